Background: an optimization exercise with open tools, aiming at small area, a short achievable clock period and few clock cycles per item. Do not read the settings as production practice. Where RTL was checked, it was by simulation tests only, not by an equivalence proof against the original. Runs are listed by start time; runs that overlapped did not see each other's results, and the first one shown may already differ from the original design. Some runs may be left out. An edit can pass the tests and still lose a function that they never use. Function not checked in runs 1 to 19, 24 to 26, 30 and 37: the RTL went through the layout flow alone. No activity file was given, so power comes from the tool's default toggle rates.

## config.mk

```make
export PLATFORM = sky130hd
export DESIGN_NAME = mbcq_enc
export DESIGN_NICKNAME = mbcq_enc
export VERILOG_FILES = /design/flow/design.v
export SDC_FILE = /design/flow/constraint.sdc
export NUM_CORES = 4
export LEC_CHECK = 0
export CAP_MARGIN = 20
export CORE_MARGIN = 2
export CORE_UTILIZATION = 35
export PLACE_DENSITY = 0.5
export SLEW_MARGIN = 20
```

## constraint.sdc

```tcl
create_clock -name core_clock -period 16.0 [get_ports {clk}]
set_input_delay 3.2000 -clock core_clock [delete_from_list [all_inputs] [get_ports {clk}]]
set_output_delay 3.2000 -clock core_clock [all_outputs]
set_load 0.01 [all_outputs]
```

## design.v

```verilog
module mbcq_enc (
    input  wire        clk,
    input  wire        rst,         
    input  wire        in_valid,
    output wire        in_ready,
    input  wire        in_last,     
    input  wire [1:0]  in_fmt,      
    input  wire [1:0]  in_k,        
    input  wire [31:0] in_elem,     
    output wire        out_valid,
    input  wire        out_ready,
    output wire        out_hdr,     
    output wire        out_last,    
    output wire [15:0] out_data
);
    localparam S_COLLECT = 2'd0, S_HDR = 2'd1, S_CODES = 2'd2;
    function automatic [31:0] to_fp32;
        input [31:0] v;
        input [1:0]  f;
        reg   [4:0]  p;
        reg   [9:0]  m;
        integer      i;
        begin
            case (f)
                2'd1: to_fp32 = {v[15:0], 16'h0000};
                2'd2: begin
                    m = v[9:0];
                    if (v[14:10] == 5'd31)
                        to_fp32 = {v[15], 8'hFF, m, 13'h0};
                    else if (v[14:10] != 5'd0)
                        to_fp32 = {v[15], {3'b000, v[14:10]} + 8'd112, m, 13'h0};
                    else if (m == 10'd0)
                        to_fp32 = {v[15], 31'h0};
                    else begin
                        p = 5'd0;
                        for (i = 0; i < 10; i = i + 1)
                            if (m[i]) p = i[4:0];
                        to_fp32 = {v[15], 8'd103 + {3'b000, p}, ({m, 13'h0} << (5'd10 - p)) & 23'h7F_FFFF};
                    end
                end
                default: to_fp32 = v;
            endcase
        end
    endfunction
    wire [31:0] x_in   = to_fp32(in_elem, in_fmt);
    wire [7:0]  xi_e   = x_in[30:23];
    wire        xi_spc = (xi_e == 8'hFF);                      
    wire        xi_nz  = !xi_spc && (x_in[30:0] != 31'd0);     
    reg  [4:0]        lead;
    reg  signed [8:0] xi_log;
    integer j;
    always @(*) begin
        lead = 5'd0;
        for (j = 0; j < 23; j = j + 1)
            if (x_in[j]) lead = j[4:0];
        if (xi_e != 8'd0)
            xi_log = $signed({1'b0, xi_e}) - 9'sd127;
        else
            xi_log = $signed({4'b0000, lead}) - 9'sd149;
    end
    reg [1:0]  state;
    reg [31:0] buffer [0:31];
    reg [5:0]  count;        
    reg [4:0]  idx;          
    reg [1:0]  k_sel;
    reg        esc;          
    reg        any_nz;       
    reg signed [8:0] emax;
    wire take = in_valid && in_ready;
    wire give = out_valid && out_ready;
    assign in_ready  = (state == S_COLLECT);
    assign out_valid = (state == S_HDR) || (state == S_CODES);
    assign out_hdr   = (state == S_HDR);
    assign out_last  = (state == S_CODES) && ({1'b0, idx} == count - 6'd1);
    always @(posedge clk) begin
        if (rst) begin
            state  <= S_COLLECT;
            count  <= 6'd0;
            idx    <= 5'd0;
            esc    <= 1'b0;
            any_nz <= 1'b0;
        end else begin
            case (state)
                S_COLLECT: if (take) begin
                    buffer[count[4:0]] <= x_in;
                    if (count == 6'd0) k_sel <= in_k;
                    if (xi_spc) esc <= 1'b1;
                    if (xi_nz) begin
                        any_nz <= 1'b1;
                        if (!any_nz || xi_log > emax) emax <= xi_log;
                    end
                    count <= count + 6'd1;
                    if (in_last || count == 6'd31) state <= S_HDR;
                end
                S_HDR: if (give) begin
                    idx   <= 5'd0;
                    state <= S_CODES;
                end
                default: if (give) begin
                    if (out_last) begin
                        state  <= S_COLLECT;
                        count  <= 6'd0;
                        esc    <= 1'b0;
                        any_nz <= 1'b0;
                    end else
                        idx <= idx + 5'd1;
                end
            endcase
        end
    end
    wire signed [8:0] blk_e  = any_nz ? emax : 9'sd0;
    wire [15:0]       header = {esc, 6'b000000, blk_e};
    reg  [4:0]  kk;                      
    always @(*) begin
        case (k_sel)
            2'd0:    kk = 5'd8;
            2'd1:    kk = 5'd12;
            default: kk = 5'd16;
        endcase
    end
    wire [31:0] x    = buffer[idx];
    wire        xs   = x[31];
    wire [7:0]  xe   = x[30:23];
    wire [23:0] sig  = {xe != 8'd0, x[22:0]};
    wire [7:0]  xe_eff = (xe == 8'd0) ? 8'd1 : xe;
    wire signed [11:0] r = $signed({{3{blk_e[8]}}, blk_e}) - $signed({7'b0, kk})
                         + 12'sd152 + $signed({11'b0, esc}) - $signed({4'b0, xe_eff});
    wire signed [11:0] r14 = r + 12'sd14;
    wire [6:0]  rc   = (r14 > 12'sd60) ? 7'd60 : r14[6:0];
    wire [77:0] sh   = {sig, 14'h0, 40'h0} >> rc;
    wire [37:0] q    = sh[77:40];
    wire        g    = sh[39];
    wire        st   = |sh[38:0];
    wire [38:0] mr   = {1'b0, q} + {38'h0, g & (st | q[0])};
    wire [15:0] lim  = esc ? ((16'd1 << (kk - 5'd2)) - 16'd1) : ((16'd1 << (kk - 5'd1)) - 16'd1);
    wire [15:0] mag  = (mr > {23'h0, lim}) ? lim : mr[15:0];
    wire [15:0] kmask = (16'd1 << kk) - 16'd1;    
    reg [15:0] code;
    always @(*) begin
        if (xe == 8'hFF) begin
            if (x[22:0] != 23'h0)
                code = 16'd1 << (kk - 5'd1);                            
            else if (xs)
                code = (16'd1 << (kk - 5'd1)) + 16'd1;                  
            else
                code = (16'd1 << (kk - 5'd1)) - 16'd1;                  
        end else
            code = (xs ? (16'd0 - mag) : mag) & kmask;
    end
    assign out_data = (state == S_HDR) ? header : code;
endmodule
```

## run.sh

```bash
#!/bin/bash
# synth_recipe.tcl (not shown) runs the flow's synth.tcl, then flattens the netlist and writes it again
# the make line also repeats each setting of config.mk as NAME=value (left out here)
make -C /OpenROAD-flow-scripts/flow DESIGN_CONFIG=/design/flow/config.mk WORK_HOME=/design/flow/orfs CLKGATE_MAP_FILE= SYNTH_SCRIPT=/design/flow/synth_recipe.tcl finish
```

==> results.yml, run 1 <==
outcome:
  status: "timing/DRC/antenna clean"
clock_network:
  cts_buffer_depth: 3
  clk_pin_slew_ns: 0.06
  cts_sinks: 1055
  cts_buffers: 110
  cts_tree: "built"
  cts_hold_buffers: 0
  ctsRootBufferMaster: "clkbuf_16"
  ctsHtreeMaxLevel: 3
  insertion_delay_ns: 0.71
placed_design:
  port_buffers: 60
  gp_congestion: 0.951
  dp_cells: 5124
  placed_area_mm2: 0.0522
  hpwl_um: 90200
logic_synthesis:
  synthSimpleGateAreaFrac_pct: 7.19
  synthTopCellsByArea: "edfxtp_1 64%, mux2i_1 7.5%, mux4_2 5.5%, a22oi_1 2.5%, ha_1 1.5%"
  synth_xor_area_share_pct: 0.718
  yosysUniqueCellTypes: 104
  synth_most_common_cell: "edfxtp_1"
  ys_seq_elements: 1055
  synth_top_area_share_pct: 63.7
  ys.flop_type: "edfxtp_1"
  synth_common_cells: "1035 x edfxtp_1, 364 x mux2i_1, 190 x nor2_1"
  synth-compound-area-share_pct: 9.52
  synthCells: 3290
  seq_area_frac_synth_pct: 64.6
  synth_edf_count: 1035
  syn_area_mm2: 0.0488
  synth_comb_area_leader: "multiplexers"
  ys_warn_count: 1
  async_reset_ff_share_pct: 0
  avgSynthCellArea_um2: 14.8
  synthMuxAreaShare_pct: 13.3
  yosys.area.top_type: "edfxtp_1"
  synthAdderAreaFrac_pct: 1.76
routing:
  finalWirelength_um: 158000
  drc_errors: 0
  wire_per_inst_um: 29.5
  ant_nets: 0
  firstDrtPassIters: 9
  vias_per_cell: 5.84
  drt_iter0_drc: 3573
  routed-via-count: 31200
grt:
  grt_max_degree: 90
  top_usage_layer: "met2"
  grt_pass1_vias: 30100
  met2_usage_pct: 34.2
  grt_util_all_layers_pct: 22.0
  grtUsageMet1_pct: 32.5
  grt_overflow_total: 0
  antenna_found_initial: 1
  met3_usage_pct: 2.90
  grt_pass1_wl_um: 226000
final_layout:
  area_growth_pct: 16.0
  design_area_mm2: 0.0565
  multi_input_area_mm2: 0.0166
  drive_gt1_share_pct: 18.2
  stdcell_count: 5353
  regArea_mm2: 0.0315
  nNetsFinal: 3568
  n_fill_cell: 12600
setup_path:
  critPathLaunchType: "flip-flop"
  worstPathArrival_ns: 12.06
  cp_slowest_stage_delay_ns: 0.61
  worstPathMaxFanout: 15
  crit_required_ns: 12.80
  crit_type: "reg2out"
  slowest_stage: "clkdlybuf4s50_1"
  end_kind: "output pin"
floorplanning:
  pin_count: 61
  initial_core_util_pct: 35.4
  dieHeight_um: 377
  num_rows: 136
  die_w_um: 377
  dieArea_mm2: 0.142
  coreArea_mm2: 0.138
timing:
  finalCriticalPeriod_ns: 15.26
  fmax_ghz: 0.0655
  hold_violations: 0
  holdWs_ns: 0.581
  setup_viol: 0
  rsz0062_at_grt: "no"
  finalMaxSlewViolations: 0
  period_share_pct: 95.4
  finalSetupTns_ns: 0
  slew_headroom_pct: 24.1
  clock_skew_ns: 0.0342
  worst_pin_slew_ns: 1.13
min_path:
  hp-class: "reg2reg"
power:
  ir_drop_uv: 153
  powerDensity_mw_per_mm2: 170
  p_leak_nw: 17.7
flow_run:
  cap_violations: 0
==> critical path, delay by kind of cell, from the launching register on <==
kind / cells / cell delay, ns
XOR/XNOR: 2 / 0.31
AND/OR/NAND/NOR: 14 / 2.46
buffers and inverters: 10 / 1.93
multiplexers: 4 / 1.45
AO/OA/AOI/OAI: 12 / 3.07
flip-flops: 1 / 0.49
adder cells (fa/ha/maj): 6 / 1.64
==> where the power goes <==
part	total [W]	leakage [nW]	internal, W	switching, W
sequential	0.00312	9.52	0.00310	0.0000171
combinational	0.00379	6.32	0.00141	0.00238
clock	0.00269	1.87	0.00159	0.00110
total	0.00959	17.7	0.00610	0.00350
==> final cells by class <==
| cell class | instances | area share [%] |
|---|---|---|
| diodes | 1 | 0.00443 |
| well taps | 1794 | 3.97 |
| repair buffers | 236 | 3.70 |
| clock inverters | 85 | 1.72 |
| clock buffers | 123 | 5.03 |
| inverters | 85 | 0.564 |
| multi-input cells | 1974 | 29.3 |
| flip-flops and latches | 1055 | 55.7 |
==> cell families (layout without fill, tap and decap cells) <==
| group | Yosys count | after routing |
|---|---|---|
| AO/OA/AOI/OAI | 673 | 674 |
| XOR/XNOR | 40 | 40 |
| adder cells (fa/ha/maj) | 65 | 65 |
| buffers and inverters | 268 | 529 |
| flip-flops | 1055 | 1055 |
| multiplexers | 498 | 498 |
| other | 2 | 9 |
| AND/OR/NAND/NOR | 689 | 689 |
==> flip-flops by register name (all words and copies together) (netlist names), named ones only <==
| signal | count |
|---|---|
| k_sel | 2 |
| esc | 1 |
| buffer | 1024 |
| count | 6 |
| emax | 9 |
| any_nz | 1 |
| idx | 5 |
| state | 2 |
==> metal layers <==
layer  vias to the layer above  wire, um
li1                      13500         -
met3                       259     10100
met1                     16200     71800
met5                         -         0
met2                      1268     72400
met4                         0      3830
==> final timing paths <==
path              startpoint        endpoint  slack, ns  cells after the start
setup reg to reg    state[1]  buffer[28][11]      12.48                      7
hold reg to reg     state[0]        state[0]       0.58                      2
hold / removal      state[0]        state[0]       0.58                      2
setup / recovery   flip-flop     out_data[6]       0.74                     48
==> metrics by stage <==
stage | total power, W | util [%] | worst slack (ns)
after detailed placement | 0.00664 | 37.9 | 0.120
after floorplan | 0.00533 | - | 1.51
after CTS | 0.00937 | 40.7 | 0.0359
after global placement | 0.00668 | 37.9 | 0.283
final | 0.00959 | 41.0 | 0.735
after global routing | 0.00998 | 41.0 | 0.0111
==> cell usage in the layout, fill, tap and decap left out, types with 13 or more instances in the layout <==
cell | netlist | layout
edfxtp_1 | 1035 | 1035
and2_1 | 18 | 13
clkdlybuf4s50_1 | 0 | 59
ha_1 | 59 | 57
or3_1 | 13 | 13
a21o_1 | 17 | 16
a31oi_1 | 22 | 20
a22oi_1 | 160 | 160
mux2_2 | 14 | 14
a211oi_1 | 23 | 21
nand4_1 | 28 | 28
nand2_1 | 160 | 158
nand2b_1 | 21 | 21
xnor2_1 | 20 | 20
nor2b_1 | 17 | 14
mux4_2 | 120 | 120
o21ai_0 | 83 | 78
inv_1 | 79 | 79
clkinv_1 | 5 | 33
clkbuf_16 | 0 | 114
nor2_1 | 190 | 153
dfxtp_1 | 20 | 15
bufinv_16 | 0 | 19
nor2_4 | 1 | 35
buf_4 | 26 | 160
nor4_1 | 15 | 14
nand3_1 | 76 | 75
xor2_1 | 20 | 18
and3_1 | 17 | 15
nor3_1 | 61 | 57
o22ai_1 | 24 | 24
clkinv_2 | 0 | 27
a21oi_1 | 145 | 138
mux2i_1 | 364 | 357
a22o_1 | 15 | 13
o211ai_1 | 20 | 20
o31ai_1 | 19 | 17
==> timing repair <==
action | CTS | global route
pin swaps | 1 | 15
endpoints found under the setup margin | 5 | 6
gates cloned | 1 | 3
setup buffers | 5 | 11
hold endpoints to repair | 0 | 0
gates resized for setup | 19 | 49
==> run 2: changes to the inputs <==
==> design.v (replaced) <==
module mbcq_enc #(
    parameter integer N  = 34,      
    parameter integer HQ = 2        
) (
    input  wire        clk,
    input  wire        rst,         
    input  wire        in_valid,
    output wire        in_ready,
    input  wire        in_last,     
    input  wire [1:0]  in_fmt,      
    input  wire [1:0]  in_k,        
    input  wire [31:0] in_elem,     
    output wire        out_valid,
    input  wire        out_ready,
    output wire        out_hdr,     
    output wire        out_last,    
    output wire [15:0] out_data
);
    localparam integer PW = (N > 32) ? 6 : 5;       
    localparam integer QW = (HQ > 2) ? 2 : 1;       
    reg        rdy;
    reg        a_v, a_last;
    reg [1:0]  a_fmt, a_k;
    reg [31:0] a_elem;
    assign in_ready = rdy;
    always @(posedge clk) begin
        if (rdy) begin
            a_elem <= in_elem;
            a_fmt  <= in_fmt;
            a_k    <= in_k;
            a_last <= in_last;
        end
        if (rst) a_v <= 1'b0;
        else     a_v <= in_valid & rdy;
    end
    reg        c_s, c_spec, c_zero;
    reg [7:0]  c_ex;           
    reg [22:0] c_man;          
    always @(*) begin
        case (a_fmt)
            2'd1: begin
                c_s = a_elem[15]; c_ex = a_elem[14:7];
                c_man = {a_elem[6:0], 16'h0};
                c_spec = (a_elem[14:7] == 8'hFF);
            end
            2'd2: begin
                c_s = a_elem[15]; c_ex = {3'b000, a_elem[14:10]};
                c_man = {a_elem[9:0], 13'h0};
                c_spec = (a_elem[14:10] == 5'h1F);
            end
            default: begin
                c_s = a_elem[31]; c_ex = a_elem[30:23];
                c_man = a_elem[22:0];
                c_spec = (a_elem[30:23] == 8'hFF);
            end
        endcase
        c_zero = (c_ex == 8'd0) && (c_man == 23'd0);
    end
    reg [4:0] lead;
    integer j;
    always @(*) begin
        lead = 5'd0;
        for (j = 0; j < 23; j = j + 1)
            if (c_man[j]) lead = j[4:0];
    end
    wire [22:0] sub_man = c_man << (5'd23 - lead);
    wire        c_sub = (c_ex == 8'd0);
    wire [8:0]  eb_norm = (a_fmt == 2'd2) ? {1'b0, c_ex} + 9'd135 : {1'b0, c_ex} + 9'd23;
    wire [8:0]  eb_sub  = {4'b0, lead} + ((a_fmt == 2'd2) ? 9'd113 : 9'd1);
    wire [8:0]  c_eb    = c_spec ? 9'h1FF : c_zero ? 9'd0 : c_sub ? eb_sub : eb_norm;
    wire [22:0] c_frac  = (c_sub && !c_zero) ? sub_man : c_man;
    wire [25:0] c_word  = {c_s, c_eb, c_frac[22:8], |c_frac[7:0]};
    wire        c_fin   = !c_spec && !c_zero;          
    reg [25:0]   mem [0:N-1];
    reg [PW-1:0] wptr, rptr;
    reg [PW:0]   cnt;             
    reg [4:0]  bcnt;              
    reg [8:0]  e_run;             
    reg        esc_run;
    reg [1:0]  k_run;
    wire [8:0] e_new   = (c_fin && (c_eb > e_run)) ? c_eb : e_run;
    wire       esc_new = esc_run | c_spec;
    wire [1:0] k_new   = (bcnt == 5'd0) ? a_k : k_run;
    wire       b_end   = a_v && (a_last || bcnt == 5'd31);
    reg [16:0]   hq [0:HQ-1];
    reg [QW-1:0] hq_wp, hq_rp;
    reg [QW:0]   hq_cnt;
    always @(posedge clk) begin
        if (a_v) mem[wptr] <= c_word;
        if (b_end) hq[hq_wp] <= {esc_new, e_new, k_new, bcnt};
    end
    always @(posedge clk) begin
        if (rst) begin
            wptr    <= {PW{1'b0}};
            bcnt    <= 5'd0;
            e_run   <= 9'd0;
            esc_run <= 1'b0;
            hq_wp   <= {QW{1'b0}};
        end else if (a_v) begin
            wptr <= (wptr == N - 1) ? {PW{1'b0}} : wptr + 1'b1;
            if (b_end) begin
                bcnt    <= 5'd0;
                e_run   <= 9'd0;
                esc_run <= 1'b0;
                hq_wp   <= (hq_wp == HQ - 1) ? {QW{1'b0}} : hq_wp + 1'b1;
            end else begin
                bcnt    <= bcnt + 5'd1;
                e_run   <= e_new;
                esc_run <= esc_new;
                k_run   <= k_new;
            end
        end
    end
    reg        o_v, o_hdr, o_last;
    reg [15:0] o_data;
    reg        p_v, p_hdr, p_last;
    wire       o_adv = !o_v || out_ready;
    wire       p_adv = !p_v || o_adv;
    reg        rd_act;            
    reg [4:0]  rd_rem;            
    reg [9:0]  rd_eoff;           
    reg [1:0]  rd_k;
    reg        rd_esc;
    wire [16:0] hq_h     = hq[hq_rp];
    wire        iss_hdr  = p_adv && !rd_act && (hq_cnt != 0);
    wire        iss_code = p_adv && rd_act;
    wire [8:0]  h_e      = hq_h[15:7];
    wire [8:0]  h_es     = (h_e == 9'd0) ? 9'd0 : h_e - 9'd150;
    wire [15:0] h_word   = {hq_h[16], 6'b000000, h_es};
    wire [9:0]  h_eoff   = {1'b0, h_e} + {9'd0, hq_h[16]} +
                           ((hq_h[6:5] == 2'd0) ? 10'd10 : (hq_h[6:5] == 2'd1) ? 10'd6 : 10'd2);
    always @(posedge clk) begin
        if (rst) begin
            rd_act <= 1'b0;
            rptr   <= {PW{1'b0}};
            hq_rp  <= {QW{1'b0}};
        end else if (iss_hdr) begin
            rd_act  <= 1'b1;
            rd_rem  <= hq_h[4:0];
            rd_eoff <= h_eoff;
            rd_k    <= hq_h[6:5];
            rd_esc  <= hq_h[16];
            hq_rp   <= (hq_rp == HQ - 1) ? {QW{1'b0}} : hq_rp + 1'b1;
        end else if (iss_code) begin
            rptr   <= (rptr == N - 1) ? {PW{1'b0}} : rptr + 1'b1;
            rd_rem <= rd_rem - 5'd1;
            if (rd_rem == 5'd0) rd_act <= 1'b0;
        end
    end
    always @(posedge clk) begin
        if (rst) begin
            cnt    <= {(PW+1){1'b0}};
            hq_cnt <= {(QW+1){1'b0}};
        end else begin
            cnt    <= cnt + a_v - iss_code;
            hq_cnt <= hq_cnt + b_end - iss_hdr;
        end
    end
    wire [PW:0] cnt_nx  = cnt + a_v - iss_code;
    wire [QW:0] hq_nx   = hq_cnt + b_end - iss_hdr;
    wire        a_nx    = in_valid & rdy;
    wire        a_end   = a_nx & (in_last | (b_end ? 1'b0 : (bcnt == 5'd30 && a_v) || (bcnt == 5'd31)));
    always @(posedge clk) begin
        if (rst) rdy <= 1'b1;
        else rdy <= ({1'b0, cnt_nx} + a_nx + 1 <= N) && ({1'b0, hq_nx} + a_end + 1 <= HQ);
    end
    reg [16:0] p_h;       
    reg [4:0]  p_sh;
    reg        p_s, p_spec, p_nan, p_esc;
    reg [1:0]  p_k;
    wire [25:0] r_w   = mem[rptr];
    wire [8:0]  r_eb  = r_w[24:16];
    wire [9:0]  r_d   = rd_eoff - {1'b0, r_eb};
    wire [4:0]  r_sh  = (r_d[9:5] != 5'd0) ? 5'd31 : r_d[4:0];
    always @(posedge clk) begin
        if (rst) p_v <= 1'b0;
        else if (p_adv) p_v <= iss_hdr || iss_code;
        if (p_adv) begin
            p_hdr  <= iss_hdr;
            p_last <= iss_code && (rd_rem == 5'd0);
            if (iss_hdr) begin
                p_h <= {1'b0, h_word};
            end else begin
                p_h    <= {r_eb != 9'd0, r_w[15:0]};
                p_sh   <= r_sh;
                p_s    <= r_w[25];
                p_spec <= (r_eb == 9'h1FF);
                p_nan  <= (r_w[15:0] != 16'd0);
                p_esc  <= rd_esc;
                p_k    <= rd_k;
            end
        end
    end
    wire [33:0] x_sh = {p_h, 17'h0} >> p_sh;
    wire [14:0] q    = x_sh[31:17];
    wire        g    = x_sh[16];
    wire        stk  = |x_sh[15:0];
    wire        rnd  = g & (stk | q[0]);
    reg [14:0] hi_mask;       
    reg [15:0] kmask, top;    
    always @(*) begin
        case (p_k)
            2'd0:    begin kmask = 16'h00FF; top = 16'h0080; end
            2'd1:    begin kmask = 16'h0FFF; top = 16'h0800; end
            default: begin kmask = 16'hFFFF; top = 16'h8000; end
        endcase
        case ({p_k, p_esc})
            3'b000:  hi_mask = 15'h7F80;
            3'b001:  hi_mask = 15'h7FC0;
            3'b010:  hi_mask = 15'h7800;
            3'b011:  hi_mask = 15'h7C00;
            3'b100:  hi_mask = 15'h0000;
            default: hi_mask = 15'h4000;
        endcase
    end
    wire        ovf  = ((q & hi_mask) != 15'd0) || (((q | hi_mask) == 15'h7FFF) && rnd);
    wire [15:0] lim  = {1'b0, ~hi_mask};
    wire [15:0] mag  = ovf ? lim : {1'b0, q};
    wire        cin  = ovf ? p_s : (p_s ^ rnd);
    wire [15:0] sgn  = (p_s ? ~mag : mag) + {15'd0, cin};
    reg [15:0] code;
    always @(*) begin
        if (p_spec)
            code = p_nan ? top : p_s ? top + 16'd1 : top - 16'd1;
        else
            code = sgn & kmask;
    end
    always @(posedge clk) begin
        if (rst) o_v <= 1'b0;
        else if (o_adv) o_v <= p_v;
        if (o_adv) begin
            o_hdr  <= p_hdr;
            o_last <= p_last;
            o_data <= p_hdr ? p_h[15:0] : code;
        end
    end
    assign out_valid = o_v;
    assign out_hdr   = o_hdr;
    assign out_last  = o_last;
    assign out_data  = o_data;
endmodule
==> run 2 against run 1 <==
  * Core utilization is 0.37 points lower
  * Die area fell by 3.5%
  * Non-clock buffer count decreased by 87
  * Design area is 4.0% lower
  * Clock skew rose by 0.022 ns
  * Count of clock-buffer cells in the layout up 7
  * Sequential cell count increased by 18
  * Fmax rose by 110%
  * Register-to-register slack lost 3.6 ns
  * Hold slack lost 0.16 ns
  * Worst setup slack better by 8.1 ns
==> results.yml, run 2 <==
outcome:
  status: "timing/DRC/antenna clean"
clock_network:
  cts_sinks: 1073
  ctsRootBufferMaster: "clkbuf_16"
  cts_resized: 0
  ctsHtreeMaxLevel: 3
  cts_buffer_depth: 3
  post-cts-setup-buffers: 0
  clk_pin_slew_ns: 0.06
  insertion_delay_ns: 0.74
  cts_buffers: 113
  cts_tree: "built"
  cts_hold_buffers: 0
power:
  p_int_w: 0.00712
  p_seq_share_pct: 38.2
  switching_share_pct: 35.1
  finalPower_w: 0.0110
  combPwrFrac_pct: 36.4
  ir_drop_uv: 141
  powerDensity_mw_per_mm2: 202
  p_leak_nw: 17.3
  clockPowerShare_pct: 25.4
  power.switching_w: 0.00385
grt:
  grt_pass1_vias: 27000
  grt_max_degree: 119
  grt_util_all_layers_pct: 19.1
  grt_pass1_wl_um: 190000
  antenna_found_initial: 6
  grt_overflow_total: 0
floorplanning:
  dieHeight_um: 371
  num_rows: 134
  pin_count: 61
  initial_core_util_pct: 35.3
  coreArea_mm2: 0.133
  die_w_um: 371
  dieArea_mm2: 0.137
setup_path:
  worstPathMaxFanout: 58
  timing.rr.start: "a_fmt[1]"
  regToRegEndpoint: "e_run[8]"
  r2r_slack_ns: 8.87
  crit_required_ns: 16.59
  reg2regPathDepth: 23
  critPathLaunchType: "flip-flop"
  end_kind: "flip-flop"
  worstPathArrival_ns: 7.72
  crit_type: "reg2reg"
timing:
  finalSetupTns_ns: 0
  period_share_pct: 44.6
  finalMaxSlewViolations: 0
  hold_violations: 0
  rsz0062_at_grt: "no"
  clock_skew_ns: 0.0561
  setup_viol: 0
  fmax_ghz: 0.140
  slew_headroom_pct: 23.1
  worst_pin_slew_ns: 1.14
  finalCriticalPeriod_ns: 7.13
logic_synthesis:
  synth_top_area_share_pct: 65.3
  ys_seq_elements: 1073
  ys.flop_type: "edfxtp_1"
  synth_most_common_cell: "edfxtp_1"
  synthTopCellsByArea: "edfxtp_1 65%, mux4_2 13%, dfxtp_1 2.1%, mux2i_1 2.1%, ha_1 1.6%"
  yosysUniqueCellTypes: 91
  async_reset_ff_share_pct: 0
  synthCells: 2782
  seq_area_frac_synth_pct: 67.4
  avgSynthCellArea_um2: 16.9
  synth_common_cells: "1023 x edfxtp_1, 267 x mux4_2, 153 x nor2_1"
  syn_area_mm2: 0.0470
  yosys.area.top_type: "edfxtp_1"
  synth_edf_count: 1023
  ys_warn_count: 1
routing:
  firstDrtPassIters: 6
  finalWirelength_um: 132000
  wire_per_inst_um: 27.7
  vias_per_cell: 5.56
  routed-via-count: 26400
  drt_iter0_drc: 2429
  ant_nets: 0
  drc_errors: 0
final_layout:
  stdcell_count: 4758
  n_fill_cell: 12100
  fin_util_pct: 40.7
  drive_gt1_share_pct: 22.3
  nNetsFinal: 2998
  largest_reg_flops: 884
  layout_commonest_cell: "edfxtp_1"
  final_cell_mix: "1023 x edfxtp_1, 267 x mux4_2, 120 x nor2_1"
  antenna_cells_inserted: 0
  area_growth_pct: 15.3
placed_design:
  dp_cells: 4546
  hpwl_um: 78000
  port_buffers: 60
  gp_congestion: 0.855
min_path:
  hold_end: "p_esc"
  hp-start: "rd_esc"
  hp-class: "reg2reg"
  whs_path_depth: 0
flow_run:
  cap_violations: 0
==> run 2: changes by cell type after synthesis, sizes merged, moves of 32 or more <==
cell	previous run	this run
buf	101	65
a22oi	161	15
nor3	64	26
mux2i	364	100
nand3	76	33
nand2	160	114
a21oi	146	80
mux2	14	46
nor2	194	153
mux4	120	267
==> run 2: cell families after synthesis <==
| family | synth area share [%] |
|---|---|
| flops | 67.4 |
| mux | 16.0 |
| buf+inv | 2.11 |
| fa+ha+maj | 1.73 |
| compound gates | 6.02 |
| xor+xnor | 1.47 |
| simple gates | 5.23 |
==> run 2: per-layer routing <==
layer,GRT usage (%),wire length [um]
met5,0,0
met4,4.92,3060
met3,2.51,5980
met2,32.6,66100
met1,25.8,56600
==> run 2: through the flow <==
| step | hold WS, ns | worst slack [ns] | area [um^2] |
|---|---|---|---|
| after global routing | 0.434 | 8.47 | 54300 |
| after detailed placement | 0.406 | 8.71 | 50300 |
| after floorplan | 0.400 | 8.83 | 47000 |
| after CTS | 0.421 | 8.65 | 54300 |
| final | 0.420 | 8.87 | 54300 |
| after global placement | 0.414 | 9.05 | 50300 |
==> run 2: critical path, cell delays in order, from the launching register on <==
cell and delay (ns):
edfxtp_1 0.39, ha_1 0.29, buf_4 0.47, inv_1 0.38, o21ai_0 0.81, nand4_1 0.36, or2_1 0.44, or3_1 0.49
and2_1 0.42, a221o_2 0.68, inv_1 0.13, ha_1 0.16, nor2b_1 0.05, o21a_1 0.16, o21a_1 0.16, o21ai_0 0.18
nand2b_1 0.08, a21oi_1 0.18, nor2b_1 0.07, o21ai_0 0.20, a2111oi_2 0.10, buf_4 0.20, mux2_2 0.31, a22o_1 0.23
==> run 2: power by group through the flow <==
stage | logic [W] | clock network, W | registers (W)
CTS | 0.00402 | 0.00286 | 0.00419
floorplan | 0.00265 | 0 | 0.00414
global placement | 0.00393 | 0 | 0.00424
finish | 0.00399 | 0.00279 | 0.00419
global route | 0.00433 | 0.00296 | 0.00421
detailed placement | 0.00401 | 0 | 0.00425
==> run 2: how the worst max path moves through the flow <==
stage                     cells after the start       end  slack [ns]      from
after detailed placement                     25  e_run[8]        8.71  a_fmt[1]
after global placement                       25  e_run[8]        9.05  a_fmt[1]
final                                        23  e_run[8]        8.87  a_fmt[1]
after floorplan                              27  e_run[2]        8.83  a_fmt[1]
after global routing                         23  e_run[8]        8.47  a_fmt[1]
after CTS                                    25  e_run[8]        8.65  a_fmt[1]
==> run 2: layout make-up <==
cell class                 count  area [um^2]  share of cell area [%]
sequential                  1073        31700                    58.5
multi-input combinational   1464        14700                    27.1
clock buffer                 130         2900                    5.35
tap                         1768         2210                    4.08
timing repair buffer         149         1290                    2.38
clock inverter                82         1080                    1.99
inverter                      92          345                   0.636
==> run 3: changes to the inputs <==
--- a/design.v
+++ b/design.v
@@ -1,4 +1,4 @@
 module mbcq_enc #(
-    parameter integer N  = 34,      
+    parameter integer N  = 33,      
     parameter integer HQ = 2        
 ) (
==> run 3 against run 2 <==
  * Still clean
  * Global-route usage decreased by 0.49 points
  * Sequential cell count fell by 26
  * Design area shrank 2.7%
  * Worst setup slack got worse by 0.0090 ns
  * Critical path depth decreased by 4
  * Largest cell class unchanged
  * Largest power group unchanged
  * Highest routed layer unchanged
==> results.yml, run 3 <==
timing:
  finalMaxSlewViolations: 0
  finalCriticalPeriod_ns: 7.14
  period_share_pct: 44.6
  setup_viol: 0
  hold_violations: 0
  worst_pin_slew_ns: 1.10
  fmax_ghz: 0.140
  setup_ws_ns: 8.86
  slew_headroom_pct: 26.6
  rsz0062_at_grt: "no"
  finalSetupTns_ns: 0
  clock_skew_ns: 0.0459
routing:
  ant_nets: 0
  drt_iter0_drc: 2597
  firstDrtPassIters: 6
  routed-via-count: 25700
  finalWirelength_um: 126000
  drc_errors: 0
  wire_per_inst_um: 26.9
  vias_per_cell: 5.50
logic_synthesis:
  async_reset_ff_share_pct: 0
  synth_comb_area_leader: "multiplexers"
  ys.flop_type: "edfxtp_1"
  seq_area_frac_synth_pct: 67.2
  avgSynthCellArea_um2: 16.9
  synthAdderAreaFrac_pct: 1.77
  synthMuxAreaShare_pct: 16.1
  synth_xor_area_share_pct: 1.56
  syn_area_mm2: 0.0461
  ys_seq_elements: 1047
  synthTopCellsByArea: "edfxtp_1 65%, mux4_2 14%, dfxtp_1 2.2%, ha_1 1.7%, mux2i_1 1.6%"
  yosysUniqueCellTypes: 89
  ys_warn_count: 1
  synthCells: 2731
  synth-compound-area-share_pct: 5.97
  synth_common_cells: "997 x edfxtp_1, 280 x mux4_2, 179 x nor2_1"
  synth_edf_count: 997
  yosys.area.top_type: "edfxtp_1"
  synth_top_area_share_pct: 65.0
  synthSimpleGateAreaFrac_pct: 5.29
  synth_most_common_cell: "edfxtp_1"
placed_design:
  dp_cells: 4472
  hpwl_um: 75700
  pre_cts_slack_ns: 8.49
  port_buffers: 60
  gp_congestion: 0.860
power:
  finalPower_w: 0.0103
  powerDensity_mw_per_mm2: 194
  ir_drop_uv: 238
  p_leak_nw: 16.7
final_layout:
  nNetsFinal: 2935
  regArea_mm2: 0.0310
  n_fill_cell: 12000
  largest_reg_flops: 858
  fin_util_pct: 40.3
  area_growth_pct: 14.6
  drive_gt1_share_pct: 22.4
  multi_input_area_mm2: 0.0145
  stdcell_count: 4682
  final_cell_mix: "997 x edfxtp_1, 280 x mux4_2, 148 x nor2_1"
  layout_commonest_cell: "edfxtp_1"
min_path:
  hp-class: "reg2reg"
  hp-start: "rd_k[1]"
  whs_path_depth: 0
  hold_end: "p_k[1]"
clock_network:
  cts_resized: 0
  ctsHtreeMaxLevel: 3
  ctsRootBufferMaster: "clkbuf_16"
  cts_hold_buffers: 0
  clk_pin_slew_ns: 0.06
  cts_tree: "built"
  cts_buffers: 110
  post-cts-setup-buffers: 0
  insertion_delay_ns: 0.72
  cts_buffer_depth: 3
  cts_sinks: 1047
setup_path:
  crit_required_ns: 16.37
  reg2regPathDepth: 19
  crit_type: "reg2reg"
  cp_cell_sequence: "buf_4 -> buf_12 -> mux4_2 -> mux4_2 -> mux2i_1 -> nor2_1 -> a21oi_1 -> ha_1 -> nor2b_1 -> o21ai_0 -> a21boi_0 -> o21ai_0 -> a21boi_0 -> o21ai_0 -> a21boi_0 -> o31ai_1 -> nand4_1 -> a2111oi_1 -> o21ai_0"
  r2r_slack_ns: 8.86
  slowest_stage: "a2111oi_1"
  worstPathMaxFanout: 107
  critical_path_buf_inv_count: 2
  end_kind: "flip-flop"
  cp_slowest_stage_delay_ns: 0.71
  cp.depth: 19
  crit_family: "compound AO/OA/AOI/OAI gates"
  regToRegEndpoint: "p_sh[3]"
  cp_common_cell: "o21ai_0"
  critPathLaunchType: "flip-flop"
  worstPathArrival_ns: 7.52
grt:
  grtUsageMet1_pct: 24.9
  grt_pass1_vias: 26700
  grt_pass1_wl_um: 185000
  met3_usage_pct: 2.46
  grt_overflow_total: 0
  top_usage_layer: "met2"
  antenna_found_initial: 3
  grt_max_degree: 108
  grt_util_all_layers_pct: 18.6
  met2_usage_pct: 31.9
floorplanning:
  dieHeight_um: 367
  num_rows: 133
  die_w_um: 367
  pin_count: 61
  coreArea_mm2: 0.131
  dieArea_mm2: 0.135
  initial_core_util_pct: 35.1
outcome:
  status: "timing/DRC/antenna clean"
flow_run:
  cap_violations: 0
[run 3: cell types whose count changed after synthesis, sizes merged, moves of 15 or more]
cell,before,now
edfxtp,1023,997
mux2i,100,75
a21oi,80,95
nor2b,39,23
nor2,153,179
mux4,267,282
a211oi,32,11
mux2,46,28
[run 3: power breakdown]
part           switching, W  internal [W]  total (W)
clock network       0.00109       0.00141    0.00250
logic               0.00234       0.00137    0.00372
registers          0.000209       0.00384    0.00405
total               0.00364       0.00663     0.0103
[run 3: routing by layer]
layer / wire length [um] / up-vias
met3: 5650 / 191
met1: 54000 / 13700
met2: 62800 / 704
met5: 0 / -
met4: 3590 / 0
li1: - / 11200
[run 3: area by class of cell]
class | count | area share (%)
Inverter | 84 | 0.597
Timing Repair Buffer | 146 | 2.40
Clock inverter | 77 | 1.27
Sequential cell | 1047 | 58.6
Antenna cell | 2 | 0.00948
Clock buffer | 130 | 5.41
Multi-Input combinational cell | 1441 | 27.5
Tap cell | 1755 | 4.16
[run 3: per-stage QoR]
step	hold slack (ns)	area, um^2
floorplan	0.400	46100
global placement	0.410	49300
detailed placement	0.443	49300
CTS	0.415	52800
global route	0.430	52800
finish	0.424	52800
[run 3: how the worst max path moves through the flow]
stage          endpoint  slack (ns)
2_1_floorplan       rdy        9.31
3_3_place_gp        rdy        8.55
3_5_place_dp        rdy        8.49
4_1_cts         p_sh[3]        8.63
5_1_grt         p_sh[3]        7.97
6_report        p_sh[3]        8.86
[run 3: kinds of logic (layout without fill, tap and decap cells)]
| family | after synthesis | count (layout) |
|---|---|---|
| flip-flops | 1047 | 1047 |
| AND/OR/NAND/NOR | 503 | 503 |
| AO/OA/AOI/OAI | 407 | 407 |
| multiplexers | 385 | 385 |
| buffers and inverters | 243 | 437 |
| XOR/XNOR | 82 | 82 |
| adder cells (fa/ha/maj) | 64 | 64 |
| other | 0 | 2 |
==> run 4: changes to the inputs <==
--- a/design.v
+++ b/design.v
@@ -1,4 +1,4 @@
 module mbcq_enc #(
-    parameter integer N  = 33,      
+    parameter integer N  = 34,      
     parameter integer HQ = 2        
 ) (
--- a/config.mk
+++ b/config.mk
@@ -9,4 +9,5 @@
 export CORE_MARGIN = 2
 export CORE_UTILIZATION = 35
+export CTS_BUF_LIST = sky130_fd_sc_hd__clkbuf_4
 export PLACE_DENSITY = 0.5
 export SLEW_MARGIN = 20
==> run 4 against run 3 <==
  * Non-clock buffer count grew 3
  * Die area grew 2.1%
  * Clock skew is 0.073 ns higher
  * Sequential power rose by 3%
  * Sequential cell count increased by 26
  * Design area up 2.2%
  * Count of clock-buffer cells in the layout is 317 higher
==> results.yml, run 4 <==
clock_network:
  cts_buffers: 307
  cts_hold_buffers: 0
  ctsHtreeMaxLevel: 5
  cts_buffer_depth: 4
  insertion_delay_ns: 1.23
  cts_resized: 0
  cts_sinks: 1073
  cts_tree: "built"
  post-cts-setup-buffers: 0
  clk_pin_slew_ns: 0.07
  ctsRootBufferMaster: "clkbuf_4"
setup_path:
  end_kind: "flip-flop"
  worstPathArrival_ns: 8.15
  critical_path_buf_inv_count: 5
  slowest_stage: "o21ai_0"
  cp_slowest_stage_delay_ns: 0.80
  crit_type: "reg2reg"
  worstPathMaxFanout: 58
  timing.rr.start: "a_fmt[0]"
  crit_required_ns: 17.06
  crit_family: "compound AO/OA/AOI/OAI gates"
  startpoint: "a_fmt[0]"
  critPathLaunchType: "flip-flop"
  cp_cell_sequence: "inv_1 -> ha_1 -> buf_4 -> inv_1 -> o21ai_0 -> nand4_1 -> or2_1 -> or3_1 -> and2_1 -> a221o_2 -> inv_1 -> ha_1 -> nor2b_1 -> o21a_1 -> o21a_1 -> o21ai_0 -> nand2b_1 -> a21oi_1 -> nor2b_1 -> o21ai_0 -> a2111oi_2 -> buf_4 -> mux2_2 -> a22o_1"
grt:
  grt_util_all_layers_pct: 19.4
  grt_overflow_total: 0
  antenna_found_initial: 10
  grt_pass1_vias: 28600
  grt_max_degree: 119
  grt_pass1_wl_um: 193000
routing:
  drt_iter0_drc: 2584
  drc_errors: 0
  routed-via-count: 27700
  ant_nets: 0
  finalWirelength_um: 133000
  vias_per_cell: 5.47
  firstDrtPassIters: 6
  wire_per_inst_um: 26.3
final_layout:
  layout_commonest_cell: "edfxtp_1"
  nNetsFinal: 3192
  stdcell_count: 5063
  largest_reg_flops: 884
  design_area_mm2: 0.0540
  multi_input_area_mm2: 0.0147
  regArea_mm2: 0.0317
  n_fill_cell: 12300
  area_growth_pct: 14.7
  final_cell_mix: "1023 x edfxtp_1, 447 x clkbuf_4, 267 x mux4_2"
  drive_gt1_share_pct: 29.0
logic_synthesis:
  avgSynthCellArea_um2: 16.9
  synth_top_area_share_pct: 65.3
  yosys.area.top_type: "edfxtp_1"
  syn_area_mm2: 0.0470
  ys_seq_elements: 1073
  synth_edf_count: 1023
  synthTopCellsByArea: "edfxtp_1 65%, mux4_2 13%, dfxtp_1 2.1%, mux2i_1 2.1%, ha_1 1.6%"
  synth_most_common_cell: "edfxtp_1"
  synth_common_cells: "1023 x edfxtp_1, 267 x mux4_2, 153 x nor2_1"
  yosysUniqueCellTypes: 91
  ys_warn_count: 1
  seq_area_frac_synth_pct: 67.4
  ys.flop_type: "edfxtp_1"
  async_reset_ff_share_pct: 0
  synthCells: 2782
timing:
  hold_violations: 0
  worst_pin_slew_ns: 1.10
  setup_viol: 0
  rsz0062_at_grt: "no"
  clock_skew_ns: 0.119
  finalMaxSlewViolations: 0
  period_share_pct: 44.3
  slew_headroom_pct: 25.6
  finalCriticalPeriod_ns: 7.10
  finalSetupTns_ns: 0
  fmax_ghz: 0.141
placed_design:
  gp_congestion: 0.855
  dp_cells: 4546
  port_buffers: 60
  hpwl_um: 78000
  placed_area_mm2: 0.0503
power:
  p_leak_nw: 17.6
  powerDensity_mw_per_mm2: 196
  ir_drop_uv: 139
  finalPower_w: 0.0106
floorplanning:
  num_rows: 134
  dieHeight_um: 371
  initial_core_util_pct: 35.3
  pin_count: 61
  coreArea_mm2: 0.133
  die_w_um: 371
  dieArea_mm2: 0.137
flow_run:
  cap_violations: 0
outcome:
  status: "timing/DRC/antenna clean"
min_path:
  hp-start: "rd_k[0]"
  hp-class: "reg2reg"
## run 4: path summary, 6_finish.rpt
path                            endpoint  slack, ns  depth (start not counted)
worst max-delay path            e_run[8]       8.90                         24
worst min-delay path              p_k[0]       0.42                          0
worst min register to register    p_k[0]       0.42                          0
worst max register to register  e_run[8]       8.90                         24
## run 4: cell families after synthesis
group / synth area share [%]
xor+xnor: 1.47
fa+ha+maj: 1.73
buf+inv: 2.11
flops: 67.4
compound gates: 6.02
simple gates: 5.23
mux: 16.0
## run 4: stage by stage
stage	setup WS [ns]	util [%]	hold slack (ns)
after global placement	9.05	37.7	0.414
final	8.90	40.4	0.425
after detailed placement	8.71	37.7	0.406
after floorplan	8.83	-	0.400
after CTS	8.66	40.4	0.423
after global routing	8.50	40.4	0.427
## run 4: cell type report
cell class	instances	share of cell area [%]
Sequential cell	1073	58.8
Antenna cell	11	0.0510
Multi-Input combinational cell	1464	27.2
Clock buffer	447	6.22
Inverter	92	0.640
Timing Repair Buffer	149	2.40
Clock inverter	59	0.526
Tap cell	1768	4.10
## run 4: report_power, final
group,leakage [nW],internal [W],switching [W]
combinational,5.64,0.00150,0.00249
sequential,9.77,0.00395,0.000237
clock,2.21,0.00130,0.00111
total,17.6,0.00675,0.00384
## run 4: routing by layer
layer | GRT usage [%] | vias up | share of wire (%)
li1 | - | 12000 | -
met1 | 25.3 | 14600 | 42
met2 | 32.6 | 897 | 50
met3 | 3.21 | 234 | 4.8
met4 | 7.23 | 0 | 2.7
met5 | 0 | - | 0
==> run 5: changes to the inputs <==
--- a/config.mk
+++ b/config.mk
@@ -9,5 +9,5 @@
 export CORE_MARGIN = 2
 export CORE_UTILIZATION = 35
-export CTS_BUF_LIST = sky130_fd_sc_hd__clkbuf_4
+export CTS_BUF_LIST = sky130_fd_sc_hd__clkbuf_8
 export PLACE_DENSITY = 0.5
 export SLEW_MARGIN = 20
==> run 5 against run 4 <==
  * Area after synthesis is the same
  * Clock skew shrank 0.051 ns
  * Count of clock-buffer cells in the layout shrank 263
  * Cell count shrank 3.8%
  * Wire length shrank 0.75%
  * Core utilization shrank 0.23 points
  * Sequential cell count is the same
  * Worst setup slack lost 0.082 ns
  * Global-route usage shrank 0.12 points
  * Combinational power is essentially flat
  * Largest cell class unchanged
  * Highest routed layer is now met5
==> results.yml, run 5 <==
logic_synthesis:
  synth_most_common_cell: "edfxtp_1"
  yosys.area.top_type: "edfxtp_1"
  synth_common_cells: "1023 x edfxtp_1, 267 x mux4_2, 153 x nor2_1"
  synth_edf_count: 1023
  ys_seq_elements: 1073
  synth_top_area_share_pct: 65.3
  yosysUniqueCellTypes: 91
  syn_area_mm2: 0.0470
  synthTopCellsByArea: "edfxtp_1 65%, mux4_2 13%, dfxtp_1 2.1%, mux2i_1 2.1%, ha_1 1.6%"
  avgSynthCellArea_um2: 16.9
  seq_area_frac_synth_pct: 67.4
  ys_warn_count: 1
  ys.flop_type: "edfxtp_1"
  async_reset_ff_share_pct: 0
  synthCells: 2782
placed_design:
  gp_congestion: 0.855
  port_buffers: 60
  placed_area_mm2: 0.0503
  pre_cts_slack_ns: 8.71
  hpwl_um: 78000
power:
  ir_drop_uv: 139
  p_leak_nw: 17.3
  powerDensity_mw_per_mm2: 195
min_path:
  hp-class: "reg2reg"
  hp-start: "rd_esc"
  hold_end: "p_esc"
  whs_path_depth: 0
setup_path:
  timing.rr.start: "a_fmt[1]"
  crit_type: "reg2reg"
  r2r_slack_ns: 8.82
  end_kind: "flip-flop"
  reg2regPathDepth: 23
  worstPathArrival_ns: 7.91
  cp_common_cell: "o21ai_0"
  regToRegEndpoint: "e_run[8]"
  cp_slowest_stage_delay_ns: 0.83
  critPathLaunchType: "flip-flop"
  cp_cell_sequence: "ha_1 -> buf_4 -> inv_1 -> o21ai_0 -> nand4_1 -> or2_1 -> or3_1 -> and2_1 -> a221o_2 -> inv_1 -> ha_1 -> nor2b_1 -> o21a_1 -> o21a_1 -> o21ai_0 -> nand2b_1 -> a21oi_1 -> nor2b_1 -> o21ai_0 -> a2111oi_2 -> buf_4 -> mux2_2 -> a22o_1"
  crit_required_ns: 16.73
  worstPathMaxFanout: 58
  slowest_stage: "o21ai_0"
timing:
  setup_ws_ns: 8.82
  rsz0062_at_grt: "no"
  setup_viol: 0
  hold_violations: 0
  holdWs_ns: 0.420
  worst_pin_slew_ns: 1.13
  slew_headroom_pct: 23.7
  finalMaxSlewViolations: 0
  clock_skew_ns: 0.0685
  fmax_ghz: 0.139
  finalSetupTns_ns: 0
  period_share_pct: 44.9
  finalCriticalPeriod_ns: 7.18
clock_network:
  post-cts-setup-buffers: 0
  ctsRootBufferMaster: "clkbuf_8"
  clk_pin_slew_ns: 0.06
  cts_hold_buffers: 0
  cts_sinks: 1073
  cts_buffer_depth: 3
  ctsHtreeMaxLevel: 4
  insertion_delay_ns: 0.89
  cts_resized: 0
  cts_tree: "built"
  cts_buffers: 180
routing:
  finalWirelength_um: 132000
  wire_per_inst_um: 27.2
  ant_nets: 0
  routed-via-count: 26700
  drt_iter0_drc: 2455
  vias_per_cell: 5.49
  drc_errors: 0
  firstDrtPassIters: 8
floorplanning:
  num_rows: 134
  coreArea_mm2: 0.133
  dieHeight_um: 371
  die_w_um: 371
  initial_core_util_pct: 35.3
  pin_count: 61
  dieArea_mm2: 0.137
grt:
  grt_overflow_total: 0
  antenna_found_initial: 10
  grt_max_degree: 119
  grt_pass1_vias: 27600
  grt_pass1_wl_um: 192000
  grt_util_all_layers_pct: 19.3
final_layout:
  drive_gt1_share_pct: 23.0
  design_area_mm2: 0.0537
  final_cell_mix: "1023 x edfxtp_1, 267 x mux4_2, 184 x clkbuf_8"
  largest_reg_flops: 884
  fin_util_pct: 40.2
  nNetsFinal: 3065
  area_growth_pct: 14.0
  layout_commonest_cell: "edfxtp_1"
outcome:
  status: "timing/DRC/antenna clean"
flow_run:
  cap_violations: 0
[run 5: layout make-up]
class / count / area, um^2
fill: 12200 / 79800
sequential: 1073 / 31700
multi-input combinational: 1464 / 14700
clock buffer: 184 / 2530
tap: 1768 / 2210
timing repair buffer: 149 / 1290
clock inverter: 137 / 826
inverter: 92 / 345
antenna: 3 / 7.51
[run 5: cell families after synthesis]
logic type	after synthesis	share of synthesized area, %
flip-flops	1073	67.4
AND/OR/NAND/NOR	492	5.23
AO/OA/AOI/OAI	416	6.02
multiplexers	413	16.0
buffers and inverters	245	2.11
XOR/XNOR	79	1.47
adder cells (fa/ha/maj)	64	1.73
[run 5: where the power goes]
group	switching, W	internal, W
sequential	0.000236	0.00395
combinational	0.00249	0.00150
clock	0.00112	0.00117
total	0.00385	0.00663
[run 5: layer usage]
| metal | share of wire (%) | track usage (%) | wire length (um) | vias up |
|---|---|---|---|---|
| li1 | - | - | - | 11600 |
| met4 | 2.5 | 6.12 | 3300 | 2 |
| met5 | 0.0091 | 0 | 12 | - |
| met2 | 50 | 32.4 | 66100 | 810 |
| met1 | 43 | 25.6 | 56500 | 14100 |
| met3 | 4.9 | 3.08 | 6510 | 221 |
[run 5: per-stage QoR]
step                      total power [W]  std cells
final                              0.0105       4870
after global routing               0.0110       4869
after CTS                          0.0106       4867
after detailed placement          0.00825       4546
after global placement            0.00818       4546
after floorplan                   0.00678       2782
[run 5: worst max-delay path, delay by kind of cell (launching register included)]
family                   cells  cell delay (ns)
buffers and inverters        4             1.17
flip-flops                   1             0.39
adder cells (fa/ha/maj)      2             0.45
multiplexers                 1             0.31
AO/OA/AOI/OAI                9             2.73
AND/OR/NAND/NOR              7             1.93
[run 5: worst max path at each step]
stage / startpoint / endpoint / slack (ns) / depth (start not counted)
2_1_floorplan: a_fmt[1] / e_run[2] / 8.83 / 27
3_3_place_gp: a_fmt[1] / e_run[8] / 9.05 / 25
3_5_place_dp: a_fmt[1] / e_run[8] / 8.71 / 25
4_1_cts: a_fmt[1] / e_run[8] / 8.64 / 25
5_1_grt: a_fmt[1] / e_run[8] / 8.44 / 23
6_report: a_fmt[1] / e_run[8] / 8.82 / 23
==> run 6: changes to the inputs <==
==> design.v (replaced) <==
module mbcq_enc #(
    parameter integer N  = 34,      
    parameter integer HQ = 2        
) (
    input  wire        clk,
    input  wire        rst,         
    input  wire        in_valid,
    output wire        in_ready,
    input  wire        in_last,     
    input  wire [1:0]  in_fmt,      
    input  wire [1:0]  in_k,        
    input  wire [31:0] in_elem,     
    output wire        out_valid,
    input  wire        out_ready,
    output wire        out_hdr,     
    output wire        out_last,    
    output wire [15:0] out_data
);
    localparam integer PW = (N > 32) ? 6 : 5;       
    localparam integer QW = (HQ > 2) ? 2 : 1;       
    reg        rdy;
    reg        a_v, a_last;
    reg [1:0]  a_fmt, a_k;
    reg [31:0] a_elem;
    assign in_ready = rdy;
    always @(posedge clk) begin
        a_elem <= in_elem;
        a_fmt  <= in_fmt;
        a_k    <= in_k;
        a_last <= in_last;
        if (rst) a_v <= 1'b0;
        else     a_v <= in_valid & rdy;
    end
    wire        f16    = (a_fmt == 2'd2);
    wire        b16    = (a_fmt == 2'd1);
    wire        c_s    = (f16 || b16) ? a_elem[15] : a_elem[31];
    wire [7:0]  c_ex   = f16 ? {3'b000, a_elem[14:10]} : b16 ? a_elem[14:7] : a_elem[30:23];
    wire [22:0] c_man  = f16 ? {a_elem[9:0], 13'h0} : b16 ? {a_elem[6:0], 16'h0} : a_elem[22:0];
    wire        c_spec = f16 ? (a_elem[14:10] == 5'h1F) : (c_ex == 8'hFF);
    wire        c_sub  = (c_ex == 8'd0);
    wire        c_zero = c_sub && (c_man == 23'd0);
    reg [4:0] lead;
    integer j;
    always @(*) begin
        lead = 5'd0;
        for (j = 0; j < 23; j = j + 1)
            if (c_man[j]) lead = j[4:0];
    end
    wire [22:0] sub_man = c_man << (5'd23 - lead);
    wire [8:0]  eb_norm = f16 ? {4'b0000, c_ex[4:0]} + 9'd368 : {1'b1, c_ex};
    wire [8:0]  eb_sub  = {4'b0000, lead} + (f16 ? 9'd346 : 9'd234);
    wire [8:0]  c_eb    = c_spec ? 9'h1FF : c_zero ? 9'd0 : c_sub ? eb_sub : eb_norm;
    wire [22:0] c_frac  = c_sub ? sub_man : c_man;
    wire [25:0] c_word  = {c_s, c_eb, c_frac[22:8], |c_frac[7:0]};
    wire        c_fin   = !c_spec && !c_zero;          
    reg [25:0]   mem [0:N-1];
    reg [PW-1:0] wptr, rptr;
    reg [PW:0]   cnt;             
    reg [4:0]  bcnt;              
    reg [8:0]  e_run;             
    reg        esc_run;
    reg [1:0]  k_run;
    wire [8:0] e_new   = (c_fin && (c_eb > e_run)) ? c_eb : e_run;
    wire       esc_new = esc_run | c_spec;
    wire [1:0] k_new   = (bcnt == 5'd0) ? a_k : k_run;
    wire       b_end   = a_v && (a_last || bcnt == 5'd31);
    reg [16:0]   hq [0:HQ-1];
    reg [QW-1:0] hq_wp, hq_rp;
    reg [QW:0]   hq_cnt;
    always @(posedge clk) begin
        if (a_v) mem[wptr] <= c_word;
        if (b_end) hq[hq_wp] <= {esc_new, e_new, k_new, bcnt};
    end
    always @(posedge clk) begin
        if (rst) begin
            wptr    <= {PW{1'b0}};
            bcnt    <= 5'd0;
            e_run   <= 9'd0;
            esc_run <= 1'b0;
            hq_wp   <= {QW{1'b0}};
        end else if (a_v) begin
            wptr <= (wptr == N - 1) ? {PW{1'b0}} : wptr + 1'b1;
            if (b_end) begin
                bcnt    <= 5'd0;
                e_run   <= 9'd0;
                esc_run <= 1'b0;
                hq_wp   <= (hq_wp == HQ - 1) ? {QW{1'b0}} : hq_wp + 1'b1;
            end else begin
                bcnt    <= bcnt + 5'd1;
                e_run   <= e_new;
                esc_run <= esc_new;
                k_run   <= k_new;
            end
        end
    end
    reg        o_v, r2_v, r1_v;
    wire       bubble   = !o_v || !r2_v || !r1_v;
    wire       o_adv    = !o_v || out_ready;
    wire       r2_adv   = !r2_v || o_adv;
    wire       r1_adv   = bubble || out_ready;
    reg        rd_act;            
    reg [4:0]  rd_rem;            
    reg [9:0]  rd_eoff;           
    reg [8:0]  rd_e;              
    reg [1:0]  rd_k;
    reg        rd_esc;
    wire [16:0] hq_h     = hq[hq_rp];
    wire        hq_any   = (hq_cnt != 0);
    wire        iss_hdr  = r1_adv && !rd_act && hq_any;
    wire        iss_code = r1_adv && rd_act;
    wire [8:0]  h_e      = hq_h[15:7];
    wire        h_nz     = (h_e != 9'd0);
    wire [9:0]  h_eoff   = !h_nz ? 10'h3FF : {1'b0, h_e} + {9'd0, hq_h[16]} +
                           ((hq_h[6:5] == 2'd0) ? 10'd10 : (hq_h[6:5] == 2'd1) ? 10'd6 : 10'd2);
    always @(posedge clk) begin
        if (rst) begin
            rd_act <= 1'b0;
            rptr   <= {PW{1'b0}};
            hq_rp  <= {QW{1'b0}};
        end else if (iss_hdr) begin
            rd_act  <= 1'b1;
            rd_rem  <= hq_h[4:0];
            rd_eoff <= h_eoff;
            rd_e    <= h_nz ? h_e + 9'd129 : 9'd0;      
            rd_k    <= hq_h[6:5];
            rd_esc  <= hq_h[16];
            hq_rp   <= (hq_rp == HQ - 1) ? {QW{1'b0}} : hq_rp + 1'b1;
        end else if (iss_code) begin
            rptr   <= (rptr == N - 1) ? {PW{1'b0}} : rptr + 1'b1;
            rd_rem <= rd_rem - 5'd1;
            if (rd_rem == 5'd0) rd_act <= 1'b0;
        end
    end
    always @(posedge clk) begin
        if (rst) begin
            cnt    <= {(PW+1){1'b0}};
            hq_cnt <= {(QW+1){1'b0}};
        end else begin
            cnt    <= cnt + a_v - iss_code;
            hq_cnt <= hq_cnt + b_end - iss_hdr;
        end
    end
    wire a_ends = a_v ? (!b_end && bcnt == 5'd30) : (bcnt == 5'd31);
    function automatic ready_nx;
        input [PW:0] c;
        input [QW:0] h;
        input        take, tend;
        begin
            ready_nx = ({1'b0, c} + take + 1 <= N) && ({1'b0, h} + tend + 1 <= HQ);
        end
    endfunction
    wire [PW:0] cnt_w  = cnt + a_v;                    
    wire [QW:0] hq_w   = hq_cnt + b_end;
    wire        hdr_if = !rd_act && hq_any;            
    wire        rdy_mv_v = ready_nx(cnt_w - rd_act, hq_w - hdr_if, 1'b1, in_last | a_ends);
    wire        rdy_mv_i = ready_nx(cnt_w - rd_act, hq_w - hdr_if, 1'b0, 1'b0);
    wire        rdy_st_v = ready_nx(cnt_w, hq_w, 1'b1, in_last | a_ends);
    wire        rdy_st_i = ready_nx(cnt_w, hq_w, 1'b0, 1'b0);
    wire        moves    = bubble || out_ready;
    always @(posedge clk) begin
        if (rst) rdy <= 1'b1;
        else if (moves) rdy <= (in_valid && rdy) ? rdy_mv_v : rdy_mv_i;
        else            rdy <= (in_valid && rdy) ? rdy_st_v : rdy_st_i;
    end
    reg        r1_hdr, r1_last;
    reg [25:0] r1_w;
    always @(posedge clk) begin
        if (rst) r1_v <= 1'b0;
        else if (r1_adv) r1_v <= iss_hdr || iss_code;
        if (r1_adv) begin
            r1_hdr  <= iss_hdr;
            r1_last <= iss_code && (rd_rem == 5'd0);
            r1_w    <= mem[rptr];
        end
    end
    wire [8:0]  r1_eb = r1_w[24:16];
    wire [9:0]  r1_d  = rd_eoff - {1'b0, r1_eb};
    wire [4:0]  r1_sh = (r1_d[9:5] != 5'd0) ? 5'd31 : r1_d[4:0];
    wire [16:0] r1_h  = {1'b1, r1_w[15:0]};
    wire [33:0] x_sh  = {r1_h, 17'h0} >> r1_sh;
    wire [14:0] x_q   = x_sh[31:17];
    wire        x_rnd = x_sh[16] & ((|x_sh[15:0]) | x_sh[17]);
    reg        r2_hdr, r2_last, r2_rnd, r2_s, r2_spec, r2_nan, r2_esc;
    reg [14:0] r2_q;
    reg [1:0]  r2_k;
    always @(posedge clk) begin
        if (rst) r2_v <= 1'b0;
        else if (r2_adv) r2_v <= r1_v;
        if (r2_adv) begin
            r2_hdr  <= r1_hdr;
            r2_last <= r1_last;
            r2_q    <= r1_hdr ? {6'd0, rd_e} : x_q;
            r2_rnd  <= x_rnd;
            r2_s    <= r1_w[25];
            r2_spec <= (r1_eb == 9'h1FF);
            r2_nan  <= (r1_w[15:0] != 16'd0);
            r2_esc  <= rd_esc;
            r2_k    <= rd_k;
        end
    end
    reg [14:0] hi_mask;       
    reg [15:0] kmask, top;    
    always @(*) begin
        case (r2_k)
            2'd0:    begin kmask = 16'h00FF; top = 16'h0080; end
            2'd1:    begin kmask = 16'h0FFF; top = 16'h0800; end
            default: begin kmask = 16'hFFFF; top = 16'h8000; end
        endcase
        case ({r2_k, r2_esc})
            3'b000:  hi_mask = 15'h7F80;
            3'b001:  hi_mask = 15'h7FC0;
            3'b010:  hi_mask = 15'h7800;
            3'b011:  hi_mask = 15'h7C00;
            3'b101, 3'b111: hi_mask = 15'h4000;
            default: hi_mask = 15'h0000;
        endcase
    end
    wire        ovf  = ((r2_q & hi_mask) != 15'd0) || (((r2_q | hi_mask) == 15'h7FFF) && r2_rnd);
    wire [15:0] lim  = {1'b0, ~hi_mask};
    wire [15:0] mag  = ovf ? lim : {1'b0, r2_q};
    wire        cin  = ovf ? r2_s : (r2_s ^ r2_rnd);
    wire [15:0] sgn  = (r2_s ? ~mag : mag) + {15'd0, cin};
    reg [15:0] code;
    always @(*) begin
        if (r2_hdr)
            code = {r2_esc, 6'b000000, r2_q[8:0]};
        else if (r2_spec)
            code = r2_nan ? top : r2_s ? top + 16'd1 : top - 16'd1;
        else
            code = sgn & kmask;
    end
    reg        o_hdr, o_last;
    reg [15:0] o_data;
    always @(posedge clk) begin
        if (rst) o_v <= 1'b0;
        else if (o_adv) o_v <= r2_v;
        if (o_adv) begin
            o_hdr  <= r2_hdr;
            o_last <= r2_last;
            o_data <= code;
        end
    end
    assign out_valid = o_v;
    assign out_hdr   = o_hdr;
    assign out_last  = o_last;
    assign out_data  = o_data;
endmodule
--- a/config.mk
+++ b/config.mk
@@ -9,5 +9,4 @@
 export CORE_MARGIN = 2
 export CORE_UTILIZATION = 35
-export CTS_BUF_LIST = sky130_fd_sc_hd__clkbuf_8
 export PLACE_DENSITY = 0.5
 export SLEW_MARGIN = 20
==> run 6 against run 5 <==
  * Clock skew down 0.0089 ns
  * Critical path depth shrank 5
  * Combinational power down 35%
  * Area after synthesis increased by 1.8%
  * Count of clock-buffer cells in the layout is 42 lower
  * Sequential cell count grew 26
  * Global-route usage down 0.25 points
  * Sequential share of layout area down 0.43 points
  * Clock power grew 15%
  * Via count up 2.2%
  * Core utilization rose by 0.22 points
  * Critical path type unchanged
  * Largest cell class unchanged
  * Largest power group unchanged
  * Highest routed layer is now met4
==> results.yml, run 6 <==
timing:
  fmax_ghz: 0.154
  finalCriticalPeriod_ns: 6.49
  finalMaxSlewViolations: 0
  rsz0062_at_grt: "no"
  worst_pin_slew_ns: 1.10
  finalSetupTns_ns: 0
  slew_headroom_pct: 26.4
  hold_violations: 0
  clock_skew_ns: 0.0596
  holdWs_ns: 0.421
  setup_viol: 0
  period_share_pct: 40.6
setup_path:
  crit_required_ns: 16.63
  slowest_stage: "and3_1"
  startpoint: "a_fmt[1]"
  worstPathMaxFanout: 35
  critPathLaunchType: "flip-flop"
  reg2regPathDepth: 18
  cp_cell_sequence: "inv_1 -> ha_1 -> buf_4 -> mux2i_1 -> o21ai_0 -> nor4_2 -> and3_1 -> a311oi_1 -> nor3_1 -> a211oi_1 -> o31ai_1 -> nand2_2 -> ha_1 -> a21oi_1 -> o21ai_0 -> nand4_1 -> mux2_1 -> a22o_1"
  crit_family: "simple AND/OR/NAND/NOR gates"
  r2r_slack_ns: 9.51
  cp_slowest_stage_delay_ns: 0.77
  end_kind: "flip-flop"
  critical_path_buf_inv_count: 2
  crit_type: "reg2reg"
  timing.rr.start: "a_fmt[1]"
  regToRegEndpoint: "e_run[7]"
  worstPathArrival_ns: 7.12
logic_synthesis:
  synth_most_common_cell: "edfxtp_1"
  ys_seq_elements: 1099
  synth_edf_count: 1017
  avgSynthCellArea_um2: 16.4
  synthAdderAreaFrac_pct: 1.87
  seq_area_frac_synth_pct: 67.2
  ys.flop_type: "edfxtp_1"
  synth-compound-area-share_pct: 6.11
  async_reset_ff_share_pct: 0
  synth_common_cells: "1017 x edfxtp_1, 261 x mux4_2, 187 x nor2_1"
  yosysUniqueCellTypes: 98
  synth_comb_area_leader: "multiplexers"
  synthSimpleGateAreaFrac_pct: 6.11
  synth_top_area_share_pct: 63.8
  synthMuxAreaShare_pct: 15.1
  synthTopCellsByArea: "edfxtp_1 64%, mux4_2 12%, dfxtp_1 3.4%, mux2i_1 1.9%, ha_1 1.8%"
  yosys.area.top_type: "edfxtp_1"
  synthCells: 2919
  synth_xor_area_share_pct: 1.48
  syn_area_mm2: 0.0479
  ys_warn_count: 1
clock_network:
  post-cts-setup-buffers: 0
  ctsHtreeMaxLevel: 3
  cts_buffer_depth: 3
  cts_hold_buffers: 0
  cts_sinks: 1099
  insertion_delay_ns: 0.76
  cts_tree: "built"
  cts_resized: 0
  cts_buffers: 114
  clk_pin_slew_ns: 0.06
  ctsRootBufferMaster: "clkbuf_16"
routing:
  vias_per_cell: 5.57
  routed-via-count: 27300
  maxUsedRoutingLayer: "met4"
  wl_met1_um: 56400
  wl_met3_um: 6560
  firstDrtPassIters: 5
  ant_nets: 0
  wire_per_inst_um: 27.3
  met2RoutedLength_um: 67900
  finalWirelength_um: 134000
  drt_iter0_drc: 2363
  drc_errors: 0
placed_design:
  port_buffers: 60
  gp_congestion: 0.845
  hpwl_um: 76900
grt:
  grt_max_degree: 106
  grt_pass1_vias: 27500
  grt_util_all_layers_pct: 19.0
  grt_overflow_total: 0
  grt_pass1_wl_um: 195000
  antenna_found_initial: 6
final_layout:
  drive_gt1_share_pct: 20.7
  nNetsFinal: 3134
  area_growth_pct: 14.5
  layout_commonest_cell: "edfxtp_1"
  final_cell_mix: "1017 x edfxtp_1, 261 x mux4_2, 155 x nor2_1"
  fin_util_pct: 40.4
  largest_reg_flops: 884
floorplanning:
  dieHeight_um: 374
  num_rows: 135
  die_w_um: 374
  dieArea_mm2: 0.140
  pin_count: 61
  initial_core_util_pct: 35.3
  coreArea_mm2: 0.136
outcome:
  status: "timing/DRC/antenna clean"
power:
  powerDensity_mw_per_mm2: 160
  p_leak_nw: 17.5
  ir_drop_uv: 129
  finalPower_w: 0.00878
min_path:
  hp-start: "rd_k[1]"
  whs_path_depth: 0
  hp-class: "reg2reg"
  hold_end: "r2_k[1]"
flow_run:
  cap_violations: 0
run 6: area by class of cell:
class                   instances  area [um^2]
diodes                          1         2.50
clock buffers                 142         3040
fillers                     12200        80800
repair buffers                153         1310
multi-input cells            1577        15000
clock inverters                71          732
inverters                      77          289
well taps                    1781         2230
flip-flops and latches       1099        32200
run 6: kinds of logic (layout without fill, tap and decap cells):
| kind of cell | count (synthesis) | after routing |
|---|---|---|
| xor+xnor | 81 | 81 |
| compound gates | 433 | 433 |
| flops | 1099 | 1099 |
| simple gates | 603 | 603 |
| buf+inv | 243 | 443 |
| fa+ha+maj | 71 | 71 |
| mux | 389 | 389 |
| other cells | 0 | 1 |
run 6: worst register-to-register path, delay by kind of cell, from the launching register on:
kind / cells / cell delay, ns
flip-flops: 1 / 0.31
adder cells (fa/ha/maj): 2 / 0.63
AND/OR/NAND/NOR: 5 / 2.71
AO/OA/AOI/OAI: 7 / 1.52
buffers and inverters: 2 / 0.36
multiplexers: 2 / 0.87
run 6: stage by stage:
step / cell area (um^2) / worst slack, ns / instances
3_3_place_gp: 51000 / 9.33 / 4687
4_1_cts: 54800 / 9.14 / 4900
3_5_place_dp: 51000 / 9.17 / 4687
2_1_floorplan: 47900 / 9.80 / 2919
6_report: 54800 / 9.51 / 4901
5_1_grt: 54800 / 8.97 / 4900
run 6: worst max path at each step:
stage / end / slack [ns] / depth (start not counted)
2_1_floorplan: rd_e[0] / 9.80 / 4
3_3_place_gp: e_run[1] / 9.33 / 18
3_5_place_dp: e_run[7] / 9.17 / 18
4_1_cts: e_run[7] / 9.14 / 18
5_1_grt: e_run[1] / 8.97 / 17
6_report: e_run[7] / 9.51 / 18
run 6: where the power goes:
group	internal, W	total (W)	switching, W
sequential	0.00335	0.00353	0.000185
combinational	0.00112	0.00261	0.00149
clock	0.00150	0.00264	0.00114
total	0.00597	0.00878	0.00281
run 6: routing by layer:
metal / track usage, % / up-vias
li1: - / 11800
met1: 25.4 / 14400
met2: 32.9 / 850
met3: 2.58 / 180
met4: 4.40 / 0
met5: 0 / -
==> run 7: changes to the inputs <==
--- a/design.v
+++ b/design.v
@@ -19,12 +19,33 @@
     localparam integer PW = (N > 32) ? 6 : 5;       
     localparam integer QW = (HQ > 2) ? 2 : 1;       
+    function automatic [4:0] lzc23;      
+        input [22:0] v;
+        integer i;
+        begin
+            lzc23 = 5'd22;
+            for (i = 0; i < 23; i = i + 1)
+                if (v[i]) lzc23 = 5'd22 - i[4:0];
+        end
+    endfunction
+    wire        i_f16  = (in_fmt == 2'd2);
+    wire        i_b16  = (in_fmt == 2'd1);
+    wire        i_s    = (i_f16 || i_b16) ? in_elem[15] : in_elem[31];
+    wire [7:0]  i_ex   = i_f16 ? {3'b000, in_elem[14:10]} : i_b16 ? in_elem[14:7] : in_elem[30:23];
+    wire [22:0] i_man  = i_f16 ? {in_elem[9:0], 13'h0} : i_b16 ? {in_elem[6:0], 16'h0} : in_elem[22:0];
+    wire [4:0]  i_lz   = i_f16 ? lzc23({in_elem[9:0], 13'h0}) :
+                         i_b16 ? lzc23({in_elem[6:0], 16'h0}) : lzc23(in_elem[22:0]);
     reg        rdy;
-    reg        a_v, a_last;
-    reg [1:0]  a_fmt, a_k;
-    reg [31:0] a_elem;
+    reg        a_v, a_last, a_s, a_f16;
+    reg [1:0]  a_k;
+    reg [7:0]  a_ex;
+    reg [22:0] a_man;
+    reg [4:0]  a_lz;
     assign in_ready = rdy;
     always @(posedge clk) begin
-        a_elem <= in_elem;
-        a_fmt  <= in_fmt;
+        a_s    <= i_s;
+        a_ex   <= i_ex;
+        a_man  <= i_man;
+        a_lz   <= i_lz;
+        a_f16  <= i_f16;
         a_k    <= in_k;
         a_last <= in_last;
@@ -32,25 +53,12 @@
         else     a_v <= in_valid & rdy;
     end
-    wire        f16    = (a_fmt == 2'd2);
-    wire        b16    = (a_fmt == 2'd1);
-    wire        c_s    = (f16 || b16) ? a_elem[15] : a_elem[31];
-    wire [7:0]  c_ex   = f16 ? {3'b000, a_elem[14:10]} : b16 ? a_elem[14:7] : a_elem[30:23];
-    wire [22:0] c_man  = f16 ? {a_elem[9:0], 13'h0} : b16 ? {a_elem[6:0], 16'h0} : a_elem[22:0];
-    wire        c_spec = f16 ? (a_elem[14:10] == 5'h1F) : (c_ex == 8'hFF);
-    wire        c_sub  = (c_ex == 8'd0);
-    wire        c_zero = c_sub && (c_man == 23'd0);
-    reg [4:0] lead;
-    integer j;
-    always @(*) begin
-        lead = 5'd0;
-        for (j = 0; j < 23; j = j + 1)
-            if (c_man[j]) lead = j[4:0];
-    end
-    wire [22:0] sub_man = c_man << (5'd23 - lead);
-    wire [8:0]  eb_norm = f16 ? {4'b0000, c_ex[4:0]} + 9'd368 : {1'b1, c_ex};
-    wire [8:0]  eb_sub  = {4'b0000, lead} + (f16 ? 9'd346 : 9'd234);
-    wire [8:0]  c_eb    = c_spec ? 9'h1FF : c_zero ? 9'd0 : c_sub ? eb_sub : eb_norm;
-    wire [22:0] c_frac  = c_sub ? sub_man : c_man;
-    wire [25:0] c_word  = {c_s, c_eb, c_frac[22:8], |c_frac[7:0]};
+    wire        c_spec = a_f16 ? (a_ex[4:0] == 5'h1F) : (a_ex == 8'hFF);
+    wire        c_sub  = (a_ex == 8'd0);
+    wire        c_zero = c_sub && (a_man == 23'd0);
+    wire [8:0]  c_base  = a_f16 ? 9'd368 : 9'd256;
+    wire [8:0]  c_ebf   = c_sub ? c_base - {4'b0000, a_lz} : c_base + {1'b0, a_ex};
+    wire [8:0]  c_eb    = c_spec ? 9'h1FF : c_zero ? 9'd0 : c_ebf;
+    wire [22:0] c_frac  = c_sub ? (a_man << (a_lz + 5'd1)) : a_man;
+    wire [25:0] c_word  = {a_s, c_eb, c_frac[22:8], |c_frac[7:0]};
     wire        c_fin   = !c_spec && !c_zero;          
     reg [25:0]   mem [0:N-1];
@@ -101,17 +109,18 @@
     reg        rd_act;            
     reg [4:0]  rd_rem;            
+    reg [16:0] rd_h;              
     reg [9:0]  rd_eoff;           
-    reg [8:0]  rd_e;              
-    reg [1:0]  rd_k;
-    reg        rd_esc;
     wire [16:0] hq_h     = hq[hq_rp];
     wire        hq_any   = (hq_cnt != 0);
     wire        iss_hdr  = r1_adv && !rd_act && hq_any;
     wire        iss_code = r1_adv && rd_act;
-    wire [8:0]  h_e      = hq_h[15:7];
-    wire        h_nz     = (h_e != 9'd0);
-    wire [9:0]  h_eoff   = !h_nz ? 10'h3FF : {1'b0, h_e} + {9'd0, hq_h[16]} +
-                           ((hq_h[6:5] == 2'd0) ? 10'd10 : (hq_h[6:5] == 2'd1) ? 10'd6 : 10'd2);
-    always @(posedge clk) begin
+    wire [8:0]  rd_emax  = rd_h[15:7];
+    wire        rd_nz    = (rd_emax != 9'd0);
+    wire [1:0]  rd_k     = rd_h[6:5];
+    wire        rd_esc   = rd_h[16];
+    wire [8:0]  rd_e     = rd_nz ? rd_emax + 9'd129 : 9'd0;      
+    always @(posedge clk) begin
+        rd_eoff <= !rd_nz ? 10'h3FF : {1'b0, rd_emax} + {9'd0, rd_esc} +
+                   ((rd_k == 2'd0) ? 10'd10 : (rd_k == 2'd1) ? 10'd6 : 10'd2);
         if (rst) begin
             rd_act <= 1'b0;
@@ -121,8 +130,5 @@
             rd_act  <= 1'b1;
             rd_rem  <= hq_h[4:0];
-            rd_eoff <= h_eoff;
-            rd_e    <= h_nz ? h_e + 9'd129 : 9'd0;      
-            rd_k    <= hq_h[6:5];
-            rd_esc  <= hq_h[16];
+            rd_h    <= hq_h;
             hq_rp   <= (hq_rp == HQ - 1) ? {QW{1'b0}} : hq_rp + 1'b1;
         end else if (iss_code) begin
@@ -163,4 +169,11 @@
         else            rdy <= (in_valid && rdy) ? rdy_st_v : rdy_st_i;
     end
+    reg [25:0] rd_word;
+    integer m;
+    always @(*) begin
+        rd_word = 26'd0;
+        for (m = 0; m < N; m = m + 1)
+            rd_word = rd_word | (mem[m] & {26{rptr == m}});
+    end
     reg        r1_hdr, r1_last;
     reg [25:0] r1_w;
@@ -171,5 +184,5 @@
             r1_hdr  <= iss_hdr;
             r1_last <= iss_code && (rd_rem == 5'd0);
-            r1_w    <= mem[rptr];
+            r1_w    <= rd_word;
         end
     end
==> run 7 against run 6 <==
  * Fmax grew 8.0%
  * Area after synthesis fell by 4.0%
  * Non-clock buffer count rose by 20
  * Wire length increased by 18%
  * Register-to-register slack improved by 0.48 ns
  * Sequential power about the same
  * Largest cell class unchanged
==> results.yml, run 7 <==
setup_path:
  worstPathArrival_ns: 6.62
  crit_type: "reg2reg"
  end_kind: "flip-flop"
  worstPathMaxFanout: 36
  regToRegEndpoint: "e_run[5]"
  crit_required_ns: 16.62
  r2r_slack_ns: 9.99
  reg2regPathDepth: 16
  critPathLaunchType: "flip-flop"
  timing.rr.start: "a_ex[0]"
  startpoint: "a_ex[0]"
  cp-endpoint: "e_run[5]"
logic_synthesis:
  syn_area_mm2: 0.0459
  synth_edf_count: 1007
  async_reset_ff_share_pct: 0
  synthTopCellsByArea: "edfxtp_1 66%, a22oi_1 4.7%, dfxtp_1 4.2%, ha_1 2.1%, a22o_1 1.8%"
  seq_area_frac_synth_pct: 70.0
  yosysUniqueCellTypes: 80
  synth_common_cells: "1007 x edfxtp_1, 287 x a22oi_1, 204 x nor2_1"
  synth_top_area_share_pct: 65.8
  synthCells: 3249
  ys_warn_count: 1
  yosys.area.top_type: "edfxtp_1"
  synth_most_common_cell: "edfxtp_1"
  avgSynthCellArea_um2: 14.1
  ys_seq_elements: 1103
  ys.flop_type: "edfxtp_1"
power:
  p_seq_share_pct: 43.8
  p_leak_nw: 17.2
  combPwrFrac_pct: 24.7
  ir_drop_uv: 124
  power.switching_w: 0.00258
  powerDensity_mw_per_mm2: 154
  p_int_w: 0.00553
  clockPowerShare_pct: 31.5
  switching_share_pct: 31.8
routing:
  drt_iter0_drc: 3490
  vias_per_cell: 5.83
  ant_nets: 0
  firstDrtPassIters: 6
  drc_errors: 0
  finalWirelength_um: 158000
  routed-via-count: 30200
  wire_per_inst_um: 30.5
timing:
  setup_ws_ns: 9.99
  clock_skew_ns: 0.0964
  fmax_ghz: 0.166
  holdWs_ns: 0.421
  hold_violations: 0
  finalCriticalPeriod_ns: 6.01
  slew_headroom_pct: 31.0
  rsz0062_at_grt: "no"
  worst_pin_slew_ns: 1.03
  finalSetupTns_ns: 0
  setup_viol: 0
  period_share_pct: 37.5
  finalMaxSlewViolations: 0
final_layout:
  drive_gt1_share_pct: 12.2
  layout_commonest_cell: "edfxtp_1"
  final_cell_mix: "1007 x edfxtp_1, 287 x a22oi_1, 171 x nand2_1"
  n_fill_cell: 12100
  largest_reg_flops: 884
  fin_util_pct: 40.7
  area_growth_pct: 15.0
  nNetsFinal: 3466
floorplanning:
  die_w_um: 366
  dieHeight_um: 366
  dieArea_mm2: 0.134
  initial_core_util_pct: 35.4
  coreArea_mm2: 0.130
  pin_count: 61
  num_rows: 132
clock_network:
  clk_pin_slew_ns: 0.06
  cts_buffer_depth: 3
  post-cts-setup-buffers: 0
  ctsHtreeMaxLevel: 3
  cts_sinks: 1103
  cts_buffers: 114
  ctsRootBufferMaster: "clkbuf_16"
  cts_hold_buffers: 0
  insertion_delay_ns: 0.76
  cts_resized: 0
  cts_tree: "built"
placed_design:
  pre_cts_slack_ns: 9.49
  hpwl_um: 88000
  gp_congestion: 0.823
  port_buffers: 60
grt:
  antenna_found_initial: 6
  grt_pass1_vias: 28700
  grt_overflow_total: 0
  grt_max_degree: 55
  grt_pass1_wl_um: 220000
  grt_util_all_layers_pct: 23.0
min_path:
  hp-class: "reg2reg"
  hp-start: "r2_last"
flow_run:
  cap_violations: 0
outcome:
  status: "timing/DRC/antenna clean"
-- run 7: cell count changes in the layout (fill, tap and decap cells not counted), sizes merged, moves of 28 or more --
cell / change
and2: +39
a221oi: +77
a211oi: -28
mux2i: -33
nand3: +42
a22o: +79
a22oi: +274
mux4: -252
nand4: +65
-- run 7: layout make-up --
type	instances	area, um^2	share of cell area, %
Inverter	80	300	0.568
Tap cell	1742	2180	4.13
Multi-Input combinational cell	1876	13200	24.9
Sequential cell	1103	32200	60.9
Clock buffer	154	3080	5.82
Antenna cell	2	5.00	0.00947
Clock inverter	53	484	0.916
Timing Repair Buffer	173	1450	2.74
-- run 7: metal layers --
metal  part of all wire, %  GRT usage, %  wire, um
met1                    40          30.0     63500
met2                    48          38.5     76400
met4                   3.0          6.62      4710
met5                 0.026             0        41
met3                   8.4          4.97     13300
-- run 7: logic make-up (layout without fill, tap and decap cells) --
kind of cell	Yosys count	in the layout	synth area share [%]
other	0	2	0
AO/OA/AOI/OAI	819	819	13.0
XOR/XNOR	93	93	1.77
buffers and inverters	270	460	2.25
flip-flops	1103	1103	70.0
AND/OR/NAND/NOR	792	792	8.45
adder cells (fa/ha/maj)	77	77	2.11
multiplexers	95	95	2.39
-- run 7: worst min-delay path by stage --
stage / to / slack (ns) / cells past startpoint
2_1_floorplan: o_last / 0.40 / 0
3_3_place_gp: o_last / 0.41 / 0
3_5_place_dp: o_last / 0.41 / 0
4_1_cts: o_last / 0.42 / 0
5_1_grt: o_last / 0.44 / 0
6_report: o_last / 0.42 / 0
-- run 7: power groups by stage --
stage | Combinational, W | Clock (W) | Sequential (W)
detailed placement | 0.00198 | 0 | 0.00361
finish | 0.00201 | 0.00256 | 0.00355
global route | 0.00221 | 0.00269 | 0.00357
CTS | 0.00199 | 0.00259 | 0.00355
floorplan | 0.00138 | 0 | 0.00355
global placement | 0.00198 | 0 | 0.00361
-- run 7: worst max-delay path: stages, from the launching register on --
cell and delay, ns:
dfxtp_1 0.34, inv_1 0.08, ha_1 0.19, nand2_1 0.12, or4_2 0.99, mux2i_1 0.29, a41o_1 0.29, a21oi_1 0.22
inv_1 0.06, a21oi_1 0.18, mux2i_1 0.30, nand2_2 0.44, ha_1 0.51, a21oi_1 0.11, a2111oi_4 0.90, o22ai_1 0.51
a22o_1 0.31
-- run 7: through the flow --
step | instance area, um^2 | std cells | power [W]
floorplan | 45900 | 3249 | 0.00493
global placement | 49300 | 4974 | 0.00559
detailed placement | 49300 | 4974 | 0.00559
CTS | 52800 | 5181 | 0.00813
global route | 52800 | 5181 | 0.00848
finish | 52800 | 5183 | 0.00811
==> run 8: changes to the inputs <==
--- a/design.v
+++ b/design.v
@@ -1,4 +1,4 @@
 module mbcq_enc #(
-    parameter integer N  = 34,      
+    parameter integer N  = 33,      
     parameter integer HQ = 2        
 ) (
@@ -35,8 +35,14 @@
     wire [4:0]  i_lz   = i_f16 ? lzc23({in_elem[9:0], 13'h0}) :
                          i_b16 ? lzc23({in_elem[6:0], 16'h0}) : lzc23(in_elem[22:0]);
+    wire        i_spec = i_f16 ? (in_elem[14:10] == 5'h1F) : (i_ex == 8'hFF);
+    wire        i_sub  = (i_ex == 8'd0);
+    wire        i_zero = i_sub && (i_man == 23'd0);
+    wire [8:0]  i_base = i_f16 ? 9'd368 : 9'd256;
+    wire [8:0]  i_eb   = i_spec ? 9'h1FF : i_zero ? 9'd0 :
+                         i_sub ? i_base - {4'b0000, i_lz} : i_base + {1'b0, i_ex};
     reg        rdy;
-    reg        a_v, a_last, a_s, a_f16;
+    reg        a_v, a_last, a_s, a_sub, a_spec, a_fin;
     reg [1:0]  a_k;
-    reg [7:0]  a_ex;
+    reg [8:0]  a_eb;
     reg [22:0] a_man;
     reg [4:0]  a_lz;
@@ -44,8 +50,10 @@
     always @(posedge clk) begin
         a_s    <= i_s;
-        a_ex   <= i_ex;
+        a_eb   <= i_eb;
         a_man  <= i_man;
         a_lz   <= i_lz;
-        a_f16  <= i_f16;
+        a_sub  <= i_sub;
+        a_spec <= i_spec;
+        a_fin  <= !i_spec && !i_zero;
         a_k    <= in_k;
         a_last <= in_last;
@@ -53,13 +61,6 @@
         else     a_v <= in_valid & rdy;
     end
-    wire        c_spec = a_f16 ? (a_ex[4:0] == 5'h1F) : (a_ex == 8'hFF);
-    wire        c_sub  = (a_ex == 8'd0);
-    wire        c_zero = c_sub && (a_man == 23'd0);
-    wire [8:0]  c_base  = a_f16 ? 9'd368 : 9'd256;
-    wire [8:0]  c_ebf   = c_sub ? c_base - {4'b0000, a_lz} : c_base + {1'b0, a_ex};
-    wire [8:0]  c_eb    = c_spec ? 9'h1FF : c_zero ? 9'd0 : c_ebf;
-    wire [22:0] c_frac  = c_sub ? (a_man << (a_lz + 5'd1)) : a_man;
-    wire [25:0] c_word  = {a_s, c_eb, c_frac[22:8], |c_frac[7:0]};
-    wire        c_fin   = !c_spec && !c_zero;          
+    wire [22:0] c_frac = a_sub ? (a_man << (a_lz + 5'd1)) : a_man;
+    wire [25:0] c_word = {a_s, a_eb, c_frac[22:8], |c_frac[7:0]};
     reg [25:0]   mem [0:N-1];
     reg [PW-1:0] wptr, rptr;
@@ -69,6 +70,6 @@
     reg        esc_run;
     reg [1:0]  k_run;
-    wire [8:0] e_new   = (c_fin && (c_eb > e_run)) ? c_eb : e_run;
-    wire       esc_new = esc_run | c_spec;
+    wire [8:0] e_new   = (a_fin && (a_eb > e_run)) ? a_eb : e_run;
+    wire       esc_new = esc_run | a_spec;
     wire [1:0] k_new   = (bcnt == 5'd0) ? a_k : k_run;
     wire       b_end   = a_v && (a_last || bcnt == 5'd31);
@@ -102,9 +103,6 @@
         end
     end
-    reg        o_v, r2_v, r1_v;
-    wire       bubble   = !o_v || !r2_v || !r1_v;
-    wire       o_adv    = !o_v || out_ready;
-    wire       r2_adv   = !r2_v || o_adv;
-    wire       r1_adv   = bubble || out_ready;
+    reg        o1_v;
+    wire       adv = !o1_v;
     reg        rd_act;            
     reg [4:0]  rd_rem;            
@@ -113,6 +111,6 @@
     wire [16:0] hq_h     = hq[hq_rp];
     wire        hq_any   = (hq_cnt != 0);
-    wire        iss_hdr  = r1_adv && !rd_act && hq_any;
-    wire        iss_code = r1_adv && rd_act;
+    wire        iss_hdr  = adv && !rd_act && hq_any;
+    wire        iss_code = adv && rd_act;
     wire [8:0]  rd_emax  = rd_h[15:7];
     wire        rd_nz    = (rd_emax != 9'd0);
@@ -138,4 +136,6 @@
         end
     end
+    wire [PW:0] cnt_nx = cnt + a_v - iss_code;
+    wire [QW:0] hq_nx  = hq_cnt + b_end - iss_hdr;
     always @(posedge clk) begin
         if (rst) begin
@@ -143,29 +143,7 @@
             hq_cnt <= {(QW+1){1'b0}};
         end else begin
-            cnt    <= cnt + a_v - iss_code;
-            hq_cnt <= hq_cnt + b_end - iss_hdr;
-        end
-    end
-    wire a_ends = a_v ? (!b_end && bcnt == 5'd30) : (bcnt == 5'd31);
-    function automatic ready_nx;
-        input [PW:0] c;
-        input [QW:0] h;
-        input        take, tend;
-        begin
-            ready_nx = ({1'b0, c} + take + 1 <= N) && ({1'b0, h} + tend + 1 <= HQ);
-        end
-    endfunction
-    wire [PW:0] cnt_w  = cnt + a_v;                    
-    wire [QW:0] hq_w   = hq_cnt + b_end;
-    wire        hdr_if = !rd_act && hq_any;            
-    wire        rdy_mv_v = ready_nx(cnt_w - rd_act, hq_w - hdr_if, 1'b1, in_last | a_ends);
-    wire        rdy_mv_i = ready_nx(cnt_w - rd_act, hq_w - hdr_if, 1'b0, 1'b0);
-    wire        rdy_st_v = ready_nx(cnt_w, hq_w, 1'b1, in_last | a_ends);
-    wire        rdy_st_i = ready_nx(cnt_w, hq_w, 1'b0, 1'b0);
-    wire        moves    = bubble || out_ready;
-    always @(posedge clk) begin
-        if (rst) rdy <= 1'b1;
-        else if (moves) rdy <= (in_valid && rdy) ? rdy_mv_v : rdy_mv_i;
-        else            rdy <= (in_valid && rdy) ? rdy_st_v : rdy_st_i;
+            cnt    <= cnt_nx;
+            hq_cnt <= hq_nx;
+        end
     end
     reg [25:0] rd_word;
@@ -176,10 +154,10 @@
             rd_word = rd_word | (mem[m] & {26{rptr == m}});
     end
-    reg        r1_hdr, r1_last;
+    reg        r1_v, r1_hdr, r1_last;
     reg [25:0] r1_w;
     always @(posedge clk) begin
         if (rst) r1_v <= 1'b0;
-        else if (r1_adv) r1_v <= iss_hdr || iss_code;
-        if (r1_adv) begin
+        else if (adv) r1_v <= iss_hdr || iss_code;
+        if (adv) begin
             r1_hdr  <= iss_hdr;
             r1_last <= iss_code && (rd_rem == 5'd0);
@@ -194,11 +172,11 @@
     wire [14:0] x_q   = x_sh[31:17];
     wire        x_rnd = x_sh[16] & ((|x_sh[15:0]) | x_sh[17]);
-    reg        r2_hdr, r2_last, r2_rnd, r2_s, r2_spec, r2_nan, r2_esc;
+    reg        r2_v, r2_hdr, r2_last, r2_rnd, r2_s, r2_spec, r2_nan, r2_esc;
     reg [14:0] r2_q;
     reg [1:0]  r2_k;
     always @(posedge clk) begin
         if (rst) r2_v <= 1'b0;
-        else if (r2_adv) r2_v <= r1_v;
-        if (r2_adv) begin
+        else if (adv) r2_v <= r1_v;
+        if (adv) begin
             r2_hdr  <= r1_hdr;
             r2_last <= r1_last;
@@ -243,18 +221,41 @@
             code = sgn & kmask;
     end
-    reg        o_hdr, o_last;
-    reg [15:0] o_data;
-    always @(posedge clk) begin
-        if (rst) o_v <= 1'b0;
-        else if (o_adv) o_v <= r2_v;
-        if (o_adv) begin
-            o_hdr  <= r2_hdr;
-            o_last <= r2_last;
-            o_data <= code;
-        end
-    end
-    assign out_valid = o_v;
-    assign out_hdr   = o_hdr;
-    assign out_last  = o_last;
-    assign out_data  = o_data;
+    reg        o0_v, o0_hdr, o0_last, o1_hdr, o1_last;
+    reg [15:0] o0_data, o1_data;
+    wire       w_v  = adv && r2_v;             
+    wire       o0_ld = !o0_v || out_ready;     
+    always @(posedge clk) begin
+        if (rst) begin
+            o0_v <= 1'b0;
+            o1_v <= 1'b0;
+        end else begin
+            if (o0_ld) o0_v <= o1_v || w_v;
+            o1_v <= o1_v ? !o0_ld : (w_v && !o0_ld);
+        end
+        if (o0_ld) begin
+            o0_hdr  <= o1_v ? o1_hdr  : r2_hdr;
+            o0_last <= o1_v ? o1_last : r2_last;
+            o0_data <= o1_v ? o1_data : code;
+        end
+        if (!o1_v) begin
+            o1_hdr  <= r2_hdr;
+            o1_last <= r2_last;
+            o1_data <= code;
+        end
+    end
+    wire o1_nx = o1_v ? !o0_ld : (w_v && !o0_ld);
+    wire rd_act_nx = rst ? 1'b0 : iss_hdr ? 1'b1 : (iss_code && rd_rem == 5'd0) ? 1'b0 : rd_act;
+    wire a_nx   = in_valid && rdy;
+    wire a_ends = a_v ? (!b_end && bcnt == 5'd30) : (bcnt == 5'd31);
+    wire rd_sure  = !o1_nx && rd_act_nx;                      
+    wire hdr_sure = !o1_nx && !rd_act_nx && (hq_nx != 0);     
+    always @(posedge clk) begin
+        if (rst) rdy <= 1'b1;
+        else rdy <= ({1'b0, cnt_nx} + a_nx + 1 <= N + rd_sure) &&
+                    ({1'b0, hq_nx} + (a_nx && (in_last || a_ends)) + 1 <= HQ + hdr_sure);
+    end
+    assign out_valid = o0_v;
+    assign out_hdr   = o0_hdr;
+    assign out_last  = o0_last;
+    assign out_data  = o0_data;
 endmodule
==> run 8 against run 7 <==
  * Count of clock-buffer cells in the layout shrank 9
  * Clock skew shrank 0.0035 ns
  * Core utilization up 0.13 points
  * Highest routed layer is now met4
==> results.yml, run 8 <==
logic_synthesis:
  ys_seq_elements: 1099
  synth_most_common_cell: "edfxtp_1"
  synth_xor_area_share_pct: 1.47
  synth_comb_area_leader: "compound AO/OA/AOI/OAI gates"
  async_reset_ff_share_pct: 0
  synth-compound-area-share_pct: 12.8
  synthSimpleGateAreaFrac_pct: 8.12
  synthCells: 3160
  avgSynthCellArea_um2: 14.3
  synth_top_area_share_pct: 65.2
  syn_area_mm2: 0.0452
  synth_common_cells: "981 x edfxtp_1, 315 x a22oi_1, 197 x nor2_1"
  ys.flop_type: "edfxtp_1"
  synthMuxAreaShare_pct: 2.93
  seq_area_frac_synth_pct: 70.4
  yosys.area.top_type: "edfxtp_1"
  synthTopCellsByArea: "edfxtp_1 65%, a22oi_1 5.2%, dfxtp_1 5.2%, ha_1 1.9%, nor2_1 1.6%"
  synth_edf_count: 981
  synthAdderAreaFrac_pct: 1.97
  yosysUniqueCellTypes: 87
  ys_warn_count: 1
timing:
  worst_pin_slew_ns: 0.961
  finalMaxSlewViolations: 0
  fmax_ghz: 0.151
  rsz0062_at_grt: "no"
  slew_headroom_pct: 35.8
  clock_skew_ns: 0.0929
  period_share_pct: 41.4
  setup_viol: 0
  finalSetupTns_ns: 0
  hold_violations: 0
  finalCriticalPeriod_ns: 6.63
  setup_ws_ns: 9.37
power:
  power.switching_w: 0.00249
  p_seq_share_pct: 44.1
  powerDensity_mw_per_mm2: 154
  combPwrFrac_pct: 23.5
  p_int_w: 0.00554
  switching_share_pct: 31.0
  ir_drop_uv: 91.2
  clockPowerShare_pct: 32.4
  p_leak_nw: 17.1
placed_design:
  port_buffers: 60
  hpwl_um: 83600
  dp_cells: 4825
  pre_cts_slack_ns: 8.64
  placed_area_mm2: 0.0486
  gp_congestion: 0.838
setup_path:
  end_kind: "flip-flop"
  crit_required_ns: 16.59
  cp_cell_sequence: "clkdlybuf4s50_1 -> ha_1 -> buf_4 -> mux2_2 -> mux2i_1 -> ha_1 -> inv_1 -> nor3_4 -> inv_1 -> mux2i_1 -> ha_1 -> and3_1 -> a221o_1 -> a21oi_1 -> o21a_1 -> o21ai_1"
  cp_common_cell: "ha_1"
  worstPathMaxFanout: 30
  crit_type: "in2reg"
  critPathLaunchType: "input port"
  worstPathArrival_ns: 7.22
  slowest_stage: "clkdlybuf4s50_1"
  cp_slowest_stage_delay_ns: 0.50
  reg2regPathDepth: 14
final_layout:
  antenna_cells_inserted: 0
  area_growth_pct: 15.5
  design_area_mm2: 0.0522
  final_cell_mix: "981 x edfxtp_1, 315 x a22oi_1, 158 x nand2_1"
  layout_commonest_cell: "edfxtp_1"
  stdcell_count: 5033
  nNetsFinal: 3388
  fin_util_pct: 40.8
  multi_input_area_mm2: 0.0128
  drive_gt1_share_pct: 13.1
  regArea_mm2: 0.0318
  largest_reg_flops: 858
  n_fill_cell: 11800
routing:
  drc_errors: 0
  routed-via-count: 29500
  firstDrtPassIters: 8
  finalWirelength_um: 151000
  wire_per_inst_um: 30.0
  vias_per_cell: 5.87
  drt_iter0_drc: 3487
  ant_nets: 0
floorplanning:
  dieArea_mm2: 0.132
  die_w_um: 363
  initial_core_util_pct: 35.4
  dieHeight_um: 363
  num_rows: 131
  pin_count: 61
  coreArea_mm2: 0.128
clock_network:
  ctsHtreeMaxLevel: 3
  clk_pin_slew_ns: 0.06
  cts_buffer_depth: 3
  cts_hold_buffers: 0
  cts_resized: 0
  cts_tree: "built"
  cts_sinks: 1099
  insertion_delay_ns: 0.75
  ctsRootBufferMaster: "clkbuf_16"
  post-cts-setup-buffers: 0
  cts_buffers: 112
grt:
  grt_util_all_layers_pct: 22.6
  grt_pass1_wl_um: 213000
  grt_pass1_vias: 28000
  grt_max_degree: 56
  antenna_found_initial: 5
  grt_overflow_total: 0
outcome:
  status: "timing/DRC/antenna clean"
min_path:
  whs_path_depth: 0
  hp-class: "reg2reg"
flow_run:
  cap_violations: 0
[run 8: cell types whose count changed after synthesis, moves of 25 or more]
| cell | before | now |
|---|---|---|
| clkbuf_1 | 171 | 143 |
| a221oi_1 | 82 | 41 |
| o21ai_0 | 112 | 87 |
| a22oi_1 | 287 | 315 |
| edfxtp_1 | 1007 | 981 |
| a22o_1 | 94 | 54 |
| a222oi_1 | 0 | 26 |
[run 8: cell type report]
class	instances	share of cell area [%]
flip-flops and latches	1099	60.9
multi-input cells	1792	24.6
clock buffers	145	5.83
well taps	1662	3.98
repair buffers	174	2.79
clock inverters	63	1.15
inverters	98	0.705
[run 8: worst paths after layout]
kind | slack, ns | endpoint | startpoint
max | 9.37 | a_eb[8] | in_fmt[0]
min | 0.44 | r2_last | r1_last
max reg2reg | 11.29 | o0_data[15] | r2_q[11]
min reg2reg | 0.44 | r2_last | r1_last
[run 8: layer usage]
| layer | vias up | global-route usage (%) | wire [um] |
|---|---|---|---|
| li1 | 12800 | - | - |
| met1 | 15300 | 30.2 | 62100 |
| met2 | 1258 | 38.1 | 73800 |
| met3 | 251 | 3.33 | 10800 |
| met4 | 0 | 6.34 | 4250 |
| met5 | - | 0 | 0 |
[run 8: metrics by stage]
| stage | total power [W] | hold WS, ns |
|---|---|---|
| after floorplan | 0.00484 | 0.400 |
| after global placement | 0.00547 | 0.404 |
| after detailed placement | 0.00547 | 0.422 |
| after CTS | 0.00806 | 0.437 |
| after global routing | 0.00839 | 0.455 |
| final | 0.00803 | 0.436 |
[run 8: cell families (layout without fill, tap and decap cells)]
kind of cell    after synthesis  in the layout
mux                         109            109
compound gates              791            791
fa+ha+maj                    70             70
flops                      1099           1099
buf+inv                     269            480
simple gates                746            746
xor+xnor                     76             76
[run 8: critical path: cells and delay by family]
family | cells | cell delay, ns
simple gates | 2 | 0.51
buf+inv | 4 | 1.07
compound gates | 4 | 0.79
mux | 3 | 0.87
fa+ha+maj | 3 | 0.74
[run 8: power by group through the flow]
| stage | sequential, W | combinational (W) | clock (W) |
|---|---|---|---|
| 2_1_floorplan | 0.00356 | 0.00128 | 0 |
| 3_3_place_gp | 0.00360 | 0.00188 | 0 |
| 3_5_place_dp | 0.00360 | 0.00188 | 0 |
| 4_1_cts | 0.00354 | 0.00189 | 0.00263 |
| 5_1_grt | 0.00356 | 0.00209 | 0.00274 |
| 6_report | 0.00354 | 0.00189 | 0.00260 |
==> run 9: changes to the inputs <==
--- a/config.mk
+++ b/config.mk
@@ -9,4 +9,7 @@
 export CORE_MARGIN = 2
 export CORE_UTILIZATION = 35
+export CTS_BUF_LIST = sky130_fd_sc_hd__clkbuf_8
+export CTS_CLUSTER_DIAMETER = 70
+export CTS_CLUSTER_SIZE = 14
 export PLACE_DENSITY = 0.5
 export SLEW_MARGIN = 20
==> run 9 against run 8 <==
  * Fmax is 1.1% higher
  * Non-clock buffer count stayed put
  * Register-to-register slack hardly changed
  * Sequential cell count stayed put
  * Area after synthesis stayed put
  * Sequential share of layout area is 2.4 points higher
  * Count of clock-buffer cells in the layout is 51 lower
  * Sequential power hardly changed
  * Worst setup slack better by 0.073 ns
  * Global-route usage is 0.084 points lower
==> results.yml, run 9 <==
clock_network:
  insertion_delay_ns: 0.84
  post-cts-setup-buffers: 0
  clk_pin_slew_ns: 0.09
  ctsHtreeMaxLevel: 3
  cts_buffer_depth: 3
  cts_sinks: 1099
  cts_resized: 0
  ctsRootBufferMaster: "clkbuf_8"
  cts_hold_buffers: 0
  cts_buffers: 93
  cts_tree: "built"
routing:
  routed-via-count: 29200
  wire_per_inst_um: 30.2
  firstDrtPassIters: 6
  drc_errors: 0
  ant_nets: 0
  finalWirelength_um: 150000
  vias_per_cell: 5.87
  drt_iter0_drc: 3465
logic_synthesis:
  synth_edf_count: 981
  yosysUniqueCellTypes: 87
  synth_top_area_share_pct: 65.2
  synth_common_cells: "981 x edfxtp_1, 315 x a22oi_1, 197 x nor2_1"
  async_reset_ff_share_pct: 0
  synth_most_common_cell: "edfxtp_1"
  syn_area_mm2: 0.0452
  synthTopCellsByArea: "edfxtp_1 65%, a22oi_1 5.2%, dfxtp_1 5.2%, ha_1 1.9%, nor2_1 1.6%"
  ys.flop_type: "edfxtp_1"
  avgSynthCellArea_um2: 14.3
  ys_seq_elements: 1099
  seq_area_frac_synth_pct: 70.4
  yosys.area.top_type: "edfxtp_1"
  ys_warn_count: 1
  synthCells: 3160
setup_path:
  slowest_stage: "clkdlybuf4s50_1"
  critPathLaunchType: "input port"
  end_kind: "flip-flop"
  cp_common_cell: "ha_1"
  cp_cell_sequence: "clkdlybuf4s50_1 -> ha_1 -> buf_4 -> mux2_2 -> mux2i_1 -> ha_1 -> inv_1 -> nor3_4 -> inv_1 -> mux2i_1 -> ha_1 -> and3_1 -> a221o_1 -> a21oi_1 -> o21a_1 -> o21ai_1"
  worstPathArrival_ns: 7.22
  cp_slowest_stage_delay_ns: 0.50
  worstPathMaxFanout: 30
  crit_type: "in2reg"
  crit_required_ns: 16.67
grt:
  grt_overflow_total: 0
  grt_util_all_layers_pct: 22.5
  grt_pass1_vias: 27700
  antenna_found_initial: 6
  grt_pass1_wl_um: 212000
  grt_max_degree: 56
timing:
  finalSetupTns_ns: 0
  finalCriticalPeriod_ns: 6.55
  holdWs_ns: 0.445
  fmax_ghz: 0.153
  hold_violations: 0
  period_share_pct: 41.0
  finalMaxSlewViolations: 0
  slew_headroom_pct: 34.6
  worst_pin_slew_ns: 0.978
  clock_skew_ns: 0.0960
  setup_viol: 0
  rsz0062_at_grt: "no"
  setup_ws_ns: 9.45
floorplanning:
  num_rows: 131
  dieArea_mm2: 0.132
  coreArea_mm2: 0.128
  pin_count: 61
  initial_core_util_pct: 35.4
  dieHeight_um: 363
  die_w_um: 363
final_layout:
  drive_gt1_share_pct: 11.8
  fin_util_pct: 39.3
  area_growth_pct: 11.0
  design_area_mm2: 0.0502
  nNetsFinal: 3369
  largest_reg_flops: 858
  final_cell_mix: "981 x edfxtp_1, 315 x a22oi_1, 158 x nand2_1"
  layout_commonest_cell: "edfxtp_1"
  n_fill_cell: 12000
placed_design:
  pre_cts_slack_ns: 8.64
  gp_congestion: 0.838
  placed_area_mm2: 0.0486
  hpwl_um: 83600
  port_buffers: 60
flow_run:
  cap_violations: 0
power:
  ir_drop_uv: 91.6
  powerDensity_mw_per_mm2: 139
  p_leak_nw: 16.3
outcome:
  status: "timing/DRC/antenna clean"
min_path:
  hp-class: "reg2reg"
[run 9: cell counts after synthesis]
No cell type changed its count.
[run 9: path summary, 6_finish.rpt]
kind	cells past startpoint	slack [ns]	from	end
hold / removal	0	0.44	r1_w[25]	r2_s
setup reg to reg	14	11.29	r2_q[6]	o0_data[15]
setup / recovery	16	9.45	in_fmt[0]	a_eb[8]
hold reg to reg	0	0.44	r1_w[25]	r2_s
[run 9: cells by family after synthesis]
kind of cell,after synthesis,synth area share (%)
xor+xnor,76,1.47
buf+inv,269,2.30
compound gates,791,12.8
mux,109,2.93
simple gates,746,8.12
flops,1099,70.4
fa+ha+maj,70,1.97
[run 9: area by class of cell]
type	count	area [um^2]	share of cell area (%)
inverter	98	368	0.733
sequential	1099	31800	63.4
tap	1662	2080	4.14
timing repair buffer	174	1460	2.90
clock buffer	94	1290	2.58
multi-input combinational	1792	12800	25.6
antenna	2	5.00	0.00997
clock inverter	49	330	0.658
[run 9: critical path, delay by kind of cell]
family,cells,cell delay (ns)
AO/OA/AOI/OAI,4,0.79
adder cells (fa/ha/maj),3,0.74
AND/OR/NAND/NOR,2,0.52
buffers and inverters,4,1.08
multiplexers,3,0.87
[run 9: routing by layer]
| metal | GRT usage, % | wire length [um] | up-vias |
|---|---|---|---|
| met1 | 30.2 | 62400 | 15100 |
| met3 | 3.10 | 10300 | 223 |
| met2 | 38.2 | 73600 | 1204 |
| met5 | 0 | 0 | - |
| li1 | - | - | 12700 |
| met4 | 5.94 | 3890 | 0 |
[run 9: power by group]
part	switching, W	internal, W	total, W
sequential	0.000147	0.00339	0.00353
combinational	0.00120	0.000689	0.00189
clock	0.000967	0.000576	0.00154
[run 9: metrics by stage]
| stage | power (W) | std cells |
|---|---|---|
| final | 0.00697 | 4970 |
| after global routing | 0.00732 | 4970 |
| after CTS | 0.00700 | 4968 |
| after detailed placement | 0.00547 | 4825 |
| after global placement | 0.00547 | 4825 |
| after floorplan | 0.00484 | 3160 |
==> run 10: changes to the inputs <==
--- a/design.v
+++ b/design.v
@@ -35,14 +35,8 @@
     wire [4:0]  i_lz   = i_f16 ? lzc23({in_elem[9:0], 13'h0}) :
                          i_b16 ? lzc23({in_elem[6:0], 16'h0}) : lzc23(in_elem[22:0]);
-    wire        i_spec = i_f16 ? (in_elem[14:10] == 5'h1F) : (i_ex == 8'hFF);
-    wire        i_sub  = (i_ex == 8'd0);
-    wire        i_zero = i_sub && (i_man == 23'd0);
-    wire [8:0]  i_base = i_f16 ? 9'd368 : 9'd256;
-    wire [8:0]  i_eb   = i_spec ? 9'h1FF : i_zero ? 9'd0 :
-                         i_sub ? i_base - {4'b0000, i_lz} : i_base + {1'b0, i_ex};
     reg        rdy;
-    reg        a_v, a_last, a_s, a_sub, a_spec, a_fin;
+    reg        a_v, a_last, a_s, a_f16;
     reg [1:0]  a_k;
-    reg [8:0]  a_eb;
+    reg [7:0]  a_ex;
     reg [22:0] a_man;
     reg [4:0]  a_lz;
@@ -50,10 +44,8 @@
     always @(posedge clk) begin
         a_s    <= i_s;
-        a_eb   <= i_eb;
+        a_ex   <= i_ex;
         a_man  <= i_man;
         a_lz   <= i_lz;
-        a_sub  <= i_sub;
-        a_spec <= i_spec;
-        a_fin  <= !i_spec && !i_zero;
+        a_f16  <= i_f16;
         a_k    <= in_k;
         a_last <= in_last;
@@ -61,4 +53,11 @@
         else     a_v <= in_valid & rdy;
     end
+    wire        a_spec = a_f16 ? (a_ex[4:0] == 5'h1F) : (a_ex == 8'hFF);
+    wire        a_sub  = (a_ex == 8'd0);
+    wire        a_zero = a_sub && (a_man == 23'd0);
+    wire [8:0]  a_base = a_f16 ? 9'd368 : 9'd256;
+    wire [8:0]  a_ebf  = a_sub ? a_base - {4'b0000, a_lz} : a_base + {1'b0, a_ex};
+    wire [8:0]  a_eb   = a_spec ? 9'h1FF : a_zero ? 9'd0 : a_ebf;
+    wire [8:0]  a_ebm  = (a_spec || a_zero) ? 9'd0 : a_ebf;    
     wire [22:0] c_frac = a_sub ? (a_man << (a_lz + 5'd1)) : a_man;
     wire [25:0] c_word = {a_s, a_eb, c_frac[22:8], |c_frac[7:0]};
@@ -67,17 +66,17 @@
     reg [PW:0]   cnt;             
     reg [4:0]  bcnt;              
-    reg [8:0]  e_run;             
+    reg [8:0]  e_run, e_prv;
     reg        esc_run;
     reg [1:0]  k_run;
-    wire [8:0] e_new   = (a_fin && (a_eb > e_run)) ? a_eb : e_run;
+    wire [8:0] e_new   = (e_prv > e_run) ? e_prv : e_run;
     wire       esc_new = esc_run | a_spec;
     wire [1:0] k_new   = (bcnt == 5'd0) ? a_k : k_run;
     wire       b_end   = a_v && (a_last || bcnt == 5'd31);
-    reg [16:0]   hq [0:HQ-1];
+    reg [25:0]   hq [0:HQ-1];
     reg [QW-1:0] hq_wp, hq_rp;
     reg [QW:0]   hq_cnt;
     always @(posedge clk) begin
         if (a_v) mem[wptr] <= c_word;
-        if (b_end) hq[hq_wp] <= {esc_new, e_new, k_new, bcnt};
+        if (b_end) hq[hq_wp] <= {esc_new, e_new, a_ebm, k_new, bcnt};
     end
     always @(posedge clk) begin
@@ -86,4 +85,5 @@
             bcnt    <= 5'd0;
             e_run   <= 9'd0;
+            e_prv   <= 9'd0;
             esc_run <= 1'b0;
             hq_wp   <= {QW{1'b0}};
@@ -93,4 +93,5 @@
                 bcnt    <= 5'd0;
                 e_run   <= 9'd0;
+                e_prv   <= 9'd0;
                 esc_run <= 1'b0;
                 hq_wp   <= (hq_wp == HQ - 1) ? {QW{1'b0}} : hq_wp + 1'b1;
@@ -98,4 +99,5 @@
                 bcnt    <= bcnt + 5'd1;
                 e_run   <= e_new;
+                e_prv   <= a_ebm;
                 esc_run <= esc_new;
                 k_run   <= k_new;
@@ -107,14 +109,14 @@
     reg        rd_act;            
     reg [4:0]  rd_rem;            
-    reg [16:0] rd_h;              
+    reg [25:0] rd_h;              
     reg [9:0]  rd_eoff;           
-    wire [16:0] hq_h     = hq[hq_rp];
+    wire [25:0] hq_h     = hq[hq_rp];
     wire        hq_any   = (hq_cnt != 0);
     wire        iss_hdr  = adv && !rd_act && hq_any;
     wire        iss_code = adv && rd_act;
-    wire [8:0]  rd_emax  = rd_h[15:7];
+    wire [8:0]  rd_emax  = (rd_h[24:16] > rd_h[15:7]) ? rd_h[24:16] : rd_h[15:7];
     wire        rd_nz    = (rd_emax != 9'd0);
     wire [1:0]  rd_k     = rd_h[6:5];
-    wire        rd_esc   = rd_h[16];
+    wire        rd_esc   = rd_h[25];
     wire [8:0]  rd_e     = rd_nz ? rd_emax + 9'd129 : 9'd0;      
     always @(posedge clk) begin
@@ -209,7 +211,7 @@
     wire        ovf  = ((r2_q & hi_mask) != 15'd0) || (((r2_q | hi_mask) == 15'h7FFF) && r2_rnd);
     wire [15:0] lim  = {1'b0, ~hi_mask};
-    wire [15:0] mag  = ovf ? lim : {1'b0, r2_q};
-    wire        cin  = ovf ? r2_s : (r2_s ^ r2_rnd);
-    wire [15:0] sgn  = (r2_s ? ~mag : mag) + {15'd0, cin};
+    wire [15:0] sgn_q = ({1'b0, r2_q} ^ {16{r2_s}}) + {15'd0, r2_s ^ r2_rnd};
+    wire [15:0] sgn_l = r2_s ? ~lim + 16'd1 : lim;
+    wire [15:0] sgn   = ovf ? sgn_l : sgn_q;
     reg [15:0] code;
     always @(*) begin
==> run 10 against run 9 <==
  * Critical path type unchanged
  * Synthesized cell count grew 5.4%
  * Wire length is 2.5% higher
  * Count of clock-buffer cells in the layout increased by 4
  * Design area is 3.3% higher
  * Area after synthesis increased by 3.3%
  * Hold slack got worse by 0.0079 ns
  * Critical path depth fell by 6
  * Critical endpoint is now rdy
==> results.yml, run 10 <==
timing:
  setup_viol: 0
  setup_ws_ns: 10.72
  finalSetupTns_ns: 0
  worst_pin_slew_ns: 1.04
  hold_violations: 0
  clock_skew_ns: 0.126
  finalMaxSlewViolations: 0
  period_share_pct: 33.0
  rsz0062_at_grt: "no"
  slew_headroom_pct: 30.1
  fmax_ghz: 0.189
  finalCriticalPeriod_ns: 5.28
clock_network:
  cts_sinks: 1132
  cts_buffer_depth: 3
  cts_hold_buffers: 0
  cts_tree: "built"
  insertion_delay_ns: 0.88
  post-cts-setup-buffers: 0
  cts_resized: 0
  ctsHtreeMaxLevel: 3
  clk_pin_slew_ns: 0.10
  cts_buffers: 96
  ctsRootBufferMaster: "clkbuf_8"
final_layout:
  n_fill_cell: 12500
  largest_reg_flops: 858
  layout_commonest_cell: "edfxtp_1"
  nNetsFinal: 3534
  final_cell_mix: "1008 x edfxtp_1, 301 x a22oi_1, 231 x nand2_1"
  area_growth_pct: 11.0
  drive_gt1_share_pct: 11.3
  regArea_mm2: 0.0328
  multi_input_area_mm2: 0.0134
placed_design:
  gp_congestion: 0.843
  port_buffers: 60
  pre_cts_slack_ns: 9.84
  hpwl_um: 85200
routing:
  wire_per_inst_um: 29.5
  firstDrtPassIters: 6
  ant_nets: 0
  drt_iter0_drc: 3442
  finalWirelength_um: 154000
  routed-via-count: 30200
  drc_errors: 0
  vias_per_cell: 5.78
setup_path:
  worstPathArrival_ns: 6.01
  slowest_stage: "nand2b_1"
  reg2regPathDepth: 16
  cp_common_cell: "o21ai_0"
  timing.rr.start: "o1_v"
  critical_path_buf_inv_count: 1
  crit_type: "in2reg"
  critPathLaunchType: "input port"
  cp_cell_sequence: "clkdlybuf4s50_1 -> nand2b_1 -> or2_2 -> nand2_1 -> ha_1 -> nor2b_1 -> o21ai_0 -> a2111oi_0 -> o21ai_0 -> a41o_1"
  cp_slowest_stage_delay_ns: 0.69
  crit_required_ns: 16.73
  end_kind: "flip-flop"
  regToRegEndpoint: "rdy"
  r2r_slack_ns: 11.34
  crit_family: "simple AND/OR/NAND/NOR gates"
  worstPathMaxFanout: 20
power:
  powerDensity_mw_per_mm2: 144
  p_leak_nw: 16.8
  ir_drop_uv: 165
grt:
  grt_pass1_vias: 28700
  grt_pass1_wl_um: 216000
  antenna_found_initial: 6
  grt_max_degree: 54
  grt_overflow_total: 0
  grt_util_all_layers_pct: 22.3
logic_synthesis:
  ys.flop_type: "edfxtp_1"
  synthTopCellsByArea: "edfxtp_1 65%, dfxtp_1 5.3%, a22oi_1 4.8%, ha_1 2.1%, nand2_1 1.9%"
  syn_area_mm2: 0.0467
  synthCells: 3331
  yosysUniqueCellTypes: 88
  synth_edf_count: 1008
  synth_common_cells: "1008 x edfxtp_1, 301 x a22oi_1, 235 x nand2_1"
  yosys.area.top_type: "edfxtp_1"
  ys_warn_count: 1
  async_reset_ff_share_pct: 0
  seq_area_frac_synth_pct: 70.1
  ys_seq_elements: 1132
  synth_most_common_cell: "edfxtp_1"
  synth_top_area_share_pct: 64.8
  avgSynthCellArea_um2: 14.0
floorplanning:
  initial_core_util_pct: 35.1
  dieArea_mm2: 0.136
  pin_count: 61
  dieHeight_um: 369
  die_w_um: 369
  num_rows: 134
  coreArea_mm2: 0.133
min_path:
  hp-start: "r1_last"
  hp-class: "reg2reg"
  hold_end: "r2_last"
  whs_path_depth: 0
outcome:
  status: "timing/DRC/antenna clean"
flow_run:
  cap_violations: 0
## run 10: cell count changes after synthesis, moves of 10 or more
cell	delta
nand2_1	+77
edfxtp_1	+27
o21ai_0	+27
a22oi_1	-14
nor3_1	+14
nand3_1	-11
clkbuf_1	+10
## run 10: cells by family (layout without fill, tap and decap cells)
kind of cell             Yosys count  in the layout  share of synthesized area (%)
adder cells (fa/ha/maj)           79             79                           2.15
XOR/XNOR                          75             75                           1.41
multiplexers                     113            113                           2.72
flip-flops                      1132           1132                           70.1
AO/OA/AOI/OAI                    827            827                           12.8
other                              0              2                              0
AND/OR/NAND/NOR                  829            829                           8.53
buffers and inverters            276            400                           2.29
## run 10: per-layer routing
| layer | routed length, um | track usage [%] | up-vias |
|---|---|---|---|
| met1 | 63300 | 29.5 | 15500 |
| li1 | - | - | 13200 |
| met2 | 73400 | 36.7 | 1255 |
| met4 | 4970 | 7.03 | 4 |
| met5 | 34 | 0 | - |
| met3 | 12200 | 4.58 | 269 |
## run 10: power by group
group          switching, W  total, W  internal, W  leakage [nW]
clock              0.000999   0.00159     0.000596         0.931
combinational       0.00144   0.00224     0.000799          5.65
sequential         0.000147   0.00364      0.00349          10.3
total               0.00259   0.00748      0.00489          16.8
## run 10: cell type report
type / count / share of cell area [%]
tap: 1768 / 4.27
inverter: 96 / 0.695
clock buffer: 98 / 2.60
clock inverter: 41 / 0.606
antenna: 2 / 0.00965
multi-input combinational: 1923 / 25.9
sequential: 1132 / 63.2
timing repair buffer: 165 / 2.74
## run 10: worst max path at each step
stage | from | to | depth (start not counted)
2_1_floorplan | rst | rd_h[10] | 2
3_3_place_gp | out_ready | rdy | 10
3_5_place_dp | out_ready | rdy | 10
4_1_cts | out_ready | rdy | 10
5_1_grt | out_ready | rdy | 10
6_report | out_ready | rdy | 10
## run 10: metrics by stage
step	utilization [%]	cells	cell area [um^2]	hold slack [ns]	power, W
floorplan	-	3331	46700	0.400	0.00520
detailed placement	37.7	5083	50100	0.407	0.00593
CTS	39.0	5222	51800	0.434	0.00750
global placement	37.6	5080	50100	0.403	0.00594
global route	39.0	5225	51900	0.449	0.00787
finish	39.0	5225	51900	0.437	0.00748
==> run 11: changes to the inputs <==
==> flow/run.sh (new file) <==
#!/bin/bash
# Own layout flow: the standard ORFS flow (standard.sh), with the ports
# buffered by a plain buffer instead of the delay-cell buffer ORFS picks.
# The make output goes to flow.log in the work folder; ORFS's own per-step
# logs stay under orfs/logs/.
set -euo pipefail
bash standard.sh \
  "BUFFER_PORTS_ARGS=-buffer_cell sky130_fd_sc_hd__buf_2" \
  finish > flow.log 2>&1
==> standard.sh (new file) <==
#!/bin/bash
# synth_recipe.tcl (not shown) runs the flow's synth.tcl, then flattens the netlist and writes it again
# the make line also repeats each setting of config.mk as NAME=value (left out here)
make -C /OpenROAD-flow-scripts/flow DESIGN_CONFIG=/design/flow/config.mk WORK_HOME=/design/flow/orfs CLKGATE_MAP_FILE= SYNTH_SCRIPT=/design/flow/synth_recipe.tcl "${@:-finish}"
removed: run.sh
==> run 11 against run 10 <==
  * Count of clock-buffer cells in the layout decreased by 1
  * Combinational power about the same
  * Clock power about the same
  * Sequential cell count unchanged
  * Design area decreased by 0.71%
  * Critical path depth unchanged
  * Wire length increased by 0.41%
  * Critical path type unchanged
  * Largest power group unchanged
==> results.yml, run 11 <==
timing:
  slew_headroom_pct: 32.2
  hold_violations: 0
  setup_viol: 0
  clock_skew_ns: 0.0557
  finalSetupTns_ns: 0
  fmax_ghz: 0.201
  period_share_pct: 31.0
  rsz0062_at_grt: "no"
  finalMaxSlewViolations: 0
  worst_pin_slew_ns: 1.01
  finalCriticalPeriod_ns: 4.97
power:
  powerDensity_mw_per_mm2: 144
  ir_drop_uv: 114
  p_leak_nw: 16.9
  finalPower_w: 0.00742
logic_synthesis:
  synth_most_common_cell: "edfxtp_1"
  syn_area_mm2: 0.0467
  ys.flop_type: "edfxtp_1"
  synth_top_area_share_pct: 64.8
  synth_edf_count: 1008
  synth_common_cells: "1008 x edfxtp_1, 301 x a22oi_1, 235 x nand2_1"
  ys_warn_count: 1
  synthCells: 3331
  synthTopCellsByArea: "edfxtp_1 65%, dfxtp_1 5.3%, a22oi_1 4.8%, ha_1 2.1%, nand2_1 1.9%"
  ys_seq_elements: 1132
  async_reset_ff_share_pct: 0
  avgSynthCellArea_um2: 14.0
  yosys.area.top_type: "edfxtp_1"
  yosysUniqueCellTypes: 88
  seq_area_frac_synth_pct: 70.1
setup_path:
  worstPathMaxFanout: 20
  crit_required_ns: 16.70
  crit_type: "in2reg"
  critPathLaunchType: "input port"
  worstPathArrival_ns: 5.67
  reg2regPathDepth: 11
  end_kind: "flip-flop"
floorplanning:
  coreArea_mm2: 0.133
  num_rows: 134
  pin_count: 61
  dieHeight_um: 369
  die_w_um: 369
  initial_core_util_pct: 35.1
  dieArea_mm2: 0.136
routing:
  wire_per_inst_um: 29.5
  drt_iter0_drc: 4046
  finalWirelength_um: 155000
  ant_nets: 0
  vias_per_cell: 5.84
  firstDrtPassIters: 6
  drc_errors: 0
  routed-via-count: 30500
clock_network:
  cts_resized: 0
  ctsHtreeMaxLevel: 3
  cts_buffers: 95
  ctsRootBufferMaster: "clkbuf_8"
  cts_buffer_depth: 3
  clk_pin_slew_ns: 0.10
  cts_sinks: 1132
  cts_hold_buffers: 0
  insertion_delay_ns: 0.84
  post-cts-setup-buffers: 0
  cts_tree: "built"
min_path:
  whs_path_depth: 0
  hp-class: "reg2reg"
flow_run:
  cap_violations: 0
outcome:
  status: "timing/DRC/antenna clean"
placed_design:
  port_buffers: 60
  hpwl_um: 88100
  gp_congestion: 0.839
final_layout:
  area_growth_pct: 10.2
  nNetsFinal: 3535
  largest_reg_flops: 858
  layout_commonest_cell: "edfxtp_1"
  drive_gt1_share_pct: 13.0
  final_cell_mix: "1008 x edfxtp_1, 301 x a22oi_1, 231 x nand2_1"
grt:
  grt_overflow_total: 0
  grt_max_degree: 54
  grt_pass1_wl_um: 218000
  grt_pass1_vias: 28900
  grt_util_all_layers_pct: 22.3
  antenna_found_initial: 11
run 11: per-layer routing:
| metal | track usage (%) | vias up | routed length (um) |
|---|---|---|---|
| li1 | - | 13200 | - |
| met3 | 3.50 | 238 | 11900 |
| met4 | 6.44 | 4 | 4430 |
| met1 | 30.9 | 15800 | 65100 |
| met2 | 36.3 | 1304 | 73000 |
| met5 | 0 | - | 34 |
run 11: final timing paths:
| kind | to | startpoint | slack (ns) |
|---|---|---|---|
| min reg2reg | r2_last | r1_last | 0.44 |
| min | r2_last | r1_last | 0.44 |
| max reg2reg | mem[26][24] | a_ex[3] | 11.41 |
| max | rdy | out_ready | 11.03 |
run 11: cell type report:
cell class | instances | area (um^2)
fillers | 12500 | 81500
flip-flops and latches | 1132 | 32800
multi-input cells | 1923 | 13400
well taps | 1768 | 2210
clock buffers | 97 | 1340
repair buffers | 167 | 1110
inverters | 96 | 360
clock inverters | 49 | 277
diodes | 2 | 5.00
run 11: metrics by stage:
stage	instances	hold slack [ns]	util, %	setup slack (ns)	instance area (um^2)
2_1_floorplan	3331	0.400	-	10.06	46700
6_report	5234	0.439	38.7	11.03	51500
3_5_place_dp	5086	0.412	37.5	10.16	49800
3_3_place_gp	5084	0.406	37.4	10.15	49800
4_1_cts	5232	0.443	38.7	11.05	51400
5_1_grt	5233	0.463	38.7	10.76	51500
run 11: logic make-up after synthesis:
group / Yosys count / synth area share [%]
AOI/OAI and AO/OA: 827 / 12.8
xor gates and xnor gates: 75 / 1.41
adders and majority gates: 79 / 2.15
buffers and inverters: 276 / 2.29
DFF: 1132 / 70.1
muxes: 113 / 2.72
and+or+nand+nor: 829 / 8.53
run 11: report_power, final:
group / internal (W) / switching, W / total, W
clock: 0.000572 / 0.000993 / 0.00156
combinational: 0.000762 / 0.00145 / 0.00221
sequential: 0.00349 / 0.000146 / 0.00364
total: 0.00483 / 0.00259 / 0.00742
run 11: worst max-delay path: stages:
cell,delay (ns)
buf_2,0.09
nand2b_1,0.55
or2_2,0.53
nand2_1,0.09
ha_1,0.24
nand2_1,0.07
o21ai_0,0.10
a2111oi_0,0.38
o21ai_0,0.15
a41o_1,0.26
==> run 12: changes to the inputs <==
--- a/design.v
+++ b/design.v
@@ -109,5 +109,5 @@
     reg        rd_act;            
     reg [4:0]  rd_rem;            
-    reg [25:0] rd_h;              
+    reg [20:0] rd_h;              
     reg [9:0]  rd_eoff;           
     wire [25:0] hq_h     = hq[hq_rp];
@@ -115,8 +115,8 @@
     wire        iss_hdr  = adv && !rd_act && hq_any;
     wire        iss_code = adv && rd_act;
-    wire [8:0]  rd_emax  = (rd_h[24:16] > rd_h[15:7]) ? rd_h[24:16] : rd_h[15:7];
+    wire [8:0]  rd_emax  = (rd_h[19:11] > rd_h[10:2]) ? rd_h[19:11] : rd_h[10:2];
     wire        rd_nz    = (rd_emax != 9'd0);
-    wire [1:0]  rd_k     = rd_h[6:5];
-    wire        rd_esc   = rd_h[25];
+    wire [1:0]  rd_k     = rd_h[1:0];
+    wire        rd_esc   = rd_h[20];
     wire [8:0]  rd_e     = rd_nz ? rd_emax + 9'd129 : 9'd0;      
     always @(posedge clk) begin
@@ -130,5 +130,5 @@
             rd_act  <= 1'b1;
             rd_rem  <= hq_h[4:0];
-            rd_h    <= hq_h;
+            rd_h    <= hq_h[25:5];
             hq_rp   <= (hq_rp == HQ - 1) ? {QW{1'b0}} : hq_rp + 1'b1;
         end else if (iss_code) begin
@@ -246,14 +246,30 @@
         end
     end
-    wire o1_nx = o1_v ? !o0_ld : (w_v && !o0_ld);
-    wire rd_act_nx = rst ? 1'b0 : iss_hdr ? 1'b1 : (iss_code && rd_rem == 5'd0) ? 1'b0 : rd_act;
-    wire a_nx   = in_valid && rdy;
+    wire rd_act_nx = iss_hdr ? 1'b1 : (iss_code && rd_rem == 5'd0) ? 1'b0 : rd_act;
     wire a_ends = a_v ? (!b_end && bcnt == 5'd30) : (bcnt == 5'd31);
-    wire rd_sure  = !o1_nx && rd_act_nx;                      
-    wire hdr_sure = !o1_nx && !rd_act_nx && (hq_nx != 0);     
+    function automatic ready_nx;
+        input        o1n, act, take, tend;
+        input [PW:0] c;
+        input [QW:0] h;
+        reg   rd_sure, hdr_sure;
+        begin
+            rd_sure  = !o1n && act;                      
+            hdr_sure = !o1n && !act && (h != 0);         
+            ready_nx = ({1'b0, c} + take + 1 <= N + rd_sure) &&
+                       ({1'b0, h} + tend + 1 <= HQ + hdr_sure);
+        end
+    endfunction
+    wire o1n_0  = o1_v ? o0_v : (w_v && o0_v);         
+    wire rdy_0i = ready_nx(o1n_0, rd_act_nx, 1'b0, 1'b0, cnt_nx, hq_nx);
+    wire rdy_0v = ready_nx(o1n_0, rd_act_nx, 1'b1, a_ends, cnt_nx, hq_nx);
+    wire rdy_0l = ready_nx(o1n_0, rd_act_nx, 1'b1, 1'b1, cnt_nx, hq_nx);
+    wire rdy_1i = ready_nx(1'b0, rd_act_nx, 1'b0, 1'b0, cnt_nx, hq_nx);
+    wire rdy_1v = ready_nx(1'b0, rd_act_nx, 1'b1, a_ends, cnt_nx, hq_nx);
+    wire rdy_1l = ready_nx(1'b0, rd_act_nx, 1'b1, 1'b1, cnt_nx, hq_nx);
+    wire rdy_0  = !(in_valid && rdy) ? rdy_0i : in_last ? rdy_0l : rdy_0v;
+    wire rdy_1  = !(in_valid && rdy) ? rdy_1i : in_last ? rdy_1l : rdy_1v;
     always @(posedge clk) begin
         if (rst) rdy <= 1'b1;
-        else rdy <= ({1'b0, cnt_nx} + a_nx + 1 <= N + rd_sure) &&
-                    ({1'b0, hq_nx} + (a_nx && (in_last || a_ends)) + 1 <= HQ + hdr_sure);
+        else rdy <= out_ready ? rdy_1 : rdy_0;
     end
     assign out_valid = o0_v;
==> run 12 against run 11 <==
  * Register-to-register slack gained 0.08 ns
  * Die area grew 0.50%
  * Fmax grew 7.6%
  * Core utilization grew 0.28 points
  * Area after synthesis grew 0.50%
  * Hold slack lost 0.0038 ns
  * Global-route usage grew 0.14 points
  * Sequential share of layout area shrank 0.61 points
  * Still clean on timing, DRC and antenna
  * Combinational power grew 13%
  * Worst setup slack gained 0.35 ns
  * Non-clock buffer count shrank 7
  * Wire length grew 1.2%
==> results.yml, run 12 <==
outcome:
  status: "timing/DRC/antenna clean"
logic_synthesis:
  synth_most_common_cell: "edfxtp_1"
  ys_seq_elements: 1132
  synth_top_area_share_pct: 64.5
  yosys.area.top_type: "edfxtp_1"
  synth_common_cells: "1008 x edfxtp_1, 312 x a22oi_1, 260 x nand2_1"
  synth_edf_count: 1008
  synthTopCellsByArea: "edfxtp_1 64%, dfxtp_1 5.3%, a22oi_1 5.0%, ha_1 2.3%, nand2_1 2.1%"
  seq_area_frac_synth_pct: 69.8
  yosysUniqueCellTypes: 83
  synthCells: 3396
  avgSynthCellArea_um2: 13.8
  ys.flop_type: "edfxtp_1"
  async_reset_ff_share_pct: 0
  syn_area_mm2: 0.0469
  ys_warn_count: 1
power:
  ir_drop_uv: 165
  finalPower_w: 0.00784
  power.switching_w: 0.00280
  p_leak_nw: 17.1
  clockPowerShare_pct: 21.4
  p_seq_share_pct: 46.7
  powerDensity_mw_per_mm2: 151
  p_int_w: 0.00503
  switching_share_pct: 35.8
  combPwrFrac_pct: 31.9
clock_network:
  insertion_delay_ns: 0.87
  cts_tree: "built"
  cts_buffer_depth: 3
  cts_sinks: 1132
  ctsRootBufferMaster: "clkbuf_8"
  clk_pin_slew_ns: 0.09
  post-cts-setup-buffers: 0
  cts_buffers: 97
  cts_resized: 0
  ctsHtreeMaxLevel: 3
  cts_hold_buffers: 0
setup_path:
  crit_required_ns: 12.80
  cp_slowest_stage_delay_ns: 0.43
  crit_family: "flip-flops"
  end_kind: "output pin"
  cp_cell_sequence: "buf_2"
  worstPathArrival_ns: 1.42
  timing.rr.start: "r1_w[16]"
  critPathLaunchType: "flip-flop"
  crit_type: "reg2out"
  worstPathMaxFanout: 1
  critical_path_buf_inv_count: 1
  startpoint: "o0_data[8]"
  slowest_stage: "edfxtp_1"
final_layout:
  largest_reg_flops: 858
  area_growth_pct: 10.7
  drive_gt1_share_pct: 12.3
  layout_commonest_cell: "edfxtp_1"
  multi_input_area_mm2: 0.0138
  final_cell_mix: "1008 x edfxtp_1, 312 x a22oi_1, 257 x nand2_1"
  n_fill_cell: 12600
  nNetsFinal: 3617
  regArea_mm2: 0.0328
floorplanning:
  die_w_um: 370
  dieHeight_um: 370
  pin_count: 61
  num_rows: 134
  dieArea_mm2: 0.137
  initial_core_util_pct: 35.2
  coreArea_mm2: 0.133
timing:
  setup_ws_ns: 11.38
  period_share_pct: 28.9
  fmax_ghz: 0.217
  clock_skew_ns: 0.0838
  finalCriticalPeriod_ns: 4.62
  setup_viol: 0
  slew_headroom_pct: 30.7
  finalMaxSlewViolations: 0
  hold_violations: 0
  rsz0062_at_grt: "no"
  finalSetupTns_ns: 0
  worst_pin_slew_ns: 1.04
routing:
  drc_errors: 0
  drt_iter0_drc: 3692
  wire_per_inst_um: 29.5
  firstDrtPassIters: 6
  finalWirelength_um: 156000
  ant_nets: 0
  vias_per_cell: 5.80
  routed-via-count: 30800
grt:
  grt_pass1_vias: 29100
  grt_overflow_total: 0
  antenna_found_initial: 5
  grt_max_degree: 54
  grt_pass1_wl_um: 220000
  grt_util_all_layers_pct: 22.5
min_path:
  hp-class: "reg2reg"
  hp-start: "r1_last"
placed_design:
  port_buffers: 60
  pre_cts_slack_ns: 11.04
  hpwl_um: 86300
  gp_congestion: 0.859
flow_run:
  cap_violations: 0
## run 12: cell types whose count changed after synthesis, moves of 9 or more
| cell | before | now |
|---|---|---|
| nand2_1 | 235 | 260 |
| or3_1 | 9 | 18 |
| nor3_1 | 56 | 47 |
| ha_1 | 77 | 87 |
| nor2_1 | 200 | 232 |
| o21ai_0 | 114 | 124 |
| a22oi_1 | 301 | 312 |
| a21oi_1 | 85 | 109 |
## run 12: layout make-up
| cell class | instances | share of cell area [%] |
|---|---|---|
| Timing Repair Buffer | 160 | 2.04 |
| Clock buffer | 99 | 2.62 |
| Tap cell | 1768 | 4.26 |
| Multi-Input combinational cell | 1995 | 26.5 |
| Clock inverter | 50 | 0.845 |
| Sequential cell | 1132 | 63.0 |
| Antenna cell | 2 | 0.00963 |
| Inverter | 101 | 0.729 |
## run 12: cells by family after synthesis
group           after synthesis  share of synthesized area (%)
compound gates              849                           12.9
xor+xnor                     77                           1.44
fa+ha+maj                    89                           2.40
buf+inv                     269                           2.19
flops                      1132                           69.8
mux                         111                           2.57
simple gates                869                           8.78
## run 12: worst paths after layout
path                               endpoint  slack [ns]  cells after the start
worst min-delay path                r2_last        0.44                      0
worst max register to register       r2_rnd       11.49                     13
worst max-delay path            out_data[8]       11.38                      1
worst min register to register      r2_last        0.44                      0
## run 12: power groups by stage
stage | sequential (W) | combinational [W] | clock [W]
after floorplan | 0.00366 | 0.00177 | 0
after global placement | 0.00372 | 0.00247 | 0
after detailed placement | 0.00372 | 0.00248 | 0
after CTS | 0.00366 | 0.00249 | 0.00171
after global routing | 0.00368 | 0.00278 | 0.00181
final | 0.00366 | 0.00250 | 0.00168
## run 12: layer usage
layer	track usage [%]	vias to the layer above	wire length [um]
met2	37.2	1293	75000
met3	3.51	228	11900
met5	0	-	0
met1	30.2	15900	64600
li1	-	13400	-
met4	7.29	0	4830
## run 12: through the flow
step / instances / hold WS, ns / util [%] / area (um^2)
after floorplan: 3396 / 0.400 / - / 46900
after global placement: 5155 / 0.402 / 37.6 / 50100
after detailed placement: 5155 / 0.406 / 37.6 / 50100
after CTS: 5304 / 0.432 / 39.0 / 51900
after global routing: 5307 / 0.442 / 39.0 / 52000
final: 5307 / 0.436 / 39.0 / 52000
==> run 13: changes to the inputs <==
--- a/flow/run.sh
+++ b/flow/run.sh
@@ -7,3 +7,4 @@
 bash standard.sh \
   "BUFFER_PORTS_ARGS=-buffer_cell sky130_fd_sc_hd__buf_2" \
+  SETUP_SLACK_MARGIN=11.5 \
   finish > flow.log 2>&1
==> run 13 against run 12 <==
  * Still clean on timing, DRC and antenna
  * Wire length hardly changed
  * Sequential cell count unchanged
  * Power fell by 0.19%
  * Count of clock-buffer cells in the layout decreased by 2
  * Register-to-register slack gained 0.30 ns
  * First-iteration DRC count down 1.2%
  * Area after synthesis did not move
  * Die area unchanged
  * Largest cell class unchanged
==> results.yml, run 13 <==
grt:
  grt_overflow_total: 0
  grt_util_all_layers_pct: 22.4
  grt_pass1_wl_um: 220000
  antenna_found_initial: 6
  grt_max_degree: 54
  grt_pass1_vias: 29400
routing:
  finalWirelength_um: 156000
  maxUsedRoutingLayer: "met5"
  drt_iter0_drc: 3646
  wire_per_inst_um: 29.4
  ant_nets: 0
  firstDrtPassIters: 6
  vias_per_cell: 5.80
  wl_met3_um: 12900
  drc_errors: 0
  met2RoutedLength_um: 74700
  wl_met1_um: 64500
  routed-via-count: 30800
final_layout:
  nNetsFinal: 3619
  area_growth_pct: 10.8
  n_fill_cell: 12500
  final_cell_mix: "1008 x edfxtp_1, 312 x a22oi_1, 256 x nand2_1"
  regArea_mm2: 0.0328
  largest_reg_flops: 858
  drive_gt1_share_pct: 12.7
  layout_commonest_cell: "edfxtp_1"
  multi_input_area_mm2: 0.0139
min_path:
  hp-class: "reg2reg"
  whs_path_depth: 0
  hold_end: "r2_s"
  hp-start: "r1_w[25]"
setup_path:
  end_kind: "output pin"
  cp_cell_sequence: "buf_2"
  regToRegEndpoint: "rdy"
  worstPathMaxFanout: 1
  crit_type: "reg2out"
  crit_required_ns: 12.80
  r2r_slack_ns: 11.79
  timing.rr.start: "o1_v"
  cp_slowest_stage_delay_ns: 0.38
  reg2regPathDepth: 16
  slowest_stage: "edfxtp_1"
  worstPathArrival_ns: 1.35
  critical_path_buf_inv_count: 1
  crit_family: "flip-flops"
  critPathLaunchType: "flip-flop"
  cp.depth: 1
logic_synthesis:
  synthCells: 3396
  yosys.area.top_type: "edfxtp_1"
  ys_seq_elements: 1132
  synthTopCellsByArea: "edfxtp_1 64%, dfxtp_1 5.3%, a22oi_1 5.0%, ha_1 2.3%, nand2_1 2.1%"
  ys.flop_type: "edfxtp_1"
  yosysUniqueCellTypes: 83
  syn_area_mm2: 0.0469
  synth_edf_count: 1008
  seq_area_frac_synth_pct: 69.8
  avgSynthCellArea_um2: 13.8
  async_reset_ff_share_pct: 0
  synth_common_cells: "1008 x edfxtp_1, 312 x a22oi_1, 260 x nand2_1"
  synth_top_area_share_pct: 64.5
  synth_most_common_cell: "edfxtp_1"
  ys_warn_count: 1
timing:
  setup_viol: 0
  worst_pin_slew_ns: 1.05
  rsz0062_at_grt: "yes"
  clock_skew_ns: 0.0898
  fmax_ghz: 0.220
  finalCriticalPeriod_ns: 4.55
  finalMaxSlewViolations: 0
  period_share_pct: 28.5
  finalSetupTns_ns: 0
  hold_violations: 0
  slew_headroom_pct: 29.5
clock_network:
  cts_buffers: 97
  cts_buffer_depth: 3
  ctsRootBufferMaster: "clkbuf_8"
  clk_pin_slew_ns: 0.09
  insertion_delay_ns: 0.88
  cts_sinks: 1132
  ctsHtreeMaxLevel: 3
  cts_tree: "built"
  cts_hold_buffers: 0
placed_design:
  port_buffers: 60
  hpwl_um: 87900
  gp_congestion: 0.875
flow_run:
  cap_violations: 0
outcome:
  status: "timing/DRC/antenna clean"
power:
  p_leak_nw: 17.1
  finalPower_w: 0.00782
  ir_drop_uv: 143
  powerDensity_mw_per_mm2: 150
floorplanning:
  pin_count: 61
  initial_core_util_pct: 35.2
  die_w_um: 370
  coreArea_mm2: 0.133
  dieArea_mm2: 0.137
  dieHeight_um: 370
  num_rows: 134
-- run 13: cell counts after synthesis --
Identical to the previous run, type by type.
-- run 13: how the worst max path moves through the flow --
stage,startpoint,to,slack (ns)
6_report,o0_data[9],out_data[9],11.45
5_1_grt,o0_data[9],out_data[9],11.34
4_1_cts,o0_data[9],out_data[9],11.35
3_5_place_dp,in_fmt[1],a_lz[4],10.76
3_3_place_gp,in_fmt[1],a_lz[4],10.78
2_1_floorplan,in_elem[4],a_lz[1],11.49
-- run 13: logic make-up (layout without fill, tap and decap cells) --
kind of cell,count (synthesis),after routing,share of synthesized area [%]
flops,1132,1132,69.8
buf+inv,269,412,2.19
mux,111,111,2.57
compound gates,849,849,12.9
other cells,0,3,0
fa+ha+maj,89,89,2.40
xor+xnor,77,77,1.44
simple gates,869,869,8.78
-- run 13: what timing repair did --
item,CTS,global route
setup buffers,1,1
pin swaps,0,2
gates resized for setup,7,13
hold endpoints to repair,0,0
endpoints found under the setup margin,54,138
-- run 13: layout make-up --
class                      instances  share of cell area (%)
timing repair buffer             162                    2.10
sequential                      1132                    63.0
multi-input combinational       1995                    26.6
clock buffer                      97                    2.57
tap                             1768                    4.25
antenna                            3                  0.0144
inverter                         101                   0.729
clock inverter                    52                   0.727
-- run 13: metrics by stage --
step / cell area, um^2 / setup WS [ns] / util (%) / cells / hold slack, ns
floorplan: 47000 / 11.49 / - / 3396 / 0.400
global placement: 50100 / 10.78 / 37.6 / 5155 / 0.403
detailed placement: 50200 / 10.76 / 37.6 / 5156 / 0.406
CTS: 51900 / 11.35 / 38.9 / 5306 / 0.436
global route: 52000 / 11.34 / 39.0 / 5310 / 0.456
finish: 52000 / 11.45 / 39.0 / 5310 / 0.432
-- run 13: where the power goes --
group / switching (W) / internal (W)
registers: 0.000152 / 0.00350
logic: 0.00166 / 0.000873
clock network: 0.00102 / 0.000612
total: 0.00283 / 0.00499
-- run 13: layer usage --
layer,track usage [%],vias up
met5,0,-
met4,5.81,2
met3,4.20,228
met2,37.1,1305
met1,30.3,15800
li1,-,13500
==> run 14: changes to the inputs <==
--- a/design.v
+++ b/design.v
@@ -23,7 +23,7 @@
         integer i;
         begin
-            lzc23 = 5'd22;
+            lzc23 = 5'd23;
             for (i = 0; i < 23; i = i + 1)
-                if (v[i]) lzc23 = 5'd22 - i[4:0];
+                if (v[i]) lzc23 = 5'd23 - i[4:0];
         end
     endfunction
@@ -40,5 +40,5 @@
     reg [7:0]  a_ex;
     reg [22:0] a_man;
-    reg [4:0]  a_lz;
+    reg [4:0]  a_lz;              
     assign in_ready = rdy;
     always @(posedge clk) begin
@@ -56,9 +56,9 @@
     wire        a_sub  = (a_ex == 8'd0);
     wire        a_zero = a_sub && (a_man == 23'd0);
-    wire [8:0]  a_base = a_f16 ? 9'd368 : 9'd256;
-    wire [8:0]  a_ebf  = a_sub ? a_base - {4'b0000, a_lz} : a_base + {1'b0, a_ex};
+    wire [8:0]  a_base = a_f16 ? 9'd369 : 9'd257;       
+    wire [8:0]  a_ebf  = a_sub ? a_base - {4'b0000, a_lz} : a_base - 9'd1 + {1'b0, a_ex};
     wire [8:0]  a_eb   = a_spec ? 9'h1FF : a_zero ? 9'd0 : a_ebf;
     wire [8:0]  a_ebm  = (a_spec || a_zero) ? 9'd0 : a_ebf;    
-    wire [22:0] c_frac = a_sub ? (a_man << (a_lz + 5'd1)) : a_man;
+    wire [22:0] c_frac = a_sub ? (a_man << a_lz) : a_man;
     wire [25:0] c_word = {a_s, a_eb, c_frac[22:8], |c_frac[7:0]};
     reg [25:0]   mem [0:N-1];
@@ -169,9 +169,9 @@
     wire [8:0]  r1_eb = r1_w[24:16];
     wire [9:0]  r1_d  = rd_eoff - {1'b0, r1_eb};
-    wire [4:0]  r1_sh = (r1_d[9:5] != 5'd0) ? 5'd31 : r1_d[4:0];
+    wire        r1_z  = (r1_d[9:5] != 5'd0);         
     wire [16:0] r1_h  = {1'b1, r1_w[15:0]};
-    wire [33:0] x_sh  = {r1_h, 17'h0} >> r1_sh;
-    wire [14:0] x_q   = x_sh[31:17];
-    wire        x_rnd = x_sh[16] & ((|x_sh[15:0]) | x_sh[17]);
+    wire [33:0] x_sh  = {r1_h, 17'h0} >> r1_d[4:0];
+    wire [14:0] x_q   = r1_z ? 15'd0 : x_sh[31:17];
+    wire        x_rnd = !r1_z && x_sh[16] && ((|x_sh[15:0]) || x_sh[17]);
     reg        r2_v, r2_hdr, r2_last, r2_rnd, r2_s, r2_spec, r2_nan, r2_esc;
     reg [14:0] r2_q;
@@ -248,23 +248,28 @@
     wire rd_act_nx = iss_hdr ? 1'b1 : (iss_code && rd_rem == 5'd0) ? 1'b0 : rd_act;
     wire a_ends = a_v ? (!b_end && bcnt == 5'd30) : (bcnt == 5'd31);
+    wire [3:0] c_le = {cnt + 3 <= N, cnt + 2 <= N, cnt + 1 <= N, 1'b1};           
+    wire [3:0] h_le = {hq_cnt + 3 <= HQ, hq_cnt + 2 <= HQ, hq_cnt + 1 <= HQ, 1'b1};
+    wire       hq_nz_nx = (hq_nx != 0);
     function automatic ready_nx;
-        input        o1n, act, take, tend;
-        input [PW:0] c;
-        input [QW:0] h;
-        reg   rd_sure, hdr_sure;
+        input       o1n, act, hnz, take, tend;
+        input       av, ic, be, ih;
+        input [3:0] cl, hl;
+        reg         rd_sure, hdr_sure;
+        reg [2:0]   tc, th;         
         begin
             rd_sure  = !o1n && act;                      
-            hdr_sure = !o1n && !act && (h != 0);         
-            ready_nx = ({1'b0, c} + take + 1 <= N + rd_sure) &&
-                       ({1'b0, h} + tend + 1 <= HQ + hdr_sure);
+            hdr_sure = !o1n && !act && hnz;              
+            tc = 3'd2 + take + av - ic - rd_sure;        
+            th = 3'd2 + tend + be - ih - hdr_sure;
+            ready_nx = (tc <= 3'd1 || cl[tc - 3'd1]) && (th <= 3'd1 || hl[th - 3'd1]);
         end
     endfunction
     wire o1n_0  = o1_v ? o0_v : (w_v && o0_v);         
-    wire rdy_0i = ready_nx(o1n_0, rd_act_nx, 1'b0, 1'b0, cnt_nx, hq_nx);
-    wire rdy_0v = ready_nx(o1n_0, rd_act_nx, 1'b1, a_ends, cnt_nx, hq_nx);
-    wire rdy_0l = ready_nx(o1n_0, rd_act_nx, 1'b1, 1'b1, cnt_nx, hq_nx);
-    wire rdy_1i = ready_nx(1'b0, rd_act_nx, 1'b0, 1'b0, cnt_nx, hq_nx);
-    wire rdy_1v = ready_nx(1'b0, rd_act_nx, 1'b1, a_ends, cnt_nx, hq_nx);
-    wire rdy_1l = ready_nx(1'b0, rd_act_nx, 1'b1, 1'b1, cnt_nx, hq_nx);
+    wire rdy_0i = ready_nx(o1n_0, rd_act_nx, hq_nz_nx, 1'b0, 1'b0, a_v, iss_code, b_end, iss_hdr, c_le, h_le);
+    wire rdy_0v = ready_nx(o1n_0, rd_act_nx, hq_nz_nx, 1'b1, a_ends, a_v, iss_code, b_end, iss_hdr, c_le, h_le);
+    wire rdy_0l = ready_nx(o1n_0, rd_act_nx, hq_nz_nx, 1'b1, 1'b1, a_v, iss_code, b_end, iss_hdr, c_le, h_le);
+    wire rdy_1i = ready_nx(1'b0, rd_act_nx, hq_nz_nx, 1'b0, 1'b0, a_v, iss_code, b_end, iss_hdr, c_le, h_le);
+    wire rdy_1v = ready_nx(1'b0, rd_act_nx, hq_nz_nx, 1'b1, a_ends, a_v, iss_code, b_end, iss_hdr, c_le, h_le);
+    wire rdy_1l = ready_nx(1'b0, rd_act_nx, hq_nz_nx, 1'b1, 1'b1, a_v, iss_code, b_end, iss_hdr, c_le, h_le);
     wire rdy_0  = !(in_valid && rdy) ? rdy_0i : in_last ? rdy_0l : rdy_0v;
     wire rdy_1  = !(in_valid && rdy) ? rdy_1i : in_last ? rdy_1l : rdy_1v;
--- a/flow/run.sh
+++ b/flow/run.sh
@@ -7,4 +7,3 @@
 bash standard.sh \
   "BUFFER_PORTS_ARGS=-buffer_cell sky130_fd_sc_hd__buf_2" \
-  SETUP_SLACK_MARGIN=11.5 \
   finish > flow.log 2>&1
--- a/config.mk
+++ b/config.mk
@@ -9,5 +9,5 @@
 export CORE_MARGIN = 2
 export CORE_UTILIZATION = 35
-export CTS_BUF_LIST = sky130_fd_sc_hd__clkbuf_8
+export CTS_BUF_LIST = sky130_fd_sc_hd__clkbuf_16
 export CTS_CLUSTER_DIAMETER = 70
 export CTS_CLUSTER_SIZE = 14
==> run 14 against run 13 <==
  * Register-to-register slack got worse by 0.73 ns
  * Sequential share of layout area decreased by 1.4 points
  * Sequential power decreased by 2%
  * Power increased by 4.4%
  * Critical path type is now reg2reg
  * Critical endpoint is now rdy
  * Largest power group unchanged
==> results.yml, run 14 <==
outcome:
  status: "timing/DRC/antenna clean"
setup_path:
  worstPathMaxFanout: 32
  critPathLaunchType: "flip-flop"
  crit_type: "reg2reg"
  end_kind: "flip-flop"
  worstPathArrival_ns: 5.56
  reg2regPathDepth: 19
  crit_required_ns: 16.62
clock_network:
  post-cts-setup-buffers: 0
  cts_sinks: 1132
  cts_tree: "built"
  cts_buffer_depth: 3
  cts_resized: 0
  ctsRootBufferMaster: "clkbuf_16"
  ctsHtreeMaxLevel: 3
  cts_buffers: 97
  cts_hold_buffers: 0
  insertion_delay_ns: 0.75
  clk_pin_slew_ns: 0.06
power:
  powerDensity_mw_per_mm2: 154
  ir_drop_uv: 115
  p_leak_nw: 17.8
flow_run:
  cap_violations: 0
timing:
  slew_headroom_pct: 31.2
  fmax_ghz: 0.202
  setup_ws_ns: 11.06
  worst_pin_slew_ns: 1.02
  finalSetupTns_ns: 0
  setup_viol: 0
  rsz0062_at_grt: "no"
  hold_violations: 0
  period_share_pct: 30.9
  clock_skew_ns: 0.0692
  finalMaxSlewViolations: 0
  finalCriticalPeriod_ns: 4.94
floorplanning:
  num_rows: 134
  dieArea_mm2: 0.137
  dieHeight_um: 371
  coreArea_mm2: 0.133
  initial_core_util_pct: 35.2
  pin_count: 61
  die_w_um: 371
routing:
  finalWirelength_um: 153000
  vias_per_cell: 5.77
  drt_iter0_drc: 3227
  ant_nets: 0
  routed-via-count: 30300
  firstDrtPassIters: 6
  wire_per_inst_um: 29.2
  drc_errors: 0
grt:
  met3_usage_pct: 3.56
  grtUsageMet1_pct: 30.6
  met2_usage_pct: 36.4
  grt_util_all_layers_pct: 22.2
  grt_pass1_wl_um: 217000
  top_usage_layer: "met2"
  grt_max_degree: 58
  antenna_found_initial: 1
  grt_pass1_vias: 28900
  grt_overflow_total: 0
logic_synthesis:
  synth_most_common_cell: "edfxtp_1"
  synthCells: 3327
  async_reset_ff_share_pct: 0
  syn_area_mm2: 0.0470
  ys.flop_type: "edfxtp_1"
  ys_seq_elements: 1132
  avgSynthCellArea_um2: 14.1
  yosys.area.top_type: "edfxtp_1"
  yosysUniqueCellTypes: 82
  synthTopCellsByArea: "edfxtp_1 64%, dfxtp_1 5.3%, a22oi_1 4.8%, ha_1 3.1%, nor2_1 1.7%"
  synth_common_cells: "1008 x edfxtp_1, 302 x a22oi_1, 212 x nor2_1"
  synth_top_area_share_pct: 64.3
  ys_warn_count: 1
  synth_edf_count: 1008
  seq_area_frac_synth_pct: 69.6
final_layout:
  n_fill_cell: 12500
  largest_reg_flops: 858
  area_growth_pct: 13.0
  final_cell_mix: "1008 x edfxtp_1, 302 x a22oi_1, 191 x nand2_1"
  layout_commonest_cell: "edfxtp_1"
  antenna_cells_inserted: 0
  drive_gt1_share_pct: 12.9
  nNetsFinal: 3604
min_path:
  hp-class: "reg2reg"
  whs_path_depth: 0
placed_design:
  hpwl_um: 86500
  pre_cts_slack_ns: 10.97
  port_buffers: 60
  gp_congestion: 0.814
==> run 14: cell count changes in the layout (fill, tap and decap cells not counted), moves of 14 or more <==
cell	before	now
a21oi_1	108	94
clkbuf_16	0	99
clkbuf_8	97	0
ha_1	86	114
nand2_1	256	191
nor2_1	162	144
nor2b_1	17	31
o21ai_0	112	89
==> run 14: worst max-delay path, stage by stage (launching register included) <==
cell	delay (ns)
dfxtp_1	0.35
buf_4	0.33
or3_1	0.62
inv_1	0.26
ha_1	0.34
inv_1	0.04
ha_1	0.19
xnor2_1	0.18
xnor2_1	0.10
o21ai_0	0.44
a21o_1	0.19
inv_1	0.07
ha_1	0.19
ha_1	0.29
ha_1	0.29
o21ai_0	0.16
a211oi_1	0.11
nor3_1	0.25
o311ai_0	0.22
a31oi_1	0.23
==> run 14: cell families after synthesis <==
group	after synthesis	synth area share [%]
buffers and inverters	277	2.30
multiplexers	125	2.90
adder cells (fa/ha/maj)	122	3.36
flip-flops	1132	69.6
AO/OA/AOI/OAI	810	12.5
AND/OR/NAND/NOR	790	8.04
XOR/XNOR	71	1.32
==> run 14: worst paths after layout <==
check                           startpoint      end  slack (ns)
worst min register to register     r1_last  r2_last        0.42
worst min-delay path               r1_last  r2_last        0.42
worst max-delay path                  o1_v      rdy       11.06
worst max register to register        o1_v      rdy       11.06
==> run 14: layout make-up <==
cell class	instances	area [um^2]	share of cell area (%)
Clock inverter	34	358	0.673
Multi-Input combinational cell	1918	13800	25.9
Tap cell	1768	2210	4.16
Sequential cell	1132	32800	61.6
Clock buffer	99	2480	4.66
Timing Repair Buffer	166	1100	2.08
Inverter	126	473	0.889
==> run 14: report_power, final <==
| group | switching (W) | internal [W] |
|---|---|---|
| Sequential | 0.000137 | 0.00347 |
| Combinational | 0.00144 | 0.000881 |
| Clock | 0.00109 | 0.00115 |
| Total | 0.00267 | 0.00550 |
==> run 14: layer usage <==
metal  vias up  share of wire (%)
met5         -                  0
met4         0                2.6
met3       226                7.5
met2      1186                 48
met1     15600                 42
li1      13200                  -
==> run 14: through the flow <==
stage / util (%) / hold WS (ns) / total power [W] / instance area [um^2] / instances
final: 39.8 / 0.421 / 0.00817 / 53200 / 5243
after global routing: 39.8 / 0.444 / 0.00860 / 53200 / 5243
after CTS: 39.8 / 0.422 / 0.00821 / 53100 / 5242
after detailed placement: 37.7 / 0.406 / 0.00598 / 50300 / 5109
after global placement: 37.7 / 0.402 / 0.00598 / 50300 / 5109
after floorplan: - / 0.400 / 0.00530 / 47000 / 3327
==> run 15: changes to the inputs <==
--- a/config.mk
+++ b/config.mk
@@ -9,5 +9,5 @@
 export CORE_MARGIN = 2
 export CORE_UTILIZATION = 35
-export CTS_BUF_LIST = sky130_fd_sc_hd__clkbuf_16
+export CTS_BUF_LIST = sky130_fd_sc_hd__clkbuf_8
 export CTS_CLUSTER_DIAMETER = 70
 export CTS_CLUSTER_SIZE = 14
==> run 15 against run 14 <==
  * Still clean on timing, DRC and antenna
  * Combinational power about the same
  * Via count decreased by 0.77%
  * Sequential power about the same
  * Critical path depth unchanged
  * First-iteration DRC count increased by 5.0%
  * Synthesized cell count unchanged
  * Global-route usage about the same
  * Clock skew increased by 0.023 ns
  * Worst setup slack got worse by 0.013 ns
  * Non-clock buffer count unchanged
  * Sequential cell count unchanged
  * Critical path type unchanged
==> results.yml, run 15 <==
clock_network:
  cts_tree: "built"
  insertion_delay_ns: 0.89
  ctsHtreeMaxLevel: 3
  cts_hold_buffers: 0
  cts_sinks: 1132
  ctsRootBufferMaster: "clkbuf_8"
  cts_buffers: 97
  cts_buffer_depth: 3
  clk_pin_slew_ns: 0.09
  cts_resized: 0
  post-cts-setup-buffers: 0
logic_synthesis:
  syn_area_mm2: 0.0470
  seq_area_frac_synth_pct: 69.6
  async_reset_ff_share_pct: 0
  synthCells: 3327
  ys.flop_type: "edfxtp_1"
  synth_common_cells: "1008 x edfxtp_1, 302 x a22oi_1, 212 x nor2_1"
  yosys.area.top_type: "edfxtp_1"
  avgSynthCellArea_um2: 14.1
  ys_seq_elements: 1132
  ys_warn_count: 1
  synth_most_common_cell: "edfxtp_1"
  synthTopCellsByArea: "edfxtp_1 64%, dfxtp_1 5.3%, a22oi_1 4.8%, ha_1 3.1%, nor2_1 1.7%"
  synth_edf_count: 1008
  yosysUniqueCellTypes: 82
  synth_top_area_share_pct: 64.3
floorplanning:
  pin_count: 61
  dieHeight_um: 371
  num_rows: 134
  initial_core_util_pct: 35.2
  dieArea_mm2: 0.137
  die_w_um: 371
  coreArea_mm2: 0.133
grt:
  grt_pass1_vias: 28600
  grt_max_degree: 58
  grt_pass1_wl_um: 216000
  antenna_found_initial: 9
  grt_util_all_layers_pct: 22.2
  grt_overflow_total: 0
routing:
  ant_nets: 0
  drt_iter0_drc: 3388
  finalWirelength_um: 153000
  firstDrtPassIters: 6
  drc_errors: 0
  wire_per_inst_um: 29.2
  vias_per_cell: 5.73
  routed-via-count: 30000
setup_path:
  slowest_stage: "or3_1"
  crit_family: "compound AO/OA/AOI/OAI gates"
  crit_type: "reg2reg"
  reg2regPathDepth: 19
  worstPathArrival_ns: 5.69
  cp_common_cell: "ha_1"
  r2r_slack_ns: 11.05
  regToRegEndpoint: "rdy"
  critPathLaunchType: "flip-flop"
  crit_required_ns: 16.74
  worstPathMaxFanout: 32
  cp_cell_sequence: "buf_4 -> or3_1 -> inv_1 -> ha_1 -> inv_1 -> ha_1 -> xnor2_1 -> xnor2_1 -> o21ai_0 -> a21o_1 -> inv_1 -> ha_1 -> ha_1 -> ha_1 -> o21ai_0 -> a211oi_1 -> nor3_1 -> o311ai_0 -> a31oi_1"
  timing.rr.start: "o1_v"
  end_kind: "flip-flop"
  cp_slowest_stage_delay_ns: 0.63
  critical_path_buf_inv_count: 4
timing:
  finalMaxSlewViolations: 0
  clock_skew_ns: 0.0926
  slew_headroom_pct: 29.2
  worst_pin_slew_ns: 1.06
  finalCriticalPeriod_ns: 4.95
  rsz0062_at_grt: "no"
  holdWs_ns: 0.427
  period_share_pct: 31.0
  fmax_ghz: 0.202
  setup_ws_ns: 11.05
  finalSetupTns_ns: 0
  setup_viol: 0
  hold_violations: 0
min_path:
  hp-class: "reg2reg"
  hp-start: "r1_last"
  hold_end: "r2_last"
  whs_path_depth: 0
power:
  p_int_w: 0.00498
  combPwrFrac_pct: 30.7
  power.switching_w: 0.00258
  powerDensity_mw_per_mm2: 145
  ir_drop_uv: 112
  p_seq_share_pct: 47.6
  switching_share_pct: 34.1
  clockPowerShare_pct: 21.8
  finalPower_w: 0.00757
  p_leak_nw: 17.2
final_layout:
  drive_gt1_share_pct: 12.9
  final_cell_mix: "1008 x edfxtp_1, 302 x a22oi_1, 191 x nand2_1"
  largest_reg_flops: 858
  layout_commonest_cell: "edfxtp_1"
  nNetsFinal: 3604
  design_area_mm2: 0.0520
  area_growth_pct: 10.6
placed_design:
  hpwl_um: 86500
  pre_cts_slack_ns: 10.97
  port_buffers: 60
  gp_congestion: 0.814
  placed_area_mm2: 0.0503
flow_run:
  cap_violations: 0
outcome:
  status: "timing/DRC/antenna clean"
-- run 15: cell counts after synthesis --
No cell type changed its count.
-- run 15: power by group through the flow --
stage | registers (W) | logic, W | clock network (W)
final | 0.00360 | 0.00232 | 0.00165
after floorplan | 0.00362 | 0.00168 | 0
after detailed placement | 0.00367 | 0.00232 | 0
after global routing | 0.00362 | 0.00259 | 0.00179
after CTS | 0.00360 | 0.00233 | 0.00168
after global placement | 0.00367 | 0.00231 | 0
-- run 15: how the worst max path moves through the flow --
stage	slack [ns]	endpoint	start	cells after the start
global placement	10.82	a_lz[3]	in_fmt[1]	7
CTS	10.91	rdy	o1_v	19
global route	10.56	rdy	o1_v	19
detailed placement	10.97	rdy	o1_v	19
floorplan	11.07	rd_h[0]	rst	3
finish	11.05	rdy	o1_v	19
-- run 15: final cells by class --
cell class                 instances  area [um^2]
sequential                      1132        32800
clock inverter                    35          353
clock buffer                      98         1350
fill                           12600        81400
multi-input combinational       1918        13800
antenna                            3         7.51
inverter                         126          473
timing repair buffer             166         1100
tap                             1768         2210
-- run 15: layer usage --
metal	track usage, %	routed length, um
met1	29.9	63700
met2	35.8	71900
met4	6.84	4970
met3	4.76	12800
met5	0	23
-- run 15: through the flow --
| step | std cells | util (%) |
|---|---|---|
| 2_1_floorplan | 3327 | - |
| 3_3_place_gp | 5109 | 37.7 |
| 3_5_place_dp | 5109 | 37.7 |
| 4_1_cts | 5242 | 39.0 |
| 5_1_grt | 5245 | 39.0 |
| 6_report | 5246 | 39.0 |
-- run 15: cell families after synthesis --
group | after synthesis | synth area share [%]
flops | 1132 | 69.6
compound gates | 810 | 12.5
simple gates | 790 | 8.04
buf+inv | 277 | 2.30
mux | 125 | 2.90
fa+ha+maj | 122 | 3.36
xor+xnor | 71 | 1.32
==> run 16: changes to the inputs <==
--- a/design.v
+++ b/design.v
@@ -106,4 +106,5 @@
     end
     reg        o1_v;
+    reg        adv_q;             
     wire       adv = !o1_v;
     reg        rd_act;            
@@ -161,5 +162,5 @@
         if (rst) r1_v <= 1'b0;
         else if (adv) r1_v <= iss_hdr || iss_code;
-        if (adv) begin
+        if (adv_q) begin
             r1_hdr  <= iss_hdr;
             r1_last <= iss_code && (rd_rem == 5'd0);
@@ -180,5 +181,5 @@
         if (rst) r2_v <= 1'b0;
         else if (adv) r2_v <= r1_v;
-        if (adv) begin
+        if (adv_q) begin
             r2_hdr  <= r1_hdr;
             r2_last <= r1_last;
@@ -229,9 +230,11 @@
     always @(posedge clk) begin
         if (rst) begin
-            o0_v <= 1'b0;
-            o1_v <= 1'b0;
+            o0_v  <= 1'b0;
+            o1_v  <= 1'b0;
+            adv_q <= 1'b1;
         end else begin
             if (o0_ld) o0_v <= o1_v || w_v;
-            o1_v <= o1_v ? !o0_ld : (w_v && !o0_ld);
+            o1_v  <= o1_v ? !o0_ld : (w_v && !o0_ld);
+            adv_q <= o1_v ? o0_ld : !(w_v && !o0_ld);
         end
         if (o0_ld) begin
@@ -248,19 +251,27 @@
     wire rd_act_nx = iss_hdr ? 1'b1 : (iss_code && rd_rem == 5'd0) ? 1'b0 : rd_act;
     wire a_ends = a_v ? (!b_end && bcnt == 5'd30) : (bcnt == 5'd31);
-    wire [3:0] c_le = {cnt + 3 <= N, cnt + 2 <= N, cnt + 1 <= N, 1'b1};           
-    wire [3:0] h_le = {hq_cnt + 3 <= HQ, hq_cnt + 2 <= HQ, hq_cnt + 1 <= HQ, 1'b1};
-    wire       hq_nz_nx = (hq_nx != 0);
+    wire [2:0] c_le = {cnt + 3 <= N, cnt + 2 <= N, cnt + 1 <= N};           
+    wire [2:0] h_le = {hq_cnt + 3 <= HQ, hq_cnt + 2 <= HQ, hq_cnt + 1 <= HQ};
+    wire       hq_nz_nx = b_end || (hq_cnt > 1) || (hq_cnt == 1 && !iss_hdr);
+    function automatic room;             
+        input [1:0] plus, minus;
+        input [2:0] le;
+        begin
+            if (plus < minus)            room = 1'b1;
+            else if (plus == minus)      room = le[0];
+            else if (plus == minus + 1)  room = le[1];
+            else                         room = le[2];
+        end
+    endfunction
     function automatic ready_nx;
         input       o1n, act, hnz, take, tend;
         input       av, ic, be, ih;
-        input [3:0] cl, hl;
+        input [2:0] cl, hl;
         reg         rd_sure, hdr_sure;
-        reg [2:0]   tc, th;         
         begin
             rd_sure  = !o1n && act;                      
             hdr_sure = !o1n && !act && hnz;              
-            tc = 3'd2 + take + av - ic - rd_sure;        
-            th = 3'd2 + tend + be - ih - hdr_sure;
-            ready_nx = (tc <= 3'd1 || cl[tc - 3'd1]) && (th <= 3'd1 || hl[th - 3'd1]);
+            ready_nx = room({1'b0, take} + av, {1'b0, ic} + rd_sure, cl) &&
+                       room({1'b0, tend} + be, {1'b0, ih} + hdr_sure, hl);
         end
     endfunction
==> run 16 against run 15 <==
  * Still clean on timing, DRC and antenna
  * Design area decreased by 0.22%
  * Sequential share of layout area increased by 0.18 points
  * First-iteration DRC count decreased by 5.6%
  * Register-to-register slack improved by 0.67 ns
  * Power decreased by 2.2%
  * Synthesized cell count decreased by 0.33%
  * Combinational power decreased by 5%
  * Sequential power about the same
  * Clock power decreased by 3%
  * Via count increased by 1.2%
  * Critical endpoint is now in_ready
  * Largest power group unchanged
==> results.yml, run 16 <==
outcome:
  status: "timing/DRC/antenna clean"
timing:
  slew_headroom_pct: 31.1
  setup_viol: 0
  hold_violations: 0
  finalCriticalPeriod_ns: 4.68
  finalMaxSlewViolations: 0
  period_share_pct: 29.3
  rsz0062_at_grt: "no"
  worst_pin_slew_ns: 1.03
  finalSetupTns_ns: 0
  fmax_ghz: 0.213
  clock_skew_ns: 0.0770
logic_synthesis:
  ys_warn_count: 1
  seq_area_frac_synth_pct: 69.7
  avgSynthCellArea_um2: 14.2
  synth_common_cells: "1008 x edfxtp_1, 295 x a22oi_1, 192 x nand2_1"
  synthTopCellsByArea: "edfxtp_1 64%, dfxtp_1 5.3%, a22oi_1 4.7%, ha_1 2.6%, mux2i_1 1.8%"
  ys.flop_type: "edfxtp_1"
  synth_most_common_cell: "edfxtp_1"
  async_reset_ff_share_pct: 0
  ys_seq_elements: 1133
  synth_edf_count: 1008
  synth_top_area_share_pct: 64.3
  yosysUniqueCellTypes: 86
  yosys.area.top_type: "edfxtp_1"
  synthCells: 3316
  syn_area_mm2: 0.0470
routing:
  vias_per_cell: 5.82
  wire_per_inst_um: 29.3
  firstDrtPassIters: 6
  ant_nets: 0
  drc_errors: 0
  routed-via-count: 30400
  finalWirelength_um: 153000
  drt_iter0_drc: 3198
final_layout:
  layout_commonest_cell: "edfxtp_1"
  nNetsFinal: 3569
  regArea_mm2: 0.0328
  design_area_mm2: 0.0519
  multi_input_area_mm2: 0.0138
  n_fill_cell: 12500
  area_growth_pct: 10.4
  largest_reg_flops: 858
  drive_gt1_share_pct: 12.8
  final_cell_mix: "1008 x edfxtp_1, 295 x a22oi_1, 191 x nand2_1"
setup_path:
  slowest_stage: "dfxtp_1"
  worstPathMaxFanout: 5
  crit_type: "reg2out"
  critical_path_buf_inv_count: 1
  crit_required_ns: 12.80
  startpoint: "rdy"
  end_kind: "output pin"
  worstPathArrival_ns: 1.48
  critPathLaunchType: "flip-flop"
  crit_family: "flip-flops"
  cp_slowest_stage_delay_ns: 0.46
  timing.rr.start: "rd_h[17]"
  cp_cell_sequence: "buf_2"
min_path:
  hp-start: "r1_last"
  hp-class: "reg2reg"
clock_network:
  ctsHtreeMaxLevel: 3
  cts_tree: "built"
  cts_buffers: 97
  insertion_delay_ns: 0.86
  cts_resized: 0
  cts_sinks: 1133
  post-cts-setup-buffers: 0
  ctsRootBufferMaster: "clkbuf_8"
  clk_pin_slew_ns: 0.10
  cts_hold_buffers: 0
  cts_buffer_depth: 3
placed_design:
  placed_area_mm2: 0.0502
  gp_congestion: 0.838
  hpwl_um: 85400
  port_buffers: 60
floorplanning:
  initial_core_util_pct: 35.2
  dieArea_mm2: 0.137
  num_rows: 134
  die_w_um: 371
  pin_count: 61
  dieHeight_um: 371
  coreArea_mm2: 0.133
power:
  ir_drop_uv: 112
  switching_share_pct: 33.8
  combPwrFrac_pct: 29.7
  clockPowerShare_pct: 21.7
  p_int_w: 0.00490
  power.switching_w: 0.00250
  powerDensity_mw_per_mm2: 142
  p_leak_nw: 17.1
  p_seq_share_pct: 48.6
grt:
  grt_pass1_vias: 28800
  grt_util_all_layers_pct: 22.1
  antenna_found_initial: 4
  grt_pass1_wl_um: 217000
  grt_overflow_total: 0
  grt_max_degree: 53
flow_run:
  cap_violations: 0
run 16: final cells by class:
| type | instances | area share (%) |
|---|---|---|
| Antenna cell | 3 | 0.0145 |
| Sequential cell | 1133 | 63.1 |
| Clock inverter | 35 | 0.557 |
| Timing Repair Buffer | 166 | 2.13 |
| Clock buffer | 99 | 2.62 |
| Inverter | 113 | 0.826 |
| Tap cell | 1768 | 4.26 |
| Multi-Input combinational cell | 1912 | 26.5 |
run 16: cells by family (layout without fill, tap and decap cells):
| group | count (synthesis) | after routing | synth area share (%) |
|---|---|---|---|
| and+or+nand+nor | 768 | 768 | 7.89 |
| AOI/OAI and AO/OA | 838 | 838 | 12.8 |
| DFF | 1133 | 1133 | 69.7 |
| buffers and inverters | 271 | 413 | 2.29 |
| muxes | 130 | 130 | 3.10 |
| other | 0 | 3 | 0 |
| xor gates and xnor gates | 71 | 71 | 1.32 |
| adders and majority gates | 105 | 105 | 2.94 |
run 16: worst reg2reg max path, cell delays in order, from the launching register on:
cell       delay, ns
edfxtp_1        0.51
ha_1            0.36
nand4_1         0.15
a21oi_1         0.24
o22ai_2         0.21
nor2_1          0.73
mux2_2          0.48
inv_1           0.07
ha_1            0.18
nand2_1         0.06
nor3_1          0.13
o2bb2ai_1       0.17
o21ai_1         0.51
o22ai_1         0.18
run 16: routing by layer:
layer  track usage, %  wire length, um  vias to the layer above
met5                0                0                        -
met4             5.97             4050                        0
met3             3.60            11500                      221
met2             35.6            71900                     1257
met1             30.8            65800                    15700
li1                 -                -                    13200
run 16: metrics by stage:
stage          util (%)  power (W)  hold slack, ns  setup slack, ns  cells
6_report           38.9    0.00740           0.429            11.32   5229
5_1_grt            38.9    0.00779           0.441            11.22   5228
4_1_cts            38.9    0.00745           0.428            11.20   5225
3_5_place_dp       37.6    0.00586           0.405            11.03   5091
3_3_place_gp       37.6    0.00586           0.407            11.05   5091
2_1_floorplan         -    0.00520           0.400            10.90   3316
run 16: worst paths after layout:
kind / end / slack, ns / cells past startpoint
max: in_ready / 11.32 / 1
min: r2_last / 0.43 / 0
max reg2reg: r2_q[6] / 11.72 / 13
min reg2reg: r2_last / 0.43 / 0
run 16: power by group through the flow:
stage / logic [W] / registers [W] / clock network [W]
5_1_grt: 0.00243 / 0.00362 / 0.00174
2_1_floorplan: 0.00158 / 0.00361 / 0
3_5_place_dp: 0.00219 / 0.00367 / 0
6_report: 0.00220 / 0.00360 / 0.00160
4_1_cts: 0.00220 / 0.00360 / 0.00165
3_3_place_gp: 0.00219 / 0.00367 / 0
==> run 17: changes to the inputs <==
--- a/flow/run.sh
+++ b/flow/run.sh
@@ -7,3 +7,4 @@
 bash standard.sh \
   "BUFFER_PORTS_ARGS=-buffer_cell sky130_fd_sc_hd__buf_2" \
+  SETUP_SLACK_MARGIN=11.5 \
   finish > flow.log 2>&1
==> run 17 against run 16 <==
  * Register-to-register slack better by 0.13 ns
  * Sequential share of layout area hardly changed
  * Highest routed layer unchanged
  * Sequential cell count stayed put
  * Worst setup slack better by 0.092 ns
==> results.yml, run 17 <==
grt:
  grt_overflow_total: 0
  grt_util_all_layers_pct: 22.6
  top_usage_layer: "met2"
  grt_pass1_wl_um: 221000
  grt_pass1_vias: 28800
  met3_usage_pct: 3.42
  met2_usage_pct: 37.4
  antenna_found_initial: 5
  grtUsageMet1_pct: 30.9
  grt_max_degree: 53
setup_path:
  critical_path_buf_inv_count: 1
  crit_required_ns: 12.80
  slowest_stage: "edfxtp_1"
  worstPathArrival_ns: 1.39
  reg2regPathDepth: 11
  critPathLaunchType: "flip-flop"
  crit_family: "flip-flops"
  worstPathMaxFanout: 1
  crit_type: "reg2out"
  cp_cell_sequence: "buf_2"
  cp.depth: 1
  end_kind: "output pin"
  cp_slowest_stage_delay_ns: 0.41
flow_run:
  cap_violations: 0
routing:
  routed-via-count: 30500
  ant_nets: 0
  drc_errors: 0
  wire_per_inst_um: 30.1
  finalWirelength_um: 157000
  drt_iter0_drc: 3146
  firstDrtPassIters: 8
  vias_per_cell: 5.84
final_layout:
  regArea_mm2: 0.0328
  n_fill_cell: 12700
  drive_gt1_share_pct: 12.8
  layout_commonest_cell: "edfxtp_1"
  nNetsFinal: 3570
  area_growth_pct: 10.4
  largest_reg_flops: 858
  final_cell_mix: "1008 x edfxtp_1, 295 x a22oi_1, 190 x nand2_1"
  multi_input_area_mm2: 0.0138
logic_synthesis:
  async_reset_ff_share_pct: 0
  synth-compound-area-share_pct: 12.8
  synthCells: 3316
  ys.flop_type: "edfxtp_1"
  synthAdderAreaFrac_pct: 2.94
  synthSimpleGateAreaFrac_pct: 7.89
  avgSynthCellArea_um2: 14.2
  synth_common_cells: "1008 x edfxtp_1, 295 x a22oi_1, 192 x nand2_1"
  synthTopCellsByArea: "edfxtp_1 64%, dfxtp_1 5.3%, a22oi_1 4.7%, ha_1 2.6%, mux2i_1 1.8%"
  synth_comb_area_leader: "compound AO/OA/AOI/OAI gates"
  synth_edf_count: 1008
  yosysUniqueCellTypes: 86
  synth_top_area_share_pct: 64.3
  synth_most_common_cell: "edfxtp_1"
  seq_area_frac_synth_pct: 69.7
  yosys.area.top_type: "edfxtp_1"
  ys_seq_elements: 1133
  ys_warn_count: 1
  synth_xor_area_share_pct: 1.32
  syn_area_mm2: 0.0470
  synthMuxAreaShare_pct: 3.10
power:
  power.switching_w: 0.00251
  finalPower_w: 0.00738
  p_leak_nw: 17.2
  p_seq_share_pct: 48.9
  p_int_w: 0.00487
  ir_drop_uv: 113
  powerDensity_mw_per_mm2: 142
  switching_share_pct: 34.0
  combPwrFrac_pct: 29.8
  clockPowerShare_pct: 21.3
clock_network:
  cts_buffers: 97
  insertion_delay_ns: 0.87
  cts_buffer_depth: 3
  cts_sinks: 1133
  cts_hold_buffers: 0
  cts_tree: "built"
  ctsRootBufferMaster: "clkbuf_8"
  clk_pin_slew_ns: 0.09
  ctsHtreeMaxLevel: 3
placed_design:
  gp_congestion: 0.824
  port_buffers: 60
  hpwl_um: 86300
floorplanning:
  dieArea_mm2: 0.137
  initial_core_util_pct: 35.2
  die_w_um: 371
  dieHeight_um: 371
  coreArea_mm2: 0.133
  pin_count: 61
  num_rows: 134
timing:
  finalMaxSlewViolations: 0
  holdWs_ns: 0.436
  slew_headroom_pct: 28.0
  setup_viol: 0
  clock_skew_ns: 0.0673
  finalCriticalPeriod_ns: 4.59
  period_share_pct: 28.7
  worst_pin_slew_ns: 1.08
  finalSetupTns_ns: 0
  hold_violations: 0
  rsz0062_at_grt: "yes"
  fmax_ghz: 0.218
outcome:
  status: "timing/DRC/antenna clean"
min_path:
  hp-class: "reg2reg"
  whs_path_depth: 0
-- run 17: final cells by class --
| class | count | share of cell area, % |
|---|---|---|
| inverter | 113 | 0.826 |
| timing repair buffer | 167 | 2.15 |
| clock inverter | 34 | 0.475 |
| clock buffer | 99 | 2.62 |
| antenna | 3 | 0.0145 |
| sequential | 1133 | 63.1 |
| tap | 1768 | 4.26 |
| multi-input combinational | 1912 | 26.5 |
-- run 17: kinds of logic (layout without fill, tap and decap cells) --
family,after synthesis,in the layout
flops,1133,1133
xor+xnor,71,71
buf+inv,271,413
other cells,0,3
fa+ha+maj,105,105
simple gates,768,768
compound gates,838,838
mux,130,130
-- run 17: layer usage --
layer | vias to the layer above | routed length, um
li1 | 13200 | -
met1 | 15800 | 65900
met2 | 1255 | 75100
met3 | 233 | 11900
met4 | 0 | 4520
met5 | - | 0
-- run 17: worst paths after layout --
| kind | from | end | slack (ns) |
|---|---|---|---|
| hold reg to reg | r1_last | r2_last | 0.44 |
| setup reg to reg | rd_h[17] | r2_q[8] | 11.85 |
| hold / removal | r1_last | r2_last | 0.44 |
| setup / recovery | o0_data[0] | out_data[0] | 11.41 |
-- run 17: what timing repair did --
item,in CTS,in global routing
setup buffers,1,1
resized for setup,4,3
pin swaps,0,0
endpoints found under the setup margin,20,29
-- run 17: metrics by stage --
step	instance area, um^2	utilization [%]	setup slack (ns)	instances
final	51900	38.9	11.41	5229
after global routing	51900	38.9	11.32	5229
after CTS	51900	38.9	11.33	5224
after detailed placement	50200	37.7	10.97	5090
after global placement	50200	37.7	10.92	5090
after floorplan	47000	-	11.52	3316
-- run 17: power by group through the flow --
stage	Clock (W)	Sequential [W]	Combinational [W]
after CTS	0.00160	0.00361	0.00218
final	0.00157	0.00361	0.00220
after global routing	0.00169	0.00363	0.00243
after global placement	0	0.00368	0.00217
after detailed placement	0	0.00368	0.00217
after floorplan	0	0.00361	0.00159
==> run 18: changes to the inputs <==
--- a/design.v
+++ b/design.v
@@ -35,5 +35,6 @@
     wire [4:0]  i_lz   = i_f16 ? lzc23({in_elem[9:0], 13'h0}) :
                          i_b16 ? lzc23({in_elem[6:0], 16'h0}) : lzc23(in_elem[22:0]);
-    reg        rdy;
+    reg        rdy;               
+    reg        busy;              
     reg        a_v, a_last, a_s, a_f16;
     reg [1:0]  a_k;
@@ -51,5 +52,5 @@
         a_last <= in_last;
         if (rst) a_v <= 1'b0;
-        else     a_v <= in_valid & rdy;
+        else     a_v <= in_valid & !busy;
     end
     wire        a_spec = a_f16 ? (a_ex[4:0] == 5'h1F) : (a_ex == 8'hFF);
@@ -110,18 +111,17 @@
     reg        rd_act;            
     reg [4:0]  rd_rem;            
-    reg [20:0] rd_h;              
     reg [9:0]  rd_eoff;           
+    reg [8:0]  rd_e;              
+    reg [1:0]  rd_k;
+    reg        rd_esc;
     wire [25:0] hq_h     = hq[hq_rp];
     wire        hq_any   = (hq_cnt != 0);
     wire        iss_hdr  = adv && !rd_act && hq_any;
     wire        iss_code = adv && rd_act;
-    wire [8:0]  rd_emax  = (rd_h[19:11] > rd_h[10:2]) ? rd_h[19:11] : rd_h[10:2];
-    wire        rd_nz    = (rd_emax != 9'd0);
-    wire [1:0]  rd_k     = rd_h[1:0];
-    wire        rd_esc   = rd_h[20];
-    wire [8:0]  rd_e     = rd_nz ? rd_emax + 9'd129 : 9'd0;      
+    wire [8:0]  h_emax   = (hq_h[24:16] > hq_h[15:7]) ? hq_h[24:16] : hq_h[15:7];
+    wire        h_nz     = (h_emax != 9'd0);
+    wire [1:0]  h_k      = hq_h[6:5];
+    wire        h_esc    = hq_h[25];
     always @(posedge clk) begin
-        rd_eoff <= !rd_nz ? 10'h3FF : {1'b0, rd_emax} + {9'd0, rd_esc} +
-                   ((rd_k == 2'd0) ? 10'd10 : (rd_k == 2'd1) ? 10'd6 : 10'd2);
         if (rst) begin
             rd_act <= 1'b0;
@@ -131,5 +131,9 @@
             rd_act  <= 1'b1;
             rd_rem  <= hq_h[4:0];
-            rd_h    <= hq_h[25:5];
+            rd_eoff <= !h_nz ? 10'h3FF : {1'b0, h_emax} + {9'd0, h_esc} +
+                       ((h_k == 2'd0) ? 10'd10 : (h_k == 2'd1) ? 10'd6 : 10'd2);
+            rd_e    <= h_nz ? h_emax + 9'd129 : 9'd0;
+            rd_k    <= h_k;
+            rd_esc  <= h_esc;
             hq_rp   <= (hq_rp == HQ - 1) ? {QW{1'b0}} : hq_rp + 1'b1;
         end else if (iss_code) begin
@@ -225,14 +229,17 @@
     end
     reg        o0_v, o0_hdr, o0_last, o1_hdr, o1_last;
+    reg        o0_e;                           
     reg [15:0] o0_data, o1_data;
     wire       w_v  = adv && r2_v;             
-    wire       o0_ld = !o0_v || out_ready;     
+    wire       o0_ld = o0_e || out_ready;      
     always @(posedge clk) begin
         if (rst) begin
             o0_v  <= 1'b0;
+            o0_e  <= 1'b1;
             o1_v  <= 1'b0;
             adv_q <= 1'b1;
         end else begin
             if (o0_ld) o0_v <= o1_v || w_v;
+            if (o0_ld) o0_e <= !(o1_v || w_v);
             o1_v  <= o1_v ? !o0_ld : (w_v && !o0_ld);
             adv_q <= o1_v ? o0_ld : !(w_v && !o0_ld);
@@ -276,5 +283,5 @@
         end
     endfunction
-    wire o1n_0  = o1_v ? o0_v : (w_v && o0_v);         
+    wire o1n_0  = !o0_e && (o1_v || w_v);              
     wire rdy_0i = ready_nx(o1n_0, rd_act_nx, hq_nz_nx, 1'b0, 1'b0, a_v, iss_code, b_end, iss_hdr, c_le, h_le);
     wire rdy_0v = ready_nx(o1n_0, rd_act_nx, hq_nz_nx, 1'b1, a_ends, a_v, iss_code, b_end, iss_hdr, c_le, h_le);
@@ -283,9 +290,14 @@
     wire rdy_1v = ready_nx(1'b0, rd_act_nx, hq_nz_nx, 1'b1, a_ends, a_v, iss_code, b_end, iss_hdr, c_le, h_le);
     wire rdy_1l = ready_nx(1'b0, rd_act_nx, hq_nz_nx, 1'b1, 1'b1, a_v, iss_code, b_end, iss_hdr, c_le, h_le);
-    wire rdy_0  = !(in_valid && rdy) ? rdy_0i : in_last ? rdy_0l : rdy_0v;
-    wire rdy_1  = !(in_valid && rdy) ? rdy_1i : in_last ? rdy_1l : rdy_1v;
+    wire rdy_0  = !(in_valid && !busy) ? rdy_0i : in_last ? rdy_0l : rdy_0v;
+    wire rdy_1  = !(in_valid && !busy) ? rdy_1i : in_last ? rdy_1l : rdy_1v;
     always @(posedge clk) begin
-        if (rst) rdy <= 1'b1;
-        else rdy <= out_ready ? rdy_1 : rdy_0;
+        if (rst) begin
+            rdy  <= 1'b1;
+            busy <= 1'b0;
+        end else begin
+            rdy  <= out_ready ? rdy_1 : rdy_0;
+            busy <= out_ready ? !rdy_1 : !rdy_0;
+        end
     end
     assign out_valid = o0_v;
==> run 18 against run 17 <==
  * Highest routed layer is now met5
  * Clock skew grew 0.0067 ns
  * Synthesized cell count grew 2.4%
  * Via count up 0.44%
  * Critical path type unchanged
  * Critical endpoint is now out_data[9]
  * Core utilization grew 0.24 points
  * Combinational power is essentially flat
  * First-iteration DRC count is 5.8% higher
==> results.yml, run 18 <==
outcome:
  status: "timing/DRC/antenna clean"
logic_synthesis:
  synthCells: 3397
  yosysUniqueCellTypes: 86
  syn_area_mm2: 0.0473
  ys_seq_elements: 1126
  synth_top_area_share_pct: 64.0
  yosys.area.top_type: "edfxtp_1"
  synthTopCellsByArea: "edfxtp_1 64%, a22oi_1 6.2%, dfxtp_1 4.9%, ha_1 2.5%, mux2i_1 2.2%"
  async_reset_ff_share_pct: 0
  avgSynthCellArea_um2: 13.9
  ys_warn_count: 1
  seq_area_frac_synth_pct: 69.0
  synth_most_common_cell: "edfxtp_1"
  ys.flop_type: "edfxtp_1"
  synth_common_cells: "1009 x edfxtp_1, 393 x a22oi_1, 276 x nand2_1"
  synth_edf_count: 1009
final_layout:
  drive_gt1_share_pct: 13.4
  layout_commonest_cell: "edfxtp_1"
  final_cell_mix: "1009 x edfxtp_1, 393 x a22oi_1, 273 x nand2_1"
  design_area_mm2: 0.0524
  n_fill_cell: 12600
  nNetsFinal: 3629
  largest_reg_flops: 858
  area_growth_pct: 10.7
setup_path:
  slowest_stage: "edfxtp_1"
  reg2regPathDepth: 17
  critPathLaunchType: "flip-flop"
  crit_type: "reg2out"
  r2r_slack_ns: 11.71
  crit_required_ns: 12.80
  end_kind: "output pin"
  cp-endpoint: "out_data[9]"
  critical_path_buf_inv_count: 1
  cp_cell_sequence: "buf_2"
  cp_slowest_stage_delay_ns: 0.38
  regToRegEndpoint: "rd_eoff[8]"
  worstPathArrival_ns: 1.36
  crit_family: "flip-flops"
  startpoint: "o0_data[9]"
  worstPathMaxFanout: 1
  cp.depth: 1
floorplanning:
  die_w_um: 372
  dieArea_mm2: 0.138
  coreArea_mm2: 0.134
  num_rows: 134
  pin_count: 61
  initial_core_util_pct: 35.4
  dieHeight_um: 372
routing:
  finalWirelength_um: 156000
  firstDrtPassIters: 6
  wire_per_inst_um: 29.4
  ant_nets: 0
  drt_iter0_drc: 3328
  routed-via-count: 30700
  drc_errors: 0
  vias_per_cell: 5.79
power:
  ir_drop_uv: 86.0
  powerDensity_mw_per_mm2: 143
  p_leak_nw: 17.5
clock_network:
  cts_tree: "built"
  ctsRootBufferMaster: "clkbuf_8"
  clk_pin_slew_ns: 0.10
  ctsHtreeMaxLevel: 3
  cts_buffer_depth: 3
  cts_buffers: 98
  cts_sinks: 1126
  insertion_delay_ns: 0.89
timing:
  finalMaxSlewViolations: 0
  clock_skew_ns: 0.0739
  slew_headroom_pct: 27.8
  fmax_ghz: 0.219
  finalSetupTns_ns: 0
  worst_pin_slew_ns: 1.08
  period_share_pct: 28.5
  hold_violations: 0
  setup_viol: 0
  finalCriticalPeriod_ns: 4.56
  rsz0062_at_grt: "yes"
min_path:
  whs_path_depth: 0
  hp-class: "reg2reg"
  hp-start: "r1_last"
grt:
  grt_overflow_total: 0
  antenna_found_initial: 5
  grt_pass1_vias: 29200
  grt_pass1_wl_um: 219000
  grt_max_degree: 53
  grt_util_all_layers_pct: 22.3
placed_design:
  hpwl_um: 84100
  placed_area_mm2: 0.0505
  port_buffers: 60
  gp_congestion: 0.822
flow_run:
  cap_violations: 0
-- run 18: cell count changes in the layout (fill, tap and decap cells not counted), moves of 9 or more --
cell	previous run	this run
inv_1	128	115
o21ai_0	105	80
a221oi_1	57	16
o311ai_0	4	14
nand4_1	63	54
nand3b_1	2	16
nand3_1	113	86
a22o_1	70	26
a21oi_1	100	55
nor2_1	115	136
mux2i_1	84	103
a22oi_1	295	393
nand2_1	190	273
-- run 18: final cells by class --
type	count	area [um^2]	share of cell area (%)
multi-input cells	1992	14200	27.2
clock buffers	103	1420	2.71
clock inverters	41	379	0.724
repair buffers	163	1090	2.09
diodes	7	17.5	0.0334
well taps	1768	2210	4.22
inverters	102	387	0.738
flip-flops and latches	1126	32600	62.3
-- run 18: per-stage QoR --
stage / total power [W] / hold WS, ns / instances / util [%] / setup slack [ns]
detailed placement: 0.00586 / 0.406 / 5148 / 37.7 / 10.68
finish: 0.00749 / 0.427 / 5302 / 39.2 / 11.44
global route: 0.00789 / 0.438 / 5300 / 39.2 / 11.32
global placement: 0.00586 / 0.403 / 5147 / 37.7 / 10.75
floorplan: 0.00520 / 0.400 / 3397 / - / 11.48
CTS: 0.00752 / 0.430 / 5292 / 39.1 / 11.37
-- run 18: metal layers --
layer	global-route usage, %	wire [um]	vias to the layer above
li1	-	-	13400
met1	30.5	65700	15900
met2	37.0	74800	1180
met3	3.29	10900	238
met4	5.88	4180	2
met5	0	8	-
-- run 18: logic make-up (layout without fill, tap and decap cells) --
kind of cell             Yosys count  count (layout)  share of synthesized area, %
XOR/XNOR                          77              77                          1.42
adder cells (fa/ha/maj)          105             105                          2.92
flip-flops                      1126            1126                          69.0
multiplexers                     147             147                          3.43
AO/OA/AOI/OAI                    787             787                          12.0
other                              0               7                             0
AND/OR/NAND/NOR                  876             876                          8.99
buffers and inverters            279             409                          2.26
-- run 18: what timing repair did --
item / in CTS / in global routing
hold buffers: 0 / 0
setup buffers: 0 / 3
pin swaps: 0 / 0
resized for setup: 5 / 8
setup endpoints to repair: 23 / 35
-- run 18: worst min-delay path by stage --
| stage | to |
|---|---|
| 5_1_grt | r2_last |
| 3_3_place_gp | r2_esc |
| 2_1_floorplan | r2_esc |
| 6_report | r2_last |
| 4_1_cts | r2_last |
| 3_5_place_dp | r2_esc |
-- run 18: power breakdown --
group          total [W]  internal (W)  switching, W
Sequential       0.00361       0.00346      0.000144
Combinational    0.00221      0.000847       0.00136
Clock            0.00167      0.000657       0.00102
==> run 19: changes to the inputs <==
--- a/config.mk
+++ b/config.mk
@@ -8,8 +8,8 @@
 export CAP_MARGIN = 20
 export CORE_MARGIN = 2
-export CORE_UTILIZATION = 35
+export CORE_UTILIZATION = 55
 export CTS_BUF_LIST = sky130_fd_sc_hd__clkbuf_8
 export CTS_CLUSTER_DIAMETER = 70
 export CTS_CLUSTER_SIZE = 14
-export PLACE_DENSITY = 0.5
+export PLACE_DENSITY = 0.65
 export SLEW_MARGIN = 20
==> run 19 against run 18 <==
  * Cell count shrank 12%
  * Global-route usage up 10 points
  * Sequential share of layout area rose by 1.4 points
  * Fmax is 1.7% higher
  * Area after synthesis stayed put
  * Hold slack improved by 0.010 ns
  * Non-clock buffer count decreased by 12
  * Critical endpoint unchanged
==> results.yml, run 19 <==
outcome:
  status: "timing/DRC/antenna clean"
timing:
  slew_headroom_pct: 25.4
  hold_violations: 0
  rsz0062_at_grt: "yes"
  worst_pin_slew_ns: 1.12
  setup_viol: 0
  finalCriticalPeriod_ns: 4.49
  finalSetupTns_ns: 0
  fmax_ghz: 0.223
  finalMaxSlewViolations: 0
  clock_skew_ns: 0.0622
  period_share_pct: 28.0
grt:
  top_usage_layer: "met2"
  met2_usage_pct: 50.9
  grt_max_degree: 53
  grt_overflow_total: 0
  grt_pass1_vias: 29900
  grtUsageMet1_pct: 44.8
  met3_usage_pct: 6.91
  grt_pass1_wl_um: 208000
  grt_util_all_layers_pct: 32.6
  antenna_found_initial: 8
final_layout:
  regArea_mm2: 0.0326
  n_fill_cell: 6658
  layout_commonest_cell: "edfxtp_1"
  final_cell_mix: "1009 x edfxtp_1, 393 x a22oi_1, 276 x nand2_1"
  stdcell_count: 4656
  largest_reg_flops: 858
  drive_gt1_share_pct: 12.5
  multi_input_area_mm2: 0.0142
  nNetsFinal: 3614
  area_growth_pct: 8.32
setup_path:
  crit_type: "reg2out"
  worstPathArrival_ns: 1.29
  startpoint: "o0_data[9]"
  cp_cell_sequence: "buf_2"
  end_kind: "output pin"
  slowest_stage: "edfxtp_1"
  critPathLaunchType: "flip-flop"
  crit_required_ns: 12.80
  critical_path_buf_inv_count: 1
  crit_family: "flip-flops"
  worstPathMaxFanout: 1
  cp_slowest_stage_delay_ns: 0.39
logic_synthesis:
  seq_area_frac_synth_pct: 69.0
  synth_edf_count: 1009
  async_reset_ff_share_pct: 0
  ys.flop_type: "edfxtp_1"
  synthTopCellsByArea: "edfxtp_1 64%, a22oi_1 6.2%, dfxtp_1 4.9%, ha_1 2.5%, mux2i_1 2.2%"
  syn_area_mm2: 0.0473
  synthCells: 3397
  ys_warn_count: 1
  synth_top_area_share_pct: 64.0
  avgSynthCellArea_um2: 13.9
  yosysUniqueCellTypes: 86
  synth_most_common_cell: "edfxtp_1"
  yosys.area.top_type: "edfxtp_1"
  ys_seq_elements: 1126
  synth_common_cells: "1009 x edfxtp_1, 393 x a22oi_1, 276 x nand2_1"
routing:
  drt_iter0_drc: 3951
  firstDrtPassIters: 8
  ant_nets: 0
  routed-via-count: 31200
  finalWirelength_um: 145000
  drc_errors: 0
  vias_per_cell: 6.69
  wire_per_inst_um: 31.1
placed_design:
  gp_congestion: 0.854
  dp_cells: 4513
  port_buffers: 60
  hpwl_um: 79700
floorplanning:
  num_rows: 107
  initial_core_util_pct: 55.5
  coreArea_mm2: 0.0853
  die_w_um: 297
  dieArea_mm2: 0.0884
  dieHeight_um: 297
  pin_count: 61
power:
  powerDensity_mw_per_mm2: 143
  finalPower_w: 0.00732
  ir_drop_uv: 113
  p_leak_nw: 17.4
clock_network:
  ctsHtreeMaxLevel: 3
  cts_buffer_depth: 3
  insertion_delay_ns: 0.79
  cts_tree: "built"
  cts_sinks: 1126
  cts_buffers: 95
  ctsRootBufferMaster: "clkbuf_8"
  clk_pin_slew_ns: 0.09
min_path:
  hp-start: "r1_last"
  hp-class: "reg2reg"
flow_run:
  cap_violations: 0
## run 19: cell counts after synthesis
Identical to the previous run, type by type.
## run 19: cell families (layout without fill, tap and decap cells)
group | count (synthesis) | in the layout | synth area share (%)
AOI/OAI and AO/OA | 787 | 787 | 12.0
other | 0 | 2 | 0
buffers and inverters | 279 | 392 | 2.26
muxes | 147 | 147 | 3.43
xor gates and xnor gates | 77 | 77 | 1.42
DFF | 1126 | 1126 | 69.0
adders and majority gates | 105 | 105 | 2.92
and+or+nand+nor | 876 | 876 | 8.99
## run 19: path summary, 6_finish.rpt
path / to / slack (ns) / depth (start not counted)
max: out_data[9] / 11.51 / 1
min: r2_last / 0.44 / 0
max reg2reg: rd_eoff[8] / 11.73 / 18
min reg2reg: r2_last / 0.44 / 0
## run 19: per-stage QoR
step | setup WS [ns] | cell area (um^2) | hold slack (ns) | util, %
4_1_cts | 11.45 | 51200 | 0.439 | 60.0
2_1_floorplan | 11.48 | 47300 | 0.400 | -
3_3_place_gp | 10.88 | 49600 | 0.407 | 58.1
6_report | 11.51 | 51300 | 0.437 | 60.1
3_5_place_dp | 10.69 | 49600 | 0.417 | 58.1
5_1_grt | 11.44 | 51300 | 0.443 | 60.1
## run 19: per-layer routing
metal  vias up  part of all wire (%)
met5         -                 0.041
met4         8                   4.9
met3       414                    12
met2      1834                    45
met1     15600                    38
li1      13300                     -
## run 19: power breakdown
| group | total, W | leakage (nW) | internal, W | switching (W) |
|---|---|---|---|---|
| logic | 0.00220 | 6.27 | 0.000846 | 0.00135 |
| clock network | 0.00151 | 0.923 | 0.000571 | 0.000939 |
| registers | 0.00361 | 10.2 | 0.00346 | 0.000149 |
| total | 0.00732 | 17.4 | 0.00488 | 0.00244 |
## run 19: layout make-up
type | instances | share of cell area, %
Inverter | 102 | 0.754
Clock inverter | 42 | 0.515
Tap cell | 1144 | 2.79
Timing Repair Buffer | 151 | 1.93
Antenna cell | 2 | 0.00976
Sequential cell | 1126 | 63.7
Multi-Input combinational cell | 1992 | 27.7
Clock buffer | 97 | 2.60
## run 19: repair_timing
| item | CTS | global route |
|---|---|---|
| setup buffers | 0 | 2 |
| pin swaps | 0 | 1 |
| setup endpoints to repair | 16 | 41 |
| endpoints found under the hold margin | 0 | 0 |
| resized for setup | 4 | 9 |
| hold buffers | 0 | 0 |
==> run 20: changes to the inputs <==
--- a/design.v
+++ b/design.v
@@ -262,11 +262,14 @@
     wire       hq_nz_nx = b_end || (hq_cnt > 1) || (hq_cnt == 1 && !iss_hdr);
     function automatic room;             
-        input [1:0] plus, minus;
+        input       p1, p2, m1, m2;      
         input [2:0] le;
         begin
-            if (plus < minus)            room = 1'b1;
-            else if (plus == minus)      room = le[0];
-            else if (plus == minus + 1)  room = le[1];
-            else                         room = le[2];
+            case ({p1, p2, m1, m2})
+                4'b0000:                                    room = le[0];
+                4'b0001, 4'b0010, 4'b0011, 4'b0111, 4'b1011: room = 1'b1;
+                4'b0100, 4'b1000, 4'b1101, 4'b1110:         room = le[1];
+                4'b1100:                                    room = le[2];
+                default:                                    room = le[0];    
+            endcase
         end
     endfunction
@@ -279,6 +282,5 @@
             rd_sure  = !o1n && act;                      
             hdr_sure = !o1n && !act && hnz;              
-            ready_nx = room({1'b0, take} + av, {1'b0, ic} + rd_sure, cl) &&
-                       room({1'b0, tend} + be, {1'b0, ih} + hdr_sure, hl);
+            ready_nx = room(take, av, ic, rd_sure, cl) && room(tend, be, ih, hdr_sure, hl);
         end
     endfunction
==> run 20 against run 19 <==
  * Synthesized cell count shrank 6.1%
  * Critical endpoint is now out_hdr
  * Highest routed layer is now met4
  * Register-to-register slack is essentially flat
  * Via count shrank 3.4%
  * Largest power group unchanged
  * Critical path type unchanged
==> results.yml, run 20 <==
logic_synthesis:
  ys_warn_count: 1
  yosysUniqueCellTypes: 95
  synth-compound-area-share_pct: 12.6
  synthTopCellsByArea: "edfxtp_1 65%, dfxtp_1 5.1%, a22oi_1 3.2%, a22o_1 2.3%, a221oi_1 2.0%"
  async_reset_ff_share_pct: 0
  synthAdderAreaFrac_pct: 2.20
  ys_seq_elements: 1126
  synthCells: 3189
  synth_top_area_share_pct: 65.4
  synth_comb_area_leader: "compound AO/OA/AOI/OAI gates"
  synth_edf_count: 1009
  ys.flop_type: "edfxtp_1"
  yosys.area.top_type: "edfxtp_1"
  synthMuxAreaShare_pct: 3.24
  avgSynthCellArea_um2: 14.5
  seq_area_frac_synth_pct: 70.5
  synth_common_cells: "1009 x edfxtp_1, 209 x nor2_1, 195 x a22oi_1"
  synthSimpleGateAreaFrac_pct: 7.81
  syn_area_mm2: 0.0463
  synth_most_common_cell: "edfxtp_1"
  synth_xor_area_share_pct: 1.38
clock_network:
  clk_pin_slew_ns: 0.09
  cts_buffers: 93
  cts_tree: "built"
  insertion_delay_ns: 0.79
  ctsHtreeMaxLevel: 3
  cts_sinks: 1126
  cts_buffer_depth: 3
  cts_hold_buffers: 0
  ctsRootBufferMaster: "clkbuf_8"
timing:
  period_share_pct: 28.1
  rsz0062_at_grt: "yes"
  hold_violations: 0
  slew_headroom_pct: 29.4
  fmax_ghz: 0.222
  finalMaxSlewViolations: 0
  worst_pin_slew_ns: 1.06
  setup_ws_ns: 11.50
  finalCriticalPeriod_ns: 4.50
  clock_skew_ns: 0.0666
  setup_viol: 0
  finalSetupTns_ns: 0
setup_path:
  crit_required_ns: 12.80
  critPathLaunchType: "flip-flop"
  r2r_slack_ns: 11.72
  worstPathArrival_ns: 1.30
  cp_slowest_stage_delay_ns: 0.39
  regToRegEndpoint: "rd_eoff[6]"
  critical_path_buf_inv_count: 1
  end_kind: "output pin"
  slowest_stage: "edfxtp_1"
  crit_type: "reg2out"
  cp_cell_sequence: "buf_2"
  worstPathMaxFanout: 1
  crit_family: "flip-flops"
  reg2regPathDepth: 17
min_path:
  hp-start: "rd_k[1]"
  whs_path_depth: 0
  hp-class: "reg2reg"
  hold_end: "r2_k[1]"
final_layout:
  largest_reg_flops: 858
  final_cell_mix: "1009 x edfxtp_1, 195 x a22oi_1, 163 x nand2_1"
  area_growth_pct: 8.38
  drive_gt1_share_pct: 13.3
  nNetsFinal: 3407
  layout_commonest_cell: "edfxtp_1"
grt:
  grt_overflow_total: 0
  grt_max_degree: 53
  grt_pass1_wl_um: 202000
  antenna_found_initial: 1
  grt_pass1_vias: 28400
  grt_util_all_layers_pct: 32.8
power:
  p_int_w: 0.00481
  p_seq_share_pct: 50.4
  power.switching_w: 0.00236
  ir_drop_uv: 104
  finalPower_w: 0.00716
  p_leak_nw: 16.6
  switching_share_pct: 32.9
  powerDensity_mw_per_mm2: 143
  clockPowerShare_pct: 21.3
  combPwrFrac_pct: 28.3
floorplanning:
  dieArea_mm2: 0.0865
  dieHeight_um: 294
  coreArea_mm2: 0.0836
  initial_core_util_pct: 55.4
  num_rows: 106
  die_w_um: 294
  pin_count: 61
placed_design:
  port_buffers: 60
  gp_congestion: 0.860
  pre_cts_slack_ns: 11.05
  hpwl_um: 77600
routing:
  wire_per_inst_um: 32.2
  routed-via-count: 30100
  drt_iter0_drc: 3937
  vias_per_cell: 6.84
  ant_nets: 0
  drc_errors: 0
  firstDrtPassIters: 6
  finalWirelength_um: 142000
flow_run:
  cap_violations: 0
outcome:
  status: "timing/DRC/antenna clean"
run 20: changes by cell type after synthesis, moves of 13 or more:
| cell | before | now |
|---|---|---|
| a21oi_1 | 57 | 95 |
| nor4_1 | 43 | 26 |
| inv_1 | 101 | 81 |
| nand2_1 | 276 | 166 |
| o21ai_0 | 94 | 81 |
| a22oi_1 | 393 | 195 |
| a221oi_1 | 16 | 108 |
| nand3b_1 | 16 | 2 |
| mux2i_1 | 105 | 89 |
| a22o_1 | 26 | 123 |
| ha_1 | 96 | 75 |
| clkbuf_1 | 158 | 115 |
run 20: worst max-delay path by stage:
stage	startpoint	end	slack, ns	depth (start not counted)
floorplan	in_fmt[1]	a_lz[4]	11.42	6
global placement	in_fmt[0]	a_lz[4]	10.75	6
detailed placement	in_fmt[0]	a_lz[4]	11.05	6
CTS	o0_hdr	out_hdr	11.45	1
global route	o0_data[1]	out_data[1]	11.45	1
finish	o0_hdr	out_hdr	11.50	1
run 20: cell families after synthesis:
| logic type | count (synthesis) |
|---|---|
| flip-flops | 1126 |
| AO/OA/AOI/OAI | 786 |
| AND/OR/NAND/NOR | 747 |
| buffers and inverters | 244 |
| multiplexers | 133 |
| adder cells (fa/ha/maj) | 80 |
| XOR/XNOR | 73 |
run 20: power groups by stage:
stage / Clock [W] / Combinational (W) / Sequential, W
after floorplan: 0 / 0.00143 / 0.00361
after global placement: 0 / 0.00191 / 0.00367
after detailed placement: 0 / 0.00196 / 0.00368
after CTS: 0.00154 / 0.00197 / 0.00361
after global routing: 0.00164 / 0.00221 / 0.00364
final: 0.00153 / 0.00202 / 0.00361
run 20: final cells by class:
class	instances	area [um^2]
antenna	2	5.00
clock buffer	93	1280
clock inverter	31	263
fill	6274	33400
inverter	85	327
multi-input combinational	1819	13200
sequential	1126	32600
tap	1080	1350
timing repair buffer	163	1100
run 20: what timing repair did:
item	CTS	global route
setup endpoints to repair	30	33
gates resized for setup	2	3
pin swaps	0	2
setup buffers	0	8
run 20: worst reg2reg max path, delay by kind of cell (launching register included):
kind / cells / cell delay [ns]
xor+xnor: 1 / 0.16
flops: 1 / 0.50
mux: 1 / 0.38
buf+inv: 3 / 0.45
simple gates: 4 / 0.48
fa+ha+maj: 3 / 0.79
compound gates: 5 / 1.32
run 20: per-layer routing:
layer	vias up	wire, um	GRT usage, %	part of all wire, %
li1	12800	-	-	-
met1	15100	53600	45.2	38
met2	1932	64800	51.3	46
met3	350	18200	8.07	13
met4	0	5090	10.7	3.6
met5	-	0	0.170	0
run 20: through the flow:
| stage | instances | cell area [um^2] | hold WS [ns] | util [%] |
|---|---|---|---|---|
| floorplan | 3189 | 46400 | 0.400 | - |
| global placement | 4264 | 48500 | 0.407 | 58.0 |
| detailed placement | 4264 | 48500 | 0.405 | 58.1 |
| CTS | 4388 | 50100 | 0.422 | 59.9 |
| global route | 4398 | 50200 | 0.448 | 60.1 |
| finish | 4399 | 50200 | 0.426 | 60.1 |
Testbench counts for the RTL of run 20, summed over its fixed seeds: cycles 377,501, items 363,761.
==> run 21: changes to the inputs <==
--- a/config.mk
+++ b/config.mk
@@ -8,8 +8,8 @@
 export CAP_MARGIN = 20
 export CORE_MARGIN = 2
-export CORE_UTILIZATION = 55
+export CORE_UTILIZATION = 70
 export CTS_BUF_LIST = sky130_fd_sc_hd__clkbuf_8
 export CTS_CLUSTER_DIAMETER = 70
 export CTS_CLUSTER_SIZE = 14
-export PLACE_DENSITY = 0.65
+export PLACE_DENSITY = 0.8
 export SLEW_MARGIN = 20
==> run 21 against run 20 <==
  * Critical endpoint is now out_data[13]
  * Still clean on timing, DRC and antenna
  * Cell count down 4.6%
  * Core utilization up 16 points
  * Sequential cell count unchanged
  * Clock power down 5%
  * Wire length down 3.8%
  * Hold slack better by 0.0056 ns
  * Critical path depth unchanged
  * Sequential share of layout area up 0.50 points
  * Largest cell class unchanged
==> results.yml, run 21 <==
logic_synthesis:
  synth-compound-area-share_pct: 12.6
  synthTopCellsByArea: "edfxtp_1 65%, dfxtp_1 5.1%, a22oi_1 3.2%, a22o_1 2.3%, a221oi_1 2.0%"
  synthAdderAreaFrac_pct: 2.20
  ys_warn_count: 1
  synth_common_cells: "1009 x edfxtp_1, 209 x nor2_1, 195 x a22oi_1"
  synth_top_area_share_pct: 65.4
  yosys.area.top_type: "edfxtp_1"
  synth_most_common_cell: "edfxtp_1"
  synth_edf_count: 1009
  synthMuxAreaShare_pct: 3.24
  syn_area_mm2: 0.0463
  yosysUniqueCellTypes: 95
  seq_area_frac_synth_pct: 70.5
  synth_xor_area_share_pct: 1.38
  async_reset_ff_share_pct: 0
  synthSimpleGateAreaFrac_pct: 7.81
  ys.flop_type: "edfxtp_1"
  synthCells: 3189
  ys_seq_elements: 1126
  synth_comb_area_leader: "compound AO/OA/AOI/OAI gates"
  avgSynthCellArea_um2: 14.5
power:
  p_int_w: 0.00476
  combPwrFrac_pct: 28.4
  p_leak_nw: 16.6
  p_seq_share_pct: 50.9
  switching_share_pct: 32.8
  power.switching_w: 0.00232
  powerDensity_mw_per_mm2: 142
  clockPowerShare_pct: 20.7
  ir_drop_uv: 110
timing:
  finalCriticalPeriod_ns: 4.46
  clock_skew_ns: 0.0640
  hold_violations: 0
  holdWs_ns: 0.432
  finalMaxSlewViolations: 0
  finalSetupTns_ns: 0
  worst_pin_slew_ns: 1.09
  period_share_pct: 27.9
  slew_headroom_pct: 27.4
  setup_viol: 0
  rsz0062_at_grt: "yes"
  setup_ws_ns: 11.54
  fmax_ghz: 0.224
clock_network:
  clk_pin_slew_ns: 0.09
  cts_tree: "built"
  insertion_delay_ns: 0.77
  cts_sinks: 1126
  ctsHtreeMaxLevel: 3
  cts_buffers: 92
  ctsRootBufferMaster: "clkbuf_8"
  cts_buffer_depth: 3
  cts_hold_buffers: 0
flow_run:
  cap_violations: 0
setup_path:
  critical_path_buf_inv_count: 1
  worstPathMaxFanout: 1
  crit_required_ns: 12.80
  worstPathArrival_ns: 1.26
  crit_type: "reg2out"
  crit_family: "flip-flops"
  critPathLaunchType: "flip-flop"
  cp_cell_sequence: "buf_6"
  end_kind: "output pin"
  cp_slowest_stage_delay_ns: 0.41
  slowest_stage: "edfxtp_1"
routing:
  drt_iter0_drc: 5213
  firstDrtPassIters: 7
  ant_nets: 0
  finalWirelength_um: 136000
  vias_per_cell: 7.34
  routed-via-count: 30800
  wire_per_inst_um: 32.5
  drc_errors: 0
placed_design:
  port_buffers: 60
  pre_cts_slack_ns: 11.07
  gp_congestion: 0.892
  dp_cells: 4056
  hpwl_um: 78300
  placed_area_mm2: 0.0482
min_path:
  hp-class: "reg2reg"
floorplanning:
  dieHeight_um: 261
  pin_count: 61
  coreArea_mm2: 0.0656
  dieArea_mm2: 0.0682
  initial_core_util_pct: 70.6
  die_w_um: 261
  num_rows: 94
final_layout:
  drive_gt1_share_pct: 13.0
  design_area_mm2: 0.0498
  area_growth_pct: 7.55
  nNetsFinal: 3409
  largest_reg_flops: 858
  final_cell_mix: "1009 x edfxtp_1, 195 x a22oi_1, 162 x nand2_1"
  layout_commonest_cell: "edfxtp_1"
  n_fill_cell: 3853
  stdcell_count: 4195
grt:
  grt_pass1_wl_um: 194000
  antenna_found_initial: 5
  grt_overflow_total: 0
  grt_pass1_vias: 29200
  grt_max_degree: 52
  grt_util_all_layers_pct: 40.0
outcome:
  status: "timing/DRC/antenna clean"
-- run 21: cells by family after synthesis --
kind of cell	Yosys count
AOI/OAI and AO/OA	786
xor gates and xnor gates	73
adders and majority gates	80
buffers and inverters	244
DFF	1126
muxes	133
and+or+nand+nor	747
-- run 21: cell type report --
cell class,count,area (um^2),area share [%]
Antenna cell,6,15.0,0.0301
Clock buffer,93,1280,2.57
Clock inverter,36,220,0.442
Inverter,85,327,0.656
Multi-Input combinational cell,1819,13100,26.4
Sequential cell,1126,32600,65.5
Tap cell,864,1080,2.17
Timing Repair Buffer,166,1110,2.24
-- run 21: metrics by stage --
step                utilization (%)  power [W]
finish                         75.9    0.00709
global route                   75.9    0.00735
CTS                            75.7    0.00702
detailed placement             73.4    0.00562
global placement               73.4    0.00555
floorplan                         -    0.00505
-- run 21: final timing paths --
path	start	endpoint	slack [ns]	cells after the start
max	o0_data[13]	out_data[13]	11.54	1
min	rd_esc	r2_esc	0.43	0
max reg2reg	flip-flop	rd_eoff[6]	11.84	17
min reg2reg	rd_esc	r2_esc	0.43	0
-- run 21: timing repair --
action                     CTS  global route
setup endpoints to repair    2            18
pin swaps                    0             1
setup buffers                0             3
resized for setup            0             2
-- run 21: power groups by stage --
| stage | Combinational (W) | Clock [W] | Sequential, W |
|---|---|---|---|
| 2_1_floorplan | 0.00143 | 0 | 0.00361 |
| 4_1_cts | 0.00195 | 0.00146 | 0.00361 |
| 6_report | 0.00202 | 0.00146 | 0.00361 |
| 5_1_grt | 0.00218 | 0.00155 | 0.00363 |
| 3_5_place_dp | 0.00194 | 0 | 0.00367 |
| 3_3_place_gp | 0.00189 | 0 | 0.00366 |
-- run 21: per-layer routing --
layer  routed length (um)  global-route usage [%]  vias to the layer above
met5                   11                       0                        -
met3                22500                    13.2                      580
met1                45700                    53.4                    14800
li1                     -                       -                    12800
met2                59600                    59.7                     2590
met4                 8650                    19.7                        2
==> run 22: changes to the inputs <==
--- a/config.mk
+++ b/config.mk
@@ -6,4 +6,5 @@
 export NUM_CORES = 4
 export LEC_CHECK = 0
+export ABC_CLOCK_PERIOD_IN_PS = 4000
 export CAP_MARGIN = 20
 export CORE_MARGIN = 2
==> run 22 against run 21 <==
  * Still clean on timing, DRC and antenna
  * Worst setup slack stayed put
  * Clock power hardly changed
  * Combinational power hardly changed
  * Core utilization stayed put
  * Fmax stayed put
  * Hold slack stayed put
  * Highest routed layer unchanged
  * Synthesized cell count stayed put
  * Cell count stayed put
  * Count of clock-buffer cells in the layout stayed put
  * Critical path depth stayed put
  * Critical path type unchanged
  * Largest power group unchanged
  * Sequential cell count stayed put
==> results.yml, run 22 <==
outcome:
  status: "timing/DRC/antenna clean"
logic_synthesis:
  seq_area_frac_synth_pct: 70.5
  async_reset_ff_share_pct: 0
  ys_seq_elements: 1126
  synthTopCellsByArea: "edfxtp_1 65%, dfxtp_1 5.1%, a22oi_1 3.2%, a22o_1 2.3%, a221oi_1 2.0%"
  syn_area_mm2: 0.0463
  ys.flop_type: "edfxtp_1"
  ys_warn_count: 1
  synth_most_common_cell: "edfxtp_1"
  yosysUniqueCellTypes: 95
  synth_edf_count: 1009
  synth_common_cells: "1009 x edfxtp_1, 209 x nor2_1, 195 x a22oi_1"
  synthCells: 3189
  yosys.area.top_type: "edfxtp_1"
  avgSynthCellArea_um2: 14.5
  synth_top_area_share_pct: 65.4
grt:
  grt_pass1_vias: 29200
  top_usage_layer: "met2"
  grtUsageMet1_pct: 53.4
  antenna_found_initial: 5
  met2_usage_pct: 59.7
  grt_overflow_total: 0
  grt_pass1_wl_um: 194000
  grt_max_degree: 52
  grt_util_all_layers_pct: 40.0
  met3_usage_pct: 13.2
clock_network:
  cts_hold_buffers: 0
  cts_buffers: 92
  cts_tree: "built"
  cts_buffer_depth: 3
  cts_sinks: 1126
  ctsRootBufferMaster: "clkbuf_8"
  ctsHtreeMaxLevel: 3
  clk_pin_slew_ns: 0.09
  insertion_delay_ns: 0.77
placed_design:
  port_buffers: 60
  pre_cts_slack_ns: 11.07
  hpwl_um: 78300
  gp_congestion: 0.892
timing:
  finalMaxSlewViolations: 0
  clock_skew_ns: 0.0640
  rsz0062_at_grt: "yes"
  hold_violations: 0
  setup_viol: 0
  slew_headroom_pct: 27.4
  finalCriticalPeriod_ns: 4.46
  finalSetupTns_ns: 0
  worst_pin_slew_ns: 1.09
  setup_ws_ns: 11.54
  fmax_ghz: 0.224
  period_share_pct: 27.9
routing:
  routed-via-count: 30800
  vias_per_cell: 7.34
  firstDrtPassIters: 7
  wire_per_inst_um: 32.5
  drc_errors: 0
  drt_iter0_drc: 5213
  ant_nets: 0
  finalWirelength_um: 136000
setup_path:
  slowest_stage: "edfxtp_1"
  crit_family: "flip-flops"
  startpoint: "o0_data[13]"
  crit_required_ns: 12.80
  cp_cell_sequence: "buf_6"
  end_kind: "output pin"
  critical_path_buf_inv_count: 1
  crit_type: "reg2out"
  critPathLaunchType: "flip-flop"
  worstPathArrival_ns: 1.26
  cp_slowest_stage_delay_ns: 0.41
  worstPathMaxFanout: 1
power:
  p_leak_nw: 16.6
  powerDensity_mw_per_mm2: 142
  combPwrFrac_pct: 28.4
  clockPowerShare_pct: 20.7
  switching_share_pct: 32.8
  p_int_w: 0.00476
  p_seq_share_pct: 50.9
  ir_drop_uv: 110
  power.switching_w: 0.00232
floorplanning:
  pin_count: 61
  dieArea_mm2: 0.0682
  coreArea_mm2: 0.0656
  die_w_um: 261
  initial_core_util_pct: 70.6
  num_rows: 94
  dieHeight_um: 261
final_layout:
  drive_gt1_share_pct: 13.0
  layout_commonest_cell: "edfxtp_1"
  largest_reg_flops: 858
  multi_input_area_mm2: 0.0131
  final_cell_mix: "1009 x edfxtp_1, 195 x a22oi_1, 162 x nand2_1"
  nNetsFinal: 3409
  n_fill_cell: 3853
  area_growth_pct: 7.55
  regArea_mm2: 0.0326
min_path:
  hp-start: "rd_esc"
  hp-class: "reg2reg"
flow_run:
  cap_violations: 0
==> run 22: path summary, 6_finish.rpt <==
check                                    end  slack, ns  cells after the start
worst max register to register    rd_eoff[6]      11.84                     17
worst min register to register        r2_esc       0.43                      0
worst min-delay path                  r2_esc       0.43                      0
worst max-delay path            out_data[13]      11.54                      1
==> run 22: cells by family after synthesis <==
group                      count (synthesis)  share of synthesized area, %
muxes                                    133                          3.24
adders and majority gates                 80                          2.20
and+or+nand+nor                          747                          7.81
DFF                                     1126                          70.5
AOI/OAI and AO/OA                        786                          12.6
xor gates and xnor gates                  73                          1.38
buffers and inverters                    244                          2.25
==> run 22: timing repair <==
| item | CTS | global route |
|---|---|---|
| setup buffers | 0 | 3 |
| resized for setup | 0 | 2 |
| endpoints found under the setup margin | 2 | 18 |
| pin swaps | 0 | 1 |
==> run 22: final cells by class <==
| cell class | count | share of cell area [%] |
|---|---|---|
| inverters | 85 | 0.656 |
| multi-input cells | 1819 | 26.4 |
| clock inverters | 36 | 0.442 |
| flip-flops and latches | 1126 | 65.5 |
| diodes | 6 | 0.0301 |
| repair buffers | 166 | 2.24 |
| well taps | 864 | 2.17 |
| clock buffers | 93 | 2.57 |
==> run 22: layer usage <==
metal,vias to the layer above,routed length [um]
li1,12800,-
met1,14800,45700
met2,2590,59600
met3,580,22500
met4,2,8650
met5,-,11
==> run 22: power by group through the flow <==
| stage | sequential, W | combinational [W] | clock [W] |
|---|---|---|---|
| final | 0.00361 | 0.00202 | 0.00146 |
| after global routing | 0.00363 | 0.00218 | 0.00155 |
| after CTS | 0.00361 | 0.00195 | 0.00146 |
| after detailed placement | 0.00367 | 0.00194 | 0 |
| after global placement | 0.00366 | 0.00189 | 0 |
| after floorplan | 0.00361 | 0.00143 | 0 |
==> run 22: stage by stage <==
stage / hold WS (ns) / util (%) / area [um^2] / total power (W) / instances
final: 0.432 / 75.9 / 49800 / 0.00709 / 4195
after global routing: 0.440 / 75.9 / 49800 / 0.00735 / 4189
after CTS: 0.432 / 75.7 / 49700 / 0.00702 / 4185
after detailed placement: 0.405 / 73.4 / 48200 / 0.00562 / 4056
after global placement: 0.403 / 73.4 / 48200 / 0.00555 / 4054
after floorplan: 0.400 / - / 46400 / 0.00505 / 3189
==> run 23: changes to the inputs <==
--- a/config.mk
+++ b/config.mk
@@ -6,5 +6,5 @@
 export NUM_CORES = 4
 export LEC_CHECK = 0
-export ABC_CLOCK_PERIOD_IN_PS = 4000
+export ABC_AREA = 1
 export CAP_MARGIN = 20
 export CORE_MARGIN = 2
==> run 23 against run 22 <==
  * Critical path depth is the same
  * Design area is 1.3% higher
  * Register-to-register slack worse by 0.16 ns
  * Combinational power grew 14%
  * Die area grew 1.1%
  * Highest routed layer unchanged
  * Clock skew is 0.0097 ns lower
  * Still clean
  * Clock power barely moved
  * Non-clock buffer count increased by 2
  * Worst setup slack better by 0.014 ns
  * Sequential share of layout area is 0.84 points lower
  * First-iteration DRC count fell by 15%
  * Count of clock-buffer cells in the layout stayed put
  * Critical path type unchanged
==> results.yml, run 23 <==
outcome:
  status: "timing/DRC/antenna clean"
timing:
  fmax_ghz: 0.225
  worst_pin_slew_ns: 1.34
  setup_viol: 0
  clock_skew_ns: 0.0543
  rsz0062_at_grt: "yes"
  finalSetupTns_ns: 0
  slew_headroom_pct: 10.7
  period_share_pct: 27.8
  hold_violations: 0
  setup_ws_ns: 11.55
  finalCriticalPeriod_ns: 4.45
  finalMaxSlewViolations: 0
grt:
  grt_max_degree: 53
  grt_overflow_total: 0
  grt_pass1_wl_um: 182000
  grt_util_all_layers_pct: 35.4
  antenna_found_initial: 7
  grt_pass1_vias: 30200
routing:
  ant_nets: 0
  wl_met1_um: 45000
  maxUsedRoutingLayer: "met5"
  wl_met3_um: 16800
  drc_errors: 0
  wire_per_inst_um: 24.9
  met2RoutedLength_um: 55100
  firstDrtPassIters: 6
  vias_per_cell: 6.46
  finalWirelength_um: 122000
  drt_iter0_drc: 4405
  routed-via-count: 31500
power:
  p_leak_nw: 18.5
  ir_drop_uv: 126
  powerDensity_mw_per_mm2: 146
  finalPower_w: 0.00737
setup_path:
  critPathLaunchType: "flip-flop"
  worstPathArrival_ns: 1.25
  cp_slowest_stage_delay_ns: 0.38
  slowest_stage: "edfxtp_1"
  end_kind: "output pin"
  crit_required_ns: 12.80
  crit_type: "reg2out"
  critical_path_buf_inv_count: 1
  worstPathMaxFanout: 1
  cp_cell_sequence: "buf_2"
  crit_family: "flip-flops"
clock_network:
  cts_buffers: 91
  ctsRootBufferMaster: "clkbuf_8"
  cts_tree: "built"
  ctsHtreeMaxLevel: 3
  cts_hold_buffers: 0
  cts_buffer_depth: 3
  clk_pin_slew_ns: 0.09
  insertion_delay_ns: 0.77
  cts_sinks: 1126
floorplanning:
  num_rows: 94
  initial_core_util_pct: 71.0
  die_w_um: 263
  dieHeight_um: 263
  pin_count: 61
  dieArea_mm2: 0.0690
  coreArea_mm2: 0.0660
logic_synthesis:
  synth_common_cells: "1009 x edfxtp_1, 831 x nand2_1, 295 x inv_1"
  synthCells: 3845
  synth_most_common_cell: "edfxtp_1"
  synthMuxAreaShare_pct: 0.625
  ys.flop_type: "edfxtp_1"
  synthSimpleGateAreaFrac_pct: 12.9
  async_reset_ff_share_pct: 0
  ys_seq_elements: 1126
  synth_edf_count: 1009
  avgSynthCellArea_um2: 12.2
  yosys.area.top_type: "edfxtp_1"
  synth_comb_area_leader: "simple AND/OR/NAND/NOR gates"
  seq_area_frac_synth_pct: 69.7
  synthTopCellsByArea: "edfxtp_1 65%, nand2_1 6.7%, dfxtp_1 5.0%, inv_1 2.4%, ha_1 2.0%"
  yosysUniqueCellTypes: 73
  ys_warn_count: 1
  synth-compound-area-share_pct: 9.77
  synth_xor_area_share_pct: 1.13
  syn_area_mm2: 0.0469
  synthAdderAreaFrac_pct: 2.13
  synth_top_area_share_pct: 64.7
final_layout:
  n_fill_cell: 4044
  area_growth_pct: 7.69
  layout_commonest_cell: "edfxtp_1"
  fin_util_pct: 76.5
  nNetsFinal: 4094
  final_cell_mix: "1009 x edfxtp_1, 831 x nand2_1, 330 x inv_1"
  largest_reg_flops: 858
  drive_gt1_share_pct: 10.3
placed_design:
  pre_cts_slack_ns: 10.87
  port_buffers: 60
  gp_congestion: 0.949
  hpwl_um: 76200
min_path:
  hp-class: "reg2reg"
flow_run:
  cap_violations: 0
-- run 23: changes by cell type after synthesis, sizes merged, moves of 23 or more --
| cell | change |
|---|---|
| nor2b | -34 |
| nor2 | +49 |
| mux2i | -63 |
| a22o | -31 |
| nand2 | +668 |
| nand2b | -25 |
| nand3 | +92 |
| and2 | -23 |
| clkbuf | -39 |
| inv | +222 |
| mux2 | -31 |
| o21ai | +125 |
| a22oi | -156 |
-- run 23: worst register-to-register path: stages, from the launching register on --
cell,delay [ns]
dfxtp_1,0.40
inv_1,0.11
ha_1,0.25
inv_1,0.18
nor2_1,0.15
nand2_1,0.20
inv_1,0.28
buf_4,0.32
nand2_1,0.09
nand2_1,0.05
a221oi_1,0.21
nand2_1,0.17
a2111oi_2,0.95
nand4_1,0.55
-- run 23: where the power goes --
group | switching (W) | internal (W) | total [W]
registers | 0.000113 | 0.00349 | 0.00360
logic | 0.00157 | 0.000740 | 0.00231
clock network | 0.000911 | 0.000546 | 0.00146
total | 0.00259 | 0.00478 | 0.00737
-- run 23: path summary, 6_finish.rpt --
kind                                  start      endpoint  slack (ns)  cells past startpoint
worst min register to register      rd_k[1]       r2_k[1]        0.42                      0
worst max-delay path            o0_data[11]  out_data[11]       11.55                      1
worst min-delay path                rd_k[1]       r2_k[1]        0.42                      0
worst max register to register      rptr[0]      r1_w[23]       11.68                     13
-- run 23: logic make-up after synthesis --
family          Yosys count
compound gates          684
flops                  1126
fa+ha+maj                78
buf+inv                 447
simple gates           1425
mux                      29
xor+xnor                 56
-- run 23: what timing repair did --
item / in CTS / in global routing
gates cloned: 0 / 1
setup buffers: 0 / 6
resized for setup: 0 / 6
setup endpoints to repair: 2 / 6
-- run 23: layout make-up --
type | instances | area, um^2 | area share (%)
Antenna cell | 1 | 2.50 | 0.00496
Clock buffer | 93 | 1280 | 2.54
Tap cell | 864 | 1080 | 2.14
Clock inverter | 46 | 246 | 0.489
Multi-Input combinational cell | 2272 | 12900 | 25.5
Sequential cell | 1126 | 32600 | 64.7
Inverter | 315 | 1190 | 2.36
Timing Repair Buffer | 168 | 1150 | 2.28
Timing Repair inverter | 1 | 5.00 | 0.00992
-- run 23: stage by stage --
stage | std cells | hold slack (ns) | instance area (um^2)
CTS | 4875 | 0.426 | 50300
finish | 4886 | 0.425 | 50500
global route | 4886 | 0.449 | 50500
floorplan | 3845 | 0.400 | 46900
detailed placement | 4736 | 0.405 | 48800
global placement | 4736 | 0.416 | 48800
-- run 23: routing by layer --
metal | global-route usage [%] | vias to the layer above
li1 | - | 14100
met1 | 48.9 | 15100
met2 | 53.9 | 2028
met3 | 9.76 | 324
met4 | 14.6 | 10
met5 | 0 | -
==> run 24: changes to the inputs <==
--- a/design.v
+++ b/design.v
@@ -67,17 +67,17 @@
     reg [PW:0]   cnt;             
     reg [4:0]  bcnt;              
-    reg [8:0]  e_run, e_prv;
+    reg [8:0]  e_run;             
     reg        esc_run;
     reg [1:0]  k_run;
-    wire [8:0] e_new   = (e_prv > e_run) ? e_prv : e_run;
+    wire [8:0] e_new   = (a_ebm > e_run) ? a_ebm : e_run;
     wire       esc_new = esc_run | a_spec;
     wire [1:0] k_new   = (bcnt == 5'd0) ? a_k : k_run;
     wire       b_end   = a_v && (a_last || bcnt == 5'd31);
-    reg [25:0]   hq [0:HQ-1];
+    reg [16:0]   hq [0:HQ-1];
     reg [QW-1:0] hq_wp, hq_rp;
     reg [QW:0]   hq_cnt;
     always @(posedge clk) begin
         if (a_v) mem[wptr] <= c_word;
-        if (b_end) hq[hq_wp] <= {esc_new, e_new, a_ebm, k_new, bcnt};
+        if (b_end) hq[hq_wp] <= {esc_new, e_new, k_new, bcnt};
     end
     always @(posedge clk) begin
@@ -86,5 +86,4 @@
             bcnt    <= 5'd0;
             e_run   <= 9'd0;
-            e_prv   <= 9'd0;
             esc_run <= 1'b0;
             hq_wp   <= {QW{1'b0}};
@@ -94,5 +93,4 @@
                 bcnt    <= 5'd0;
                 e_run   <= 9'd0;
-                e_prv   <= 9'd0;
                 esc_run <= 1'b0;
                 hq_wp   <= (hq_wp == HQ - 1) ? {QW{1'b0}} : hq_wp + 1'b1;
@@ -100,5 +98,4 @@
                 bcnt    <= bcnt + 5'd1;
                 e_run   <= e_new;
-                e_prv   <= a_ebm;
                 esc_run <= esc_new;
                 k_run   <= k_new;
@@ -115,12 +112,12 @@
     reg [1:0]  rd_k;
     reg        rd_esc;
-    wire [25:0] hq_h     = hq[hq_rp];
+    wire [16:0] hq_h     = hq[hq_rp];
     wire        hq_any   = (hq_cnt != 0);
     wire        iss_hdr  = adv && !rd_act && hq_any;
     wire        iss_code = adv && rd_act;
-    wire [8:0]  h_emax   = (hq_h[24:16] > hq_h[15:7]) ? hq_h[24:16] : hq_h[15:7];
+    wire [8:0]  h_emax   = hq_h[15:7];
     wire        h_nz     = (h_emax != 9'd0);
     wire [1:0]  h_k      = hq_h[6:5];
-    wire        h_esc    = hq_h[25];
+    wire        h_esc    = hq_h[16];
     always @(posedge clk) begin
         if (rst) begin
--- a/config.mk
+++ b/config.mk
@@ -6,5 +6,4 @@
 export NUM_CORES = 4
 export LEC_CHECK = 0
-export ABC_AREA = 1
 export CAP_MARGIN = 20
 export CORE_MARGIN = 2
==> run 24 against run 23 <==
  * Non-clock buffer count decreased by 16
  * Still clean on timing, DRC and antenna
  * Critical path depth unchanged
  * Largest cell class unchanged
  * Design area decreased by 4.2%
  * Highest routed layer unchanged
  * Clock power decreased by 4%
==> results.yml, run 24 <==
timing:
  setup_viol: 0
  slew_headroom_pct: 22.7
  finalCriticalPeriod_ns: 4.44
  rsz0062_at_grt: "yes"
  fmax_ghz: 0.225
  worst_pin_slew_ns: 1.15
  hold_violations: 0
  period_share_pct: 27.8
  setup_ws_ns: 11.56
  finalSetupTns_ns: 0
  clock_skew_ns: 0.0313
  finalMaxSlewViolations: 0
logic_synthesis:
  synth_common_cells: "991 x edfxtp_1, 308 x a22oi_1, 194 x nor2_1"
  yosys.area.top_type: "edfxtp_1"
  synth_most_common_cell: "edfxtp_1"
  seq_area_frac_synth_pct: 70.9
  ys_warn_count: 1
  async_reset_ff_share_pct: 0
  ys.flop_type: "edfxtp_1"
  yosysUniqueCellTypes: 88
  synthTopCellsByArea: "edfxtp_1 66%, a22oi_1 5.1%, dfxtp_1 4.8%, ha_1 1.8%, mux2i_1 1.7%"
  ys_seq_elements: 1099
  synth_edf_count: 991
  synthCells: 3120
  avgSynthCellArea_um2: 14.4
  synth_top_area_share_pct: 66.1
  syn_area_mm2: 0.0450
routing:
  routed-via-count: 29900
  wire_per_inst_um: 32.3
  drc_errors: 0
  ant_nets: 0
  drt_iter0_drc: 5043
  firstDrtPassIters: 8
  vias_per_cell: 7.32
  finalWirelength_um: 132000
power:
  p_leak_nw: 16.1
  ir_drop_uv: 100
  powerDensity_mw_per_mm2: 137
  finalPower_w: 0.00663
placed_design:
  pre_cts_slack_ns: 10.97
  gp_congestion: 0.878
  port_buffers: 60
  hpwl_um: 74600
  placed_area_mm2: 0.0468
  dp_cells: 3960
final_layout:
  final_cell_mix: "991 x edfxtp_1, 308 x a22oi_1, 175 x nand2_1"
  area_growth_pct: 7.34
  n_fill_cell: 3736
  design_area_mm2: 0.0484
  regArea_mm2: 0.0319
  drive_gt1_share_pct: 13.0
  multi_input_area_mm2: 0.0126
  layout_commonest_cell: "edfxtp_1"
  stdcell_count: 4085
  largest_reg_flops: 858
  nNetsFinal: 3317
outcome:
  status: "timing/DRC/antenna clean"
flow_run:
  cap_violations: 0
grt:
  grt_max_degree: 44
  grt_util_all_layers_pct: 39.8
  grt_pass1_vias: 28200
  antenna_found_initial: 3
  grt_pass1_wl_um: 189000
  grt_overflow_total: 0
floorplanning:
  num_rows: 92
  dieHeight_um: 258
  dieArea_mm2: 0.0664
  die_w_um: 258
  initial_core_util_pct: 71.1
  coreArea_mm2: 0.0633
  pin_count: 61
setup_path:
  critical_path_buf_inv_count: 1
  crit_required_ns: 12.80
  worstPathArrival_ns: 1.24
  end_kind: "output pin"
  worstPathMaxFanout: 1
  cp_slowest_stage_delay_ns: 0.38
  critPathLaunchType: "flip-flop"
  crit_type: "reg2out"
  cp_cell_sequence: "buf_2"
  slowest_stage: "edfxtp_1"
  crit_family: "flip-flops"
clock_network:
  insertion_delay_ns: 0.74
  ctsRootBufferMaster: "clkbuf_8"
  cts_hold_buffers: 0
  cts_tree: "built"
  cts_buffer_depth: 3
  clk_pin_slew_ns: 0.09
  cts_buffers: 89
  ctsHtreeMaxLevel: 3
  cts_sinks: 1099
min_path:
  hp-class: "reg2reg"
[run 24: changes by cell type after synthesis, sizes merged, moves of 29 or more]
cell and change:
nand2 -656, a22oi +269, inv -224, o21ai -122, nand3 -86, nor2 -63, mux2i +49, clkbuf +41
a221oi -37, a21oi -32, and2 +30, xnor2 +30, mux2 +29
[run 24: area by class of cell]
cell class | instances | area share [%]
Timing Repair inverter | 1 | 0.0104
Clock buffer | 91 | 2.59
Timing Repair Buffer | 152 | 2.07
Inverter | 82 | 0.644
Tap cell | 846 | 2.19
Sequential cell | 1099 | 66.0
Clock inverter | 31 | 0.342
Multi-Input combinational cell | 1782 | 26.1
Antenna cell | 1 | 0.00518
[run 24: timing repair]
item	4_1_cts	5_1_grt
setup endpoints to repair	24	26
gates resized for setup	2	5
setup buffers	0	0
gates cloned	0	1
[run 24: layer usage]
metal | routed length [um] | vias to the layer above | global-route usage [%]
li1 | - | 12400 | -
met1 | 43800 | 14400 | 54.0
met2 | 59100 | 2554 | 60.4
met3 | 21800 | 553 | 12.0
met4 | 7290 | 6 | 17.9
met5 | 111 | - | 0.926
[run 24: path summary, 6_finish.rpt]
path         slack (ns)  depth (start not counted)       start           to
min                0.43                          0     r1_last      r2_last
max               11.56                          1  o0_data[2]  out_data[2]
max reg2reg       11.89                         18     a_ex[5]     e_run[0]
min reg2reg        0.43                          0     r1_last      r2_last
[run 24: power by group]
| group | internal (W) | switching [W] |
|---|---|---|
| Combinational | 0.000653 | 0.00106 |
| Sequential | 0.00337 | 0.000154 |
| Clock | 0.000524 | 0.000873 |
| Total | 0.00455 | 0.00208 |
[run 24: worst reg2reg max path: cells and delay by family (launching register included)]
family / cells / cell delay (ns)
and+or+nand+nor: 6 / 1.43
adders and majority gates: 1 / 0.19
AOI/OAI and AO/OA: 8 / 1.50
buffers and inverters: 3 / 0.54
DFF: 1 / 0.36
[run 24: kinds of logic after synthesis]
| kind of cell | count (synthesis) | share of synthesized area, % |
|---|---|---|
| buf+inv | 239 | 2.14 |
| flops | 1099 | 70.9 |
| xor+xnor | 79 | 1.54 |
| mux | 115 | 2.86 |
| compound gates | 770 | 12.4 |
| fa+ha+maj | 70 | 1.99 |
| simple gates | 748 | 8.16 |
[run 24: through the flow]
| step | utilization [%] | hold slack, ns |
|---|---|---|
| 3_3_place_gp | 74.0 | 0.400 |
| 2_1_floorplan | - | 0.400 |
| 6_report | 76.4 | 0.429 |
| 3_5_place_dp | 74.0 | 0.405 |
| 5_1_grt | 76.4 | 0.419 |
| 4_1_cts | 76.2 | 0.422 |
==> run 25: changes to the inputs <==
--- a/config.mk
+++ b/config.mk
@@ -9,7 +9,7 @@
 export CORE_MARGIN = 2
 export CORE_UTILIZATION = 70
-export CTS_BUF_LIST = sky130_fd_sc_hd__clkbuf_8
-export CTS_CLUSTER_DIAMETER = 70
-export CTS_CLUSTER_SIZE = 14
+export CTS_BUF_LIST = sky130_fd_sc_hd__clkbuf_16
+export CTS_CLUSTER_DIAMETER = 60
+export CTS_CLUSTER_SIZE = 26
 export PLACE_DENSITY = 0.8
 export SLEW_MARGIN = 20
==> run 25 against run 24 <==
  * Global-route usage down 0.10 points
  * Area after synthesis is the same
  * Critical path depth increased by 6
  * Non-clock buffer count is the same
  * Sequential power about the same
  * Synthesized cell count unchanged
  * Sequential share of layout area down 0.51 points
  * Design area grew 0.77%
  * Sequential cell count unchanged
  * Core utilization rose by 0.59 points
  * Die area is the same
  * Clock skew rose by 0.023 ns
==> results.yml, run 25 <==
placed_design:
  hpwl_um: 74600
  port_buffers: 60
  gp_congestion: 0.878
logic_synthesis:
  synthTopCellsByArea: "edfxtp_1 66%, a22oi_1 5.1%, dfxtp_1 4.8%, ha_1 1.8%, mux2i_1 1.7%"
  async_reset_ff_share_pct: 0
  syn_area_mm2: 0.0450
  avgSynthCellArea_um2: 14.4
  seq_area_frac_synth_pct: 70.9
  synthCells: 3120
  synth_edf_count: 991
  ys_warn_count: 1
  yosysUniqueCellTypes: 88
  ys_seq_elements: 1099
  synth_most_common_cell: "edfxtp_1"
  synth_common_cells: "991 x edfxtp_1, 308 x a22oi_1, 194 x nor2_1"
  ys.flop_type: "edfxtp_1"
  synth_top_area_share_pct: 66.1
  yosys.area.top_type: "edfxtp_1"
setup_path:
  critical_path_buf_inv_count: 2
  crit_required_ns: 16.57
  r2r_slack_ns: 11.84
  worstPathArrival_ns: 4.96
  crit_type: "in2reg"
  reg2regPathDepth: 13
  regToRegEndpoint: "hq[0][10]"
  crit_family: "simple AND/OR/NAND/NOR gates"
  cp_slowest_stage_delay_ns: 0.57
  worstPathMaxFanout: 24
  slowest_stage: "or4_4"
  cp_cell_sequence: "buf_2 -> inv_1 -> ha_2 -> or4_4 -> or3_1 -> nor3_1 -> o21bai_1"
  end_kind: "flip-flop"
  timing.rr.start: "a_lz[1]"
  critPathLaunchType: "input port"
routing:
  routed-via-count: 29800
  finalWirelength_um: 132000
  firstDrtPassIters: 8
  wire_per_inst_um: 32.6
  ant_nets: 0
  drt_iter0_drc: 5028
  vias_per_cell: 7.36
  drc_errors: 0
final_layout:
  nNetsFinal: 3284
  largest_reg_flops: 858
  final_cell_mix: "991 x edfxtp_1, 308 x a22oi_1, 175 x nand2_1"
  multi_input_area_mm2: 0.0126
  layout_commonest_cell: "edfxtp_1"
  n_fill_cell: 3687
  fin_util_pct: 77.0
  regArea_mm2: 0.0319
  drive_gt1_share_pct: 12.6
  area_growth_pct: 8.16
grt:
  grt_util_all_layers_pct: 39.7
  grt_pass1_wl_um: 189000
  antenna_found_initial: 2
  grt_pass1_vias: 28200
  grt_max_degree: 44
  grt_overflow_total: 0
timing:
  finalMaxSlewViolations: 0
  clock_skew_ns: 0.0545
  slew_headroom_pct: 22.9
  worst_pin_slew_ns: 1.15
  rsz0062_at_grt: "no"
  setup_viol: 0
  finalCriticalPeriod_ns: 4.39
  finalSetupTns_ns: 0
  fmax_ghz: 0.228
  period_share_pct: 27.4
  hold_violations: 0
min_path:
  hp-class: "reg2reg"
  hp-start: "rd_esc"
  whs_path_depth: 0
  hold_end: "r2_esc"
clock_network:
  cts_buffer_depth: 3
  insertion_delay_ns: 0.69
  post-cts-setup-buffers: 0
  ctsRootBufferMaster: "clkbuf_16"
  cts_hold_buffers: 0
  cts_tree: "built"
  cts_buffers: 56
  clk_pin_slew_ns: 0.09
  ctsHtreeMaxLevel: 2
  cts_sinks: 1099
floorplanning:
  num_rows: 92
  dieHeight_um: 258
  dieArea_mm2: 0.0664
  initial_core_util_pct: 71.1
  die_w_um: 258
  coreArea_mm2: 0.0633
  pin_count: 61
outcome:
  status: "timing/DRC/antenna clean"
power:
  powerDensity_mw_per_mm2: 141
  ir_drop_uv: 93.7
  p_leak_nw: 16.2
  finalPower_w: 0.00686
flow_run:
  cap_violations: 0
-- run 25: worst max-delay path by stage --
stage,from,end,slack [ns],cells past startpoint
3_3_place_gp,in_fmt[1],a_lz[4],11.03,7
3_5_place_dp,in_fmt[1],a_lz[4],10.97,7
6_report,in_fmt[1],a_lz[4],11.61,7
5_1_grt,in_fmt[1],a_lz[4],11.53,7
2_1_floorplan,rst,rd_e[0],11.37,3
4_1_cts,o0_data[4],out_data[4],11.60,1
-- run 25: cells by family (layout without fill, tap and decap cells) --
group                      after synthesis  after routing  share of synthesized area [%]
DFF                                   1099           1099                           70.9
AOI/OAI and AO/OA                      770            770                           12.4
and+or+nand+nor                        748            748                           8.16
buffers and inverters                  239            323                           2.14
muxes                                  115            115                           2.86
xor gates and xnor gates                79             79                           1.54
adders and majority gates               70             70                           1.99
other                                    0              1                              0
-- run 25: area by class of cell --
class	count	share of cell area (%)
repair inverters	1	0.0103
well taps	846	2.17
repair buffers	152	2.06
clock buffers	57	2.93
inverters	82	0.639
flip-flops and latches	1099	65.5
diodes	1	0.00514
clock inverters	31	0.758
multi-input cells	1782	25.9
-- run 25: worst reg2reg max path: stages, from the launching register on --
cell and delay, ns:
dfxtp_1 0.90, inv_1 0.09, buf_4 0.25, ha_1 0.32, a41o_2 0.54, and2_1 0.28
ha_1 0.27, o21a_1 0.11, o21a_1 0.16, o21ai_0 0.16, a31oi_1 0.14, o31ai_1 0.09
buf_4 0.23, mux2_2 0.37
-- run 25: layer usage --
layer	GRT usage [%]	up-vias	share of wire [%]
met5	1.78	-	0.14
met1	52.9	14300	33
met3	12.1	574	16
met4	19.1	6	6.1
met2	60.5	2537	45
li1	-	12400	-
-- run 25: what timing repair did --
item	in CTS	in global routing
gates cloned	0	1
gates resized for setup	2	4
endpoints found under the setup margin	24	8
-- run 25: through the flow --
step                hold WS, ns  setup WS (ns)  area [um^2]  std cells
floorplan                 0.400          11.37        45100       3120
global placement          0.400          11.03        46800       3959
detailed placement        0.405          10.97        46800       3960
CTS                       0.432          11.60        48600       4048
global route              0.433          11.53        48700       4050
finish                    0.431          11.61        48700       4051
-- run 25: power breakdown --
group,leakage (nW),internal (W),total [W],switching (W)
logic,5.28,0.000653,0.00171,0.00105
clock network,0.884,0.000696,0.00162,0.000926
registers,10.0,0.00337,0.00353,0.000154
==> run 26: changes to the inputs <==
--- a/design.v
+++ b/design.v
@@ -109,5 +109,4 @@
     reg [4:0]  rd_rem;            
     reg [9:0]  rd_eoff;           
-    reg [8:0]  rd_e;              
     reg [1:0]  rd_k;
     reg        rd_esc;
@@ -130,5 +129,4 @@
             rd_eoff <= !h_nz ? 10'h3FF : {1'b0, h_emax} + {9'd0, h_esc} +
                        ((h_k == 2'd0) ? 10'd10 : (h_k == 2'd1) ? 10'd6 : 10'd2);
-            rd_e    <= h_nz ? h_emax + 9'd129 : 9'd0;
             rd_k    <= h_k;
             rd_esc  <= h_esc;
@@ -151,4 +149,6 @@
         end
     end
+    wire [8:0]  rd_koff = ((rd_k == 2'd0) ? 9'd10 : (rd_k == 2'd1) ? 9'd6 : 9'd2) + {8'd0, rd_esc};
+    wire [8:0]  rd_e    = (rd_eoff == 10'h3FF) ? 9'd0 : rd_eoff[8:0] + 9'd129 - rd_koff;
     reg [25:0] rd_word;
     integer m;
--- a/config.mk
+++ b/config.mk
@@ -9,7 +9,7 @@
 export CORE_MARGIN = 2
 export CORE_UTILIZATION = 70
-export CTS_BUF_LIST = sky130_fd_sc_hd__clkbuf_16
-export CTS_CLUSTER_DIAMETER = 60
-export CTS_CLUSTER_SIZE = 26
+export CTS_BUF_LIST = sky130_fd_sc_hd__clkbuf_8
+export CTS_CLUSTER_DIAMETER = 70
+export CTS_CLUSTER_SIZE = 14
 export PLACE_DENSITY = 0.8
 export SLEW_MARGIN = 20
==> run 26 against run 25 <==
  * Clock power decreased by 12%
  * Design area down 0.54%
  * Cell count is 0.86% higher
  * Synthesized cell count down 0.38%
  * Critical endpoint is now out_last
  * Largest power group unchanged
==> results.yml, run 26 <==
clock_network:
  cts_hold_buffers: 0
  ctsHtreeMaxLevel: 3
  cts_sinks: 1090
  ctsRootBufferMaster: "clkbuf_8"
  cts_buffers: 89
  clk_pin_slew_ns: 0.10
  cts_tree: "built"
  insertion_delay_ns: 0.78
  cts_buffer_depth: 3
power:
  powerDensity_mw_per_mm2: 138
  p_leak_nw: 16.1
  switching_share_pct: 31.8
  p_int_w: 0.00455
  clockPowerShare_pct: 21.3
  finalPower_w: 0.00667
  combPwrFrac_pct: 26.2
  p_seq_share_pct: 52.5
  ir_drop_uv: 101
  power.switching_w: 0.00212
setup_path:
  worstPathArrival_ns: 1.29
  timing.rr.start: "a_lz[4]"
  r2r_slack_ns: 11.90
  crit_required_ns: 12.80
  cp_cell_sequence: "buf_2"
  startpoint: "o0_last"
  cp_slowest_stage_delay_ns: 0.38
  critPathLaunchType: "flip-flop"
  crit_type: "reg2out"
  slowest_stage: "edfxtp_1"
  crit_family: "flip-flops"
  end_kind: "output pin"
  critical_path_buf_inv_count: 1
  worstPathMaxFanout: 1
grt:
  grt_pass1_vias: 28800
  grt_util_all_layers_pct: 40.1
  grt_pass1_wl_um: 190000
  grt_overflow_total: 0
  grt_max_degree: 53
  antenna_found_initial: 5
logic_synthesis:
  synth_top_area_share_pct: 65.5
  ys_seq_elements: 1090
  synth_comb_area_leader: "compound AO/OA/AOI/OAI gates"
  synth_most_common_cell: "edfxtp_1"
  synth_edf_count: 982
  yosys.area.top_type: "edfxtp_1"
  seq_area_frac_synth_pct: 70.4
  yosysUniqueCellTypes: 89
  synth-compound-area-share_pct: 12.7
  synthAdderAreaFrac_pct: 2.31
  synthTopCellsByArea: "edfxtp_1 66%, a22oi_1 4.9%, dfxtp_1 4.8%, ha_1 2.1%, mux2i_1 1.7%"
  synth_xor_area_share_pct: 1.48
  async_reset_ff_share_pct: 0
  ys_warn_count: 1
  ys.flop_type: "edfxtp_1"
  syn_area_mm2: 0.0450
  avgSynthCellArea_um2: 14.5
  synthMuxAreaShare_pct: 2.98
  synthCells: 3108
  synth_common_cells: "982 x edfxtp_1, 292 x a22oi_1, 197 x nor2_1"
  synthSimpleGateAreaFrac_pct: 8.04
routing:
  drt_iter0_drc: 5073
  firstDrtPassIters: 6
  finalWirelength_um: 133000
  vias_per_cell: 7.40
  wire_per_inst_um: 32.6
  routed-via-count: 30200
  ant_nets: 0
  drc_errors: 0
timing:
  slew_headroom_pct: 25.8
  clock_skew_ns: 0.0504
  worst_pin_slew_ns: 1.11
  finalMaxSlewViolations: 0
  finalSetupTns_ns: 0
  setup_viol: 0
  rsz0062_at_grt: "yes"
  finalCriticalPeriod_ns: 4.49
  period_share_pct: 28.1
  hold_violations: 0
  fmax_ghz: 0.223
final_layout:
  regArea_mm2: 0.0317
  area_growth_pct: 7.71
  stdcell_count: 4086
  nNetsFinal: 3321
  layout_commonest_cell: "edfxtp_1"
  multi_input_area_mm2: 0.0129
  final_cell_mix: "982 x edfxtp_1, 292 x a22oi_1, 157 x nand2_1"
  drive_gt1_share_pct: 13.0
  n_fill_cell: 3710
  largest_reg_flops: 858
placed_design:
  gp_congestion: 0.908
  hpwl_um: 74800
  port_buffers: 60
  dp_cells: 3950
flow_run:
  cap_violations: 0
floorplanning:
  dieArea_mm2: 0.0663
  die_w_um: 258
  coreArea_mm2: 0.0633
  dieHeight_um: 258
  initial_core_util_pct: 71.1
  num_rows: 92
  pin_count: 61
outcome:
  status: "timing/DRC/antenna clean"
min_path:
  hp-class: "reg2reg"
  hp-start: "r1_last"
-- run 26: worst paths after layout --
path | to | cells past startpoint
max | out_last | 1
min | r2_last | 0
min reg2reg | r2_last | 0
max reg2reg | hq[1][8] | 14
-- run 26: stage by stage --
stage               setup slack [ns]  util, %  hold WS [ns]  instance area, um^2
floorplan                      11.37        -         0.400                45000
global placement               10.87     74.0         0.410                46800
global route                   11.45     76.5         0.452                48500
CTS                            11.48     76.4         0.431                48400
finish                         11.51     76.5         0.431                48500
detailed placement             10.82     74.0         0.410                46900
-- run 26: kinds of logic (layout without fill, tap and decap cells) --
| group | after synthesis | after routing |
|---|---|---|
| mux | 112 | 112 |
| simple gates | 731 | 731 |
| fa+ha+maj | 81 | 81 |
| other cells | 0 | 6 |
| buf+inv | 238 | 364 |
| compound gates | 780 | 780 |
| flops | 1090 | 1090 |
| xor+xnor | 76 | 76 |
-- run 26: cell type report --
cell class / instances / area share [%]
timing repair buffer: 155 / 2.11
antenna: 6 / 0.0310
clock inverter: 35 / 0.488
sequential: 1090 / 65.3
clock buffer: 90 / 2.56
tap: 846 / 2.18
multi-input combinational: 1780 / 26.7
inverter: 84 / 0.651
-- run 26: layer usage --
metal	GRT usage, %	wire length, um
met1	52.8	43500
met2	61.7	60000
met3	13.0	22100
met4	17.9	7670
met5	0	39
-- run 26: what timing repair did --
action                     in CTS  in global routing
pin swaps                       1                  0
setup endpoints to repair      27                 27
setup buffers                   1                  4
resized for setup               3                  3
-- run 26: power by group through the flow --
stage / logic (W) / clock network (W) / registers, W
global route: 0.00189 / 0.00151 / 0.00352
global placement: 0.00165 / 0 / 0.00355
CTS: 0.00170 / 0.00142 / 0.00349
detailed placement: 0.00169 / 0 / 0.00356
floorplan: 0.00126 / 0 / 0.00349
finish: 0.00175 / 0.00142 / 0.00350
==> run 27: changes to the inputs <==
--- a/design.v
+++ b/design.v
@@ -64,5 +64,4 @@
     wire [25:0] c_word = {a_s, a_eb, c_frac[22:8], |c_frac[7:0]};
     reg [25:0]   mem [0:N-1];
-    reg [PW-1:0] wptr, rptr;
     reg [PW:0]   cnt;             
     reg [4:0]  bcnt;              
@@ -74,14 +73,18 @@
     wire [1:0] k_new   = (bcnt == 5'd0) ? a_k : k_run;
     wire       b_end   = a_v && (a_last || bcnt == 5'd31);
+    integer w;
     reg [16:0]   hq [0:HQ-1];
     reg [QW-1:0] hq_wp, hq_rp;
     reg [QW:0]   hq_cnt;
     always @(posedge clk) begin
-        if (a_v) mem[wptr] <= c_word;
+        if (a_v) begin
+            mem[0] <= c_word;
+            for (w = 1; w < N; w = w + 1)
+                mem[w] <= mem[w - 1];
+        end
         if (b_end) hq[hq_wp] <= {esc_new, e_new, k_new, bcnt};
     end
     always @(posedge clk) begin
         if (rst) begin
-            wptr    <= {PW{1'b0}};
             bcnt    <= 5'd0;
             e_run   <= 9'd0;
@@ -89,5 +92,4 @@
             hq_wp   <= {QW{1'b0}};
         end else if (a_v) begin
-            wptr <= (wptr == N - 1) ? {PW{1'b0}} : wptr + 1'b1;
             if (b_end) begin
                 bcnt    <= 5'd0;
@@ -122,5 +124,4 @@
         if (rst) begin
             rd_act <= 1'b0;
-            rptr   <= {PW{1'b0}};
             hq_rp  <= {QW{1'b0}};
         end else if (iss_hdr) begin
@@ -133,5 +134,4 @@
             hq_rp   <= (hq_rp == HQ - 1) ? {QW{1'b0}} : hq_rp + 1'b1;
         end else if (iss_code) begin
-            rptr   <= (rptr == N - 1) ? {PW{1'b0}} : rptr + 1'b1;
             rd_rem <= rd_rem - 5'd1;
             if (rd_rem == 5'd0) rd_act <= 1'b0;
@@ -156,5 +156,5 @@
         rd_word = 26'd0;
         for (m = 0; m < N; m = m + 1)
-            rd_word = rd_word | (mem[m] & {26{rptr == m}});
+            rd_word = rd_word | (mem[m] & {26{cnt == m + 1}});
     end
     reg        r1_v, r1_hdr, r1_last;
==> run 27 against run 26 <==
  * Clock skew down 0.021 ns
  * Combinational power is 3% higher
  * Still clean on timing, DRC and antenna
  * Sequential share of layout area rose by 0.88 points
  * Critical path type unchanged
  * Core utilization fell by 1.2 points
  * Worst setup slack better by 0.045 ns
  * Synthesized cell count is 3.8% lower
  * Highest routed layer unchanged
  * Clock power hardly changed
  * Non-clock buffer count fell by 41
  * Power increased by 6.2%
  * Critical path depth unchanged
==> results.yml, run 27 <==
clock_network:
  clk_pin_slew_ns: 0.11
  cts_tree: "built"
  ctsHtreeMaxLevel: 3
  cts_sinks: 1078
  insertion_delay_ns: 0.73
  cts_buffers: 87
  ctsRootBufferMaster: "clkbuf_8"
  cts_hold_buffers: 0
  cts_buffer_depth: 3
timing:
  setup_viol: 0
  clock_skew_ns: 0.0291
  fmax_ghz: 0.225
  finalMaxSlewViolations: 0
  worst_pin_slew_ns: 1.06
  hold_violations: 0
  finalCriticalPeriod_ns: 4.44
  finalSetupTns_ns: 0
  slew_headroom_pct: 28.9
  period_share_pct: 27.8
  rsz0062_at_grt: "yes"
setup_path:
  cp_cell_sequence: "buf_2"
  r2r_slack_ns: 11.71
  worstPathArrival_ns: 1.24
  reg2regPathDepth: 4
  slowest_stage: "edfxtp_1"
  cp_slowest_stage_delay_ns: 0.39
  worstPathMaxFanout: 1
  timing.rr.start: "a_v"
  crit_type: "reg2out"
  crit_family: "flip-flops"
  critPathLaunchType: "flip-flop"
  regToRegEndpoint: "mem[18][4]"
  startpoint: "o0_data[15]"
  crit_required_ns: 12.80
  end_kind: "output pin"
  critical_path_buf_inv_count: 1
grt:
  grt_overflow_total: 0
  top_usage_layer: "met2"
  antenna_found_initial: 2
  grtUsageMet1_pct: 49.3
  met2_usage_pct: 52.8
  met3_usage_pct: 8.54
  grt_pass1_wl_um: 171000
  grt_util_all_layers_pct: 34.9
  grt_pass1_vias: 27300
  grt_max_degree: 179
power:
  p_leak_nw: 16.0
  ir_drop_uv: 114
  powerDensity_mw_per_mm2: 149
outcome:
  status: "timing/DRC/antenna clean"
final_layout:
  area_growth_pct: 6.62
  final_cell_mix: "982 x edfxtp_1, 297 x a22oi_1, 144 x nand2_1"
  regArea_mm2: 0.0314
  largest_reg_flops: 858
  nNetsFinal: 3161
  drive_gt1_share_pct: 11.7
  stdcell_count: 3924
  layout_commonest_cell: "edfxtp_1"
  multi_input_area_mm2: 0.0125
  design_area_mm2: 0.0475
  n_fill_cell: 3812
logic_synthesis:
  yosys.area.top_type: "edfxtp_1"
  synth_most_common_cell: "edfxtp_1"
  synth_top_area_share_pct: 66.3
  ys_seq_elements: 1078
  seq_area_frac_synth_pct: 70.6
  synthTopCellsByArea: "edfxtp_1 66%, a22oi_1 5.0%, dfxtp_1 4.3%, ha_1 2.1%, mux2i_1 1.5%"
  async_reset_ff_share_pct: 0
  synth_edf_count: 982
  ys.flop_type: "edfxtp_1"
  yosysUniqueCellTypes: 95
  avgSynthCellArea_um2: 14.9
  ys_warn_count: 2
  synth_common_cells: "982 x edfxtp_1, 297 x a22oi_1, 144 x nand2_1"
  synthCells: 2989
  syn_area_mm2: 0.0445
min_path:
  hp-start: "r1_w[25]"
  hold_end: "r2_s"
  whs_path_depth: 0
  hp-class: "reg2reg"
routing:
  finalWirelength_um: 116000
  firstDrtPassIters: 9
  ant_nets: 0
  routed-via-count: 28500
  vias_per_cell: 7.26
  wire_per_inst_um: 29.6
  drt_iter0_drc: 4561
  drc_errors: 0
flow_run:
  cap_violations: 0
floorplanning:
  coreArea_mm2: 0.0630
  dieArea_mm2: 0.0656
  pin_count: 61
  die_w_um: 256
  initial_core_util_pct: 70.7
  num_rows: 92
  dieHeight_um: 256
placed_design:
  port_buffers: 60
  placed_area_mm2: 0.0460
  gp_congestion: 0.900
  dp_cells: 3798
  hpwl_um: 68800
==> run 27: changes by cell type after synthesis, sizes merged, moves of 13 or more <==
cell	change
nor3	-15
xnor2	-13
nor2	-79
a21oi	-18
==> run 27: metrics by stage <==
step           total power [W]  utilization, %  hold slack (ns)  setup WS (ns)
3_3_place_gp           0.00560            73.0            0.406          10.84
2_1_floorplan          0.00513               -            0.386           8.09
4_1_cts                0.00704            75.3            0.428          11.51
3_5_place_dp           0.00568            73.0            0.405          10.83
5_1_grt                0.00735            75.4            0.448          11.49
6_report               0.00709            75.4            0.431          11.56
==> run 27: routing by layer <==
layer,share of wire (%),up-vias
li1,-,12000
met1,36,13900
met2,45,2188
met3,14,424
met4,4.8,2
met5,0.011,-
==> run 27: timing repair <==
action / 4_1_cts / 5_1_grt
gates resized for setup: 2 / 4
setup buffers: 1 / 0
pin swaps: 0 / 0
endpoints found under the setup margin: 257 / 272
==> run 27: worst reg2reg max path, stage by stage (launching register included) <==
cell and delay [ns]:
dfxtp_4 0.79, buf_4 0.77, buf_6 0.64, buf_6 0.77, buf_12 0.71
==> run 27: logic make-up after synthesis <==
| group | share of synthesized area [%] |
|---|---|
| buffers and inverters | 2.22 |
| xor gates and xnor gates | 1.24 |
| AOI/OAI and AO/OA | 12.7 |
| and+or+nand+nor | 7.49 |
| DFF | 70.6 |
| adders and majority gates | 2.28 |
| muxes | 3.49 |
==> run 27: worst max-delay path by stage <==
stage / end / slack (ns) / cells after the start
2_1_floorplan: cnt[6] / 8.09 / 10
3_3_place_gp: a_lz[4] / 10.84 / 6
3_5_place_dp: a_lz[4] / 10.83 / 6
4_1_cts: out_data[15] / 11.51 / 1
5_1_grt: out_data[2] / 11.49 / 1
6_report: out_data[15] / 11.56 / 1
==> run 27: final cells by class <==
class	instances	area share [%]
inverter	86	0.699
multi-input combinational	1675	26.3
sequential	1078	66.2
tap	846	2.23
clock inverter	34	0.401
timing repair buffer	114	1.58
clock buffer	90	2.61
antenna	1	0.00527
==> run 27: where the power goes <==
group / internal [W] / switching (W)
registers: 0.00359 / 0.000294
clock network: 0.000535 / 0.000865
logic: 0.000669 / 0.00113
total: 0.00479 / 0.00229
Testbench counts for the RTL of run 27, summed over its fixed seeds: cycles 377,501, items 363,761.
==> run 28: changes to the inputs <==
--- a/config.mk
+++ b/config.mk
@@ -8,8 +8,8 @@
 export CAP_MARGIN = 20
 export CORE_MARGIN = 2
-export CORE_UTILIZATION = 70
+export CORE_UTILIZATION = 75
 export CTS_BUF_LIST = sky130_fd_sc_hd__clkbuf_8
 export CTS_CLUSTER_DIAMETER = 70
 export CTS_CLUSTER_SIZE = 14
-export PLACE_DENSITY = 0.8
+export PLACE_DENSITY = 0.85
 export SLEW_MARGIN = 20
==> run 28 against run 27 <==
  * First-iteration DRC count up 3.3%
  * Die area down 6.6%
  * Worst setup slack better by 0.0016 ns
  * Sequential power about the same
  * Wire length down 0.45%
  * Critical endpoint is now out_data[6]
  * Largest cell class unchanged
  * Largest power group unchanged
  * Highest routed layer unchanged
==> results.yml, run 28 <==
outcome:
  status: "timing/DRC/antenna clean"
routing:
  finalWirelength_um: 116000
  ant_nets: 0
  firstDrtPassIters: 8
  vias_per_cell: 7.48
  routed-via-count: 28800
  drt_iter0_drc: 4711
  drc_errors: 0
  wire_per_inst_um: 30.0
setup_path:
  crit_required_ns: 12.80
  cp.depth: 1
  reg2regPathDepth: 3
  critPathLaunchType: "flip-flop"
  slowest_stage: "edfxtp_1"
  crit_family: "flip-flops"
  end_kind: "output pin"
  cp_cell_sequence: "buf_2"
  critical_path_buf_inv_count: 1
  cp_slowest_stage_delay_ns: 0.39
  worstPathMaxFanout: 1
  worstPathArrival_ns: 1.24
  crit_type: "reg2out"
timing:
  worst_pin_slew_ns: 1.13
  setup_ws_ns: 11.56
  clock_skew_ns: 0.0423
  fmax_ghz: 0.225
  slew_headroom_pct: 25.0
  finalSetupTns_ns: 0
  rsz0062_at_grt: "no"
  hold_violations: 0
  finalMaxSlewViolations: 0
  setup_viol: 0
  finalCriticalPeriod_ns: 4.44
  period_share_pct: 27.8
power:
  p_leak_nw: 16.0
  ir_drop_uv: 107
  finalPower_w: 0.00709
  powerDensity_mw_per_mm2: 150
logic_synthesis:
  synth_common_cells: "982 x edfxtp_1, 297 x a22oi_1, 144 x nand2_1"
  seq_area_frac_synth_pct: 70.6
  synth_edf_count: 982
  synthTopCellsByArea: "edfxtp_1 66%, a22oi_1 5.0%, dfxtp_1 4.3%, ha_1 2.1%, mux2i_1 1.5%"
  yosysUniqueCellTypes: 95
  avgSynthCellArea_um2: 14.9
  synth_top_area_share_pct: 66.3
  ys.flop_type: "edfxtp_1"
  yosys.area.top_type: "edfxtp_1"
  ys_warn_count: 2
  synth_most_common_cell: "edfxtp_1"
  ys_seq_elements: 1078
  async_reset_ff_share_pct: 0
  synthCells: 2989
  syn_area_mm2: 0.0445
grt:
  antenna_found_initial: 2
  grt_pass1_vias: 27700
  grt_overflow_total: 0
  grt_pass1_wl_um: 169000
  grt_max_degree: 221
  grt_util_all_layers_pct: 37.8
floorplanning:
  dieHeight_um: 248
  dieArea_mm2: 0.0613
  die_w_um: 248
  initial_core_util_pct: 75.7
  num_rows: 89
  coreArea_mm2: 0.0588
  pin_count: 61
placed_design:
  gp_congestion: 0.937
  hpwl_um: 71500
  pre_cts_slack_ns: 11.07
  port_buffers: 60
  dp_cells: 3728
clock_network:
  cts_tree: "built"
  clk_pin_slew_ns: 0.09
  cts_buffer_depth: 3
  ctsHtreeMaxLevel: 3
  cts_buffers: 88
  insertion_delay_ns: 0.73
  cts_sinks: 1078
  ctsRootBufferMaster: "clkbuf_8"
  cts_hold_buffers: 0
final_layout:
  drive_gt1_share_pct: 11.9
  area_growth_pct: 6.29
  largest_reg_flops: 858
  nNetsFinal: 3166
  layout_commonest_cell: "edfxtp_1"
  stdcell_count: 3854
  final_cell_mix: "982 x edfxtp_1, 297 x a22oi_1, 144 x nand2_1"
min_path:
  whs_path_depth: 0
  hp-class: "reg2reg"
flow_run:
  cap_violations: 0
==> run 28: cell counts after synthesis <==
No cell type changed its count.
==> run 28: cell type report <==
cell class | count | area [um^2]
repair buffers | 118 | 764
fillers | 3031 | 11500
well taps | 773 | 967
clock inverters | 33 | 190
multi-input cells | 1675 | 12400
inverters | 86 | 334
clock buffers | 89 | 1220
diodes | 2 | 5.00
flip-flops and latches | 1078 | 31400
==> run 28: worst paths after layout <==
path / start / endpoint / slack (ns)
worst max-delay path: o0_data[6] / out_data[6] / 11.56
worst min-delay path: r1_last / r2_last / 0.43
worst max register to register: a_v / mem[13][6] / 11.91
worst min register to register: r1_last / r2_last / 0.43
==> run 28: stage by stage <==
step	hold WS (ns)	utilization [%]	instance area, um^2
after global routing	0.443	80.5	47300
after floorplan	0.386	-	44600
after global placement	0.406	78.0	45800
final	0.427	80.5	47300
after CTS	0.429	80.4	47200
after detailed placement	0.407	78.0	45800
==> run 28: cells by family (layout without fill, tap and decap cells) <==
group | count (synthesis) | after routing | share of synthesized area [%]
flip-flops | 1078 | 1078 | 70.6
AO/OA/AOI/OAI | 763 | 763 | 12.7
AND/OR/NAND/NOR | 648 | 648 | 7.49
buffers and inverters | 236 | 326 | 2.22
multiplexers | 122 | 122 | 3.49
adder cells (fa/ha/maj) | 79 | 79 | 2.28
XOR/XNOR | 63 | 63 | 1.24
other | 0 | 2 | 0
==> run 28: where the power goes <==
group          switching (W)  leakage [nW]  internal [W]
combinational        0.00114          5.10      0.000667
clock               0.000875         0.801      0.000519
sequential          0.000305          10.1       0.00359
==> run 28: worst register-to-register path, cell delays in order, from the launching register on <==
cell and delay [ns]:
dfxtp_4 0.85, buf_4 0.88, buf_4 1.00, buf_12 0.86
==> run 28: layer usage <==
layer	routed length, um	GRT usage [%]	up-vias	part of all wire (%)
li1	-	-	12100	-
met1	40200	52.0	13900	35
met2	52100	57.5	2435	45
met3	17500	10.6	427	15
met4	5710	16.5	2	4.9
met5	13	0	-	0.011
==> run 28: timing repair <==
action                     CTS  global route
setup buffers                0             2
setup endpoints to repair    0            26
resized for setup            0             4
==> run 29: changes to the inputs <==
--- a/design.v
+++ b/design.v
@@ -1,4 +1,5 @@
 module mbcq_enc #(
-    parameter integer N  = 33,      
+    parameter integer L  = 36,      
+    parameter integer RP = 33,      
     parameter integer HQ = 2        
 ) (
@@ -17,5 +18,4 @@
     output wire [15:0] out_data
 );
-    localparam integer PW = (N > 32) ? 6 : 5;       
     localparam integer QW = (HQ > 2) ? 2 : 1;       
     function automatic [4:0] lzc23;      
@@ -63,6 +63,4 @@
     wire [22:0] c_frac = a_sub ? (a_man << a_lz) : a_man;
     wire [25:0] c_word = {a_s, a_eb, c_frac[22:8], |c_frac[7:0]};
-    reg [25:0]   mem [0:N-1];
-    reg [PW:0]   cnt;             
     reg [4:0]  bcnt;              
     reg [8:0]  e_run;             
@@ -73,14 +71,8 @@
     wire [1:0] k_new   = (bcnt == 5'd0) ? a_k : k_run;
     wire       b_end   = a_v && (a_last || bcnt == 5'd31);
-    integer w;
     reg [16:0]   hq [0:HQ-1];
     reg [QW-1:0] hq_wp, hq_rp;
     reg [QW:0]   hq_cnt;
     always @(posedge clk) begin
-        if (a_v) begin
-            mem[0] <= c_word;
-            for (w = 1; w < N; w = w + 1)
-                mem[w] <= mem[w - 1];
-        end
         if (b_end) hq[hq_wp] <= {esc_new, e_new, k_new, bcnt};
     end
@@ -105,7 +97,17 @@
         end
     end
+    reg [25:0]  ring [0:L-1];
+    reg [L-1:0] ring_v;
+    integer w;
+    always @(posedge clk) begin
+        ring[0] <= a_v ? c_word : ring[L-1];
+        for (w = 1; w < L; w = w + 1)
+            ring[w] <= ring[w - 1];
+    end
     reg        o1_v;
     reg        adv_q;             
     wire       adv = !o1_v;
+    reg        have;
+    reg [5:0]  wpos;
     reg        rd_act;            
     reg [4:0]  rd_rem;            
@@ -115,10 +117,40 @@
     wire [16:0] hq_h     = hq[hq_rp];
     wire        hq_any   = (hq_cnt != 0);
-    wire        iss_hdr  = adv && !rd_act && hq_any;
-    wire        iss_code = adv && rd_act;
+    wire        at_rd    = have && (wpos == RP);
+    wire        iss_hdr  = adv && !rd_act && hq_any && have && (wpos == RP - 1);
+    wire        iss_code = adv && rd_act && at_rd;
     wire [8:0]  h_emax   = hq_h[15:7];
     wire        h_nz     = (h_emax != 9'd0);
     wire [1:0]  h_k      = hq_h[6:5];
     wire        h_esc    = hq_h[16];
+    wire [8:0]  h_e      = h_nz ? h_emax + 9'd129 : 9'd0;      
+    reg        nx_any;
+    reg [5:0]  nx_pos;
+    integer q;
+    always @(*) begin
+        nx_any = 1'b0;
+        nx_pos = 6'd0;
+        for (q = RP + 1; q < L; q = q + 1)
+            if (ring_v[q]) begin nx_any = 1'b1; nx_pos = q; end
+        for (q = 0; q < RP; q = q + 1)
+            if (ring_v[q]) begin nx_any = 1'b1; nx_pos = q; end
+    end
+    always @(posedge clk) begin
+        if (rst) begin
+            ring_v <= {L{1'b0}};
+            have   <= 1'b0;
+        end else begin
+            ring_v <= {ring_v[L-2:0], a_v | ring_v[L-1]} & ~({{(L-1){1'b0}}, iss_code} << (RP + 1));
+            if (iss_code) begin
+                have <= nx_any || a_v;
+                wpos <= !nx_any ? 6'd0 : (nx_pos == L - 1) ? 6'd0 : nx_pos + 6'd1;
+            end else if (have) begin
+                wpos <= (wpos == L - 1) ? 6'd0 : wpos + 6'd1;
+            end else if (a_v) begin
+                have <= 1'b1;
+                wpos <= 6'd0;
+            end
+        end
+    end
     always @(posedge clk) begin
         if (rst) begin
@@ -138,35 +170,10 @@
         end
     end
-    wire [PW:0] cnt_nx = cnt + a_v - iss_code;
     wire [QW:0] hq_nx  = hq_cnt + b_end - iss_hdr;
     always @(posedge clk) begin
-        if (rst) begin
-            cnt    <= {(PW+1){1'b0}};
-            hq_cnt <= {(QW+1){1'b0}};
-        end else begin
-            cnt    <= cnt_nx;
-            hq_cnt <= hq_nx;
-        end
-    end
-    wire [8:0]  rd_koff = ((rd_k == 2'd0) ? 9'd10 : (rd_k == 2'd1) ? 9'd6 : 9'd2) + {8'd0, rd_esc};
-    wire [8:0]  rd_e    = (rd_eoff == 10'h3FF) ? 9'd0 : rd_eoff[8:0] + 9'd129 - rd_koff;
-    reg [25:0] rd_word;
-    integer m;
-    always @(*) begin
-        rd_word = 26'd0;
-        for (m = 0; m < N; m = m + 1)
-            rd_word = rd_word | (mem[m] & {26{cnt == m + 1}});
-    end
-    reg        r1_v, r1_hdr, r1_last;
-    reg [25:0] r1_w;
-    always @(posedge clk) begin
-        if (rst) r1_v <= 1'b0;
-        else if (adv) r1_v <= iss_hdr || iss_code;
-        if (adv_q) begin
-            r1_hdr  <= iss_hdr;
-            r1_last <= iss_code && (rd_rem == 5'd0);
-            r1_w    <= rd_word;
-        end
-    end
+        if (rst) hq_cnt <= {(QW+1){1'b0}};
+        else     hq_cnt <= hq_nx;
+    end
+    wire [25:0] r1_w  = ring[RP];
     wire [8:0]  r1_eb = r1_w[24:16];
     wire [9:0]  r1_d  = rd_eoff - {1'b0, r1_eb};
@@ -181,14 +188,14 @@
     always @(posedge clk) begin
         if (rst) r2_v <= 1'b0;
-        else if (adv) r2_v <= r1_v;
+        else if (adv) r2_v <= iss_hdr || iss_code;
         if (adv_q) begin
-            r2_hdr  <= r1_hdr;
-            r2_last <= r1_last;
-            r2_q    <= r1_hdr ? {6'd0, rd_e} : x_q;
+            r2_hdr  <= iss_hdr;
+            r2_last <= iss_code && (rd_rem == 5'd0);
+            r2_q    <= iss_hdr ? {6'd0, h_e} : x_q;
             r2_rnd  <= x_rnd;
             r2_s    <= r1_w[25];
             r2_spec <= (r1_eb == 9'h1FF);
             r2_nan  <= (r1_w[15:0] != 16'd0);
-            r2_esc  <= rd_esc;
+            r2_esc  <= iss_hdr ? h_esc : rd_esc;
             r2_k    <= rd_k;
         end
@@ -253,42 +260,19 @@
         end
     end
-    wire rd_act_nx = iss_hdr ? 1'b1 : (iss_code && rd_rem == 5'd0) ? 1'b0 : rd_act;
-    wire a_ends = a_v ? (!b_end && bcnt == 5'd30) : (bcnt == 5'd31);
-    wire [2:0] c_le = {cnt + 3 <= N, cnt + 2 <= N, cnt + 1 <= N};           
-    wire [2:0] h_le = {hq_cnt + 3 <= HQ, hq_cnt + 2 <= HQ, hq_cnt + 1 <= HQ};
-    wire       hq_nz_nx = b_end || (hq_cnt > 1) || (hq_cnt == 1 && !iss_hdr);
-    function automatic room;             
-        input       p1, p2, m1, m2;      
-        input [2:0] le;
-        begin
-            case ({p1, p2, m1, m2})
-                4'b0000:                                    room = le[0];
-                4'b0001, 4'b0010, 4'b0011, 4'b0111, 4'b1011: room = 1'b1;
-                4'b0100, 4'b1000, 4'b1101, 4'b1110:         room = le[1];
-                4'b1100:                                    room = le[2];
-                default:                                    room = le[0];    
-            endcase
-        end
-    endfunction
-    function automatic ready_nx;
-        input       o1n, act, hnz, take, tend;
-        input       av, ic, be, ih;
-        input [2:0] cl, hl;
-        reg         rd_sure, hdr_sure;
-        begin
-            rd_sure  = !o1n && act;                      
-            hdr_sure = !o1n && !act && hnz;              
-            ready_nx = room(take, av, ic, rd_sure, cl) && room(tend, be, ih, hdr_sure, hl);
-        end
-    endfunction
-    wire o1n_0  = !o0_e && (o1_v || w_v);              
-    wire rdy_0i = ready_nx(o1n_0, rd_act_nx, hq_nz_nx, 1'b0, 1'b0, a_v, iss_code, b_end, iss_hdr, c_le, h_le);
-    wire rdy_0v = ready_nx(o1n_0, rd_act_nx, hq_nz_nx, 1'b1, a_ends, a_v, iss_code, b_end, iss_hdr, c_le, h_le);
-    wire rdy_0l = ready_nx(o1n_0, rd_act_nx, hq_nz_nx, 1'b1, 1'b1, a_v, iss_code, b_end, iss_hdr, c_le, h_le);
-    wire rdy_1i = ready_nx(1'b0, rd_act_nx, hq_nz_nx, 1'b0, 1'b0, a_v, iss_code, b_end, iss_hdr, c_le, h_le);
-    wire rdy_1v = ready_nx(1'b0, rd_act_nx, hq_nz_nx, 1'b1, a_ends, a_v, iss_code, b_end, iss_hdr, c_le, h_le);
-    wire rdy_1l = ready_nx(1'b0, rd_act_nx, hq_nz_nx, 1'b1, 1'b1, a_v, iss_code, b_end, iss_hdr, c_le, h_le);
-    wire rdy_0  = !(in_valid && !busy) ? rdy_0i : in_last ? rdy_0l : rdy_0v;
-    wire rdy_1  = !(in_valid && !busy) ? rdy_1i : in_last ? rdy_1l : rdy_1v;
+    reg  [5:0] lpos;              
+    always @(posedge clk) begin
+        if (rst || a_v) lpos <= 6'd0;
+        else            lpos <= (lpos == L - 1) ? 6'd0 : lpos + 6'd1;
+    end
+    wire a_ends   = a_v ? (!b_end && bcnt == 5'd30) : (bcnt == 5'd31);
+    wire take_now = in_valid && !busy;
+    wire take_end = take_now && (in_last || a_ends);
+    wire [5:0] lpos_w  = a_v ? 6'd1 : (lpos >= L - 2) ? lpos + 6'd2 - L : lpos + 6'd2;
+    wire       start   = a_v ? b_end : (bcnt == 5'd0);
+    wire       unwound = !have || (wpos < L - 2 && wpos + 6'd2 >= lpos_w);
+    wire       slot_ok = !ring_v[L-3] || (iss_code && RP == L - 3);
+    wire       idle_ok = start ? (lpos_w != 6'd0 && unwound && (hq_nx < HQ))
+                               : (lpos_w == 6'd0);
+    wire       rdy_nx  = slot_ok && (take_now ? !take_end : idle_ok);
     always @(posedge clk) begin
         if (rst) begin
@@ -296,6 +280,6 @@
             busy <= 1'b0;
         end else begin
-            rdy  <= out_ready ? rdy_1 : rdy_0;
-            busy <= out_ready ? !rdy_1 : !rdy_0;
+            rdy  <= rdy_nx;
+            busy <= !rdy_nx;
         end
     end
--- a/config.mk
+++ b/config.mk
@@ -8,8 +8,8 @@
 export CAP_MARGIN = 20
 export CORE_MARGIN = 2
-export CORE_UTILIZATION = 75
+export CORE_UTILIZATION = 70
 export CTS_BUF_LIST = sky130_fd_sc_hd__clkbuf_8
 export CTS_CLUSTER_DIAMETER = 70
 export CTS_CLUSTER_SIZE = 14
-export PLACE_DENSITY = 0.85
+export PLACE_DENSITY = 0.8
 export SLEW_MARGIN = 20
==> run 29 against run 28 <==
  * Sequential cell count rose by 91
  * Largest cell class unchanged
  * Register-to-register slack about the same
  * Clock power grew 4%
  * Critical path type unchanged
  * Highest routed layer is now met4
==> results.yml, run 29 <==
timing:
  setup_viol: 0
  finalCriticalPeriod_ns: 4.51
  fmax_ghz: 0.222
  hold_violations: 0
  finalSetupTns_ns: 0
  finalMaxSlewViolations: 0
  period_share_pct: 28.2
  rsz0062_at_grt: "yes"
  slew_headroom_pct: 32.6
  worst_pin_slew_ns: 1.00
  clock_skew_ns: 0.0469
clock_network:
  ctsHtreeMaxLevel: 3
  insertion_delay_ns: 0.72
  ctsRootBufferMaster: "clkbuf_8"
  cts_hold_buffers: 0
  clk_pin_slew_ns: 0.09
  cts_buffer_depth: 3
  post-cts-setup-buffers: 0
  cts_sinks: 1169
  cts_buffers: 94
  cts_tree: "built"
flow_run:
  cap_violations: 0
floorplanning:
  dieArea_mm2: 0.0489
  die_w_um: 221
  pin_count: 61
  dieHeight_um: 221
  initial_core_util_pct: 70.9
  num_rows: 79
  coreArea_mm2: 0.0466
final_layout:
  fin_util_pct: 75.9
  area_growth_pct: 7.13
  largest_reg_flops: 936
  nNetsFinal: 2732
  layout_commonest_cell: "dfxtp_1"
  n_fill_cell: 2888
  drive_gt1_share_pct: 9.35
  final_cell_mix: "1063 x dfxtp_1, 168 x nor2_1, 151 x nand2_1"
  multi_input_area_mm2: 0.00792
  regArea_mm2: 0.0244
setup_path:
  timing.rr.start: "a_lz[2]"
  critical_path_buf_inv_count: 1
  cp_slowest_stage_delay_ns: 0.43
  critPathLaunchType: "flip-flop"
  cp_cell_sequence: "buf_2"
  worstPathMaxFanout: 1
  crit_family: "flip-flops"
  crit_required_ns: 12.80
  crit_type: "reg2out"
  reg2regPathDepth: 14
  end_kind: "output pin"
  worstPathArrival_ns: 1.31
  slowest_stage: "edfxtp_1"
  r2r_slack_ns: 11.91
  regToRegEndpoint: "e_run[0]"
grt:
  grt_overflow_total: 0
  grt_pass1_wl_um: 94100
  grt_util_all_layers_pct: 24.0
  met2_usage_pct: 39.3
  grt_pass1_vias: 17900
  antenna_found_initial: 2
  met3_usage_pct: 4.37
  top_usage_layer: "met2"
  grt_max_degree: 71
  grtUsageMet1_pct: 32.7
logic_synthesis:
  avgSynthCellArea_um2: 13.0
  yosys.area.top_type: "dfxtp_1"
  seq_area_frac_synth_pct: 74.0
  synth_most_common_cell: "dfxtp_1"
  yosysUniqueCellTypes: 85
  synth_edf_count: 102
  synthCells: 2544
  synth_common_cells: "1067 x dfxtp_1, 168 x nor2_1, 151 x nand2_1"
  synthTopCellsByArea: "dfxtp_1 65%, edfxtp_1 9.3%, ha_1 2.4%, mux2i_1 2.2%, nor2_1 1.9%"
  ys_seq_elements: 1169
  ys.flop_type: "dfxtp_1"
  ys_warn_count: 2
  synth_top_area_share_pct: 64.7
  syn_area_mm2: 0.0330
  async_reset_ff_share_pct: 0
routing:
  wire_per_inst_um: 17.7
  vias_per_cell: 5.50
  drt_iter0_drc: 1197
  drc_errors: 0
  ant_nets: 0
  firstDrtPassIters: 7
  routed-via-count: 17900
  finalWirelength_um: 57800
min_path:
  hp-class: "reg2reg"
  hold_end: "ring[32][1]"
  whs_path_depth: 0
  hp-start: "ring[31][1]"
placed_design:
  hpwl_um: 38200
  port_buffers: 60
  gp_congestion: 0.871
outcome:
  status: "timing/DRC/antenna clean"
power:
  p_leak_nw: 14.6
  powerDensity_mw_per_mm2: 141
  ir_drop_uv: 165
==> run 29: cell types whose count changed in the layout (fill, tap and decap cells not counted), moves of 57 or more <==
cell,delta
a22oi_1,-291
edfxtp_1,-880
dfxtp_1,+969
a22o_1,-57
nand3_1,-69
nor2_1,+72
==> run 29: how the worst max path moves through the flow <==
| stage | start | endpoint | cells past startpoint |
|---|---|---|---|
| global route | o0_data[5] | out_data[5] | 1 |
| detailed placement | rst | e_run[7] | 7 |
| finish | o0_data[2] | out_data[2] | 1 |
| floorplan | in_elem[3] | a_lz[1] | 9 |
| global placement | rst | e_run[3] | 7 |
| CTS | o0_data[2] | out_data[2] | 1 |
==> run 29: repair_timing <==
action                                 in CTS  in global routing
resized for setup                           3                  3
endpoints found under the hold margin       0                  0
setup endpoints to repair                  33                 24
==> run 29: area by class of cell <==
| class | count | share of cell area [%] |
|---|---|---|
| Clock buffer | 96 | 3.74 |
| Multi-Input combinational cell | 1202 | 22.4 |
| Clock inverter | 25 | 0.545 |
| Timing Repair Buffer | 74 | 1.15 |
| Antenna cell | 1 | 0.00708 |
| Sequential cell | 1169 | 69.1 |
| Inverter | 86 | 0.917 |
| Tap cell | 607 | 2.15 |
==> run 29: kinds of logic (layout without fill, tap and decap cells) <==
| kind of cell | after synthesis | after routing | share of synthesized area (%) |
|---|---|---|---|
| mux | 111 | 111 | 3.82 |
| flops | 1169 | 1169 | 74.0 |
| fa+ha+maj | 64 | 64 | 2.47 |
| other cells | 0 | 1 | 0 |
| simple gates | 583 | 583 | 8.63 |
| compound gates | 372 | 372 | 7.06 |
| xor+xnor | 72 | 72 | 1.91 |
| buf+inv | 173 | 281 | 2.09 |
==> run 29: metal layers <==
layer	up-vias	routed length [um]
met3	123	3120
met5	-	0
met4	0	1370
li1	8762	-
met2	539	27300
met1	8496	26000
==> run 29: per-stage QoR <==
| stage | setup WS [ns] | instance area (um^2) | instances | total power, W | hold WS [ns] |
|---|---|---|---|---|---|
| 5_1_grt | 11.43 | 35400 | 3260 | 0.00517 | 0.321 |
| 3_5_place_dp | 10.96 | 33800 | 3138 | 0.00360 | 0.312 |
| 4_1_cts | 11.43 | 35300 | 3259 | 0.00501 | 0.299 |
| 6_report | 11.49 | 35400 | 3260 | 0.00497 | 0.296 |
| 3_3_place_gp | 11.02 | 33800 | 3138 | 0.00358 | 0.310 |
| 2_1_floorplan | 11.55 | 33000 | 2544 | 0.00349 | 0.310 |
==> run 29: where the power goes <==
group	switching, W	internal [W]	total, W
Sequential	0.0000901	0.00319	0.00328
Combinational	0.000152	0.0000999	0.000252
Clock	0.000855	0.000582	0.00144
Total	0.00110	0.00388	0.00497
Testbench counts for the RTL of run 29, summed over its fixed seeds: cycles 377,913, items 363,761.
==> run 30: changes to the inputs <==
--- a/design.v
+++ b/design.v
@@ -1,4 +1,4 @@
 module mbcq_enc #(
-    parameter integer L  = 36,      
+    parameter integer L  = 35,      
     parameter integer RP = 33,      
     parameter integer HQ = 2        
@@ -270,9 +270,16 @@
     wire [5:0] lpos_w  = a_v ? 6'd1 : (lpos >= L - 2) ? lpos + 6'd2 - L : lpos + 6'd2;
     wire       start   = a_v ? b_end : (bcnt == 5'd0);
-    wire       unwound = !have || (wpos < L - 2 && wpos + 6'd2 >= lpos_w);
-    wire       slot_ok = !ring_v[L-3] || (iss_code && RP == L - 3);
-    wire       idle_ok = start ? (lpos_w != 6'd0 && unwound && (hq_nx < HQ))
-                               : (lpos_w == 6'd0);
-    wire       rdy_nx  = slot_ok && (take_now ? !take_end : idle_ok);
+    wire       unwound = !have || ((wpos < L - 2 || iss_code) && wpos + 6'd2 >= lpos_w);
+    wire       rd_act_nx = iss_hdr ? 1'b1 : (iss_code && rd_rem == 5'd0) ? 1'b0 : rd_act;
+    wire       next_w    = iss_code || (have && wpos == RP - 1);
+    wire       o1n_0     = !o0_e && (o1_v || w_v);       
+    wire       read_1    = next_w && rd_act_nx;
+    wire       read_0    = read_1 && !o1n_0;
+    wire       slot_1    = !ring_v[L-3] || read_1;
+    wire       slot_0    = !ring_v[L-3] || read_0;
+    wire       idle_ok   = start ? (lpos_w != 6'd0 && unwound && (hq_nx < HQ))
+                                 : (lpos_w == 6'd0);
+    wire       pace_ok   = take_now ? !take_end : idle_ok;
+    wire       rdy_nx    = (out_ready ? slot_1 : slot_0) && pace_ok;
     always @(posedge clk) begin
         if (rst) begin
==> run 30 against run 29 <==
  * Count of clock-buffer cells in the layout up 1
  * Global-route usage increased by 1.2 points
  * Hold slack better by 0.0030 ns
  * Clock skew fell by 0.011 ns
  * Via count about the same
  * Design area fell by 0.75%
  * Fmax up 1.4%
  * First-iteration DRC count grew 16%
  * Non-clock buffer count up 1
  * Worst setup slack better by 0.062 ns
  * Combinational power grew 6%
==> results.yml, run 30 <==
grt:
  grt_pass1_wl_um: 95100
  grt_pass1_vias: 18000
  grt_max_degree: 58
  grt_overflow_total: 0
  grt_util_all_layers_pct: 25.1
  antenna_found_initial: 2
timing:
  fmax_ghz: 0.225
  setup_viol: 0
  finalCriticalPeriod_ns: 4.45
  hold_violations: 0
  period_share_pct: 27.8
  finalMaxSlewViolations: 0
  finalSetupTns_ns: 0
  worst_pin_slew_ns: 1.09
  clock_skew_ns: 0.0359
  slew_headroom_pct: 27.3
  rsz0062_at_grt: "yes"
setup_path:
  cp_cell_sequence: "buf_2"
  end_kind: "output pin"
  crit_family: "flip-flops"
  worstPathMaxFanout: 1
  critical_path_buf_inv_count: 1
  crit_type: "reg2out"
  worstPathArrival_ns: 1.25
  cp_slowest_stage_delay_ns: 0.39
  crit_required_ns: 12.80
  slowest_stage: "edfxtp_1"
  critPathLaunchType: "flip-flop"
outcome:
  status: "timing/DRC/antenna clean"
logic_synthesis:
  ys_warn_count: 2
  seq_area_frac_synth_pct: 72.9
  synthTopCellsByArea: "dfxtp_1 64%, edfxtp_1 9.3%, ha_1 2.5%, mux2i_1 2.1%, nor2_1 1.8%"
  yosys.area.top_type: "dfxtp_1"
  synth_edf_count: 102
  synth_most_common_cell: "dfxtp_1"
  ys_seq_elements: 1142
  async_reset_ff_share_pct: 0
  syn_area_mm2: 0.0328
  ys.flop_type: "dfxtp_1"
  synthCells: 2507
  yosysUniqueCellTypes: 90
  synth_top_area_share_pct: 63.5
  avgSynthCellArea_um2: 13.1
  synth_common_cells: "1040 x dfxtp_1, 158 x nor2_1, 145 x nand2_1"
final_layout:
  layout_commonest_cell: "dfxtp_1"
  largest_reg_flops: 910
  n_fill_cell: 2805
  design_area_mm2: 0.0351
  stdcell_count: 3219
  drive_gt1_share_pct: 10.0
  final_cell_mix: "1039 x dfxtp_1, 157 x nor2_1, 144 x nand2_1"
  area_growth_pct: 7.06
  nNetsFinal: 2696
clock_network:
  post-cts-setup-buffers: 0
  insertion_delay_ns: 0.70
  clk_pin_slew_ns: 0.09
  cts_buffer_depth: 3
  ctsRootBufferMaster: "clkbuf_8"
  ctsHtreeMaxLevel: 3
  cts_buffers: 93
  cts_sinks: 1142
  cts_tree: "built"
  cts_hold_buffers: 0
floorplanning:
  pin_count: 61
  dieArea_mm2: 0.0486
  die_w_um: 220
  coreArea_mm2: 0.0464
  initial_core_util_pct: 70.7
  dieHeight_um: 220
  num_rows: 79
power:
  powerDensity_mw_per_mm2: 140
  ir_drop_uv: 136
  p_leak_nw: 14.2
min_path:
  hp-class: "reg2reg"
routing:
  finalWirelength_um: 59600
  wire_per_inst_um: 18.5
  routed-via-count: 17900
  firstDrtPassIters: 5
  drc_errors: 0
  ant_nets: 0
  drt_iter0_drc: 1389
  vias_per_cell: 5.57
placed_design:
  hpwl_um: 39700
  placed_area_mm2: 0.0336
  port_buffers: 60
  dp_cells: 3099
  gp_congestion: 0.868
flow_run:
  cap_violations: 0
[run 30: final timing paths]
kind | start | endpoint | slack [ns] | cells after the start
worst max-delay path | o0_data[8] | out_data[8] | 11.55 | 1
worst min-delay path | ring[5][16] | ring[6][16] | 0.30 | 0
worst max register to register | a_ex[5] | hq[1][15] | 11.75 | 15
worst min register to register | ring[5][16] | ring[6][16] | 0.30 | 0
[run 30: power breakdown]
part / internal, W / switching (W) / total [W]
Sequential: 0.00312 / 0.0000942 / 0.00322
Clock: 0.000572 / 0.000851 / 0.00142
Combinational: 0.000108 / 0.000158 / 0.000266
Total: 0.00380 / 0.00110 / 0.00491
[run 30: layout make-up]
cell class              instances  area, um^2  share of cell area [%]
clock buffers                  97        1340                    3.81
diodes                          1        2.50                 0.00713
clock inverters                22         170                   0.485
multi-input cells            1202        8240                    23.5
well taps                     607         759                    2.16
flip-flops and latches       1142       23900                    68.1
inverters                      73         274                   0.781
repair buffers                 75         417                    1.19
[run 30: what timing repair did]
action,in CTS,in global routing
endpoints found under the setup margin,10,28
resized for setup,2,5
pin swaps,0,1
[run 30: layer usage]
| metal | global-route usage [%] | up-vias | wire [um] |
|---|---|---|---|
| li1 | - | 8697 | - |
| met3 | 4.52 | 111 | 3020 |
| met4 | 7.65 | 0 | 1510 |
| met5 | 0 | - | 0 |
| met1 | 33.2 | 8536 | 26400 |
| met2 | 42.6 | 577 | 28700 |
[run 30: kinds of logic after synthesis]
family          count (synthesis)  synth area share (%)
fa+ha+maj                      68                  2.64
compound gates                358                  7.16
buf+inv                       163                  2.04
flops                        1142                  72.9
xor+xnor                       75                  2.00
mux                           113                  4.34
simple gates                  588                  8.94
[run 30: stage by stage]
step	total power (W)	hold WS (ns)	utilization, %	setup WS, ns
6_report	0.00491	0.299	75.7	11.55
2_1_floorplan	0.00342	0.310	-	11.50
5_1_grt	0.00509	0.317	75.7	11.49
3_3_place_gp	0.00352	0.310	72.4	10.81
4_1_cts	0.00494	0.305	75.6	11.50
3_5_place_dp	0.00354	0.312	72.4	10.68
==> run 31: changes to the inputs <==
--- a/design.v
+++ b/design.v
@@ -1,5 +1,5 @@
 module mbcq_enc #(
-    parameter integer L  = 35,      
-    parameter integer RP = 33,      
+    parameter integer L  = 34,      
+    parameter integer RP = 32,      
     parameter integer HQ = 2        
 ) (
==> run 31 against run 30 <==
  * Clock power fell by 6%
  * Sequential power fell by 2%
  * Wire length fell by 4.8%
  * Core utilization barely moved
  * Critical path depth did not move
  * Non-clock buffer count fell by 4
  * Hold slack improved by 0.0034 ns
  * Power fell by 3.7%
  * Cell count fell by 2.2%
  * Sequential cell count fell by 27
  * Die area fell by 2.1%
==> results.yml, run 31 <==
logic_synthesis:
  synth-compound-area-share_pct: 7.05
  syn_area_mm2: 0.0321
  synthAdderAreaFrac_pct: 2.62
  synthCells: 2437
  seq_area_frac_synth_pct: 72.8
  yosys.area.top_type: "dfxtp_1"
  avgSynthCellArea_um2: 13.2
  ys.flop_type: "dfxtp_1"
  synthSimpleGateAreaFrac_pct: 8.51
  ys_seq_elements: 1115
  synth_comb_area_leader: "simple AND/OR/NAND/NOR gates"
  yosysUniqueCellTypes: 90
  synthMuxAreaShare_pct: 4.59
  synth_edf_count: 102
  synth_common_cells: "1013 x dfxtp_1, 140 x nand2_1, 134 x nor2_1"
  ys_warn_count: 2
  synth_top_area_share_pct: 63.3
  synthTopCellsByArea: "dfxtp_1 63%, edfxtp_1 9.6%, ha_1 2.5%, mux2i_1 2.1%, nand2_1 1.6%"
  synth_most_common_cell: "dfxtp_1"
  synth_xor_area_share_pct: 2.25
  async_reset_ff_share_pct: 0
setup_path:
  critPathLaunchType: "flip-flop"
  critical_path_buf_inv_count: 1
  timing.rr.start: "a_lz[3]"
  end_kind: "output pin"
  crit_family: "flip-flops"
  worstPathArrival_ns: 1.29
  crit_required_ns: 12.80
  startpoint: "o0_data[1]"
  cp_slowest_stage_delay_ns: 0.42
  crit_type: "reg2out"
  slowest_stage: "edfxtp_1"
  worstPathMaxFanout: 1
  cp_cell_sequence: "buf_2"
placed_design:
  gp_congestion: 0.898
  hpwl_um: 37900
  port_buffers: 60
  pre_cts_slack_ns: 10.76
routing:
  drt_iter0_drc: 1361
  routed-via-count: 17500
  vias_per_cell: 5.56
  finalWirelength_um: 56800
  drc_errors: 0
  wire_per_inst_um: 18.0
  ant_nets: 0
  firstDrtPassIters: 7
grt:
  top_usage_layer: "met2"
  grt_util_all_layers_pct: 24.4
  met2_usage_pct: 39.8
  grtUsageMet1_pct: 33.3
  met3_usage_pct: 4.30
  grt_max_degree: 66
  grt_pass1_vias: 17400
  grt_pass1_wl_um: 91200
  grt_overflow_total: 0
  antenna_found_initial: 1
floorplanning:
  die_w_um: 218
  pin_count: 61
  dieHeight_um: 218
  coreArea_mm2: 0.0453
  dieArea_mm2: 0.0475
  initial_core_util_pct: 70.8
  num_rows: 78
clock_network:
  ctsRootBufferMaster: "clkbuf_8"
  ctsHtreeMaxLevel: 3
  cts_tree: "built"
  insertion_delay_ns: 0.71
  cts_sinks: 1115
  clk_pin_slew_ns: 0.09
  cts_buffers: 89
  cts_buffer_depth: 3
  cts_hold_buffers: 0
timing:
  rsz0062_at_grt: "yes"
  period_share_pct: 28.1
  finalMaxSlewViolations: 0
  hold_violations: 0
  finalSetupTns_ns: 0
  worst_pin_slew_ns: 1.10
  finalCriticalPeriod_ns: 4.49
  clock_skew_ns: 0.0432
  setup_ws_ns: 11.51
  fmax_ghz: 0.223
  slew_headroom_pct: 26.6
  setup_viol: 0
min_path:
  hp-class: "reg2reg"
  hp-start: "ring[30][14]"
final_layout:
  nNetsFinal: 2630
  drive_gt1_share_pct: 10.4
  largest_reg_flops: 884
  final_cell_mix: "1009 x dfxtp_1, 140 x nand2_1, 133 x nor2_1"
  layout_commonest_cell: "dfxtp_1"
  area_growth_pct: 6.85
power:
  ir_drop_uv: 150
  p_leak_nw: 14.0
  powerDensity_mw_per_mm2: 138
outcome:
  status: "timing/DRC/antenna clean"
flow_run:
  cap_violations: 0
[run 31: final cells by class]
type | instances | area [um^2]
antenna | 1 | 2.50
clock buffer | 90 | 1240
clock inverter | 24 | 124
fill | 2813 | 11000
inverter | 94 | 357
multi-input combinational | 1153 | 8050
sequential | 1115 | 23300
tap | 600 | 751
timing repair buffer | 71 | 385
[run 31: path summary, 6_finish.rpt]
path / end / cells past startpoint / slack [ns]
max: out_data[1] / 1 / 11.51
min: ring[31][14] / 0 / 0.30
max reg2reg: e_run[2] / 12 / 11.83
min reg2reg: ring[31][14] / 0 / 0.30
[run 31: layer usage]
layer / vias up / part of all wire (%)
li1: 8452 / -
met1: 8382 / 44
met2: 544 / 48
met3: 130 / 5.0
met4: 0 / 2.7
met5: - / 0
[run 31: kinds of logic (layout without fill, tap and decap cells)]
logic type                 after synthesis  count (layout)
DFF                                   1115            1115
adders and majority gates               66              66
xor gates and xnor gates                79              79
muxes                                  115             115
other                                    0               1
buffers and inverters                  169             279
and+or+nand+nor                        540             540
AOI/OAI and AO/OA                      353             353
[run 31: timing repair]
action	in CTS	in global routing
pin swaps	0	1
resized for setup	2	5
setup endpoints to repair	26	28
setup buffers	0	2
[run 31: metrics by stage]
stage | cells | hold WS, ns | power [W] | utilization (%) | instance area, um^2
after detailed placement | 3031 | 0.312 | 0.00345 | 72.5 | 32800
after global placement | 3031 | 0.310 | 0.00343 | 72.5 | 32800
after floorplan | 2437 | 0.310 | 0.00334 | - | 32100
final | 3148 | 0.302 | 0.00473 | 75.6 | 34300
after CTS | 3145 | 0.305 | 0.00476 | 75.6 | 34200
after global routing | 3148 | 0.312 | 0.00491 | 75.6 | 34300
[run 31: power breakdown]
group,total (W),switching [W],internal [W]
sequential,0.00315,0.0000932,0.00305
combinational,0.000249,0.000146,0.000103
clock,0.00133,0.000815,0.000515
Testbench counts for the RTL of run 31, summed over its fixed seeds: cycles 377,724, items 363,761.
==> run 32: changes to the inputs <==
--- a/config.mk
+++ b/config.mk
@@ -8,8 +8,8 @@
 export CAP_MARGIN = 20
 export CORE_MARGIN = 2
-export CORE_UTILIZATION = 70
+export CORE_UTILIZATION = 80
 export CTS_BUF_LIST = sky130_fd_sc_hd__clkbuf_8
 export CTS_CLUSTER_DIAMETER = 70
 export CTS_CLUSTER_SIZE = 14
-export PLACE_DENSITY = 0.8
+export PLACE_DENSITY = 0.9
 export SLEW_MARGIN = 20
==> run 32 against run 31 <==
  * Still clean
  * Worst setup slack got worse by 0.041 ns
  * Non-clock buffer count fell by 1
  * Core utilization rose by 11 points
  * Critical endpoint is now out_data[13]
  * Largest power group unchanged
  * Highest routed layer is now met5
==> results.yml, run 32 <==
floorplanning:
  num_rows: 73
  dieArea_mm2: 0.0417
  initial_core_util_pct: 80.9
  dieHeight_um: 204
  coreArea_mm2: 0.0396
  die_w_um: 204
  pin_count: 61
timing:
  slew_headroom_pct: 28.2
  worst_pin_slew_ns: 1.08
  hold_violations: 0
  setup_viol: 0
  clock_skew_ns: 0.0428
  holdWs_ns: 0.301
  period_share_pct: 28.3
  fmax_ghz: 0.221
  rsz0062_at_grt: "yes"
  finalCriticalPeriod_ns: 4.53
  setup_ws_ns: 11.47
  finalMaxSlewViolations: 0
  finalSetupTns_ns: 0
placed_design:
  gp_congestion: 0.901
  pre_cts_slack_ns: 10.84
  hpwl_um: 44500
  placed_area_mm2: 0.0328
  port_buffers: 60
clock_network:
  cts_tree: "built"
  clk_pin_slew_ns: 0.11
  cts_sinks: 1115
  cts_hold_buffers: 0
  ctsHtreeMaxLevel: 3
  ctsRootBufferMaster: "clkbuf_8"
  cts_buffers: 89
  insertion_delay_ns: 0.72
  cts_buffer_depth: 3
  post-cts-setup-buffers: 0
power:
  switching_share_pct: 23.3
  power.switching_w: 0.00112
  p_int_w: 0.00368
  p_leak_nw: 14.0
  p_seq_share_pct: 66.0
  ir_drop_uv: 145
  powerDensity_mw_per_mm2: 140
  combPwrFrac_pct: 5.6
  finalPower_w: 0.00480
  clockPowerShare_pct: 28.4
final_layout:
  nNetsFinal: 2629
  n_fill_cell: 1718
  multi_input_area_mm2: 0.00806
  layout_commonest_cell: "dfxtp_1"
  final_cell_mix: "1010 x dfxtp_1, 140 x nand2_1, 133 x nor2_1"
  design_area_mm2: 0.0342
  regArea_mm2: 0.0233
  largest_reg_flops: 884
  drive_gt1_share_pct: 10.5
  area_growth_pct: 6.62
grt:
  grt_util_all_layers_pct: 34.7
  grt_max_degree: 66
  grt_overflow_total: 0
  grt_pass1_wl_um: 109000
  antenna_found_initial: 3
  grt_pass1_vias: 19400
logic_synthesis:
  synthTopCellsByArea: "dfxtp_1 63%, edfxtp_1 9.6%, ha_1 2.5%, mux2i_1 2.1%, nand2_1 1.6%"
  synth_common_cells: "1013 x dfxtp_1, 140 x nand2_1, 134 x nor2_1"
  syn_area_mm2: 0.0321
  ys_warn_count: 2
  yosys.area.top_type: "dfxtp_1"
  yosysUniqueCellTypes: 90
  synth_top_area_share_pct: 63.3
  avgSynthCellArea_um2: 13.2
  synth_edf_count: 102
  ys.flop_type: "dfxtp_1"
  seq_area_frac_synth_pct: 72.8
  ys_seq_elements: 1115
  synthCells: 2437
  synth_most_common_cell: "dfxtp_1"
  async_reset_ff_share_pct: 0
routing:
  finalWirelength_um: 70600
  drt_iter0_drc: 2071
  wire_per_inst_um: 23.0
  ant_nets: 0
  drc_errors: 0
  firstDrtPassIters: 9
  vias_per_cell: 6.19
  routed-via-count: 19000
outcome:
  status: "timing/DRC/antenna clean"
setup_path:
  crit_required_ns: 12.80
  crit_type: "reg2out"
  worstPathArrival_ns: 1.33
  crit_family: "flip-flops"
  end_kind: "output pin"
  worstPathMaxFanout: 1
  critPathLaunchType: "flip-flop"
  cp_slowest_stage_delay_ns: 0.44
  slowest_stage: "edfxtp_1"
  cp_cell_sequence: "buf_2"
  critical_path_buf_inv_count: 1
flow_run:
  cap_violations: 0
min_path:
  hp-class: "reg2reg"
-- run 32: cell counts after synthesis --
Identical to the previous run, type by type.
-- run 32: path summary, 6_finish.rpt --
path	start	endpoint	slack [ns]	depth (start not counted)
worst max-delay path	o0_data[13]	out_data[13]	11.47	1
worst min-delay path	ring[22][14]	ring[23][14]	0.30	0
worst max register to register	a_lz[3]	e_run[7]	11.60	14
worst min register to register	ring[22][14]	ring[23][14]	0.30	0
-- run 32: layout make-up --
class	instances	area share [%]
flip-flops and latches	1115	68.3
well taps	525	1.92
diodes	2	0.0146
repair buffers	70	1.11
clock inverters	20	0.308
multi-input cells	1153	23.6
inverters	94	1.04
clock buffers	92	3.70
-- run 32: routing by layer --
layer | global-route usage, % | routed length [um] | vias up
met2 | 58.5 | 34400 | 1220
met1 | 40.9 | 25900 | 8959
met3 | 8.20 | 5840 | 376
li1 | - | - | 8453
met5 | 0 | 44 | -
met4 | 20.0 | 4420 | 6
-- run 32: through the flow --
step	std cells	utilization, %
2_1_floorplan	2437	-
3_3_place_gp	2956	82.6
3_5_place_dp	2956	82.6
4_1_cts	3068	86.1
5_1_grt	3069	86.2
6_report	3071	86.2
-- run 32: power groups by stage --
stage	registers (W)	clock network, W	logic [W]
global route	0.00318	0.00147	0.000291
finish	0.00317	0.00136	0.000271
CTS	0.00317	0.00137	0.000260
floorplan	0.00316	0	0.000184
detailed placement	0.00322	0	0.000250
global placement	0.00319	0	0.000236
-- run 32: kinds of logic after synthesis --
kind of cell    count (synthesis)  synth area share (%)
flops                        1115                  72.8
xor+xnor                       79                  2.25
buf+inv                       169                  2.17
mux                           115                  4.59
compound gates                353                  7.05
simple gates                  540                  8.51
fa+ha+maj                      66                  2.62
-- run 32: timing repair --
| item | in CTS | in global routing |
|---|---|---|
| setup endpoints to repair | 28 | 18 |
| gates resized for setup | 6 | 3 |
| pin swaps | 0 | 0 |
| hold endpoints to repair | 0 | 0 |
| cloned | 0 | 0 |
==> run 33: changes to the inputs <==
--- a/flow/run.sh
+++ b/flow/run.sh
@@ -7,4 +7,3 @@
 bash standard.sh \
   "BUFFER_PORTS_ARGS=-buffer_cell sky130_fd_sc_hd__buf_2" \
-  SETUP_SLACK_MARGIN=11.5 \
   finish > flow.log 2>&1
--- a/config.mk
+++ b/config.mk
@@ -8,8 +8,8 @@
 export CAP_MARGIN = 20
 export CORE_MARGIN = 2
-export CORE_UTILIZATION = 80
+export CORE_UTILIZATION = 70
 export CTS_BUF_LIST = sky130_fd_sc_hd__clkbuf_8
 export CTS_CLUSTER_DIAMETER = 70
 export CTS_CLUSTER_SIZE = 14
-export PLACE_DENSITY = 0.9
+export PLACE_DENSITY = 0.8
 export SLEW_MARGIN = 20
==> run 33 against run 32 <==
  * Area after synthesis stayed put
  * Sequential cell count stayed put
  * Count of clock-buffer cells in the layout is 2 lower
  * Critical path depth is 12 higher
  * Largest power group unchanged
==> results.yml, run 33 <==
setup_path:
  cp_cell_sequence: "clkinv_1 -> ha_1 -> a21oi_1 -> xnor2_1 -> o21ai_0 -> nor2b_1 -> ha_1 -> or2_2 -> a21oi_1 -> a211oi_1 -> nor2_1 -> a21oi_1 -> o32ai_1"
  critical_path_buf_inv_count: 1
  crit_required_ns: 16.60
  timing.rr.start: "a_lz[2]"
  r2r_slack_ns: 11.16
  crit_family: "compound AO/OA/AOI/OAI gates"
  cp.depth: 13
  cp_slowest_stage_delay_ns: 0.78
  reg2regPathDepth: 13
  regToRegEndpoint: "e_run[2]"
  critPathLaunchType: "flip-flop"
  startpoint: "a_lz[2]"
  worstPathArrival_ns: 5.44
  slowest_stage: "dfxtp_1"
  crit_type: "reg2reg"
  cp_common_cell: "a21oi_1"
  end_kind: "flip-flop"
  cp-endpoint: "e_run[2]"
  worstPathMaxFanout: 17
grt:
  grt_pass1_wl_um: 92700
  met3_usage_pct: 4.17
  grtUsageMet1_pct: 33.0
  antenna_found_initial: 1
  met2_usage_pct: 41.9
  grt_pass1_vias: 17700
  grt_util_all_layers_pct: 24.9
  grt_max_degree: 66
  grt_overflow_total: 0
  top_usage_layer: "met2"
clock_network:
  insertion_delay_ns: 0.70
  post-cts-setup-buffers: 0
  ctsRootBufferMaster: "clkbuf_8"
  cts_resized: 0
  cts_hold_buffers: 0
  cts_tree: "built"
  cts_buffers: 89
  clk_pin_slew_ns: 0.10
  cts_sinks: 1115
  cts_buffer_depth: 3
  ctsHtreeMaxLevel: 3
timing:
  rsz0062_at_grt: "no"
  clock_skew_ns: 0.0434
  finalCriticalPeriod_ns: 4.84
  fmax_ghz: 0.207
  slew_headroom_pct: 27.7
  finalMaxSlewViolations: 0
  worst_pin_slew_ns: 1.08
  period_share_pct: 30.2
  setup_viol: 0
  hold_violations: 0
  finalSetupTns_ns: 0
flow_run:
  cap_violations: 0
final_layout:
  nNetsFinal: 2628
  multi_input_area_mm2: 0.00804
  n_fill_cell: 2805
  area_growth_pct: 6.79
  regArea_mm2: 0.0233
  fin_util_pct: 75.6
  layout_commonest_cell: "dfxtp_1"
  antenna_cells_inserted: 0
  drive_gt1_share_pct: 10.2
  largest_reg_flops: 884
  final_cell_mix: "1012 x dfxtp_1, 140 x nand2_1, 134 x nor2_1"
  stdcell_count: 3145
logic_synthesis:
  synthCells: 2437
  yosysUniqueCellTypes: 90
  avgSynthCellArea_um2: 13.2
  synth_most_common_cell: "dfxtp_1"
  yosys.area.top_type: "dfxtp_1"
  ys.flop_type: "dfxtp_1"
  ys_warn_count: 2
  syn_area_mm2: 0.0321
  synth_top_area_share_pct: 63.3
  synth_edf_count: 102
  ys_seq_elements: 1115
  synth_common_cells: "1013 x dfxtp_1, 140 x nand2_1, 134 x nor2_1"
  synthTopCellsByArea: "dfxtp_1 63%, edfxtp_1 9.6%, ha_1 2.5%, mux2i_1 2.1%, nand2_1 1.6%"
  seq_area_frac_synth_pct: 72.8
  async_reset_ff_share_pct: 0
routing:
  ant_nets: 0
  firstDrtPassIters: 6
  routed-via-count: 17400
  finalWirelength_um: 57500
  wire_per_inst_um: 18.3
  drc_errors: 0
  vias_per_cell: 5.53
  drt_iter0_drc: 1267
power:
  p_seq_share_pct: 66.5
  combPwrFrac_pct: 5.3
  switching_share_pct: 22.3
  power.switching_w: 0.00106
  p_int_w: 0.00367
  ir_drop_uv: 114
  clockPowerShare_pct: 28.2
  p_leak_nw: 13.9
  powerDensity_mw_per_mm2: 138
floorplanning:
  num_rows: 78
  die_w_um: 218
  dieHeight_um: 218
  initial_core_util_pct: 70.8
  pin_count: 61
  dieArea_mm2: 0.0475
  coreArea_mm2: 0.0453
placed_design:
  gp_congestion: 0.900
  port_buffers: 60
  hpwl_um: 38900
  dp_cells: 3031
min_path:
  hp-class: "reg2reg"
outcome:
  status: "timing/DRC/antenna clean"
==> run 33: cell counts after synthesis <==
No cell type changed its count.
==> run 33: cells by family after synthesis <==
group	after synthesis	share of synthesized area, %
muxes	115	4.59
AOI/OAI and AO/OA	353	7.05
DFF	1115	72.8
buffers and inverters	169	2.17
and+or+nand+nor	540	8.51
xor gates and xnor gates	79	2.25
adders and majority gates	66	2.62
==> run 33: cell type report <==
class,instances,area share (%)
clock buffers,90,3.62
clock inverters,24,0.398
inverters,94,1.04
multi-input cells,1153,23.5
flip-flops and latches,1115,68.2
well taps,600,2.19
repair buffers,69,1.07
==> run 33: power groups by stage <==
stage	Sequential, W	Clock, W	Combinational (W)
CTS	0.00315	0.00137	0.000246
finish	0.00315	0.00133	0.000250
global route	0.00317	0.00147	0.000274
global placement	0.00319	0	0.000240
floorplan	0.00316	0	0.000184
detailed placement	0.00321	0	0.000244
==> run 33: worst min-delay path by stage <==
stage / from / end / slack, ns / cells past startpoint
detailed placement: ring[18][15] / ring[19][15] / 0.31 / 0
global placement: ring[3][13] / ring[4][13] / 0.31 / 0
finish: ring[21][0] / ring[22][0] / 0.29 / 0
floorplan: ring[9][0] / ring[10][0] / 0.31 / 0
global route: ring[21][0] / ring[22][0] / 0.29 / 0
CTS: ring[21][0] / ring[22][0] / 0.29 / 0
==> run 33: routing by layer <==
| metal | vias up | part of all wire, % |
|---|---|---|
| met1 | 8261 | 44 |
| met3 | 149 | 4.8 |
| met5 | - | 0 |
| met2 | 538 | 49 |
| li1 | 8458 | - |
| met4 | 0 | 2.6 |
==> run 33: metrics by stage <==
step,power [W],area [um^2],hold WS (ns),setup slack [ns]
after floorplan,0.00334,32100,0.310,11.39
after global placement,0.00343,32800,0.311,10.98
after detailed placement,0.00345,32800,0.312,10.92
after CTS,0.00477,34200,0.290,11.19
after global routing,0.00491,34200,0.293,10.65
final,0.00473,34200,0.290,11.16
==> run 34: changes to the inputs <==
--- a/flow/run.sh
+++ b/flow/run.sh
@@ -7,3 +7,4 @@
 bash standard.sh \
   "BUFFER_PORTS_ARGS=-buffer_cell sky130_fd_sc_hd__buf_2" \
+  SETUP_SLACK_MARGIN=11.5 \
   finish > flow.log 2>&1
--- a/config.mk
+++ b/config.mk
@@ -10,6 +10,6 @@
 export CORE_UTILIZATION = 70
 export CTS_BUF_LIST = sky130_fd_sc_hd__clkbuf_8
-export CTS_CLUSTER_DIAMETER = 70
-export CTS_CLUSTER_SIZE = 14
+export CTS_CLUSTER_DIAMETER = 50
+export CTS_CLUSTER_SIZE = 18
 export PLACE_DENSITY = 0.8
 export SLEW_MARGIN = 20
==> run 34 against run 33 <==
  * Power about the same
  * Synthesized cell count unchanged
  * First-iteration DRC count fell by 0.87%
  * Combinational power hardly changed
  * Worst setup slack improved by 0.36 ns
  * Core utilization up 0.069 points
  * Clock power about the same
  * Global-route usage down 0.49 points
  * Highest routed layer unchanged
==> results.yml, run 34 <==
outcome:
  status: "timing/DRC/antenna clean"
logic_synthesis:
  yosysUniqueCellTypes: 90
  ys_seq_elements: 1115
  synthCells: 2437
  seq_area_frac_synth_pct: 72.8
  async_reset_ff_share_pct: 0
  synth_top_area_share_pct: 63.3
  syn_area_mm2: 0.0321
  avgSynthCellArea_um2: 13.2
  synth_most_common_cell: "dfxtp_1"
  ys_warn_count: 2
  synthTopCellsByArea: "dfxtp_1 63%, edfxtp_1 9.6%, ha_1 2.5%, mux2i_1 2.1%, nand2_1 1.6%"
  synth_common_cells: "1013 x dfxtp_1, 140 x nand2_1, 134 x nor2_1"
  ys.flop_type: "dfxtp_1"
  synth_edf_count: 102
  yosys.area.top_type: "dfxtp_1"
setup_path:
  critPathLaunchType: "flip-flop"
  slowest_stage: "edfxtp_1"
  startpoint: "o0_data[1]"
  crit_type: "reg2out"
  timing.rr.start: "a_lz[3]"
  cp_cell_sequence: "buf_2"
  end_kind: "output pin"
  crit_required_ns: 12.80
  crit_family: "flip-flops"
  worstPathMaxFanout: 1
  critical_path_buf_inv_count: 1
  worstPathArrival_ns: 1.27
  cp_slowest_stage_delay_ns: 0.43
final_layout:
  stdcell_count: 3148
  final_cell_mix: "1009 x dfxtp_1, 140 x nand2_1, 133 x nor2_1"
  drive_gt1_share_pct: 10.7
  nNetsFinal: 2619
  n_fill_cell: 2791
  design_area_mm2: 0.0343
  largest_reg_flops: 884
  multi_input_area_mm2: 0.00805
  area_growth_pct: 6.89
  regArea_mm2: 0.0233
  fin_util_pct: 75.7
  layout_commonest_cell: "dfxtp_1"
min_path:
  hp-start: "ring[31][25]"
  hp-class: "reg2reg"
grt:
  grt_overflow_total: 0
  grt_pass1_wl_um: 91300
  grt_pass1_vias: 17400
  grt_max_degree: 66
  antenna_found_initial: 1
  grt_util_all_layers_pct: 24.4
timing:
  clock_skew_ns: 0.0390
  finalCriticalPeriod_ns: 4.47
  fmax_ghz: 0.224
  rsz0062_at_grt: "yes"
  slew_headroom_pct: 26.2
  finalSetupTns_ns: 0
  setup_viol: 0
  hold_violations: 0
  worst_pin_slew_ns: 1.11
  finalMaxSlewViolations: 0
  period_share_pct: 27.9
  holdWs_ns: 0.321
clock_network:
  cts_buffers: 78
  cts_sinks: 1115
  ctsHtreeMaxLevel: 3
  insertion_delay_ns: 0.69
  clk_pin_slew_ns: 0.10
  ctsRootBufferMaster: "clkbuf_8"
  cts_tree: "built"
  cts_buffer_depth: 3
routing:
  wire_per_inst_um: 18.0
  routed-via-count: 17500
  finalWirelength_um: 56800
  drc_errors: 0
  vias_per_cell: 5.56
  firstDrtPassIters: 5
  ant_nets: 0
  drt_iter0_drc: 1256
placed_design:
  hpwl_um: 37900
  placed_area_mm2: 0.0328
  dp_cells: 3031
  port_buffers: 60
  gp_congestion: 0.898
power:
  p_leak_nw: 13.9
  ir_drop_uv: 116
  powerDensity_mw_per_mm2: 138
floorplanning:
  dieHeight_um: 218
  coreArea_mm2: 0.0453
  pin_count: 61
  die_w_um: 218
  num_rows: 78
  initial_core_util_pct: 70.8
  dieArea_mm2: 0.0475
flow_run:
  cap_violations: 0
[run 34: cell count changes in the layout (fill, tap and decap cells not counted), moves of 3 or more]
cell / before / now
dfxtp_1: 1012 / 1009
inv_1: 104 / 95
dfxtp_2: 1 / 4
clkinv_1: 1 / 4
inv_6: 2 / 5
clkbuf_8: 90 / 82
clkinv_2: 0 / 5
[run 34: metal layers]
metal / wire length (um) / track usage, %
met5: 0 / 0
met4: 1670 / 8.41
met3: 2850 / 3.84
met2: 27200 / 40.2
met1: 25000 / 33.1
[run 34: per-stage QoR]
step           worst slack, ns  total power [W]
2_1_floorplan            11.51          0.00334
6_report                 11.53          0.00474
3_5_place_dp             10.76          0.00345
4_1_cts                  11.47          0.00477
3_3_place_gp             10.91          0.00343
5_1_grt                  11.49          0.00491
[run 34: worst paths after layout]
check	endpoint	slack (ns)	depth (start not counted)
setup / recovery	out_data[1]	11.53	1
hold / removal	ring[32][25]	0.32	0
setup reg to reg	e_run[2]	11.87	12
hold reg to reg	ring[32][25]	0.32	0
[run 34: cell type report]
| type | count | area share, % |
|---|---|---|
| diodes | 1 | 0.00730 |
| clock buffers | 82 | 3.29 |
| clock inverters | 32 | 0.723 |
| inverters | 94 | 1.04 |
| multi-input cells | 1153 | 23.5 |
| flip-flops and latches | 1115 | 68.1 |
| well taps | 600 | 2.19 |
| repair buffers | 71 | 1.12 |
[run 34: logic make-up (layout without fill, tap and decap cells)]
kind of cell / count (synthesis) / count (layout) / share of synthesized area (%)
DFF: 1115 / 1115 / 72.8
and+or+nand+nor: 540 / 540 / 8.51
AOI/OAI and AO/OA: 353 / 353 / 7.05
buffers and inverters: 169 / 279 / 2.17
muxes: 115 / 115 / 4.59
xor gates and xnor gates: 79 / 79 / 2.25
adders and majority gates: 66 / 66 / 2.62
other: 0 / 1 / 0
[run 34: power breakdown]
| part | total (W) | internal [W] | switching, W |
|---|---|---|---|
| clock | 0.00134 | 0.000505 | 0.000836 |
| combinational | 0.000248 | 0.000103 | 0.000145 |
| sequential | 0.00315 | 0.00305 | 0.0000940 |
[run 34: timing repair]
action	4_1_cts	5_1_grt
hold buffers	0	0
pin swaps	0	1
gates resized for setup	2	5
endpoints found under the setup margin	25	25
setup buffers	0	2
endpoints found under the hold margin	0	0
==> run 35: changes to the inputs <==
--- a/flow/run.sh
+++ b/flow/run.sh
@@ -7,4 +7,4 @@
 bash standard.sh \
   "BUFFER_PORTS_ARGS=-buffer_cell sky130_fd_sc_hd__buf_2" \
-  SETUP_SLACK_MARGIN=11.5 \
+  SETUP_SLACK_MARGIN=12 \
   finish > flow.log 2>&1
--- a/config.mk
+++ b/config.mk
@@ -9,7 +9,7 @@
 export CORE_MARGIN = 2
 export CORE_UTILIZATION = 70
-export CTS_BUF_LIST = sky130_fd_sc_hd__clkbuf_8
-export CTS_CLUSTER_DIAMETER = 50
-export CTS_CLUSTER_SIZE = 18
+export CTS_BUF_LIST = sky130_fd_sc_hd__clkbuf_16
+export CTS_CLUSTER_DIAMETER = 80
+export CTS_CLUSTER_SIZE = 30
 export PLACE_DENSITY = 0.8
 export SLEW_MARGIN = 20
==> run 35 against run 34 <==
  * Still clean
  * Synthesized cell count unchanged
  * Die area unchanged
  * Count of clock-buffer cells in the layout shrank 35
  * Sequential share of layout area down 0.52 points
  * Area after synthesis unchanged
  * Critical path depth is the same
  * Critical path type unchanged
  * Largest power group unchanged
  * Highest routed layer unchanged
==> results.yml, run 35 <==
outcome:
  status: "timing/DRC/antenna clean"
floorplanning:
  initial_core_util_pct: 70.8
  dieArea_mm2: 0.0475
  num_rows: 78
  dieHeight_um: 218
  coreArea_mm2: 0.0453
  pin_count: 61
  die_w_um: 218
placed_design:
  hpwl_um: 38200
  gp_congestion: 0.871
  pre_cts_slack_ns: 11.16
  port_buffers: 60
clock_network:
  cts_buffers: 46
  cts_tree: "built"
  insertion_delay_ns: 0.64
  cts_hold_buffers: 0
  cts_buffer_depth: 3
  clk_pin_slew_ns: 0.12
  ctsHtreeMaxLevel: 2
  ctsRootBufferMaster: "clkbuf_16"
  cts_sinks: 1115
timing:
  clock_skew_ns: 0.0441
  setup_ws_ns: 11.57
  finalCriticalPeriod_ns: 4.43
  worst_pin_slew_ns: 1.08
  rsz0062_at_grt: "yes"
  finalSetupTns_ns: 0
  finalMaxSlewViolations: 0
  period_share_pct: 27.7
  fmax_ghz: 0.226
  slew_headroom_pct: 27.8
  hold_violations: 0
  setup_viol: 0
routing:
  drc_errors: 0
  wire_per_inst_um: 19.2
  finalWirelength_um: 59800
  vias_per_cell: 5.56
  firstDrtPassIters: 5
  ant_nets: 0
  routed-via-count: 17300
  drt_iter0_drc: 1356
final_layout:
  drive_gt1_share_pct: 11.0
  area_growth_pct: 7.76
  largest_reg_flops: 884
  n_fill_cell: 2736
  final_cell_mix: "1006 x dfxtp_1, 140 x nand2_1, 129 x nor2_1"
  nNetsFinal: 2600
  layout_commonest_cell: "dfxtp_1"
power:
  ir_drop_uv: 134
  powerDensity_mw_per_mm2: 139
  p_leak_nw: 14.0
grt:
  grt_util_all_layers_pct: 25.4
  grt_overflow_total: 0
  grt_pass1_vias: 17300
  grt_max_degree: 63
  grt_pass1_wl_um: 94400
  antenna_found_initial: 0
logic_synthesis:
  synth_edf_count: 102
  synthTopCellsByArea: "dfxtp_1 63%, edfxtp_1 9.6%, ha_1 2.5%, mux2i_1 2.1%, nand2_1 1.6%"
  async_reset_ff_share_pct: 0
  synthCells: 2437
  ys.flop_type: "dfxtp_1"
  yosysUniqueCellTypes: 90
  synth-compound-area-share_pct: 7.05
  ys_warn_count: 2
  syn_area_mm2: 0.0321
  synth_top_area_share_pct: 63.3
  yosys.area.top_type: "dfxtp_1"
  seq_area_frac_synth_pct: 72.8
  synth_common_cells: "1013 x dfxtp_1, 140 x nand2_1, 134 x nor2_1"
  synthSimpleGateAreaFrac_pct: 8.51
  avgSynthCellArea_um2: 13.2
  synthMuxAreaShare_pct: 4.59
  ys_seq_elements: 1115
  synth_most_common_cell: "dfxtp_1"
  synthAdderAreaFrac_pct: 2.62
  synth_xor_area_share_pct: 2.25
  synth_comb_area_leader: "simple AND/OR/NAND/NOR gates"
setup_path:
  end_kind: "output pin"
  worstPathMaxFanout: 1
  cp_cell_sequence: "buf_2"
  cp_slowest_stage_delay_ns: 0.43
  critPathLaunchType: "flip-flop"
  critical_path_buf_inv_count: 1
  crit_type: "reg2out"
  crit_required_ns: 12.80
  slowest_stage: "edfxtp_1"
  worstPathArrival_ns: 1.23
  crit_family: "flip-flops"
min_path:
  hp-class: "reg2reg"
flow_run:
  cap_violations: 0
==> run 35: worst paths after layout <==
path / startpoint / endpoint / slack [ns] / cells past startpoint
worst min register to register: ring[13][2] / ring[14][2] / 0.32 / 0
worst max register to register: a_man[16] / hq[0][9] / 12.16 / 13
worst max-delay path: o0_data[11] / out_data[11] / 11.57 / 1
worst min-delay path: ring[13][2] / ring[14][2] / 0.32 / 0
==> run 35: logic make-up (layout without fill, tap and decap cells) <==
kind of cell	Yosys count	after routing
AOI/OAI and AO/OA	353	353
xor gates and xnor gates	79	79
adders and majority gates	66	66
buffers and inverters	169	242
DFF	1115	1115
muxes	115	115
other	0	1
and+or+nand+nor	540	540
==> run 35: through the flow <==
stage | hold slack, ns | std cells | power, W | area [um^2] | util [%]
after floorplan | 0.310 | 2437 | 0.00335 | 32200 | -
after global placement | 0.311 | 3029 | 0.00343 | 32900 | 72.7
after detailed placement | 0.312 | 3029 | 0.00346 | 32900 | 72.7
after CTS | 0.320 | 3098 | 0.00482 | 34400 | 75.9
after global routing | 0.323 | 3110 | 0.00496 | 34500 | 76.3
final | 0.317 | 3111 | 0.00480 | 34500 | 76.3
==> run 35: final cells by class <==
cell class,instances,area (um^2),share of cell area [%]
clock buffers,47,1180,3.40
well taps,600,751,2.17
clock inverters,17,174,0.503
repair buffers,84,507,1.47
diodes,1,2.50,0.00724
multi-input cells,1153,8220,23.8
inverters,94,357,1.03
flip-flops and latches,1115,23400,67.6
==> run 35: where the power goes <==
part	internal (W)	switching [W]
Sequential	0.00305	0.000101
Combinational	0.000110	0.000152
Clock	0.000560	0.000823
Total	0.00372	0.00108
==> run 35: timing repair <==
| item | in CTS | in global routing |
|---|---|---|
| setup buffers | 5 | 12 |
| gates resized for setup | 18 | 16 |
| pin swaps | 2 | 6 |
| endpoints found under the setup margin | 52 | 48 |
| endpoints found under the hold margin | 0 | 0 |
==> run 35: routing by layer <==
metal,track usage [%],wire (um)
met2,43.7,29600
met5,0,0
met1,34.0,26000
met3,3.14,2580
met4,7.80,1610
==> run 36: changes to the inputs <==
--- a/flow/run.sh
+++ b/flow/run.sh
@@ -7,4 +7,4 @@
 bash standard.sh \
   "BUFFER_PORTS_ARGS=-buffer_cell sky130_fd_sc_hd__buf_2" \
-  SETUP_SLACK_MARGIN=12 \
+  SETUP_SLACK_MARGIN=11.5 \
   finish > flow.log 2>&1
==> run 36 against run 35 <==
  * Largest power group unchanged
  * Sequential cell count did not move
  * Wire length fell by 3.3%
  * Core utilization fell by 0.78 points
  * Sequential power barely moved
  * Critical endpoint is now out_data[1]
  * Via count rose by 0.73%
  * Global-route usage fell by 0.74 points
  * Combinational power fell by 5%
  * Highest routed layer is now met5
  * Largest cell class unchanged
  * Clock skew fell by 0.015 ns
  * Still clean
  * Area after synthesis did not move
  * Power fell by 0.92%
==> results.yml, run 36 <==
timing:
  hold_violations: 0
  worst_pin_slew_ns: 1.11
  fmax_ghz: 0.229
  finalSetupTns_ns: 0
  slew_headroom_pct: 25.7
  holdWs_ns: 0.326
  finalCriticalPeriod_ns: 4.37
  setup_viol: 0
  period_share_pct: 27.3
  clock_skew_ns: 0.0289
  finalMaxSlewViolations: 0
  rsz0062_at_grt: "no"
final_layout:
  n_fill_cell: 2807
  largest_reg_flops: 884
  layout_commonest_cell: "dfxtp_1"
  antenna_cells_inserted: 0
  final_cell_mix: "1009 x dfxtp_1, 140 x nand2_1, 133 x nor2_1"
  area_growth_pct: 6.65
  nNetsFinal: 2587
  drive_gt1_share_pct: 9.10
logic_synthesis:
  ys.flop_type: "dfxtp_1"
  async_reset_ff_share_pct: 0
  yosysUniqueCellTypes: 90
  synth_most_common_cell: "dfxtp_1"
  avgSynthCellArea_um2: 13.2
  syn_area_mm2: 0.0321
  ys_warn_count: 2
  synth_top_area_share_pct: 63.3
  yosys.area.top_type: "dfxtp_1"
  seq_area_frac_synth_pct: 72.8
  synth_common_cells: "1013 x dfxtp_1, 140 x nand2_1, 134 x nor2_1"
  synthCells: 2437
  synthTopCellsByArea: "dfxtp_1 63%, edfxtp_1 9.6%, ha_1 2.5%, mux2i_1 2.1%, nand2_1 1.6%"
  synth_edf_count: 102
  ys_seq_elements: 1115
setup_path:
  cp-endpoint: "out_data[1]"
  crit_family: "flip-flops"
  timing.rr.start: "ring[32][16]"
  crit_type: "reg2out"
  critPathLaunchType: "flip-flop"
  slowest_stage: "edfxtp_1"
  worstPathArrival_ns: 1.17
  reg2regPathDepth: 10
  critical_path_buf_inv_count: 1
  worstPathMaxFanout: 1
  cp_slowest_stage_delay_ns: 0.42
  crit_required_ns: 12.80
  startpoint: "o0_data[1]"
  cp_cell_sequence: "buf_2"
  cp.depth: 1
  end_kind: "output pin"
  r2r_slack_ns: 11.85
  regToRegEndpoint: "r2_rnd"
clock_network:
  cts_buffer_depth: 3
  cts_sinks: 1115
  clk_pin_slew_ns: 0.10
  cts_hold_buffers: 0
  cts_tree: "built"
  insertion_delay_ns: 0.61
  ctsHtreeMaxLevel: 2
  ctsRootBufferMaster: "clkbuf_16"
  cts_buffers: 46
outcome:
  status: "timing/DRC/antenna clean"
floorplanning:
  num_rows: 78
  pin_count: 61
  coreArea_mm2: 0.0453
  dieHeight_um: 218
  die_w_um: 218
  initial_core_util_pct: 70.8
  dieArea_mm2: 0.0475
routing:
  routed-via-count: 17400
  ant_nets: 0
  drt_iter0_drc: 1438
  drc_errors: 0
  vias_per_cell: 5.63
  firstDrtPassIters: 6
  finalWirelength_um: 57800
  wire_per_inst_um: 18.7
min_path:
  hp-class: "reg2reg"
placed_design:
  gp_congestion: 0.898
  hpwl_um: 37900
  port_buffers: 60
flow_run:
  cap_violations: 0
power:
  p_leak_nw: 13.9
  powerDensity_mw_per_mm2: 139
  ir_drop_uv: 159
grt:
  antenna_found_initial: 1
  grt_max_degree: 66
  grt_util_all_layers_pct: 24.7
  grt_pass1_vias: 17200
  grt_pass1_wl_um: 92300
  grt_overflow_total: 0
-- run 36: cell types whose count changed in the layout (fill, tap and decap cells not counted), moves of 3 or more --
cell / previous run / this run
a211oi_1: 13 / 16
buf_6: 3 / 0
o21ai_1: 9 / 6
nor2_1: 129 / 133
a211oi_2: 4 / 1
o21ai_0: 87 / 93
o21ai_2: 5 / 2
nor3_1: 29 / 32
nor2_4: 4 / 0
buf_4: 22 / 11
dfxtp_1: 1006 / 1009
-- run 36: report_power, final --
group	switching, W	internal, W	total, W
clock network	0.000809	0.000548	0.00136
registers	0.0000965	0.00305	0.00315
logic	0.000146	0.000103	0.000249
total	0.00105	0.00371	0.00476
-- run 36: cells by family (layout without fill, tap and decap cells) --
family / Yosys count / count (layout) / synth area share (%)
buffers and inverters: 169 / 226 / 2.17
DFF: 1115 / 1115 / 72.8
and+or+nand+nor: 540 / 540 / 8.51
AOI/OAI and AO/OA: 353 / 353 / 7.05
adders and majority gates: 66 / 66 / 2.62
xor gates and xnor gates: 79 / 79 / 2.25
muxes: 115 / 115 / 4.59
-- run 36: worst min-delay path by stage --
stage	slack (ns)	end	startpoint	cells past startpoint
floorplan	0.31	ring[10][0]	ring[9][0]	0
global placement	0.31	ring[7][13]	ring[6][13]	0
detailed placement	0.31	ring[12][14]	ring[11][14]	0
CTS	0.32	ring[19][15]	ring[18][15]	0
global route	0.31	ring[19][15]	ring[18][15]	0
finish	0.33	ring[19][15]	ring[18][15]	0
-- run 36: what timing repair did --
action / in CTS / in global routing
resized for setup: 4 / 3
endpoints found under the setup margin: 24 / 16
setup buffers: 0 / 2
gates cloned: 0 / 0
pin swaps: 0 / 1
-- run 36: per-stage QoR --
stage                     area (um^2)  setup slack, ns  util [%]  total power, W  cells
after floorplan                 32100            11.51         -         0.00334   2437
after global placement          32800            10.91      72.5         0.00343   3031
after detailed placement        32800            10.76      72.5         0.00345   3031
after CTS                       34200            11.52      75.4         0.00478   3092
after global routing            34200            11.56      75.5         0.00492   3094
final                           34200            11.63      75.5         0.00476   3094
-- run 36: routing by layer --
layer  up-vias  global-route usage, %  part of all wire [%]
met4         2                   7.48                   2.8
met2       553                   41.4                    49
met5         -                      0                 0.040
met1      8359                   33.6                    44
met3       129                   3.43                   4.9
li1       8368                      -                     -
-- run 36: cell type report --
class	instances	area (um^2)	area share [%]
Sequential cell	1115	23300	68.3
Multi-Input combinational cell	1153	8050	23.5
Clock buffer	47	1180	3.44
Tap cell	600	751	2.20
Timing Repair Buffer	71	385	1.13
Inverter	94	357	1.04
Clock inverter	14	125	0.366
==> run 37: changes to the inputs <==
--- a/design.v
+++ b/design.v
@@ -35,9 +35,13 @@
     wire [4:0]  i_lz   = i_f16 ? lzc23({in_elem[9:0], 13'h0}) :
                          i_b16 ? lzc23({in_elem[6:0], 16'h0}) : lzc23(in_elem[22:0]);
+    wire        i_spec = i_f16 ? (in_elem[14:10] == 5'h1F) : (i_ex == 8'hFF);
+    wire        i_sub  = (i_ex == 8'd0);
+    wire        i_zero = i_sub && (i_man == 23'd0);
+    wire [8:0]  i_ebn  = i_f16 ? {4'b0000, in_elem[14:10]} + 9'd368 : {1'b1, i_ex};
     reg        rdy;               
     reg        busy;              
-    reg        a_v, a_last, a_s, a_f16;
+    reg        a_v, a_last, a_s, a_f16, a_spec, a_sub, a_zero;
     reg [1:0]  a_k;
-    reg [7:0]  a_ex;
+    reg [8:0]  a_ebn;
     reg [22:0] a_man;
     reg [4:0]  a_lz;              
@@ -45,8 +49,11 @@
     always @(posedge clk) begin
         a_s    <= i_s;
-        a_ex   <= i_ex;
+        a_ebn  <= i_ebn;
         a_man  <= i_man;
         a_lz   <= i_lz;
         a_f16  <= i_f16;
+        a_spec <= i_spec;
+        a_sub  <= i_sub;
+        a_zero <= i_zero;
         a_k    <= in_k;
         a_last <= in_last;
@@ -54,9 +61,6 @@
         else     a_v <= in_valid & !busy;
     end
-    wire        a_spec = a_f16 ? (a_ex[4:0] == 5'h1F) : (a_ex == 8'hFF);
-    wire        a_sub  = (a_ex == 8'd0);
-    wire        a_zero = a_sub && (a_man == 23'd0);
     wire [8:0]  a_base = a_f16 ? 9'd369 : 9'd257;       
-    wire [8:0]  a_ebf  = a_sub ? a_base - {4'b0000, a_lz} : a_base - 9'd1 + {1'b0, a_ex};
+    wire [8:0]  a_ebf  = a_sub ? a_base - {4'b0000, a_lz} : a_ebn;
     wire [8:0]  a_eb   = a_spec ? 9'h1FF : a_zero ? 9'd0 : a_ebf;
     wire [8:0]  a_ebm  = (a_spec || a_zero) ? 9'd0 : a_ebf;    
==> run 37 against run 36 <==
  * Clock power up 4%
  * Die area down 0.52%
  * Fmax down 1.5%
  * Via count up 0.48%
  * Still clean on timing, DRC and antenna
  * Sequential cell count up 3
  * Core utilization up 0.23 points
  * Hold slack worse by 0.022 ns
  * Highest routed layer unchanged
==> results.yml, run 37 <==
outcome:
  status: "timing/DRC/antenna clean"
min_path:
  hp-class: "reg2reg"
clock_network:
  ctsRootBufferMaster: "clkbuf_16"
  insertion_delay_ns: 0.62
  cts_buffers: 46
  cts_buffer_depth: 3
  cts_tree: "built"
  cts_sinks: 1118
  ctsHtreeMaxLevel: 2
  clk_pin_slew_ns: 0.11
floorplanning:
  coreArea_mm2: 0.0452
  pin_count: 61
  dieArea_mm2: 0.0473
  die_w_um: 217
  dieHeight_um: 217
  num_rows: 78
  initial_core_util_pct: 70.6
logic_synthesis:
  synth_edf_count: 102
  synthCells: 2429
  ys_warn_count: 2
  synthAdderAreaFrac_pct: 2.42
  yosys.area.top_type: "dfxtp_1"
  synthMuxAreaShare_pct: 4.59
  synth-compound-area-share_pct: 7.02
  async_reset_ff_share_pct: 0
  ys.flop_type: "dfxtp_1"
  synth_xor_area_share_pct: 1.95
  synth_most_common_cell: "dfxtp_1"
  seq_area_frac_synth_pct: 73.4
  synth_comb_area_leader: "simple AND/OR/NAND/NOR gates"
  synth_common_cells: "1016 x dfxtp_1, 151 x nor2_1, 122 x nand2_1"
  syn_area_mm2: 0.0319
  yosysUniqueCellTypes: 81
  avgSynthCellArea_um2: 13.1
  synth_top_area_share_pct: 63.8
  synthSimpleGateAreaFrac_pct: 8.59
  ys_seq_elements: 1118
  synthTopCellsByArea: "dfxtp_1 64%, edfxtp_1 9.6%, mux2i_1 2.5%, ha_1 2.4%, nor2_1 1.8%"
final_layout:
  drive_gt1_share_pct: 8.55
  layout_commonest_cell: "dfxtp_1"
  antenna_cells_inserted: 0
  largest_reg_flops: 884
  n_fill_cell: 2739
  multi_input_area_mm2: 0.00789
  regArea_mm2: 0.0234
  nNetsFinal: 2577
  area_growth_pct: 7.31
  final_cell_mix: "1014 x dfxtp_1, 150 x nor2_1, 122 x nand2_1"
  design_area_mm2: 0.0342
routing:
  drc_errors: 0
  routed-via-count: 17500
  finalWirelength_um: 61800
  drt_iter0_drc: 1450
  firstDrtPassIters: 7
  ant_nets: 0
  vias_per_cell: 5.66
  wire_per_inst_um: 20.0
setup_path:
  crit_family: "flip-flops"
  critical_path_buf_inv_count: 1
  end_kind: "output pin"
  slowest_stage: "edfxtp_1"
  crit_type: "reg2out"
  cp_cell_sequence: "buf_2"
  crit_required_ns: 12.80
  worstPathMaxFanout: 1
  cp_slowest_stage_delay_ns: 0.44
  critPathLaunchType: "flip-flop"
  worstPathArrival_ns: 1.24
placed_design:
  hpwl_um: 39800
  placed_area_mm2: 0.0327
  gp_congestion: 0.853
  port_buffers: 60
power:
  combPwrFrac_pct: 5.1
  powerDensity_mw_per_mm2: 141
  p_leak_nw: 13.8
  p_seq_share_pct: 65.3
  power.switching_w: 0.00108
  clockPowerShare_pct: 29.5
  ir_drop_uv: 127
  p_int_w: 0.00375
  switching_share_pct: 22.3
grt:
  grt_pass1_vias: 17700
  grt_pass1_wl_um: 97200
  grt_util_all_layers_pct: 26.6
  antenna_found_initial: 6
  grt_max_degree: 56
  grt_overflow_total: 0
flow_run:
  cap_violations: 0
timing:
  clock_skew_ns: 0.0278
  slew_headroom_pct: 33.9
  setup_viol: 0
  period_share_pct: 27.8
  rsz0062_at_grt: "no"
  finalCriticalPeriod_ns: 4.44
  fmax_ghz: 0.225
  finalSetupTns_ns: 0
  finalMaxSlewViolations: 0
  worst_pin_slew_ns: 0.990
  hold_violations: 0
==> run 37: stage by stage <==
step                cells  power, W  worst slack [ns]  hold WS (ns)  utilization (%)
finish               3092   0.00482             11.56         0.304             75.7
global route         3092   0.00498             11.48         0.313             75.7
CTS                  3092   0.00485             11.53         0.303             75.7
detailed placement   3023   0.00345             10.49         0.312             72.4
global placement     3023   0.00342             10.54         0.310             72.4
floorplan            2429   0.00333             11.27         0.310                -
==> run 37: cells by family after synthesis <==
kind of cell    Yosys count
flops                  1118
compound gates          344
buf+inv                 161
simple gates            551
xor+xnor                 71
mux                     123
fa+ha+maj                61
==> run 37: area by class of cell <==
class                   count  share of cell area, %
flip-flops and latches   1118                   68.4
multi-input cells        1150                   23.1
clock buffers              48                   3.51
well taps                 600                   2.19
repair buffers             75                   1.23
inverters                  84                  0.980
clock inverters            17                  0.640
==> run 37: what timing repair did <==
item,4_1_cts,5_1_grt
hold endpoints to repair,0,0
setup buffers,4,0
gates resized for setup,5,5
setup endpoints to repair,29,25
hold buffers,0,0
==> run 37: power by group through the flow <==
stage | Sequential, W | Combinational (W) | Clock [W]
4_1_cts | 0.00315 | 0.000243 | 0.00145
2_1_floorplan | 0.00316 | 0.000177 | 0
6_report | 0.00315 | 0.000247 | 0.00142
3_3_place_gp | 0.00319 | 0.000235 | 0
3_5_place_dp | 0.00321 | 0.000239 | 0
5_1_grt | 0.00317 | 0.000271 | 0.00154
==> run 37: routing by layer <==
layer / share of wire (%) / GRT usage [%]
met5: 0.083 / 0
met4: 3.1 / 9.77
met3: 5.8 / 4.42
met2: 49 / 45.2
met1: 42 / 34.5
==> run 37: path summary, 6_finish.rpt <==
kind	start	to	slack, ns	cells past startpoint
worst max-delay path	o0_data[12]	out_data[12]	11.56	1
worst min-delay path	ring[3][21]	ring[4][21]	0.30	0
worst max register to register	a_lz[1]	e_run[6]	11.78	13
worst min register to register	ring[3][21]	ring[4][21]	0.30	0
==> run 38: changes to the inputs <==
--- a/design.v
+++ b/design.v
@@ -35,13 +35,9 @@
     wire [4:0]  i_lz   = i_f16 ? lzc23({in_elem[9:0], 13'h0}) :
                          i_b16 ? lzc23({in_elem[6:0], 16'h0}) : lzc23(in_elem[22:0]);
-    wire        i_spec = i_f16 ? (in_elem[14:10] == 5'h1F) : (i_ex == 8'hFF);
-    wire        i_sub  = (i_ex == 8'd0);
-    wire        i_zero = i_sub && (i_man == 23'd0);
-    wire [8:0]  i_ebn  = i_f16 ? {4'b0000, in_elem[14:10]} + 9'd368 : {1'b1, i_ex};
     reg        rdy;               
     reg        busy;              
-    reg        a_v, a_last, a_s, a_f16, a_spec, a_sub, a_zero;
+    reg        a_v, a_last, a_s, a_f16;
     reg [1:0]  a_k;
-    reg [8:0]  a_ebn;
+    reg [7:0]  a_ex;
     reg [22:0] a_man;
     reg [4:0]  a_lz;              
@@ -49,11 +45,8 @@
     always @(posedge clk) begin
         a_s    <= i_s;
-        a_ebn  <= i_ebn;
+        a_ex   <= i_ex;
         a_man  <= i_man;
         a_lz   <= i_lz;
         a_f16  <= i_f16;
-        a_spec <= i_spec;
-        a_sub  <= i_sub;
-        a_zero <= i_zero;
         a_k    <= in_k;
         a_last <= in_last;
@@ -61,6 +54,9 @@
         else     a_v <= in_valid & !busy;
     end
+    wire        a_spec = a_f16 ? (a_ex[4:0] == 5'h1F) : (a_ex == 8'hFF);
+    wire        a_sub  = (a_ex == 8'd0);
+    wire        a_zero = a_sub && (a_man == 23'd0);
     wire [8:0]  a_base = a_f16 ? 9'd369 : 9'd257;       
-    wire [8:0]  a_ebf  = a_sub ? a_base - {4'b0000, a_lz} : a_ebn;
+    wire [8:0]  a_ebf  = a_sub ? a_base - {4'b0000, a_lz} : a_base - 9'd1 + {1'b0, a_ex};
     wire [8:0]  a_eb   = a_spec ? 9'h1FF : a_zero ? 9'd0 : a_ebf;
     wire [8:0]  a_ebm  = (a_spec || a_zero) ? 9'd0 : a_ebf;    
==> run.sh (new file) <==
#!/bin/bash
# synth_recipe.tcl (not shown) runs the flow's synth.tcl, then flattens the netlist and writes it again
# the make line also repeats each setting of config.mk as NAME=value (left out here)
make -C /OpenROAD-flow-scripts/flow DESIGN_CONFIG=/design/flow/config.mk WORK_HOME=/design/flow/orfs CLKGATE_MAP_FILE= SYNTH_SCRIPT=/design/flow/synth_recipe.tcl finish
removed: flow/run.sh
removed: standard.sh
==> run 38 against run 37 <==
  * Non-clock buffer count down 4
  * Still clean on timing, DRC and antenna
  * Combinational power rose by 4%
  * Largest cell class unchanged
  * Highest routed layer unchanged
  * Largest power group unchanged
  * First-iteration DRC count increased by 4.8%
  * Sequential cell count fell by 3
  * Sequential share of layout area is 0.69 points lower
  * Hold slack improved by 0.017 ns
  * Fmax decreased by 10%
  * Critical endpoint is now e_run[1]
==> results.yml, run 38 <==
setup_path:
  worstPathMaxFanout: 17
  reg2regPathDepth: 13
  end_kind: "flip-flop"
  crit_required_ns: 16.52
  crit_type: "reg2reg"
  startpoint: "a_lz[2]"
  timing.rr.start: "a_lz[2]"
  cp-endpoint: "e_run[1]"
  regToRegEndpoint: "e_run[1]"
  r2r_slack_ns: 11.05
  worstPathArrival_ns: 5.46
  critPathLaunchType: "flip-flop"
grt:
  grt_util_all_layers_pct: 25.1
  grt_pass1_wl_um: 93200
  grt_pass1_vias: 17300
  antenna_found_initial: 2
  grt_overflow_total: 0
  grt_max_degree: 66
timing:
  finalSetupTns_ns: 0
  setup_viol: 0
  clock_skew_ns: 0.0366
  period_share_pct: 30.9
  finalMaxSlewViolations: 0
  finalCriticalPeriod_ns: 4.95
  worst_pin_slew_ns: 1.07
  hold_violations: 0
  slew_headroom_pct: 28.6
  fmax_ghz: 0.202
  rsz0062_at_grt: "no"
floorplanning:
  pin_count: 61
  dieArea_mm2: 0.0475
  dieHeight_um: 218
  coreArea_mm2: 0.0453
  initial_core_util_pct: 70.8
  die_w_um: 218
  num_rows: 78
logic_synthesis:
  ys_seq_elements: 1115
  synth_comb_area_leader: "simple AND/OR/NAND/NOR gates"
  syn_area_mm2: 0.0321
  synthSimpleGateAreaFrac_pct: 8.51
  synthTopCellsByArea: "dfxtp_1 63%, edfxtp_1 9.6%, ha_1 2.5%, mux2i_1 2.1%, nand2_1 1.6%"
  avgSynthCellArea_um2: 13.2
  async_reset_ff_share_pct: 0
  ys_warn_count: 2
  synth_xor_area_share_pct: 2.25
  synthMuxAreaShare_pct: 4.59
  synth_edf_count: 102
  synth_common_cells: "1013 x dfxtp_1, 140 x nand2_1, 134 x nor2_1"
  synth-compound-area-share_pct: 7.05
  yosysUniqueCellTypes: 90
  synthCells: 2437
  synth_most_common_cell: "dfxtp_1"
  seq_area_frac_synth_pct: 72.8
  synth_top_area_share_pct: 63.3
  synthAdderAreaFrac_pct: 2.62
  yosys.area.top_type: "dfxtp_1"
  ys.flop_type: "dfxtp_1"
clock_network:
  cts_buffers: 45
  cts_tree: "built"
  cts_hold_buffers: 0
  ctsHtreeMaxLevel: 2
  clk_pin_slew_ns: 0.11
  cts_sinks: 1115
  ctsRootBufferMaster: "clkbuf_16"
  cts_buffer_depth: 3
  post-cts-setup-buffers: 0
  insertion_delay_ns: 0.62
  cts_resized: 0
routing:
  routed-via-count: 17300
  drc_errors: 0
  ant_nets: 0
  wire_per_inst_um: 19.1
  finalWirelength_um: 58900
  vias_per_cell: 5.58
  drt_iter0_drc: 1519
  firstDrtPassIters: 6
final_layout:
  antenna_cells_inserted: 0
  drive_gt1_share_pct: 6.46
  layout_commonest_cell: "dfxtp_1"
  area_growth_pct: 7.55
  nNetsFinal: 2586
  final_cell_mix: "1012 x dfxtp_1, 140 x nand2_1, 134 x nor2_1"
  design_area_mm2: 0.0345
  largest_reg_flops: 884
placed_design:
  gp_congestion: 0.877
  placed_area_mm2: 0.0332
  port_buffers: 60
  hpwl_um: 39100
power:
  switching_share_pct: 22.1
  powerDensity_mw_per_mm2: 138
  combPwrFrac_pct: 5.4
  ir_drop_uv: 132
  p_leak_nw: 13.8
  power.switching_w: 0.00105
  clockPowerShare_pct: 28.5
  p_seq_share_pct: 66.1
  p_int_w: 0.00372
flow_run:
  cap_violations: 0
min_path:
  whs_path_depth: 0
  hp-class: "reg2reg"
  hp-start: "ring[28][19]"
outcome:
  status: "timing/DRC/antenna clean"
## run 38: cell count changes in the layout (fill, tap and decap cells not counted), moves of 13 or more
cell and change:
buf_2 -59, clkdlybuf4s50_1 +59, mux2i_1 -13, nand2_1 +18, nor2_1 -16, nor3_1 -20
## run 38: stage by stage
| stage | utilization [%] | power, W | worst slack (ns) | cells | hold WS [ns] |
|---|---|---|---|---|---|
| 2_1_floorplan | - | 0.00334 | 11.39 | 2437 | 0.310 |
| 3_3_place_gp | 73.2 | 0.00344 | 10.77 | 3033 | 0.310 |
| 3_5_place_dp | 73.2 | 0.00346 | 10.72 | 3033 | 0.312 |
| 4_1_cts | 76.1 | 0.00479 | 11.11 | 3093 | 0.324 |
| 5_1_grt | 76.1 | 0.00493 | 10.59 | 3093 | 0.333 |
| 6_report | 76.1 | 0.00477 | 11.05 | 3093 | 0.321 |
## run 38: area by class of cell
cell class,instances,area [um^2]
inverter,94,355
sequential,1115,23300
multi-input combinational,1153,8040
clock buffer,46,1150
clock inverter,14,164
timing repair buffer,71,678
fill,2702,10800
tap,600,751
## run 38: cells by family (layout without fill, tap and decap cells)
logic type,after synthesis,after routing
flip-flops,1115,1115
AND/OR/NAND/NOR,540,540
AO/OA/AOI/OAI,353,353
buffers and inverters,169,225
multiplexers,115,115
XOR/XNOR,79,79
adder cells (fa/ha/maj),66,66
## run 38: metal layers
| metal | vias up | global-route usage (%) | wire, um |
|---|---|---|---|
| met5 | - | 0 | 13 |
| met4 | 2 | 7.32 | 1580 |
| met3 | 122 | 4.23 | 2940 |
| met2 | 495 | 43.4 | 29200 |
| met1 | 8268 | 32.7 | 25200 |
| li1 | 8363 | - | - |
## run 38: worst min-delay path by stage
stage,end,slack (ns)
floorplan,ring[10][0],0.31
global placement,ring[3][13],0.31
detailed placement,ring[3][8],0.31
CTS,ring[29][19],0.32
global route,ring[32][16],0.33
finish,ring[29][19],0.32
## run 38: power groups by stage
stage	Sequential (W)	Clock [W]	Combinational (W)
floorplan	0.00316	0	0.000184
global placement	0.00319	0	0.000247
detailed placement	0.00321	0	0.000253
CTS	0.00316	0.00138	0.000256
global route	0.00317	0.00148	0.000283
finish	0.00315	0.00136	0.000258
## run 38: critical path: stages (launching register included)
cell and delay (ns):
dfxtp_1 0.84, clkinv_1 0.68, ha_1 0.44, a21oi_1 0.22, xnor2_1 0.11, o21ai_0 0.21, nor2b_1 0.24, ha_1 0.27
or2_2 0.29, a21oi_1 0.20, a211oi_1 0.11, nor2_1 0.63, a21oi_1 0.38, o32ai_1 0.23
Testbench counts for the RTL of run 38, summed over its fixed seeds: cycles 377,724, items 363,761.
==> run 39: changes to the inputs <==
==> flow/run.sh (new file) <==
#!/bin/bash
# Own layout flow: the standard ORFS flow (standard.sh), with the ports
# buffered by a plain buffer instead of the delay-cell buffer ORFS picks.
# The make output goes to flow.log in the work folder; ORFS's own per-step
# logs stay under orfs/logs/.
set -euo pipefail
bash standard.sh \
  "BUFFER_PORTS_ARGS=-buffer_cell sky130_fd_sc_hd__buf_2" \
  finish > flow.log 2>&1
==> standard.sh (new file) <==
#!/bin/bash
# synth_recipe.tcl (not shown) runs the flow's synth.tcl, then flattens the netlist and writes it again
# the make line also repeats each setting of config.mk as NAME=value (left out here)
make -C /OpenROAD-flow-scripts/flow DESIGN_CONFIG=/design/flow/config.mk WORK_HOME=/design/flow/orfs CLKGATE_MAP_FILE= SYNTH_SCRIPT=/design/flow/synth_recipe.tcl "${@:-finish}"
removed: run.sh
==> run 39 against run 38 <==
  * Hold slack got worse by 0.0040 ns
  * Core utilization fell by 0.56 points
  * Sequential power barely moved
  * Die area did not move
  * Worst setup slack improved by 0.095 ns
  * Area after synthesis did not move
  * Critical endpoint is now e_run[2]
  * Largest power group unchanged
  * Highest routed layer is now met4
==> results.yml, run 39 <==
outcome:
  status: "timing/DRC/antenna clean"
final_layout:
  nNetsFinal: 2585
  antenna_cells_inserted: 0
  n_fill_cell: 2790
  area_growth_pct: 6.76
  final_cell_mix: "1012 x dfxtp_1, 140 x nand2_1, 134 x nor2_1"
  largest_reg_flops: 884
  layout_commonest_cell: "dfxtp_1"
  drive_gt1_share_pct: 8.74
grt:
  grt_pass1_wl_um: 95300
  grt_util_all_layers_pct: 25.7
  grt_pass1_vias: 17700
  antenna_found_initial: 1
  grt_max_degree: 66
  grt_overflow_total: 0
clock_network:
  clk_pin_slew_ns: 0.11
  post-cts-setup-buffers: 0
  ctsRootBufferMaster: "clkbuf_16"
  insertion_delay_ns: 0.62
  cts_tree: "built"
  cts_resized: 0
  cts_hold_buffers: 0
  cts_sinks: 1115
  cts_buffers: 46
  ctsHtreeMaxLevel: 2
  cts_buffer_depth: 3
floorplanning:
  num_rows: 78
  dieHeight_um: 218
  pin_count: 61
  initial_core_util_pct: 70.8
  coreArea_mm2: 0.0453
  dieArea_mm2: 0.0475
  die_w_um: 218
timing:
  setup_viol: 0
  period_share_pct: 30.3
  setup_ws_ns: 11.15
  hold_violations: 0
  worst_pin_slew_ns: 1.08
  slew_headroom_pct: 27.8
  finalSetupTns_ns: 0
  rsz0062_at_grt: "no"
  finalCriticalPeriod_ns: 4.85
  finalMaxSlewViolations: 0
  clock_skew_ns: 0.0489
  fmax_ghz: 0.206
routing:
  wl_met1_um: 25300
  met2RoutedLength_um: 29500
  maxUsedRoutingLayer: "met4"
  finalWirelength_um: 59900
  wire_per_inst_um: 19.4
  routed-via-count: 17400
  drc_errors: 0
  vias_per_cell: 5.62
  firstDrtPassIters: 6
  drt_iter0_drc: 1543
  wl_met3_um: 3270
  ant_nets: 0
setup_path:
  crit_type: "reg2reg"
  critPathLaunchType: "flip-flop"
  worstPathMaxFanout: 17
  crit_required_ns: 16.53
  end_kind: "flip-flop"
  worstPathArrival_ns: 5.38
flow_run:
  cap_violations: 0
power:
  p_leak_nw: 13.9
  ir_drop_uv: 138
  combPwrFrac_pct: 5.2
  power.switching_w: 0.00106
  switching_share_pct: 22.1
  clockPowerShare_pct: 29.2
  powerDensity_mw_per_mm2: 141
  p_seq_share_pct: 65.6
  p_int_w: 0.00374
placed_design:
  hpwl_um: 38900
  pre_cts_slack_ns: 10.92
  gp_congestion: 0.900
  port_buffers: 60
logic_synthesis:
  synth_common_cells: "1013 x dfxtp_1, 140 x nand2_1, 134 x nor2_1"
  avgSynthCellArea_um2: 13.2
  synthCells: 2437
  ys.flop_type: "dfxtp_1"
  synth_top_area_share_pct: 63.3
  ys_seq_elements: 1115
  yosys.area.top_type: "dfxtp_1"
  synthTopCellsByArea: "dfxtp_1 63%, edfxtp_1 9.6%, ha_1 2.5%, mux2i_1 2.1%, nand2_1 1.6%"
  ys_warn_count: 2
  seq_area_frac_synth_pct: 72.8
  synth_most_common_cell: "dfxtp_1"
  syn_area_mm2: 0.0321
  yosysUniqueCellTypes: 90
  async_reset_ff_share_pct: 0
  synth_edf_count: 102
min_path:
  hp-class: "reg2reg"
[run 39: metal layers]
layer,GRT usage (%),vias to the layer above
met4,8.14,0
met1,33.6,8248
met5,0,-
met3,3.44,151
met2,44.6,617
li1,-,8384
[run 39: power by group through the flow]
stage / clock network [W] / registers, W / logic, W
finish: 0.00140 / 0.00315 / 0.000250
detailed placement: 0 / 0.00321 / 0.000244
floorplan: 0 / 0.00316 / 0.000184
CTS: 0.00143 / 0.00316 / 0.000246
global placement: 0 / 0.00319 / 0.000240
global route: 0.00152 / 0.00318 / 0.000274
[run 39: cell families (layout without fill, tap and decap cells)]
family                   Yosys count  count (layout)  share of synthesized area (%)
AO/OA/AOI/OAI                    353             353                           7.05
adder cells (fa/ha/maj)           66              66                           2.62
multiplexers                     115             115                           4.59
flip-flops                      1115            1115                           72.8
AND/OR/NAND/NOR                  540             540                           8.51
buffers and inverters            169             226                           2.17
XOR/XNOR                          79              79                           2.25
[run 39: final cells by class]
| class | count | area [um^2] | area share (%) |
|---|---|---|---|
| clock buffer | 48 | 1200 | 3.51 |
| multi-input combinational | 1153 | 8040 | 23.5 |
| clock inverter | 15 | 164 | 0.479 |
| sequential | 1115 | 23300 | 68.2 |
| inverter | 94 | 355 | 1.04 |
| tap | 600 | 751 | 2.19 |
| timing repair buffer | 69 | 368 | 1.07 |
[run 39: worst paths after layout]
| check | depth (start not counted) | startpoint | slack (ns) | end |
|---|---|---|---|---|
| setup / recovery | 13 | a_lz[2] | 11.15 | e_run[2] |
| hold reg to reg | 0 | ring[16][15] | 0.32 | ring[17][15] |
| hold / removal | 0 | ring[16][15] | 0.32 | ring[17][15] |
| setup reg to reg | 13 | a_lz[2] | 11.15 | e_run[2] |
[run 39: critical path, cell delays in order (launching register included)]
cell and delay (ns):
dfxtp_1 0.80, clkinv_1 0.67, ha_1 0.45, a21oi_1 0.22
xnor2_1 0.08, o21ai_0 0.21, nor2b_1 0.23, ha_1 0.27
or2_2 0.30, a21oi_1 0.20, a211oi_1 0.09, nor2_1 0.65
a21oi_1 0.37, o32ai_1 0.22
[run 39: stage by stage]
step	instances	area, um^2	hold slack (ns)	total power (W)	utilization [%]
6_report	3094	34200	0.317	0.00481	75.6
5_1_grt	3094	34200	0.325	0.00497	75.6
4_1_cts	3094	34200	0.325	0.00483	75.5
3_5_place_dp	3031	32800	0.312	0.00345	72.5
3_3_place_gp	3031	32800	0.311	0.00343	72.5
2_1_floorplan	2437	32100	0.310	0.00334	-
==> run 40: changes to the inputs <==
--- a/flow/run.sh
+++ b/flow/run.sh
@@ -7,3 +7,4 @@
 bash standard.sh \
   "BUFFER_PORTS_ARGS=-buffer_cell sky130_fd_sc_hd__buf_2" \
+  SETUP_SLACK_MARGIN=11.5 \
   finish > flow.log 2>&1
--- a/config.mk
+++ b/config.mk
@@ -10,6 +10,6 @@
 export CORE_UTILIZATION = 70
 export CTS_BUF_LIST = sky130_fd_sc_hd__clkbuf_16
-export CTS_CLUSTER_DIAMETER = 80
-export CTS_CLUSTER_SIZE = 30
+export CTS_CLUSTER_DIAMETER = 70
+export CTS_CLUSTER_SIZE = 34
 export PLACE_DENSITY = 0.8
 export SLEW_MARGIN = 20
==> run 40 against run 39 <==
  * Largest power group unchanged
  * Fmax rose by 11%
  * Area after synthesis unchanged
  * Cell count barely moved
  * Via count about the same
  * Global-route usage decreased by 0.94 points
  * Still clean on timing, DRC and antenna
  * Wire length is 2.6% lower
  * Worst setup slack gained 0.49 ns
  * Highest routed layer is now met5
  * Combinational power is essentially flat
  * Clock skew about the same
  * Design area about the same
  * Sequential cell count unchanged
  * Hold slack lost 0.0041 ns
==> results.yml, run 40 <==
grt:
  grt_max_degree: 66
  grt_pass1_vias: 17100
  grt_util_all_layers_pct: 24.8
  grt_pass1_wl_um: 92300
  antenna_found_initial: 1
  grt_overflow_total: 0
setup_path:
  crit_family: "flip-flops"
  startpoint: "o0_data[1]"
  cp_slowest_stage_delay_ns: 0.42
  timing.rr.start: "a_ex[5]"
  worstPathArrival_ns: 1.17
  worstPathMaxFanout: 1
  slowest_stage: "edfxtp_1"
  r2r_slack_ns: 11.84
  cp_cell_sequence: "buf_2"
  end_kind: "output pin"
  crit_type: "reg2out"
  reg2regPathDepth: 12
  critPathLaunchType: "flip-flop"
  critical_path_buf_inv_count: 1
  regToRegEndpoint: "hq[1][9]"
  crit_required_ns: 12.80
timing:
  worst_pin_slew_ns: 1.12
  rsz0062_at_grt: "no"
  finalSetupTns_ns: 0
  finalMaxSlewViolations: 0
  fmax_ghz: 0.229
  hold_violations: 0
  setup_viol: 0
  clock_skew_ns: 0.0491
  slew_headroom_pct: 25.7
  period_share_pct: 27.3
  finalCriticalPeriod_ns: 4.37
logic_synthesis:
  yosys.area.top_type: "dfxtp_1"
  synthCells: 2437
  yosysUniqueCellTypes: 90
  synthTopCellsByArea: "dfxtp_1 63%, edfxtp_1 9.6%, ha_1 2.5%, mux2i_1 2.1%, nand2_1 1.6%"
  ys.flop_type: "dfxtp_1"
  syn_area_mm2: 0.0321
  ys_warn_count: 2
  async_reset_ff_share_pct: 0
  synth_common_cells: "1013 x dfxtp_1, 140 x nand2_1, 134 x nor2_1"
  synth_edf_count: 102
  synth_most_common_cell: "dfxtp_1"
  seq_area_frac_synth_pct: 72.8
  avgSynthCellArea_um2: 13.2
  synth_top_area_share_pct: 63.3
  ys_seq_elements: 1115
routing:
  maxUsedRoutingLayer: "met5"
  drt_iter0_drc: 1413
  finalWirelength_um: 58400
  wire_per_inst_um: 18.9
  ant_nets: 0
  firstDrtPassIters: 6
  wl_met3_um: 2880
  vias_per_cell: 5.62
  routed-via-count: 17400
  met2RoutedLength_um: 28400
  wl_met1_um: 25500
  drc_errors: 0
clock_network:
  cts_hold_buffers: 0
  cts_tree: "built"
  ctsRootBufferMaster: "clkbuf_16"
  ctsHtreeMaxLevel: 2
  insertion_delay_ns: 0.62
  clk_pin_slew_ns: 0.11
  cts_buffers: 44
  cts_sinks: 1115
  cts_buffer_depth: 3
min_path:
  whs_path_depth: 0
  hp-start: "ring[11][16]"
  hold_end: "ring[12][16]"
  hp-class: "reg2reg"
power:
  ir_drop_uv: 135
  clockPowerShare_pct: 28.9
  power.switching_w: 0.00107
  powerDensity_mw_per_mm2: 140
  switching_share_pct: 22.4
  p_leak_nw: 13.9
  combPwrFrac_pct: 5.2
  p_int_w: 0.00371
  p_seq_share_pct: 65.9
final_layout:
  drive_gt1_share_pct: 9.14
  layout_commonest_cell: "dfxtp_1"
  n_fill_cell: 2789
  antenna_cells_inserted: 0
  regArea_mm2: 0.0233
  largest_reg_flops: 884
  stdcell_count: 3095
  nNetsFinal: 2583
  area_growth_pct: 6.84
  final_cell_mix: "1009 x dfxtp_1, 140 x nand2_1, 133 x nor2_1"
  multi_input_area_mm2: 0.00805
floorplanning:
  dieHeight_um: 218
  num_rows: 78
  die_w_um: 218
  pin_count: 61
  initial_core_util_pct: 70.8
  coreArea_mm2: 0.0453
  dieArea_mm2: 0.0475
placed_design:
  port_buffers: 60
  gp_congestion: 0.898
  dp_cells: 3031
  hpwl_um: 37900
outcome:
  status: "timing/DRC/antenna clean"
flow_run:
  cap_violations: 0
[run 40: cell counts after synthesis]
No cell type changed its count.
[run 40: how the worst max path moves through the flow]
stage | cells after the start | to
3_3_place_gp | 4 | e_run[1]
4_1_cts | 4 | e_run[2]
6_report | 1 | out_data[1]
3_5_place_dp | 4 | e_run[2]
5_1_grt | 4 | e_run[2]
2_1_floorplan | 4 | e_run[1]
[run 40: through the flow]
stage | area [um^2] | hold WS, ns | utilization (%) | power (W) | setup WS (ns)
global route | 34200 | 0.311 | 75.6 | 0.00494 | 11.58
CTS | 34200 | 0.311 | 75.6 | 0.00481 | 11.55
detailed placement | 32800 | 0.312 | 72.5 | 0.00345 | 10.76
floorplan | 32100 | 0.310 | - | 0.00334 | 11.51
global placement | 32800 | 0.310 | 72.5 | 0.00343 | 10.91
finish | 34200 | 0.313 | 75.6 | 0.00479 | 11.63
[run 40: power groups by stage]
stage	Sequential [W]	Combinational [W]	Clock (W)
3_5_place_dp	0.00321	0.000243	0
3_3_place_gp	0.00319	0.000239	0
5_1_grt	0.00317	0.000273	0.00149
2_1_floorplan	0.00316	0.000184	0
6_report	0.00315	0.000250	0.00139
4_1_cts	0.00316	0.000247	0.00141
[run 40: cell families after synthesis]
kind of cell | synth area share [%]
mux | 4.59
xor+xnor | 2.25
flops | 72.8
simple gates | 8.51
fa+ha+maj | 2.62
compound gates | 7.05
buf+inv | 2.17
[run 40: cell type report]
| type | instances | share of cell area [%] |
|---|---|---|
| Sequential cell | 1115 | 68.2 |
| Multi-Input combinational cell | 1153 | 23.5 |
| Clock buffer | 47 | 3.43 |
| Tap cell | 600 | 2.19 |
| Timing Repair Buffer | 69 | 1.08 |
| Inverter | 94 | 1.04 |
| Clock inverter | 17 | 0.577 |
[run 40: timing repair]
item | CTS | global route
gates cloned | 0 | 0
pin swaps | 0 | 0
resized for setup | 3 | 5
endpoints found under the setup margin | 24 | 16
setup buffers | 0 | 0
[run 40: layer usage]
metal	up-vias	GRT usage [%]
met5	-	0
met4	2	8.12
met3	131	3.54
met2	535	41.4
met1	8357	33.6
li1	8359	-
==> run 41: changes to the inputs <==
--- a/config.mk
+++ b/config.mk
@@ -8,8 +8,8 @@
 export CAP_MARGIN = 20
 export CORE_MARGIN = 2
-export CORE_UTILIZATION = 70
+export CORE_UTILIZATION = 65
 export CTS_BUF_LIST = sky130_fd_sc_hd__clkbuf_16
-export CTS_CLUSTER_DIAMETER = 70
-export CTS_CLUSTER_SIZE = 34
-export PLACE_DENSITY = 0.8
+export CTS_CLUSTER_DIAMETER = 80
+export CTS_CLUSTER_SIZE = 30
+export PLACE_DENSITY = 0.75
 export SLEW_MARGIN = 20
==> run 41 against run 40 <==
  * Fmax fell by 1.0%
  * Via count fell by 3.2%
  * Cell count rose by 2.0%
  * Clock power barely moved
  * Sequential power barely moved
  * Power fell by 0.32%
  * Wire length fell by 9.9%
  * Design area rose by 0.32%
  * Largest cell class unchanged
  * Count of clock-buffer cells in the layout did not move
  * Sequential cell count did not move
  * Critical endpoint is now out_data[0]
==> results.yml, run 41 <==
routing:
  drt_iter0_drc: 1049
  vias_per_cell: 5.33
  firstDrtPassIters: 7
  drc_errors: 0
  ant_nets: 0
  routed-via-count: 16800
  finalWirelength_um: 52600
  wire_per_inst_um: 16.7
logic_synthesis:
  ys.flop_type: "dfxtp_1"
  synth_top_area_share_pct: 63.3
  ys_seq_elements: 1115
  synth_common_cells: "1013 x dfxtp_1, 140 x nand2_1, 134 x nor2_1"
  syn_area_mm2: 0.0321
  seq_area_frac_synth_pct: 72.8
  synth_edf_count: 102
  yosysUniqueCellTypes: 90
  avgSynthCellArea_um2: 13.2
  ys_warn_count: 2
  synthTopCellsByArea: "dfxtp_1 63%, edfxtp_1 9.6%, ha_1 2.5%, mux2i_1 2.1%, nand2_1 1.6%"
  async_reset_ff_share_pct: 0
  synthCells: 2437
  synth_most_common_cell: "dfxtp_1"
  yosys.area.top_type: "dfxtp_1"
placed_design:
  placed_area_mm2: 0.0329
  gp_congestion: 0.899
  pre_cts_slack_ns: 10.61
  hpwl_um: 34600
  dp_cells: 3097
  port_buffers: 60
power:
  power.switching_w: 0.00103
  combPwrFrac_pct: 5.2
  ir_drop_uv: 132
  powerDensity_mw_per_mm2: 139
  p_leak_nw: 13.9
  switching_share_pct: 21.6
  p_seq_share_pct: 65.7
  clockPowerShare_pct: 29.1
  p_int_w: 0.00374
timing:
  hold_violations: 0
  finalMaxSlewViolations: 0
  holdWs_ns: 0.324
  worst_pin_slew_ns: 1.06
  finalSetupTns_ns: 0
  period_share_pct: 27.6
  clock_skew_ns: 0.0279
  finalCriticalPeriod_ns: 4.41
  rsz0062_at_grt: "yes"
  slew_headroom_pct: 29.6
  setup_viol: 0
  setup_ws_ns: 11.59
  fmax_ghz: 0.227
grt:
  antenna_found_initial: 0
  grt_max_degree: 66
  grt_pass1_wl_um: 84500
  grt_pass1_vias: 16500
  grt_overflow_total: 0
  grt_util_all_layers_pct: 20.7
final_layout:
  drive_gt1_share_pct: 9.10
  layout_commonest_cell: "dfxtp_1"
  area_growth_pct: 7.18
  stdcell_count: 3158
  nNetsFinal: 2587
  final_cell_mix: "1011 x dfxtp_1, 140 x nand2_1, 133 x nor2_1"
  largest_reg_flops: 884
  design_area_mm2: 0.0344
  antenna_cells_inserted: 0
setup_path:
  crit_family: "flip-flops"
  cp_slowest_stage_delay_ns: 0.44
  worstPathMaxFanout: 1
  critical_path_buf_inv_count: 1
  crit_required_ns: 12.80
  cp_cell_sequence: "buf_2"
  slowest_stage: "edfxtp_1"
  worstPathArrival_ns: 1.21
  crit_type: "reg2out"
  end_kind: "output pin"
  critPathLaunchType: "flip-flop"
clock_network:
  clk_pin_slew_ns: 0.11
  cts_sinks: 1115
  insertion_delay_ns: 0.61
  ctsRootBufferMaster: "clkbuf_16"
  cts_hold_buffers: 0
  cts_buffer_depth: 3
  cts_tree: "built"
  cts_buffers: 46
  cts_resized: 3
  post-cts-setup-buffers: 0
  ctsHtreeMaxLevel: 2
floorplanning:
  dieHeight_um: 226
  die_w_um: 226
  num_rows: 81
  dieArea_mm2: 0.0511
  initial_core_util_pct: 65.6
  coreArea_mm2: 0.0488
  pin_count: 61
min_path:
  hp-class: "reg2reg"
outcome:
  status: "timing/DRC/antenna clean"
flow_run:
  cap_violations: 0
[run 41: cell counts after synthesis]
Identical to the previous run, type by type.
[run 41: worst paths after layout]
check	from	to	slack [ns]	depth (start not counted)
worst max-delay path	o0_data[0]	out_data[0]	11.59	1
worst min-delay path	ring[28][23]	ring[29][23]	0.32	0
worst max register to register	a_lz[3]	e_run[2]	11.70	12
worst min register to register	ring[28][23]	ring[29][23]	0.32	0
[run 41: cells by family (layout without fill, tap and decap cells)]
logic type / count (synthesis) / in the layout / share of synthesized area [%]
XOR/XNOR: 79 / 79 / 2.25
AO/OA/AOI/OAI: 353 / 353 / 7.05
multiplexers: 115 / 115 / 4.59
flip-flops: 1115 / 1115 / 72.8
adder cells (fa/ha/maj): 66 / 66 / 2.62
AND/OR/NAND/NOR: 540 / 540 / 8.51
buffers and inverters: 169 / 226 / 2.17
[run 41: area by class of cell]
cell class,count,area (um^2)
fill,3362,14500
clock inverter,14,214
clock buffer,47,1180
inverter,94,357
timing repair buffer,71,383
multi-input combinational,1153,8050
tap,664,831
sequential,1115,23300
[run 41: worst register-to-register path, delay by kind of cell, from the launching register on]
kind / cells / cell delay (ns)
DFF: 1 / 0.66
AOI/OAI and AO/OA: 6 / 1.86
adders and majority gates: 1 / 0.40
and+or+nand+nor: 5 / 1.27
[run 41: power by group through the flow]
stage	combinational, W	clock [W]	sequential [W]
after floorplan	0.000184	0	0.00316
after global placement	0.000241	0	0.00319
final	0.000248	0.00139	0.00314
after CTS	0.000246	0.00142	0.00314
after global routing	0.000274	0.00151	0.00316
after detailed placement	0.000244	0	0.00320
[run 41: stage by stage]
step / total power, W / utilization [%]
finish: 0.00477 / 70.3
global route: 0.00495 / 70.3
global placement: 0.00343 / 67.4
floorplan: 0.00334 / -
detailed placement: 0.00344 / 67.4
CTS: 0.00481 / 70.3
[run 41: per-layer routing]
layer	track usage [%]	wire [um]	vias to the layer above
met3	3.38	2480	91
met4	6.07	1260	0
met1	29.0	24900	7958
li1	-	-	8383
met5	0	0	-
met2	33.6	24000	395

## what the ideal ports hide
In the flow no input, the clock included, has a driving cell. The finished layouts below were timed again as built, in two steps. Step 1: set_driving_cell puts a clkbuf_16 on clk and a buf_2 on each other input, an assumption about the parent block. Step 2 adds t to the input delays and takes it off the output delays; t is the mean of the earliest and latest rising clock arrival at the registers after step 1. Input paths then give back, and output paths get back, about the clock's delay inside the block. Three values: ideal ports, drivers, drivers and shift; two values: the first two.
| run | t, ns | slack for setup (ns) | worst setup path at the end | worst data-port slew with drivers (ns) |
|---|---|---|---|---|
| run 1 | 0.753 | 0.735 / 0.664 / 1.417 | register to output | 0.05 |
| run 2 | 0.785 | 8.865 / 8.865 / 8.865 | register to register | 0.04 |
| run 3 | 0.774 | 8.856 / 8.856 / 8.492 | input to register | 0.04 |
| run 4 | 1.221 | 8.905 / 8.905 / 8.905 | register to register | 0.04 |
| run 5 | 0.923 | 8.823 / 8.823 / 8.823 | register to register | 0.05 |
| run 6 | 0.801 | 9.510 / 9.510 / 9.510 | register to register | 0.06 |
| run 7 | 0.787 | 9.992 / 9.992 / 9.576 | input to register | 0.06 |
| run 8 | 0.782 | 9.374 / 9.430 / 8.648 | input to register | 0.05 |
| run 9 | 0.864 | 9.447 / 9.494 / 8.630 | input to register | 0.05 |
| run 10 | 0.893 | 10.720 / 10.771 / 9.878 | input to register | 0.04 |
| run 11 | 0.890 | 11.033 / 11.093 / 10.203 | input to register | 0.04 |
| run 12 | 0.900 | 11.384 / 11.316 / 11.000 | input to register | 0.03 |
| run 13 | 0.915 | 11.446 / 11.370 / 11.060 | input to register | 0.04 |
| run 14 | 0.786 | 11.059 / 11.059 / 11.059 | register to register | 0.04 |
| run 15 | 0.913 | 11.047 / 11.047 / 11.047 | register to register | 0.04 |
| run 16 | 0.891 | 11.315 / 11.246 / 11.054 | input to register | 0.05 |
| run 17 | 0.916 | 11.408 / 11.333 / 10.952 | input to register | 0.06 |
| run 18 | 0.924 | 11.437 / 11.364 / 10.775 | input to register | 0.04 |
| run 19 | 0.818 | 11.515 / 11.453 / 10.987 | input to register | 0.04 |
| run 20 | 0.816 | 11.500 / 11.438 / 11.017 | input to register | 0.04 |
| run 21 | 0.797 | 11.538 / 11.479 / 11.055 | input to register | 0.04 |
| run 22 | 0.797 | 11.538 / 11.479 / 11.055 | input to register | 0.04 |
| run 23 | 0.801 | 11.552 / 11.489 / 11.019 | input to register | 0.04 |
| run 24 | 0.786 | 11.559 / 11.494 / 10.944 | input to register | 0.05 |
| run 25 | 0.734 | 11.613 / 11.558 / 10.916 | input to register | 0.05 |
| run 26 | 0.819 | 11.512 / 11.448 / 10.834 | input to register | 0.04 |
| run 27 | 0.778 | 11.557 / 11.491 / 10.996 | input to register | 0.03 |
| run 28 | 0.778 | 11.559 / 11.495 / 11.032 | input to register | 0.04 |
| run 29 | 0.752 | 11.493 / 11.437 / 10.884 | input to register | 0.04 |
| run 30 | 0.741 | 11.555 / 11.502 / 10.957 | input to register | 0.06 |
| run 31 | 0.744 | 11.509 / 11.454 / 11.122 | input to register | 0.04 |
| run 32 | 0.751 | 11.468 / 11.414 / 11.043 | input to register | 0.06 |
| run 33 | 0.736 | 11.164 / 11.164 / 10.936 | input to register | 0.04 |
| run 34 | 0.722 | 11.528 / 11.474 / 11.137 | input to register | 0.03 |
| run 35 | 0.673 | 11.567 / 11.509 / 11.396 | input to register | 0.04 |
| run 36 | 0.653 | 11.625 / 11.570 / 11.127 | input to register | 0.03 |
| run 37 | 0.668 | 11.558 / 11.500 / 10.998 | input to register | 0.04 |
| run 38 | 0.653 | 11.052 / 11.052 / 10.722 | input to register | 0.04 |
| run 39 | 0.653 | 11.147 / 11.147 / 10.948 | input to register | 0.04 |
| run 40 | 0.657 | 11.634 / 11.572 / 11.085 | input to register | 0.04 |
| run 41 | 0.659 | 11.589 / 11.530 / 11.114 | input to register | 0.04 |
After both steps setup and hold are still met in every run listed. For run 10, which loses most, drivers alone change the setup slack by +0.051 ns; drivers and shift together by -0.842 ns.
